From an optimization exercise on the open Yosys and OpenROAD flow, aimed at small area; shortcuts taken in it are not production practice.
RTL that was checked went through simulation tests only; none was proved equivalent to the original.
Runs are listed by start time; runs that overlapped did not see each other's results, and the first one shown may already differ from the original design.
Not every run is shown, and edits may drop behaviour that the tests do not exercise.
For run 1, only the layout was checked, not whether the RTL still works.
Power and IR drop assume default switching activity.

## flow/run.sh

```bash
#!/bin/bash
# synth_recipe.tcl (not shown) runs the flow's synth.tcl, then flattens the netlist and writes it again
# the make line also repeats each setting of config.mk as NAME=value (left out here)
make -C /OpenROAD-flow-scripts/flow DESIGN_CONFIG=/design/flow/config.mk WORK_HOME=/design/flow/orfs CLKGATE_MAP_FILE= SYNTH_SCRIPT=/design/flow/synth_recipe.tcl finish
```

## flow/config.mk

```make
export PLATFORM = sky130hd
export DESIGN_NAME = hb_cascade
export DESIGN_NICKNAME = hb_cascade
export VERILOG_FILES = /design/flow/design.v
export SDC_FILE = /design/flow/constraint.sdc
export NUM_CORES = 4
export LEC_CHECK = 0
export CAP_MARGIN = 20
export CORE_MARGIN = 2
export CORE_UTILIZATION = 30
export PLACE_DENSITY = 0.45
export SLEW_MARGIN = 20
```

## flow/constraint.sdc

```tcl
create_clock -name core_clock -period 16.0 [get_ports {clk}]
set_input_delay 3.2000 -clock core_clock [delete_from_list [all_inputs] [get_ports {clk}]]
set_output_delay 3.2000 -clock core_clock [all_outputs]
set_load 0.01 [all_outputs]
```

## flow/design.v

```verilog
module hb_stage #(
    parameter FIRE_ODD = 1
) (
    input  wire               clk,
    input  wire               rst,
    input  wire               in_valid,
    input  wire signed [15:0] in_data,
    input  wire               in_mark,
    output reg                out_valid,
    output reg  signed [15:0] out_data,
    output reg                out_mark
);
    localparam signed [17:0] H0  = 18'sd65536;    
    localparam signed [17:0] H1  = 18'sd40982;    
    localparam signed [17:0] H3  = -18'sd11871;   
    localparam signed [17:0] H5  = 18'sd5252;     
    localparam signed [17:0] H7  = -18'sd2209;    
    localparam signed [17:0] H9  = 18'sd679;      
    localparam signed [17:0] H11 = -18'sd65;      
    reg signed [15:0] x [0:21];
    reg        [21:0] m;
    reg        [4:0]  count;    
    reg               odd;      
    wire signed [15:0] w [0:22];
    assign w[0] = in_data;
    genvar g;
    generate
        for (g = 1; g < 23; g = g + 1) begin : g_win
            assign w[g] = x[g-1];
        end
    endgenerate
    wire signed [16:0] p1  = w[10] + w[12];
    wire signed [16:0] p3  = w[8]  + w[14];
    wire signed [16:0] p5  = w[6]  + w[16];
    wire signed [16:0] p7  = w[4]  + w[18];
    wire signed [16:0] p9  = w[2]  + w[20];
    wire signed [16:0] p11 = w[0]  + w[22];
    wire signed [36:0] acc = H0 * w[11] + H1 * p1 + H3 * p3 + H5 * p5
                           + H7 * p7 + H9 * p9 + H11 * p11;
    wire signed [19:0] q     = acc[36:17];
    wire        [16:0] r     = acc[16:0];
    wire               up    = r[16] && ((r[15:0] != 16'd0) || q[0]);
    wire signed [19:0] qr    = q + {19'd0, up};
    wire               sat_hi = (qr > 20'sd32767);
    wire               sat_lo = (qr < -20'sd32768);
    wire signed [15:0] y     = sat_hi ? 16'sh7fff : sat_lo ? 16'sh8000 : qr[15:0];
    wire               span_mark = in_mark | (|m);
    wire fire = in_valid && (odd == (FIRE_ODD != 0)) && (count == 5'd22);
    integer i;
    always @(posedge clk) begin
        if (rst) begin
            count     <= 5'd0;
            odd       <= 1'b0;
            out_valid <= 1'b0;
        end else begin
            out_valid <= fire;
            if (in_valid) begin
                odd <= ~odd;
                if (count != 5'd22)
                    count <= count + 5'd1;
            end
        end
        if (in_valid) begin
            x[0] <= in_data;
            for (i = 1; i < 22; i = i + 1)
                x[i] <= x[i-1];
            m <= {m[20:0], in_mark};
        end
        if (fire) begin
            out_data <= y;
            out_mark <= span_mark | sat_hi | sat_lo;
        end
    end
endmodule
module hb_cascade (
    input  wire        clk,
    input  wire        rst,
    input  wire [3:0]  cfg_dec,
    input  wire        in_valid,
    input  wire [15:0] in_data,
    input  wire        in_mark,
    output reg         out_valid,
    output reg  [15:0] out_data,
    output reg         out_mark
);
    localparam NSTAGES = 8;
    wire        sv [0:NSTAGES];
    wire [15:0] sd [0:NSTAGES];
    wire        sm [0:NSTAGES];
    assign sv[0] = in_valid;
    assign sd[0] = in_data;
    assign sm[0] = in_mark;
    genvar j;
    generate
        for (j = 1; j <= NSTAGES; j = j + 1) begin : g_stage
            hb_stage #(
                .FIRE_ODD((j == 3 || j >= 5) ? 0 : 1)
            ) u_stage (
                .clk      (clk),
                .rst      (rst),
                .in_valid (sv[j-1]),
                .in_data  (sd[j-1]),
                .in_mark  (sm[j-1]),
                .out_valid(sv[j]),
                .out_data (sd[j]),
                .out_mark (sm[j])
            );
        end
    endgenerate
    wire [3:0] sel = (cfg_dec > 4'd8) ? 4'd8 : cfg_dec;
    always @(posedge clk) begin
        if (rst)
            out_valid <= 1'b0;
        else
            out_valid <= sv[sel];
        out_data <= sd[sel];
        out_mark <= sm[sel];
    end
endmodule
```

==> impl_metrics.yaml, run 1 <==
detailed_routing:
  drc: 0
  detail_route.first_pass.iterations: 7
  drt-total-wl_um: 1030000
  wl_per_cell_um: 20.3
  drt_iter0_drc: 13200
  ant_nets: 0
  viasPerCell: 4.62
  dr_total_vias: 234000
global_route:
  grt_overflow: 0
  grt_pass1_vias: 246000
  grt_usage: 0.170
  grt_pass1_wl_um: 1560000
  antenna_found_initial: 105
  grt_max_degree: 175
layout:
  final_nets: 44400
  multi_input_comb_area_um2: 237000
  stdcell_count: 50600
  drive_gt1_frac: 0.0418
  ff_latch_area_um2: 95400
  area_growth_syn_to_layout_pct: 10.5
  post-route-util: 0.332
  design_area_um2: 399000
  nFillCells: 122000
logic_synthesis:
  synth_compound_area_frac: 0.0863
  async_flop_share: 0
  ys_types: 118
  synth.top_cell.area_share: 0.260
  synth-seq-cells: 3202
  synthCells: 33300
  synth_comb_area_leader: "adder cells"
  netlist.top_cell.by_area: "edfxtp_1"
  synth_edf_count: 3128
  syn_area_um2: 361000
  synth.yosys.seq_area_share: 0.264
  yosys_warnings: 5
  synthMuxAreaShare: 0.00309
  synthXorXnorAreaFrac: 0.0612
  syn_avg_cell_area_um2: 10.8
  yosys_most_used_dff: "edfxtp_1"
  synthSimpleGateAreaFrac: 0.0623
  synth_area_leaders: "edfxtp_1, fa_1, ha_1"
  synth_fa_ha_area_frac: 0.442
cts:
  clock-root-buffer: "clkbuf_16"
  cts_max_path_buffers: 5
  htreeDepth: 5
  cts_tree: "built"
  numCtsBuffers: 405
  cts_hold_buf: 0
  clkTransAtPathRegs_ns: 0.06
  cts_setup_buffers: 0
  clk_latency_ns: 1.13
  cts_sinks: 3202
critical_path:
  r2r-start: "g_stage[5].u_stage.x[17][1]"
  cp.required_ns: 16.77
  r2r-end: "g_stage[5].u_stage.out_data[0]"
  crit_slowest_cell: "o21ai_0"
  r2r_slack_ns: 0.81
  end_kind: "flop"
  rr_worst_depth: 48
  worstSetupPathType: "reg2reg"
  critical_path.startpoint_type: "flop"
  max_stage_delay_ns: 0.62
  crit_top_cell: "fa_1"
  crit_arrival_ns: 15.96
  worst-path-max-fanout: 9
place:
  port_buffers: 41
  dp.cells: 49700
  dp_hpwl_um: 888000
  placed_cell_area_um2: 385000
  finalWeightedCongestion: 0.872
floorplan:
  fp.dieArea_um2: 1210000
  core_region_area_um2: 1200000
  rows: 403
  die_h_um: 1100
  die_w_um: 1100
  ioPinCount: 42
  floorplan.initialDensity: 0.300
worst_hold_path:
  min_path_type: "reg2reg"
  min_delay_worst_endpoint: "g_stage[6].u_stage.x[1][3]"
  min_from: "g_stage[6].u_stage.x[0][3]"
  hold_path_depth: 0
timing:
  period_share: 0.950
  hold_viol: 0
  slew_viol_final: 0
  slew_headroom: 0.204
  fmax_mhz: 65.8
  finalClockSkew_ns: 0.117
  worstMarginPinSlew_ns: 1.19
  rsz0062_at_grt: "no"
  fin_hold_ws_ns: 0.369
  fin_crit_ns: 15.19
  setup_viol: 0
job:
  cap_violations: 0
outcome:
  status: "complete, no violations"
## per-stage QoR
step / TNS [ns] / setup slack, ns
final: 0 / 0.805
after global routing: 0 / 0.000695
after CTS: 0 / 0.506
after detailed placement: -0.134 / -0.0937
after global placement: -1.77 / -0.176
after floorplan: 0 / 1.21
## per-layer routing
layer	wire [um]	GRT usage	part of all wire
met3	32400	0.0140	0.031
met4	27300	0.0419	0.026
met2	476000	0.280	0.46
met5	41	0	0.000040
met1	493000	0.242	0.48
## how the worst max path moves through the flow
stage / startpoint / to / depth (start not counted)
global placement: in_data[0] / g_stage[1].u_stage.out_data[13] / 51
global route: g_stage[8].u_stage.x[9][0] / g_stage[8].u_stage.out_mark / 58
CTS: g_stage[6].u_stage.x[17][1] / g_stage[6].u_stage.out_data[4] / 48
detailed placement: in_data[0] / g_stage[1].u_stage.out_data[10] / 51
floorplan: in_data[0] / g_stage[1].u_stage.out_data[0] / 44
finish: g_stage[5].u_stage.x[17][1] / g_stage[5].u_stage.out_data[0] / 48
## cell type report
cell class	instances	area share
Multi-Input combinational cell	22300	0.594
Sequential cell	3202	0.239
Timing Repair Buffer	559	0.0110
Clock buffer	488	0.0268
Tap cell	16000	0.0502
Antenna cell	134	0.000840
Clock inverter	246	0.00668
Inverter	7605	0.0715
## cells by family after synthesis
kind of cell             Yosys count
other                              1
multiplexers                     106
buffers and inverters           7766
flip-flops                      3202
AND/OR/NAND/NOR                 4568
adder cells (fa/ha/maj)        10300
XOR/XNOR                        2523
AO/OA/AOI/OAI                   4849
## sequential cells by signal (all words and copies together) (netlist names)
name                       cells
g_stage.u_stage.x           2816
g_stage.u_stage.odd            8
out_mark                       1
g_stage.u_stage.m            176
g_stage.u_stage.out_data     128
g_stage.u_stage.out_valid      8
out_valid                      1
g_stage.u_stage.out_mark       8
out_data                      16
g_stage.u_stage.count         40
## synthesized netlist by cell type, types with 288 or more instances
master	n
o21ai_0	1004
inv_1	7598
ha_1	6160
o21bai_1	288
nor3_1	519
nand3_1	439
edfxtp_1	3128
xnor2_1	1621
a21oi_1	1455
nand2_1	884
xor2_1	900
a21o_1	520
nor2_1	1274
fa_1	4128
## layout by cell type (no fill, tap or decap), types with 153 or more instances in the layout
cell       count
buf_4        511
or3_1        165
and3_1       165
nor3_1       510
inv_1       7598
a21o_1       520
clkbuf_16    413
edfxtp_1    3128
xnor2_1     1605
xor2_1       898
nand2b_1     275
ha_1        6160
a21oi_1     1455
nand3_1      439
o21a_1       208
fa_1        4128
a21boi_0     153
a211oi_1     161
o21ai_0     1002
o21bai_1     288
nand2_1      884
nor2b_1      262
nor2_1      1272
## critical path: cells and delay by family, from the launching register on
kind / cells / cell delay [ns]
AO/OA/AOI/OAI: 25 / 7.13
XOR/XNOR: 2 / 0.68
adder cells (fa/ha/maj): 12 / 5.16
buffers and inverters: 3 / 0.15
flip-flops: 1 / 0.42
AND/OR/NAND/NOR: 6 / 1.30
## repair_timing
| action | 4_1_cts | 5_1_grt |
|---|---|---|
| endpoints found under the setup margin | 0 | 30 |
| resized for setup | 0 | 11 |
| hold endpoints to repair | 0 | 0 |
Power of run 1 is left out: the tool's default activity adds up to more than one toggle a clock period on the data nets, which glitch-free logic cannot reach.
==> run 2, diff against run 1 <==
==> flow/design.v (replaced) <==
module hb_au (
    input  wire         clk,
    input  wire [15:0]  a0,
    input  wire [15:0]  a1,
    input  wire [15:0]  a2,
    input  wire [15:0]  a3,
    input  wire [15:0]  a4,
    input  wire [15:0]  a5,
    input  wire [15:0]  a6,
    input  wire [15:0]  a7,
    input  wire [15:0]  a8,
    input  wire [15:0]  a9,
    input  wire [15:0]  a10,
    input  wire [15:0]  a11,
    input  wire [15:0]  c,
    output wire [15:0]  y,
    output wire         ovf
);
    wire s1;
    wire c2;
    wire s3;
    wire c4;
    wire s5;
    wire c6;
    wire s7;
    wire c8;
    wire s9;
    wire c10;
    wire s11;
    wire c12;
    wire s13;
    wire c14;
    wire s15;
    wire c16;
    wire s17;
    wire c18;
    wire s19;
    wire c20;
    wire s21;
    wire c22;
    wire s23;
    wire c24;
    wire s25;
    wire c26;
    wire s27;
    wire c28;
    wire s29;
    wire c30;
    wire s31;
    wire c32;
    wire s33;
    wire s34;
    wire c35;
    wire s36;
    wire c37;
    wire s38;
    wire c39;
    wire s40;
    wire c41;
    wire s42;
    wire c43;
    wire s44;
    wire c45;
    wire s46;
    wire c47;
    wire s48;
    wire c49;
    wire s50;
    wire c51;
    wire s52;
    wire c53;
    wire s54;
    wire c55;
    wire s56;
    wire c57;
    wire s58;
    wire c59;
    wire s60;
    wire c61;
    wire s62;
    wire c63;
    wire s64;
    wire c65;
    wire s66;
    wire s67;
    wire c68;
    wire s69;
    wire c70;
    wire s71;
    wire c72;
    wire s73;
    wire c74;
    wire s75;
    wire c76;
    wire s77;
    wire c78;
    wire s79;
    wire c80;
    wire s81;
    wire c82;
    wire s83;
    wire c84;
    wire s85;
    wire c86;
    wire s87;
    wire c88;
    wire s89;
    wire c90;
    wire s91;
    wire c92;
    wire s93;
    wire c94;
    wire s95;
    wire c96;
    wire s97;
    wire c98;
    wire s99;
    wire s100;
    wire c101;
    wire s102;
    wire c103;
    wire s104;
    wire c105;
    wire s106;
    wire c107;
    wire s108;
    wire c109;
    wire s110;
    wire c111;
    wire s112;
    wire c113;
    wire s114;
    wire c115;
    wire s116;
    wire c117;
    wire s118;
    wire c119;
    wire s120;
    wire c121;
    wire s122;
    wire c123;
    wire s124;
    wire c125;
    wire s126;
    wire c127;
    wire s128;
    wire c129;
    wire s130;
    wire c131;
    wire s132;
    wire s133;
    wire c134;
    wire s135;
    wire c136;
    wire s137;
    wire c138;
    wire s139;
    wire c140;
    wire s141;
    wire c142;
    wire s143;
    wire c144;
    wire s145;
    wire c146;
    wire s147;
    wire c148;
    wire s149;
    wire c150;
    wire s151;
    wire c152;
    wire s153;
    wire c154;
    wire s155;
    wire c156;
    wire s157;
    wire c158;
    wire s159;
    wire c160;
    wire s161;
    wire c162;
    wire s163;
    wire c164;
    wire s165;
    wire s166;
    wire c167;
    wire s168;
    wire c169;
    wire s170;
    wire c171;
    wire s172;
    wire c173;
    wire s174;
    wire c175;
    wire s176;
    wire c177;
    wire s178;
    wire c179;
    wire s180;
    wire c181;
    wire s182;
    wire c183;
    wire s184;
    wire c185;
    wire s186;
    wire c187;
    wire s188;
    wire c189;
    wire s190;
    wire c191;
    wire s192;
    wire c193;
    wire s194;
    wire c195;
    wire s196;
    wire c197;
    wire s198;
    wire n199;
    wire n200;
    wire n201;
    wire n202;
    wire n203;
    wire n204;
    wire n205;
    wire n206;
    wire n207;
    wire n208;
    wire n209;
    wire n210;
    wire n211;
    wire n212;
    wire n213;
    wire n214;
    wire n215;
    wire n216;
    wire n217;
    wire n218;
    wire n219;
    wire n220;
    wire n221;
    wire n222;
    wire n223;
    wire n224;
    wire n225;
    wire n226;
    wire n227;
    wire n228;
    wire n229;
    wire n230;
    wire n231;
    wire n232;
    wire n233;
    wire n234;
    wire n235;
    wire n236;
    wire n237;
    wire n238;
    wire n239;
    wire n240;
    wire n241;
    wire n242;
    wire n243;
    wire n244;
    wire n245;
    wire n246;
    wire n247;
    wire n248;
    wire n249;
    wire n250;
    wire n251;
    wire n252;
    wire n253;
    wire n254;
    wire n255;
    wire n256;
    wire n257;
    wire n258;
    wire n259;
    wire n260;
    wire n261;
    wire n262;
    wire n263;
    wire n264;
    wire n265;
    wire n266;
    wire n267;
    wire n268;
    wire n269;
    wire n270;
    wire n271;
    wire n272;
    wire n273;
    wire n274;
    wire n275;
    wire n276;
    wire n277;
    wire n278;
    wire n279;
    wire n280;
    wire n281;
    wire n282;
    wire n283;
    wire s284;
    wire c285;
    wire s286;
    wire c287;
    wire s288;
    wire c289;
    wire s290;
    wire c291;
    wire s292;
    wire c293;
    wire s294;
    wire c295;
    wire s296;
    wire c297;
    wire s298;
    wire c299;
    wire s300;
    wire c301;
    wire s302;
    wire c303;
    wire s304;
    wire c305;
    wire s306;
    wire c307;
    wire s308;
    wire c309;
    wire s310;
    wire c311;
    wire s312;
    wire c313;
    wire s314;
    wire c315;
    wire s316;
    wire c317;
    wire s318;
    wire c319;
    wire s320;
    wire c321;
    wire s322;
    wire c323;
    wire s324;
    wire c325;
    wire s326;
    wire c327;
    wire s328;
    wire c329;
    wire s330;
    wire c331;
    wire s332;
    wire c333;
    wire s334;
    wire c335;
    wire s336;
    wire c337;
    wire s338;
    wire c339;
    wire s340;
    wire c341;
    wire s342;
    wire c343;
    wire s344;
    wire c345;
    wire s346;
    wire c347;
    wire s348;
    wire c349;
    wire s350;
    wire c351;
    wire s352;
    wire c353;
    wire s354;
    wire c355;
    wire s356;
    wire c357;
    wire s358;
    wire c359;
    wire s360;
    wire c361;
    wire s362;
    wire c363;
    wire s364;
    wire c365;
    wire s366;
    wire c367;
    wire s368;
    wire c369;
    wire s370;
    wire c371;
    wire s372;
    wire c373;
    wire s374;
    wire c375;
    wire s376;
    wire c377;
    wire s378;
    wire c379;
    wire s380;
    wire c381;
    wire s382;
    wire c383;
    wire s384;
    wire c385;
    wire s386;
    wire c387;
    wire s388;
    wire c389;
    wire s390;
    wire c391;
    wire s392;
    wire c393;
    wire s394;
    wire c395;
    wire s396;
    wire c397;
    wire s398;
    wire c399;
    wire s400;
    wire c401;
    wire s402;
    wire c403;
    wire s404;
    wire c405;
    wire s406;
    wire c407;
    wire s408;
    wire c409;
    wire s410;
    wire c411;
    wire s412;
    wire c413;
    wire s414;
    wire c415;
    wire s416;
    wire c417;
    wire s418;
    wire c419;
    wire s420;
    wire c421;
    wire s422;
    wire c423;
    wire s424;
    wire c425;
    wire s426;
    wire c427;
    wire s428;
    wire c429;
    wire s430;
    wire c431;
    wire s432;
    wire c433;
    wire s434;
    wire c435;
    wire s436;
    wire c437;
    wire s438;
    wire c439;
    wire s440;
    wire c441;
    wire s442;
    wire c443;
    wire s444;
    wire c445;
    wire s446;
    wire c447;
    wire s448;
    wire c449;
    wire s450;
    wire c451;
    wire s452;
    wire c453;
    wire s454;
    wire c455;
    wire s456;
    wire c457;
    wire s458;
    wire c459;
    wire s460;
    wire c461;
    wire s462;
    wire c463;
    wire s464;
    wire c465;
    wire s466;
    wire c467;
    wire s468;
    wire c469;
    wire s470;
    wire c471;
    wire s472;
    wire c473;
    wire s474;
    wire c475;
    wire s476;
    wire c477;
    wire s478;
    wire c479;
    wire s480;
    wire c481;
    wire s482;
    wire c483;
    wire s484;
    wire c485;
    wire s486;
    wire c487;
    wire s488;
    wire c489;
    wire s490;
    wire c491;
    wire s492;
    wire c493;
    wire s494;
    wire c495;
    wire s496;
    wire c497;
    wire s498;
    wire c499;
    wire s500;
    wire c501;
    wire s502;
    wire c503;
    wire s504;
    wire c505;
    wire s506;
    wire c507;
    wire s508;
    wire c509;
    wire s510;
    wire c511;
    wire s512;
    wire c513;
    wire s514;
    wire c515;
    wire s516;
    wire c517;
    wire s518;
    wire c519;
    wire s520;
    wire c521;
    wire s522;
    wire c523;
    wire s524;
    wire c525;
    wire s526;
    wire c527;
    wire s528;
    wire c529;
    wire s530;
    wire c531;
    wire s532;
    wire c533;
    wire s534;
    wire c535;
    wire s536;
    wire c537;
    wire s538;
    wire c539;
    wire s540;
    wire c541;
    wire s542;
    wire c543;
    wire s544;
    wire c545;
    wire s546;
    wire c547;
    wire s548;
    wire c549;
    wire s550;
    wire c551;
    wire s552;
    wire c553;
    wire s554;
    wire c555;
    wire s556;
    wire c557;
    wire s558;
    wire c559;
    wire s560;
    wire c561;
    wire s562;
    wire c563;
    wire s564;
    wire c565;
    wire s566;
    wire c567;
    wire s568;
    wire c569;
    wire s570;
    wire c571;
    wire s572;
    wire c573;
    wire s574;
    wire c575;
    wire s576;
    wire c577;
    wire s578;
    wire c579;
    wire s580;
    wire c581;
    wire s582;
    wire c583;
    wire s584;
    wire c585;
    wire s586;
    wire c587;
    wire s588;
    wire c589;
    wire s590;
    wire c591;
    wire s592;
    wire c593;
    wire s594;
    wire c595;
    wire s596;
    wire c597;
    wire s598;
    wire c599;
    wire s600;
    wire c601;
    wire s602;
    wire c603;
    wire s604;
    wire c605;
    wire s606;
    wire c607;
    wire s608;
    wire c609;
    wire s610;
    wire c611;
    wire s612;
    wire c613;
    wire s614;
    wire c615;
    wire s616;
    wire c617;
    wire s618;
    wire c619;
    wire s620;
    wire c621;
    wire s622;
    wire c623;
    wire s624;
    wire c625;
    wire s626;
    wire c627;
    wire s628;
    wire c629;
    wire s630;
    wire c631;
    wire s632;
    wire c633;
    wire s634;
    wire c635;
    wire s636;
    wire c637;
    wire s638;
    wire c639;
    wire s640;
    wire c641;
    wire s642;
    wire c643;
    wire s644;
    wire c645;
    wire s646;
    wire c647;
    wire s648;
    wire c649;
    wire s650;
    wire c651;
    wire s652;
    wire c653;
    wire s654;
    wire c655;
    wire s656;
    wire c657;
    wire s658;
    wire c659;
    wire s660;
    wire c661;
    wire s662;
    wire c663;
    wire s664;
    wire c665;
    wire s666;
    wire c667;
    wire s668;
    wire c669;
    wire s670;
    wire c671;
    wire s672;
    wire c673;
    wire s674;
    wire c675;
    wire s676;
    wire c677;
    wire s678;
    wire c679;
    wire s680;
    wire c681;
    wire s682;
    wire c683;
    wire s684;
    wire c685;
    wire s686;
    wire c687;
    wire s688;
    wire c689;
    wire s690;
    wire c691;
    wire s692;
    wire c693;
    wire s694;
    wire c695;
    wire s696;
    wire c697;
    wire s698;
    wire c699;
    wire s700;
    wire c701;
    wire s702;
    wire c703;
    wire s704;
    wire c705;
    wire s706;
    wire c707;
    wire s708;
    wire c709;
    wire s710;
    wire c711;
    wire s712;
    wire c713;
    wire s714;
    wire c715;
    wire s716;
    wire c717;
    wire s718;
    wire c719;
    wire s720;
    wire c721;
    wire s722;
    wire c723;
    wire s724;
    wire c725;
    wire s726;
    wire c727;
    wire s728;
    wire c729;
    wire s730;
    wire c731;
    wire s732;
    wire c733;
    wire s734;
    wire c735;
    wire s736;
    wire c737;
    wire s738;
    wire c739;
    wire s740;
    wire c741;
    wire s742;
    wire c743;
    wire s744;
    wire c745;
    wire s746;
    wire c747;
    wire s748;
    wire c749;
    wire s750;
    wire c751;
    wire s752;
    wire c753;
    wire s754;
    wire c755;
    wire s756;
    wire c757;
    wire s758;
    wire c759;
    wire s760;
    wire c761;
    wire s762;
    wire c763;
    wire s764;
    wire c765;
    wire s766;
    wire c767;
    wire s768;
    wire c769;
    wire s770;
    wire c771;
    wire s772;
    wire c773;
    wire s774;
    wire c775;
    wire s776;
    wire c777;
    wire s778;
    wire c779;
    wire s780;
    wire c781;
    wire s782;
    wire c783;
    wire s784;
    wire c785;
    wire s786;
    wire c787;
    wire s788;
    wire c789;
    wire s790;
    wire c791;
    wire s792;
    wire c793;
    wire s794;
    wire c795;
    wire s796;
    wire c797;
    wire s798;
    wire c799;
    wire s800;
    wire c801;
    wire s802;
    wire c803;
    wire s804;
    wire c805;
    wire s806;
    wire c807;
    wire s808;
    wire c809;
    wire s810;
    wire c811;
    wire s812;
    wire c813;
    wire s814;
    wire c815;
    wire s816;
    wire c817;
    wire s818;
    wire c819;
    wire s820;
    wire c821;
    wire s822;
    wire c823;
    wire s824;
    wire c825;
    wire s826;
    wire c827;
    wire s828;
    wire c829;
    wire s830;
    wire c831;
    wire s832;
    wire c833;
    wire s834;
    wire c835;
    wire s836;
    wire c837;
    wire s838;
    wire c839;
    wire s840;
    wire c841;
    wire s842;
    wire c843;
    wire s844;
    wire c845;
    wire s846;
    wire c847;
    wire s848;
    wire c849;
    wire s850;
    wire c851;
    wire s852;
    wire c853;
    wire s854;
    wire c855;
    wire s856;
    wire c857;
    wire s858;
    wire c859;
    wire s860;
    wire c861;
    wire s862;
    wire c863;
    wire s864;
    wire c865;
    wire s866;
    wire c867;
    wire s868;
    wire c869;
    wire s870;
    wire c871;
    wire s872;
    wire c873;
    wire s874;
    wire c875;
    wire s876;
    wire c877;
    wire s878;
    wire c879;
    wire s880;
    wire c881;
    wire s882;
    wire c883;
    wire s884;
    wire c885;
    wire s886;
    wire c887;
    wire s888;
    wire c889;
    wire s890;
    wire c891;
    wire s892;
    wire c893;
    wire s894;
    wire c895;
    wire s896;
    wire c897;
    wire s898;
    wire c899;
    wire s900;
    wire c901;
    wire s902;
    wire c903;
    wire s904;
    wire c905;
    wire s906;
    wire c907;
    wire s908;
    wire c909;
    wire s910;
    wire c911;
    wire s912;
    wire c913;
    wire s914;
    wire c915;
    wire s916;
    wire c917;
    wire s918;
    wire c919;
    wire s920;
    wire c921;
    wire s922;
    wire c923;
    wire s924;
    wire c925;
    wire s926;
    wire c927;
    wire s928;
    wire c929;
    wire s930;
    wire c931;
    wire s932;
    wire c933;
    wire s934;
    wire c935;
    wire s936;
    wire c937;
    wire s938;
    wire c939;
    wire s940;
    wire c941;
    wire s942;
    wire c943;
    wire s944;
    wire c945;
    wire s946;
    wire c947;
    wire s948;
    wire c949;
    wire s950;
    wire c951;
    wire s952;
    wire c953;
    wire s954;
    wire c955;
    wire s956;
    wire c957;
    wire s958;
    wire c959;
    wire s960;
    wire c961;
    wire s962;
    wire c963;
    wire s964;
    wire c965;
    wire s966;
    wire c967;
    wire s968;
    wire c969;
    wire s970;
    wire c971;
    wire s972;
    wire c973;
    wire s974;
    wire c975;
    wire s976;
    wire c977;
    wire s978;
    wire c979;
    wire s980;
    wire c981;
    wire s982;
    wire c983;
    wire s984;
    wire c985;
    wire s986;
    wire c987;
    wire s988;
    wire c989;
    wire s990;
    wire c991;
    wire s992;
    wire c993;
    wire s994;
    wire c995;
    wire s996;
    wire c997;
    wire s998;
    wire c999;
    wire s1000;
    wire c1001;
    wire s1002;
    wire c1003;
    wire s1004;
    wire c1005;
    wire s1006;
    wire c1007;
    wire s1008;
    wire c1009;
    wire s1010;
    wire c1011;
    wire s1012;
    wire c1013;
    wire s1014;
    wire c1015;
    wire s1016;
    wire c1017;
    wire s1018;
    wire c1019;
    wire s1020;
    wire c1021;
    wire s1022;
    wire c1023;
    wire s1024;
    wire c1025;
    wire s1026;
    wire c1027;
    wire s1028;
    wire c1029;
    wire s1030;
    wire c1031;
    wire s1032;
    wire c1033;
    wire s1034;
    wire c1035;
    wire s1036;
    wire c1037;
    wire s1038;
    wire c1039;
    wire s1040;
    wire c1041;
    wire s1042;
    wire c1043;
    wire s1044;
    wire c1045;
    wire s1046;
    wire c1047;
    wire s1048;
    wire c1049;
    wire s1050;
    wire c1051;
    wire s1052;
    wire c1053;
    wire s1054;
    wire c1055;
    wire s1056;
    wire c1057;
    wire s1058;
    wire c1059;
    wire s1060;
    wire c1061;
    wire s1062;
    wire c1063;
    wire s1064;
    wire c1065;
    wire s1066;
    wire c1067;
    wire s1068;
    wire c1069;
    wire s1070;
    wire c1071;
    wire s1072;
    wire c1073;
    wire s1074;
    wire c1075;
    wire s1076;
    wire c1077;
    wire s1078;
    wire c1079;
    wire s1080;
    wire c1081;
    wire s1082;
    wire c1083;
    wire s1084;
    wire c1085;
    wire s1086;
    wire c1087;
    wire s1088;
    wire c1089;
    wire s1090;
    wire c1091;
    wire s1092;
    wire c1093;
    wire s1094;
    wire c1095;
    wire s1096;
    wire c1097;
    wire s1098;
    wire c1099;
    wire s1100;
    wire c1101;
    wire s1102;
    wire c1103;
    wire s1104;
    wire c1105;
    wire s1106;
    wire c1107;
    wire s1108;
    wire c1109;
    wire s1110;
    wire c1111;
    wire s1112;
    wire c1113;
    wire s1114;
    wire c1115;
    wire s1116;
    wire c1117;
    wire s1118;
    wire c1119;
    wire s1120;
    wire c1121;
    wire s1122;
    wire c1123;
    wire s1124;
    wire c1125;
    wire s1126;
    wire c1127;
    wire s1128;
    wire c1129;
    wire s1130;
    wire c1131;
    wire s1132;
    wire c1133;
    wire s1134;
    wire c1135;
    wire s1136;
    wire c1137;
    wire s1138;
    wire c1139;
    wire s1140;
    wire c1141;
    wire s1142;
    wire c1143;
    wire s1144;
    wire c1145;
    wire s1146;
    wire c1147;
    wire s1148;
    wire c1149;
    wire s1150;
    wire c1151;
    wire s1152;
    wire c1153;
    wire s1154;
    wire c1155;
    wire s1156;
    wire c1157;
    wire s1158;
    wire c1159;
    wire s1160;
    wire c1161;
    wire s1162;
    wire c1163;
    wire s1164;
    wire c1165;
    wire s1166;
    wire c1167;
    wire s1168;
    wire c1169;
    wire s1170;
    wire c1171;
    wire s1172;
    wire c1173;
    wire s1174;
    wire c1175;
    wire s1176;
    wire c1177;
    wire s1178;
    wire c1179;
    wire s1180;
    wire c1181;
    wire s1182;
    wire c1183;
    wire s1184;
    wire c1185;
    wire s1186;
    wire c1187;
    wire s1188;
    wire c1189;
    wire s1190;
    wire c1191;
    wire s1192;
    wire c1193;
    wire s1194;
    wire c1195;
    wire s1196;
    wire c1197;
    wire s1198;
    wire c1199;
    wire s1200;
    wire c1201;
    wire s1202;
    wire c1203;
    wire s1204;
    wire c1205;
    wire s1206;
    wire c1207;
    wire s1208;
    wire c1209;
    wire s1210;
    wire c1211;
    reg r0_0;
    reg r1_0;
    reg r1_1;
    reg r2_0;
    reg r2_1;
    reg r3_0;
    reg r3_1;
    reg r4_0;
    reg r4_1;
    reg r5_0;
    reg r5_1;
    reg r6_0;
    reg r6_1;
    reg r7_0;
    reg r7_1;
    reg r8_0;
    reg r8_1;
    reg r9_0;
    reg r9_1;
    reg r10_0;
    reg r10_1;
    reg r11_0;
    reg r11_1;
    reg r12_0;
    reg r12_1;
    reg r13_0;
    reg r13_1;
    reg r14_0;
    reg r14_1;
    reg r15_0;
    reg r15_1;
    reg r16_0;
    reg r16_1;
    reg r17_0;
    reg r17_1;
    reg r18_0;
    reg r18_1;
    reg r19_0;
    reg r19_1;
    reg r20_0;
    reg r20_1;
    reg r21_0;
    reg r21_1;
    reg r22_0;
    reg r22_1;
    reg r23_0;
    reg r23_1;
    reg r24_0;
    reg r24_1;
    reg r25_0;
    reg r25_1;
    reg r26_0;
    reg r26_1;
    reg r27_0;
    reg r27_1;
    reg r28_0;
    reg r28_1;
    reg r29_0;
    reg r29_1;
    reg r30_0;
    reg r30_1;
    reg r31_0;
    reg r31_1;
    reg r32_0;
    reg r32_1;
    assign s1 = a0[0] ^ a11[0];
    assign c2 = a0[0] & a11[0];
    assign {c4, s3} = a0[1] + a11[1] + c2;
    assign {c6, s5} = a0[2] + a11[2] + c4;
    assign {c8, s7} = a0[3] + a11[3] + c6;
    assign {c10, s9} = a0[4] + a11[4] + c8;
    assign {c12, s11} = a0[5] + a11[5] + c10;
    assign {c14, s13} = a0[6] + a11[6] + c12;
    assign {c16, s15} = a0[7] + a11[7] + c14;
    assign {c18, s17} = a0[8] + a11[8] + c16;
    assign {c20, s19} = a0[9] + a11[9] + c18;
    assign {c22, s21} = a0[10] + a11[10] + c20;
    assign {c24, s23} = a0[11] + a11[11] + c22;
    assign {c26, s25} = a0[12] + a11[12] + c24;
    assign {c28, s27} = a0[13] + a11[13] + c26;
    assign {c30, s29} = a0[14] + a11[14] + c28;
    assign {c32, s31} = a0[15] + a11[15] + c30;
    assign s33 = a0[15] ^ a11[15] ^ c32;
    assign s34 = a1[0] ^ a10[0];
    assign c35 = a1[0] & a10[0];
    assign {c37, s36} = a1[1] + a10[1] + c35;
    assign {c39, s38} = a1[2] + a10[2] + c37;
    assign {c41, s40} = a1[3] + a10[3] + c39;
    assign {c43, s42} = a1[4] + a10[4] + c41;
    assign {c45, s44} = a1[5] + a10[5] + c43;
    assign {c47, s46} = a1[6] + a10[6] + c45;
    assign {c49, s48} = a1[7] + a10[7] + c47;
    assign {c51, s50} = a1[8] + a10[8] + c49;
    assign {c53, s52} = a1[9] + a10[9] + c51;
    assign {c55, s54} = a1[10] + a10[10] + c53;
    assign {c57, s56} = a1[11] + a10[11] + c55;
    assign {c59, s58} = a1[12] + a10[12] + c57;
    assign {c61, s60} = a1[13] + a10[13] + c59;
    assign {c63, s62} = a1[14] + a10[14] + c61;
    assign {c65, s64} = a1[15] + a10[15] + c63;
    assign s66 = a1[15] ^ a10[15] ^ c65;
    assign s67 = a2[0] ^ a9[0];
    assign c68 = a2[0] & a9[0];
    assign {c70, s69} = a2[1] + a9[1] + c68;
    assign {c72, s71} = a2[2] + a9[2] + c70;
    assign {c74, s73} = a2[3] + a9[3] + c72;
    assign {c76, s75} = a2[4] + a9[4] + c74;
    assign {c78, s77} = a2[5] + a9[5] + c76;
    assign {c80, s79} = a2[6] + a9[6] + c78;
    assign {c82, s81} = a2[7] + a9[7] + c80;
    assign {c84, s83} = a2[8] + a9[8] + c82;
    assign {c86, s85} = a2[9] + a9[9] + c84;
    assign {c88, s87} = a2[10] + a9[10] + c86;
    assign {c90, s89} = a2[11] + a9[11] + c88;
    assign {c92, s91} = a2[12] + a9[12] + c90;
    assign {c94, s93} = a2[13] + a9[13] + c92;
    assign {c96, s95} = a2[14] + a9[14] + c94;
    assign {c98, s97} = a2[15] + a9[15] + c96;
    assign s99 = a2[15] ^ a9[15] ^ c98;
    assign s100 = a3[0] ^ a8[0];
    assign c101 = a3[0] & a8[0];
    assign {c103, s102} = a3[1] + a8[1] + c101;
    assign {c105, s104} = a3[2] + a8[2] + c103;
    assign {c107, s106} = a3[3] + a8[3] + c105;
    assign {c109, s108} = a3[4] + a8[4] + c107;
    assign {c111, s110} = a3[5] + a8[5] + c109;
    assign {c113, s112} = a3[6] + a8[6] + c111;
    assign {c115, s114} = a3[7] + a8[7] + c113;
    assign {c117, s116} = a3[8] + a8[8] + c115;
    assign {c119, s118} = a3[9] + a8[9] + c117;
    assign {c121, s120} = a3[10] + a8[10] + c119;
    assign {c123, s122} = a3[11] + a8[11] + c121;
    assign {c125, s124} = a3[12] + a8[12] + c123;
    assign {c127, s126} = a3[13] + a8[13] + c125;
    assign {c129, s128} = a3[14] + a8[14] + c127;
    assign {c131, s130} = a3[15] + a8[15] + c129;
    assign s132 = a3[15] ^ a8[15] ^ c131;
    assign s133 = a4[0] ^ a7[0];
    assign c134 = a4[0] & a7[0];
    assign {c136, s135} = a4[1] + a7[1] + c134;
    assign {c138, s137} = a4[2] + a7[2] + c136;
    assign {c140, s139} = a4[3] + a7[3] + c138;
    assign {c142, s141} = a4[4] + a7[4] + c140;
    assign {c144, s143} = a4[5] + a7[5] + c142;
    assign {c146, s145} = a4[6] + a7[6] + c144;
    assign {c148, s147} = a4[7] + a7[7] + c146;
    assign {c150, s149} = a4[8] + a7[8] + c148;
    assign {c152, s151} = a4[9] + a7[9] + c150;
    assign {c154, s153} = a4[10] + a7[10] + c152;
    assign {c156, s155} = a4[11] + a7[11] + c154;
    assign {c158, s157} = a4[12] + a7[12] + c156;
    assign {c160, s159} = a4[13] + a7[13] + c158;
    assign {c162, s161} = a4[14] + a7[14] + c160;
    assign {c164, s163} = a4[15] + a7[15] + c162;
    assign s165 = a4[15] ^ a7[15] ^ c164;
    assign s166 = a5[0] ^ a6[0];
    assign c167 = a5[0] & a6[0];
    assign {c169, s168} = a5[1] + a6[1] + c167;
    assign {c171, s170} = a5[2] + a6[2] + c169;
    assign {c173, s172} = a5[3] + a6[3] + c171;
    assign {c175, s174} = a5[4] + a6[4] + c173;
    assign {c177, s176} = a5[5] + a6[5] + c175;
    assign {c179, s178} = a5[6] + a6[6] + c177;
    assign {c181, s180} = a5[7] + a6[7] + c179;
    assign {c183, s182} = a5[8] + a6[8] + c181;
    assign {c185, s184} = a5[9] + a6[9] + c183;
    assign {c187, s186} = a5[10] + a6[10] + c185;
    assign {c189, s188} = a5[11] + a6[11] + c187;
    assign {c191, s190} = a5[12] + a6[12] + c189;
    assign {c193, s192} = a5[13] + a6[13] + c191;
    assign {c195, s194} = a5[14] + a6[14] + c193;
    assign {c197, s196} = a5[15] + a6[15] + c195;
    assign s198 = a5[15] ^ a6[15] ^ c197;
    assign n199 = ~s1;
    assign n200 = ~s3;
    assign n201 = ~s5;
    assign n202 = ~s7;
    assign n203 = ~s9;
    assign n204 = ~s11;
    assign n205 = ~s13;
    assign n206 = ~s15;
    assign n207 = ~s17;
    assign n208 = ~s19;
    assign n209 = ~s21;
    assign n210 = ~s23;
    assign n211 = ~s25;
    assign n212 = ~s27;
    assign n213 = ~s29;
    assign n214 = ~s31;
    assign n215 = ~s34;
    assign n216 = ~s36;
    assign n217 = ~s38;
    assign n218 = ~s40;
    assign n219 = ~s42;
    assign n220 = ~s44;
    assign n221 = ~s46;
    assign n222 = ~s48;
    assign n223 = ~s50;
    assign n224 = ~s52;
    assign n225 = ~s54;
    assign n226 = ~s56;
    assign n227 = ~s58;
    assign n228 = ~s60;
    assign n229 = ~s62;
    assign n230 = ~s64;
    assign n231 = ~s66;
    assign n232 = ~s67;
    assign n233 = ~s69;
    assign n234 = ~s71;
    assign n235 = ~s73;
    assign n236 = ~s75;
    assign n237 = ~s77;
    assign n238 = ~s79;
    assign n239 = ~s81;
    assign n240 = ~s83;
    assign n241 = ~s85;
    assign n242 = ~s87;
    assign n243 = ~s89;
    assign n244 = ~s91;
    assign n245 = ~s93;
    assign n246 = ~s95;
    assign n247 = ~s97;
    assign n248 = ~s132;
    assign n249 = ~s165;
    assign n250 = ~s133;
    assign n251 = ~s135;
    assign n252 = ~s137;
    assign n253 = ~s139;
    assign n254 = ~s141;
    assign n255 = ~s143;
    assign n256 = ~s145;
    assign n257 = ~s147;
    assign n258 = ~s149;
    assign n259 = ~s151;
    assign n260 = ~s153;
    assign n261 = ~s155;
    assign n262 = ~s157;
    assign n263 = ~s159;
    assign n264 = ~s161;
    assign n265 = ~s163;
    assign n266 = ~s166;
    assign n267 = ~s168;
    assign n268 = ~s170;
    assign n269 = ~s172;
    assign n270 = ~s174;
    assign n271 = ~s176;
    assign n272 = ~s178;
    assign n273 = ~s180;
    assign n274 = ~s182;
    assign n275 = ~s184;
    assign n276 = ~s186;
    assign n277 = ~s188;
    assign n278 = ~s190;
    assign n279 = ~s192;
    assign n280 = ~s194;
    assign n281 = ~s196;
    assign n282 = ~s198;
    assign n283 = ~c[15];
    assign s284 = n209 ^ n203;
    assign c285 = n209 & n203;
    assign {c287, s286} = n210 + n204 + n226;
    assign {c289, s288} = s50 + s46 + s42;
    assign {c291, s290} = n211 + n205 + n227;
    assign {c293, s292} = s52 + s48 + s44;
    assign {c295, s294} = s40 + n244 + n239;
    assign {c297, s296} = n212 + n206 + n228;
    assign {c299, s298} = s54 + s50 + s46;
    assign {c301, s300} = s42 + n245 + n240;
    assign {c303, s302} = n238 + n234 + s122;
    assign {c305, s304} = n213 + n207 + n229;
    assign {c307, s306} = s56 + s52 + s48;
    assign {c309, s308} = s44 + n246 + n241;
    assign {c311, s310} = n239 + n235 + s124;
    assign {c313, s312} = s114 + s108 + s104;
    assign s314 = s161 ^ s151;
    assign c315 = s161 & s151;
    assign {c317, s316} = n214 + n208 + n230;
    assign {c319, s318} = s58 + s54 + s50;
    assign {c321, s320} = s46 + n247 + n242;
    assign {c323, s322} = n240 + n236 + s126;
    assign {c325, s324} = s116 + s110 + s106;
    assign {c327, s326} = s163 + s153 + n258;
    assign s328 = s145 ^ s139;
    assign c329 = s145 & s139;
    assign {c331, s330} = s33 + n209 + s66;
    assign {c333, s332} = s60 + s56 + s52;
    assign {c335, s334} = s48 + s99 + n243;
    assign {c337, s336} = n241 + n237 + s128;
    assign {c339, s338} = s118 + s112 + s108;
    assign {c341, s340} = n249 + s155 + n259;
    assign {c343, s342} = s147 + s141 + n252;
    assign {c345, s344} = n281 + n279 + s188;
    assign {c347, s346} = n210 + s62 + s58;
    assign {c349, s348} = s54 + s50 + n244;
    assign {c351, s350} = n242 + n238 + s130;
    assign {c353, s352} = s120 + s114 + s110;
    assign {c355, s354} = s157 + n260 + s149;
    assign {c357, s356} = s143 + n253 + s198;
    assign s358 = n280 ^ s190;
    assign c359 = n280 & s190;
    assign {c361, s360} = n211 + s64 + s60;
    assign {c363, s362} = s56 + s52 + n245;
    assign {c365, s364} = n243 + n239 + n248;
    assign {c367, s366} = s122 + s116 + s112;
    assign {c369, s368} = s159 + n261 + s151;
    assign s370 = s145 ^ n254;
    assign c371 = s145 & n254;
    assign {c373, s372} = n212 + n231 + s62;
    assign {c375, s374} = s58 + s54 + n246;
    assign {c377, s376} = n244 + n240 + s124;
    assign {c379, s378} = s118 + s114 + s161;
    assign {c381, s380} = n213 + s64 + s60;
    assign {c383, s382} = s56 + n247 + n245;
    assign {c385, s384} = n214 + n231 + s62;
    assign s386 = s58 ^ s99;
    assign c387 = s58 & s99;
    assign s388 = n205 ^ n199;
    assign c389 = n205 & n199;
    assign {c391, s390} = n206 + n200 + n222;
    assign {c393, s392} = s42 + s38 + s34;
    assign s394 = n239 ^ n234;
    assign c395 = n239 & n234;
    assign {c397, s396} = n207 + n201 + n223;
    assign {c399, s398} = s44 + s40 + s36;
    assign {c401, s400} = n240 + n235 + n233;
    assign {c403, s402} = s112 + s102 + s149;
    assign {c405, s404} = n208 + n202 + n224;
    assign {c407, s406} = s46 + s42 + s38;
    assign {c409, s408} = s34 + n241 + n236;
    assign {c411, s410} = n234 + s114 + s104;
    assign {c413, s412} = s151 + s141 + n252;
    assign {c415, s414} = s284 + n225 + s48;
    assign {c417, s416} = s44 + s40 + s36;
    assign {c419, s418} = n242 + n237 + n235;
    assign {c421, s420} = s116 + s106 + s100;
    assign {c423, s422} = s153 + s143 + n253;
    assign s424 = s135 ^ n275;
    assign c425 = s135 & n275;
    assign {c427, s426} = c285 + s286 + s288;
    assign {c429, s428} = s38 + n243 + n238;
    assign {c431, s430} = n236 + n232 + s118;
    assign {c433, s432} = s108 + s102 + s155;
    assign {c435, s434} = s145 + n254 + s137;
    assign {c437, s436} = n276 + n274 + s178;
    assign {c439, s438} = c287 + c289 + s290;
    assign {c441, s440} = s292 + s294 + n237;
    assign {c443, s442} = n233 + s120 + s110;
    assign {c445, s444} = s104 + s100 + s157;
    assign {c447, s446} = s147 + n255 + s139;
    assign {c449, s448} = s133 + n277 + n275;
    assign {c451, s450} = c291 + c293 + c295;
    assign {c453, s452} = s296 + s298 + s300;
    assign {c455, s454} = s302 + s112 + s106;
    assign {c457, s456} = s102 + s159 + s149;
    assign {c459, s458} = n256 + s141 + s135;
    assign {c461, s460} = n278 + n276 + s182;
    assign {c463, s462} = c297 + c299 + c301;
    assign {c465, s464} = c303 + s304 + s306;
    assign {c467, s466} = s308 + s310 + s312;
    assign {c469, s468} = s314 + n257 + s143;
    assign {c471, s470} = s137 + n250 + n279;
    assign {c473, s472} = n277 + s184 + s168;
    assign {c475, s474} = c305 + c307 + c309;
    assign {c477, s476} = c311 + c313 + c315;
    assign {c479, s478} = s316 + s318 + s320;
    assign {c481, s480} = s322 + s324 + s326;
    assign {c483, s482} = s328 + n251 + n280;
    assign {c485, s484} = n278 + s186 + s170;
    assign {c487, s486} = c317 + c319 + c321;
    assign {c489, s488} = c323 + c325 + c327;
    assign {c491, s490} = c329 + s330 + s332;
    assign {c493, s492} = s334 + s336 + s338;
    assign {c495, s494} = s340 + s342 + s344;
    assign {c497, s496} = s172 + s168 + c[0];
    assign {c499, s498} = c331 + c333 + c335;
    assign {c501, s500} = c337 + c339 + c341;
    assign {c503, s502} = c343 + c345 + s346;
    assign {c505, s504} = s348 + s350 + s352;
    assign {c507, s506} = s354 + s356 + s358;
    assign {c509, s508} = s174 + s170 + c[1];
    assign {c511, s510} = c347 + c349 + c351;
    assign {c513, s512} = c353 + c355 + c357;
    assign {c515, s514} = c359 + s360 + s362;
    assign {c517, s516} = s364 + s366 + s368;
    assign {c519, s518} = s370 + n281 + s192;
    assign {c521, s520} = s176 + s172 + c[2];
    assign {c523, s522} = c361 + c363 + c365;
    assign {c525, s524} = c367 + c369 + c371;
    assign {c527, s526} = s372 + s374 + s376;
    assign {c529, s528} = s378 + n262 + s153;
    assign {c531, s530} = s147 + n255 + s198;
    assign {c533, s532} = s194 + s178 + s174;
    assign {c535, s534} = c373 + c375 + c377;
    assign {c537, s536} = c379 + s380 + s382;
    assign {c539, s538} = n241 + s126 + s120;
    assign {c541, s540} = s116 + s163 + n263;
    assign {c543, s542} = s155 + s149 + n256;
    assign {c545, s544} = s196 + s180 + s176;
    assign {c547, s546} = c381 + c383 + s384;
    assign {c549, s548} = s386 + n246 + n242;
    assign {c551, s550} = s128 + s122 + s118;
    assign {c553, s552} = n249 + n264 + s157;
    assign {c555, s554} = s151 + n257 + n282;
    assign {c557, s556} = s182 + s178 + c[5];
    assign {c559, s558} = c385 + c387 + s33;
    assign {c561, s560} = s64 + s60 + n247;
    assign {c563, s562} = n243 + s130 + s124;
    assign {c565, s564} = s120 + n265 + s159;
    assign {c567, s566} = s153 + n258 + s184;
    assign {c569, s568} = n231 + s62 + s99;
    assign {c571, s570} = n244 + n248 + s126;
    assign {c573, s572} = s122 + s165 + s161;
    assign s574 = s64 ^ n245;
    assign c575 = s64 & n245;
    assign {c577, s576} = n204 + n220 + s38;
    assign {c579, s578} = s34 + n237 + n232;
    assign {c581, s580} = s388 + n221 + s40;
    assign {c583, s582} = s36 + n238 + n233;
    assign {c585, s584} = s108 + s145 + s135;
    assign {c587, s586} = c389 + s390 + s392;
    assign {c589, s588} = s394 + n232 + s110;
    assign {c591, s590} = s100 + s147 + s137;
    assign s592 = n250 ^ n272;
    assign c593 = n250 & n272;
    assign {c595, s594} = c391 + c393 + c395;
    assign {c597, s596} = s396 + s398 + s400;
    assign {c599, s598} = s402 + s139 + n251;
    assign {c601, s600} = n273 + n271 + s172;
    assign {c603, s602} = c397 + c399 + c401;
    assign {c605, s604} = c403 + s404 + s406;
    assign {c607, s606} = s408 + s410 + s412;
    assign {c609, s608} = s133 + n274 + n272;
    assign {c611, s610} = c405 + c407 + c409;
    assign {c613, s612} = c411 + c413 + s414;
    assign {c615, s614} = s416 + s418 + s420;
    assign {c617, s616} = s422 + s424 + n273;
    assign {c619, s618} = c415 + c417 + c419;
    assign {c621, s620} = c421 + c423 + c425;
    assign {c623, s622} = s426 + s428 + s430;
    assign {c625, s624} = s432 + s434 + s436;
    assign {c627, s626} = c427 + c429 + c431;
    assign {c629, s628} = c433 + c435 + c437;
    assign {c631, s630} = s438 + s440 + s442;
    assign {c633, s632} = s444 + s446 + s448;
    assign {c635, s634} = c439 + c441 + c443;
    assign {c637, s636} = c445 + c447 + c449;
    assign {c639, s638} = s450 + s452 + s454;
    assign {c641, s640} = s456 + s458 + s460;
    assign {c643, s642} = c451 + c453 + c455;
    assign {c645, s644} = c457 + c459 + c461;
    assign {c647, s646} = s462 + s464 + s466;
    assign {c649, s648} = s468 + s470 + s472;
    assign {c651, s650} = c463 + c465 + c467;
    assign {c653, s652} = c469 + c471 + c473;
    assign {c655, s654} = s474 + s476 + s478;
    assign {c657, s656} = s480 + s482 + s484;
    assign {c659, s658} = c475 + c477 + c479;
    assign {c661, s660} = c481 + c483 + c485;
    assign {c663, s662} = s486 + s488 + s490;
    assign {c665, s664} = s492 + s494 + s496;
    assign {c667, s666} = c487 + c489 + c491;
    assign {c669, s668} = c493 + c495 + c497;
    assign {c671, s670} = s498 + s500 + s502;
    assign {c673, s672} = s504 + s506 + s508;
    assign {c675, s674} = c499 + c501 + c503;
    assign {c677, s676} = c505 + c507 + c509;
    assign {c679, s678} = s510 + s512 + s514;
    assign {c681, s680} = s516 + s518 + s520;
    assign {c683, s682} = c511 + c513 + c515;
    assign {c685, s684} = c517 + c519 + c521;
    assign {c687, s686} = s522 + s524 + s526;
    assign {c689, s688} = s528 + s530 + s532;
    assign {c691, s690} = c523 + c525 + c527;
    assign {c693, s692} = c529 + c531 + c533;
    assign {c695, s694} = s534 + s536 + s538;
    assign {c697, s696} = s540 + s542 + s544;
    assign {c699, s698} = c535 + c537 + c539;
    assign {c701, s700} = c541 + c543 + c545;
    assign {c703, s702} = s546 + s548 + s550;
    assign {c705, s704} = s552 + s554 + s556;
    assign {c707, s706} = c547 + c549 + c551;
    assign {c709, s708} = c553 + c555 + c557;
    assign {c711, s710} = s558 + s560 + s562;
    assign {c713, s712} = s564 + s566 + s180;
    assign {c715, s714} = c559 + c561 + c563;
    assign {c717, s716} = c565 + c567 + s568;
    assign {c719, s718} = s570 + s572 + s155;
    assign {c721, s720} = n259 + s186 + s182;
    assign {c723, s722} = c569 + c571 + c573;
    assign {c725, s724} = s574 + s128 + s124;
    assign {c727, s726} = s163 + s157 + n260;
    assign {c729, s728} = s188 + s184 + c[8];
    assign {c731, s730} = c575 + n231 + n246;
    assign {c733, s732} = s130 + s126 + n249;
    assign {c735, s734} = s159 + n261 + s190;
    assign {c737, s736} = n247 + n248 + s128;
    assign s738 = s161 ^ n262;
    assign c739 = s161 & n262;
    assign s740 = s99 ^ s130;
    assign c741 = s99 & s130;
    assign s742 = n201 ^ n217;
    assign c743 = n201 & n217;
    assign {c745, s744} = n202 + n218 + s34;
    assign {c747, s746} = n235 + s102 + s139;
    assign {c749, s748} = n203 + n219 + s36;
    assign {c751, s750} = n236 + s104 + s141;
    assign {c753, s752} = s576 + s578 + s106;
    assign {c755, s754} = s143 + s133 + n270;
    assign s756 = n268 ^ s166;
    assign c757 = n268 & s166;
    assign {c759, s758} = c577 + c579 + s580;
    assign {c761, s760} = s582 + s584 + n271;
    assign {c763, s762} = n269 + s168 + 1'b1;
    assign {c765, s764} = c581 + c583 + c585;
    assign {c767, s766} = s586 + s588 + s590;
    assign {c769, s768} = s592 + n270 + s170;
    assign {c771, s770} = c587 + c589 + c591;
    assign {c773, s772} = c593 + s594 + s596;
    assign {c775, s774} = s598 + s600 + 1'b1;
    assign {c777, s776} = c595 + c597 + c599;
    assign {c779, s778} = c601 + s602 + s604;
    assign {c781, s780} = s606 + s608 + s174;
    assign {c783, s782} = c603 + c605 + c607;
    assign {c785, s784} = c609 + s610 + s612;
    assign {c787, s786} = s614 + s616 + s176;
    assign {c789, s788} = c611 + c613 + c615;
    assign {c791, s790} = c617 + s618 + s620;
    assign {c793, s792} = s622 + s624 + 1'b1;
    assign {c795, s794} = c619 + c621 + c623;
    assign {c797, s796} = c625 + s626 + s628;
    assign {c799, s798} = s630 + s632 + s180;
    assign {c801, s800} = c627 + c629 + c631;
    assign {c803, s802} = c633 + s634 + s636;
    assign {c805, s804} = s638 + s640 + s166;
    assign {c807, s806} = c635 + c637 + c639;
    assign {c809, s808} = c641 + s642 + s644;
    assign {c811, s810} = s646 + s648 + 1'b1;
    assign {c813, s812} = c643 + c645 + c647;
    assign {c815, s814} = c649 + s650 + s652;
    assign {c817, s816} = s654 + s656 + s166;
    assign {c819, s818} = c651 + c653 + c655;
    assign {c821, s820} = c657 + s658 + s660;
    assign {c823, s822} = s662 + s664 + 1'b1;
    assign {c825, s824} = c659 + c661 + c663;
    assign {c827, s826} = c665 + s666 + s668;
    assign {c829, s828} = s670 + s672 + 1'b1;
    assign {c831, s830} = c667 + c669 + c671;
    assign {c833, s832} = c673 + s674 + s676;
    assign {c835, s834} = s678 + s680 + 1'b1;
    assign {c837, s836} = c675 + c677 + c679;
    assign {c839, s838} = c681 + s682 + s684;
    assign {c841, s840} = s686 + s688 + c[3];
    assign {c843, s842} = c683 + c685 + c687;
    assign {c845, s844} = c689 + s690 + s692;
    assign {c847, s846} = s694 + s696 + c[4];
    assign {c849, s848} = c691 + c693 + c695;
    assign {c851, s850} = c697 + s698 + s700;
    assign {c853, s852} = s702 + s704 + 1'b1;
    assign {c855, s854} = c699 + c701 + c703;
    assign {c857, s856} = c705 + s706 + s708;
    assign {c859, s858} = s710 + s712 + c[6];
    assign {c861, s860} = c707 + c709 + c711;
    assign {c863, s862} = c713 + s714 + s716;
    assign {c865, s864} = s718 + s720 + c[7];
    assign {c867, s866} = c715 + c717 + c719;
    assign {c869, s868} = c721 + s722 + s724;
    assign {c871, s870} = s726 + s728 + 1'b1;
    assign {c873, s872} = c723 + c725 + c727;
    assign {c875, s874} = c729 + s730 + s732;
    assign {c877, s876} = s734 + s186 + c[9];
    assign {c879, s878} = c731 + c733 + c735;
    assign {c881, s880} = s736 + s738 + s192;
    assign {c883, s882} = s188 + c[10] + 1'b1;
    assign {c885, s884} = c737 + c739 + s740;
    assign {c887, s886} = s163 + n263 + s194;
    assign {c889, s888} = s190 + c[11] + 1'b1;
    assign {c891, s890} = c741 + n248 + n249;
    assign {c893, s892} = n264 + s196 + s192;
    assign s894 = n265 ^ n282;
    assign c895 = n265 & n282;
    assign s896 = n199 ^ n215;
    assign c897 = n199 & n215;
    assign {c899, s898} = n200 + n216 + n233;
    assign {c901, s900} = s742 + n234 + s100;
    assign s902 = s137 ^ n267;
    assign c903 = s137 & n267;
    assign {c905, s904} = c743 + s744 + s746;
    assign {c907, s906} = n268 + n266 + 1'b1;
    assign {c909, s908} = c745 + c747 + s748;
    assign {c911, s910} = s750 + n269 + n267;
    assign {c913, s912} = c749 + c751 + s752;
    assign {c915, s914} = s754 + s756 + 1'b1;
    assign {c917, s916} = c753 + c755 + c757;
    assign {c919, s918} = s758 + s760 + s762;
    assign {c921, s920} = c759 + c761 + c763;
    assign {c923, s922} = s764 + s766 + s768;
    assign {c925, s924} = c765 + c767 + c769;
    assign {c927, s926} = s770 + s772 + s774;
    assign {c929, s928} = c771 + c773 + c775;
    assign {c931, s930} = s776 + s778 + s780;
    assign {c933, s932} = c777 + c779 + c781;
    assign {c935, s934} = s782 + s784 + s786;
    assign {c937, s936} = c783 + c785 + c787;
    assign {c939, s938} = s788 + s790 + s792;
    assign {c941, s940} = c789 + c791 + c793;
    assign {c943, s942} = s794 + s796 + s798;
    assign {c945, s944} = c795 + c797 + c799;
    assign {c947, s946} = s800 + s802 + s804;
    assign {c949, s948} = c801 + c803 + c805;
    assign {c951, s950} = s806 + s808 + s810;
    assign {c953, s952} = c807 + c809 + c811;
    assign {c955, s954} = s812 + s814 + s816;
    assign {c957, s956} = c813 + c815 + c817;
    assign {c959, s958} = s818 + s820 + s822;
    assign {c961, s960} = c819 + c821 + c823;
    assign {c963, s962} = s824 + s826 + s828;
    assign {c965, s964} = c825 + c827 + c829;
    assign {c967, s966} = s830 + s832 + s834;
    assign {c969, s968} = c831 + c833 + c835;
    assign {c971, s970} = s836 + s838 + s840;
    assign {c973, s972} = c837 + c839 + c841;
    assign {c975, s974} = s842 + s844 + s846;
    assign {c977, s976} = c843 + c845 + c847;
    assign {c979, s978} = s848 + s850 + s852;
    assign {c981, s980} = c849 + c851 + c853;
    assign {c983, s982} = s854 + s856 + s858;
    assign {c985, s984} = c855 + c857 + c859;
    assign {c987, s986} = s860 + s862 + s864;
    assign {c989, s988} = c861 + c863 + c865;
    assign {c991, s990} = s866 + s868 + s870;
    assign {c993, s992} = c867 + c869 + c871;
    assign {c995, s994} = s872 + s874 + s876;
    assign {c997, s996} = c873 + c875 + c877;
    assign {c999, s998} = s878 + s880 + s882;
    assign {c1001, s1000} = c879 + c881 + c883;
    assign {c1003, s1002} = s884 + s886 + s888;
    assign {c1005, s1004} = c885 + c887 + c889;
    assign {c1007, s1006} = s890 + s892 + c[12];
    assign {c1009, s1008} = c891 + c893 + s894;
    assign {c1011, s1010} = s194 + c[13] + 1'b1;
    assign {c1013, s1012} = c895 + s165 + s196;
    assign s1014 = c[14] ^ 1'b1;
    assign c1015 = c[14] & 1'b1;
    assign s1016 = s896 ^ n232;
    assign c1017 = s896 & n232;
    assign {c1019, s1018} = c897 + s898 + s135;
    assign {c1021, s1020} = c899 + s900 + s902;
    assign {c1023, s1022} = c901 + c903 + s904;
    assign {c1025, s1024} = c905 + c907 + s908;
    assign {c1027, s1026} = c909 + c911 + s912;
    assign {c1029, s1028} = c913 + c915 + s916;
    assign {c1031, s1030} = c917 + c919 + s920;
    assign {c1033, s1032} = c921 + c923 + s924;
    assign {c1035, s1034} = c925 + c927 + s928;
    assign {c1037, s1036} = c929 + c931 + s932;
    assign {c1039, s1038} = c933 + c935 + s936;
    assign {c1041, s1040} = c937 + c939 + s940;
    assign {c1043, s1042} = c941 + c943 + s944;
    assign {c1045, s1044} = c945 + c947 + s948;
    assign {c1047, s1046} = c949 + c951 + s952;
    assign {c1049, s1048} = c953 + c955 + s956;
    assign {c1051, s1050} = c957 + c959 + s960;
    assign {c1053, s1052} = c961 + c963 + s964;
    assign {c1055, s1054} = c965 + c967 + s968;
    assign {c1057, s1056} = c969 + c971 + s972;
    assign {c1059, s1058} = c973 + c975 + s976;
    assign {c1061, s1060} = c977 + c979 + s980;
    assign {c1063, s1062} = c981 + c983 + s984;
    assign {c1065, s1064} = c985 + c987 + s988;
    assign {c1067, s1066} = c989 + c991 + s992;
    assign {c1069, s1068} = c993 + c995 + s996;
    assign {c1071, s1070} = c997 + c999 + s1000;
    assign {c1073, s1072} = c1001 + c1003 + s1004;
    assign {c1075, s1074} = c1005 + c1007 + s1008;
    assign {c1077, s1076} = c1009 + c1011 + s1012;
    assign {c1079, s1078} = c1013 + c1015 + n282;
    assign s1080 = s1016 ^ s133;
    assign c1081 = s1016 & s133;
    assign {c1083, s1082} = c1017 + s1018 + n266;
    assign {c1085, s1084} = c1019 + s1020 + 1'b1;
    assign {c1087, s1086} = c1021 + s1022 + s906;
    assign {c1089, s1088} = c1023 + s1024 + s910;
    assign {c1091, s1090} = c1025 + s1026 + s914;
    assign {c1093, s1092} = c1027 + s1028 + s918;
    assign {c1095, s1094} = c1029 + s1030 + s922;
    assign {c1097, s1096} = c1031 + s1032 + s926;
    assign {c1099, s1098} = c1033 + s1034 + s930;
    assign {c1101, s1100} = c1035 + s1036 + s934;
    assign {c1103, s1102} = c1037 + s1038 + s938;
    assign {c1105, s1104} = c1039 + s1040 + s942;
    assign {c1107, s1106} = c1041 + s1042 + s946;
    assign {c1109, s1108} = c1043 + s1044 + s950;
    assign {c1111, s1110} = c1045 + s1046 + s954;
    assign {c1113, s1112} = c1047 + s1048 + s958;
    assign {c1115, s1114} = c1049 + s1050 + s962;
    assign {c1117, s1116} = c1051 + s1052 + s966;
    assign {c1119, s1118} = c1053 + s1054 + s970;
    assign {c1121, s1120} = c1055 + s1056 + s974;
    assign {c1123, s1122} = c1057 + s1058 + s978;
    assign {c1125, s1124} = c1059 + s1060 + s982;
    assign {c1127, s1126} = c1061 + s1062 + s986;
    assign {c1129, s1128} = c1063 + s1064 + s990;
    assign {c1131, s1130} = c1065 + s1066 + s994;
    assign {c1133, s1132} = c1067 + s1068 + s998;
    assign {c1135, s1134} = c1069 + s1070 + s1002;
    assign {c1137, s1136} = c1071 + s1072 + s1006;
    assign {c1139, s1138} = c1073 + s1074 + s1010;
    assign {c1141, s1140} = c1075 + s1076 + s1014;
    assign {c1143, s1142} = c1077 + s1078 + n283;
    always @(posedge clk) begin
        r0_0 <= s1080;
        r1_0 <= c1081;
        r1_1 <= s1082;
        r2_0 <= c1083;
        r2_1 <= s1084;
        r3_0 <= c1085;
        r3_1 <= s1086;
        r4_0 <= c1087;
        r4_1 <= s1088;
        r5_0 <= c1089;
        r5_1 <= s1090;
        r6_0 <= c1091;
        r6_1 <= s1092;
        r7_0 <= c1093;
        r7_1 <= s1094;
        r8_0 <= c1095;
        r8_1 <= s1096;
        r9_0 <= c1097;
        r9_1 <= s1098;
        r10_0 <= c1099;
        r10_1 <= s1100;
        r11_0 <= c1101;
        r11_1 <= s1102;
        r12_0 <= c1103;
        r12_1 <= s1104;
        r13_0 <= c1105;
        r13_1 <= s1106;
        r14_0 <= c1107;
        r14_1 <= s1108;
        r15_0 <= c1109;
        r15_1 <= s1110;
        r16_0 <= c1111;
        r16_1 <= s1112;
        r17_0 <= c1113;
        r17_1 <= s1114;
        r18_0 <= c1115;
        r18_1 <= s1116;
        r19_0 <= c1117;
        r19_1 <= s1118;
        r20_0 <= c1119;
        r20_1 <= s1120;
        r21_0 <= c1121;
        r21_1 <= s1122;
        r22_0 <= c1123;
        r22_1 <= s1124;
        r23_0 <= c1125;
        r23_1 <= s1126;
        r24_0 <= c1127;
        r24_1 <= s1128;
        r25_0 <= c1129;
        r25_1 <= s1130;
        r26_0 <= c1131;
        r26_1 <= s1132;
        r27_0 <= c1133;
        r27_1 <= s1134;
        r28_0 <= c1135;
        r28_1 <= s1136;
        r29_0 <= c1137;
        r29_1 <= s1138;
        r30_0 <= c1139;
        r30_1 <= s1140;
        r31_0 <= c1141;
        r31_1 <= s1142;
        r32_0 <= c1143;
        r32_1 <= c1079;
    end
    assign s1144 = r0_0 ^ 1'b1;
    assign c1145 = r0_0 & 1'b1;
    assign {c1147, s1146} = r1_0 + r1_1 + c1145;
    assign {c1149, s1148} = r2_0 + r2_1 + c1147;
    assign {c1151, s1150} = r3_0 + r3_1 + c1149;
    assign {c1153, s1152} = r4_0 + r4_1 + c1151;
    assign {c1155, s1154} = r5_0 + r5_1 + c1153;
    assign {c1157, s1156} = r6_0 + r6_1 + c1155;
    assign {c1159, s1158} = r7_0 + r7_1 + c1157;
    assign {c1161, s1160} = r8_0 + r8_1 + c1159;
    assign {c1163, s1162} = r9_0 + r9_1 + c1161;
    assign {c1165, s1164} = r10_0 + r10_1 + c1163;
    assign {c1167, s1166} = r11_0 + r11_1 + c1165;
    assign {c1169, s1168} = r12_0 + r12_1 + c1167;
    assign {c1171, s1170} = r13_0 + r13_1 + c1169;
    assign {c1173, s1172} = r14_0 + r14_1 + c1171;
    assign {c1175, s1174} = r15_0 + r15_1 + c1173;
    assign {c1177, s1176} = r16_0 + r16_1 + c1175;
    assign {c1179, s1178} = r17_0 + r17_1 + c1177;
    assign {c1181, s1180} = r18_0 + r18_1 + c1179;
    assign {c1183, s1182} = r19_0 + r19_1 + c1181;
    assign {c1185, s1184} = r20_0 + r20_1 + c1183;
    assign {c1187, s1186} = r21_0 + r21_1 + c1185;
    assign {c1189, s1188} = r22_0 + r22_1 + c1187;
    assign {c1191, s1190} = r23_0 + r23_1 + c1189;
    assign {c1193, s1192} = r24_0 + r24_1 + c1191;
    assign {c1195, s1194} = r25_0 + r25_1 + c1193;
    assign {c1197, s1196} = r26_0 + r26_1 + c1195;
    assign {c1199, s1198} = r27_0 + r27_1 + c1197;
    assign {c1201, s1200} = r28_0 + r28_1 + c1199;
    assign {c1203, s1202} = r29_0 + r29_1 + c1201;
    assign {c1205, s1204} = r30_0 + r30_1 + c1203;
    assign {c1207, s1206} = r31_0 + r31_1 + c1205;
    assign {c1209, s1208} = r32_0 + r32_1 + c1207;
    assign s1210 = 1'b1 ^ c1209;
    assign c1211 = 1'b1 & c1209;
    wire [33:0] acc = {s1210, s1208, s1206, s1204, s1202, s1200, s1198, s1196, s1194, s1192, s1190, s1188, s1186, s1184, s1182, s1180, s1178, s1176, s1174, s1172, s1170, s1168, s1166, s1164, s1162, s1160, s1158, s1156, s1154, s1152, s1150, s1148, s1146, s1144};
    wire        tie = ~|acc[16:0];
    wire [16:0] q   = {acc[33:18], acc[17] & ~tie};
    assign ovf = q[16] ^ q[15];
    assign y   = ovf ? {q[16], {15{~q[16]}}} : q[15:0];
endmodule
module hb_cascade (
    input  wire        clk,
    input  wire        rst,
    input  wire [3:0]  cfg_dec,
    input  wire        in_valid,
    input  wire [15:0] in_data,
    input  wire        in_mark,
    output reg         out_valid,
    output reg  [15:0] out_data,
    output reg         out_mark
);
    wire [3:0] sel = (cfg_dec > 4'd8) ? 4'd8 : cfg_dec;
    wire [15:0] win [0:95];
    wire [15:0] cen [0:7];
    wire [8:1]  wmk;
    wire [8:1]  srv;                 
    wire [15:0] aw [0:11];
    genvar i, j;
    generate
        for (i = 0; i < 12; i = i + 1) begin : g_mx
            assign aw[i] = ({16{srv[1]}} & win[i])      | ({16{srv[2]}} & win[12+i])
                         | ({16{srv[3]}} & win[24+i])   | ({16{srv[4]}} & win[36+i])
                         | ({16{srv[5]}} & win[48+i])   | ({16{srv[6]}} & win[60+i])
                         | ({16{srv[7]}} & win[72+i])   | ({16{srv[8]}} & win[84+i]);
        end
    endgenerate
    wire [15:0] ac = ({16{srv[1]}} & cen[0]) | ({16{srv[2]}} & cen[1])
                   | ({16{srv[3]}} & cen[2]) | ({16{srv[4]}} & cen[3])
                   | ({16{srv[5]}} & cen[4]) | ({16{srv[6]}} & cen[5])
                   | ({16{srv[7]}} & cen[6]) | ({16{srv[8]}} & cen[7]);
    wire [15:0] y;
    wire        ovf;
    hb_au u_au (
        .clk(clk),
        .a0(aw[0]), .a1(aw[1]), .a2(aw[2]),   .a3(aw[3]),   .a4(aw[4]),   .a5(aw[5]),
        .a6(aw[6]), .a7(aw[7]), .a8(aw[8]),   .a9(aw[9]),   .a10(aw[10]), .a11(aw[11]),
        .c(ac), .y(y), .ovf(ovf));
    reg  [8:1]  srv_d;
    reg         wm_d;
    always @(posedge clk) begin
        srv_d <= rst ? 8'd0 : srv;
        wm_d  <= |(srv & wmk);
    end
    wire        ym = wm_d | ovf;
    integer k;
    reg [15:0] a1 [0:10];            
    reg [15:0] b1 [0:5];             
    reg [4:0]  cnt1;
    reg [4:0]  mc1;                  
    wire       ev1 = in_valid & ~rst & (sel != 4'd0);
    assign srv[1] = ev1 & (cnt1 == 5'd23);
    assign win[0] = in_data;
    generate
        for (i = 1; i < 12; i = i + 1) begin : g_w1
            assign win[i] = a1[i-1];
        end
    endgenerate
    assign cen[0] = b1[5];
    assign wmk[1] = in_mark | (mc1 <= 5'd21);
    always @(posedge clk) begin
        if (rst) begin
            cnt1 <= 5'd0;
            mc1  <= 5'd23;
        end else if (ev1) begin
            cnt1 <= (cnt1 == 5'd23) ? 5'd22 : cnt1 + 5'd1;
            if (in_mark)
                mc1 <= 5'd0;
            else if (mc1 < 5'd23)
                mc1 <= mc1 + 5'd1;
        end
        if (ev1 & cnt1[0]) begin
            a1[0] <= in_data;
            for (k = 1; k < 11; k = k + 1)
                a1[k] <= a1[k-1];
        end
        if (ev1 & ~cnt1[0]) begin
            b1[0] <= in_data;
            for (k = 1; k < 6; k = k + 1)
                b1[k] <= b1[k-1];
        end
    end
    wire [8:1] req;
    generate
        for (j = 2; j <= 8; j = j + 1) begin : g_st
            localparam FO = (j == 3 || j >= 5) ? 1'b0 : 1'b1;
            reg [15:0] a [0:11];     
            reg [15:0] b [0:5];      
            reg [4:0]  cnt;
            reg [4:0]  mc;
            reg        rq;
            wire       ev = srv_d[j-1] & (sel >= j);
            wire       ap = (cnt[0] == FO);
            assign req[j] = rq;
            for (i = 0; i < 12; i = i + 1) begin : g_w
                assign win[12*(j-1) + i] = a[i];
            end
            assign cen[j-1] = b[5];
            assign wmk[j] = (mc <= 5'd22);
            always @(posedge clk) begin
                if (rst) begin
                    cnt <= 5'd0;
                    mc  <= 5'd23;
                    rq  <= 1'b0;
                end else begin
                    if (ev) begin
                        cnt <= (cnt == 5'd23) ? 5'd22 : cnt + 5'd1;
                        if (ym)
                            mc <= 5'd0;
                        else if (mc < 5'd23)
                            mc <= mc + 5'd1;
                    end
                    if (ev & ap & (cnt[4:1] == 4'd11))
                        rq <= 1'b1;
                    else if (srv[j])
                        rq <= 1'b0;
                end
                if (ev & ap) begin
                    a[0] <= y;
                    for (k = 1; k < 12; k = k + 1)
                        a[k] <= a[k-1];
                end
                if (ev & ~ap) begin
                    b[0] <= y;
                    for (k = 1; k < 6; k = k + 1)
                        b[k] <= b[k-1];
                end
            end
        end
    endgenerate
    assign req[1] = 1'b0;
    assign srv[2] = req[2] & ~srv[1];
    assign srv[3] = req[3] & ~srv[1] & ~req[2];
    assign srv[4] = req[4] & ~srv[1] & ~|req[3:2];
    assign srv[5] = req[5] & ~srv[1] & ~|req[4:2];
    assign srv[6] = req[6] & ~srv[1] & ~|req[5:2];
    assign srv[7] = req[7] & ~srv[1] & ~|req[6:2];
    assign srv[8] = req[8] & ~srv[1] & ~|req[7:2];
    wire done = (sel == 4'd0) ? in_valid : srv_d[sel];
    always @(posedge clk) begin
        out_valid <= ~rst & done;
        out_data  <= (sel == 4'd0) ? in_data : y;
        out_mark  <= (sel == 4'd0) ? in_mark : ym;
    end
endmodule
--- a/flow/config.mk
+++ b/flow/config.mk
@@ -6,7 +6,9 @@
 export NUM_CORES = 4
 export LEC_CHECK = 0
+export ABC_CLOCK_PERIOD_IN_PS = 16000
 export CAP_MARGIN = 20
 export CORE_MARGIN = 2
-export CORE_UTILIZATION = 30
-export PLACE_DENSITY = 0.45
+export CORE_UTILIZATION = 60
+export CTS_BUF_LIST = sky130_fd_sc_hd__clkbuf_4 sky130_fd_sc_hd__clkbuf_8
+export PLACE_DENSITY = 0.7
 export SLEW_MARGIN = 20
==> run 2 against run 1 <==
Net effect:
- synthesized cell count decreased by 84%
- worst hold slack better by 0.025 ns
- global-route usage grew 11 points
- via count shrank 78%
- non-clock buffer count down 321
- count of clock-buffer cells in the layout up 78
- core utilization is 34 points higher
- clock skew rose by 0.0024 ns
- die area fell by 86%
- highest routed layer unchanged
- largest cell class is now flip-flops and latches
- sequential share of layout area increased by 42 points
==> impl_metrics.yaml, run 2 <==
logic_synthesis:
  async_flop_share: 0
  synth_compound_area_frac: 0.0905
  yosys_most_used_dff: "edfxtp_1"
  synthCells: 5473
  synth_fa_ha_area_frac: 0.116
  synth_area_leaders: "edfxtp_1, fa_1, dfxtp_1"
  synth.yosys.seq_area_share: 0.734
  synthXorXnorAreaFrac: 0.00107
  ys_types: 69
  synthSimpleGateAreaFrac: 0.0228
  synth_edf_count: 2288
  yosys_warnings: 34
  synthMuxAreaShare: 0.00644
  synth-seq-cells: 2467
  netlist.top_cell.by_area: "edfxtp_1"
  synth.top_cell.area_share: 0.698
  syn_avg_cell_area_um2: 18.0
  synth_most_common_cell: "edfxtp_1"
  syn_area_um2: 98500
  synth_comb_area_leader: "adder cells"
  synthTopCellsByCount: "edfxtp_1, fa_1, inv_1"
global_route:
  grt_max_degree: 128
  antenna_found_initial: 15
  grt_pass1_vias: 51200
  grt_overflow: 0
  grt_usage: 0.282
  grt_pass1_wl_um: 341000
layout:
  final_nets: 6456
  final_cell_mix: "edfxtp_1, fa_1, inv_1"
  post-route-util: 0.674
  ff_latch_area_um2: 72300
  max_flop_register: "g_st.a"
  layout_commonest_cell: "edfxtp_1"
  drive_gt1_frac: 0.137
  multi_input_comb_area_um2: 23400
  area_growth_syn_to_layout_pct: 11.4
  largest_reg_flops: 1344
  nFillCells: 10600
  largestRegisters: "g_st.a: 1344 flops, g_st.b: 672 flops, a1: 176 flops"
floorplan:
  rows: 148
  core_region_area_um2: 163000
  floorplan.initialDensity: 0.604
  die_h_um: 409
  ioPinCount: 42
  fp.dieArea_um2: 167000
  die_w_um: 409
detailed_routing:
  drt-total-wl_um: 233000
  dr_total_vias: 50600
  detail_route.first_pass.iterations: 6
  ant_nets: 0
  wl_per_cell_um: 28.0
  drc: 0
  viasPerCell: 6.08
  drt_iter0_drc: 5741
timing:
  setup_viol: 0
  worstMarginPinSlew_ns: 1.20
  period_share: 0.968
  rsz0062_at_grt: "no"
  hold_viol: 0
  slew_viol_final: 0
  finalClockSkew_ns: 0.120
  slew_headroom: 0.200
  fin_crit_ns: 15.49
  fmax_mhz: 64.6
  setup_slack_ns: 0.510
critical_path:
  endpoint: "u_au.r23_1"
  crit_arrival_ns: 16.46
  rr_worst_depth: 38
  r2r-end: "g_st[8].b[0][9]"
  crit_slowest_cell: "fa_1"
  worst-path-max-fanout: 13
  worstSetupPathType: "in2reg"
  r2r_slack_ns: 0.86
  end_kind: "flop"
  crit_top_cell: "fa_1"
  cp.required_ns: 16.97
  max_stage_delay_ns: 0.57
  critical_path.startpoint_type: "input pin"
  r2r-start: "u_au.r1_1"
  critPathLaunch: "cfg_dec[3]"
outcome:
  status: "complete, no violations"
job:
  cap_violations: 0
cts:
  cts_tree: "built"
  cts_setup_buffers: 0
  clock-root-buffer: "clkbuf_8"
  cts_max_path_buffers: 4
  cts_resized: 0
  clk_latency_ns: 1.13
  htreeDepth: 5
  numCtsBuffers: 387
  clkTransAtPathRegs_ns: 0.06
  cts_hold_buf: 0
  cts_sinks: 2467
place:
  port_buffers: 41
  dp_hpwl_um: 156000
  finalWeightedCongestion: 0.948
  place_ws_ns: -0.601
worst_hold_path:
  min_path_type: "reg2reg"
## run 2: cell types whose count changed after synthesis, sizes merged, moves of 890 or more
cell,change
a21oi,-1413
fa,-3611
ha,-6089
inv,-7129
nor2,-1150
o21ai,-985
xnor2,-1620
xor2,-890
## run 2: final cells by class
class                           instances  share of cell area
Sequential cell                      2467               0.659
Timing Repair Buffer                  238              0.0184
Inverter                              474              0.0162
Clock buffer                          566              0.0625
Clock inverter                        112             0.00567
Multi-Input combinational cell       2276               0.213
Antenna cell                            9            0.000205
Tap cell                             2175              0.0248
## run 2: worst min path at each step
| stage | start | end | slack (ns) | cells past startpoint |
|---|---|---|---|---|
| 5_1_grt | g_st[8].a[3][11] | g_st[8].a[4][11] | 0.39 | 0 |
| 2_1_floorplan | b1[0][0] | b1[1][0] | 0.40 | 0 |
| 6_report | g_st[4].b[1][10] | g_st[4].b[2][10] | 0.39 | 0 |
| 3_3_place_gp | g_st[5].b[1][13] | g_st[5].b[2][13] | 0.40 | 0 |
| 4_1_cts | g_st[8].a[3][11] | g_st[8].a[4][11] | 0.39 | 0 |
| 3_5_place_dp | b1[1][9] | b1[2][9] | 0.40 | 0 |
## run 2: cell families (layout without fill, tap and decap cells)
group,after synthesis,in the layout
adders and majority gates,602,602
xor gates and xnor gates,12,12
other,0,9
and+or+nand+nor,496,496
DFF,2467,2467
buffers and inverters,730,1390
muxes,62,62
AOI/OAI and AO/OA,1104,1104
## run 2: layer usage
metal	vias up	wire length, um	global-route usage
li1	21900	-	-
met4	2	5370	0.0793
met3	299	19100	0.0617
met2	2186	109000	0.431
met1	26200	99000	0.418
met5	-	11	0
## run 2: worst max-delay path: cells and delay by family
family	cells	cell delay, ns
compound gates	1	0.11
fa+ha+maj	24	10.47
buf+inv	11	1.47
simple gates	5	1.17
## run 2: stage by stage
stage               std cells  hold slack (ns)  setup TNS (ns)  cell area, um2
floorplan                5473            0.400               0           98500
global placement         7624            0.400           -6.65          102000
detailed placement       7626            0.405           -9.77          102000
CTS                      8304            0.389               0          110000
global route             8311            0.393               0          110000
finish                   8317            0.394               0          110000
Power of run 2 is not shown: the default activity estimate is doubtful for this run.
==> run 3, diff against run 2 <==
--- a/flow/design.v
+++ b/flow/design.v
@@ -2058,4 +2058,12 @@
 );
     wire [3:0] sel = (cfg_dec > 4'd8) ? 4'd8 : cfg_dec;
+    reg        iv;
+    reg [15:0] id;
+    reg        im;
+    always @(posedge clk) begin
+        iv <= in_valid & ~rst;
+        id <= in_data;
+        im <= in_mark;
+    end
     wire [15:0] win [0:95];
     wire [15:0] cen [0:7];
@@ -2095,7 +2103,7 @@
     reg [4:0]  cnt1;
     reg [4:0]  mc1;                  
-    wire       ev1 = in_valid & ~rst & (sel != 4'd0);
+    wire       ev1 = iv & (sel != 4'd0);
     assign srv[1] = ev1 & (cnt1 == 5'd23);
-    assign win[0] = in_data;
+    assign win[0] = id;
     generate
         for (i = 1; i < 12; i = i + 1) begin : g_w1
@@ -2104,5 +2112,5 @@
     endgenerate
     assign cen[0] = b1[5];
-    assign wmk[1] = in_mark | (mc1 <= 5'd21);
+    assign wmk[1] = im | (mc1 <= 5'd21);
     always @(posedge clk) begin
         if (rst) begin
@@ -2111,5 +2119,5 @@
         end else if (ev1) begin
             cnt1 <= (cnt1 == 5'd23) ? 5'd22 : cnt1 + 5'd1;
-            if (in_mark)
+            if (im)
                 mc1 <= 5'd0;
             else if (mc1 < 5'd23)
@@ -2117,10 +2125,10 @@
         end
         if (ev1 & cnt1[0]) begin
-            a1[0] <= in_data;
+            a1[0] <= id;
             for (k = 1; k < 11; k = k + 1)
                 a1[k] <= a1[k-1];
         end
         if (ev1 & ~cnt1[0]) begin
-            b1[0] <= in_data;
+            b1[0] <= id;
             for (k = 1; k < 6; k = k + 1)
                 b1[k] <= b1[k-1];
@@ -2183,9 +2191,9 @@
     assign srv[7] = req[7] & ~srv[1] & ~|req[6:2];
     assign srv[8] = req[8] & ~srv[1] & ~|req[7:2];
-    wire done = (sel == 4'd0) ? in_valid : srv_d[sel];
+    wire done = (sel == 4'd0) ? iv : srv_d[sel];
     always @(posedge clk) begin
         out_valid <= ~rst & done;
-        out_data  <= (sel == 4'd0) ? in_data : y;
-        out_mark  <= (sel == 4'd0) ? in_mark : ym;
+        out_data  <= (sel == 4'd0) ? id : y;
+        out_mark  <= (sel == 4'd0) ? im : ym;
     end
 endmodule
--- a/flow/config.mk
+++ b/flow/config.mk
@@ -9,6 +9,8 @@
 export CAP_MARGIN = 20
 export CORE_MARGIN = 2
-export CORE_UTILIZATION = 60
-export CTS_BUF_LIST = sky130_fd_sc_hd__clkbuf_4 sky130_fd_sc_hd__clkbuf_8
-export PLACE_DENSITY = 0.7
+export CORE_UTILIZATION = 70
+export CTS_BUF_LIST = sky130_fd_sc_hd__clkbuf_16
+export CTS_CLUSTER_DIAMETER = 80
+export CTS_CLUSTER_SIZE = 30
+export PLACE_DENSITY = 0.78
 export SLEW_MARGIN = 20
==> run 3 against run 2 <==
Net effect:
- wire length is 1.5% lower
- first-iteration DRC count is 5.6% lower
- synthesized cell count is 1.4% higher
- core utilization is 7.7 points higher
- clock skew is 0.085 ns lower
==> impl_metrics.yaml, run 3 <==
worst_hold_path:
  min_path_type: "reg2reg"
  min_delay_worst_endpoint: "g_st[7].b[5][4]"
  min_from: "g_st[7].b[4][4]"
  hold_path_depth: 0
place:
  port_buffers: 41
  finalWeightedCongestion: 0.994
  place_ws_ns: -0.699
  dp_hpwl_um: 155000
  placed_cell_area_um2: 103000
timing:
  hold_viol: 0
  finalClockSkew_ns: 0.0343
  worstMarginPinSlew_ns: 1.18
  setup_viol: 0
  fmax_mhz: 64.1
  slew_viol_final: 0
  rsz0062_at_grt: "no"
  setup_slack_ns: 0.402
  period_share: 0.975
  slew_headroom: 0.212
  fin_crit_ns: 15.60
logic_synthesis:
  yosys_most_used_dff: "edfxtp_1"
  yosys_warnings: 34
  async_flop_share: 0
  syn_area_um2: 100000
  synth-seq-cells: 2485
  synth.yosys.seq_area_share: 0.725
  netlist.top_cell.by_area: "edfxtp_1"
  synth_area_leaders: "edfxtp_1, fa_1, dfxtp_1"
  synth_most_common_cell: "edfxtp_1"
  synth.top_cell.area_share: 0.685
  syn_avg_cell_area_um2: 18.1
  ys_types: 75
  synthCells: 5552
  synth_edf_count: 2288
  synthTopCellsByCount: "edfxtp_1, fa_1, inv_1"
layout:
  final_cell_mix: "edfxtp_1, fa_1, inv_1"
  largestRegisters: "g_st.a: 1344 flops, g_st.b: 672 flops, a1: 176 flops"
  area_growth_syn_to_layout_pct: 6.19
  largest_reg_flops: 1344
  max_flop_register: "g_st.a"
  final_nets: 6223
  multi_input_comb_area_um2: 24700
  design_area_um2: 106000
  layout_commonest_cell: "edfxtp_1"
  ff_latch_area_um2: 72700
  nFillCells: 7920
  drive_gt1_frac: 0.0942
global_route:
  grt_max_degree: 165
  antenna_found_initial: 10
  grt_overflow: 0
  grt_usage: 0.321
  grt_pass1_vias: 51100
  grt_pass1_wl_um: 339000
floorplan:
  floorplan.initialDensity: 0.706
  fp.dieArea_um2: 146000
  die_h_um: 382
  die_w_um: 382
  ioPinCount: 42
  rows: 138
  core_region_area_um2: 142000
critical_path:
  cp_top_family: "adder cells"
  worstSetupPathType: "in2reg"
  critical_path.startpoint_type: "input pin"
  max_stage_delay_ns: 0.55
  crit_arrival_ns: 16.24
  crit_top_cell: "fa_1"
  r2r-start: "u_au.r1_1"
  cp.required_ns: 16.64
  rr_worst_depth: 40
  r2r-end: "out_data[8]"
  crit_buf_inv: 6
  worst-path-max-fanout: 7
  r2r_slack_ns: 0.68
  end_kind: "flop"
  crit_slowest_cell: "fa_1"
detailed_routing:
  viasPerCell: 6.59
  drc: 0
  drt_iter0_drc: 5419
  wl_per_cell_um: 30.3
  dr_total_vias: 49900
  ant_nets: 0
  drt-total-wl_um: 229000
  detail_route.first_pass.iterations: 6
cts:
  htreeDepth: 3
  cts_tree: "built"
  cts_max_path_buffers: 3
  clkTransAtPathRegs_ns: 0.11
  cts_hold_buf: 0
  clock-root-buffer: "clkbuf_16"
  numCtsBuffers: 100
  cts_sinks: 2485
  clk_latency_ns: 0.78
outcome:
  status: "complete, no violations"
job:
  cap_violations: 0
run 3: cell count changes in the layout (fill, tap and decap cells not counted), moves of 40 or more:
cell and delta:
a221o_1 -44, a221oi_1 -134, a221oi_2 +159, a222oi_1 -52
a22oi_1 +40, clkbuf_16 +101, clkbuf_4 -150, clkbuf_8 -417
clkinv_1 -71, mux2i_1 -56, nand2_1 +41, o211ai_1 +53
o22a_1 +51
run 3: cell type report:
type,instances,share of cell area
Tap cell,1890,0.0222
Inverter,421,0.0148
Clock inverter,78,0.00640
Antenna cell,2,0.0000470
Clock buffer,101,0.0237
Sequential cell,2485,0.682
Timing Repair Buffer,223,0.0181
Multi-Input combinational cell,2380,0.232
run 3: metrics by stage:
stage          utilization  std cells  hold WS, ns  setup TNS (ns)
6_report             0.750       7580        0.414               0
5_1_grt              0.750       7578        0.411               0
4_1_cts              0.749       7576        0.414               0
3_5_place_dp         0.727       7397        0.405          -10.92
3_3_place_gp         0.727       7397        0.400           -5.59
2_1_floorplan            -       5552        0.400               0
run 3: metal layers:
layer	routed length (um)	vias up	global-route usage	share of wire
met1	89800	26000	0.452	0.39
met4	7770	4	0.102	0.034
li1	-	21300	-	-
met5	29	-	0	0.00013
met2	113000	2260	0.522	0.49
met3	18600	344	0.0548	0.081
run 3: worst max path at each step:
stage,from,to,slack [ns],depth (start not counted)
floorplan,cfg_dec[3],u_au.r16_1,0.42,38
global placement,cfg_dec[3],u_au.r16_1,-0.41,37
detailed placement,cfg_dec[3],u_au.r17_1,-0.70,37
CTS,cfg_dec[3],u_au.r17_1,0.07,37
global route,cfg_dec[3],u_au.r17_1,0.01,37
finish,cfg_dec[3],u_au.r19_1,0.40,36
run 3: logic make-up after synthesis:
kind of cell    Yosys count  share of synthesized area
xor+xnor                 12                    0.00105
fa+ha+maj               601                      0.113
compound gates         1202                      0.105
flops                  2485                      0.725
simple gates            559                     0.0250
buf+inv                 687                     0.0304
mux                       6                   0.000736
run 3: repair_timing:
item,4_1_cts,5_1_grt
hold endpoints to repair,0,0
endpoints found under the setup margin,0,19
setup buffers,0,1
resized for setup,0,24
run 3: worst reg2reg max path: cells and delay by family, from the launching register on:
family,cells,cell delay (ns)
flops,1,0.31
fa+ha+maj,33,13.58
buf+inv,5,1.13
simple gates,2,0.23
Power of run 3 is not shown: the default activity estimate is doubtful for this run.
==> run 4, diff against run 3 <==
--- a/flow/design.v
+++ b/flow/design.v
@@ -2061,8 +2061,10 @@
     reg [15:0] id;
     reg        im;
+    reg        act1;
     always @(posedge clk) begin
-        iv <= in_valid & ~rst;
-        id <= in_data;
-        im <= in_mark;
+        iv   <= in_valid & ~rst;
+        id   <= in_data;
+        im   <= in_mark;
+        act1 <= (sel != 4'd0);
     end
     wire [15:0] win [0:95];
@@ -2103,5 +2105,5 @@
     reg [4:0]  cnt1;
     reg [4:0]  mc1;                  
-    wire       ev1 = iv & (sel != 4'd0);
+    wire       ev1 = iv & act1;
     assign srv[1] = ev1 & (cnt1 == 5'd23);
     assign win[0] = id;
--- a/flow/config.mk
+++ b/flow/config.mk
@@ -9,8 +9,8 @@
 export CAP_MARGIN = 20
 export CORE_MARGIN = 2
-export CORE_UTILIZATION = 70
+export CORE_UTILIZATION = 75
 export CTS_BUF_LIST = sky130_fd_sc_hd__clkbuf_16
 export CTS_CLUSTER_DIAMETER = 80
 export CTS_CLUSTER_SIZE = 30
-export PLACE_DENSITY = 0.78
+export PLACE_DENSITY = 0.82
 export SLEW_MARGIN = 20
==> run 4 against run 3 <==
Net effect:
- via count grew 2.3%
- core utilization up 4.6 points
- sequential share of layout area grew 1.4 points
- critical endpoint is now g_st[6].mc[1]
- critical path depth up 3
- die area fell by 8.0%
- worst hold slack improved by 0.0034 ns
- still clean on timing, DRC and antenna
==> impl_metrics.yaml, run 4 <==
timing:
  worstMarginPinSlew_ns: 1.23
  fin_crit_ns: 15.33
  slew_headroom: 0.178
  rsz0062_at_grt: "no"
  fin_hold_ws_ns: 0.417
  fmax_mhz: 65.2
  slew_viol_final: 0
  finalClockSkew_ns: 0.0407
  setup_viol: 0
  final.setup.tns_ns: 0
  hold_viol: 0
  period_share: 0.958
global_route:
  grt_overflow: 0
  grt_pass1_wl_um: 343000
  grt_max_degree: 154
  antenna_found_initial: 10
  grt_pass1_vias: 51000
  grt_usage: 0.351
logic_synthesis:
  syn_avg_cell_area_um2: 18.0
  netlist.top_cell.by_area: "edfxtp_1"
  synthCells: 5490
  synth.top_cell.area_share: 0.696
  synth-seq-cells: 2486
  synth_area_leaders: "edfxtp_1, fa_1, dfxtp_1"
  syn_area_um2: 98700
  synth_edf_count: 2288
  synth.yosys.seq_area_share: 0.736
  yosys_most_used_dff: "edfxtp_1"
  yosys_warnings: 34
  ys_types: 58
  synthTopCellsByCount: "edfxtp_1, fa_1, a22oi_1"
  async_flop_share: 0
  synth_most_common_cell: "edfxtp_1"
floorplan:
  die_h_um: 367
  floorplan.initialDensity: 0.753
  fp.dieArea_um2: 135000
  ioPinCount: 42
  die_w_um: 367
  core_region_area_um2: 131000
  rows: 133
layout:
  nFillCells: 6503
  layout_commonest_cell: "edfxtp_1"
  drive_gt1_frac: 0.0471
  ff_latch_area_um2: 72700
  multi_input_comb_area_um2: 23600
  final_cell_mix: "edfxtp_1, fa_1, inv_1"
  largestRegisters: "g_st.a: 1344 flops, g_st.b: 672 flops, a1: 176 flops"
  area_growth_syn_to_layout_pct: 5.69
  largest_reg_flops: 1344
  max_flop_register: "g_st.a"
  post-route-util: 0.796
  final_nets: 6073
detailed_routing:
  detail_route.first_pass.iterations: 6
  ant_nets: 0
  drt_iter0_drc: 7427
  drt-total-wl_um: 231000
  drc: 0
  dr_total_vias: 51100
  viasPerCell: 7.00
  wl_per_cell_um: 31.7
cts:
  clk_latency_ns: 0.77
  cts_hold_buf: 0
  cts_sinks: 2486
  cts_tree: "built"
  clock-root-buffer: "clkbuf_16"
  numCtsBuffers: 98
  clkTransAtPathRegs_ns: 0.11
  htreeDepth: 3
  cts_resized: 0
  cts_max_path_buffers: 3
  cts_setup_buffers: 0
critical_path:
  max_stage_delay_ns: 0.60
  cp.required_ns: 16.72
  crit_buf_inv: 3
  critical_path.startpoint_type: "flop"
  crit_arrival_ns: 16.05
  worst-path-max-fanout: 21
  crit_top_cell: "fa_1"
  cp_top_family: "adder cells"
  end_kind: "flop"
  worstSetupPathType: "reg2reg"
  crit_slowest_cell: "nand2b_1"
place:
  dp_hpwl_um: 146000
  finalWeightedCongestion: 1.02
  port_buffers: 41
worst_hold_path:
  min_path_type: "reg2reg"
job:
  cap_violations: 0
outcome:
  status: "complete, no violations"
run 4: final timing paths:
| check | start | to | slack (ns) | cells past startpoint |
|---|---|---|---|---|
| max | u_au.r1_1 | g_st[6].mc[1] | 0.67 | 39 |
| min | g_st[3].b[3][2] | g_st[3].b[4][2] | 0.42 | 0 |
| max reg2reg | u_au.r1_1 | g_st[6].mc[1] | 0.67 | 39 |
| min reg2reg | g_st[3].b[3][2] | g_st[3].b[4][2] | 0.42 | 0 |
run 4: kinds of logic (layout without fill, tap and decap cells):
logic type / Yosys count / count (layout) / synth area share
flip-flops: 2486 / 2486 / 0.736
adder cells (fa/ha/maj): 601 / 601 / 0.115
XOR/XNOR: 12 / 12 / 0.00106
buffers and inverters: 683 / 731 / 0.0267
AND/OR/NAND/NOR: 299 / 299 / 0.0148
AO/OA/AOI/OAI: 1388 / 1388 / 0.104
multiplexers: 21 / 21 / 0.00258
other: 0 / 3 / 0
run 4: final cells by class:
| class | count | share of cell area |
|---|---|---|
| Sequential cell | 2486 | 0.696 |
| Multi-Input combinational cell | 2321 | 0.226 |
| Clock buffer | 101 | 0.0242 |
| Tap cell | 1755 | 0.0210 |
| Inverter | 421 | 0.0151 |
| Timing Repair Buffer | 133 | 0.0121 |
| Clock inverter | 76 | 0.00508 |
| Antenna cell | 3 | 0.0000719 |
run 4: metal layers:
layer | up-vias | track usage | part of all wire
li1 | 21000 | - | -
met1 | 26100 | 0.532 | 0.38
met2 | 3552 | 0.546 | 0.48
met3 | 428 | 0.0567 | 0.11
met4 | 0 | 0.0975 | 0.031
met5 | - | 0 | 0
run 4: per-stage QoR:
stage | cell area [um2] | instances | worst slack (ns)
finish | 104000 | 7296 | 0.667
global route | 104000 | 7293 | 0.292
CTS | 104000 | 7291 | 0.742
detailed placement | 101000 | 7114 | 0.826
global placement | 101000 | 7114 | 1.21
floorplan | 98700 | 5490 | 2.33
Power of run 4 is not shown: the default activity estimate is doubtful for this run.
==> run 5, diff against run 4 <==
==> flow/design.v (replaced) <==
module hb_au (
    input  wire         clk,
    input  wire [15:0]  a0,
    input  wire [15:0]  a1,
    input  wire [15:0]  a2,
    input  wire [15:0]  a3,
    input  wire [15:0]  a4,
    input  wire [15:0]  a5,
    input  wire [15:0]  a6,
    input  wire [15:0]  a7,
    input  wire [15:0]  a8,
    input  wire [15:0]  a9,
    input  wire [15:0]  a10,
    input  wire [15:0]  a11,
    input  wire [15:0]  c,
    output wire [15:0]  y,
    output wire         ovf
);
    wire s1;
    wire c2;
    wire s3;
    wire c4;
    wire s5;
    wire c6;
    wire s7;
    wire c8;
    wire s9;
    wire c10;
    wire s11;
    wire c12;
    wire s13;
    wire c14;
    wire s15;
    wire c16;
    wire s17;
    wire c18;
    wire s19;
    wire c20;
    wire s21;
    wire c22;
    wire s23;
    wire c24;
    wire s25;
    wire c26;
    wire s27;
    wire c28;
    wire s29;
    wire c30;
    wire s31;
    wire c32;
    wire s33;
    wire s34;
    wire c35;
    wire s36;
    wire c37;
    wire s38;
    wire c39;
    wire s40;
    wire c41;
    wire s42;
    wire c43;
    wire s44;
    wire c45;
    wire s46;
    wire c47;
    wire s48;
    wire c49;
    wire s50;
    wire c51;
    wire s52;
    wire c53;
    wire s54;
    wire c55;
    wire s56;
    wire c57;
    wire s58;
    wire c59;
    wire s60;
    wire c61;
    wire s62;
    wire c63;
    wire s64;
    wire c65;
    wire s66;
    wire s67;
    wire c68;
    wire s69;
    wire c70;
    wire s71;
    wire c72;
    wire s73;
    wire c74;
    wire s75;
    wire c76;
    wire s77;
    wire c78;
    wire s79;
    wire c80;
    wire s81;
    wire c82;
    wire s83;
    wire c84;
    wire s85;
    wire c86;
    wire s87;
    wire c88;
    wire s89;
    wire c90;
    wire s91;
    wire c92;
    wire s93;
    wire c94;
    wire s95;
    wire c96;
    wire s97;
    wire c98;
    wire s99;
    wire s100;
    wire c101;
    wire s102;
    wire c103;
    wire s104;
    wire c105;
    wire s106;
    wire c107;
    wire s108;
    wire c109;
    wire s110;
    wire c111;
    wire s112;
    wire c113;
    wire s114;
    wire c115;
    wire s116;
    wire c117;
    wire s118;
    wire c119;
    wire s120;
    wire c121;
    wire s122;
    wire c123;
    wire s124;
    wire c125;
    wire s126;
    wire c127;
    wire s128;
    wire c129;
    wire s130;
    wire c131;
    wire s132;
    wire s133;
    wire c134;
    wire s135;
    wire c136;
    wire s137;
    wire c138;
    wire s139;
    wire c140;
    wire s141;
    wire c142;
    wire s143;
    wire c144;
    wire s145;
    wire c146;
    wire s147;
    wire c148;
    wire s149;
    wire c150;
    wire s151;
    wire c152;
    wire s153;
    wire c154;
    wire s155;
    wire c156;
    wire s157;
    wire c158;
    wire s159;
    wire c160;
    wire s161;
    wire c162;
    wire s163;
    wire c164;
    wire s165;
    wire s166;
    wire c167;
    wire s168;
    wire c169;
    wire s170;
    wire c171;
    wire s172;
    wire c173;
    wire s174;
    wire c175;
    wire s176;
    wire c177;
    wire s178;
    wire c179;
    wire s180;
    wire c181;
    wire s182;
    wire c183;
    wire s184;
    wire c185;
    wire s186;
    wire c187;
    wire s188;
    wire c189;
    wire s190;
    wire c191;
    wire s192;
    wire c193;
    wire s194;
    wire c195;
    wire s196;
    wire c197;
    wire s198;
    wire n199;
    wire n200;
    wire n201;
    wire n202;
    wire n203;
    wire n204;
    wire n205;
    wire n206;
    wire n207;
    wire n208;
    wire n209;
    wire n210;
    wire n211;
    wire n212;
    wire n213;
    wire n214;
    wire n215;
    wire s216;
    wire c217;
    wire s218;
    wire c219;
    wire s220;
    wire c221;
    wire s222;
    wire c223;
    wire s224;
    wire c225;
    wire s226;
    wire c227;
    wire s228;
    wire c229;
    wire s230;
    wire c231;
    wire s232;
    wire c233;
    wire s234;
    wire c235;
    wire s236;
    wire c237;
    wire s238;
    wire c239;
    wire s240;
    wire c241;
    wire s242;
    wire c243;
    wire s244;
    wire c245;
    wire s246;
    wire c247;
    wire s248;
    wire c249;
    wire s250;
    wire n251;
    wire n252;
    wire n253;
    wire n254;
    wire n255;
    wire n256;
    wire n257;
    wire n258;
    wire n259;
    wire n260;
    wire n261;
    wire n262;
    wire n263;
    wire n264;
    wire n265;
    wire n266;
    wire n267;
    wire n268;
    wire n269;
    wire n270;
    wire n271;
    wire n272;
    wire n273;
    wire n274;
    wire n275;
    wire n276;
    wire n277;
    wire n278;
    wire n279;
    wire n280;
    wire n281;
    wire n282;
    wire n283;
    wire n284;
    wire n285;
    wire n286;
    wire n287;
    wire n288;
    wire n289;
    wire n290;
    wire n291;
    wire n292;
    wire n293;
    wire n294;
    wire n295;
    wire n296;
    wire n297;
    wire n298;
    wire n299;
    wire n300;
    wire n301;
    wire n302;
    wire n303;
    wire n304;
    wire n305;
    wire n306;
    wire n307;
    wire n308;
    wire n309;
    wire n310;
    wire n311;
    wire n312;
    wire n313;
    wire n314;
    wire n315;
    wire n316;
    wire n317;
    wire n318;
    wire n319;
    wire n320;
    wire s321;
    wire c322;
    wire s323;
    wire c324;
    wire s325;
    wire c326;
    wire s327;
    wire c328;
    wire s329;
    wire c330;
    wire s331;
    wire c332;
    wire s333;
    wire c334;
    wire s335;
    wire c336;
    wire s337;
    wire c338;
    wire s339;
    wire c340;
    wire s341;
    wire c342;
    wire s343;
    wire c344;
    wire s345;
    wire c346;
    wire s347;
    wire c348;
    wire s349;
    wire c350;
    wire s351;
    wire c352;
    wire s353;
    wire c354;
    wire s355;
    wire c356;
    wire s357;
    wire c358;
    wire s359;
    wire c360;
    wire s361;
    wire c362;
    wire s363;
    wire c364;
    wire s365;
    wire c366;
    wire s367;
    wire c368;
    wire s369;
    wire c370;
    wire s371;
    wire c372;
    wire s373;
    wire c374;
    wire s375;
    wire c376;
    wire s377;
    wire c378;
    wire s379;
    wire c380;
    wire s381;
    wire c382;
    wire s383;
    wire c384;
    wire s385;
    wire c386;
    wire s387;
    wire c388;
    wire s389;
    wire c390;
    wire s391;
    wire c392;
    wire s393;
    wire c394;
    wire s395;
    wire c396;
    wire s397;
    wire c398;
    wire s399;
    wire c400;
    wire s401;
    wire c402;
    wire s403;
    wire c404;
    wire s405;
    wire c406;
    wire s407;
    wire c408;
    wire s409;
    wire c410;
    wire s411;
    wire c412;
    wire s413;
    wire c414;
    wire s415;
    wire c416;
    wire s417;
    wire c418;
    wire s419;
    wire c420;
    wire s421;
    wire c422;
    wire s423;
    wire c424;
    wire s425;
    wire c426;
    wire s427;
    wire c428;
    wire s429;
    wire c430;
    wire s431;
    wire c432;
    wire s433;
    wire c434;
    wire s435;
    wire c436;
    wire s437;
    wire c438;
    wire s439;
    wire c440;
    wire s441;
    wire c442;
    wire s443;
    wire c444;
    wire s445;
    wire c446;
    wire s447;
    wire c448;
    wire s449;
    wire c450;
    wire s451;
    wire c452;
    wire s453;
    wire c454;
    wire s455;
    wire c456;
    wire s457;
    wire c458;
    wire s459;
    wire c460;
    wire s461;
    wire c462;
    wire s463;
    wire c464;
    wire s465;
    wire c466;
    wire s467;
    wire c468;
    wire s469;
    wire c470;
    wire s471;
    wire c472;
    wire s473;
    wire c474;
    wire s475;
    wire c476;
    wire s477;
    wire c478;
    wire s479;
    wire c480;
    wire s481;
    wire c482;
    wire s483;
    wire c484;
    wire s485;
    wire c486;
    wire s487;
    wire c488;
    wire s489;
    wire c490;
    wire s491;
    wire c492;
    wire s493;
    wire c494;
    wire s495;
    wire c496;
    wire s497;
    wire c498;
    wire s499;
    wire c500;
    wire s501;
    wire c502;
    wire s503;
    wire c504;
    wire s505;
    wire c506;
    wire s507;
    wire c508;
    wire s509;
    wire c510;
    wire s511;
    wire c512;
    wire s513;
    wire c514;
    wire s515;
    wire c516;
    wire s517;
    wire c518;
    wire s519;
    wire c520;
    wire s521;
    wire c522;
    wire s523;
    wire c524;
    wire s525;
    wire c526;
    wire s527;
    wire c528;
    wire s529;
    wire c530;
    wire s531;
    wire c532;
    wire s533;
    wire c534;
    wire s535;
    wire c536;
    wire s537;
    wire c538;
    wire s539;
    wire c540;
    wire s541;
    wire c542;
    wire s543;
    wire c544;
    wire s545;
    wire c546;
    wire s547;
    wire c548;
    wire s549;
    wire c550;
    wire s551;
    wire c552;
    wire s553;
    wire c554;
    wire s555;
    wire c556;
    wire s557;
    wire c558;
    wire s559;
    wire c560;
    wire s561;
    wire c562;
    wire s563;
    wire c564;
    wire s565;
    wire c566;
    wire s567;
    wire c568;
    wire s569;
    wire c570;
    wire s571;
    wire c572;
    wire s573;
    wire c574;
    wire s575;
    wire c576;
    wire s577;
    wire c578;
    wire s579;
    wire c580;
    wire s581;
    wire c582;
    wire s583;
    wire c584;
    wire s585;
    wire c586;
    wire s587;
    wire c588;
    wire s589;
    wire c590;
    wire s591;
    wire c592;
    wire s593;
    wire c594;
    wire s595;
    wire c596;
    wire s597;
    wire c598;
    wire s599;
    wire c600;
    wire s601;
    wire c602;
    wire s603;
    wire c604;
    wire s605;
    wire c606;
    wire s607;
    wire c608;
    wire s609;
    wire c610;
    wire s611;
    wire c612;
    wire s613;
    wire c614;
    wire s615;
    wire c616;
    wire s617;
    wire c618;
    wire s619;
    wire c620;
    wire s621;
    wire c622;
    wire s623;
    wire c624;
    wire s625;
    wire c626;
    wire s627;
    wire c628;
    wire s629;
    wire c630;
    wire s631;
    wire c632;
    wire s633;
    wire c634;
    wire s635;
    wire c636;
    wire s637;
    wire c638;
    wire s639;
    wire c640;
    wire s641;
    wire c642;
    wire s643;
    wire c644;
    wire s645;
    wire c646;
    wire s647;
    wire c648;
    wire s649;
    wire c650;
    wire s651;
    wire c652;
    wire s653;
    wire c654;
    wire s655;
    wire c656;
    wire s657;
    wire c658;
    wire s659;
    wire c660;
    wire s661;
    wire c662;
    wire s663;
    wire c664;
    wire s665;
    wire c666;
    wire s667;
    wire c668;
    wire s669;
    wire c670;
    wire s671;
    wire c672;
    wire s673;
    wire c674;
    wire s675;
    wire c676;
    wire s677;
    wire c678;
    wire s679;
    wire c680;
    wire s681;
    wire c682;
    wire s683;
    wire c684;
    wire s685;
    wire c686;
    wire s687;
    wire c688;
    wire s689;
    wire c690;
    wire s691;
    wire c692;
    wire s693;
    wire c694;
    wire s695;
    wire c696;
    wire s697;
    wire c698;
    wire s699;
    wire c700;
    wire s701;
    wire c702;
    wire s703;
    wire c704;
    wire s705;
    wire c706;
    wire s707;
    wire c708;
    wire s709;
    wire c710;
    wire s711;
    wire c712;
    wire s713;
    wire c714;
    wire s715;
    wire c716;
    wire s717;
    wire c718;
    wire s719;
    wire c720;
    wire s721;
    wire c722;
    wire s723;
    wire c724;
    wire s725;
    wire c726;
    wire s727;
    wire c728;
    wire s729;
    wire c730;
    wire s731;
    wire c732;
    wire s733;
    wire c734;
    wire s735;
    wire c736;
    wire s737;
    wire c738;
    wire s739;
    wire c740;
    wire s741;
    wire c742;
    wire s743;
    wire c744;
    wire s745;
    wire c746;
    wire s747;
    wire c748;
    wire s749;
    wire c750;
    wire s751;
    wire c752;
    wire s753;
    wire c754;
    wire s755;
    wire c756;
    wire s757;
    wire c758;
    wire s759;
    wire c760;
    wire s761;
    wire c762;
    wire s763;
    wire c764;
    wire s765;
    wire c766;
    wire s767;
    wire c768;
    wire s769;
    wire c770;
    wire s771;
    wire c772;
    wire s773;
    wire c774;
    wire s775;
    wire c776;
    wire s777;
    wire c778;
    wire s779;
    wire c780;
    wire s781;
    wire c782;
    wire s783;
    wire c784;
    wire s785;
    wire c786;
    wire s787;
    wire c788;
    wire s789;
    wire c790;
    wire s791;
    wire c792;
    wire s793;
    wire c794;
    wire s795;
    wire c796;
    wire s797;
    wire c798;
    wire s799;
    wire c800;
    wire s801;
    wire c802;
    wire s803;
    wire c804;
    wire s805;
    wire c806;
    wire s807;
    wire c808;
    wire s809;
    wire c810;
    wire s811;
    wire c812;
    wire s813;
    wire c814;
    wire s815;
    wire c816;
    wire s817;
    wire c818;
    wire s819;
    wire c820;
    wire s821;
    wire c822;
    wire s823;
    wire c824;
    wire s825;
    wire c826;
    wire s827;
    wire c828;
    wire s829;
    wire c830;
    wire s831;
    wire c832;
    wire s833;
    wire c834;
    wire s835;
    wire c836;
    wire s837;
    wire c838;
    wire s839;
    wire c840;
    wire s841;
    wire c842;
    wire s843;
    wire c844;
    wire s845;
    wire c846;
    wire s847;
    wire c848;
    wire s849;
    wire c850;
    wire s851;
    wire c852;
    wire s853;
    wire c854;
    wire s855;
    wire c856;
    wire s857;
    wire c858;
    wire s859;
    wire c860;
    wire s861;
    wire c862;
    wire s863;
    wire c864;
    wire s865;
    wire c866;
    wire s867;
    wire c868;
    wire s869;
    wire c870;
    wire s871;
    wire c872;
    wire s873;
    wire c874;
    wire s875;
    wire c876;
    wire s877;
    wire c878;
    wire s879;
    wire c880;
    wire s881;
    wire c882;
    wire s883;
    wire c884;
    wire s885;
    wire c886;
    wire s887;
    wire c888;
    wire s889;
    wire c890;
    wire s891;
    wire c892;
    wire s893;
    wire c894;
    wire s895;
    wire c896;
    wire s897;
    wire c898;
    wire s899;
    wire c900;
    wire s901;
    wire c902;
    wire s903;
    wire c904;
    wire s905;
    wire c906;
    wire s907;
    wire c908;
    wire s909;
    wire c910;
    wire s911;
    wire c912;
    wire s913;
    wire c914;
    wire s915;
    wire c916;
    wire s917;
    wire c918;
    wire s919;
    wire c920;
    wire s921;
    wire c922;
    wire s923;
    wire c924;
    wire s925;
    wire c926;
    wire s927;
    wire c928;
    wire s929;
    wire c930;
    wire s931;
    wire c932;
    wire s933;
    wire c934;
    wire s935;
    wire c936;
    wire s937;
    wire c938;
    wire s939;
    wire c940;
    wire s941;
    wire c942;
    wire s943;
    wire c944;
    wire s945;
    wire c946;
    wire s947;
    wire c948;
    wire s949;
    wire c950;
    wire s951;
    wire c952;
    wire s953;
    wire c954;
    wire s955;
    wire c956;
    wire s957;
    wire c958;
    wire s959;
    wire c960;
    wire s961;
    wire c962;
    wire s963;
    wire c964;
    wire s965;
    wire c966;
    wire s967;
    wire c968;
    wire s969;
    wire c970;
    wire s971;
    wire c972;
    wire s973;
    wire c974;
    wire s975;
    wire c976;
    wire s977;
    wire c978;
    wire s979;
    wire c980;
    wire s981;
    wire c982;
    wire s983;
    wire c984;
    wire s985;
    wire c986;
    wire s987;
    wire c988;
    wire s989;
    wire c990;
    wire s991;
    wire c992;
    wire s993;
    wire c994;
    wire s995;
    wire c996;
    wire s997;
    wire c998;
    wire s999;
    wire c1000;
    wire s1001;
    wire c1002;
    wire s1003;
    wire c1004;
    wire s1005;
    wire c1006;
    wire s1007;
    wire c1008;
    wire s1009;
    wire c1010;
    wire s1011;
    wire c1012;
    wire s1013;
    wire c1014;
    wire s1015;
    wire c1016;
    wire s1017;
    wire c1018;
    wire s1019;
    wire c1020;
    wire s1021;
    wire c1022;
    wire s1023;
    wire c1024;
    wire s1025;
    wire c1026;
    wire s1027;
    wire c1028;
    wire s1029;
    wire c1030;
    wire s1031;
    wire c1032;
    wire s1033;
    wire c1034;
    wire s1035;
    wire c1036;
    wire s1037;
    wire c1038;
    wire s1039;
    wire c1040;
    wire s1041;
    wire c1042;
    wire s1043;
    wire c1044;
    wire s1045;
    wire c1046;
    wire s1047;
    wire c1048;
    wire s1049;
    wire c1050;
    wire s1051;
    wire c1052;
    wire s1053;
    wire c1054;
    wire s1055;
    wire c1056;
    wire s1057;
    wire c1058;
    wire s1059;
    wire c1060;
    wire s1061;
    wire c1062;
    wire s1063;
    wire c1064;
    wire s1065;
    wire c1066;
    wire s1067;
    wire c1068;
    wire s1069;
    wire c1070;
    wire s1071;
    wire c1072;
    wire s1073;
    wire c1074;
    wire s1075;
    wire c1076;
    wire s1077;
    wire c1078;
    wire s1079;
    wire c1080;
    wire s1081;
    wire c1082;
    wire s1083;
    wire c1084;
    wire s1085;
    wire c1086;
    wire s1087;
    wire c1088;
    wire s1089;
    wire c1090;
    wire s1091;
    wire c1092;
    wire s1093;
    wire c1094;
    wire s1095;
    wire c1096;
    wire s1097;
    wire c1098;
    wire s1099;
    wire c1100;
    wire s1101;
    wire c1102;
    wire s1103;
    wire c1104;
    wire s1105;
    wire c1106;
    wire s1107;
    wire c1108;
    wire s1109;
    wire c1110;
    wire s1111;
    wire c1112;
    wire s1113;
    wire c1114;
    wire s1115;
    wire c1116;
    wire s1117;
    wire c1118;
    wire s1119;
    wire c1120;
    wire s1121;
    wire c1122;
    wire s1123;
    wire c1124;
    wire s1125;
    wire c1126;
    wire s1127;
    wire c1128;
    wire s1129;
    wire c1130;
    wire s1131;
    wire c1132;
    wire s1133;
    wire c1134;
    wire s1135;
    wire c1136;
    wire s1137;
    wire c1138;
    wire s1139;
    wire c1140;
    wire s1141;
    wire c1142;
    wire s1143;
    wire c1144;
    wire s1145;
    wire c1146;
    wire s1147;
    wire c1148;
    wire s1149;
    wire c1150;
    wire z1151;
    wire s1152;
    wire c1153;
    wire s1154;
    wire c1155;
    wire s1156;
    wire c1157;
    wire s1158;
    wire c1159;
    wire s1160;
    wire c1161;
    wire s1162;
    wire c1163;
    wire s1164;
    wire c1165;
    wire s1166;
    wire c1167;
    wire s1168;
    wire c1169;
    wire s1170;
    wire c1171;
    wire s1172;
    wire c1173;
    wire s1174;
    wire c1175;
    wire s1176;
    wire c1177;
    wire s1178;
    wire c1179;
    wire s1180;
    wire c1181;
    wire s1182;
    wire c1183;
    wire s1184;
    wire c1185;
    reg r17_0;
    reg r17_1;
    reg r18_0;
    reg r18_1;
    reg r19_0;
    reg r19_1;
    reg r20_0;
    reg r20_1;
    reg r21_0;
    reg r21_1;
    reg r22_0;
    reg r22_1;
    reg r23_0;
    reg r23_1;
    reg r24_0;
    reg r24_1;
    reg r25_0;
    reg r25_1;
    reg r26_0;
    reg r26_1;
    reg r27_0;
    reg r27_1;
    reg r28_0;
    reg r28_1;
    reg r29_0;
    reg r29_1;
    reg r30_0;
    reg r30_1;
    reg r31_0;
    reg r31_1;
    reg r32_0;
    reg r32_1;
    reg rc17;
    reg rz;
    assign s1 = a0[0] ^ a11[0];
    assign c2 = a0[0] & a11[0];
    assign {c4, s3} = a0[1] + a11[1] + c2;
    assign {c6, s5} = a0[2] + a11[2] + c4;
    assign {c8, s7} = a0[3] + a11[3] + c6;
    assign {c10, s9} = a0[4] + a11[4] + c8;
    assign {c12, s11} = a0[5] + a11[5] + c10;
    assign {c14, s13} = a0[6] + a11[6] + c12;
    assign {c16, s15} = a0[7] + a11[7] + c14;
    assign {c18, s17} = a0[8] + a11[8] + c16;
    assign {c20, s19} = a0[9] + a11[9] + c18;
    assign {c22, s21} = a0[10] + a11[10] + c20;
    assign {c24, s23} = a0[11] + a11[11] + c22;
    assign {c26, s25} = a0[12] + a11[12] + c24;
    assign {c28, s27} = a0[13] + a11[13] + c26;
    assign {c30, s29} = a0[14] + a11[14] + c28;
    assign {c32, s31} = a0[15] + a11[15] + c30;
    assign s33 = a0[15] ^ a11[15] ^ c32;
    assign s34 = a1[0] ^ a10[0];
    assign c35 = a1[0] & a10[0];
    assign {c37, s36} = a1[1] + a10[1] + c35;
    assign {c39, s38} = a1[2] + a10[2] + c37;
    assign {c41, s40} = a1[3] + a10[3] + c39;
    assign {c43, s42} = a1[4] + a10[4] + c41;
    assign {c45, s44} = a1[5] + a10[5] + c43;
    assign {c47, s46} = a1[6] + a10[6] + c45;
    assign {c49, s48} = a1[7] + a10[7] + c47;
    assign {c51, s50} = a1[8] + a10[8] + c49;
    assign {c53, s52} = a1[9] + a10[9] + c51;
    assign {c55, s54} = a1[10] + a10[10] + c53;
    assign {c57, s56} = a1[11] + a10[11] + c55;
    assign {c59, s58} = a1[12] + a10[12] + c57;
    assign {c61, s60} = a1[13] + a10[13] + c59;
    assign {c63, s62} = a1[14] + a10[14] + c61;
    assign {c65, s64} = a1[15] + a10[15] + c63;
    assign s66 = a1[15] ^ a10[15] ^ c65;
    assign s67 = a2[0] ^ a9[0];
    assign c68 = a2[0] & a9[0];
    assign {c70, s69} = a2[1] + a9[1] + c68;
    assign {c72, s71} = a2[2] + a9[2] + c70;
    assign {c74, s73} = a2[3] + a9[3] + c72;
    assign {c76, s75} = a2[4] + a9[4] + c74;
    assign {c78, s77} = a2[5] + a9[5] + c76;
    assign {c80, s79} = a2[6] + a9[6] + c78;
    assign {c82, s81} = a2[7] + a9[7] + c80;
    assign {c84, s83} = a2[8] + a9[8] + c82;
    assign {c86, s85} = a2[9] + a9[9] + c84;
    assign {c88, s87} = a2[10] + a9[10] + c86;
    assign {c90, s89} = a2[11] + a9[11] + c88;
    assign {c92, s91} = a2[12] + a9[12] + c90;
    assign {c94, s93} = a2[13] + a9[13] + c92;
    assign {c96, s95} = a2[14] + a9[14] + c94;
    assign {c98, s97} = a2[15] + a9[15] + c96;
    assign s99 = a2[15] ^ a9[15] ^ c98;
    assign s100 = a3[0] ^ a8[0];
    assign c101 = a3[0] & a8[0];
    assign {c103, s102} = a3[1] + a8[1] + c101;
    assign {c105, s104} = a3[2] + a8[2] + c103;
    assign {c107, s106} = a3[3] + a8[3] + c105;
    assign {c109, s108} = a3[4] + a8[4] + c107;
    assign {c111, s110} = a3[5] + a8[5] + c109;
    assign {c113, s112} = a3[6] + a8[6] + c111;
    assign {c115, s114} = a3[7] + a8[7] + c113;
    assign {c117, s116} = a3[8] + a8[8] + c115;
    assign {c119, s118} = a3[9] + a8[9] + c117;
    assign {c121, s120} = a3[10] + a8[10] + c119;
    assign {c123, s122} = a3[11] + a8[11] + c121;
    assign {c125, s124} = a3[12] + a8[12] + c123;
    assign {c127, s126} = a3[13] + a8[13] + c125;
    assign {c129, s128} = a3[14] + a8[14] + c127;
    assign {c131, s130} = a3[15] + a8[15] + c129;
    assign s132 = a3[15] ^ a8[15] ^ c131;
    assign s133 = a4[0] ^ a7[0];
    assign c134 = a4[0] & a7[0];
    assign {c136, s135} = a4[1] + a7[1] + c134;
    assign {c138, s137} = a4[2] + a7[2] + c136;
    assign {c140, s139} = a4[3] + a7[3] + c138;
    assign {c142, s141} = a4[4] + a7[4] + c140;
    assign {c144, s143} = a4[5] + a7[5] + c142;
    assign {c146, s145} = a4[6] + a7[6] + c144;
    assign {c148, s147} = a4[7] + a7[7] + c146;
    assign {c150, s149} = a4[8] + a7[8] + c148;
    assign {c152, s151} = a4[9] + a7[9] + c150;
    assign {c154, s153} = a4[10] + a7[10] + c152;
    assign {c156, s155} = a4[11] + a7[11] + c154;
    assign {c158, s157} = a4[12] + a7[12] + c156;
    assign {c160, s159} = a4[13] + a7[13] + c158;
    assign {c162, s161} = a4[14] + a7[14] + c160;
    assign {c164, s163} = a4[15] + a7[15] + c162;
    assign s165 = a4[15] ^ a7[15] ^ c164;
    assign s166 = a5[0] ^ a6[0];
    assign c167 = a5[0] & a6[0];
    assign {c169, s168} = a5[1] + a6[1] + c167;
    assign {c171, s170} = a5[2] + a6[2] + c169;
    assign {c173, s172} = a5[3] + a6[3] + c171;
    assign {c175, s174} = a5[4] + a6[4] + c173;
    assign {c177, s176} = a5[5] + a6[5] + c175;
    assign {c179, s178} = a5[6] + a6[6] + c177;
    assign {c181, s180} = a5[7] + a6[7] + c179;
    assign {c183, s182} = a5[8] + a6[8] + c181;
    assign {c185, s184} = a5[9] + a6[9] + c183;
    assign {c187, s186} = a5[10] + a6[10] + c185;
    assign {c189, s188} = a5[11] + a6[11] + c187;
    assign {c191, s190} = a5[12] + a6[12] + c189;
    assign {c193, s192} = a5[13] + a6[13] + c191;
    assign {c195, s194} = a5[14] + a6[14] + c193;
    assign {c197, s196} = a5[15] + a6[15] + c195;
    assign s198 = a5[15] ^ a6[15] ^ c197;
    assign n199 = ~s67;
    assign n200 = ~s69;
    assign n201 = ~s71;
    assign n202 = ~s73;
    assign n203 = ~s75;
    assign n204 = ~s77;
    assign n205 = ~s79;
    assign n206 = ~s81;
    assign n207 = ~s83;
    assign n208 = ~s85;
    assign n209 = ~s87;
    assign n210 = ~s89;
    assign n211 = ~s91;
    assign n212 = ~s93;
    assign n213 = ~s95;
    assign n214 = ~s97;
    assign n215 = ~s99;
    assign {c217, s216} = s34 + n199 + 1'b1;
    assign {c219, s218} = s36 + n200 + c217;
    assign {c221, s220} = s38 + n201 + c219;
    assign {c223, s222} = s40 + n202 + c221;
    assign {c225, s224} = s42 + n203 + c223;
    assign {c227, s226} = s44 + n204 + c225;
    assign {c229, s228} = s46 + n205 + c227;
    assign {c231, s230} = s48 + n206 + c229;
    assign {c233, s232} = s50 + n207 + c231;
    assign {c235, s234} = s52 + n208 + c233;
    assign {c237, s236} = s54 + n209 + c235;
    assign {c239, s238} = s56 + n210 + c237;
    assign {c241, s240} = s58 + n211 + c239;
    assign {c243, s242} = s60 + n212 + c241;
    assign {c245, s244} = s62 + n213 + c243;
    assign {c247, s246} = s64 + n214 + c245;
    assign {c249, s248} = s66 + n215 + c247;
    assign s250 = s66 ^ n215 ^ c249;
    assign n251 = ~s1;
    assign n252 = ~s3;
    assign n253 = ~s5;
    assign n254 = ~s7;
    assign n255 = ~s9;
    assign n256 = ~s11;
    assign n257 = ~s13;
    assign n258 = ~s15;
    assign n259 = ~s17;
    assign n260 = ~s19;
    assign n261 = ~s21;
    assign n262 = ~s23;
    assign n263 = ~s25;
    assign n264 = ~s27;
    assign n265 = ~s29;
    assign n266 = ~s31;
    assign n267 = ~s34;
    assign n268 = ~s36;
    assign n269 = ~s38;
    assign n270 = ~s40;
    assign n271 = ~s42;
    assign n272 = ~s44;
    assign n273 = ~s46;
    assign n274 = ~s48;
    assign n275 = ~s50;
    assign n276 = ~s52;
    assign n277 = ~s54;
    assign n278 = ~s56;
    assign n279 = ~s58;
    assign n280 = ~s60;
    assign n281 = ~s62;
    assign n282 = ~s64;
    assign n283 = ~s66;
    assign n284 = ~s132;
    assign n285 = ~s165;
    assign n286 = ~s133;
    assign n287 = ~s135;
    assign n288 = ~s137;
    assign n289 = ~s139;
    assign n290 = ~s141;
    assign n291 = ~s143;
    assign n292 = ~s145;
    assign n293 = ~s147;
    assign n294 = ~s149;
    assign n295 = ~s151;
    assign n296 = ~s153;
    assign n297 = ~s155;
    assign n298 = ~s157;
    assign n299 = ~s159;
    assign n300 = ~s161;
    assign n301 = ~s163;
    assign n302 = ~s166;
    assign n303 = ~s168;
    assign n304 = ~s170;
    assign n305 = ~s172;
    assign n306 = ~s174;
    assign n307 = ~s176;
    assign n308 = ~s178;
    assign n309 = ~s180;
    assign n310 = ~s182;
    assign n311 = ~s184;
    assign n312 = ~s186;
    assign n313 = ~s188;
    assign n314 = ~s190;
    assign n315 = ~s192;
    assign n316 = ~s194;
    assign n317 = ~s196;
    assign n318 = ~s198;
    assign n319 = ~s250;
    assign n320 = ~c[15];
    assign s321 = n262 ^ n256;
    assign c322 = n262 & n256;
    assign {c324, s323} = n263 + n257 + n279;
    assign s325 = s52 ^ s40;
    assign c326 = s52 & s40;
    assign {c328, s327} = n264 + n258 + n280;
    assign {c330, s329} = s54 + s42 + n212;
    assign s331 = n201 ^ s122;
    assign c332 = n201 & s122;
    assign {c334, s333} = n265 + n259 + n281;
    assign {c336, s335} = s56 + s44 + n213;
    assign {c338, s337} = n202 + s124 + s114;
    assign {c340, s339} = s108 + s104 + s161;
    assign {c342, s341} = n266 + n260 + n282;
    assign {c344, s343} = s58 + s46 + n214;
    assign {c346, s345} = n203 + s126 + s116;
    assign {c348, s347} = s110 + s106 + s163;
    assign s349 = s153 ^ n294;
    assign c350 = s153 & n294;
    assign {c352, s351} = s33 + n261 + s66;
    assign {c354, s353} = s60 + s48 + s99;
    assign {c356, s355} = n204 + s128 + s118;
    assign {c358, s357} = s112 + s108 + n285;
    assign {c360, s359} = s155 + n295 + s147;
    assign {c362, s361} = s141 + n288 + n317;
    assign {c364, s363} = n262 + s62 + s50;
    assign {c366, s365} = n205 + s130 + s120;
    assign {c368, s367} = s114 + s110 + s157;
    assign {c370, s369} = n296 + s149 + s143;
    assign s371 = n289 ^ s198;
    assign c372 = n289 & s198;
    assign {c374, s373} = n263 + s64 + s52;
    assign {c376, s375} = n206 + n284 + s122;
    assign {c378, s377} = s116 + s112 + s159;
    assign s379 = n297 ^ s151;
    assign c380 = n297 & s151;
    assign {c382, s381} = n264 + n283 + s54;
    assign {c384, s383} = n207 + s124 + s118;
    assign {c386, s385} = n258 + n252 + n274;
    assign s387 = s42 ^ n206;
    assign c388 = s42 & n206;
    assign {c390, s389} = n259 + n253 + n275;
    assign {c392, s391} = s44 + n207 + s112;
    assign {c394, s393} = n260 + n254 + n276;
    assign {c396, s395} = s46 + s34 + n208;
    assign {c398, s397} = s114 + s104 + s151;
    assign {c400, s399} = n261 + n255 + n277;
    assign {c402, s401} = s48 + s36 + n209;
    assign {c404, s403} = s116 + s106 + s100;
    assign {c406, s405} = s153 + s143 + n289;
    assign {c408, s407} = s321 + n278 + s50;
    assign {c410, s409} = s38 + n210 + n199;
    assign {c412, s411} = s118 + s108 + s102;
    assign {c414, s413} = s155 + s145 + n290;
    assign {c416, s415} = s137 + n312 + n310;
    assign {c418, s417} = c322 + s323 + s325;
    assign {c420, s419} = n211 + n200 + s120;
    assign {c422, s421} = s110 + s104 + s100;
    assign {c424, s423} = s157 + s147 + n291;
    assign {c426, s425} = s139 + s133 + n313;
    assign s427 = n311 ^ s180;
    assign c428 = n311 & s180;
    assign {c430, s429} = c324 + c326 + s327;
    assign {c432, s431} = s329 + s331 + s112;
    assign {c434, s433} = s106 + s102 + s159;
    assign {c436, s435} = s149 + n292 + s141;
    assign {c438, s437} = s135 + n314 + n312;
    assign {c440, s439} = s182 + s166 + s232;
    assign {c442, s441} = c328 + c330 + c332;
    assign {c444, s443} = s333 + s335 + s337;
    assign {c446, s445} = s339 + s151 + n293;
    assign {c448, s447} = s143 + s137 + n286;
    assign {c450, s449} = n315 + n313 + s184;
    assign {c452, s451} = s168 + s234 + s230;
    assign {c454, s453} = c334 + c336 + c338;
    assign {c456, s455} = c340 + s341 + s343;
    assign {c458, s457} = s345 + s347 + s349;
    assign {c460, s459} = s145 + s139 + n287;
    assign {c462, s461} = n316 + n314 + s186;
    assign {c464, s463} = s170 + s166 + s236;
    assign {c466, s465} = c342 + c344 + c346;
    assign {c468, s467} = c348 + c350 + s351;
    assign {c470, s469} = s353 + s355 + s357;
    assign {c472, s471} = s359 + s361 + n315;
    assign {c474, s473} = s188 + s172 + s168;
    assign {c476, s475} = s238 + s234 + c[0];
    assign {c478, s477} = c352 + c354 + c356;
    assign {c480, s479} = c358 + c360 + c362;
    assign {c482, s481} = s363 + s365 + s367;
    assign {c484, s483} = s369 + s371 + n316;
    assign {c486, s485} = s190 + s174 + s170;
    assign {c488, s487} = s240 + s236 + c[1];
    assign {c490, s489} = c364 + c366 + c368;
    assign {c492, s491} = c370 + c372 + s373;
    assign {c494, s493} = s375 + s377 + s379;
    assign {c496, s495} = s145 + n290 + n317;
    assign {c498, s497} = s192 + s176 + s172;
    assign {c500, s499} = s242 + s238 + c[2];
    assign {c502, s501} = c374 + c376 + c378;
    assign {c504, s503} = c380 + s381 + s383;
    assign {c506, s505} = s114 + s161 + n298;
    assign {c508, s507} = s153 + s147 + n291;
    assign {c510, s509} = s198 + s194 + s178;
    assign {c512, s511} = s174 + s244 + s240;
    assign {c514, s513} = c382 + c384 + n265;
    assign {c516, s515} = s56 + n208 + s126;
    assign {c518, s517} = s120 + s116 + s163;
    assign {c520, s519} = n299 + s155 + s149;
    assign {c522, s521} = n292 + s196 + s180;
    assign {c524, s523} = s176 + s246 + s242;
    assign {c526, s525} = n266 + s58 + n209;
    assign {c528, s527} = s128 + s122 + s118;
    assign {c530, s529} = n285 + n300 + s157;
    assign {c532, s531} = s151 + n293 + n318;
    assign {c534, s533} = s182 + s178 + s248;
    assign s535 = s244 ^ c[5];
    assign c536 = s244 & c[5];
    assign {c538, s537} = s33 + s60 + n210;
    assign {c540, s539} = s130 + s124 + s120;
    assign {c542, s541} = n301 + s159 + s153;
    assign {c544, s543} = n294 + s184 + s180;
    assign {c546, s545} = s62 + n211 + n284;
    assign {c548, s547} = s126 + s122 + s165;
    assign s549 = s64 ^ n212;
    assign c550 = s64 & n212;
    assign {c552, s551} = n256 + n272 + s38;
    assign {c554, s553} = n257 + n251 + n273;
    assign {c556, s555} = s40 + n205 + s108;
    assign s557 = s145 ^ s135;
    assign c558 = s145 & s135;
    assign {c560, s559} = s385 + s387 + s110;
    assign {c562, s561} = s100 + s147 + s137;
    assign {c564, s563} = n286 + n308 + n306;
    assign s565 = s170 ^ s220;
    assign c566 = s170 & s220;
    assign {c568, s567} = c386 + c388 + s389;
    assign {c570, s569} = s391 + s102 + s149;
    assign {c572, s571} = s139 + n287 + n309;
    assign {c574, s573} = n307 + s172 + s222;
    assign {c576, s575} = c390 + c392 + s393;
    assign {c578, s577} = s395 + s397 + s141;
    assign {c580, s579} = n288 + s133 + n310;
    assign {c582, s581} = n308 + s174 + s224;
    assign {c584, s583} = c394 + c396 + c398;
    assign {c586, s585} = s399 + s401 + s403;
    assign {c588, s587} = s405 + s135 + n311;
    assign {c590, s589} = n309 + s176 + s226;
    assign {c592, s591} = c400 + c402 + c404;
    assign {c594, s593} = c406 + s407 + s409;
    assign {c596, s595} = s411 + s413 + s415;
    assign {c598, s597} = s178 + s228 + s224;
    assign {c600, s599} = c408 + c410 + c412;
    assign {c602, s601} = c414 + c416 + s417;
    assign {c604, s603} = s419 + s421 + s423;
    assign {c606, s605} = s425 + s427 + s230;
    assign {c608, s607} = c418 + c420 + c422;
    assign {c610, s609} = c424 + c426 + c428;
    assign {c612, s611} = s429 + s431 + s433;
    assign {c614, s613} = s435 + s437 + s439;
    assign {c616, s615} = c430 + c432 + c434;
    assign {c618, s617} = c436 + c438 + c440;
    assign {c620, s619} = s441 + s443 + s445;
    assign {c622, s621} = s447 + s449 + s451;
    assign {c624, s623} = c442 + c444 + c446;
    assign {c626, s625} = c448 + c450 + c452;
    assign {c628, s627} = s453 + s455 + s457;
    assign {c630, s629} = s459 + s461 + s463;
    assign {c632, s631} = c454 + c456 + c458;
    assign {c634, s633} = c460 + c462 + c464;
    assign {c636, s635} = s465 + s467 + s469;
    assign {c638, s637} = s471 + s473 + s475;
    assign {c640, s639} = c466 + c468 + c470;
    assign {c642, s641} = c472 + c474 + c476;
    assign {c644, s643} = s477 + s479 + s481;
    assign {c646, s645} = s483 + s485 + s487;
    assign {c648, s647} = c478 + c480 + c482;
    assign {c650, s649} = c484 + c486 + c488;
    assign {c652, s651} = s489 + s491 + s493;
    assign {c654, s653} = s495 + s497 + s499;
    assign {c656, s655} = c490 + c492 + c494;
    assign {c658, s657} = c496 + c498 + c500;
    assign {c660, s659} = s501 + s503 + s505;
    assign {c662, s661} = s507 + s509 + s511;
    assign {c664, s663} = c502 + c504 + c506;
    assign {c666, s665} = c508 + c510 + c512;
    assign {c668, s667} = s513 + s515 + s517;
    assign {c670, s669} = s519 + s521 + s523;
    assign {c672, s671} = c514 + c516 + c518;
    assign {c674, s673} = c520 + c522 + c524;
    assign {c676, s675} = s525 + s527 + s529;
    assign {c678, s677} = s531 + s533 + s535;
    assign {c680, s679} = c526 + c528 + c530;
    assign {c682, s681} = c532 + c534 + c536;
    assign {c684, s683} = s537 + s539 + s541;
    assign {c686, s685} = s543 + n319 + s246;
    assign {c688, s687} = c538 + c540 + c542;
    assign {c690, s689} = c544 + s545 + s547;
    assign {c692, s691} = s161 + s155 + n295;
    assign {c694, s693} = s186 + s182 + s248;
    assign {c696, s695} = c546 + c548 + s549;
    assign {c698, s697} = s128 + s124 + s163;
    assign {c700, s699} = s157 + n296 + s188;
    assign {c702, s701} = s184 + n319 + c[8];
    assign {c704, s703} = c550 + n283 + n213;
    assign {c706, s705} = s130 + s126 + n285;
    assign {c708, s707} = s159 + n297 + s190;
    assign {c710, s709} = n214 + n284 + s128;
    assign s711 = s161 ^ n298;
    assign c712 = s161 & n298;
    assign s713 = s99 ^ s130;
    assign c714 = s99 & s130;
    assign s715 = n253 ^ n269;
    assign c716 = n253 & n269;
    assign {c718, s717} = n254 + n270 + s34;
    assign {c720, s719} = n202 + s102 + s139;
    assign {c722, s721} = n255 + n271 + s36;
    assign {c724, s723} = n203 + s104 + s141;
    assign {c726, s725} = s551 + n204 + s106;
    assign {c728, s727} = s143 + s133 + n306;
    assign s729 = n304 ^ s166;
    assign c730 = n304 & s166;
    assign {c732, s731} = c552 + s553 + s555;
    assign {c734, s733} = s557 + n307 + n305;
    assign {c736, s735} = s168 + s218 + 1'b1;
    assign {c738, s737} = c554 + c556 + c558;
    assign {c740, s739} = s559 + s561 + s563;
    assign {c742, s741} = s565 + s216 + 1'b1;
    assign {c744, s743} = c560 + c562 + c564;
    assign {c746, s745} = c566 + s567 + s569;
    assign {c748, s747} = s571 + s573 + s218;
    assign {c750, s749} = c568 + c570 + c572;
    assign {c752, s751} = c574 + s575 + s577;
    assign {c754, s753} = s579 + s581 + s220;
    assign {c756, s755} = c576 + c578 + c580;
    assign {c758, s757} = c582 + s583 + s585;
    assign {c760, s759} = s587 + s589 + s222;
    assign {c762, s761} = c584 + c586 + c588;
    assign {c764, s763} = c590 + s591 + s593;
    assign {c766, s765} = s595 + s597 + 1'b1;
    assign {c768, s767} = c592 + c594 + c596;
    assign {c770, s769} = c598 + s599 + s601;
    assign {c772, s771} = s603 + s605 + s226;
    assign {c774, s773} = c600 + c602 + c604;
    assign {c776, s775} = c606 + s607 + s609;
    assign {c778, s777} = s611 + s613 + s228;
    assign {c780, s779} = c608 + c610 + c612;
    assign {c782, s781} = c614 + s615 + s617;
    assign {c784, s783} = s619 + s621 + 1'b1;
    assign {c786, s785} = c616 + c618 + c620;
    assign {c788, s787} = c622 + s623 + s625;
    assign {c790, s789} = s627 + s629 + s232;
    assign {c792, s791} = c624 + c626 + c628;
    assign {c794, s793} = c630 + s631 + s633;
    assign {c796, s795} = s635 + s637 + 1'b1;
    assign {c798, s797} = c632 + c634 + c636;
    assign {c800, s799} = c638 + s639 + s641;
    assign {c802, s801} = s643 + s645 + 1'b1;
    assign {c804, s803} = c640 + c642 + c644;
    assign {c806, s805} = c646 + s647 + s649;
    assign {c808, s807} = s651 + s653 + 1'b1;
    assign {c810, s809} = c648 + c650 + c652;
    assign {c812, s811} = c654 + s655 + s657;
    assign {c814, s813} = s659 + s661 + c[3];
    assign {c816, s815} = c656 + c658 + c660;
    assign {c818, s817} = c662 + s663 + s665;
    assign {c820, s819} = s667 + s669 + c[4];
    assign {c822, s821} = c664 + c666 + c668;
    assign {c824, s823} = c670 + s671 + s673;
    assign {c826, s825} = s675 + s677 + 1'b1;
    assign {c828, s827} = c672 + c674 + c676;
    assign {c830, s829} = c678 + s679 + s681;
    assign {c832, s831} = s683 + s685 + c[6];
    assign {c834, s833} = c680 + c682 + c684;
    assign {c836, s835} = c686 + s687 + s689;
    assign {c838, s837} = s691 + s693 + c[7];
    assign {c840, s839} = c688 + c690 + c692;
    assign {c842, s841} = c694 + s695 + s697;
    assign {c844, s843} = s699 + s701 + 1'b1;
    assign {c846, s845} = c696 + c698 + c700;
    assign {c848, s847} = c702 + s703 + s705;
    assign {c850, s849} = s707 + s186 + c[9];
    assign {c852, s851} = c704 + c706 + c708;
    assign {c854, s853} = s709 + s711 + s192;
    assign {c856, s855} = s188 + c[10] + 1'b1;
    assign {c858, s857} = c710 + c712 + s713;
    assign {c860, s859} = s163 + n299 + s194;
    assign {c862, s861} = s190 + c[11] + 1'b1;
    assign {c864, s863} = c714 + n284 + n285;
    assign {c866, s865} = n300 + s196 + s192;
    assign s867 = n301 ^ n318;
    assign c868 = n301 & n318;
    assign s869 = n251 ^ n267;
    assign c870 = n251 & n267;
    assign {c872, s871} = n252 + n268 + n200;
    assign {c874, s873} = s715 + n201 + s100;
    assign s875 = s137 ^ n303;
    assign c876 = s137 & n303;
    assign {c878, s877} = c716 + s717 + s719;
    assign {c880, s879} = n304 + n302 + 1'b1;
    assign {c882, s881} = c718 + c720 + s721;
    assign {c884, s883} = s723 + n305 + n303;
    assign {c886, s885} = c722 + c724 + s725;
    assign {c888, s887} = s727 + s729 + s216;
    assign {c890, s889} = c726 + c728 + c730;
    assign {c892, s891} = s731 + s733 + s735;
    assign {c894, s893} = c732 + c734 + c736;
    assign {c896, s895} = s737 + s739 + s741;
    assign {c898, s897} = c738 + c740 + c742;
    assign {c900, s899} = s743 + s745 + s747;
    assign {c902, s901} = c744 + c746 + c748;
    assign {c904, s903} = s749 + s751 + s753;
    assign {c906, s905} = c750 + c752 + c754;
    assign {c908, s907} = s755 + s757 + s759;
    assign {c910, s909} = c756 + c758 + c760;
    assign {c912, s911} = s761 + s763 + s765;
    assign {c914, s913} = c762 + c764 + c766;
    assign {c916, s915} = s767 + s769 + s771;
    assign {c918, s917} = c768 + c770 + c772;
    assign {c920, s919} = s773 + s775 + s777;
    assign {c922, s921} = c774 + c776 + c778;
    assign {c924, s923} = s779 + s781 + s783;
    assign {c926, s925} = c780 + c782 + c784;
    assign {c928, s927} = s785 + s787 + s789;
    assign {c930, s929} = c786 + c788 + c790;
    assign {c932, s931} = s791 + s793 + s795;
    assign {c934, s933} = c792 + c794 + c796;
    assign {c936, s935} = s797 + s799 + s801;
    assign {c938, s937} = c798 + c800 + c802;
    assign {c940, s939} = s803 + s805 + s807;
    assign {c942, s941} = c804 + c806 + c808;
    assign {c944, s943} = s809 + s811 + s813;
    assign {c946, s945} = c810 + c812 + c814;
    assign {c948, s947} = s815 + s817 + s819;
    assign {c950, s949} = c816 + c818 + c820;
    assign {c952, s951} = s821 + s823 + s825;
    assign {c954, s953} = c822 + c824 + c826;
    assign {c956, s955} = s827 + s829 + s831;
    assign {c958, s957} = c828 + c830 + c832;
    assign {c960, s959} = s833 + s835 + s837;
    assign {c962, s961} = c834 + c836 + c838;
    assign {c964, s963} = s839 + s841 + s843;
    assign {c966, s965} = c840 + c842 + c844;
    assign {c968, s967} = s845 + s847 + s849;
    assign {c970, s969} = c846 + c848 + c850;
    assign {c972, s971} = s851 + s853 + s855;
    assign {c974, s973} = c852 + c854 + c856;
    assign {c976, s975} = s857 + s859 + s861;
    assign {c978, s977} = c858 + c860 + c862;
    assign {c980, s979} = s863 + s865 + c[12];
    assign {c982, s981} = c864 + c866 + s867;
    assign {c984, s983} = s194 + c[13] + 1'b1;
    assign {c986, s985} = c868 + s165 + s196;
    assign s987 = c[14] ^ 1'b1;
    assign c988 = c[14] & 1'b1;
    assign s989 = s869 ^ n199;
    assign c990 = s869 & n199;
    assign {c992, s991} = c870 + s871 + s135;
    assign {c994, s993} = c872 + s873 + s875;
    assign {c996, s995} = c874 + c876 + s877;
    assign {c998, s997} = c878 + c880 + s881;
    assign {c1000, s999} = c882 + c884 + s885;
    assign {c1002, s1001} = c886 + c888 + s889;
    assign {c1004, s1003} = c890 + c892 + s893;
    assign {c1006, s1005} = c894 + c896 + s897;
    assign {c1008, s1007} = c898 + c900 + s901;
    assign {c1010, s1009} = c902 + c904 + s905;
    assign {c1012, s1011} = c906 + c908 + s909;
    assign {c1014, s1013} = c910 + c912 + s913;
    assign {c1016, s1015} = c914 + c916 + s917;
    assign {c1018, s1017} = c918 + c920 + s921;
    assign {c1020, s1019} = c922 + c924 + s925;
    assign {c1022, s1021} = c926 + c928 + s929;
    assign {c1024, s1023} = c930 + c932 + s933;
    assign {c1026, s1025} = c934 + c936 + s937;
    assign {c1028, s1027} = c938 + c940 + s941;
    assign {c1030, s1029} = c942 + c944 + s945;
    assign {c1032, s1031} = c946 + c948 + s949;
    assign {c1034, s1033} = c950 + c952 + s953;
    assign {c1036, s1035} = c954 + c956 + s957;
    assign {c1038, s1037} = c958 + c960 + s961;
    assign {c1040, s1039} = c962 + c964 + s965;
    assign {c1042, s1041} = c966 + c968 + s969;
    assign {c1044, s1043} = c970 + c972 + s973;
    assign {c1046, s1045} = c974 + c976 + s977;
    assign {c1048, s1047} = c978 + c980 + s981;
    assign {c1050, s1049} = c982 + c984 + s985;
    assign {c1052, s1051} = c986 + c988 + n318;
    assign s1053 = s989 ^ s133;
    assign c1054 = s989 & s133;
    assign {c1056, s1055} = c990 + s991 + n302;
    assign {c1058, s1057} = c992 + s993 + 1'b1;
    assign {c1060, s1059} = c994 + s995 + s879;
    assign {c1062, s1061} = c996 + s997 + s883;
    assign {c1064, s1063} = c998 + s999 + s887;
    assign {c1066, s1065} = c1000 + s1001 + s891;
    assign {c1068, s1067} = c1002 + s1003 + s895;
    assign {c1070, s1069} = c1004 + s1005 + s899;
    assign {c1072, s1071} = c1006 + s1007 + s903;
    assign {c1074, s1073} = c1008 + s1009 + s907;
    assign {c1076, s1075} = c1010 + s1011 + s911;
    assign {c1078, s1077} = c1012 + s1013 + s915;
    assign {c1080, s1079} = c1014 + s1015 + s919;
    assign {c1082, s1081} = c1016 + s1017 + s923;
    assign {c1084, s1083} = c1018 + s1019 + s927;
    assign {c1086, s1085} = c1020 + s1021 + s931;
    assign {c1088, s1087} = c1022 + s1023 + s935;
    assign {c1090, s1089} = c1024 + s1025 + s939;
    assign {c1092, s1091} = c1026 + s1027 + s943;
    assign {c1094, s1093} = c1028 + s1029 + s947;
    assign {c1096, s1095} = c1030 + s1031 + s951;
    assign {c1098, s1097} = c1032 + s1033 + s955;
    assign {c1100, s1099} = c1034 + s1035 + s959;
    assign {c1102, s1101} = c1036 + s1037 + s963;
    assign {c1104, s1103} = c1038 + s1039 + s967;
    assign {c1106, s1105} = c1040 + s1041 + s971;
    assign {c1108, s1107} = c1042 + s1043 + s975;
    assign {c1110, s1109} = c1044 + s1045 + s979;
    assign {c1112, s1111} = c1046 + s1047 + s983;
    assign {c1114, s1113} = c1048 + s1049 + s987;
    assign {c1116, s1115} = c1050 + s1051 + n320;
    assign s1117 = s1053 ^ 1'b1;
    assign c1118 = s1053 & 1'b1;
    assign {c1120, s1119} = c1054 + s1055 + c1118;
    assign {c1122, s1121} = c1056 + s1057 + c1120;
    assign {c1124, s1123} = c1058 + s1059 + c1122;
    assign {c1126, s1125} = c1060 + s1061 + c1124;
    assign {c1128, s1127} = c1062 + s1063 + c1126;
    assign {c1130, s1129} = c1064 + s1065 + c1128;
    assign {c1132, s1131} = c1066 + s1067 + c1130;
    assign {c1134, s1133} = c1068 + s1069 + c1132;
    assign {c1136, s1135} = c1070 + s1071 + c1134;
    assign {c1138, s1137} = c1072 + s1073 + c1136;
    assign {c1140, s1139} = c1074 + s1075 + c1138;
    assign {c1142, s1141} = c1076 + s1077 + c1140;
    assign {c1144, s1143} = c1078 + s1079 + c1142;
    assign {c1146, s1145} = c1080 + s1081 + c1144;
    assign {c1148, s1147} = c1082 + s1083 + c1146;
    assign {c1150, s1149} = c1084 + s1085 + c1148;
    assign z1151 = ~|{s1117, s1119, s1121, s1123, s1125, s1127, s1129, s1131, s1133, s1135, s1137, s1139, s1141, s1143, s1145, s1147, s1149};
    always @(posedge clk) begin
        r17_0 <= c1086;
        r17_1 <= s1087;
        r18_0 <= c1088;
        r18_1 <= s1089;
        r19_0 <= c1090;
        r19_1 <= s1091;
        r20_0 <= c1092;
        r20_1 <= s1093;
        r21_0 <= c1094;
        r21_1 <= s1095;
        r22_0 <= c1096;
        r22_1 <= s1097;
        r23_0 <= c1098;
        r23_1 <= s1099;
        r24_0 <= c1100;
        r24_1 <= s1101;
        r25_0 <= c1102;
        r25_1 <= s1103;
        r26_0 <= c1104;
        r26_1 <= s1105;
        r27_0 <= c1106;
        r27_1 <= s1107;
        r28_0 <= c1108;
        r28_1 <= s1109;
        r29_0 <= c1110;
        r29_1 <= s1111;
        r30_0 <= c1112;
        r30_1 <= s1113;
        r31_0 <= c1114;
        r31_1 <= s1115;
        r32_0 <= c1116;
        r32_1 <= c1052;
        rc17 <= c1150;
        rz <= z1151;
    end
    assign {c1153, s1152} = r17_0 + r17_1 + rc17;
    assign {c1155, s1154} = r18_0 + r18_1 + c1153;
    assign {c1157, s1156} = r19_0 + r19_1 + c1155;
    assign {c1159, s1158} = r20_0 + r20_1 + c1157;
    assign {c1161, s1160} = r21_0 + r21_1 + c1159;
    assign {c1163, s1162} = r22_0 + r22_1 + c1161;
    assign {c1165, s1164} = r23_0 + r23_1 + c1163;
    assign {c1167, s1166} = r24_0 + r24_1 + c1165;
    assign {c1169, s1168} = r25_0 + r25_1 + c1167;
    assign {c1171, s1170} = r26_0 + r26_1 + c1169;
    assign {c1173, s1172} = r27_0 + r27_1 + c1171;
    assign {c1175, s1174} = r28_0 + r28_1 + c1173;
    assign {c1177, s1176} = r29_0 + r29_1 + c1175;
    assign {c1179, s1178} = r30_0 + r30_1 + c1177;
    assign {c1181, s1180} = r31_0 + r31_1 + c1179;
    assign {c1183, s1182} = r32_0 + r32_1 + c1181;
    assign s1184 = 1'b1 ^ c1183;
    assign c1185 = 1'b1 & c1183;
    wire [33:17] acc = {s1184, s1182, s1180, s1178, s1176, s1174, s1172, s1170, s1168, s1166, s1164, s1162, s1160, s1158, s1156, s1154, s1152};
    wire        tie = rz;
    wire [16:0] q   = {acc[33:18], acc[17] & ~tie};
    assign ovf = q[16] ^ q[15];
    assign y   = ovf ? {q[16], {15{~q[16]}}} : q[15:0];
endmodule
module hb_cascade (
    input  wire        clk,
    input  wire        rst,
    input  wire [3:0]  cfg_dec,
    input  wire        in_valid,
    input  wire [15:0] in_data,
    input  wire        in_mark,
    output reg         out_valid,
    output reg  [15:0] out_data,
    output reg         out_mark
);
    wire [3:0] sel = (cfg_dec > 4'd8) ? 4'd8 : cfg_dec;
    reg        iv;
    reg [15:0] id;
    reg        im;
    reg        act1;
    always @(posedge clk) begin
        iv   <= in_valid & ~rst;
        id   <= in_data;
        im   <= in_mark;
        act1 <= (sel != 4'd0);
    end
    wire [15:0] win [0:95];
    wire [15:0] cen [0:7];
    wire [8:1]  wmk;
    wire [8:1]  srv;                 
    wire [15:0] aw [0:11];
    genvar i, j;
    generate
        for (i = 0; i < 12; i = i + 1) begin : g_mx
            assign aw[i] = ({16{srv[1]}} & win[i])      | ({16{srv[2]}} & win[12+i])
                         | ({16{srv[3]}} & win[24+i])   | ({16{srv[4]}} & win[36+i])
                         | ({16{srv[5]}} & win[48+i])   | ({16{srv[6]}} & win[60+i])
                         | ({16{srv[7]}} & win[72+i])   | ({16{srv[8]}} & win[84+i]);
        end
    endgenerate
    wire [15:0] ac = ({16{srv[1]}} & cen[0]) | ({16{srv[2]}} & cen[1])
                   | ({16{srv[3]}} & cen[2]) | ({16{srv[4]}} & cen[3])
                   | ({16{srv[5]}} & cen[4]) | ({16{srv[6]}} & cen[5])
                   | ({16{srv[7]}} & cen[6]) | ({16{srv[8]}} & cen[7]);
    wire [15:0] y;
    wire        ovf;
    hb_au u_au (
        .clk(clk),
        .a0(aw[0]), .a1(aw[1]), .a2(aw[2]),   .a3(aw[3]),   .a4(aw[4]),   .a5(aw[5]),
        .a6(aw[6]), .a7(aw[7]), .a8(aw[8]),   .a9(aw[9]),   .a10(aw[10]), .a11(aw[11]),
        .c(ac), .y(y), .ovf(ovf));
    reg  [8:1]  srv_d;
    reg         wm_d;
    always @(posedge clk) begin
        srv_d <= rst ? 8'd0 : srv;
        wm_d  <= |(srv & wmk);
    end
    wire        ym = wm_d | ovf;
    integer k;
    reg [15:0] a1 [0:10];            
    reg [15:0] b1 [0:5];             
    reg [4:0]  cnt1;
    reg [4:0]  mc1;                  
    wire       ev1 = iv & act1;
    assign srv[1] = ev1 & (cnt1 == 5'd23);
    assign win[0] = id;
    generate
        for (i = 1; i < 12; i = i + 1) begin : g_w1
            assign win[i] = a1[i-1];
        end
    endgenerate
    assign cen[0] = b1[5];
    assign wmk[1] = im | (mc1 <= 5'd21);
    always @(posedge clk) begin
        if (rst) begin
            cnt1 <= 5'd0;
            mc1  <= 5'd23;
        end else if (ev1) begin
            cnt1 <= (cnt1 == 5'd23) ? 5'd22 : cnt1 + 5'd1;
            if (im)
                mc1 <= 5'd0;
            else if (mc1 < 5'd23)
                mc1 <= mc1 + 5'd1;
        end
        if (ev1 & cnt1[0]) begin
            a1[0] <= id;
            for (k = 1; k < 11; k = k + 1)
                a1[k] <= a1[k-1];
        end
        if (ev1 & ~cnt1[0]) begin
            b1[0] <= id;
            for (k = 1; k < 6; k = k + 1)
                b1[k] <= b1[k-1];
        end
    end
    wire [8:1] req;
    generate
        for (j = 2; j <= 8; j = j + 1) begin : g_st
            localparam FO = (j == 3 || j >= 5) ? 1'b0 : 1'b1;
            reg [15:0] a [0:11];     
            reg [15:0] b [0:5];      
            reg [4:0]  cnt;
            reg [4:0]  mc;
            reg        rq;
            wire       ev = srv_d[j-1] & (sel >= j);
            wire       ap = (cnt[0] == FO);
            assign req[j] = rq;
            for (i = 0; i < 12; i = i + 1) begin : g_w
                assign win[12*(j-1) + i] = a[i];
            end
            assign cen[j-1] = b[5];
            assign wmk[j] = (mc <= 5'd22);
            always @(posedge clk) begin
                if (rst) begin
                    cnt <= 5'd0;
                    mc  <= 5'd23;
                    rq  <= 1'b0;
                end else begin
                    if (ev) begin
                        cnt <= (cnt == 5'd23) ? 5'd22 : cnt + 5'd1;
                        if (ym)
                            mc <= 5'd0;
                        else if (mc < 5'd23)
                            mc <= mc + 5'd1;
                    end
                    if (ev & ap & (cnt[4:1] == 4'd11))
                        rq <= 1'b1;
                    else if (srv[j])
                        rq <= 1'b0;
                end
                if (ev & ap) begin
                    a[0] <= y;
                    for (k = 1; k < 12; k = k + 1)
                        a[k] <= a[k-1];
                end
                if (ev & ~ap) begin
                    b[0] <= y;
                    for (k = 1; k < 6; k = k + 1)
                        b[k] <= b[k-1];
                end
            end
        end
    endgenerate
    assign req[1] = 1'b0;
    assign srv[2] = req[2] & ~srv[1];
    assign srv[3] = req[3] & ~srv[1] & ~req[2];
    assign srv[4] = req[4] & ~srv[1] & ~|req[3:2];
    assign srv[5] = req[5] & ~srv[1] & ~|req[4:2];
    assign srv[6] = req[6] & ~srv[1] & ~|req[5:2];
    assign srv[7] = req[7] & ~srv[1] & ~|req[6:2];
    assign srv[8] = req[8] & ~srv[1] & ~|req[7:2];
    wire done = (sel == 4'd0) ? iv : srv_d[sel];
    always @(posedge clk) begin
        out_valid <= ~rst & done;
        out_data  <= (sel == 4'd0) ? id : y;
        out_mark  <= (sel == 4'd0) ? im : ym;
    end
endmodule
--- a/flow/config.mk
+++ b/flow/config.mk
@@ -7,5 +7,5 @@
 export LEC_CHECK = 0
 export ABC_CLOCK_PERIOD_IN_PS = 16000
-export CAP_MARGIN = 20
+export CAP_MARGIN = 10
 export CORE_MARGIN = 2
 export CORE_UTILIZATION = 75
@@ -14,3 +14,3 @@
 export CTS_CLUSTER_SIZE = 30
 export PLACE_DENSITY = 0.82
-export SLEW_MARGIN = 20
+export SLEW_MARGIN = 10
==> run 5 against run 4 <==
Net effect:
- register-to-register slack improved by 0.23 ns
- synthesized cell count rose by 10%
- first-iteration DRC count up 1.4%
- sequential share of layout area is 0.23 points lower
- global-route usage is 1.8 points higher
- flip-flop and latch count is 31 lower
- worst hold slack worse by 0.0067 ns
- wire length rose by 5.2%
- count of clock-buffer cells in the layout decreased by 4
- clock skew is 0.013 ns higher
- critical path type unchanged
==> impl_metrics.yaml, run 5 <==
global_route:
  grt_pass1_vias: 53400
  grt_max_degree: 152
  grt_overflow: 0
  antenna_found_initial: 13
  grt_usage: 0.369
  grt_pass1_wl_um: 356000
floorplan:
  die_h_um: 366
  ioPinCount: 42
  fp.dieArea_um2: 134000
  rows: 132
  die_w_um: 366
  floorplan.initialDensity: 0.758
  core_region_area_um2: 130000
logic_synthesis:
  synth_edf_count: 2288
  netlist.top_cell.by_area: "edfxtp_1"
  synth-seq-cells: 2455
  ys_types: 60
  synthTopCellsByCount: "edfxtp_1, nand2_1, fa_1"
  synthCells: 6054
  async_flop_share: 0
  syn_avg_cell_area_um2: 16.3
  syn_area_um2: 98400
  synth.top_cell.area_share: 0.698
  yosys_most_used_dff: "edfxtp_1"
  synth_most_common_cell: "edfxtp_1"
  synth.yosys.seq_area_share: 0.732
  synth_area_leaders: "edfxtp_1, fa_1, dfxtp_1"
  yosys_warnings: 34
detailed_routing:
  wl_per_cell_um: 31.0
  viasPerCell: 6.76
  detail_route.first_pass.iterations: 9
  dr_total_vias: 53000
  drc: 0
  drt_iter0_drc: 7528
  ant_nets: 0
  drt-total-wl_um: 243000
critical_path:
  critical_path.startpoint_type: "flop"
  cp.required_ns: 16.66
  crit_arrival_ns: 15.76
  crit_top_cell: "fa_1"
  worstSetupPathType: "reg2reg"
  max_stage_delay_ns: 0.95
  worst-path-max-fanout: 23
  end_kind: "flop"
  crit_slowest_cell: "nor3_4"
  crit_buf_inv: 4
  cp_top_family: "adder cells"
place:
  finalWeightedCongestion: 1.03
  dp_hpwl_um: 164000
  port_buffers: 41
timing:
  final.setup.tns_ns: 0
  worstMarginPinSlew_ns: 1.19
  hold_viol: 0
  setup_viol: 0
  slew_headroom: 0.208
  fin_crit_ns: 15.10
  finalClockSkew_ns: 0.0537
  slew_viol_final: 0
  rsz0062_at_grt: "no"
  period_share: 0.944
  fmax_mhz: 66.2
cts:
  clock-root-buffer: "clkbuf_16"
  numCtsBuffers: 96
  htreeDepth: 3
  cts_resized: 0
  clk_latency_ns: 0.80
  cts_setup_buffers: 0
  cts_tree: "built"
  cts_sinks: 2455
  cts_max_path_buffers: 3
  cts_hold_buf: 0
  clkTransAtPathRegs_ns: 0.11
layout:
  largest_reg_flops: 1344
  nFillCells: 6290
  final_nets: 6630
  final_cell_mix: "edfxtp_1, nand2_1, fa_1"
  largestRegisters: "g_st.a: 1344 flops, g_st.b: 672 flops, a1: 176 flops"
  drive_gt1_frac: 0.0443
  area_growth_syn_to_layout_pct: 5.49
  layout_commonest_cell: "edfxtp_1"
  max_flop_register: "g_st.a"
job:
  cap_violations: 0
worst_hold_path:
  min_path_type: "reg2reg"
outcome:
  status: "complete, no violations"
## run 5: changes by cell type after synthesis, moves of 18 or more
| cell | previous run | this run |
|---|---|---|
| fa_1 | 517 | 499 |
| o22ai_1 | 0 | 208 |
| and3_1 | 22 | 191 |
| a22oi_1 | 444 | 415 |
| dfxtp_1 | 198 | 167 |
| clkbuf_1 | 192 | 169 |
| a221oi_1 | 27 | 1 |
| nor2_1 | 108 | 70 |
| nand2_1 | 46 | 881 |
| o211ai_1 | 37 | 14 |
| a22o_1 | 362 | 0 |
| a211oi_1 | 188 | 8 |
| nand3_1 | 30 | 58 |
## run 5: layer usage
layer | GRT usage | vias to the layer above | part of all wire
met1 | 0.508 | 27000 | 0.36
met3 | 0.0606 | 548 | 0.095
met4 | 0.139 | 12 | 0.044
met2 | 0.609 | 3411 | 0.50
li1 | - | 22100 | -
met5 | 0 | - | 0.00035
## run 5: final cells by class
type                       count  area, um2  area share
inverter                     420       1580      0.0152
antenna                        5       12.5    0.000121
clock inverter                61        542     0.00522
sequential                  2455      72100       0.694
multi-input combinational   2919      23800       0.229
clock buffer                  97       2430      0.0234
tap                         1742       2180      0.0210
timing repair buffer         142       1210      0.0117
## run 5: cell families after synthesis
family,count (synthesis),synth area share
AND/OR/NAND/NOR,1306,0.0584
adder cells (fa/ha/maj),587,0.112
XOR/XNOR,12,0.00107
multiplexers,23,0.00281
AO/OA/AOI/OAI,991,0.0661
flip-flops,2455,0.732
buffers and inverters,680,0.0271
## run 5: metrics by stage
| stage | hold WS, ns | area (um2) | cells | util | setup slack, ns |
|---|---|---|---|---|---|
| floorplan | 0.400 | 98400 | 6054 | - | 2.19 |
| global placement | 0.400 | 101000 | 7678 | 0.777 | 1.33 |
| detailed placement | 0.405 | 101000 | 7678 | 0.777 | 1.14 |
| CTS | 0.408 | 104000 | 7836 | 0.800 | 0.954 |
| global route | 0.425 | 104000 | 7836 | 0.800 | 0.304 |
| finish | 0.410 | 104000 | 7841 | 0.800 | 0.901 |
## run 5: worst paths after layout
path,start,to,slack [ns],cells after the start
max,cnt1[0],u_au.rz,0.90,37
min reg2reg,g_st[8].b[0][5],g_st[8].b[1][5],0.41,0
max reg2reg,cnt1[0],u_au.rz,0.90,37
min,g_st[8].b[0][5],g_st[8].b[1][5],0.41,0
Power of run 5 is not shown: the default activity estimate is doubtful for this run.
==> run 6, diff against run 5 <==
--- a/flow/design.v
+++ b/flow/design.v
@@ -1236,111 +1236,105 @@
     reg rc17;
     reg rz;
-    assign s1 = a0[0] ^ a11[0];
-    assign c2 = a0[0] & a11[0];
-    assign {c4, s3} = a0[1] + a11[1] + c2;
-    assign {c6, s5} = a0[2] + a11[2] + c4;
-    assign {c8, s7} = a0[3] + a11[3] + c6;
-    assign {c10, s9} = a0[4] + a11[4] + c8;
-    assign {c12, s11} = a0[5] + a11[5] + c10;
-    assign {c14, s13} = a0[6] + a11[6] + c12;
-    assign {c16, s15} = a0[7] + a11[7] + c14;
-    assign {c18, s17} = a0[8] + a11[8] + c16;
-    assign {c20, s19} = a0[9] + a11[9] + c18;
-    assign {c22, s21} = a0[10] + a11[10] + c20;
-    assign {c24, s23} = a0[11] + a11[11] + c22;
-    assign {c26, s25} = a0[12] + a11[12] + c24;
-    assign {c28, s27} = a0[13] + a11[13] + c26;
-    assign {c30, s29} = a0[14] + a11[14] + c28;
-    assign {c32, s31} = a0[15] + a11[15] + c30;
+    hb_ha u_s1 (.a(a0[0]), .b(a11[0]), .s(s1), .co(c2));
+    hb_fa u_s3 (.a(a0[1]), .b(a11[1]), .c(c2), .s(s3), .co(c4));
+    hb_fa u_s5 (.a(a0[2]), .b(a11[2]), .c(c4), .s(s5), .co(c6));
+    hb_fa u_s7 (.a(a0[3]), .b(a11[3]), .c(c6), .s(s7), .co(c8));
+    hb_fa u_s9 (.a(a0[4]), .b(a11[4]), .c(c8), .s(s9), .co(c10));
+    hb_fa u_s11 (.a(a0[5]), .b(a11[5]), .c(c10), .s(s11), .co(c12));
+    hb_fa u_s13 (.a(a0[6]), .b(a11[6]), .c(c12), .s(s13), .co(c14));
+    hb_fa u_s15 (.a(a0[7]), .b(a11[7]), .c(c14), .s(s15), .co(c16));
+    hb_fa u_s17 (.a(a0[8]), .b(a11[8]), .c(c16), .s(s17), .co(c18));
+    hb_fa u_s19 (.a(a0[9]), .b(a11[9]), .c(c18), .s(s19), .co(c20));
+    hb_fa u_s21 (.a(a0[10]), .b(a11[10]), .c(c20), .s(s21), .co(c22));
+    hb_fa u_s23 (.a(a0[11]), .b(a11[11]), .c(c22), .s(s23), .co(c24));
+    hb_fa u_s25 (.a(a0[12]), .b(a11[12]), .c(c24), .s(s25), .co(c26));
+    hb_fa u_s27 (.a(a0[13]), .b(a11[13]), .c(c26), .s(s27), .co(c28));
+    hb_fa u_s29 (.a(a0[14]), .b(a11[14]), .c(c28), .s(s29), .co(c30));
+    hb_fa u_s31 (.a(a0[15]), .b(a11[15]), .c(c30), .s(s31), .co(c32));
     assign s33 = a0[15] ^ a11[15] ^ c32;
-    assign s34 = a1[0] ^ a10[0];
-    assign c35 = a1[0] & a10[0];
-    assign {c37, s36} = a1[1] + a10[1] + c35;
-    assign {c39, s38} = a1[2] + a10[2] + c37;
-    assign {c41, s40} = a1[3] + a10[3] + c39;
-    assign {c43, s42} = a1[4] + a10[4] + c41;
-    assign {c45, s44} = a1[5] + a10[5] + c43;
-    assign {c47, s46} = a1[6] + a10[6] + c45;
-    assign {c49, s48} = a1[7] + a10[7] + c47;
-    assign {c51, s50} = a1[8] + a10[8] + c49;
-    assign {c53, s52} = a1[9] + a10[9] + c51;
-    assign {c55, s54} = a1[10] + a10[10] + c53;
-    assign {c57, s56} = a1[11] + a10[11] + c55;
-    assign {c59, s58} = a1[12] + a10[12] + c57;
-    assign {c61, s60} = a1[13] + a10[13] + c59;
-    assign {c63, s62} = a1[14] + a10[14] + c61;
-    assign {c65, s64} = a1[15] + a10[15] + c63;
+    hb_ha u_s34 (.a(a1[0]), .b(a10[0]), .s(s34), .co(c35));
+    hb_fa u_s36 (.a(a1[1]), .b(a10[1]), .c(c35), .s(s36), .co(c37));
+    hb_fa u_s38 (.a(a1[2]), .b(a10[2]), .c(c37), .s(s38), .co(c39));
+    hb_fa u_s40 (.a(a1[3]), .b(a10[3]), .c(c39), .s(s40), .co(c41));
+    hb_fa u_s42 (.a(a1[4]), .b(a10[4]), .c(c41), .s(s42), .co(c43));
+    hb_fa u_s44 (.a(a1[5]), .b(a10[5]), .c(c43), .s(s44), .co(c45));
+    hb_fa u_s46 (.a(a1[6]), .b(a10[6]), .c(c45), .s(s46), .co(c47));
+    hb_fa u_s48 (.a(a1[7]), .b(a10[7]), .c(c47), .s(s48), .co(c49));
+    hb_fa u_s50 (.a(a1[8]), .b(a10[8]), .c(c49), .s(s50), .co(c51));
+    hb_fa u_s52 (.a(a1[9]), .b(a10[9]), .c(c51), .s(s52), .co(c53));
+    hb_fa u_s54 (.a(a1[10]), .b(a10[10]), .c(c53), .s(s54), .co(c55));
+    hb_fa u_s56 (.a(a1[11]), .b(a10[11]), .c(c55), .s(s56), .co(c57));
+    hb_fa u_s58 (.a(a1[12]), .b(a10[12]), .c(c57), .s(s58), .co(c59));
+    hb_fa u_s60 (.a(a1[13]), .b(a10[13]), .c(c59), .s(s60), .co(c61));
+    hb_fa u_s62 (.a(a1[14]), .b(a10[14]), .c(c61), .s(s62), .co(c63));
+    hb_fa u_s64 (.a(a1[15]), .b(a10[15]), .c(c63), .s(s64), .co(c65));
     assign s66 = a1[15] ^ a10[15] ^ c65;
-    assign s67 = a2[0] ^ a9[0];
-    assign c68 = a2[0] & a9[0];
-    assign {c70, s69} = a2[1] + a9[1] + c68;
-    assign {c72, s71} = a2[2] + a9[2] + c70;
-    assign {c74, s73} = a2[3] + a9[3] + c72;
-    assign {c76, s75} = a2[4] + a9[4] + c74;
-    assign {c78, s77} = a2[5] + a9[5] + c76;
-    assign {c80, s79} = a2[6] + a9[6] + c78;
-    assign {c82, s81} = a2[7] + a9[7] + c80;
-    assign {c84, s83} = a2[8] + a9[8] + c82;
-    assign {c86, s85} = a2[9] + a9[9] + c84;
-    assign {c88, s87} = a2[10] + a9[10] + c86;
-    assign {c90, s89} = a2[11] + a9[11] + c88;
-    assign {c92, s91} = a2[12] + a9[12] + c90;
-    assign {c94, s93} = a2[13] + a9[13] + c92;
-    assign {c96, s95} = a2[14] + a9[14] + c94;
-    assign {c98, s97} = a2[15] + a9[15] + c96;
+    hb_ha u_s67 (.a(a2[0]), .b(a9[0]), .s(s67), .co(c68));
+    hb_fa u_s69 (.a(a2[1]), .b(a9[1]), .c(c68), .s(s69), .co(c70));
+    hb_fa u_s71 (.a(a2[2]), .b(a9[2]), .c(c70), .s(s71), .co(c72));
+    hb_fa u_s73 (.a(a2[3]), .b(a9[3]), .c(c72), .s(s73), .co(c74));
+    hb_fa u_s75 (.a(a2[4]), .b(a9[4]), .c(c74), .s(s75), .co(c76));
+    hb_fa u_s77 (.a(a2[5]), .b(a9[5]), .c(c76), .s(s77), .co(c78));
+    hb_fa u_s79 (.a(a2[6]), .b(a9[6]), .c(c78), .s(s79), .co(c80));
+    hb_fa u_s81 (.a(a2[7]), .b(a9[7]), .c(c80), .s(s81), .co(c82));
+    hb_fa u_s83 (.a(a2[8]), .b(a9[8]), .c(c82), .s(s83), .co(c84));
+    hb_fa u_s85 (.a(a2[9]), .b(a9[9]), .c(c84), .s(s85), .co(c86));
+    hb_fa u_s87 (.a(a2[10]), .b(a9[10]), .c(c86), .s(s87), .co(c88));
+    hb_fa u_s89 (.a(a2[11]), .b(a9[11]), .c(c88), .s(s89), .co(c90));
+    hb_fa u_s91 (.a(a2[12]), .b(a9[12]), .c(c90), .s(s91), .co(c92));
+    hb_fa u_s93 (.a(a2[13]), .b(a9[13]), .c(c92), .s(s93), .co(c94));
+    hb_fa u_s95 (.a(a2[14]), .b(a9[14]), .c(c94), .s(s95), .co(c96));
+    hb_fa u_s97 (.a(a2[15]), .b(a9[15]), .c(c96), .s(s97), .co(c98));
     assign s99 = a2[15] ^ a9[15] ^ c98;
-    assign s100 = a3[0] ^ a8[0];
-    assign c101 = a3[0] & a8[0];
-    assign {c103, s102} = a3[1] + a8[1] + c101;
-    assign {c105, s104} = a3[2] + a8[2] + c103;
-    assign {c107, s106} = a3[3] + a8[3] + c105;
-    assign {c109, s108} = a3[4] + a8[4] + c107;
-    assign {c111, s110} = a3[5] + a8[5] + c109;
-    assign {c113, s112} = a3[6] + a8[6] + c111;
-    assign {c115, s114} = a3[7] + a8[7] + c113;
-    assign {c117, s116} = a3[8] + a8[8] + c115;
-    assign {c119, s118} = a3[9] + a8[9] + c117;
-    assign {c121, s120} = a3[10] + a8[10] + c119;
-    assign {c123, s122} = a3[11] + a8[11] + c121;
-    assign {c125, s124} = a3[12] + a8[12] + c123;
-    assign {c127, s126} = a3[13] + a8[13] + c125;
-    assign {c129, s128} = a3[14] + a8[14] + c127;
-    assign {c131, s130} = a3[15] + a8[15] + c129;
+    hb_ha u_s100 (.a(a3[0]), .b(a8[0]), .s(s100), .co(c101));
+    hb_fa u_s102 (.a(a3[1]), .b(a8[1]), .c(c101), .s(s102), .co(c103));
+    hb_fa u_s104 (.a(a3[2]), .b(a8[2]), .c(c103), .s(s104), .co(c105));
+    hb_fa u_s106 (.a(a3[3]), .b(a8[3]), .c(c105), .s(s106), .co(c107));
+    hb_fa u_s108 (.a(a3[4]), .b(a8[4]), .c(c107), .s(s108), .co(c109));
+    hb_fa u_s110 (.a(a3[5]), .b(a8[5]), .c(c109), .s(s110), .co(c111));
+    hb_fa u_s112 (.a(a3[6]), .b(a8[6]), .c(c111), .s(s112), .co(c113));
+    hb_fa u_s114 (.a(a3[7]), .b(a8[7]), .c(c113), .s(s114), .co(c115));
+    hb_fa u_s116 (.a(a3[8]), .b(a8[8]), .c(c115), .s(s116), .co(c117));
+    hb_fa u_s118 (.a(a3[9]), .b(a8[9]), .c(c117), .s(s118), .co(c119));
+    hb_fa u_s120 (.a(a3[10]), .b(a8[10]), .c(c119), .s(s120), .co(c121));
+    hb_fa u_s122 (.a(a3[11]), .b(a8[11]), .c(c121), .s(s122), .co(c123));
+    hb_fa u_s124 (.a(a3[12]), .b(a8[12]), .c(c123), .s(s124), .co(c125));
+    hb_fa u_s126 (.a(a3[13]), .b(a8[13]), .c(c125), .s(s126), .co(c127));
+    hb_fa u_s128 (.a(a3[14]), .b(a8[14]), .c(c127), .s(s128), .co(c129));
+    hb_fa u_s130 (.a(a3[15]), .b(a8[15]), .c(c129), .s(s130), .co(c131));
     assign s132 = a3[15] ^ a8[15] ^ c131;
-    assign s133 = a4[0] ^ a7[0];
-    assign c134 = a4[0] & a7[0];
-    assign {c136, s135} = a4[1] + a7[1] + c134;
-    assign {c138, s137} = a4[2] + a7[2] + c136;
-    assign {c140, s139} = a4[3] + a7[3] + c138;
-    assign {c142, s141} = a4[4] + a7[4] + c140;
-    assign {c144, s143} = a4[5] + a7[5] + c142;
-    assign {c146, s145} = a4[6] + a7[6] + c144;
-    assign {c148, s147} = a4[7] + a7[7] + c146;
-    assign {c150, s149} = a4[8] + a7[8] + c148;
-    assign {c152, s151} = a4[9] + a7[9] + c150;
-    assign {c154, s153} = a4[10] + a7[10] + c152;
-    assign {c156, s155} = a4[11] + a7[11] + c154;
-    assign {c158, s157} = a4[12] + a7[12] + c156;
-    assign {c160, s159} = a4[13] + a7[13] + c158;
-    assign {c162, s161} = a4[14] + a7[14] + c160;
-    assign {c164, s163} = a4[15] + a7[15] + c162;
+    hb_ha u_s133 (.a(a4[0]), .b(a7[0]), .s(s133), .co(c134));
+    hb_fa u_s135 (.a(a4[1]), .b(a7[1]), .c(c134), .s(s135), .co(c136));
+    hb_fa u_s137 (.a(a4[2]), .b(a7[2]), .c(c136), .s(s137), .co(c138));
+    hb_fa u_s139 (.a(a4[3]), .b(a7[3]), .c(c138), .s(s139), .co(c140));
+    hb_fa u_s141 (.a(a4[4]), .b(a7[4]), .c(c140), .s(s141), .co(c142));
+    hb_fa u_s143 (.a(a4[5]), .b(a7[5]), .c(c142), .s(s143), .co(c144));
+    hb_fa u_s145 (.a(a4[6]), .b(a7[6]), .c(c144), .s(s145), .co(c146));
+    hb_fa u_s147 (.a(a4[7]), .b(a7[7]), .c(c146), .s(s147), .co(c148));
+    hb_fa u_s149 (.a(a4[8]), .b(a7[8]), .c(c148), .s(s149), .co(c150));
+    hb_fa u_s151 (.a(a4[9]), .b(a7[9]), .c(c150), .s(s151), .co(c152));
+    hb_fa u_s153 (.a(a4[10]), .b(a7[10]), .c(c152), .s(s153), .co(c154));
+    hb_fa u_s155 (.a(a4[11]), .b(a7[11]), .c(c154), .s(s155), .co(c156));
+    hb_fa u_s157 (.a(a4[12]), .b(a7[12]), .c(c156), .s(s157), .co(c158));
+    hb_fa u_s159 (.a(a4[13]), .b(a7[13]), .c(c158), .s(s159), .co(c160));
+    hb_fa u_s161 (.a(a4[14]), .b(a7[14]), .c(c160), .s(s161), .co(c162));
+    hb_fa u_s163 (.a(a4[15]), .b(a7[15]), .c(c162), .s(s163), .co(c164));
     assign s165 = a4[15] ^ a7[15] ^ c164;
-    assign s166 = a5[0] ^ a6[0];
-    assign c167 = a5[0] & a6[0];
-    assign {c169, s168} = a5[1] + a6[1] + c167;
-    assign {c171, s170} = a5[2] + a6[2] + c169;
-    assign {c173, s172} = a5[3] + a6[3] + c171;
-    assign {c175, s174} = a5[4] + a6[4] + c173;
-    assign {c177, s176} = a5[5] + a6[5] + c175;
-    assign {c179, s178} = a5[6] + a6[6] + c177;
-    assign {c181, s180} = a5[7] + a6[7] + c179;
-    assign {c183, s182} = a5[8] + a6[8] + c181;
-    assign {c185, s184} = a5[9] + a6[9] + c183;
-    assign {c187, s186} = a5[10] + a6[10] + c185;
-    assign {c189, s188} = a5[11] + a6[11] + c187;
-    assign {c191, s190} = a5[12] + a6[12] + c189;
-    assign {c193, s192} = a5[13] + a6[13] + c191;
-    assign {c195, s194} = a5[14] + a6[14] + c193;
-    assign {c197, s196} = a5[15] + a6[15] + c195;
+    hb_ha u_s166 (.a(a5[0]), .b(a6[0]), .s(s166), .co(c167));
+    hb_fa u_s168 (.a(a5[1]), .b(a6[1]), .c(c167), .s(s168), .co(c169));
+    hb_fa u_s170 (.a(a5[2]), .b(a6[2]), .c(c169), .s(s170), .co(c171));
+    hb_fa u_s172 (.a(a5[3]), .b(a6[3]), .c(c171), .s(s172), .co(c173));
+    hb_fa u_s174 (.a(a5[4]), .b(a6[4]), .c(c173), .s(s174), .co(c175));
+    hb_fa u_s176 (.a(a5[5]), .b(a6[5]), .c(c175), .s(s176), .co(c177));
+    hb_fa u_s178 (.a(a5[6]), .b(a6[6]), .c(c177), .s(s178), .co(c179));
+    hb_fa u_s180 (.a(a5[7]), .b(a6[7]), .c(c179), .s(s180), .co(c181));
+    hb_fa u_s182 (.a(a5[8]), .b(a6[8]), .c(c181), .s(s182), .co(c183));
+    hb_fa u_s184 (.a(a5[9]), .b(a6[9]), .c(c183), .s(s184), .co(c185));
+    hb_fa u_s186 (.a(a5[10]), .b(a6[10]), .c(c185), .s(s186), .co(c187));
+    hb_fa u_s188 (.a(a5[11]), .b(a6[11]), .c(c187), .s(s188), .co(c189));
+    hb_fa u_s190 (.a(a5[12]), .b(a6[12]), .c(c189), .s(s190), .co(c191));
+    hb_fa u_s192 (.a(a5[13]), .b(a6[13]), .c(c191), .s(s192), .co(c193));
+    hb_fa u_s194 (.a(a5[14]), .b(a6[14]), .c(c193), .s(s194), .co(c195));
+    hb_fa u_s196 (.a(a5[15]), .b(a6[15]), .c(c195), .s(s196), .co(c197));
     assign s198 = a5[15] ^ a6[15] ^ c197;
     assign n199 = ~s67;
@@ -1362,20 +1356,20 @@
     assign n215 = ~s99;
     assign {c217, s216} = s34 + n199 + 1'b1;
-    assign {c219, s218} = s36 + n200 + c217;
-    assign {c221, s220} = s38 + n201 + c219;
-    assign {c223, s222} = s40 + n202 + c221;
-    assign {c225, s224} = s42 + n203 + c223;
-    assign {c227, s226} = s44 + n204 + c225;
-    assign {c229, s228} = s46 + n205 + c227;
-    assign {c231, s230} = s48 + n206 + c229;
-    assign {c233, s232} = s50 + n207 + c231;
-    assign {c235, s234} = s52 + n208 + c233;
-    assign {c237, s236} = s54 + n209 + c235;
-    assign {c239, s238} = s56 + n210 + c237;
-    assign {c241, s240} = s58 + n211 + c239;
-    assign {c243, s242} = s60 + n212 + c241;
-    assign {c245, s244} = s62 + n213 + c243;
-    assign {c247, s246} = s64 + n214 + c245;
-    assign {c249, s248} = s66 + n215 + c247;
+    hb_fa u_s218 (.a(s36), .b(n200), .c(c217), .s(s218), .co(c219));
+    hb_fa u_s220 (.a(s38), .b(n201), .c(c219), .s(s220), .co(c221));
+    hb_fa u_s222 (.a(s40), .b(n202), .c(c221), .s(s222), .co(c223));
+    hb_fa u_s224 (.a(s42), .b(n203), .c(c223), .s(s224), .co(c225));
+    hb_fa u_s226 (.a(s44), .b(n204), .c(c225), .s(s226), .co(c227));
+    hb_fa u_s228 (.a(s46), .b(n205), .c(c227), .s(s228), .co(c229));
+    hb_fa u_s230 (.a(s48), .b(n206), .c(c229), .s(s230), .co(c231));
+    hb_fa u_s232 (.a(s50), .b(n207), .c(c231), .s(s232), .co(c233));
+    hb_fa u_s234 (.a(s52), .b(n208), .c(c233), .s(s234), .co(c235));
+    hb_fa u_s236 (.a(s54), .b(n209), .c(c235), .s(s236), .co(c237));
+    hb_fa u_s238 (.a(s56), .b(n210), .c(c237), .s(s238), .co(c239));
+    hb_fa u_s240 (.a(s58), .b(n211), .c(c239), .s(s240), .co(c241));
+    hb_fa u_s242 (.a(s60), .b(n212), .c(c241), .s(s242), .co(c243));
+    hb_fa u_s244 (.a(s62), .b(n213), .c(c243), .s(s244), .co(c245));
+    hb_fa u_s246 (.a(s64), .b(n214), .c(c245), .s(s246), .co(c247));
+    hb_fa u_s248 (.a(s66), .b(n215), .c(c247), .s(s248), .co(c249));
     assign s250 = s66 ^ n215 ^ c249;
     assign n251 = ~s1;
@@ -1449,442 +1443,421 @@
     assign n319 = ~s250;
     assign n320 = ~c[15];
-    assign s321 = n262 ^ n256;
-    assign c322 = n262 & n256;
-    assign {c324, s323} = n263 + n257 + n279;
-    assign s325 = s52 ^ s40;
-    assign c326 = s52 & s40;
-    assign {c328, s327} = n264 + n258 + n280;
-    assign {c330, s329} = s54 + s42 + n212;
-    assign s331 = n201 ^ s122;
-    assign c332 = n201 & s122;
-    assign {c334, s333} = n265 + n259 + n281;
-    assign {c336, s335} = s56 + s44 + n213;
-    assign {c338, s337} = n202 + s124 + s114;
-    assign {c340, s339} = s108 + s104 + s161;
-    assign {c342, s341} = n266 + n260 + n282;
-    assign {c344, s343} = s58 + s46 + n214;
-    assign {c346, s345} = n203 + s126 + s116;
-    assign {c348, s347} = s110 + s106 + s163;
-    assign s349 = s153 ^ n294;
-    assign c350 = s153 & n294;
-    assign {c352, s351} = s33 + n261 + s66;
-    assign {c354, s353} = s60 + s48 + s99;
-    assign {c356, s355} = n204 + s128 + s118;
-    assign {c358, s357} = s112 + s108 + n285;
-    assign {c360, s359} = s155 + n295 + s147;
-    assign {c362, s361} = s141 + n288 + n317;
-    assign {c364, s363} = n262 + s62 + s50;
-    assign {c366, s365} = n205 + s130 + s120;
-    assign {c368, s367} = s114 + s110 + s157;
-    assign {c370, s369} = n296 + s149 + s143;
-    assign s371 = n289 ^ s198;
-    assign c372 = n289 & s198;
-    assign {c374, s373} = n263 + s64 + s52;
-    assign {c376, s375} = n206 + n284 + s122;
-    assign {c378, s377} = s116 + s112 + s159;
-    assign s379 = n297 ^ s151;
-    assign c380 = n297 & s151;
-    assign {c382, s381} = n264 + n283 + s54;
-    assign {c384, s383} = n207 + s124 + s118;
-    assign {c386, s385} = n258 + n252 + n274;
-    assign s387 = s42 ^ n206;
-    assign c388 = s42 & n206;
-    assign {c390, s389} = n259 + n253 + n275;
-    assign {c392, s391} = s44 + n207 + s112;
-    assign {c394, s393} = n260 + n254 + n276;
-    assign {c396, s395} = s46 + s34 + n208;
-    assign {c398, s397} = s114 + s104 + s151;
-    assign {c400, s399} = n261 + n255 + n277;
-    assign {c402, s401} = s48 + s36 + n209;
-    assign {c404, s403} = s116 + s106 + s100;
-    assign {c406, s405} = s153 + s143 + n289;
-    assign {c408, s407} = s321 + n278 + s50;
-    assign {c410, s409} = s38 + n210 + n199;
-    assign {c412, s411} = s118 + s108 + s102;
-    assign {c414, s413} = s155 + s145 + n290;
-    assign {c416, s415} = s137 + n312 + n310;
-    assign {c418, s417} = c322 + s323 + s325;
-    assign {c420, s419} = n211 + n200 + s120;
-    assign {c422, s421} = s110 + s104 + s100;
-    assign {c424, s423} = s157 + s147 + n291;
-    assign {c426, s425} = s139 + s133 + n313;
-    assign s427 = n311 ^ s180;
-    assign c428 = n311 & s180;
-    assign {c430, s429} = c324 + c326 + s327;
-    assign {c432, s431} = s329 + s331 + s112;
-    assign {c434, s433} = s106 + s102 + s159;
-    assign {c436, s435} = s149 + n292 + s141;
-    assign {c438, s437} = s135 + n314 + n312;
-    assign {c440, s439} = s182 + s166 + s232;
-    assign {c442, s441} = c328 + c330 + c332;
-    assign {c444, s443} = s333 + s335 + s337;
-    assign {c446, s445} = s339 + s151 + n293;
-    assign {c448, s447} = s143 + s137 + n286;
-    assign {c450, s449} = n315 + n313 + s184;
-    assign {c452, s451} = s168 + s234 + s230;
-    assign {c454, s453} = c334 + c336 + c338;
-    assign {c456, s455} = c340 + s341 + s343;
-    assign {c458, s457} = s345 + s347 + s349;
-    assign {c460, s459} = s145 + s139 + n287;
-    assign {c462, s461} = n316 + n314 + s186;
-    assign {c464, s463} = s170 + s166 + s236;
-    assign {c466, s465} = c342 + c344 + c346;
-    assign {c468, s467} = c348 + c350 + s351;
-    assign {c470, s469} = s353 + s355 + s357;
-    assign {c472, s471} = s359 + s361 + n315;
-    assign {c474, s473} = s188 + s172 + s168;
-    assign {c476, s475} = s238 + s234 + c[0];
-    assign {c478, s477} = c352 + c354 + c356;
-    assign {c480, s479} = c358 + c360 + c362;
-    assign {c482, s481} = s363 + s365 + s367;
-    assign {c484, s483} = s369 + s371 + n316;
-    assign {c486, s485} = s190 + s174 + s170;
-    assign {c488, s487} = s240 + s236 + c[1];
-    assign {c490, s489} = c364 + c366 + c368;
-    assign {c492, s491} = c370 + c372 + s373;
-    assign {c494, s493} = s375 + s377 + s379;
-    assign {c496, s495} = s145 + n290 + n317;
-    assign {c498, s497} = s192 + s176 + s172;
-    assign {c500, s499} = s242 + s238 + c[2];
-    assign {c502, s501} = c374 + c376 + c378;
-    assign {c504, s503} = c380 + s381 + s383;
-    assign {c506, s505} = s114 + s161 + n298;
-    assign {c508, s507} = s153 + s147 + n291;
-    assign {c510, s509} = s198 + s194 + s178;
-    assign {c512, s511} = s174 + s244 + s240;
-    assign {c514, s513} = c382 + c384 + n265;
-    assign {c516, s515} = s56 + n208 + s126;
-    assign {c518, s517} = s120 + s116 + s163;
-    assign {c520, s519} = n299 + s155 + s149;
-    assign {c522, s521} = n292 + s196 + s180;
-    assign {c524, s523} = s176 + s246 + s242;
-    assign {c526, s525} = n266 + s58 + n209;
-    assign {c528, s527} = s128 + s122 + s118;
-    assign {c530, s529} = n285 + n300 + s157;
-    assign {c532, s531} = s151 + n293 + n318;
-    assign {c534, s533} = s182 + s178 + s248;
-    assign s535 = s244 ^ c[5];
-    assign c536 = s244 & c[5];
-    assign {c538, s537} = s33 + s60 + n210;
-    assign {c540, s539} = s130 + s124 + s120;
-    assign {c542, s541} = n301 + s159 + s153;
-    assign {c544, s543} = n294 + s184 + s180;
-    assign {c546, s545} = s62 + n211 + n284;
-    assign {c548, s547} = s126 + s122 + s165;
-    assign s549 = s64 ^ n212;
-    assign c550 = s64 & n212;
-    assign {c552, s551} = n256 + n272 + s38;
-    assign {c554, s553} = n257 + n251 + n273;
-    assign {c556, s555} = s40 + n205 + s108;
-    assign s557 = s145 ^ s135;
-    assign c558 = s145 & s135;
-    assign {c560, s559} = s385 + s387 + s110;
-    assign {c562, s561} = s100 + s147 + s137;
-    assign {c564, s563} = n286 + n308 + n306;
-    assign s565 = s170 ^ s220;
-    assign c566 = s170 & s220;
-    assign {c568, s567} = c386 + c388 + s389;
-    assign {c570, s569} = s391 + s102 + s149;
-    assign {c572, s571} = s139 + n287 + n309;
-    assign {c574, s573} = n307 + s172 + s222;
-    assign {c576, s575} = c390 + c392 + s393;
-    assign {c578, s577} = s395 + s397 + s141;
-    assign {c580, s579} = n288 + s133 + n310;
-    assign {c582, s581} = n308 + s174 + s224;
-    assign {c584, s583} = c394 + c396 + c398;
-    assign {c586, s585} = s399 + s401 + s403;
-    assign {c588, s587} = s405 + s135 + n311;
-    assign {c590, s589} = n309 + s176 + s226;
-    assign {c592, s591} = c400 + c402 + c404;
-    assign {c594, s593} = c406 + s407 + s409;
-    assign {c596, s595} = s411 + s413 + s415;
-    assign {c598, s597} = s178 + s228 + s224;
-    assign {c600, s599} = c408 + c410 + c412;
-    assign {c602, s601} = c414 + c416 + s417;
-    assign {c604, s603} = s419 + s421 + s423;
-    assign {c606, s605} = s425 + s427 + s230;
-    assign {c608, s607} = c418 + c420 + c422;
-    assign {c610, s609} = c424 + c426 + c428;
-    assign {c612, s611} = s429 + s431 + s433;
-    assign {c614, s613} = s435 + s437 + s439;
-    assign {c616, s615} = c430 + c432 + c434;
-    assign {c618, s617} = c436 + c438 + c440;
-    assign {c620, s619} = s441 + s443 + s445;
-    assign {c622, s621} = s447 + s449 + s451;
-    assign {c624, s623} = c442 + c444 + c446;
-    assign {c626, s625} = c448 + c450 + c452;
-    assign {c628, s627} = s453 + s455 + s457;
-    assign {c630, s629} = s459 + s461 + s463;
-    assign {c632, s631} = c454 + c456 + c458;
-    assign {c634, s633} = c460 + c462 + c464;
-    assign {c636, s635} = s465 + s467 + s469;
-    assign {c638, s637} = s471 + s473 + s475;
-    assign {c640, s639} = c466 + c468 + c470;
-    assign {c642, s641} = c472 + c474 + c476;
-    assign {c644, s643} = s477 + s479 + s481;
-    assign {c646, s645} = s483 + s485 + s487;
-    assign {c648, s647} = c478 + c480 + c482;
-    assign {c650, s649} = c484 + c486 + c488;
-    assign {c652, s651} = s489 + s491 + s493;
-    assign {c654, s653} = s495 + s497 + s499;
-    assign {c656, s655} = c490 + c492 + c494;
-    assign {c658, s657} = c496 + c498 + c500;
-    assign {c660, s659} = s501 + s503 + s505;
-    assign {c662, s661} = s507 + s509 + s511;
-    assign {c664, s663} = c502 + c504 + c506;
-    assign {c666, s665} = c508 + c510 + c512;
-    assign {c668, s667} = s513 + s515 + s517;
-    assign {c670, s669} = s519 + s521 + s523;
-    assign {c672, s671} = c514 + c516 + c518;
-    assign {c674, s673} = c520 + c522 + c524;
-    assign {c676, s675} = s525 + s527 + s529;
-    assign {c678, s677} = s531 + s533 + s535;
-    assign {c680, s679} = c526 + c528 + c530;
-    assign {c682, s681} = c532 + c534 + c536;
-    assign {c684, s683} = s537 + s539 + s541;
-    assign {c686, s685} = s543 + n319 + s246;
-    assign {c688, s687} = c538 + c540 + c542;
-    assign {c690, s689} = c544 + s545 + s547;
-    assign {c692, s691} = s161 + s155 + n295;
-    assign {c694, s693} = s186 + s182 + s248;
-    assign {c696, s695} = c546 + c548 + s549;
-    assign {c698, s697} = s128 + s124 + s163;
-    assign {c700, s699} = s157 + n296 + s188;
-    assign {c702, s701} = s184 + n319 + c[8];
-    assign {c704, s703} = c550 + n283 + n213;
-    assign {c706, s705} = s130 + s126 + n285;
-    assign {c708, s707} = s159 + n297 + s190;
-    assign {c710, s709} = n214 + n284 + s128;
-    assign s711 = s161 ^ n298;
-    assign c712 = s161 & n298;
-    assign s713 = s99 ^ s130;
-    assign c714 = s99 & s130;
-    assign s715 = n253 ^ n269;
-    assign c716 = n253 & n269;
-    assign {c718, s717} = n254 + n270 + s34;
-    assign {c720, s719} = n202 + s102 + s139;
-    assign {c722, s721} = n255 + n271 + s36;
-    assign {c724, s723} = n203 + s104 + s141;
-    assign {c726, s725} = s551 + n204 + s106;
-    assign {c728, s727} = s143 + s133 + n306;
-    assign s729 = n304 ^ s166;
-    assign c730 = n304 & s166;
-    assign {c732, s731} = c552 + s553 + s555;
-    assign {c734, s733} = s557 + n307 + n305;
+    hb_ha u_s321 (.a(n262), .b(n256), .s(s321), .co(c322));
+    hb_fa u_s323 (.a(n263), .b(n257), .c(n279), .s(s323), .co(c324));
+    hb_ha u_s325 (.a(s52), .b(s40), .s(s325), .co(c326));
+    hb_fa u_s327 (.a(n264), .b(n258), .c(n280), .s(s327), .co(c328));
+    hb_fa u_s329 (.a(s54), .b(s42), .c(n212), .s(s329), .co(c330));
+    hb_ha u_s331 (.a(n201), .b(s122), .s(s331), .co(c332));
+    hb_fa u_s333 (.a(n265), .b(n259), .c(n281), .s(s333), .co(c334));
+    hb_fa u_s335 (.a(s56), .b(s44), .c(n213), .s(s335), .co(c336));
+    hb_fa u_s337 (.a(n202), .b(s124), .c(s114), .s(s337), .co(c338));
+    hb_fa u_s339 (.a(s108), .b(s104), .c(s161), .s(s339), .co(c340));
+    hb_fa u_s341 (.a(n266), .b(n260), .c(n282), .s(s341), .co(c342));
+    hb_fa u_s343 (.a(s58), .b(s46), .c(n214), .s(s343), .co(c344));
+    hb_fa u_s345 (.a(n203), .b(s126), .c(s116), .s(s345), .co(c346));
+    hb_fa u_s347 (.a(s110), .b(s106), .c(s163), .s(s347), .co(c348));
+    hb_ha u_s349 (.a(s153), .b(n294), .s(s349), .co(c350));
+    hb_fa u_s351 (.a(s33), .b(n261), .c(s66), .s(s351), .co(c352));
+    hb_fa u_s353 (.a(s60), .b(s48), .c(s99), .s(s353), .co(c354));
+    hb_fa u_s355 (.a(n204), .b(s128), .c(s118), .s(s355), .co(c356));
+    hb_fa u_s357 (.a(s112), .b(s108), .c(n285), .s(s357), .co(c358));
+    hb_fa u_s359 (.a(s155), .b(n295), .c(s147), .s(s359), .co(c360));
+    hb_fa u_s361 (.a(s141), .b(n288), .c(n317), .s(s361), .co(c362));
+    hb_fa u_s363 (.a(n262), .b(s62), .c(s50), .s(s363), .co(c364));
+    hb_fa u_s365 (.a(n205), .b(s130), .c(s120), .s(s365), .co(c366));
+    hb_fa u_s367 (.a(s114), .b(s110), .c(s157), .s(s367), .co(c368));
+    hb_fa u_s369 (.a(n296), .b(s149), .c(s143), .s(s369), .co(c370));
+    hb_ha u_s371 (.a(n289), .b(s198), .s(s371), .co(c372));
+    hb_fa u_s373 (.a(n263), .b(s64), .c(s52), .s(s373), .co(c374));
+    hb_fa u_s375 (.a(n206), .b(n284), .c(s122), .s(s375), .co(c376));
+    hb_fa u_s377 (.a(s116), .b(s112), .c(s159), .s(s377), .co(c378));
+    hb_ha u_s379 (.a(n297), .b(s151), .s(s379), .co(c380));
+    hb_fa u_s381 (.a(n264), .b(n283), .c(s54), .s(s381), .co(c382));
+    hb_fa u_s383 (.a(n207), .b(s124), .c(s118), .s(s383), .co(c384));
+    hb_fa u_s385 (.a(n258), .b(n252), .c(n274), .s(s385), .co(c386));
+    hb_ha u_s387 (.a(s42), .b(n206), .s(s387), .co(c388));
+    hb_fa u_s389 (.a(n259), .b(n253), .c(n275), .s(s389), .co(c390));
+    hb_fa u_s391 (.a(s44), .b(n207), .c(s112), .s(s391), .co(c392));
+    hb_fa u_s393 (.a(n260), .b(n254), .c(n276), .s(s393), .co(c394));
+    hb_fa u_s395 (.a(s46), .b(s34), .c(n208), .s(s395), .co(c396));
+    hb_fa u_s397 (.a(s114), .b(s104), .c(s151), .s(s397), .co(c398));
+    hb_fa u_s399 (.a(n261), .b(n255), .c(n277), .s(s399), .co(c400));
+    hb_fa u_s401 (.a(s48), .b(s36), .c(n209), .s(s401), .co(c402));
+    hb_fa u_s403 (.a(s116), .b(s106), .c(s100), .s(s403), .co(c404));
+    hb_fa u_s405 (.a(s153), .b(s143), .c(n289), .s(s405), .co(c406));
+    hb_fa u_s407 (.a(s321), .b(n278), .c(s50), .s(s407), .co(c408));
+    hb_fa u_s409 (.a(s38), .b(n210), .c(n199), .s(s409), .co(c410));
+    hb_fa u_s411 (.a(s118), .b(s108), .c(s102), .s(s411), .co(c412));
+    hb_fa u_s413 (.a(s155), .b(s145), .c(n290), .s(s413), .co(c414));
+    hb_fa u_s415 (.a(s137), .b(n312), .c(n310), .s(s415), .co(c416));
+    hb_fa u_s417 (.a(c322), .b(s323), .c(s325), .s(s417), .co(c418));
+    hb_fa u_s419 (.a(n211), .b(n200), .c(s120), .s(s419), .co(c420));
+    hb_fa u_s421 (.a(s110), .b(s104), .c(s100), .s(s421), .co(c422));
+    hb_fa u_s423 (.a(s157), .b(s147), .c(n291), .s(s423), .co(c424));
+    hb_fa u_s425 (.a(s139), .b(s133), .c(n313), .s(s425), .co(c426));
+    hb_ha u_s427 (.a(n311), .b(s180), .s(s427), .co(c428));
+    hb_fa u_s429 (.a(c324), .b(c326), .c(s327), .s(s429), .co(c430));
+    hb_fa u_s431 (.a(s329), .b(s331), .c(s112), .s(s431), .co(c432));
+    hb_fa u_s433 (.a(s106), .b(s102), .c(s159), .s(s433), .co(c434));
+    hb_fa u_s435 (.a(s149), .b(n292), .c(s141), .s(s435), .co(c436));
+    hb_fa u_s437 (.a(s135), .b(n314), .c(n312), .s(s437), .co(c438));
+    hb_fa u_s439 (.a(s182), .b(s166), .c(s232), .s(s439), .co(c440));
+    hb_fa u_s441 (.a(c328), .b(c330), .c(c332), .s(s441), .co(c442));
+    hb_fa u_s443 (.a(s333), .b(s335), .c(s337), .s(s443), .co(c444));
+    hb_fa u_s445 (.a(s339), .b(s151), .c(n293), .s(s445), .co(c446));
+    hb_fa u_s447 (.a(s143), .b(s137), .c(n286), .s(s447), .co(c448));
+    hb_fa u_s449 (.a(n315), .b(n313), .c(s184), .s(s449), .co(c450));
+    hb_fa u_s451 (.a(s168), .b(s234), .c(s230), .s(s451), .co(c452));
+    hb_fa u_s453 (.a(c334), .b(c336), .c(c338), .s(s453), .co(c454));
+    hb_fa u_s455 (.a(c340), .b(s341), .c(s343), .s(s455), .co(c456));
+    hb_fa u_s457 (.a(s345), .b(s347), .c(s349), .s(s457), .co(c458));
+    hb_fa u_s459 (.a(s145), .b(s139), .c(n287), .s(s459), .co(c460));
+    hb_fa u_s461 (.a(n316), .b(n314), .c(s186), .s(s461), .co(c462));
+    hb_fa u_s463 (.a(s170), .b(s166), .c(s236), .s(s463), .co(c464));
+    hb_fa u_s465 (.a(c342), .b(c344), .c(c346), .s(s465), .co(c466));
+    hb_fa u_s467 (.a(c348), .b(c350), .c(s351), .s(s467), .co(c468));
+    hb_fa u_s469 (.a(s353), .b(s355), .c(s357), .s(s469), .co(c470));
+    hb_fa u_s471 (.a(s359), .b(s361), .c(n315), .s(s471), .co(c472));
+    hb_fa u_s473 (.a(s188), .b(s172), .c(s168), .s(s473), .co(c474));
+    hb_fa u_s475 (.a(s238), .b(s234), .c(c[0]), .s(s475), .co(c476));
+    hb_fa u_s477 (.a(c352), .b(c354), .c(c356), .s(s477), .co(c478));
+    hb_fa u_s479 (.a(c358), .b(c360), .c(c362), .s(s479), .co(c480));
+    hb_fa u_s481 (.a(s363), .b(s365), .c(s367), .s(s481), .co(c482));
+    hb_fa u_s483 (.a(s369), .b(s371), .c(n316), .s(s483), .co(c484));
+    hb_fa u_s485 (.a(s190), .b(s174), .c(s170), .s(s485), .co(c486));
+    hb_fa u_s487 (.a(s240), .b(s236), .c(c[1]), .s(s487), .co(c488));
+    hb_fa u_s489 (.a(c364), .b(c366), .c(c368), .s(s489), .co(c490));
+    hb_fa u_s491 (.a(c370), .b(c372), .c(s373), .s(s491), .co(c492));
+    hb_fa u_s493 (.a(s375), .b(s377), .c(s379), .s(s493), .co(c494));
+    hb_fa u_s495 (.a(s145), .b(n290), .c(n317), .s(s495), .co(c496));
+    hb_fa u_s497 (.a(s192), .b(s176), .c(s172), .s(s497), .co(c498));
+    hb_fa u_s499 (.a(s242), .b(s238), .c(c[2]), .s(s499), .co(c500));
+    hb_fa u_s501 (.a(c374), .b(c376), .c(c378), .s(s501), .co(c502));
+    hb_fa u_s503 (.a(c380), .b(s381), .c(s383), .s(s503), .co(c504));
+    hb_fa u_s505 (.a(s114), .b(s161), .c(n298), .s(s505), .co(c506));
+    hb_fa u_s507 (.a(s153), .b(s147), .c(n291), .s(s507), .co(c508));
+    hb_fa u_s509 (.a(s198), .b(s194), .c(s178), .s(s509), .co(c510));
+    hb_fa u_s511 (.a(s174), .b(s244), .c(s240), .s(s511), .co(c512));
+    hb_fa u_s513 (.a(c382), .b(c384), .c(n265), .s(s513), .co(c514));
+    hb_fa u_s515 (.a(s56), .b(n208), .c(s126), .s(s515), .co(c516));
+    hb_fa u_s517 (.a(s120), .b(s116), .c(s163), .s(s517), .co(c518));
+    hb_fa u_s519 (.a(n299), .b(s155), .c(s149), .s(s519), .co(c520));
+    hb_fa u_s521 (.a(n292), .b(s196), .c(s180), .s(s521), .co(c522));
+    hb_fa u_s523 (.a(s176), .b(s246), .c(s242), .s(s523), .co(c524));
+    hb_fa u_s525 (.a(n266), .b(s58), .c(n209), .s(s525), .co(c526));
+    hb_fa u_s527 (.a(s128), .b(s122), .c(s118), .s(s527), .co(c528));
+    hb_fa u_s529 (.a(n285), .b(n300), .c(s157), .s(s529), .co(c530));
+    hb_fa u_s531 (.a(s151), .b(n293), .c(n318), .s(s531), .co(c532));
+    hb_fa u_s533 (.a(s182), .b(s178), .c(s248), .s(s533), .co(c534));
+    hb_ha u_s535 (.a(s244), .b(c[5]), .s(s535), .co(c536));
+    hb_fa u_s537 (.a(s33), .b(s60), .c(n210), .s(s537), .co(c538));
+    hb_fa u_s539 (.a(s130), .b(s124), .c(s120), .s(s539), .co(c540));
+    hb_fa u_s541 (.a(n301), .b(s159), .c(s153), .s(s541), .co(c542));
+    hb_fa u_s543 (.a(n294), .b(s184), .c(s180), .s(s543), .co(c544));
+    hb_fa u_s545 (.a(s62), .b(n211), .c(n284), .s(s545), .co(c546));
+    hb_fa u_s547 (.a(s126), .b(s122), .c(s165), .s(s547), .co(c548));
+    hb_ha u_s549 (.a(s64), .b(n212), .s(s549), .co(c550));
+    hb_fa u_s551 (.a(n256), .b(n272), .c(s38), .s(s551), .co(c552));
+    hb_fa u_s553 (.a(n257), .b(n251), .c(n273), .s(s553), .co(c554));
+    hb_fa u_s555 (.a(s40), .b(n205), .c(s108), .s(s555), .co(c556));
+    hb_ha u_s557 (.a(s145), .b(s135), .s(s557), .co(c558));
+    hb_fa u_s559 (.a(s385), .b(s387), .c(s110), .s(s559), .co(c560));
+    hb_fa u_s561 (.a(s100), .b(s147), .c(s137), .s(s561), .co(c562));
+    hb_fa u_s563 (.a(n286), .b(n308), .c(n306), .s(s563), .co(c564));
+    hb_ha u_s565 (.a(s170), .b(s220), .s(s565), .co(c566));
+    hb_fa u_s567 (.a(c386), .b(c388), .c(s389), .s(s567), .co(c568));
+    hb_fa u_s569 (.a(s391), .b(s102), .c(s149), .s(s569), .co(c570));
+    hb_fa u_s571 (.a(s139), .b(n287), .c(n309), .s(s571), .co(c572));
+    hb_fa u_s573 (.a(n307), .b(s172), .c(s222), .s(s573), .co(c574));
+    hb_fa u_s575 (.a(c390), .b(c392), .c(s393), .s(s575), .co(c576));
+    hb_fa u_s577 (.a(s395), .b(s397), .c(s141), .s(s577), .co(c578));
+    hb_fa u_s579 (.a(n288), .b(s133), .c(n310), .s(s579), .co(c580));
+    hb_fa u_s581 (.a(n308), .b(s174), .c(s224), .s(s581), .co(c582));
+    hb_fa u_s583 (.a(c394), .b(c396), .c(c398), .s(s583), .co(c584));
+    hb_fa u_s585 (.a(s399), .b(s401), .c(s403), .s(s585), .co(c586));
+    hb_fa u_s587 (.a(s405), .b(s135), .c(n311), .s(s587), .co(c588));
+    hb_fa u_s589 (.a(n309), .b(s176), .c(s226), .s(s589), .co(c590));
+    hb_fa u_s591 (.a(c400), .b(c402), .c(c404), .s(s591), .co(c592));
+    hb_fa u_s593 (.a(c406), .b(s407), .c(s409), .s(s593), .co(c594));
+    hb_fa u_s595 (.a(s411), .b(s413), .c(s415), .s(s595), .co(c596));
+    hb_fa u_s597 (.a(s178), .b(s228), .c(s224), .s(s597), .co(c598));
+    hb_fa u_s599 (.a(c408), .b(c410), .c(c412), .s(s599), .co(c600));
+    hb_fa u_s601 (.a(c414), .b(c416), .c(s417), .s(s601), .co(c602));
+    hb_fa u_s603 (.a(s419), .b(s421), .c(s423), .s(s603), .co(c604));
+    hb_fa u_s605 (.a(s425), .b(s427), .c(s230), .s(s605), .co(c606));
+    hb_fa u_s607 (.a(c418), .b(c420), .c(c422), .s(s607), .co(c608));
+    hb_fa u_s609 (.a(c424), .b(c426), .c(c428), .s(s609), .co(c610));
+    hb_fa u_s611 (.a(s429), .b(s431), .c(s433), .s(s611), .co(c612));
+    hb_fa u_s613 (.a(s435), .b(s437), .c(s439), .s(s613), .co(c614));
+    hb_fa u_s615 (.a(c430), .b(c432), .c(c434), .s(s615), .co(c616));
+    hb_fa u_s617 (.a(c436), .b(c438), .c(c440), .s(s617), .co(c618));
+    hb_fa u_s619 (.a(s441), .b(s443), .c(s445), .s(s619), .co(c620));
+    hb_fa u_s621 (.a(s447), .b(s449), .c(s451), .s(s621), .co(c622));
+    hb_fa u_s623 (.a(c442), .b(c444), .c(c446), .s(s623), .co(c624));
+    hb_fa u_s625 (.a(c448), .b(c450), .c(c452), .s(s625), .co(c626));
+    hb_fa u_s627 (.a(s453), .b(s455), .c(s457), .s(s627), .co(c628));
+    hb_fa u_s629 (.a(s459), .b(s461), .c(s463), .s(s629), .co(c630));
+    hb_fa u_s631 (.a(c454), .b(c456), .c(c458), .s(s631), .co(c632));
+    hb_fa u_s633 (.a(c460), .b(c462), .c(c464), .s(s633), .co(c634));
+    hb_fa u_s635 (.a(s465), .b(s467), .c(s469), .s(s635), .co(c636));
+    hb_fa u_s637 (.a(s471), .b(s473), .c(s475), .s(s637), .co(c638));
+    hb_fa u_s639 (.a(c466), .b(c468), .c(c470), .s(s639), .co(c640));
+    hb_fa u_s641 (.a(c472), .b(c474), .c(c476), .s(s641), .co(c642));
+    hb_fa u_s643 (.a(s477), .b(s479), .c(s481), .s(s643), .co(c644));
+    hb_fa u_s645 (.a(s483), .b(s485), .c(s487), .s(s645), .co(c646));
+    hb_fa u_s647 (.a(c478), .b(c480), .c(c482), .s(s647), .co(c648));
+    hb_fa u_s649 (.a(c484), .b(c486), .c(c488), .s(s649), .co(c650));
+    hb_fa u_s651 (.a(s489), .b(s491), .c(s493), .s(s651), .co(c652));
+    hb_fa u_s653 (.a(s495), .b(s497), .c(s499), .s(s653), .co(c654));
+    hb_fa u_s655 (.a(c490), .b(c492), .c(c494), .s(s655), .co(c656));
+    hb_fa u_s657 (.a(c496), .b(c498), .c(c500), .s(s657), .co(c658));
+    hb_fa u_s659 (.a(s501), .b(s503), .c(s505), .s(s659), .co(c660));
+    hb_fa u_s661 (.a(s507), .b(s509), .c(s511), .s(s661), .co(c662));
+    hb_fa u_s663 (.a(c502), .b(c504), .c(c506), .s(s663), .co(c664));
+    hb_fa u_s665 (.a(c508), .b(c510), .c(c512), .s(s665), .co(c666));
+    hb_fa u_s667 (.a(s513), .b(s515), .c(s517), .s(s667), .co(c668));
+    hb_fa u_s669 (.a(s519), .b(s521), .c(s523), .s(s669), .co(c670));
+    hb_fa u_s671 (.a(c514), .b(c516), .c(c518), .s(s671), .co(c672));
+    hb_fa u_s673 (.a(c520), .b(c522), .c(c524), .s(s673), .co(c674));
+    hb_fa u_s675 (.a(s525), .b(s527), .c(s529), .s(s675), .co(c676));
+    hb_fa u_s677 (.a(s531), .b(s533), .c(s535), .s(s677), .co(c678));
+    hb_fa u_s679 (.a(c526), .b(c528), .c(c530), .s(s679), .co(c680));
+    hb_fa u_s681 (.a(c532), .b(c534), .c(c536), .s(s681), .co(c682));
+    hb_fa u_s683 (.a(s537), .b(s539), .c(s541), .s(s683), .co(c684));
+    hb_fa u_s685 (.a(s543), .b(n319), .c(s246), .s(s685), .co(c686));
+    hb_fa u_s687 (.a(c538), .b(c540), .c(c542), .s(s687), .co(c688));
+    hb_fa u_s689 (.a(c544), .b(s545), .c(s547), .s(s689), .co(c690));
+    hb_fa u_s691 (.a(s161), .b(s155), .c(n295), .s(s691), .co(c692));
+    hb_fa u_s693 (.a(s186), .b(s182), .c(s248), .s(s693), .co(c694));
+    hb_fa u_s695 (.a(c546), .b(c548), .c(s549), .s(s695), .co(c696));
+    hb_fa u_s697 (.a(s128), .b(s124), .c(s163), .s(s697), .co(c698));
+    hb_fa u_s699 (.a(s157), .b(n296), .c(s188), .s(s699), .co(c700));
+    hb_fa u_s701 (.a(s184), .b(n319), .c(c[8]), .s(s701), .co(c702));
+    hb_fa u_s703 (.a(c550), .b(n283), .c(n213), .s(s703), .co(c704));
+    hb_fa u_s705 (.a(s130), .b(s126), .c(n285), .s(s705), .co(c706));
+    hb_fa u_s707 (.a(s159), .b(n297), .c(s190), .s(s707), .co(c708));
+    hb_fa u_s709 (.a(n214), .b(n284), .c(s128), .s(s709), .co(c710));
+    hb_ha u_s711 (.a(s161), .b(n298), .s(s711), .co(c712));
+    hb_ha u_s713 (.a(s99), .b(s130), .s(s713), .co(c714));
+    hb_ha u_s715 (.a(n253), .b(n269), .s(s715), .co(c716));
+    hb_fa u_s717 (.a(n254), .b(n270), .c(s34), .s(s717), .co(c718));
+    hb_fa u_s719 (.a(n202), .b(s102), .c(s139), .s(s719), .co(c720));
+    hb_fa u_s721 (.a(n255), .b(n271), .c(s36), .s(s721), .co(c722));
+    hb_fa u_s723 (.a(n203), .b(s104), .c(s141), .s(s723), .co(c724));
+    hb_fa u_s725 (.a(s551), .b(n204), .c(s106), .s(s725), .co(c726));
+    hb_fa u_s727 (.a(s143), .b(s133), .c(n306), .s(s727), .co(c728));
+    hb_ha u_s729 (.a(n304), .b(s166), .s(s729), .co(c730));
+    hb_fa u_s731 (.a(c552), .b(s553), .c(s555), .s(s731), .co(c732));
+    hb_fa u_s733 (.a(s557), .b(n307), .c(n305), .s(s733), .co(c734));
     assign {c736, s735} = s168 + s218 + 1'b1;
-    assign {c738, s737} = c554 + c556 + c558;
-    assign {c740, s739} = s559 + s561 + s563;
+    hb_fa u_s737 (.a(c554), .b(c556), .c(c558), .s(s737), .co(c738));
+    hb_fa u_s739 (.a(s559), .b(s561), .c(s563), .s(s739), .co(c740));
     assign {c742, s741} = s565 + s216 + 1'b1;
-    assign {c744, s743} = c560 + c562 + c564;
-    assign {c746, s745} = c566 + s567 + s569;
-    assign {c748, s747} = s571 + s573 + s218;
-    assign {c750, s749} = c568 + c570 + c572;
-    assign {c752, s751} = c574 + s575 + s577;
-    assign {c754, s753} = s579 + s581 + s220;
-    assign {c756, s755} = c576 + c578 + c580;
-    assign {c758, s757} = c582 + s583 + s585;
-    assign {c760, s759} = s587 + s589 + s222;
-    assign {c762, s761} = c584 + c586 + c588;
-    assign {c764, s763} = c590 + s591 + s593;
+    hb_fa u_s743 (.a(c560), .b(c562), .c(c564), .s(s743), .co(c744));
+    hb_fa u_s745 (.a(c566), .b(s567), .c(s569), .s(s745), .co(c746));
+    hb_fa u_s747 (.a(s571), .b(s573), .c(s218), .s(s747), .co(c748));
+    hb_fa u_s749 (.a(c568), .b(c570), .c(c572), .s(s749), .co(c750));
+    hb_fa u_s751 (.a(c574), .b(s575), .c(s577), .s(s751), .co(c752));
+    hb_fa u_s753 (.a(s579), .b(s581), .c(s220), .s(s753), .co(c754));
+    hb_fa u_s755 (.a(c576), .b(c578), .c(c580), .s(s755), .co(c756));
+    hb_fa u_s757 (.a(c582), .b(s583), .c(s585), .s(s757), .co(c758));
+    hb_fa u_s759 (.a(s587), .b(s589), .c(s222), .s(s759), .co(c760));
+    hb_fa u_s761 (.a(c584), .b(c586), .c(c588), .s(s761), .co(c762));
+    hb_fa u_s763 (.a(c590), .b(s591), .c(s593), .s(s763), .co(c764));
     assign {c766, s765} = s595 + s597 + 1'b1;
-    assign {c768, s767} = c592 + c594 + c596;
-    assign {c770, s769} = c598 + s599 + s601;
-    assign {c772, s771} = s603 + s605 + s226;
-    assign {c774, s773} = c600 + c602 + c604;
-    assign {c776, s775} = c606 + s607 + s609;
-    assign {c778, s777} = s611 + s613 + s228;
-    assign {c780, s779} = c608 + c610 + c612;
-    assign {c782, s781} = c614 + s615 + s617;
+    hb_fa u_s767 (.a(c592), .b(c594), .c(c596), .s(s767), .co(c768));
+    hb_fa u_s769 (.a(c598), .b(s599), .c(s601), .s(s769), .co(c770));
+    hb_fa u_s771 (.a(s603), .b(s605), .c(s226), .s(s771), .co(c772));
+    hb_fa u_s773 (.a(c600), .b(c602), .c(c604), .s(s773), .co(c774));
+    hb_fa u_s775 (.a(c606), .b(s607), .c(s609), .s(s775), .co(c776));
+    hb_fa u_s777 (.a(s611), .b(s613), .c(s228), .s(s777), .co(c778));
+    hb_fa u_s779 (.a(c608), .b(c610), .c(c612), .s(s779), .co(c780));
+    hb_fa u_s781 (.a(c614), .b(s615), .c(s617), .s(s781), .co(c782));
     assign {c784, s783} = s619 + s621 + 1'b1;
-    assign {c786, s785} = c616 + c618 + c620;
-    assign {c788, s787} = c622 + s623 + s625;
-    assign {c790, s789} = s627 + s629 + s232;
-    assign {c792, s791} = c624 + c626 + c628;
-    assign {c794, s793} = c630 + s631 + s633;
+    hb_fa u_s785 (.a(c616), .b(c618), .c(c620), .s(s785), .co(c786));
+    hb_fa u_s787 (.a(c622), .b(s623), .c(s625), .s(s787), .co(c788));
+    hb_fa u_s789 (.a(s627), .b(s629), .c(s232), .s(s789), .co(c790));
+    hb_fa u_s791 (.a(c624), .b(c626), .c(c628), .s(s791), .co(c792));
+    hb_fa u_s793 (.a(c630), .b(s631), .c(s633), .s(s793), .co(c794));
     assign {c796, s795} = s635 + s637 + 1'b1;
-    assign {c798, s797} = c632 + c634 + c636;
-    assign {c800, s799} = c638 + s639 + s641;
+    hb_fa u_s797 (.a(c632), .b(c634), .c(c636), .s(s797), .co(c798));
+    hb_fa u_s799 (.a(c638), .b(s639), .c(s641), .s(s799), .co(c800));
     assign {c802, s801} = s643 + s645 + 1'b1;
-    assign {c804, s803} = c640 + c642 + c644;
-    assign {c806, s805} = c646 + s647 + s649;
+    hb_fa u_s803 (.a(c640), .b(c642), .c(c644), .s(s803), .co(c804));
+    hb_fa u_s805 (.a(c646), .b(s647), .c(s649), .s(s805), .co(c806));
     assign {c808, s807} = s651 + s653 + 1'b1;
-    assign {c810, s809} = c648 + c650 + c652;
-    assign {c812, s811} = c654 + s655 + s657;
-    assign {c814, s813} = s659 + s661 + c[3];
-    assign {c816, s815} = c656 + c658 + c660;
-    assign {c818, s817} = c662 + s663 + s665;
-    assign {c820, s819} = s667 + s669 + c[4];
-    assign {c822, s821} = c664 + c666 + c668;
-    assign {c824, s823} = c670 + s671 + s673;
+    hb_fa u_s809 (.a(c648), .b(c650), .c(c652), .s(s809), .co(c810));
+    hb_fa u_s811 (.a(c654), .b(s655), .c(s657), .s(s811), .co(c812));
+    hb_fa u_s813 (.a(s659), .b(s661), .c(c[3]), .s(s813), .co(c814));
+    hb_fa u_s815 (.a(c656), .b(c658), .c(c660), .s(s815), .co(c816));
+    hb_fa u_s817 (.a(c662), .b(s663), .c(s665), .s(s817), .co(c818));
+    hb_fa u_s819 (.a(s667), .b(s669), .c(c[4]), .s(s819), .co(c820));
+    hb_fa u_s821 (.a(c664), .b(c666), .c(c668), .s(s821), .co(c822));
+    hb_fa u_s823 (.a(c670), .b(s671), .c(s673), .s(s823), .co(c824));
     assign {c826, s825} = s675 + s677 + 1'b1;
-    assign {c828, s827} = c672 + c674 + c676;
-    assign {c830, s829} = c678 + s679 + s681;
-    assign {c832, s831} = s683 + s685 + c[6];
-    assign {c834, s833} = c680 + c682 + c684;
-    assign {c836, s835} = c686 + s687 + s689;
-    assign {c838, s837} = s691 + s693 + c[7];
-    assign {c840, s839} = c688 + c690 + c692;
-    assign {c842, s841} = c694 + s695 + s697;
+    hb_fa u_s827 (.a(c672), .b(c674), .c(c676), .s(s827), .co(c828));
+    hb_fa u_s829 (.a(c678), .b(s679), .c(s681), .s(s829), .co(c830));
+    hb_fa u_s831 (.a(s683), .b(s685), .c(c[6]), .s(s831), .co(c832));
+    hb_fa u_s833 (.a(c680), .b(c682), .c(c684), .s(s833), .co(c834));
+    hb_fa u_s835 (.a(c686), .b(s687), .c(s689), .s(s835), .co(c836));
+    hb_fa u_s837 (.a(s691), .b(s693), .c(c[7]), .s(s837), .co(c838));
+    hb_fa u_s839 (.a(c688), .b(c690), .c(c692), .s(s839), .co(c840));
+    hb_fa u_s841 (.a(c694), .b(s695), .c(s697), .s(s841), .co(c842));
     assign {c844, s843} = s699 + s701 + 1'b1;
-    assign {c846, s845} = c696 + c698 + c700;
-    assign {c848, s847} = c702 + s703 + s705;
-    assign {c850, s849} = s707 + s186 + c[9];
-    assign {c852, s851} = c704 + c706 + c708;
-    assign {c854, s853} = s709 + s711 + s192;
+    hb_fa u_s845 (.a(c696), .b(c698), .c(c700), .s(s845), .co(c846));
+    hb_fa u_s847 (.a(c702), .b(s703), .c(s705), .s(s847), .co(c848));
+    hb_fa u_s849 (.a(s707), .b(s186), .c(c[9]), .s(s849), .co(c850));
+    hb_fa u_s851 (.a(c704), .b(c706), .c(c708), .s(s851), .co(c852));
+    hb_fa u_s853 (.a(s709), .b(s711), .c(s192), .s(s853), .co(c854));
     assign {c856, s855} = s188 + c[10] + 1'b1;
-    assign {c858, s857} = c710 + c712 + s713;
-    assign {c860, s859} = s163 + n299 + s194;
+    hb_fa u_s857 (.a(c710), .b(c712), .c(s713), .s(s857), .co(c858));
+    hb_fa u_s859 (.a(s163), .b(n299), .c(s194), .s(s859), .co(c860));
     assign {c862, s861} = s190 + c[11] + 1'b1;
-    assign {c864, s863} = c714 + n284 + n285;
-    assign {c866, s865} = n300 + s196 + s192;
-    assign s867 = n301 ^ n318;
-    assign c868 = n301 & n318;
-    assign s869 = n251 ^ n267;
-    assign c870 = n251 & n267;
-    assign {c872, s871} = n252 + n268 + n200;
-    assign {c874, s873} = s715 + n201 + s100;
-    assign s875 = s137 ^ n303;
-    assign c876 = s137 & n303;
-    assign {c878, s877} = c716 + s717 + s719;
+    hb_fa u_s863 (.a(c714), .b(n284), .c(n285), .s(s863), .co(c864));
+    hb_fa u_s865 (.a(n300), .b(s196), .c(s192), .s(s865), .co(c866));
+    hb_ha u_s867 (.a(n301), .b(n318), .s(s867), .co(c868));
+    hb_ha u_s869 (.a(n251), .b(n267), .s(s869), .co(c870));
+    hb_fa u_s871 (.a(n252), .b(n268), .c(n200), .s(s871), .co(c872));
+    hb_fa u_s873 (.a(s715), .b(n201), .c(s100), .s(s873), .co(c874));
+    hb_ha u_s875 (.a(s137), .b(n303), .s(s875), .co(c876));
+    hb_fa u_s877 (.a(c716), .b(s717), .c(s719), .s(s877), .co(c878));
     assign {c880, s879} = n304 + n302 + 1'b1;
-    assign {c882, s881} = c718 + c720 + s721;
-    assign {c884, s883} = s723 + n305 + n303;
-    assign {c886, s885} = c722 + c724 + s725;
-    assign {c888, s887} = s727 + s729 + s216;
-    assign {c890, s889} = c726 + c728 + c730;
-    assign {c892, s891} = s731 + s733 + s735;
-    assign {c894, s893} = c732 + c734 + c736;
-    assign {c896, s895} = s737 + s739 + s741;
-    assign {c898, s897} = c738 + c740 + c742;
-    assign {c900, s899} = s743 + s745 + s747;
-    assign {c902, s901} = c744 + c746 + c748;
-    assign {c904, s903} = s749 + s751 + s753;
-    assign {c906, s905} = c750 + c752 + c754;
-    assign {c908, s907} = s755 + s757 + s759;
-    assign {c910, s909} = c756 + c758 + c760;
-    assign {c912, s911} = s761 + s763 + s765;
-    assign {c914, s913} = c762 + c764 + c766;
-    assign {c916, s915} = s767 + s769 + s771;
-    assign {c918, s917} = c768 + c770 + c772;
-    assign {c920, s919} = s773 + s775 + s777;
-    assign {c922, s921} = c774 + c776 + c778;
-    assign {c924, s923} = s779 + s781 + s783;
-    assign {c926, s925} = c780 + c782 + c784;
-    assign {c928, s927} = s785 + s787 + s789;
-    assign {c930, s929} = c786 + c788 + c790;
-    assign {c932, s931} = s791 + s793 + s795;
-    assign {c934, s933} = c792 + c794 + c796;
-    assign {c936, s935} = s797 + s799 + s801;
-    assign {c938, s937} = c798 + c800 + c802;
-    assign {c940, s939} = s803 + s805 + s807;
-    assign {c942, s941} = c804 + c806 + c808;
-    assign {c944, s943} = s809 + s811 + s813;
-    assign {c946, s945} = c810 + c812 + c814;
-    assign {c948, s947} = s815 + s817 + s819;
-    assign {c950, s949} = c816 + c818 + c820;
-    assign {c952, s951} = s821 + s823 + s825;
-    assign {c954, s953} = c822 + c824 + c826;
-    assign {c956, s955} = s827 + s829 + s831;
-    assign {c958, s957} = c828 + c830 + c832;
-    assign {c960, s959} = s833 + s835 + s837;
-    assign {c962, s961} = c834 + c836 + c838;
-    assign {c964, s963} = s839 + s841 + s843;
-    assign {c966, s965} = c840 + c842 + c844;
-    assign {c968, s967} = s845 + s847 + s849;
-    assign {c970, s969} = c846 + c848 + c850;
-    assign {c972, s971} = s851 + s853 + s855;
-    assign {c974, s973} = c852 + c854 + c856;
-    assign {c976, s975} = s857 + s859 + s861;
-    assign {c978, s977} = c858 + c860 + c862;
-    assign {c980, s979} = s863 + s865 + c[12];
-    assign {c982, s981} = c864 + c866 + s867;
+    hb_fa u_s881 (.a(c718), .b(c720), .c(s721), .s(s881), .co(c882));
+    hb_fa u_s883 (.a(s723), .b(n305), .c(n303), .s(s883), .co(c884));
+    hb_fa u_s885 (.a(c722), .b(c724), .c(s725), .s(s885), .co(c886));
+    hb_fa u_s887 (.a(s727), .b(s729), .c(s216), .s(s887), .co(c888));
+    hb_fa u_s889 (.a(c726), .b(c728), .c(c730), .s(s889), .co(c890));
+    hb_fa u_s891 (.a(s731), .b(s733), .c(s735), .s(s891), .co(c892));
+    hb_fa u_s893 (.a(c732), .b(c734), .c(c736), .s(s893), .co(c894));
+    hb_fa u_s895 (.a(s737), .b(s739), .c(s741), .s(s895), .co(c896));
+    hb_fa u_s897 (.a(c738), .b(c740), .c(c742), .s(s897), .co(c898));
+    hb_fa u_s899 (.a(s743), .b(s745), .c(s747), .s(s899), .co(c900));
+    hb_fa u_s901 (.a(c744), .b(c746), .c(c748), .s(s901), .co(c902));
+    hb_fa u_s903 (.a(s749), .b(s751), .c(s753), .s(s903), .co(c904));
+    hb_fa u_s905 (.a(c750), .b(c752), .c(c754), .s(s905), .co(c906));
+    hb_fa u_s907 (.a(s755), .b(s757), .c(s759), .s(s907), .co(c908));
+    hb_fa u_s909 (.a(c756), .b(c758), .c(c760), .s(s909), .co(c910));
+    hb_fa u_s911 (.a(s761), .b(s763), .c(s765), .s(s911), .co(c912));
+    hb_fa u_s913 (.a(c762), .b(c764), .c(c766), .s(s913), .co(c914));
+    hb_fa u_s915 (.a(s767), .b(s769), .c(s771), .s(s915), .co(c916));
+    hb_fa u_s917 (.a(c768), .b(c770), .c(c772), .s(s917), .co(c918));
+    hb_fa u_s919 (.a(s773), .b(s775), .c(s777), .s(s919), .co(c920));
+    hb_fa u_s921 (.a(c774), .b(c776), .c(c778), .s(s921), .co(c922));
+    hb_fa u_s923 (.a(s779), .b(s781), .c(s783), .s(s923), .co(c924));
+    hb_fa u_s925 (.a(c780), .b(c782), .c(c784), .s(s925), .co(c926));
+    hb_fa u_s927 (.a(s785), .b(s787), .c(s789), .s(s927), .co(c928));
+    hb_fa u_s929 (.a(c786), .b(c788), .c(c790), .s(s929), .co(c930));
+    hb_fa u_s931 (.a(s791), .b(s793), .c(s795), .s(s931), .co(c932));
+    hb_fa u_s933 (.a(c792), .b(c794), .c(c796), .s(s933), .co(c934));
+    hb_fa u_s935 (.a(s797), .b(s799), .c(s801), .s(s935), .co(c936));
+    hb_fa u_s937 (.a(c798), .b(c800), .c(c802), .s(s937), .co(c938));
+    hb_fa u_s939 (.a(s803), .b(s805), .c(s807), .s(s939), .co(c940));
+    hb_fa u_s941 (.a(c804), .b(c806), .c(c808), .s(s941), .co(c942));
+    hb_fa u_s943 (.a(s809), .b(s811), .c(s813), .s(s943), .co(c944));
+    hb_fa u_s945 (.a(c810), .b(c812), .c(c814), .s(s945), .co(c946));
+    hb_fa u_s947 (.a(s815), .b(s817), .c(s819), .s(s947), .co(c948));
+    hb_fa u_s949 (.a(c816), .b(c818), .c(c820), .s(s949), .co(c950));
+    hb_fa u_s951 (.a(s821), .b(s823), .c(s825), .s(s951), .co(c952));
+    hb_fa u_s953 (.a(c822), .b(c824), .c(c826), .s(s953), .co(c954));
+    hb_fa u_s955 (.a(s827), .b(s829), .c(s831), .s(s955), .co(c956));
+    hb_fa u_s957 (.a(c828), .b(c830), .c(c832), .s(s957), .co(c958));
+    hb_fa u_s959 (.a(s833), .b(s835), .c(s837), .s(s959), .co(c960));
+    hb_fa u_s961 (.a(c834), .b(c836), .c(c838), .s(s961), .co(c962));
+    hb_fa u_s963 (.a(s839), .b(s841), .c(s843), .s(s963), .co(c964));
+    hb_fa u_s965 (.a(c840), .b(c842), .c(c844), .s(s965), .co(c966));
+    hb_fa u_s967 (.a(s845), .b(s847), .c(s849), .s(s967), .co(c968));
+    hb_fa u_s969 (.a(c846), .b(c848), .c(c850), .s(s969), .co(c970));
+    hb_fa u_s971 (.a(s851), .b(s853), .c(s855), .s(s971), .co(c972));
+    hb_fa u_s973 (.a(c852), .b(c854), .c(c856), .s(s973), .co(c974));
+    hb_fa u_s975 (.a(s857), .b(s859), .c(s861), .s(s975), .co(c976));
+    hb_fa u_s977 (.a(c858), .b(c860), .c(c862), .s(s977), .co(c978));
+    hb_fa u_s979 (.a(s863), .b(s865), .c(c[12]), .s(s979), .co(c980));
+    hb_fa u_s981 (.a(c864), .b(c866), .c(s867), .s(s981), .co(c982));
     assign {c984, s983} = s194 + c[13] + 1'b1;
-    assign {c986, s985} = c868 + s165 + s196;
+    hb_fa u_s985 (.a(c868), .b(s165), .c(s196), .s(s985), .co(c986));
     assign s987 = c[14] ^ 1'b1;
     assign c988 = c[14] & 1'b1;
-    assign s989 = s869 ^ n199;
-    assign c990 = s869 & n199;
-    assign {c992, s991} = c870 + s871 + s135;
-    assign {c994, s993} = c872 + s873 + s875;
-    assign {c996, s995} = c874 + c876 + s877;
-    assign {c998, s997} = c878 + c880 + s881;
-    assign {c1000, s999} = c882 + c884 + s885;
-    assign {c1002, s1001} = c886 + c888 + s889;
-    assign {c1004, s1003} = c890 + c892 + s893;
-    assign {c1006, s1005} = c894 + c896 + s897;
-    assign {c1008, s1007} = c898 + c900 + s901;
-    assign {c1010, s1009} = c902 + c904 + s905;
-    assign {c1012, s1011} = c906 + c908 + s909;
-    assign {c1014, s1013} = c910 + c912 + s913;
-    assign {c1016, s1015} = c914 + c916 + s917;
-    assign {c1018, s1017} = c918 + c920 + s921;
-    assign {c1020, s1019} = c922 + c924 + s925;
-    assign {c1022, s1021} = c926 + c928 + s929;
-    assign {c1024, s1023} = c930 + c932 + s933;
-    assign {c1026, s1025} = c934 + c936 + s937;
-    assign {c1028, s1027} = c938 + c940 + s941;
-    assign {c1030, s1029} = c942 + c944 + s945;
-    assign {c1032, s1031} = c946 + c948 + s949;
-    assign {c1034, s1033} = c950 + c952 + s953;
-    assign {c1036, s1035} = c954 + c956 + s957;
-    assign {c1038, s1037} = c958 + c960 + s961;
-    assign {c1040, s1039} = c962 + c964 + s965;
-    assign {c1042, s1041} = c966 + c968 + s969;
-    assign {c1044, s1043} = c970 + c972 + s973;
-    assign {c1046, s1045} = c974 + c976 + s977;
-    assign {c1048, s1047} = c978 + c980 + s981;
-    assign {c1050, s1049} = c982 + c984 + s985;
-    assign {c1052, s1051} = c986 + c988 + n318;
-    assign s1053 = s989 ^ s133;
-    assign c1054 = s989 & s133;
-    assign {c1056, s1055} = c990 + s991 + n302;
+    hb_ha u_s989 (.a(s869), .b(n199), .s(s989), .co(c990));
+    hb_fa u_s991 (.a(c870), .b(s871), .c(s135), .s(s991), .co(c992));
+    hb_fa u_s993 (.a(c872), .b(s873), .c(s875), .s(s993), .co(c994));
+    hb_fa u_s995 (.a(c874), .b(c876), .c(s877), .s(s995), .co(c996));
+    hb_fa u_s997 (.a(c878), .b(c880), .c(s881), .s(s997), .co(c998));
+    hb_fa u_s999 (.a(c882), .b(c884), .c(s885), .s(s999), .co(c1000));
+    hb_fa u_s1001 (.a(c886), .b(c888), .c(s889), .s(s1001), .co(c1002));
+    hb_fa u_s1003 (.a(c890), .b(c892), .c(s893), .s(s1003), .co(c1004));
+    hb_fa u_s1005 (.a(c894), .b(c896), .c(s897), .s(s1005), .co(c1006));
+    hb_fa u_s1007 (.a(c898), .b(c900), .c(s901), .s(s1007), .co(c1008));
+    hb_fa u_s1009 (.a(c902), .b(c904), .c(s905), .s(s1009), .co(c1010));
+    hb_fa u_s1011 (.a(c906), .b(c908), .c(s909), .s(s1011), .co(c1012));
+    hb_fa u_s1013 (.a(c910), .b(c912), .c(s913), .s(s1013), .co(c1014));
+    hb_fa u_s1015 (.a(c914), .b(c916), .c(s917), .s(s1015), .co(c1016));
+    hb_fa u_s1017 (.a(c918), .b(c920), .c(s921), .s(s1017), .co(c1018));
+    hb_fa u_s1019 (.a(c922), .b(c924), .c(s925), .s(s1019), .co(c1020));
+    hb_fa u_s1021 (.a(c926), .b(c928), .c(s929), .s(s1021), .co(c1022));
+    hb_fa u_s1023 (.a(c930), .b(c932), .c(s933), .s(s1023), .co(c1024));
+    hb_fa u_s1025 (.a(c934), .b(c936), .c(s937), .s(s1025), .co(c1026));
+    hb_fa u_s1027 (.a(c938), .b(c940), .c(s941), .s(s1027), .co(c1028));
+    hb_fa u_s1029 (.a(c942), .b(c944), .c(s945), .s(s1029), .co(c1030));
+    hb_fa u_s1031 (.a(c946), .b(c948), .c(s949), .s(s1031), .co(c1032));
+    hb_fa u_s1033 (.a(c950), .b(c952), .c(s953), .s(s1033), .co(c1034));
+    hb_fa u_s1035 (.a(c954), .b(c956), .c(s957), .s(s1035), .co(c1036));
+    hb_fa u_s1037 (.a(c958), .b(c960), .c(s961), .s(s1037), .co(c1038));
+    hb_fa u_s1039 (.a(c962), .b(c964), .c(s965), .s(s1039), .co(c1040));
+    hb_fa u_s1041 (.a(c966), .b(c968), .c(s969), .s(s1041), .co(c1042));
+    hb_fa u_s1043 (.a(c970), .b(c972), .c(s973), .s(s1043), .co(c1044));
+    hb_fa u_s1045 (.a(c974), .b(c976), .c(s977), .s(s1045), .co(c1046));
+    hb_fa u_s1047 (.a(c978), .b(c980), .c(s981), .s(s1047), .co(c1048));
+    hb_fa u_s1049 (.a(c982), .b(c984), .c(s985), .s(s1049), .co(c1050));
+    hb_fa u_s1051 (.a(c986), .b(c988), .c(n318), .s(s1051), .co(c1052));
+    hb_ha u_s1053 (.a(s989), .b(s133), .s(s1053), .co(c1054));
+    hb_fa u_s1055 (.a(c990), .b(s991), .c(n302), .s(s1055), .co(c1056));
     assign {c1058, s1057} = c992 + s993 + 1'b1;
-    assign {c1060, s1059} = c994 + s995 + s879;
-    assign {c1062, s1061} = c996 + s997 + s883;
-    assign {c1064, s1063} = c998 + s999 + s887;
-    assign {c1066, s1065} = c1000 + s1001 + s891;
-    assign {c1068, s1067} = c1002 + s1003 + s895;
-    assign {c1070, s1069} = c1004 + s1005 + s899;
-    assign {c1072, s1071} = c1006 + s1007 + s903;
-    assign {c1074, s1073} = c1008 + s1009 + s907;
-    assign {c1076, s1075} = c1010 + s1011 + s911;
-    assign {c1078, s1077} = c1012 + s1013 + s915;
-    assign {c1080, s1079} = c1014 + s1015 + s919;
-    assign {c1082, s1081} = c1016 + s1017 + s923;
-    assign {c1084, s1083} = c1018 + s1019 + s927;
-    assign {c1086, s1085} = c1020 + s1021 + s931;
-    assign {c1088, s1087} = c1022 + s1023 + s935;
-    assign {c1090, s1089} = c1024 + s1025 + s939;
-    assign {c1092, s1091} = c1026 + s1027 + s943;
-    assign {c1094, s1093} = c1028 + s1029 + s947;
-    assign {c1096, s1095} = c1030 + s1031 + s951;
-    assign {c1098, s1097} = c1032 + s1033 + s955;
-    assign {c1100, s1099} = c1034 + s1035 + s959;
-    assign {c1102, s1101} = c1036 + s1037 + s963;
-    assign {c1104, s1103} = c1038 + s1039 + s967;
-    assign {c1106, s1105} = c1040 + s1041 + s971;
-    assign {c1108, s1107} = c1042 + s1043 + s975;
-    assign {c1110, s1109} = c1044 + s1045 + s979;
-    assign {c1112, s1111} = c1046 + s1047 + s983;
-    assign {c1114, s1113} = c1048 + s1049 + s987;
-    assign {c1116, s1115} = c1050 + s1051 + n320;
+    hb_fa u_s1059 (.a(c994), .b(s995), .c(s879), .s(s1059), .co(c1060));
+    hb_fa u_s1061 (.a(c996), .b(s997), .c(s883), .s(s1061), .co(c1062));
+    hb_fa u_s1063 (.a(c998), .b(s999), .c(s887), .s(s1063), .co(c1064));
+    hb_fa u_s1065 (.a(c1000), .b(s1001), .c(s891), .s(s1065), .co(c1066));
+    hb_fa u_s1067 (.a(c1002), .b(s1003), .c(s895), .s(s1067), .co(c1068));
+    hb_fa u_s1069 (.a(c1004), .b(s1005), .c(s899), .s(s1069), .co(c1070));
+    hb_fa u_s1071 (.a(c1006), .b(s1007), .c(s903), .s(s1071), .co(c1072));
+    hb_fa u_s1073 (.a(c1008), .b(s1009), .c(s907), .s(s1073), .co(c1074));
+    hb_fa u_s1075 (.a(c1010), .b(s1011), .c(s911), .s(s1075), .co(c1076));
+    hb_fa u_s1077 (.a(c1012), .b(s1013), .c(s915), .s(s1077), .co(c1078));
+    hb_fa u_s1079 (.a(c1014), .b(s1015), .c(s919), .s(s1079), .co(c1080));
+    hb_fa u_s1081 (.a(c1016), .b(s1017), .c(s923), .s(s1081), .co(c1082));
+    hb_fa u_s1083 (.a(c1018), .b(s1019), .c(s927), .s(s1083), .co(c1084));
+    hb_fa u_s1085 (.a(c1020), .b(s1021), .c(s931), .s(s1085), .co(c1086));
+    hb_fa u_s1087 (.a(c1022), .b(s1023), .c(s935), .s(s1087), .co(c1088));
+    hb_fa u_s1089 (.a(c1024), .b(s1025), .c(s939), .s(s1089), .co(c1090));
+    hb_fa u_s1091 (.a(c1026), .b(s1027), .c(s943), .s(s1091), .co(c1092));
+    hb_fa u_s1093 (.a(c1028), .b(s1029), .c(s947), .s(s1093), .co(c1094));
+    hb_fa u_s1095 (.a(c1030), .b(s1031), .c(s951), .s(s1095), .co(c1096));
+    hb_fa u_s1097 (.a(c1032), .b(s1033), .c(s955), .s(s1097), .co(c1098));
+    hb_fa u_s1099 (.a(c1034), .b(s1035), .c(s959), .s(s1099), .co(c1100));
+    hb_fa u_s1101 (.a(c1036), .b(s1037), .c(s963), .s(s1101), .co(c1102));
+    hb_fa u_s1103 (.a(c1038), .b(s1039), .c(s967), .s(s1103), .co(c1104));
+    hb_fa u_s1105 (.a(c1040), .b(s1041), .c(s971), .s(s1105), .co(c1106));
+    hb_fa u_s1107 (.a(c1042), .b(s1043), .c(s975), .s(s1107), .co(c1108));
+    hb_fa u_s1109 (.a(c1044), .b(s1045), .c(s979), .s(s1109), .co(c1110));
+    hb_fa u_s1111 (.a(c1046), .b(s1047), .c(s983), .s(s1111), .co(c1112));
+    hb_fa u_s1113 (.a(c1048), .b(s1049), .c(s987), .s(s1113), .co(c1114));
+    hb_fa u_s1115 (.a(c1050), .b(s1051), .c(n320), .s(s1115), .co(c1116));
     assign s1117 = s1053 ^ 1'b1;
     assign c1118 = s1053 & 1'b1;
-    assign {c1120, s1119} = c1054 + s1055 + c1118;
-    assign {c1122, s1121} = c1056 + s1057 + c1120;
-    assign {c1124, s1123} = c1058 + s1059 + c1122;
-    assign {c1126, s1125} = c1060 + s1061 + c1124;
-    assign {c1128, s1127} = c1062 + s1063 + c1126;
-    assign {c1130, s1129} = c1064 + s1065 + c1128;
-    assign {c1132, s1131} = c1066 + s1067 + c1130;
-    assign {c1134, s1133} = c1068 + s1069 + c1132;
-    assign {c1136, s1135} = c1070 + s1071 + c1134;
-    assign {c1138, s1137} = c1072 + s1073 + c1136;
-    assign {c1140, s1139} = c1074 + s1075 + c1138;
-    assign {c1142, s1141} = c1076 + s1077 + c1140;
-    assign {c1144, s1143} = c1078 + s1079 + c1142;
-    assign {c1146, s1145} = c1080 + s1081 + c1144;
-    assign {c1148, s1147} = c1082 + s1083 + c1146;
-    assign {c1150, s1149} = c1084 + s1085 + c1148;
+    hb_fa u_s1119 (.a(c1054), .b(s1055), .c(c1118), .s(s1119), .co(c1120));
+    hb_fa u_s1121 (.a(c1056), .b(s1057), .c(c1120), .s(s1121), .co(c1122));
+    hb_fa u_s1123 (.a(c1058), .b(s1059), .c(c1122), .s(s1123), .co(c1124));
+    hb_fa u_s1125 (.a(c1060), .b(s1061), .c(c1124), .s(s1125), .co(c1126));
+    hb_fa u_s1127 (.a(c1062), .b(s1063), .c(c1126), .s(s1127), .co(c1128));
+    hb_fa u_s1129 (.a(c1064), .b(s1065), .c(c1128), .s(s1129), .co(c1130));
+    hb_fa u_s1131 (.a(c1066), .b(s1067), .c(c1130), .s(s1131), .co(c1132));
+    hb_fa u_s1133 (.a(c1068), .b(s1069), .c(c1132), .s(s1133), .co(c1134));
+    hb_fa u_s1135 (.a(c1070), .b(s1071), .c(c1134), .s(s1135), .co(c1136));
+    hb_fa u_s1137 (.a(c1072), .b(s1073), .c(c1136), .s(s1137), .co(c1138));
+    hb_fa u_s1139 (.a(c1074), .b(s1075), .c(c1138), .s(s1139), .co(c1140));
+    hb_fa u_s1141 (.a(c1076), .b(s1077), .c(c1140), .s(s1141), .co(c1142));
+    hb_fa u_s1143 (.a(c1078), .b(s1079), .c(c1142), .s(s1143), .co(c1144));
+    hb_fa u_s1145 (.a(c1080), .b(s1081), .c(c1144), .s(s1145), .co(c1146));
+    hb_fa u_s1147 (.a(c1082), .b(s1083), .c(c1146), .s(s1147), .co(c1148));
+    hb_fa u_s1149 (.a(c1084), .b(s1085), .c(c1148), .s(s1149), .co(c1150));
     assign z1151 = ~|{s1117, s1119, s1121, s1123, s1125, s1127, s1129, s1131, s1133, s1135, s1137, s1139, s1141, s1143, s1145, s1147, s1149};
     always @(posedge clk) begin
@@ -1924,20 +1897,20 @@
         rz <= z1151;
     end
-    assign {c1153, s1152} = r17_0 + r17_1 + rc17;
-    assign {c1155, s1154} = r18_0 + r18_1 + c1153;
-    assign {c1157, s1156} = r19_0 + r19_1 + c1155;
-    assign {c1159, s1158} = r20_0 + r20_1 + c1157;
-    assign {c1161, s1160} = r21_0 + r21_1 + c1159;
-    assign {c1163, s1162} = r22_0 + r22_1 + c1161;
-    assign {c1165, s1164} = r23_0 + r23_1 + c1163;
-    assign {c1167, s1166} = r24_0 + r24_1 + c1165;
-    assign {c1169, s1168} = r25_0 + r25_1 + c1167;
-    assign {c1171, s1170} = r26_0 + r26_1 + c1169;
-    assign {c1173, s1172} = r27_0 + r27_1 + c1171;
-    assign {c1175, s1174} = r28_0 + r28_1 + c1173;
-    assign {c1177, s1176} = r29_0 + r29_1 + c1175;
-    assign {c1179, s1178} = r30_0 + r30_1 + c1177;
-    assign {c1181, s1180} = r31_0 + r31_1 + c1179;
-    assign {c1183, s1182} = r32_0 + r32_1 + c1181;
+    hb_fa u_s1152 (.a(r17_0), .b(r17_1), .c(rc17), .s(s1152), .co(c1153));
+    hb_fa u_s1154 (.a(r18_0), .b(r18_1), .c(c1153), .s(s1154), .co(c1155));
+    hb_fa u_s1156 (.a(r19_0), .b(r19_1), .c(c1155), .s(s1156), .co(c1157));
+    hb_fa u_s1158 (.a(r20_0), .b(r20_1), .c(c1157), .s(s1158), .co(c1159));
+    hb_fa u_s1160 (.a(r21_0), .b(r21_1), .c(c1159), .s(s1160), .co(c1161));
+    hb_fa u_s1162 (.a(r22_0), .b(r22_1), .c(c1161), .s(s1162), .co(c1163));
+    hb_fa u_s1164 (.a(r23_0), .b(r23_1), .c(c1163), .s(s1164), .co(c1165));
+    hb_fa u_s1166 (.a(r24_0), .b(r24_1), .c(c1165), .s(s1166), .co(c1167));
+    hb_fa u_s1168 (.a(r25_0), .b(r25_1), .c(c1167), .s(s1168), .co(c1169));
+    hb_fa u_s1170 (.a(r26_0), .b(r26_1), .c(c1169), .s(s1170), .co(c1171));
+    hb_fa u_s1172 (.a(r27_0), .b(r27_1), .c(c1171), .s(s1172), .co(c1173));
+    hb_fa u_s1174 (.a(r28_0), .b(r28_1), .c(c1173), .s(s1174), .co(c1175));
+    hb_fa u_s1176 (.a(r29_0), .b(r29_1), .c(c1175), .s(s1176), .co(c1177));
+    hb_fa u_s1178 (.a(r30_0), .b(r30_1), .c(c1177), .s(s1178), .co(c1179));
+    hb_fa u_s1180 (.a(r31_0), .b(r31_1), .c(c1179), .s(s1180), .co(c1181));
+    hb_fa u_s1182 (.a(r32_0), .b(r32_1), .c(c1181), .s(s1182), .co(c1183));
     assign s1184 = 1'b1 ^ c1183;
     assign c1185 = 1'b1 & c1183;
@@ -1948,4 +1921,11 @@
     assign y   = ovf ? {q[16], {15{~q[16]}}} : q[15:0];
 endmodule
+module hb_fa (input wire a, input wire b, input wire c, output wire s, output wire co);
+    assign {co, s} = a + b + c;
+endmodule
+module hb_ha (input wire a, input wire b, output wire s, output wire co);
+    assign s  = a ^ b;
+    assign co = a & b;
+endmodule
 module hb_cascade (
     input  wire        clk,
--- a/flow/config.mk
+++ b/flow/config.mk
@@ -15,2 +15,3 @@
 export PLACE_DENSITY = 0.82
 export SLEW_MARGIN = 10
+export SYNTH_HIERARCHICAL = 1
==> run 6 against run 5 <==
Net effect:
- still clean
- clock skew down 0.00056 ns
- cell count down 12%
- flip-flop and latch count unchanged
- non-clock buffer count down 36
- area after synthesis down 2.2%
- setup slack better by 1.2 ns
- critical path depth down 4
- critical path type unchanged
- largest cell class unchanged
- highest routed layer unchanged
==> impl_metrics.yaml, run 6 <==
place:
  place_ws_ns: 2.21
  port_buffers: 41
  dp.cells: 6725
  finalWeightedCongestion: 0.993
  dp_hpwl_um: 137000
timing:
  fmax_mhz: 72.1
  setup_viol: 0
  slew_headroom: 0.220
  worstMarginPinSlew_ns: 1.17
  rsz0062_at_grt: "no"
  setup_slack_ns: 2.13
  period_share: 0.867
  fin_crit_ns: 13.87
  hold_viol: 0
  slew_viol_final: 0
  finalClockSkew_ns: 0.0531
  final.setup.tns_ns: 0
logic_synthesis:
  synth.yosys.seq_area_share: 0.749
  synthCells: 5219
  syn_area_um2: 96300
  synth.top_cell.area_share: 0.714
  synth_edf_count: 2288
  ys_types: 65
  netlist.top_cell.by_area: "edfxtp_1"
  synthTopCellsByCount: "edfxtp_1, fa_1, a22oi_1"
  synth_area_leaders: "edfxtp_1, fa_1, dfxtp_1"
  synth-seq-cells: 2455
  synth_most_common_cell: "edfxtp_1"
  yosys_warnings: 40
  yosys_most_used_dff: "edfxtp_1"
  async_flop_share: 0
  syn_avg_cell_area_um2: 18.4
cts:
  clkTransAtPathRegs_ns: 0.11
  cts_tree: "built"
  cts_max_path_buffers: 3
  clk_latency_ns: 0.77
  clock-root-buffer: "clkbuf_16"
  cts_sinks: 2455
  cts_resized: 0
  cts_hold_buf: 0
  numCtsBuffers: 97
  cts_setup_buffers: 0
  htreeDepth: 3
layout:
  nFillCells: 6152
  final_cell_mix: "edfxtp_1, fa_1, a22oi_1"
  area_growth_syn_to_layout_pct: 5.27
  final_nets: 5759
  post-route-util: 0.795
  stdcell_count: 6890
  largest_reg_flops: 1344
  layout_commonest_cell: "edfxtp_1"
  max_flop_register: "g_st.a"
  largestRegisters: "g_st.a: 1344 flops, g_st.b: 672 flops, a1: 176 flops"
  drive_gt1_frac: 0.0434
critical_path:
  cp.required_ns: 16.66
  worstSetupPathType: "reg2reg"
  crit_arrival_ns: 14.53
  crit_slowest_cell: "dfxtp_4"
  crit_buf_inv: 1
  max_stage_delay_ns: 0.93
  critical_path.startpoint_type: "flop"
  worst-path-max-fanout: 160
  cp_top_family: "adder cells"
  end_kind: "flop"
  crit_top_cell: "fa_1"
floorplan:
  die_h_um: 362
  floorplan.initialDensity: 0.755
  rows: 131
  fp.dieArea_um2: 131000
  ioPinCount: 42
  die_w_um: 362
  core_region_area_um2: 128000
detailed_routing:
  drt_iter0_drc: 8711
  detail_route.first_pass.iterations: 13
  drt-total-wl_um: 223000
  dr_total_vias: 49400
  wl_per_cell_um: 32.4
  ant_nets: 0
  viasPerCell: 7.18
  drc: 0
global_route:
  grt_usage: 0.349
  grt_max_degree: 161
  grt_pass1_wl_um: 330000
  grt_pass1_vias: 49200
  grt_overflow: 0
  antenna_found_initial: 6
outcome:
  status: "complete, no violations"
job:
  cap_violations: 0
worst_hold_path:
  min_path_type: "reg2reg"
[run 6: path summary, 6_finish.rpt]
| kind | from | to | slack, ns | cells after the start |
|---|---|---|---|---|
| worst max-delay path | g_st[3].rq | u_au.rz | 2.13 | 33 |
| worst min-delay path | b1[4][12] | b1[5][12] | 0.42 | 0 |
| worst max register to register | g_st[3].rq | u_au.rz | 2.13 | 33 |
| worst min register to register | b1[4][12] | b1[5][12] | 0.42 | 0 |
[run 6: cell families (layout without fill, tap and decap cells)]
| family | after synthesis | count (layout) | synth area share |
|---|---|---|---|
| adders and majority gates | 573 | 573 | 0.113 |
| and+or+nand+nor | 538 | 538 | 0.0250 |
| AOI/OAI and AO/OA | 1198 | 1198 | 0.0917 |
| other | 0 | 3 | 0 |
| buffers and inverters | 425 | 431 | 0.0181 |
| muxes | 7 | 7 | 0.000988 |
| DFF | 2455 | 2455 | 0.749 |
| xor gates and xnor gates | 23 | 23 | 0.00225 |
[run 6: final cells by class]
cell class / instances / area (um2) / share of cell area
Sequential cell: 2455 / 72100 / 0.711
Multi-Input combinational cell: 2339 / 22600 / 0.223
Clock buffer: 98 / 2450 / 0.0242
Tap cell: 1662 / 2080 / 0.0205
Timing Repair Buffer: 106 / 1020 / 0.0101
Inverter: 163 / 612 / 0.00604
Clock inverter: 64 / 513 / 0.00506
Antenna cell: 3 / 7.51 / 0.0000741
[run 6: modules after synthesis (local to each module, per instance)]
module | flip-flops and latches | copies in the design
hb_cascade | 2421 | 1
hb_ha | 0 | 27
hb_au | 34 | 1
hb_fa | 0 | 500
[run 6: metrics by stage]
| step | hold WS [ns] | instance area, um2 |
|---|---|---|
| floorplan | 0.400 | 96300 |
| global placement | 0.400 | 98400 |
| detailed placement | 0.405 | 98400 |
| CTS | 0.422 | 101000 |
| global route | 0.428 | 101000 |
| finish | 0.416 | 101000 |
[run 6: layer usage]
layer	wire length [um]	global-route usage
met1	84900	0.525
met2	107000	0.540
met3	25900	0.0743
met4	5710	0.0847
met5	13	0
Power of run 6 is not shown: the default activity estimate is doubtful for this run.
==> run 7, diff against run 6 <==
--- a/flow/design.v
+++ b/flow/design.v
@@ -1939,4 +1939,5 @@
     output reg         out_mark
 );
+    genvar i, j;
     wire [3:0] sel = (cfg_dec > 4'd8) ? 4'd8 : cfg_dec;
     reg        iv;
@@ -1955,17 +1956,19 @@
     wire [8:1]  srv;                 
     wire [15:0] aw [0:11];
-    genvar i, j;
+    wire [15:0] ac;
     generate
         for (i = 0; i < 12; i = i + 1) begin : g_mx
-            assign aw[i] = ({16{srv[1]}} & win[i])      | ({16{srv[2]}} & win[12+i])
-                         | ({16{srv[3]}} & win[24+i])   | ({16{srv[4]}} & win[36+i])
-                         | ({16{srv[5]}} & win[48+i])   | ({16{srv[6]}} & win[60+i])
-                         | ({16{srv[7]}} & win[72+i])   | ({16{srv[8]}} & win[84+i]);
+            hb_mx8w u_mx (
+                .s(srv),
+                .d0(win[i]),    .d1(win[12+i]), .d2(win[24+i]), .d3(win[36+i]),
+                .d4(win[48+i]), .d5(win[60+i]), .d6(win[72+i]), .d7(win[84+i]),
+                .y(aw[i]));
         end
     endgenerate
-    wire [15:0] ac = ({16{srv[1]}} & cen[0]) | ({16{srv[2]}} & cen[1])
-                   | ({16{srv[3]}} & cen[2]) | ({16{srv[4]}} & cen[3])
-                   | ({16{srv[5]}} & cen[4]) | ({16{srv[6]}} & cen[5])
-                   | ({16{srv[7]}} & cen[6]) | ({16{srv[8]}} & cen[7]);
+    hb_mx8w u_mxc (
+        .s(srv),
+        .d0(cen[0]), .d1(cen[1]), .d2(cen[2]), .d3(cen[3]),
+        .d4(cen[4]), .d5(cen[5]), .d6(cen[6]), .d7(cen[7]),
+        .y(ac));
     wire [15:0] y;
     wire        ovf;
@@ -1982,7 +1985,6 @@
     end
     wire        ym = wm_d | ovf;
-    integer k;
-    reg [15:0] a1 [0:10];            
-    reg [15:0] b1 [0:5];             
+    wire [15:0] a1 [0:10];           
+    wire [15:0] b1 [0:5];            
     reg [4:0]  cnt1;
     reg [4:0]  mc1;                  
@@ -2008,21 +2010,21 @@
                 mc1 <= mc1 + 5'd1;
         end
-        if (ev1 & cnt1[0]) begin
-            a1[0] <= id;
-            for (k = 1; k < 11; k = k + 1)
-                a1[k] <= a1[k-1];
-        end
-        if (ev1 & ~cnt1[0]) begin
-            b1[0] <= id;
-            for (k = 1; k < 6; k = k + 1)
-                b1[k] <= b1[k-1];
-        end
     end
+    wire sa1 = ev1 & cnt1[0];        
+    wire sb1 = ev1 & ~cnt1[0];       
+    generate
+        for (i = 0; i < 11; i = i + 1) begin : g_a1
+            hb_hw16 u_w (.clk(clk), .en(sa1), .hold(~sa1), .d(i == 0 ? id : a1[i-1]), .q(a1[i]));
+        end
+        for (i = 0; i < 6; i = i + 1) begin : g_b1
+            hb_hw16 u_w (.clk(clk), .en(sb1), .hold(~sb1), .d(i == 0 ? id : b1[i-1]), .q(b1[i]));
+        end
+    endgenerate
     wire [8:1] req;
     generate
         for (j = 2; j <= 8; j = j + 1) begin : g_st
             localparam FO = (j == 3 || j >= 5) ? 1'b0 : 1'b1;
-            reg [15:0] a [0:11];     
-            reg [15:0] b [0:5];      
+            wire [15:0] a [0:11];    
+            wire [15:0] b [0:5];     
             reg [4:0]  cnt;
             reg [4:0]  mc;
@@ -2054,14 +2056,12 @@
                         rq <= 1'b0;
                 end
-                if (ev & ap) begin
-                    a[0] <= y;
-                    for (k = 1; k < 12; k = k + 1)
-                        a[k] <= a[k-1];
-                end
-                if (ev & ~ap) begin
-                    b[0] <= y;
-                    for (k = 1; k < 6; k = k + 1)
-                        b[k] <= b[k-1];
-                end
+            end
+            wire sa = ev & ap;       
+            wire sb = ev & ~ap;      
+            for (i = 0; i < 12; i = i + 1) begin : g_a
+                hb_hw16 u_w (.clk(clk), .en(sa), .hold(~sa), .d(i == 0 ? y : a[i-1]), .q(a[i]));
+            end
+            for (i = 0; i < 6; i = i + 1) begin : g_b
+                hb_hw16 u_w (.clk(clk), .en(sb), .hold(~sb), .d(i == 0 ? y : b[i-1]), .q(b[i]));
             end
         end
@@ -2082,2 +2082,52 @@
     end
 endmodule
+module hb_hw16 (
+    input  wire        clk,
+    input  wire        en,
+    input  wire        hold,
+    input  wire [15:0] d,
+    output wire [15:0] q
+);
+    genvar b;
+    generate
+        for (b = 0; b < 16; b = b + 1) begin : g_b
+            hb_hw1 u_h (.clk(clk), .en(en), .hold(hold), .d(d[b]), .q(q[b]));
+        end
+    endgenerate
+endmodule
+module hb_hw1 (
+    input  wire clk,
+    input  wire en,
+    input  wire hold,
+    input  wire d,
+    output reg  q
+);
+    always @(posedge clk)
+        q <= (en & d) | (hold & q);
+endmodule
+module hb_mx8w (
+    input  wire [8:1]  s,
+    input  wire [15:0] d0, d1, d2, d3, d4, d5, d6, d7,
+    output wire [15:0] y
+);
+    genvar b;
+    generate
+        for (b = 0; b < 16; b = b + 1) begin : g_b
+            wire n0, n1, n2, n3;
+            hb_ao3 u_0 (.a1(s[1]), .b1(d0[b]), .a2(s[2]), .b2(d1[b]), .a3(s[3]), .b3(d2[b]), .y(n0));
+            hb_ao3 u_1 (.a1(s[4]), .b1(d3[b]), .a2(s[5]), .b2(d4[b]), .a3(s[6]), .b3(d5[b]), .y(n1));
+            hb_nd2 u_2 (.a(s[7]), .b(d6[b]), .y(n2));
+            hb_nd2 u_3 (.a(s[8]), .b(d7[b]), .y(n3));
+            hb_nd4 u_4 (.a(n0), .b(n1), .c(n2), .d(n3), .y(y[b]));
+        end
+    endgenerate
+endmodule
+module hb_ao3 (input wire a1, input wire b1, input wire a2, input wire b2, input wire a3, input wire b3, output wire y);
+    assign y = ~((a1 & b1) | (a2 & b2) | (a3 & b3));
+endmodule
+module hb_nd2 (input wire a, input wire b, output wire y);
+    assign y = ~(a & b);
+endmodule
+module hb_nd4 (input wire a, input wire b, input wire c, input wire d, output wire y);
+    assign y = ~(a & b & c & d);
+endmodule
==> run 7 against run 6 <==
Net effect:
- now fails the layout checks on slew limit
- die area down 5.6%
- cell count up 29%
- via count up 39%
- setup slack worse by 0.65 ns
- area after synthesis down 5.6%
- core utilization up 1.2 points
- global-route usage up 6.0 points
- critical endpoint unchanged
==> impl_metrics.yaml, run 7 <==
outcome:
  status: "failed layout checks"
  so_faults: "slew limit"
place:
  dp_hpwl_um: 168000
  finalWeightedCongestion: 1.03
  placed_cell_area_um2: 94100
  port_buffers: 41
  dp.cells: 8802
logic_synthesis:
  yosys_warnings: 9
  ys_types: 64
  synthTopCellsByCount: "dfxtp_1, a22o_1, nand2_1"
  synth-seq-cells: 2455
  synth_area_leaders: "dfxtp_1, a22o_1, fa_1"
  syn_area_um2: 90800
  syn_avg_cell_area_um2: 12.8
  synth.top_cell.area_share: 0.541
  synth.yosys.seq_area_share: 0.541
  yosys_most_used_dff: "dfxtp_1"
  synth_edf_count: 0
  synthCells: 7090
  synth_most_common_cell: "dfxtp_1"
  netlist.top_cell.by_area: "dfxtp_1"
  async_flop_share: 0
worst_hold_path:
  min_path_type: "reg2reg"
  hold_path_depth: 1
power_and_ir_drop:
  p_sw_mw: 2.02
  p_leak_nw: 37.4
  peakVddDrop_uv: 120
  p_sw_frac: 0.213
  p_int_mw: 7.46
  power.share.clock: 0.316
  power.density_nw_per_um2: 97.9
  combPwrFrac: 0.016
  power.total_mw: 9.48
  p_seq_frac: 0.668
floorplan:
  rows: 127
  floorplan.initialDensity: 0.757
  die_h_um: 352
  core_region_area_um2: 120000
  fp.dieArea_um2: 124000
  ioPinCount: 42
  die_w_um: 352
cts:
  cts_hold_buf: 0
  cts_tree: "built"
  numCtsBuffers: 95
  clk_latency_ns: 0.77
  cts_max_path_buffers: 3
  clock-root-buffer: "clkbuf_16"
  cts_setup_buffers: 0
  clkTransAtPathRegs_ns: 0.11
  cts_sinks: 2455
  cts_resized: 0
  htreeDepth: 3
detailed_routing:
  ant_nets: 0
  drt-total-wl_um: 259000
  dr_total_vias: 68500
  wl_per_cell_um: 29.1
  drt_iter0_drc: 10300
  drc: 0
  detail_route.first_pass.iterations: 12
  viasPerCell: 7.68
timing:
  worstMarginPinSlew_ns: 1.63
  finalClockSkew_ns: 0.0417
  setup_viol: 0
  rsz0062_at_grt: "no"
  fin_crit_ns: 14.52
  hold_viol: 0
  fmax_mhz: 68.9
  slew_viol_final: 84
  slew_headroom: -0.0893
  final.setup.tns_ns: 0
  period_share: 0.908
global_route:
  grt_usage: 0.409
  grt_overflow: 0
  grt_max_degree: 194
  grt_pass1_vias: 66800
  antenna_found_initial: 5
  grt_pass1_wl_um: 400000
layout:
  final_cell_mix: "dfxtp_1, a22o_1, nand2_1"
  drive_gt1_frac: 0.0353
  nFillCells: 6991
  largest_reg_flops: 1344
  final_nets: 7884
  area_growth_syn_to_layout_pct: 6.54
  design_area_um2: 96800
  post-route-util: 0.807
  max_flop_register: "g_st.g_a.u_w.g_b.u_h.q"
  largestRegisters: "g_st.g_a.u_w.g_b.u_h.q: 1344 flops, g_st.g_b.u_w.g_b.u_h.q: 672 flops, g_a1.u_w.g_b.u_h.q: 176 flops"
  layout_commonest_cell: "dfxtp_1"
  stdcell_count: 8921
critical_path:
  worstSetupPathType: "reg2reg"
  end_kind: "flop"
  crit_top_cell: "fa_1"
  critical_path.startpoint_type: "flop"
  cp.required_ns: 16.64
  max_stage_delay_ns: 0.71
  worst-path-max-fanout: 79
  crit_slowest_cell: "fa_1"
  rr_worst_depth: 35
  crit_arrival_ns: 15.16
job:
  cap_violations: 0
run 7: stage by stage:
stage / hold WS [ns] / setup WS (ns)
finish: 0.480 / 1.48
floorplan: 0.438 / 0.519
global placement: 0.451 / 1.93
CTS: 0.481 / 1.70
detailed placement: 0.453 / 1.66
global route: 0.489 / 1.16
run 7: power by group through the flow:
stage | registers (mW) | logic, mW | clock network (mW)
6_report | 6.33 | 0.154 | 2.99
3_5_place_dp | 6.47 | 0.151 | 0
5_1_grt | 6.34 | 0.167 | 3.18
2_1_floorplan | 6.43 | 0.116 | 0
4_1_cts | 6.33 | 0.153 | 2.99
3_3_place_gp | 6.46 | 0.142 | 0
run 7: cell type report:
type / count / area (um2) / share of cell area
Sequential cell: 2455 / 49100 / 0.508
Multi-Input combinational cell: 4427 / 41100 / 0.424
Clock buffer: 96 / 2400 / 0.0248
Tap cell: 1612 / 2020 / 0.0208
Timing Repair Buffer: 129 / 1130 / 0.0117
Inverter: 179 / 723 / 0.00747
Clock inverter: 21 / 285 / 0.00295
Antenna cell: 2 / 5.00 / 0.0000517
run 7: layer usage:
metal  wire (um)  GRT usage  vias to the layer above
li1            -          -                    28800
met1      101000      0.556                    34600
met2      116000      0.626                     4357
met3       28700     0.0837                      753
met4       13600      0.205                        8
met5          47          0                        -
run 7: critical path, delay by kind of cell, from the launching register on:
family / cells / cell delay [ns]
flops: 1 / 0.44
simple gates: 7 / 1.57
buf+inv: 2 / 0.87
fa+ha+maj: 25 / 11.11
compound gates: 1 / 0.33
run 7: worst paths after layout:
check / from / end / slack (ns)
worst max-delay path: cnt1[0] / u_au.rz / 1.48
worst min-delay path: g_st[8].g_b[3].u_w.g_b[11].u_h.q / g_st[8].g_b[3].u_w.g_b[11].u_h.q / 0.48
worst max register to register: cnt1[0] / u_au.rz / 1.48
worst min register to register: g_st[8].g_b[3].u_w.g_b[11].u_h.q / g_st[8].g_b[3].u_w.g_b[11].u_h.q / 0.48
run 7: modules after synthesis, one instance, submodules excluded, a selection:
module | times used | flops+latches
hb_hw1 | 2288 | 1
hb_fa | 500 | 0
hb_nd4 | 208 | 0
hb_ha | 27 | 0
hb_au | 1 | 34
hb_ao3 | 416 | 0
hb_cascade | 1 | 133
hb_nd2 | 416 | 0
run 7: kinds of logic after synthesis:
family / synth area share
AO/OA/AOI/OAI: 0.278
flip-flops: 0.541
AND/OR/NAND/NOR: 0.0488
adder cells (fa/ha/maj): 0.120
buffers and inverters: 0.00871
XOR/XNOR: 0.00229
multiplexers: 0.00117
==> run 8, diff against run 7 <==
--- a/flow/config.mk
+++ b/flow/config.mk
@@ -7,5 +7,5 @@
 export LEC_CHECK = 0
 export ABC_CLOCK_PERIOD_IN_PS = 16000
-export CAP_MARGIN = 10
+export CAP_MARGIN = 20
 export CORE_MARGIN = 2
 export CORE_UTILIZATION = 75
@@ -14,4 +14,4 @@
 export CTS_CLUSTER_SIZE = 30
 export PLACE_DENSITY = 0.82
-export SLEW_MARGIN = 10
+export SLEW_MARGIN = 20
 export SYNTH_HIERARCHICAL = 1
==> run 8 against run 7 <==
Net effect:
- now clean on timing, DRC and antenna
- highest routed layer unchanged
- via count fell by 0.37%
- largest power group unchanged
- clock power barely moved
- wire length fell by 0.16%
- core utilization barely moved
- first-iteration DRC count rose by 4.4%
- synthesized cell count did not move
- area after synthesis did not move
- maximum frequency fell by 0.56%
==> impl_metrics.yaml, run 8 <==
logic_synthesis:
  synth_area_leaders: "dfxtp_1, a22o_1, fa_1"
  syn_area_um2: 90800
  netlist.top_cell.by_area: "dfxtp_1"
  synth.top_cell.area_share: 0.541
  syn_avg_cell_area_um2: 12.8
  async_flop_share: 0
  yosys_most_used_dff: "dfxtp_1"
  ys_types: 64
  synth_edf_count: 0
  synth-seq-cells: 2455
  synth_most_common_cell: "dfxtp_1"
  yosys_warnings: 9
  synthCells: 7090
  synth.yosys.seq_area_share: 0.541
  synthTopCellsByCount: "dfxtp_1, a22o_1, nand2_1"
floorplan:
  ioPinCount: 42
  die_w_um: 352
  die_h_um: 352
  fp.dieArea_um2: 124000
  floorplan.initialDensity: 0.757
  rows: 127
  core_region_area_um2: 120000
worst_hold_path:
  hold_path_depth: 1
  min_path_type: "reg2reg"
  min_delay_worst_endpoint: "g_st[3].g_b[1].u_w.g_b[14].u_h.q"
  min_from: "g_st[3].g_b[0].u_w.g_b[14].u_h.q"
outcome:
  status: "complete, no violations"
timing:
  fin_crit_ns: 14.60
  hold_viol: 0
  final.setup.tns_ns: 0
  rsz0062_at_grt: "no"
  slew_viol_final: 0
  worstMarginPinSlew_ns: 1.27
  finalClockSkew_ns: 0.0525
  fmax_mhz: 68.5
  slew_headroom: 0.155
  period_share: 0.913
  setup_viol: 0
detailed_routing:
  detail_route.first_pass.iterations: 11
  viasPerCell: 7.65
  drt_iter0_drc: 10800
  dr_total_vias: 68300
  drt-total-wl_um: 259000
  ant_nets: 0
  drc: 0
  wl_per_cell_um: 29.0
critical_path:
  r2r_slack_ns: 1.40
  end_kind: "flop"
  critical_path.startpoint_type: "flop"
  worstSetupPathType: "reg2reg"
  crit_slowest_cell: "fa_1"
  rr_worst_depth: 35
  cp.required_ns: 16.62
  max_stage_delay_ns: 0.71
  crit_arrival_ns: 15.22
  crit_top_cell: "fa_1"
  worst-path-max-fanout: 79
  r2r-end: "u_au.rz"
  r2r-start: "cnt1[0]"
place:
  placed_cell_area_um2: 94100
  port_buffers: 41
  finalWeightedCongestion: 1.03
  dp_hpwl_um: 168000
layout:
  largestRegisters: "g_st.g_a.u_w.g_b.u_h.q: 1344 flops, g_st.g_b.u_w.g_b.u_h.q: 672 flops, g_a1.u_w.g_b.u_h.q: 176 flops"
  area_growth_syn_to_layout_pct: 6.56
  drive_gt1_frac: 0.0364
  antennaDiodeCount: 0
  design_area_um2: 96800
  layout_commonest_cell: "dfxtp_1"
  final_nets: 7887
  max_flop_register: "g_st.g_a.u_w.g_b.u_h.q"
  largest_reg_flops: 1344
  final_cell_mix: "dfxtp_1, a22o_1, nand2_1"
power_and_ir_drop:
  p_leak_nw: 37.4
  power.density_nw_per_um2: 97.6
  peakVddDrop_uv: 108
  power.total_mw: 9.45
cts:
  cts_max_path_buffers: 3
  clkTransAtPathRegs_ns: 0.11
  numCtsBuffers: 95
  htreeDepth: 3
  cts_setup_buffers: 0
  cts_hold_buf: 0
  clk_latency_ns: 0.75
  cts_tree: "built"
  clock-root-buffer: "clkbuf_16"
  cts_resized: 0
  cts_sinks: 2455
global_route:
  grt_max_degree: 194
  grt_usage: 0.407
  antenna_found_initial: 3
  grt_pass1_vias: 66400
  grt_overflow: 0
  grt_pass1_wl_um: 400000
job:
  cap_violations: 0
-- run 8: cell counts after synthesis --
Identical to the previous run, type by type.
-- run 8: layer usage --
layer  vias to the layer above  share of wire  global-route usage
li1                      28900              -                   -
met4                         6          0.055               0.198
met1                     34200           0.39               0.558
met2                      4415           0.45               0.620
met3                       761           0.11              0.0872
met5                         -        0.00016                   0
-- run 8: stage by stage --
step                setup WS, ns  hold slack (ns)  std cells   util
finish                      1.40            0.473       8926  0.807
CTS                         1.60            0.475       8924  0.806
floorplan                  0.519            0.438       7090      -
detailed placement          1.60            0.453       8803  0.784
global placement            1.93            0.451       8802  0.784
global route                1.07            0.491       8926  0.807
-- run 8: final cells by class --
type	count	area [um2]
fillers	7028	23200
flip-flops and latches	2455	49100
clock buffers	96	2400
well taps	1612	2020
clock inverters	25	239
repair buffers	132	1200
inverters	179	723
multi-input cells	4427	41100
-- run 8: modules after synthesis, one instance, submodules excluded, excerpt --
module	cells	cell area [um2]	copies in the design	flops+latches
hb_ao3	1	10.0	416	0
hb_au	245	1720	1	34
hb_hw1	2	28.8	2288	1
hb_nd4	1	6.26	208	0
hb_ha	1	12.5	27	0
hb_fa	1	20.0	500	0
hb_cascade	702	5890	1	133
hb_nd2	1	3.75	416	0
-- run 8: logic make-up after synthesis --
logic type	count (synthesis)	synth area share
AOI/OAI and AO/OA	2859	0.278
DFF	2455	0.541
and+or+nand+nor	965	0.0488
adders and majority gates	573	0.120
buffers and inverters	208	0.00871
xor gates and xnor gates	22	0.00229
muxes	8	0.00117
-- run 8: power breakdown --
group	switching (mW)	total (mW)	internal, mW
combinational	0.0624	0.153	0.0910
sequential	0.0973	6.33	6.23
clock	1.84	2.97	1.13
-- run 8: worst max-delay path: cells and delay by family, from the launching register on --
| family | cells | cell delay (ns) |
|---|---|---|
| buf+inv | 2 | 0.84 |
| fa+ha+maj | 25 | 11.12 |
| flops | 1 | 0.43 |
| compound gates | 1 | 0.34 |
| simple gates | 7 | 1.63 |
-- run 8: worst max-delay path by stage --
| stage | startpoint | end | depth (start not counted) |
|---|---|---|---|
| after global placement | cnt1[0] | u_au.rz | 35 |
| after global routing | cnt1[0] | u_au.rz | 35 |
| after floorplan | cnt1[0] | u_au.r23_1 | 32 |
| after CTS | cnt1[0] | u_au.rz | 35 |
| final | cnt1[0] | u_au.rz | 35 |
| after detailed placement | cnt1[0] | u_au.rz | 35 |
==> run 9, diff against run 8 <==
--- a/flow/config.mk
+++ b/flow/config.mk
@@ -11,7 +11,7 @@
 export CORE_UTILIZATION = 75
 export CTS_BUF_LIST = sky130_fd_sc_hd__clkbuf_16
-export CTS_CLUSTER_DIAMETER = 80
-export CTS_CLUSTER_SIZE = 30
+export CTS_CLUSTER_DIAMETER = 70
+export CTS_CLUSTER_SIZE = 28
 export PLACE_DENSITY = 0.82
-export SLEW_MARGIN = 20
+export SLEW_MARGIN = 45
 export SYNTH_HIERARCHICAL = 1
==> run 9 against run 8 <==
Net effect:
- largest power group unchanged
- largest cell class unchanged
- sequential share of layout area decreased by 0.60 points
- cell area increased by 1.2%
- cell count increased by 0.64%
- count of clock-buffer cells in the layout increased by 15
- still clean
- via count increased by 0.39%
- maximum frequency increased by 0.98%
- register-to-register slack improved by 0.14 ns
- highest routed layer unchanged
==> impl_metrics.yaml, run 9 <==
global_route:
  grt_usage: 0.414
  grt_pass1_vias: 67200
  grt_pass1_wl_um: 405000
  grt_overflow: 0
  antenna_found_initial: 4
  grt_max_degree: 121
power_and_ir_drop:
  power.total_mw: 9.89
  peakVddDrop_uv: 131
  p_leak_nw: 37.9
  power.density_nw_per_um2: 101
layout:
  area_growth_syn_to_layout_pct: 7.84
  ff_latch_area_um2: 49100
  drive_gt1_frac: 0.0450
  final_nets: 7908
  largestRegisters: "g_st.g_a.u_w.g_b.u_h.q: 1344 flops, g_st.g_b.u_w.g_b.u_h.q: 672 flops, g_a1.u_w.g_b.u_h.q: 176 flops"
  post-route-util: 0.816
  final_cell_mix: "dfxtp_1, a22o_1, nand2_1"
  layout_commonest_cell: "dfxtp_1"
  nFillCells: 6827
  max_flop_register: "g_st.g_a.u_w.g_b.u_h.q"
  largest_reg_flops: 1344
  multi_input_comb_area_um2: 41100
  design_area_um2: 98000
floorplan:
  floorplan.initialDensity: 0.757
  die_h_um: 352
  core_region_area_um2: 120000
  rows: 127
  die_w_um: 352
  fp.dieArea_um2: 124000
  ioPinCount: 42
detailed_routing:
  dr_total_vias: 68500
  detail_route.first_pass.iterations: 10
  drt_iter0_drc: 11100
  wl_per_cell_um: 29.2
  viasPerCell: 7.63
  ant_nets: 0
  drt-total-wl_um: 262000
  drc: 0
critical_path:
  crit_top_cell: "fa_1"
  r2r_slack_ns: 1.54
  cp_top_family: "adder cells"
  cp.required_ns: 16.66
  end_kind: "flop"
  worstSetupPathType: "reg2reg"
  crit_buf_inv: 2
  crit_slowest_cell: "fa_1"
  critical_path.startpoint_type: "flop"
  worst-path-max-fanout: 79
  max_stage_delay_ns: 0.72
  crit_arrival_ns: 15.13
logic_synthesis:
  synth.top_cell.area_share: 0.541
  synthCells: 7090
  synth.yosys.seq_area_share: 0.541
  synthTopCellsByCount: "dfxtp_1, a22o_1, nand2_1"
  yosys_warnings: 9
  ys_types: 64
  synth_area_leaders: "dfxtp_1, a22o_1, fa_1"
  syn_avg_cell_area_um2: 12.8
  netlist.top_cell.by_area: "dfxtp_1"
  async_flop_share: 0
  synth-seq-cells: 2455
  yosys_most_used_dff: "dfxtp_1"
  syn_area_um2: 90800
  synth_edf_count: 0
  synth_most_common_cell: "dfxtp_1"
outcome:
  status: "complete, no violations"
timing:
  fmax_mhz: 69.2
  final.setup.tns_ns: 0
  finalClockSkew_ns: 0.0435
  rsz0062_at_grt: "no"
  hold_viol: 0
  slew_headroom: 0.435
  worstMarginPinSlew_ns: 0.847
  period_share: 0.904
  slew_viol_final: 0
  setup_viol: 0
  fin_crit_ns: 14.46
place:
  placed_cell_area_um2: 94400
  port_buffers: 41
  finalWeightedCongestion: 1.03
  dp_hpwl_um: 170000
cts:
  cts_setup_buffers: 0
  cts_hold_buf: 0
  clkTransAtPathRegs_ns: 0.10
  numCtsBuffers: 110
  cts_max_path_buffers: 3
  cts_tree: "built"
  clock-root-buffer: "clkbuf_16"
  htreeDepth: 3
  cts_resized: 0
  clk_latency_ns: 0.79
  cts_sinks: 2455
job:
  cap_violations: 0
worst_hold_path:
  min_path_type: "reg2reg"
run 9: where the power goes:
part	switching, mW	internal [mW]
clock network	1.97	1.43
registers	0.100	6.23
logic	0.0646	0.0915
total	2.14	7.75
run 9: through the flow:
| stage | worst slack [ns] | instances | hold WS, ns |
|---|---|---|---|
| final | 1.54 | 8983 | 0.475 |
| after global routing | 1.11 | 8982 | 0.488 |
| after CTS | 1.70 | 8981 | 0.481 |
| after detailed placement | 1.66 | 8810 | 0.453 |
| after global placement | 1.93 | 8802 | 0.451 |
| after floorplan | 0.519 | 7090 | 0.438 |
run 9: path summary, 6_finish.rpt:
kind / start / to / cells past startpoint
hold / removal: g_st[6].g_b[1].u_w.g_b[8].u_h.q / g_st[6].g_b[2].u_w.g_b[8].u_h.q / 1
setup / recovery: cnt1[0] / u_au.rz / 35
setup reg to reg: cnt1[0] / u_au.rz / 35
hold reg to reg: g_st[6].g_b[1].u_w.g_b[8].u_h.q / g_st[6].g_b[2].u_w.g_b[8].u_h.q / 1
run 9: cells by family after synthesis:
logic type / after synthesis / share of synthesized area
adder cells (fa/ha/maj): 573 / 0.120
AO/OA/AOI/OAI: 2859 / 0.278
flip-flops: 2455 / 0.541
XOR/XNOR: 22 / 0.00229
multiplexers: 8 / 0.00117
AND/OR/NAND/NOR: 965 / 0.0488
buffers and inverters: 208 / 0.00871
run 9: final cells by class:
class,instances,area share
clock inverter,60,0.00727
inverter,179,0.00750
multi-input combinational,4427,0.420
antenna,1,0.0000255
sequential,2455,0.502
clock buffer,111,0.0284
tap,1612,0.0206
timing repair buffer,138,0.0150
run 9: Yosys stat by module (local to each module, per instance), excerpt:
| module | cells | cell area [um2] | flip-flops and latches |
|---|---|---|---|
| hb_hw1 | 2 | 28.8 | 1 |
| hb_nd2 | 1 | 3.75 | 0 |
| hb_ha | 1 | 12.5 | 0 |
| hb_fa | 1 | 20.0 | 0 |
| hb_nd4 | 1 | 6.26 | 0 |
| hb_cascade | 702 | 5890 | 133 |
| hb_ao3 | 1 | 10.0 | 0 |
| hb_au | 245 | 1720 | 34 |
run 9: routing by layer:
metal / vias up / GRT usage / wire (um)
met5: - / 0 / 21
met4: 4 / 0.200 / 14300
met3: 784 / 0.0970 / 29700
met2: 4411 / 0.636 / 118000
met1: 34400 / 0.557 / 100000
li1: 28900 / - / -
==> run 10, diff against run 9 <==
--- a/flow/design.v
+++ b/flow/design.v
@@ -1985,6 +1985,7 @@
     end
     wire        ym = wm_d | ovf;
-    wire [15:0] a1 [0:10];           
-    wire [15:0] b1 [0:5];            
+    integer k;
+    reg [15:0] a1 [0:10];            
+    reg [15:0] b1 [0:5];             
     reg [4:0]  cnt1;
     reg [4:0]  mc1;                  
@@ -2010,21 +2011,21 @@
                 mc1 <= mc1 + 5'd1;
         end
-    end
-    wire sa1 = ev1 & cnt1[0];        
-    wire sb1 = ev1 & ~cnt1[0];       
-    generate
-        for (i = 0; i < 11; i = i + 1) begin : g_a1
-            hb_hw16 u_w (.clk(clk), .en(sa1), .hold(~sa1), .d(i == 0 ? id : a1[i-1]), .q(a1[i]));
+        if (ev1 & cnt1[0]) begin
+            a1[0] <= id;
+            for (k = 1; k < 11; k = k + 1)
+                a1[k] <= a1[k-1];
+        end
+        if (ev1 & ~cnt1[0]) begin
+            b1[0] <= id;
+            for (k = 1; k < 6; k = k + 1)
+                b1[k] <= b1[k-1];
         end
-        for (i = 0; i < 6; i = i + 1) begin : g_b1
-            hb_hw16 u_w (.clk(clk), .en(sb1), .hold(~sb1), .d(i == 0 ? id : b1[i-1]), .q(b1[i]));
-        end
-    endgenerate
+    end
     wire [8:1] req;
     generate
         for (j = 2; j <= 8; j = j + 1) begin : g_st
             localparam FO = (j == 3 || j >= 5) ? 1'b0 : 1'b1;
-            wire [15:0] a [0:11];    
-            wire [15:0] b [0:5];     
+            reg [15:0] a [0:11];     
+            reg [15:0] b [0:5];      
             reg [4:0]  cnt;
             reg [4:0]  mc;
@@ -2056,12 +2057,14 @@
                         rq <= 1'b0;
                 end
-            end
-            wire sa = ev & ap;       
-            wire sb = ev & ~ap;      
-            for (i = 0; i < 12; i = i + 1) begin : g_a
-                hb_hw16 u_w (.clk(clk), .en(sa), .hold(~sa), .d(i == 0 ? y : a[i-1]), .q(a[i]));
-            end
-            for (i = 0; i < 6; i = i + 1) begin : g_b
-                hb_hw16 u_w (.clk(clk), .en(sb), .hold(~sb), .d(i == 0 ? y : b[i-1]), .q(b[i]));
+                if (ev & ap) begin
+                    a[0] <= y;
+                    for (k = 1; k < 12; k = k + 1)
+                        a[k] <= a[k-1];
+                end
+                if (ev & ~ap) begin
+                    b[0] <= y;
+                    for (k = 1; k < 6; k = k + 1)
+                        b[k] <= b[k-1];
+                end
             end
         end
@@ -2082,28 +2085,4 @@
     end
 endmodule
-module hb_hw16 (
-    input  wire        clk,
-    input  wire        en,
-    input  wire        hold,
-    input  wire [15:0] d,
-    output wire [15:0] q
-);
-    genvar b;
-    generate
-        for (b = 0; b < 16; b = b + 1) begin : g_b
-            hb_hw1 u_h (.clk(clk), .en(en), .hold(hold), .d(d[b]), .q(q[b]));
-        end
-    endgenerate
-endmodule
-module hb_hw1 (
-    input  wire clk,
-    input  wire en,
-    input  wire hold,
-    input  wire d,
-    output reg  q
-);
-    always @(posedge clk)
-        q <= (en & d) | (hold & q);
-endmodule
 module hb_mx8w (
     input  wire [8:1]  s,
--- a/flow/config.mk
+++ b/flow/config.mk
@@ -14,4 +14,4 @@
 export CTS_CLUSTER_SIZE = 28
 export PLACE_DENSITY = 0.82
-export SLEW_MARGIN = 45
+export SLEW_MARGIN = 20
 export SYNTH_HIERARCHICAL = 1
==> run 10 against run 9 <==
Net effect:
- still clean
- count of clock-buffer cells in the layout rose by 3
- area after synthesis rose by 3.2%
- flip-flop and latch count did not move
- setup slack got worse by 0.053 ns
- critical path type unchanged
==> impl_metrics.yaml, run 10 <==
outcome:
  status: "complete, no violations"
critical_path:
  cp_top_family: "adder cells"
  crit_top_cell: "fa_1"
  worst-path-max-fanout: 92
  critical_path.startpoint_type: "flop"
  crit_buf_inv: 2
  crit_slowest_cell: "fa_1"
  cp.required_ns: 16.63
  crit_arrival_ns: 15.14
  worstSetupPathType: "reg2reg"
  end_kind: "flop"
  max_stage_delay_ns: 0.69
place:
  dp_hpwl_um: 137000
  finalWeightedCongestion: 1.01
  port_buffers: 41
  placed_cell_area_um2: 96700
  place_ws_ns: 1.72
detailed_routing:
  ant_nets: 0
  topRoutingLayerUsed: "met5"
  dr_total_vias: 48600
  drc: 0
  wl_met3_um: 29000
  viasPerCell: 7.25
  wl_per_cell_um: 33.8
  wl_met2_um: 107000
  met1_length_um: 82300
  drt-total-wl_um: 226000
  drt_iter0_drc: 9734
  detail_route.first_pass.iterations: 13
logic_synthesis:
  yosys_most_used_dff: "edfxtp_1"
  yosys_warnings: 40
  synth.yosys.seq_area_share: 0.769
  async_flop_share: 0
  synthCells: 4782
  synth_area_leaders: "edfxtp_1, fa_1, a222oi_1"
  synth-seq-cells: 2455
  syn_area_um2: 93700
  netlist.top_cell.by_area: "edfxtp_1"
  synth_edf_count: 2288
  synth_most_common_cell: "edfxtp_1"
  synth.top_cell.area_share: 0.733
  syn_avg_cell_area_um2: 19.6
  ys_types: 74
  synthTopCellsByCount: "edfxtp_1, nand2_1, fa_1"
global_route:
  grt_usage: 0.363
  grt_pass1_wl_um: 331000
  grt_max_degree: 139
  grt_pass1_vias: 48800
  antenna_found_initial: 5
  grt_overflow: 0
timing:
  slew_headroom: 0.205
  fin_crit_ns: 14.51
  slew_viol_final: 0
  fmax_mhz: 68.9
  worstMarginPinSlew_ns: 1.19
  rsz0062_at_grt: "no"
  finalClockSkew_ns: 0.0935
  final.setup.tns_ns: 0
  hold_viol: 0
  setup_viol: 0
  period_share: 0.907
  setup_slack_ns: 1.49
cts:
  clock-root-buffer: "clkbuf_16"
  htreeDepth: 3
  numCtsBuffers: 111
  cts_hold_buf: 0
  cts_setup_buffers: 0
  clk_latency_ns: 0.81
  cts_max_path_buffers: 3
  cts_sinks: 2455
  cts_resized: 0
  cts_tree: "built"
  clkTransAtPathRegs_ns: 0.10
floorplan:
  ioPinCount: 42
  floorplan.initialDensity: 0.757
  core_region_area_um2: 124000
  fp.dieArea_um2: 128000
  die_w_um: 358
  rows: 129
  die_h_um: 358
layout:
  area_growth_syn_to_layout_pct: 7.32
  final_cell_mix: "edfxtp_1, nand2_1, fa_1"
  largest_reg_flops: 1344
  largestRegisters: "g_st.a: 1344 flops, g_st.b: 672 flops, a1: 176 flops"
  final_nets: 5569
  max_flop_register: "g_st.a"
  drive_gt1_frac: 0.0555
  layout_commonest_cell: "edfxtp_1"
  design_area_um2: 101000
  post-route-util: 0.813
worst_hold_path:
  min_path_type: "reg2reg"
job:
  cap_violations: 0
run 10: cell count changes after synthesis, sizes merged, moves of 6 or more:
| cell | change |
|---|---|
| and2 | +6 |
| nor2 | -9 |
| nor2b | +8 |
| inv | -14 |
| edfxtp | +2288 |
| nand2b | -11 |
| dfxtp | -2288 |
| a22o | -2288 |
| nand2 | -16 |
run 10: metrics by stage:
step	hold WS [ns]	cells
6_report	0.388	6700
5_1_grt	0.407	6698
4_1_cts	0.395	6694
3_5_place_dp	0.405	6492
3_3_place_gp	0.400	6490
2_1_floorplan	0.400	4782
run 10: cell families after synthesis:
kind of cell             synth area share
buffers and inverters             0.00814
multiplexers                     0.000881
flip-flops                          0.769
adder cells (fa/ha/maj)             0.117
XOR/XNOR                          0.00259
AO/OA/AOI/OAI                      0.0558
AND/OR/NAND/NOR                    0.0473
run 10: layer usage:
layer	GRT usage	vias up
met5	0	-
met4	0.117	2
met3	0.0806	492
met2	0.556	3889
met1	0.539	24600
li1	-	19500
run 10: cell type report:
| cell class | instances | area [um2] |
|---|---|---|
| timing repair buffer | 109 | 1080 |
| clock inverter | 88 | 872 |
| multi-input combinational | 2130 | 21000 |
| fill | 5557 | 23200 |
| tap | 1637 | 2050 |
| antenna | 2 | 5.00 |
| inverter | 165 | 642 |
| sequential | 2455 | 72000 |
| clock buffer | 114 | 2850 |
run 10: path summary, 6_finish.rpt:
| check | from | to | slack [ns] | cells past startpoint |
|---|---|---|---|---|
| setup / recovery | cnt1[0] | u_au.rz | 1.49 | 36 |
| hold / removal | g_st[7].a[6][11] | g_st[7].a[7][11] | 0.39 | 0 |
| setup reg to reg | cnt1[0] | u_au.rz | 1.49 | 36 |
| hold reg to reg | g_st[7].a[6][11] | g_st[7].a[7][11] | 0.39 | 0 |
run 10: modules after synthesis, one instance, submodules excluded, excerpt:
module | flops+latches | cell area [um2] | times used
hb_fa | 0 | 20.0 | 500
hb_ao3 | 0 | 10.0 | 416
hb_au | 34 | 1720 | 1
hb_cascade | 2421 | 74600 | 1
hb_ha | 0 | 12.5 | 27
hb_nd4 | 0 | 6.26 | 208
hb_nd2 | 0 | 3.75 | 416
Power of run 10 is not shown: the default activity estimate is doubtful for this run.

==> static timing again, ports no longer ideal <==
The flow's constraints put no driver on any port. The routed layouts listed below were extracted and timed again, unchanged, in two steps.
Step 1, drivers: a clkbuf_16 drives clk and a buf_2 each remaining input, both assumed.
Step 2 adds t to the input delays and takes it off the output delays; t is the mean of the earliest and latest rising clock arrival at the registers after step 1. Input paths then give back, and output paths get back, about the clock's delay inside the block.
Slacks: ideal / step 1 / step 2; pairs: ideal / step 1.
| run | t (ns) | setup WS [ns] | worst setup path at the end | clock arrival spread, ns | worst slew at a driven data input, ns |
|---|---|---|---|---|---|
| run 1 | 1.248 | 0.805 / 0.640 / -0.608 | input to register | 0.147 / 0.146 | 0.72 |
| run 2 | 1.147 | 0.510 / 0.563 / -0.584 | input to register | 0.120 / 0.120 | 0.04 |
| run 3 | 0.849 | 0.402 / 0.463 / -0.386 | input to register | 0.034 / 0.034 | 0.06 |
| run 4 | 0.835 | 0.667 / 0.667 / 0.667 | register to register | 0.045 / 0.045 | 0.06 |
| run 5 | 0.861 | 0.901 / 0.901 / 0.901 | register to register | 0.061 / 0.061 | 0.09 |
| run 6 | 0.828 | 2.127 / 2.127 / 2.127 | register to register | 0.059 / 0.059 | 0.07 |
| run 7 | 0.826 | 1.479 / 1.479 / 1.479 | register to register | 0.042 / 0.043 | 0.06 |
| run 8 | 0.810 | 1.397 / 1.397 / 1.397 | register to register | 0.052 / 0.053 | 0.05 |
| run 9 | 0.858 | 1.539 / 1.539 / 1.539 | register to register | 0.043 / 0.044 | 0.04 |
| run 10 | 0.844 | 1.486 / 1.486 / 1.486 | register to register | 0.102 / 0.102 | 0.07 |
Met with ideal ports but missed after step 2: setup timing in run 1, run 2 and run 3. For run 1, which loses most, drivers alone change the setup slack by -0.165 ns; drivers and shift together by -1.413 ns.
